This design comes from an exercise in tuning for small area, a short achievable clock period and few clock cycles on the open sky130 flow, not from production work. RTL that was checked went through simulation tests only; none was proved equivalent to the original. Order is by start time. A run may have started before the one above it ended, and the first run may already hold edits. The series may have gaps, and a smaller design here may also do less where the tests do not look. Only the layout flow was run in run 2; the RTL was not checked for function there.

**design/flow/run.sh**
```bash
#!/bin/bash
# synth_recipe.tcl (not shown) runs the flow's synth.tcl, then flattens the netlist and writes it again
# the make line also repeats each setting of config.mk as NAME=value (left out here)
make -C /OpenROAD-flow-scripts/flow DESIGN_CONFIG=/design/flow/config.mk WORK_HOME=/design/flow/orfs CLKGATE_MAP_FILE= SYNTH_SCRIPT=/design/flow/synth_recipe.tcl finish
```
**design/flow/config.mk**
```make
export PLATFORM = sky130hd
export DESIGN_NAME = kraes_window_mac
export DESIGN_NICKNAME = kraes_window_mac
export VERILOG_FILES = /design/flow/design.v
export SDC_FILE = /design/flow/constraint.sdc
export NUM_CORES = 4
export LEC_CHECK = 0
export CAP_MARGIN = 20
export CORE_MARGIN = 2
export CORE_UTILIZATION = 40
export PLACE_DENSITY = 0.6
export SLEW_MARGIN = 20
```
**design/flow/constraint.sdc**
```tcl
create_clock -name core_clock -period 20.0 [get_ports {clk}]
set_input_delay 4.0000 -clock core_clock [delete_from_list [all_inputs] [get_ports {clk}]]
set_output_delay 4.0000 -clock core_clock [all_outputs]
set_load 0.01 [all_outputs]
```
**design/flow/design.v**
```verilog
module kw_elem_dec (
    input  wire [3:0]        fmt,
    input  wire [15:0]       x,
    output reg               sign,
    output reg  [7:0]        mant,
    output reg  signed [9:0] exp,
    output reg               special,
    output reg               t2bad
);
    always @* begin
        sign    = 1'b0;
        mant    = 8'd0;
        exp     = 10'sd0;
        special = 1'b0;
        t2bad   = 1'b0;
        case (fmt)
            4'h0: begin  
                case (x[1:0])
                    2'b01: mant = 8'd1;
                    2'b11: begin mant = 8'd1; sign = 1'b1; end
                    2'b10: t2bad = 1'b1;
                    default: ;
                endcase
            end
            4'h1: begin  
                sign = x[3];
                mant = x[3] ? {4'd0, 4'd0 - x[3:0]} : {4'd0, x[3:0]};
            end
            4'h2: begin  
                sign = x[7];
                mant = x[7] ? (8'd0 - x[7:0]) : x[7:0];
            end
            4'h3: begin  
                sign = x[3];
                mant = {6'd0, x[2:1] != 2'd0, x[0]};
                exp  = (x[2:1] == 2'd0) ? -10'sd1 : $signed({8'd0, x[2:1]}) - 10'sd2;
            end
            4'h4: begin  
                sign = x[5];
                mant = {4'd0, x[4:3] != 2'd0, x[2:0]};
                exp  = (x[4:3] == 2'd0) ? -10'sd3 : $signed({8'd0, x[4:3]}) - 10'sd4;
            end
            4'h5: begin  
                sign = x[5];
                mant = {5'd0, x[4:2] != 3'd0, x[1:0]};
                exp  = (x[4:2] == 3'd0) ? -10'sd4 : $signed({7'd0, x[4:2]}) - 10'sd5;
            end
            4'h6: begin  
                sign    = x[7];
                mant    = {4'd0, x[6:3] != 4'd0, x[2:0]};
                exp     = (x[6:3] == 4'd0) ? -10'sd9 : $signed({6'd0, x[6:3]}) - 10'sd10;
                special = (x[6:0] == 7'h7F);
            end
            4'h7: begin  
                sign    = x[7];
                mant    = {5'd0, x[6:2] != 5'd0, x[1:0]};
                exp     = (x[6:2] == 5'd0) ? -10'sd16 : $signed({5'd0, x[6:2]}) - 10'sd17;
                special = (x[6:2] == 5'h1F);
            end
            4'h8: begin  
                sign    = x[15];
                mant    = {x[14:7] != 8'd0, x[6:0]};
                exp     = (x[14:7] == 8'd0) ? -10'sd133 : $signed({2'd0, x[14:7]}) - 10'sd134;
                special = (x[14:7] == 8'hFF);
            end
            default: ;  
        endcase
    end
endmodule
module kw_scale_dec (
    input  wire [1:0]        mode,
    input  wire [7:0]        s,
    output reg               sign,
    output reg  [3:0]        mant,
    output reg  signed [8:0] exp,
    output reg               nan
);
    always @* begin
        sign = 1'b0;
        mant = 4'd1;
        exp  = 9'sd0;
        nan  = 1'b0;
        case (mode)
            2'd1: begin
                exp = $signed({1'b0, s}) - 9'sd127;
                nan = (s == 8'hFF);
            end
            2'd2: begin
                sign = s[7];
                mant = {s[6:3] != 4'd0, s[2:0]};
                exp  = (s[6:3] == 4'd0) ? -9'sd9 : $signed({5'd0, s[6:3]}) - 9'sd10;
                nan  = (s[6:0] == 7'h7F);
            end
            default: ;
        endcase
    end
endmodule
module kraes_window_mac (
    input  wire         clk,
    input  wire         rst,
    input  wire         in_valid,
    output wire         in_ready,
    input  wire [1:0]   in_op,
    input  wire [3:0]   in_fmt_a,
    input  wire [3:0]   in_fmt_b,
    input  wire [1:0]   in_scale,
    input  wire [15:0]  in_a,
    input  wire [15:0]  in_b,
    input  wire [7:0]   in_sa,
    input  wire [7:0]   in_sb,
    input  wire [9:0]   in_anchor,
    output reg          res_valid,
    output reg  [127:0] res_acc,
    output reg          res_inexact,
    output reg          res_overflow,
    output reg          res_invalid,
    output reg          res_t2bad
);
    localparam OP_MAC   = 2'd0;
    localparam OP_CLEAR = 2'd1;
    localparam OP_READ  = 2'd2;
    localparam OP_RDCLR = 2'd3;
    assign in_ready = 1'b1;
    reg        c_valid;
    reg [1:0]  c_op;
    reg [3:0]  c_fmt_a, c_fmt_b;
    reg [1:0]  c_scale;
    reg [15:0] c_a, c_b;
    reg [7:0]  c_sa, c_sb;
    reg [9:0]  c_anchor;
    always @(posedge clk) begin
        if (rst) begin
            c_valid <= 1'b0;
        end else begin
            c_valid <= in_valid;
        end
        if (in_valid) begin
            c_op     <= in_op;
            c_fmt_a  <= in_fmt_a;
            c_fmt_b  <= in_fmt_b;
            c_scale  <= in_scale;
            c_a      <= in_a;
            c_b      <= in_b;
            c_sa     <= in_sa;
            c_sb     <= in_sb;
            c_anchor <= in_anchor;
        end
    end
    wire              a_sign, b_sign, sa_sign, sb_sign;
    wire [7:0]        a_mant, b_mant;
    wire [3:0]        sa_mant, sb_mant;
    wire signed [9:0] a_exp, b_exp;
    wire signed [8:0] sa_exp, sb_exp;
    wire              a_special, b_special, sa_nan, sb_nan;
    wire              a_t2bad, b_t2bad;
    kw_elem_dec u_dec_a (.fmt(c_fmt_a), .x(c_a), .sign(a_sign), .mant(a_mant),
                         .exp(a_exp), .special(a_special), .t2bad(a_t2bad));
    kw_elem_dec u_dec_b (.fmt(c_fmt_b), .x(c_b), .sign(b_sign), .mant(b_mant),
                         .exp(b_exp), .special(b_special), .t2bad(b_t2bad));
    kw_scale_dec u_dec_sa (.mode(c_scale), .s(c_sa), .sign(sa_sign), .mant(sa_mant),
                           .exp(sa_exp), .nan(sa_nan));
    kw_scale_dec u_dec_sb (.mode(c_scale), .s(c_sb), .sign(sb_sign), .mant(sb_mant),
                           .exp(sb_exp), .nan(sb_nan));
    reg signed [9:0] anchor;
    reg [127:0]      acc;
    reg              f_inexact, f_overflow, f_invalid, f_t2bad;
    wire [23:0]        p_mant = a_mant * b_mant * sa_mant * sb_mant;
    wire               p_sign = a_sign ^ b_sign ^ sa_sign ^ sb_sign;
    wire signed [11:0] p_exp  = a_exp + b_exp + sa_exp + sb_exp;
    wire               p_bad  = a_special | b_special | sa_nan | sb_nan;
    wire signed [12:0] shift = p_exp - anchor + 13'sd95;
    reg  [99:0]  q_mag;
    reg          q_inexact, q_overflow;
    reg  [123:0] up;
    reg  [23:0]  dn_lost;
    always @* begin
        q_mag      = 100'd0;
        q_inexact  = 1'b0;
        q_overflow = 1'b0;
        up         = 124'd0;
        dn_lost    = 24'd0;
        if (p_mant != 24'd0) begin
            if (shift >= 13'sd100) begin
                q_mag      = {100{1'b1}};
                q_overflow = 1'b1;
            end else if (shift >= 13'sd0) begin
                up = {100'd0, p_mant} << shift[6:0];
                if (up[123:100] != 24'd0) begin
                    q_mag      = {100{1'b1}};
                    q_overflow = 1'b1;
                end else begin
                    q_mag = up[99:0];
                end
            end else if (shift > -13'sd24) begin
                q_mag     = {76'd0, p_mant >> (-shift)};
                dn_lost   = p_mant << (13'sd24 + shift);
                q_inexact = (dn_lost != 24'd0);
            end else begin
                q_inexact = 1'b1;
            end
        end
    end
    wire [127:0] q_ext = {28'd0, q_mag};
    wire [127:0] q     = p_sign ? (128'd0 - q_ext) : q_ext;
    always @(posedge clk) begin
        if (rst) begin
            anchor       <= 10'sd95;
            acc          <= 128'd0;
            f_inexact    <= 1'b0;
            f_overflow   <= 1'b0;
            f_invalid    <= 1'b0;
            f_t2bad      <= 1'b0;
            res_valid    <= 1'b0;
            res_acc      <= 128'd0;
            res_inexact  <= 1'b0;
            res_overflow <= 1'b0;
            res_invalid  <= 1'b0;
            res_t2bad    <= 1'b0;
        end else begin
            res_valid <= 1'b0;
            if (c_valid) begin
                case (c_op)
                    OP_MAC: begin
                        if (p_bad) begin
                            f_invalid <= 1'b1;
                        end else begin
                            acc        <= acc + q;
                            f_inexact  <= f_inexact  | q_inexact;
                            f_overflow <= f_overflow | q_overflow;
                        end
                        f_t2bad <= f_t2bad | a_t2bad | b_t2bad;
                    end
                    OP_CLEAR: begin
                        anchor     <= c_anchor;
                        acc        <= 128'd0;
                        f_inexact  <= 1'b0;
                        f_overflow <= 1'b0;
                        f_invalid  <= 1'b0;
                        f_t2bad    <= 1'b0;
                    end
                    default: begin  
                        res_valid    <= 1'b1;
                        res_acc      <= acc;
                        res_inexact  <= f_inexact;
                        res_overflow <= f_overflow;
                        res_invalid  <= f_invalid;
                        res_t2bad    <= f_t2bad;
                        if (c_op == OP_RDCLR) begin
                            anchor     <= c_anchor;
                            acc        <= 128'd0;
                            f_inexact  <= 1'b0;
                            f_overflow <= 1'b0;
                            f_invalid  <= 1'b0;
                            f_t2bad    <= 1'b0;
                        end
                    end
                endcase
            end
        end
    end
endmodule
```
==> flow_summary.json, run 1 <==
{
  "status": "timing/DRC/antenna clean",
  "core_area_sq_um": 100000,
  "hpwl_mm": 120,
  "netlist_instances": 5543,
  "tritoncts": "done",
  "maxCapViolCount": 0,
  "cp_max_fo": 9,
  "ys_ff_latch": 346,
  "io_buffers": 205,
  "dr.pass1.iters": 8,
  "required_ns": 20.50,
  "ys.flop_type": "dfxtp_1",
  "initialDrtViolationCount": 4530,
  "whs_ns": 0.450,
  "final_max_slew_viol_count": 0,
  "io_pins": 207,
  "vias_per_cell": 6.09,
  "cp-start-kind": "register",
  "nFillCells": 10100,
  "gr-total-overflow": 0,
  "vias": 43400,
  "rr_worst_depth": 82,
  "grt_pass1_wl_mm": 239,
  "hold_viol": 0,
  "slowest_stage": "fa_1",
  "antenna_found_initial": 1,
  "setup_viol": 0,
  "final_cell_mix": "nand2_1 (739), nor2_1 (605), a21oi_1 (530), buf_4 (321), ha_1 (300)",
  "n_antenna_cell": 0,
  "routabilityCongestion": 0.992,
  "rows": 116,
  "tightest_slew_ns": 1.20,
  "final_area_sq_um": 47100,
  "hp-class": "reg2reg",
  "slowest_delay_ns": 0.54,
  "start_util_pct": 40.4,
  "hold_depth": 2,
  "die_w_um": 322,
  "grt_pass1_vias": 40800,
  "synth_edf_count": 70,
  "max_slew_margin_pct": 19.5,
  "wire_per_inst_um": 21.6,
  "layout_commonest_cell": "nand2_1",
  "setup_tns_ns": 0,
  "fin_crit_sh_pct": 95.6,
  "htree_levels": 2,
  "seqCellArea_sq_um": 7630,
  "async_flop_share_pct": 0,
  "max_freq_mhz": 52.3,
  "post_dp_cell_area_sq_um": 45100,
  "grt_usage_pct": 28.9,
  "cp.arrival_ns": 19.63,
  "multi_input_area_sq_um": 30900,
  "cts_buffer_depth": 3,
  "critPathKind": "reg2reg",
  "area_growth_pct": 16.8,
  "drive_above_1_share_pct": 10.6,
  "setup.worst_path.end_class": "register",
  "grt_setup_unrepaired": "yes",
  "cts.clk_slew.worst_paths_ns": 0.05,
  "clk_latency_ns": 0.62,
  "cts_root_buf": "clkbuf_16",
  "postRouteAntennaNets": 0,
  "syn_avg_cell_area_sq_um": 7.28,
  "synthDistinctLibCells": 109,
  "ys.warnings.count": 3,
  "remaining_drc_errors": 0,
  "wl_mm": 154,
  "die-area_sq_um": 103000,
  "final_nets": 6302,
  "synth_area_sq_um": 40400,
  "fin_util_pct": 47.1,
  "numCtsBuffers": 43,
  "fin_crit_ns": 19.12,
  "clock_sinks": 346,
  "chipHeight_um": 322,
  "finClkSkew_ns": 0.0266,
  "grt_max_degree": 91,
  "yosysSeqAreaShare_pct": 18.9
}
-- stage by stage --
step                setup WS, ns  cells
floorplan                  0.407   5543
finish                     0.875   7124
detailed placement       -0.0943   7017
CTS                       0.0852   7096
global placement           0.214   7017
global route              -0.106   7124
-- flip-flops by register name, indices dropped and copies added (netlist names), 2 cells and up --
name,flops
anchor,10
c_fmt_a,4
c_a,16
res_acc,128
c_scale,2
acc,128
c_sb,8
c_sa,8
c_b,16
c_op,2
c_fmt_b,4
c_anchor,10
-- cell type report --
type | instances | area share, %
Sequential cell | 346 | 16.2
Inverter | 298 | 2.37
Clock buffer | 57 | 2.52
Clock inverter | 22 | 0.499
Tap cell | 1298 | 3.44
Multi-Input combinational cell | 4575 | 65.5
Timing Repair Buffer | 528 | 9.51
-- worst max-delay path: cells and delay by family, from the launching register on --
family / cells / cell delay [ns]
compound gates: 32 / 6.87
fa+ha+maj: 14 / 5.57
simple gates: 16 / 2.83
buf+inv: 15 / 1.94
mux: 2 / 0.70
xor+xnor: 3 / 0.61
flops: 1 / 0.47
-- routing by layer --
metal	vias up	routed length, um	track usage (%)
li1	20500	-	-
met1	20700	68300	39.9
met2	1873	67500	44.9
met3	333	12800	5.41
met4	2	5660	9.85
met5	-	9	0
-- logic make-up after synthesis --
| logic type | Yosys count | synth area share [%] |
|---|---|---|
| compound gates | 1719 | 27.8 |
| xor+xnor | 243 | 5.27 |
| fa+ha+maj | 437 | 16.0 |
| buf+inv | 622 | 5.91 |
| flops | 346 | 18.9 |
| mux | 57 | 1.96 |
| other cells | 1 | 0.00929 |
| simple gates | 2118 | 24.1 |
-- Yosys cell counts, types with 104 or more instances --
cell type    n  share of area, %
nor2_1     612               5.7
inv_1      295               2.7
nor3_1     148               1.8
ha_1       304               9.4
xnor2_1    156               3.4
a21oi_1    540               6.7
fa_1       133               6.6
clkbuf_1   281               2.6
dfxtp_1    276                14
nand2_1    741               6.9
a21o_1     104               1.9
o21ai_0    283               3.5
nand3_1    116               1.4
-- final timing paths --
| kind | startpoint | endpoint | slack [ns] |
|---|---|---|---|
| worst max register to register | c_b[2] | acc[104] | 0.88 |
| worst min register to register | res_acc[36] | res_acc[36] | 0.45 |
| worst min-delay path | res_acc[36] | res_acc[36] | 0.45 |
| worst max-delay path | c_b[2] | acc[104] | 0.88 |
-- timing repair --
item | 4_1_cts | 5_1_grt
pin swaps | 0 | 8
setup endpoints to repair | 2 | 57
hold buffers | 0 | 0
gates resized for setup | 4 | 89
setup buffers | 0 | 28
Testbench counts, summed over its fixed seeds: cycles 14,376.
Power of run 1 is not shown: default switching activity piles up to over one toggle a cycle in this logic, so the estimate is an artifact.
==> inputs of run 2 (changes only) <==
==> design/flow/design.v (replaced) <==
module kw_elem_dec (
    input  wire [3:0]  fmt,
    input  wire [15:0] x,
    output reg         sign,
    output reg  [7:0]  mant,
    output reg  [7:0]  ef,
    output reg  [7:0]  ec,
    output reg         special,
    output reg         t2bad
);
    always @* begin
        sign    = 1'b0;
        mant    = 8'd0;
        ef      = 8'd0;
        ec      = 8'd0;
        special = 1'b0;
        t2bad   = 1'b0;
        case (fmt)
            4'h0: begin  
                mant  = {7'd0, x[0]};
                sign  = x[1] & x[0];
                t2bad = x[1] & ~x[0];
            end
            4'h1: begin  
                sign = x[3];
                mant = {4'd0, x[3] ? (4'd0 - x[3:0]) : x[3:0]};
            end
            4'h2: begin  
                sign = x[7];
                mant = x[7] ? (8'd0 - x[7:0]) : x[7:0];
            end
            4'h3: begin  
                sign = x[3];
                mant = {6'd0, x[2:1] != 2'd0, x[0]};
                ef   = {6'd0, x[2], x[1] | ~x[2]};
                ec   = 8'd2;
            end
            4'h4: begin  
                sign = x[5];
                mant = {4'd0, x[4:3] != 2'd0, x[2:0]};
                ef   = {6'd0, x[4], x[3] | ~x[4]};
                ec   = 8'd4;
            end
            4'h5: begin  
                sign = x[5];
                mant = {5'd0, x[4:2] != 3'd0, x[1:0]};
                ef   = {5'd0, x[4:3], x[2] | (x[4:3] == 2'd0)};
                ec   = 8'd5;
            end
            4'h6: begin  
                sign    = x[7];
                mant    = {4'd0, x[6:3] != 4'd0, x[2:0]};
                ef      = {4'd0, x[6:4], x[3] | (x[6:4] == 3'd0)};
                ec      = 8'd10;
                special = (x[6:0] == 7'h7F);
            end
            4'h7: begin  
                sign    = x[7];
                mant    = {5'd0, x[6:2] != 5'd0, x[1:0]};
                ef      = {3'd0, x[6:3], x[2] | (x[6:3] == 4'd0)};
                ec      = 8'd17;
                special = (x[6:2] == 5'h1F);
            end
            4'h8: begin  
                sign    = x[15];
                mant    = {x[14:7] != 8'd0, x[6:0]};
                ef      = {x[14:8], x[7] | (x[14:8] == 7'd0)};
                ec      = 8'd134;
                special = (x[14:7] == 8'hFF);
            end
            default: ;  
        endcase
    end
endmodule
module kw_scale_dec (
    input  wire [1:0] mode,
    input  wire [7:0] s,
    output reg        sign,
    output reg  [3:0] mant,
    output reg  [7:0] ef,
    output reg  [7:0] ec,
    output reg        nan
);
    always @* begin
        sign = 1'b0;
        mant = 4'd1;
        ef   = 8'd0;
        ec   = 8'd0;
        nan  = 1'b0;
        case (mode)
            2'd1: begin
                ef  = s;
                ec  = 8'd127;
                nan = (s == 8'hFF);
            end
            2'd2: begin
                sign = s[7];
                mant = {s[6:3] != 4'd0, s[2:0]};
                ef   = {4'd0, s[6:4], s[3] | (s[6:4] == 3'd0)};
                ec   = 8'd10;
                nan  = (s[6:0] == 7'h7F);
            end
            default: ;
        endcase
    end
endmodule
module kraes_window_mac (
    input  wire         clk,
    input  wire         rst,
    input  wire         in_valid,
    output wire         in_ready,
    input  wire [1:0]   in_op,
    input  wire [3:0]   in_fmt_a,
    input  wire [3:0]   in_fmt_b,
    input  wire [1:0]   in_scale,
    input  wire [15:0]  in_a,
    input  wire [15:0]  in_b,
    input  wire [7:0]   in_sa,
    input  wire [7:0]   in_sb,
    input  wire [9:0]   in_anchor,
    output reg          res_valid,
    output wire [127:0] res_acc,
    output wire         res_inexact,
    output wire         res_overflow,
    output wire         res_invalid,
    output wire         res_t2bad
);
    assign in_ready = 1'b1;
    reg        a_v;
    reg [1:0]  a_op;
    reg [3:0]  a_fa, a_fb;
    reg [1:0]  a_sc;
    reg [15:0] a_a, a_b;
    reg [7:0]  a_sa, a_sb;
    reg [9:0]  anchor;
    always @(posedge clk) begin
        a_v  <= in_valid & ~rst;
        a_op <= in_op;
        a_fa <= in_fmt_a;
        a_fb <= in_fmt_b;
        a_sc <= in_scale;
        a_a  <= in_a;
        a_b  <= in_b;
        a_sa <= in_sa;
        a_sb <= in_sb;
        if (rst)
            anchor <= 10'd95;
        else if (in_valid & in_op[0])
            anchor <= in_anchor;
    end
    wire       da_s, db_s, dsa_s, dsb_s;
    wire [7:0] da_m, db_m;
    wire [3:0] dsa_m, dsb_m;
    wire [7:0] da_ef, da_ec, db_ef, db_ec, dsa_ef, dsa_ec, dsb_ef, dsb_ec;
    wire       da_sp, db_sp, dsa_nan, dsb_nan, da_t2, db_t2;
    kw_elem_dec u_dec_a (.fmt(a_fa), .x(a_a), .sign(da_s), .mant(da_m), .ef(da_ef),
                         .ec(da_ec), .special(da_sp), .t2bad(da_t2));
    kw_elem_dec u_dec_b (.fmt(a_fb), .x(a_b), .sign(db_s), .mant(db_m), .ef(db_ef),
                         .ec(db_ec), .special(db_sp), .t2bad(db_t2));
    kw_scale_dec u_dec_sa (.mode(a_sc), .s(a_sa), .sign(dsa_s), .mant(dsa_m),
                           .ef(dsa_ef), .ec(dsa_ec), .nan(dsa_nan));
    kw_scale_dec u_dec_sb (.mode(a_sc), .s(a_sb), .sign(dsb_s), .mant(dsb_m),
                           .ef(dsb_ef), .ec(dsb_ec), .nan(dsb_nan));
    function [3:0] bitlen8(input [7:0] x);
        integer i;
        begin
            bitlen8 = 4'd0;
            for (i = 0; i < 8; i = i + 1)
                if (x[i]) bitlen8 = i + 1;
        end
    endfunction
    function [2:0] ctz8(input [7:0] x);
        integer i;
        begin
            ctz8 = 3'd0;
            for (i = 7; i >= 0; i = i - 1)
                if (x[i]) ctz8 = i;
        end
    endfunction
    wire b_mac = a_v & (a_op == 2'd0);
    wire b_bad = da_sp | db_sp | dsa_nan | dsb_nan;
    wire b_nz  = (da_m != 8'd0) & (db_m != 8'd0) & (dsa_m != 4'd0) & (dsb_m != 4'd0);
    wire b_sgn = da_s ^ db_s ^ dsa_s ^ dsb_s;
    wire signed [12:0] b_t = $signed({5'd0, da_ef}) + $signed({5'd0, db_ef})
                           + $signed({5'd0, dsa_ef}) + $signed({5'd0, dsb_ef})
                           - $signed({5'd0, da_ec}) - $signed({5'd0, db_ec})
                           - $signed({5'd0, dsa_ec}) - $signed({5'd0, dsb_ec})
                           - $signed({{3{anchor[9]}}, anchor}) + 13'sd118;
    wire [4:0] b_ctz = ctz8(da_m) + ctz8(db_m) + ctz8({4'd0, dsa_m}) + ctz8({4'd0, dsb_m});
    wire [4:0] b_len = bitlen8(da_m) + bitlen8(db_m) + bitlen8({4'd0, dsa_m}) + bitlen8({4'd0, dsb_m});
    wire b_good  = b_mac & ~b_bad & b_nz;
    wire b_under = b_t < 13'sd0;
    wire b_over  = b_t > 13'sd122;
    wire signed [13:0] b_lt  = b_t + $signed({9'd0, b_len});
    wire signed [13:0] b_ct  = b_t + $signed({9'd0, b_ctz});
    wire b_norm  = ~b_under & ~b_over;
    wire       b_use   = b_good & ~b_under & ~rst;
    wire       b_ix    = b_good & (b_under | (b_norm & (b_ct < 14'sd23)));
    wire       b_ovd   = b_good & (b_over | (b_norm & (b_lt > 14'sd126)));
    wire       b_ovm   = b_good & b_norm & (b_lt > 14'sd123) & (b_lt < 14'sd127);
    reg  [15:0] c_pab;
    reg  [7:0]  c_ps;
    reg  [6:0]  c_t;
    reg         c_s, c_ix, c_ovd, c_ovm, c_inv, c_t2, c_rd, c_clr;
    always @(posedge clk) begin
        c_pab <= da_m * db_m;
        c_ps  <= (dsa_m * dsb_m) & {8{b_use}};
        c_t   <= b_t[6:0];
        c_s   <= b_sgn & b_use;
        c_ix  <= b_ix & ~rst;
        c_ovd <= b_ovd & ~rst;
        c_ovm <= b_ovm & ~rst;
        c_inv <= b_mac & b_bad & ~rst;
        c_t2  <= b_mac & (da_t2 | db_t2) & ~rst;
        c_rd  <= a_v & a_op[1] & ~rst;
        c_clr <= a_v & a_op[0] & ~rst;
    end
    wire [23:0] c_m  = c_pab * c_ps;
    wire [30:0] c_mf = {7'd0, c_m} << c_t[2:0];
    reg  [30:0] d_mx;    
    reg  [3:0]  d_k;
    reg         d_s, d_ix, d_ovd, d_ovm, d_inv, d_t2, d_clr, rst_q;
    always @(posedge clk) begin
        d_mx      <= c_mf ^ {31{c_s}};
        d_k       <= c_t[6:3];
        d_s       <= c_s & ~rst;
        d_ix      <= c_ix & ~rst;
        d_ovd     <= c_ovd & ~rst;
        d_ovm     <= c_ovm & ~rst;
        d_inv     <= c_inv & ~rst;
        d_t2      <= c_t2 & ~rst;
        d_clr     <= c_clr & ~rst;
        res_valid <= c_rd & ~rst;
        rst_q     <= rst;
    end
    reg [125:0] sh;
    integer j;
    always @* begin
        sh = {{95{d_s}}, d_mx};
        for (j = 0; j < 4; j = j + 1)
            if (d_k[j])
                sh = (sh << (8 << j)) | ({126{d_s}} & ((126'd1 << (8 << j)) - 126'd1));
    end
    wire        d_ov = d_ovd | (d_ovm & (sh[125:123] != {3{d_s}}));
    wire [99:0] d_w  = d_ov ? {100{~d_s}} : sh[122:23];
    reg [127:0] acc;
    reg         f_inexact, f_overflow, f_invalid, f_t2bad;
    wire [100:0] lo  = {1'b0, acc[99:0]} + {1'b0, d_w} + {100'd0, d_s};
    wire [27:0]  hi  = acc[127:100] + {28{d_s}} + {27'd0, lo[100]};
    wire         clr = rst | rst_q | d_clr;
    always @(posedge clk) begin
        acc <= clr ? 128'd0 : {hi, lo[99:0]};
        if (rst | d_clr) begin
            f_inexact  <= 1'b0;
            f_overflow <= 1'b0;
            f_invalid  <= 1'b0;
            f_t2bad    <= 1'b0;
        end else begin
            f_inexact  <= f_inexact  | d_ix;
            f_overflow <= f_overflow | d_ov;
            f_invalid  <= f_invalid  | d_inv;
            f_t2bad    <= f_t2bad    | d_t2;
        end
    end
    assign res_acc      = acc;
    assign res_inexact  = f_inexact;
    assign res_overflow = f_overflow;
    assign res_invalid  = f_invalid;
    assign res_t2bad    = f_t2bad;
endmodule
==> run 2 against run 1 <==
Net effect: synthesized area shrank 26%; clock skew up 0.0062 ns; synthesized cell count fell by 31%; fmax grew 76%; global-route usage shrank 4.8 points; worst hold slack got worse by 0.13 ns; non-clock buffer count fell by 287; worst setup slack improved by 8.3 ns; critical path depth decreased by 50; die area down 26%; largest cell class unchanged.
==> flow_summary.json, run 2 <==
{
  "status": "timing/DRC/antenna clean",
  "io_buffers": 205,
  "routabilityCongestion": 0.957,
  "final_max_slew_viol_count": 0,
  "finClkSkew_ns": 0.0328,
  "postRouteAntennaNets": 0,
  "synth_top_area_share_pct": 19.2,
  "critPathKind": "reg2reg",
  "largest_register": "acc",
  "slowest_delay_ns": 0.79,
  "cts.clk_slew.worst_paths_ns": 0.06,
  "largestRegisters": "acc: 128 flops, d_mx: 31 flops",
  "cts_hold_buf": 0,
  "synthXorXnorAreaFrac_pct": 5.39,
  "hold_path_end": "d_k[1]",
  "cts_resized": 0,
  "whs_ns": 0.325,
  "syn_avg_cell_area_sq_um": 7.78,
  "synth_compound_area_share_pct": 22.0,
  "synth_comb_area_leader": "adder cells",
  "chipHeight_um": 277,
  "setup.worst_path.end_class": "register",
  "synth_common_cells": "a21oi_1 (418), nand2_1 (353), nor2_1 (347)",
  "synth_mux_area_share_pct": 2.83,
  "antenna_found_initial": 0,
  "yosysSeqAreaShare_pct": 19.2,
  "fin_crit_sh_pct": 54.2,
  "grt_max_degree": 78,
  "final_cell_mix": "a21oi_1 (418), nand2_1 (353), nor2_1 (346), inv_1 (332), ha_1 (292)",
  "clk_latency_ns": 0.58,
  "ys.flop_type": "dfxtp_1",
  "grt_pass1_vias": 27100,
  "required_ns": 20.51,
  "initialDrtViolationCount": 2157,
  "yosys.area_share.simple_pct": 19.2,
  "maxCapViolCount": 0,
  "grt_pass1_wl_mm": 148,
  "post_dp_cell_area_sq_um": 32500,
  "htree_levels": 2,
  "synth_edf_count": 0,
  "gr-total-overflow": 0,
  "cts_buffer_depth": 3,
  "die-area_sq_um": 76600,
  "r2r_setup_slack_ns": 9.16,
  "final_area_sq_um": 33800,
  "wire_per_inst_um": 19.4,
  "area_growth_pct": 13.7,
  "wl_mm": 94.7,
  "hold_start": "c_t[4]",
  "rr_worst_depth": 32,
  "hold_depth": 0,
  "reg2reg_from": "d_s",
  "core_area_sq_um": 74100,
  "tightest_slew_ns": 1.11,
  "cp.arrival_ns": 11.35,
  "setup_tns_ns": 0,
  "synthDistinctLibCells": 91,
  "clock_sinks": 286,
  "io_pins": 207,
  "start_util_pct": 40.2,
  "final_nets": 4440,
  "fin_crit_ns": 10.84,
  "synth_area_sq_um": 29800,
  "slowest_stage": "o31ai_1",
  "vias": 27600,
  "numCtsBuffers": 39,
  "layout_commonest_cell": "a21oi_1",
  "ys.warnings.count": 3,
  "r2r_end": "acc[126]",
  "synthAdderAreaFrac_pct": 24.4,
  "drive_above_1_share_pct": 4.58,
  "setup_viol": 0,
  "tritoncts": "done",
  "vias_per_cell": 5.65,
  "cp-start-kind": "register",
  "synth_top_area_cell": "dfxtp_1",
  "max_slew_margin_pct": 26.2,
  "async_flop_share_pct": 0,
  "largest_register_ffs": 128,
  "grt_usage_pct": 24.1,
  "synth.area.top_cells": "dfxtp_1 (19%), ha_1 (12%), fa_1 (12%), a21oi_1 (7.0%), nand2_1 (4.5%)",
  "hp-class": "reg2reg",
  "rows": 100,
  "n_antenna_cell": 0,
  "crit_top_cell": "fa_1",
  "hold_viol": 0,
  "dr.pass1.iters": 9,
  "ys_ff_latch": 286,
  "netlist_instances": 3824,
  "fin_util_pct": 45.7,
  "hpwl_mm": 75.6,
  "remaining_drc_errors": 0,
  "grt_setup_unrepaired": "no",
  "cts_root_buf": "clkbuf_16",
  "cp_max_fo": 70,
  "yosysMostFrequentCell": "a21oi_1",
  "die_w_um": 277,
  "post-cts-setup-buffer-count": 0,
  "max_freq_mhz": 92.3
}
[run 2: cell count changes in the layout (fill, tap and decap cells not counted), sizes merged, moves of 47 or more]
cell / change
a21oi: -127
a22oi: -86
a31oi: -49
buf: -287
edfxtp: -70
fa: +47
nand2: -390
nand3: -51
nor2: -267
nor3: -74
o21ai: -84
[run 2: through the flow]
stage | std cells | setup slack, ns
2_1_floorplan | 3824 | 11.78
3_3_place_gp | 4823 | 9.25
3_5_place_dp | 4823 | 9.02
4_1_cts | 4895 | 8.99
5_1_grt | 4895 | 8.49
6_report | 4895 | 9.16
[run 2: area by class of cell]
cell class	instances	area (sq um)
fill	7543	40300
inverter	335	1260
sequential	286	5730
tap	969	1210
clock inverter	20	198
clock buffer	52	1110
timing repair buffer	241	2320
multi-input combinational	2992	22000
[run 2: cell families (layout without fill, tap and decap cells)]
family	after synthesis	count (layout)
flip-flops	286	286
AND/OR/NAND/NOR	1203	1203
XOR/XNOR	183	183
adder cells (fa/ha/maj)	472	472
AO/OA/AOI/OAI	1061	1061
multiplexers	72	72
other	1	1
buffers and inverters	546	648
[run 2: worst max path at each step]
| stage | start | endpoint | slack, ns | depth (start not counted) |
|---|---|---|---|---|
| CTS | d_k[1] | acc[126] | 8.99 | 33 |
| global route | d_s | acc[126] | 8.49 | 32 |
| detailed placement | d_k[1] | acc[126] | 9.02 | 33 |
| floorplan | d_s | acc[124] | 11.78 | 31 |
| global placement | d_k[1] | acc[126] | 9.25 | 33 |
| finish | d_s | acc[126] | 9.16 | 32 |
[run 2: worst max-delay path: cells and delay by family (launching register included)]
kind                     cells  cell delay (ns)
AO/OA/AOI/OAI               18             5.77
adder cells (fa/ha/maj)      4             1.23
buffers and inverters        3             1.36
flip-flops                   1             0.31
AND/OR/NAND/NOR              7             2.10
[run 2: metal layers]
| layer | GRT usage, % | up-vias | share of wire [%] | routed length (um) |
|---|---|---|---|---|
| met5 | 0 | - | 0 | 0 |
| met4 | 10.8 | 0 | 4.6 | 4320 |
| met2 | 42.4 | 846 | 49 | 46100 |
| met3 | 2.35 | 212 | 4.7 | 4450 |
| li1 | - | 13400 | - | - |
| met1 | 29.8 | 13200 | 42 | 39900 |
Power of run 2 is not shown: the default activity estimate is doubtful for this run.
==> inputs of run 3 (changes only) <==
==> design/flow/design.v (replaced) <==
module kw_elem_dec (
    input  wire [3:0]  fmt,
    input  wire [15:0] x,
    output reg         sign,
    output reg  [7:0]  mant,
    output reg  [7:0]  ef,
    output reg  [7:0]  ec,
    output reg         special,
    output reg         t2bad
);
    always @* begin
        sign    = 1'b0;
        mant    = 8'd0;
        ef      = 8'd0;
        ec      = 8'd0;
        special = 1'b0;
        t2bad   = 1'b0;
        case (fmt)
            4'h0: begin  
                mant  = {7'd0, x[0]};
                sign  = x[1] & x[0];
                t2bad = x[1] & ~x[0];
            end
            4'h1: begin  
                sign = x[3];
                mant = {4'd0, x[3] ? (4'd0 - x[3:0]) : x[3:0]};
            end
            4'h2: begin  
                sign = x[7];
                mant = x[7] ? (8'd0 - x[7:0]) : x[7:0];
            end
            4'h3: begin  
                sign = x[3];
                mant = {6'd0, x[2:1] != 2'd0, x[0]};
                ef   = {6'd0, x[2], x[1] | ~x[2]};
                ec   = 8'd2;
            end
            4'h4: begin  
                sign = x[5];
                mant = {4'd0, x[4:3] != 2'd0, x[2:0]};
                ef   = {6'd0, x[4], x[3] | ~x[4]};
                ec   = 8'd4;
            end
            4'h5: begin  
                sign = x[5];
                mant = {5'd0, x[4:2] != 3'd0, x[1:0]};
                ef   = {5'd0, x[4:3], x[2] | (x[4:3] == 2'd0)};
                ec   = 8'd5;
            end
            4'h6: begin  
                sign    = x[7];
                mant    = {4'd0, x[6:3] != 4'd0, x[2:0]};
                ef      = {4'd0, x[6:4], x[3] | (x[6:4] == 3'd0)};
                ec      = 8'd10;
                special = (x[6:0] == 7'h7F);
            end
            4'h7: begin  
                sign    = x[7];
                mant    = {5'd0, x[6:2] != 5'd0, x[1:0]};
                ef      = {3'd0, x[6:3], x[2] | (x[6:3] == 4'd0)};
                ec      = 8'd17;
                special = (x[6:2] == 5'h1F);
            end
            4'h8: begin  
                sign    = x[15];
                mant    = {x[14:7] != 8'd0, x[6:0]};
                ef      = {x[14:8], x[7] | (x[14:8] == 7'd0)};
                ec      = 8'd134;
                special = (x[14:7] == 8'hFF);
            end
            default: ;  
        endcase
    end
endmodule
module kw_scale_dec (
    input  wire [1:0] mode,
    input  wire [7:0] s,
    output reg        sign,
    output reg  [3:0] mant,
    output reg  [7:0] ef,
    output reg  [7:0] ec,
    output reg        nan
);
    always @* begin
        sign = 1'b0;
        mant = 4'd1;
        ef   = 8'd0;
        ec   = 8'd0;
        nan  = 1'b0;
        case (mode)
            2'd1: begin
                ef  = s;
                ec  = 8'd127;
                nan = (s == 8'hFF);
            end
            2'd2: begin
                sign = s[7];
                mant = {s[6:3] != 4'd0, s[2:0]};
                ef   = {4'd0, s[6:4], s[3] | (s[6:4] == 3'd0)};
                ec   = 8'd10;
                nan  = (s[6:0] == 7'h7F);
            end
            default: ;
        endcase
    end
endmodule
module kraes_window_mac (
    input  wire         clk,
    input  wire         rst,
    input  wire         in_valid,
    output wire         in_ready,
    input  wire [1:0]   in_op,
    input  wire [3:0]   in_fmt_a,
    input  wire [3:0]   in_fmt_b,
    input  wire [1:0]   in_scale,
    input  wire [15:0]  in_a,
    input  wire [15:0]  in_b,
    input  wire [7:0]   in_sa,
    input  wire [7:0]   in_sb,
    input  wire [9:0]   in_anchor,
    output reg          res_valid,
    output wire [127:0] res_acc,
    output wire         res_inexact,
    output wire         res_overflow,
    output wire         res_invalid,
    output wire         res_t2bad
);
    assign in_ready = 1'b1;
    reg        a_v;
    reg [1:0]  a_op;
    reg [3:0]  a_fa, a_fb;
    reg [1:0]  a_sc;
    reg [15:0] a_a, a_b;
    reg [7:0]  a_sa, a_sb;
    reg [9:0]  a_anc;
    reg        rst_q;
    always @(posedge clk) begin
        a_v   <= in_valid & ~rst;
        a_op  <= in_op;
        a_fa  <= in_fmt_a;
        a_fb  <= in_fmt_b;
        a_sc  <= in_scale;
        a_a   <= in_a;
        a_b   <= in_b;
        a_sa  <= in_sa;
        a_sb  <= in_sb;
        a_anc <= in_anchor;
        rst_q <= rst;
    end
    reg signed [10:0] kanc;
    always @(posedge clk) begin
        if (rst_q)
            kanc <= 11'sd24;
        else if (a_v & a_op[0])
            kanc <= 11'sd119 - $signed({a_anc[9], a_anc});
    end
    wire       da_s, db_s, dsa_s, dsb_s;
    wire [7:0] da_m, db_m;
    wire [3:0] dsa_m, dsb_m;
    wire [7:0] da_ef, da_ec, db_ef, db_ec, dsa_ef, dsa_ec, dsb_ef, dsb_ec;
    wire       da_sp, db_sp, dsa_nan, dsb_nan, da_t2, db_t2;
    kw_elem_dec u_dec_a (.fmt(a_fa), .x(a_a), .sign(da_s), .mant(da_m), .ef(da_ef),
                         .ec(da_ec), .special(da_sp), .t2bad(da_t2));
    kw_elem_dec u_dec_b (.fmt(a_fb), .x(a_b), .sign(db_s), .mant(db_m), .ef(db_ef),
                         .ec(db_ec), .special(db_sp), .t2bad(db_t2));
    kw_scale_dec u_dec_sa (.mode(a_sc), .s(a_sa), .sign(dsa_s), .mant(dsa_m),
                           .ef(dsa_ef), .ec(dsa_ec), .nan(dsa_nan));
    kw_scale_dec u_dec_sb (.mode(a_sc), .s(a_sb), .sign(dsb_s), .mant(dsb_m),
                           .ef(dsb_ef), .ec(dsb_ec), .nan(dsb_nan));
    function [2:0] ctz8(input [7:0] x);
        integer i;
        begin
            ctz8 = 3'd0;
            for (i = 7; i >= 0; i = i - 1)
                if (x[i]) ctz8 = i;
        end
    endfunction
    wire b_mac = a_v & (a_op == 2'd0);
    wire b_bad = da_sp | db_sp | dsa_nan | dsb_nan;
    wire b_nz  = (da_m != 8'd0) & (db_m != 8'd0) & (dsa_m != 4'd0) & (dsb_m != 4'd0);
    wire b_sgn = da_s ^ db_s ^ dsa_s ^ dsb_s;
    wire signed [12:0] b_t;
    kw_tsum u_tsum (.efa(da_ef), .efb(db_ef), .efsa(dsa_ef), .efsb(dsb_ef),
                    .eca(da_ec), .ecb(db_ec), .ecs(dsa_ec), .kanc(kanc), .t(b_t));
    wire [4:0] b_ctz = ctz8(da_m) + ctz8(db_m) + ctz8({4'd0, dsa_m}) + ctz8({4'd0, dsb_m});
    wire [15:0] b_pab;
    wire [7:0]  b_ps;
    kw_mul8x8 u_mab (.a(da_m), .b(db_m), .p(b_pab));
    kw_mul4x4 u_ms (.a(dsa_m), .b(dsb_m), .p(b_ps));
    reg  [15:0] c_pab;
    reg  [7:0]  c_ps;
    reg  signed [12:0] c_t;
    reg  [4:0]  c_ctz;
    reg         c_good, c_s, c_inv, c_t2, c_rd, c_clr;
    always @(posedge clk) begin
        c_pab  <= b_pab;
        c_ps   <= b_ps;
        c_t    <= b_t;
        c_ctz  <= b_ctz;
        c_good <= b_mac & ~b_bad & b_nz & ~rst_q;
        c_s    <= b_sgn;
        c_inv  <= b_mac & b_bad & ~rst_q;
        c_t2   <= b_mac & (da_t2 | db_t2) & ~rst_q;
        c_rd   <= a_v & a_op[1] & ~rst_q;
        c_clr  <= a_v & a_op[0] & ~rst_q;
    end
    wire [23:0] c_m;
    kw_mul16x8 u_mul (.a(c_pab), .b(c_ps), .p(c_m));
    wire c_use = c_good & (c_t > 13'sd0);
    wire c_ix  = c_good & ((c_t + $signed({8'd0, c_ctz})) < 13'sd24);
    reg  [23:0] d_m;
    reg  [6:0]  d_t;
    reg         d_big, d_s, d_use, d_ix, d_inv, d_t2, d_rd, d_clr;
    always @(posedge clk) begin
        d_m   <= c_m;
        d_t   <= c_t[6:0];
        d_big <= c_t > 13'sd127;
        d_s   <= c_s & c_use & ~rst_q;
        d_use <= c_use & ~rst_q;
        d_ix  <= c_ix & ~rst_q;
        d_inv <= c_inv & ~rst_q;
        d_t2  <= c_t2 & ~rst_q;
        d_rd  <= c_rd & ~rst_q;
        d_clr <= c_clr & ~rst_q;
    end
    function [4:0] bitlen24(input [23:0] x);
        integer i;
        begin
            bitlen24 = 5'd0;
            for (i = 0; i < 24; i = i + 1)
                if (x[i]) bitlen24 = i + 1;
        end
    endfunction
    wire        d_ov = d_use & (d_big | (({2'd0, d_t} + {3'd0, bitlen24(d_m)}) > 9'd124));
    wire [30:0] d_mf = {7'd0, d_m} << d_t[2:0];
    wire [15:0] d_oh = (16'd1 << d_t[6:3]) & {16{~d_ov}};
    reg  [30:0] e_mx;    
    reg  [15:0] e_sel;   
    reg         e_fill, e_s, e_ov, e_ix, e_inv, e_t2, e_clr;
    always @(posedge clk) begin
        e_mx      <= (d_mf ^ {31{d_s}}) & {31{d_use & ~rst_q}};
        e_sel     <= d_oh;
        e_fill    <= (d_ov ^ d_s) & ~rst_q;
        e_s       <= d_s & ~rst_q;
        e_ov      <= d_ov & ~rst_q;
        e_ix      <= d_ix & ~rst_q;
        e_inv     <= d_inv & ~rst_q;
        e_t2      <= d_t2 & ~rst_q;
        res_valid <= d_rd & ~rst & ~rst_q;
        e_clr     <= d_clr & ~rst_q;
    end
    wire [31:0] e_mxw = {e_s, e_mx};
    reg  [103:0] e_w;
    integer b, j;
    always @* begin
        for (b = 0; b < 13; b = b + 1) begin
            e_w[8*b +: 8] = {8{e_fill & ~(|e_sel[b +: 4])}};
            for (j = 0; j < 4; j = j + 1)
                e_w[8*b +: 8] = e_w[8*b +: 8] | ({8{e_sel[b + 3 - j]}} & e_mxw[8*j +: 8]);
        end
    end
    reg [127:0] acc;
    reg         f_inexact, f_overflow, f_invalid, f_t2bad;
    wire [99:0] lo;
    wire        lo_c;
    wire [27:0] hi_a1, hi_a0, hi;
    kw_add100 u_add (.a(acc[99:0]), .b(e_w[99:0]), .cin(e_s), .sum(lo), .cout(lo_c));
    kw_hi_pre u_hpre (.h(acc[127:100]), .a1(hi_a1), .a0(hi_a0));
    kw_hi_fin u_hfin (.h(acc[127:100]), .a1(hi_a1), .a0(hi_a0), .c(lo_c), .s(e_s), .hi(hi));
    wire clr = rst_q | e_clr;
    always @(posedge clk) begin
        acc <= clr ? 128'd0 : {hi, lo};
        if (rst_q | e_clr) begin
            f_inexact  <= 1'b0;
            f_overflow <= 1'b0;
            f_invalid  <= 1'b0;
            f_t2bad    <= 1'b0;
        end else begin
            f_inexact  <= f_inexact  | e_ix;
            f_overflow <= f_overflow | e_ov;
            f_invalid  <= f_invalid  | e_inv;
            f_t2bad    <= f_t2bad    | e_t2;
        end
    end
    assign res_acc      = acc;
    assign res_inexact  = f_inexact;
    assign res_overflow = f_overflow;
    assign res_invalid  = f_invalid;
    assign res_t2bad    = f_t2bad;
endmodule
module kw_hi_pre (
    input  wire [27:0] h,
    output reg  [27:0] a1,
    output reg  [27:0] a0
);
    integer i;
    always @* begin
        a1[0] = 1'b1;
        a0[0] = 1'b1;
        for (i = 1; i < 28; i = i + 1) begin
            a1[i] = a1[i-1] & h[i-1];
            a0[i] = a0[i-1] & ~h[i-1];
        end
    end
endmodule
module kw_hi_fin (
    input  wire [27:0] h,
    input  wire [27:0] a1,
    input  wire [27:0] a0,
    input  wire        c,
    input  wire        s,
    output wire [27:0] hi
);
    wire inc = c & ~s;
    wire dec = ~c & s;
    assign hi = h ^ (({28{inc}} & a1) | ({28{dec}} & a0));
endmodule
module kw_tsum (
    input  wire [7:0]         efa,
    input  wire [7:0]         efb,
    input  wire [7:0]         efsa,
    input  wire [7:0]         efsb,
    input  wire [7:0]         eca,
    input  wire [7:0]         ecb,
    input  wire [7:0]         ecs,
    input  wire signed [10:0] kanc,
    output wire signed [12:0] t
);
    wire signed [12:0] k = $signed({{2{kanc[10]}}, kanc}) - $signed({5'd0, eca})
                         - $signed({5'd0, ecb}) - $signed({4'd0, ecs, 1'b0});
    assign t = $signed({5'd0, efa}) + $signed({5'd0, efb}) + $signed({5'd0, efsa})
             + $signed({5'd0, efsb}) + k;
endmodule
module kw_mul8x8 (input [7:0] a, input [7:0] b, output [15:0] p);
  wire w1 = (a[0] & b[6]) ^ (a[1] & b[5]);
  wire w2 = (a[0] & b[6]) & (a[1] & b[5]);
  wire w3 = (a[0] & b[7]) ^ (a[1] & b[6]) ^ (a[2] & b[5]);
  wire w4 = ((a[0] & b[7]) & (a[1] & b[6])) | ((a[0] & b[7]) & (a[2] & b[5])) | ((a[1] & b[6]) & (a[2] & b[5]));
  wire w5 = (a[3] & b[4]) ^ (a[4] & b[3]);
  wire w6 = (a[3] & b[4]) & (a[4] & b[3]);
  wire w7 = (a[1] & b[7]) ^ (a[2] & b[6]) ^ (a[3] & b[5]);
  wire w8 = ((a[1] & b[7]) & (a[2] & b[6])) | ((a[1] & b[7]) & (a[3] & b[5])) | ((a[2] & b[6]) & (a[3] & b[5]));
  wire w9 = (a[4] & b[4]) ^ (a[5] & b[3]);
  wire w10 = (a[4] & b[4]) & (a[5] & b[3]);
  wire w11 = (a[2] & b[7]) ^ (a[3] & b[6]) ^ (a[4] & b[5]);
  wire w12 = ((a[2] & b[7]) & (a[3] & b[6])) | ((a[2] & b[7]) & (a[4] & b[5])) | ((a[3] & b[6]) & (a[4] & b[5]));
  wire w13 = (a[0] & b[4]) ^ (a[1] & b[3]);
  wire w14 = (a[0] & b[4]) & (a[1] & b[3]);
  wire w15 = (a[0] & b[5]) ^ (a[1] & b[4]) ^ (a[2] & b[3]);
  wire w16 = ((a[0] & b[5]) & (a[1] & b[4])) | ((a[0] & b[5]) & (a[2] & b[3])) | ((a[1] & b[4]) & (a[2] & b[3]));
  wire w17 = (a[3] & b[2]) ^ (a[4] & b[1]);
  wire w18 = (a[3] & b[2]) & (a[4] & b[1]);
  wire w19 = w1 ^ (a[2] & b[4]) ^ (a[3] & b[3]);
  wire w20 = (w1 & (a[2] & b[4])) | (w1 & (a[3] & b[3])) | ((a[2] & b[4]) & (a[3] & b[3]));
  wire w21 = (a[4] & b[2]) ^ (a[5] & b[1]) ^ (a[6] & b[0]);
  wire w22 = ((a[4] & b[2]) & (a[5] & b[1])) | ((a[4] & b[2]) & (a[6] & b[0])) | ((a[5] & b[1]) & (a[6] & b[0]));
  wire w23 = w2 ^ w3 ^ w5;
  wire w24 = (w2 & w3) | (w2 & w5) | (w3 & w5);
  wire w25 = (a[5] & b[2]) ^ (a[6] & b[1]) ^ (a[7] & b[0]);
  wire w26 = ((a[5] & b[2]) & (a[6] & b[1])) | ((a[5] & b[2]) & (a[7] & b[0])) | ((a[6] & b[1]) & (a[7] & b[0]));
  wire w27 = w4 ^ w6 ^ w7;
  wire w28 = (w4 & w6) | (w4 & w7) | (w6 & w7);
  wire w29 = w9 ^ (a[6] & b[2]) ^ (a[7] & b[1]);
  wire w30 = (w9 & (a[6] & b[2])) | (w9 & (a[7] & b[1])) | ((a[6] & b[2]) & (a[7] & b[1]));
  wire w31 = w8 ^ w10 ^ w11;
  wire w32 = (w8 & w10) | (w8 & w11) | (w10 & w11);
  wire w33 = (a[5] & b[4]) ^ (a[6] & b[3]) ^ (a[7] & b[2]);
  wire w34 = ((a[5] & b[4]) & (a[6] & b[3])) | ((a[5] & b[4]) & (a[7] & b[2])) | ((a[6] & b[3]) & (a[7] & b[2]));
  wire w35 = w12 ^ (a[3] & b[7]) ^ (a[4] & b[6]);
  wire w36 = (w12 & (a[3] & b[7])) | (w12 & (a[4] & b[6])) | ((a[3] & b[7]) & (a[4] & b[6]));
  wire w37 = (a[5] & b[5]) ^ (a[6] & b[4]) ^ (a[7] & b[3]);
  wire w38 = ((a[5] & b[5]) & (a[6] & b[4])) | ((a[5] & b[5]) & (a[7] & b[3])) | ((a[6] & b[4]) & (a[7] & b[3]));
  wire w39 = (a[4] & b[7]) ^ (a[5] & b[6]) ^ (a[6] & b[5]);
  wire w40 = ((a[4] & b[7]) & (a[5] & b[6])) | ((a[4] & b[7]) & (a[6] & b[5])) | ((a[5] & b[6]) & (a[6] & b[5]));
  wire w41 = (a[0] & b[3]) ^ (a[1] & b[2]);
  wire w42 = (a[0] & b[3]) & (a[1] & b[2]);
  wire w43 = w13 ^ (a[2] & b[2]) ^ (a[3] & b[1]);
  wire w44 = (w13 & (a[2] & b[2])) | (w13 & (a[3] & b[1])) | ((a[2] & b[2]) & (a[3] & b[1]));
  wire w45 = w14 ^ w15 ^ w17;
  wire w46 = (w14 & w15) | (w14 & w17) | (w15 & w17);
  wire w47 = w16 ^ w18 ^ w19;
  wire w48 = (w16 & w18) | (w16 & w19) | (w18 & w19);
  wire w49 = w20 ^ w22 ^ w23;
  wire w50 = (w20 & w22) | (w20 & w23) | (w22 & w23);
  wire w51 = w24 ^ w26 ^ w27;
  wire w52 = (w24 & w26) | (w24 & w27) | (w26 & w27);
  wire w53 = w28 ^ w30 ^ w31;
  wire w54 = (w28 & w30) | (w28 & w31) | (w30 & w31);
  wire w55 = w32 ^ w34 ^ w35;
  wire w56 = (w32 & w34) | (w32 & w35) | (w34 & w35);
  wire w57 = w36 ^ w38 ^ w39;
  wire w58 = (w36 & w38) | (w36 & w39) | (w38 & w39);
  wire w59 = w40 ^ (a[5] & b[7]) ^ (a[6] & b[6]);
  wire w60 = (w40 & (a[5] & b[7])) | (w40 & (a[6] & b[6])) | ((a[5] & b[7]) & (a[6] & b[6]));
  wire w61 = (a[0] & b[2]) ^ (a[1] & b[1]);
  wire w62 = (a[0] & b[2]) & (a[1] & b[1]);
  wire w63 = w41 ^ (a[2] & b[1]) ^ (a[3] & b[0]);
  wire w64 = (w41 & (a[2] & b[1])) | (w41 & (a[3] & b[0])) | ((a[2] & b[1]) & (a[3] & b[0]));
  wire w65 = w42 ^ w43 ^ (a[4] & b[0]);
  wire w66 = (w42 & w43) | (w42 & (a[4] & b[0])) | (w43 & (a[4] & b[0]));
  wire w67 = w44 ^ w45 ^ (a[5] & b[0]);
  wire w68 = (w44 & w45) | (w44 & (a[5] & b[0])) | (w45 & (a[5] & b[0]));
  wire w69 = w46 ^ w47 ^ w21;
  wire w70 = (w46 & w47) | (w46 & w21) | (w47 & w21);
  wire w71 = w48 ^ w49 ^ w25;
  wire w72 = (w48 & w49) | (w48 & w25) | (w49 & w25);
  wire w73 = w50 ^ w51 ^ w29;
  wire w74 = (w50 & w51) | (w50 & w29) | (w51 & w29);
  wire w75 = w52 ^ w53 ^ w33;
  wire w76 = (w52 & w53) | (w52 & w33) | (w53 & w33);
  wire w77 = w54 ^ w55 ^ w37;
  wire w78 = (w54 & w55) | (w54 & w37) | (w55 & w37);
  wire w79 = w56 ^ w57 ^ (a[7] & b[4]);
  wire w80 = (w56 & w57) | (w56 & (a[7] & b[4])) | (w57 & (a[7] & b[4]));
  wire w81 = w58 ^ w59 ^ (a[7] & b[5]);
  wire w82 = (w58 & w59) | (w58 & (a[7] & b[5])) | (w59 & (a[7] & b[5]));
  wire w83 = w60 ^ (a[6] & b[7]) ^ (a[7] & b[6]);
  wire w84 = (w60 & (a[6] & b[7])) | (w60 & (a[7] & b[6])) | ((a[6] & b[7]) & (a[7] & b[6]));
  wire [15:0] ra = {1'b0, w84, w82, w80, w78, w76, w74, w72, w70, w68, w66, w64, w62, w61, (a[0] & b[1]), (a[0] & b[0])};
  wire [15:0] rb = {1'b0, (a[7] & b[7]), w83, w81, w79, w77, w75, w73, w71, w69, w67, w65, w63, (a[2] & b[0]), (a[1] & b[0]), 1'b0};
  wire co;
  kw_mul8x8_cpa u_cpa (.a(ra), .b(rb), .cin(1'b0), .sum(p), .cout(co));
endmodule
module kw_mul8x8_cpa (input [15:0] a, input [15:0] b, input cin, output [15:0] sum, output cout);
  wire [15:0] p = a ^ b;
  wire [15:0] g = a & b;
  wire gc0 = g[0] | (p[0] & cin);
  wire G1 = g[1] | (p[1] & gc0);
  wire G2 = g[3] | (p[3] & g[2]);
  wire P2 = p[3] & p[2];
  wire G3 = g[5] | (p[5] & g[4]);
  wire P3 = p[5] & p[4];
  wire G4 = g[7] | (p[7] & g[6]);
  wire P4 = p[7] & p[6];
  wire G5 = g[9] | (p[9] & g[8]);
  wire P5 = p[9] & p[8];
  wire G6 = g[11] | (p[11] & g[10]);
  wire P6 = p[11] & p[10];
  wire G7 = g[13] | (p[13] & g[12]);
  wire P7 = p[13] & p[12];
  wire G8 = g[15] | (p[15] & g[14]);
  wire P8 = p[15] & p[14];
  wire G9 = g[2] | (p[2] & G1);
  wire G10 = G2 | (P2 & G1);
  wire G11 = g[6] | (p[6] & G3);
  wire P11 = p[6] & P3;
  wire G12 = G4 | (P4 & G3);
  wire P12 = P4 & P3;
  wire G13 = g[10] | (p[10] & G5);
  wire P13 = p[10] & P5;
  wire G14 = G6 | (P6 & G5);
  wire P14 = P6 & P5;
  wire G15 = g[14] | (p[14] & G7);
  wire P15 = p[14] & P7;
  wire G16 = G8 | (P8 & G7);
  wire P16 = P8 & P7;
  wire G17 = g[4] | (p[4] & G10);
  wire G18 = G3 | (P3 & G10);
  wire G19 = G11 | (P11 & G10);
  wire G20 = G12 | (P12 & G10);
  wire G21 = g[12] | (p[12] & G14);
  wire P21 = p[12] & P14;
  wire G22 = G7 | (P7 & G14);
  wire P22 = P7 & P14;
  wire G23 = G15 | (P15 & G14);
  wire P23 = P15 & P14;
  wire G24 = G16 | (P16 & G14);
  wire P24 = P16 & P14;
  wire G25 = g[8] | (p[8] & G20);
  wire G26 = G5 | (P5 & G20);
  wire G27 = G13 | (P13 & G20);
  wire G28 = G14 | (P14 & G20);
  wire G29 = G21 | (P21 & G20);
  wire G30 = G22 | (P22 & G20);
  wire G31 = G23 | (P23 & G20);
  wire G32 = G24 | (P24 & G20);
  assign sum[0] = p[0] ^ cin;
  assign sum[1] = p[1] ^ gc0;
  assign sum[2] = p[2] ^ G1;
  assign sum[3] = p[3] ^ G9;
  assign sum[4] = p[4] ^ G10;
  assign sum[5] = p[5] ^ G17;
  assign sum[6] = p[6] ^ G18;
  assign sum[7] = p[7] ^ G19;
  assign sum[8] = p[8] ^ G20;
  assign sum[9] = p[9] ^ G25;
  assign sum[10] = p[10] ^ G26;
  assign sum[11] = p[11] ^ G27;
  assign sum[12] = p[12] ^ G28;
  assign sum[13] = p[13] ^ G29;
  assign sum[14] = p[14] ^ G30;
  assign sum[15] = p[15] ^ G31;
  assign cout = G32;
endmodule
module kw_mul4x4 (input [3:0] a, input [3:0] b, output [7:0] p);
  wire w1 = (a[0] & b[3]) ^ (a[1] & b[2]);
  wire w2 = (a[0] & b[3]) & (a[1] & b[2]);
  wire w3 = (a[1] & b[3]) ^ (a[2] & b[2]);
  wire w4 = (a[1] & b[3]) & (a[2] & b[2]);
  wire w5 = (a[0] & b[2]) ^ (a[1] & b[1]);
  wire w6 = (a[0] & b[2]) & (a[1] & b[1]);
  wire w7 = w1 ^ (a[2] & b[1]) ^ (a[3] & b[0]);
  wire w8 = (w1 & (a[2] & b[1])) | (w1 & (a[3] & b[0])) | ((a[2] & b[1]) & (a[3] & b[0]));
  wire w9 = w2 ^ w3 ^ (a[3] & b[1]);
  wire w10 = (w2 & w3) | (w2 & (a[3] & b[1])) | (w3 & (a[3] & b[1]));
  wire w11 = w4 ^ (a[2] & b[3]) ^ (a[3] & b[2]);
  wire w12 = (w4 & (a[2] & b[3])) | (w4 & (a[3] & b[2])) | ((a[2] & b[3]) & (a[3] & b[2]));
  wire [7:0] ra = {1'b0, w12, w10, w8, w6, w5, (a[0] & b[1]), (a[0] & b[0])};
  wire [7:0] rb = {1'b0, (a[3] & b[3]), w11, w9, w7, (a[2] & b[0]), (a[1] & b[0]), 1'b0};
  wire co;
  kw_mul4x4_cpa u_cpa (.a(ra), .b(rb), .cin(1'b0), .sum(p), .cout(co));
endmodule
module kw_mul4x4_cpa (input [7:0] a, input [7:0] b, input cin, output [7:0] sum, output cout);
  wire [7:0] p = a ^ b;
  wire [7:0] g = a & b;
  wire gc0 = g[0] | (p[0] & cin);
  wire G1 = g[1] | (p[1] & gc0);
  wire G2 = g[3] | (p[3] & g[2]);
  wire P2 = p[3] & p[2];
  wire G3 = g[5] | (p[5] & g[4]);
  wire P3 = p[5] & p[4];
  wire G4 = g[7] | (p[7] & g[6]);
  wire P4 = p[7] & p[6];
  wire G5 = g[2] | (p[2] & G1);
  wire G6 = G2 | (P2 & G1);
  wire G7 = g[6] | (p[6] & G3);
  wire P7 = p[6] & P3;
  wire G8 = G4 | (P4 & G3);
  wire P8 = P4 & P3;
  wire G9 = g[4] | (p[4] & G6);
  wire G10 = G3 | (P3 & G6);
  wire G11 = G7 | (P7 & G6);
  wire G12 = G8 | (P8 & G6);
  assign sum[0] = p[0] ^ cin;
  assign sum[1] = p[1] ^ gc0;
  assign sum[2] = p[2] ^ G1;
  assign sum[3] = p[3] ^ G5;
  assign sum[4] = p[4] ^ G6;
  assign sum[5] = p[5] ^ G9;
  assign sum[6] = p[6] ^ G10;
  assign sum[7] = p[7] ^ G11;
  assign cout = G12;
endmodule
module kw_mul16x8 (input [15:0] a, input [7:0] b, output [23:0] p);
  wire w1 = (a[0] & b[6]) ^ (a[1] & b[5]);
  wire w2 = (a[0] & b[6]) & (a[1] & b[5]);
  wire w3 = (a[0] & b[7]) ^ (a[1] & b[6]) ^ (a[2] & b[5]);
  wire w4 = ((a[0] & b[7]) & (a[1] & b[6])) | ((a[0] & b[7]) & (a[2] & b[5])) | ((a[1] & b[6]) & (a[2] & b[5]));
  wire w5 = (a[3] & b[4]) ^ (a[4] & b[3]);
  wire w6 = (a[3] & b[4]) & (a[4] & b[3]);
  wire w7 = (a[1] & b[7]) ^ (a[2] & b[6]) ^ (a[3] & b[5]);
  wire w8 = ((a[1] & b[7]) & (a[2] & b[6])) | ((a[1] & b[7]) & (a[3] & b[5])) | ((a[2] & b[6]) & (a[3] & b[5]));
  wire w9 = (a[4] & b[4]) ^ (a[5] & b[3]) ^ (a[6] & b[2]);
  wire w10 = ((a[4] & b[4]) & (a[5] & b[3])) | ((a[4] & b[4]) & (a[6] & b[2])) | ((a[5] & b[3]) & (a[6] & b[2]));
  wire w11 = (a[2] & b[7]) ^ (a[3] & b[6]) ^ (a[4] & b[5]);
  wire w12 = ((a[2] & b[7]) & (a[3] & b[6])) | ((a[2] & b[7]) & (a[4] & b[5])) | ((a[3] & b[6]) & (a[4] & b[5]));
  wire w13 = (a[5] & b[4]) ^ (a[6] & b[3]) ^ (a[7] & b[2]);
  wire w14 = ((a[5] & b[4]) & (a[6] & b[3])) | ((a[5] & b[4]) & (a[7] & b[2])) | ((a[6] & b[3]) & (a[7] & b[2]));
  wire w15 = (a[3] & b[7]) ^ (a[4] & b[6]) ^ (a[5] & b[5]);
  wire w16 = ((a[3] & b[7]) & (a[4] & b[6])) | ((a[3] & b[7]) & (a[5] & b[5])) | ((a[4] & b[6]) & (a[5] & b[5]));
  wire w17 = (a[6] & b[4]) ^ (a[7] & b[3]) ^ (a[8] & b[2]);
  wire w18 = ((a[6] & b[4]) & (a[7] & b[3])) | ((a[6] & b[4]) & (a[8] & b[2])) | ((a[7] & b[3]) & (a[8] & b[2]));
  wire w19 = (a[4] & b[7]) ^ (a[5] & b[6]) ^ (a[6] & b[5]);
  wire w20 = ((a[4] & b[7]) & (a[5] & b[6])) | ((a[4] & b[7]) & (a[6] & b[5])) | ((a[5] & b[6]) & (a[6] & b[5]));
  wire w21 = (a[7] & b[4]) ^ (a[8] & b[3]) ^ (a[9] & b[2]);
  wire w22 = ((a[7] & b[4]) & (a[8] & b[3])) | ((a[7] & b[4]) & (a[9] & b[2])) | ((a[8] & b[3]) & (a[9] & b[2]));
  wire w23 = (a[5] & b[7]) ^ (a[6] & b[6]) ^ (a[7] & b[5]);
  wire w24 = ((a[5] & b[7]) & (a[6] & b[6])) | ((a[5] & b[7]) & (a[7] & b[5])) | ((a[6] & b[6]) & (a[7] & b[5]));
  wire w25 = (a[8] & b[4]) ^ (a[9] & b[3]) ^ (a[10] & b[2]);
  wire w26 = ((a[8] & b[4]) & (a[9] & b[3])) | ((a[8] & b[4]) & (a[10] & b[2])) | ((a[9] & b[3]) & (a[10] & b[2]));
  wire w27 = (a[6] & b[7]) ^ (a[7] & b[6]) ^ (a[8] & b[5]);
  wire w28 = ((a[6] & b[7]) & (a[7] & b[6])) | ((a[6] & b[7]) & (a[8] & b[5])) | ((a[7] & b[6]) & (a[8] & b[5]));
  wire w29 = (a[9] & b[4]) ^ (a[10] & b[3]) ^ (a[11] & b[2]);
  wire w30 = ((a[9] & b[4]) & (a[10] & b[3])) | ((a[9] & b[4]) & (a[11] & b[2])) | ((a[10] & b[3]) & (a[11] & b[2]));
  wire w31 = (a[7] & b[7]) ^ (a[8] & b[6]) ^ (a[9] & b[5]);
  wire w32 = ((a[7] & b[7]) & (a[8] & b[6])) | ((a[7] & b[7]) & (a[9] & b[5])) | ((a[8] & b[6]) & (a[9] & b[5]));
  wire w33 = (a[10] & b[4]) ^ (a[11] & b[3]) ^ (a[12] & b[2]);
  wire w34 = ((a[10] & b[4]) & (a[11] & b[3])) | ((a[10] & b[4]) & (a[12] & b[2])) | ((a[11] & b[3]) & (a[12] & b[2]));
  wire w35 = (a[8] & b[7]) ^ (a[9] & b[6]) ^ (a[10] & b[5]);
  wire w36 = ((a[8] & b[7]) & (a[9] & b[6])) | ((a[8] & b[7]) & (a[10] & b[5])) | ((a[9] & b[6]) & (a[10] & b[5]));
  wire w37 = (a[11] & b[4]) ^ (a[12] & b[3]) ^ (a[13] & b[2]);
  wire w38 = ((a[11] & b[4]) & (a[12] & b[3])) | ((a[11] & b[4]) & (a[13] & b[2])) | ((a[12] & b[3]) & (a[13] & b[2]));
  wire w39 = (a[9] & b[7]) ^ (a[10] & b[6]) ^ (a[11] & b[5]);
  wire w40 = ((a[9] & b[7]) & (a[10] & b[6])) | ((a[9] & b[7]) & (a[11] & b[5])) | ((a[10] & b[6]) & (a[11] & b[5]));
  wire w41 = (a[12] & b[4]) ^ (a[13] & b[3]);
  wire w42 = (a[12] & b[4]) & (a[13] & b[3]);
  wire w43 = (a[10] & b[7]) ^ (a[11] & b[6]) ^ (a[12] & b[5]);
  wire w44 = ((a[10] & b[7]) & (a[11] & b[6])) | ((a[10] & b[7]) & (a[12] & b[5])) | ((a[11] & b[6]) & (a[12] & b[5]));
  wire w45 = (a[0] & b[4]) ^ (a[1] & b[3]);
  wire w46 = (a[0] & b[4]) & (a[1] & b[3]);
  wire w47 = (a[0] & b[5]) ^ (a[1] & b[4]) ^ (a[2] & b[3]);
  wire w48 = ((a[0] & b[5]) & (a[1] & b[4])) | ((a[0] & b[5]) & (a[2] & b[3])) | ((a[1] & b[4]) & (a[2] & b[3]));
  wire w49 = (a[3] & b[2]) ^ (a[4] & b[1]);
  wire w50 = (a[3] & b[2]) & (a[4] & b[1]);
  wire w51 = w1 ^ (a[2] & b[4]) ^ (a[3] & b[3]);
  wire w52 = (w1 & (a[2] & b[4])) | (w1 & (a[3] & b[3])) | ((a[2] & b[4]) & (a[3] & b[3]));
  wire w53 = (a[4] & b[2]) ^ (a[5] & b[1]) ^ (a[6] & b[0]);
  wire w54 = ((a[4] & b[2]) & (a[5] & b[1])) | ((a[4] & b[2]) & (a[6] & b[0])) | ((a[5] & b[1]) & (a[6] & b[0]));
  wire w55 = w2 ^ w3 ^ w5;
  wire w56 = (w2 & w3) | (w2 & w5) | (w3 & w5);
  wire w57 = (a[5] & b[2]) ^ (a[6] & b[1]) ^ (a[7] & b[0]);
  wire w58 = ((a[5] & b[2]) & (a[6] & b[1])) | ((a[5] & b[2]) & (a[7] & b[0])) | ((a[6] & b[1]) & (a[7] & b[0]));
  wire w59 = w4 ^ w6 ^ w7;
  wire w60 = (w4 & w6) | (w4 & w7) | (w6 & w7);
  wire w61 = w9 ^ (a[7] & b[1]) ^ (a[8] & b[0]);
  wire w62 = (w9 & (a[7] & b[1])) | (w9 & (a[8] & b[0])) | ((a[7] & b[1]) & (a[8] & b[0]));
  wire w63 = w8 ^ w10 ^ w11;
  wire w64 = (w8 & w10) | (w8 & w11) | (w10 & w11);
  wire w65 = w13 ^ (a[8] & b[1]) ^ (a[9] & b[0]);
  wire w66 = (w13 & (a[8] & b[1])) | (w13 & (a[9] & b[0])) | ((a[8] & b[1]) & (a[9] & b[0]));
  wire w67 = w12 ^ w14 ^ w15;
  wire w68 = (w12 & w14) | (w12 & w15) | (w14 & w15);
  wire w69 = w17 ^ (a[9] & b[1]) ^ (a[10] & b[0]);
  wire w70 = (w17 & (a[9] & b[1])) | (w17 & (a[10] & b[0])) | ((a[9] & b[1]) & (a[10] & b[0]));
  wire w71 = w16 ^ w18 ^ w19;
  wire w72 = (w16 & w18) | (w16 & w19) | (w18 & w19);
  wire w73 = w21 ^ (a[10] & b[1]) ^ (a[11] & b[0]);
  wire w74 = (w21 & (a[10] & b[1])) | (w21 & (a[11] & b[0])) | ((a[10] & b[1]) & (a[11] & b[0]));
  wire w75 = w20 ^ w22 ^ w23;
  wire w76 = (w20 & w22) | (w20 & w23) | (w22 & w23);
  wire w77 = w25 ^ (a[11] & b[1]) ^ (a[12] & b[0]);
  wire w78 = (w25 & (a[11] & b[1])) | (w25 & (a[12] & b[0])) | ((a[11] & b[1]) & (a[12] & b[0]));
  wire w79 = w24 ^ w26 ^ w27;
  wire w80 = (w24 & w26) | (w24 & w27) | (w26 & w27);
  wire w81 = w29 ^ (a[12] & b[1]) ^ (a[13] & b[0]);
  wire w82 = (w29 & (a[12] & b[1])) | (w29 & (a[13] & b[0])) | ((a[12] & b[1]) & (a[13] & b[0]));
  wire w83 = w28 ^ w30 ^ w31;
  wire w84 = (w28 & w30) | (w28 & w31) | (w30 & w31);
  wire w85 = w33 ^ (a[13] & b[1]) ^ (a[14] & b[0]);
  wire w86 = (w33 & (a[13] & b[1])) | (w33 & (a[14] & b[0])) | ((a[13] & b[1]) & (a[14] & b[0]));
  wire w87 = w32 ^ w34 ^ w35;
  wire w88 = (w32 & w34) | (w32 & w35) | (w34 & w35);
  wire w89 = w37 ^ (a[14] & b[1]) ^ (a[15] & b[0]);
  wire w90 = (w37 & (a[14] & b[1])) | (w37 & (a[15] & b[0])) | ((a[14] & b[1]) & (a[15] & b[0]));
  wire w91 = w36 ^ w38 ^ w39;
  wire w92 = (w36 & w38) | (w36 & w39) | (w38 & w39);
  wire w93 = w41 ^ (a[14] & b[2]) ^ (a[15] & b[1]);
  wire w94 = (w41 & (a[14] & b[2])) | (w41 & (a[15] & b[1])) | ((a[14] & b[2]) & (a[15] & b[1]));
  wire w95 = w40 ^ w42 ^ w43;
  wire w96 = (w40 & w42) | (w40 & w43) | (w42 & w43);
  wire w97 = (a[13] & b[4]) ^ (a[14] & b[3]) ^ (a[15] & b[2]);
  wire w98 = ((a[13] & b[4]) & (a[14] & b[3])) | ((a[13] & b[4]) & (a[15] & b[2])) | ((a[14] & b[3]) & (a[15] & b[2]));
  wire w99 = w44 ^ (a[11] & b[7]) ^ (a[12] & b[6]);
  wire w100 = (w44 & (a[11] & b[7])) | (w44 & (a[12] & b[6])) | ((a[11] & b[7]) & (a[12] & b[6]));
  wire w101 = (a[13] & b[5]) ^ (a[14] & b[4]) ^ (a[15] & b[3]);
  wire w102 = ((a[13] & b[5]) & (a[14] & b[4])) | ((a[13] & b[5]) & (a[15] & b[3])) | ((a[14] & b[4]) & (a[15] & b[3]));
  wire w103 = (a[12] & b[7]) ^ (a[13] & b[6]) ^ (a[14] & b[5]);
  wire w104 = ((a[12] & b[7]) & (a[13] & b[6])) | ((a[12] & b[7]) & (a[14] & b[5])) | ((a[13] & b[6]) & (a[14] & b[5]));
  wire w105 = (a[0] & b[3]) ^ (a[1] & b[2]);
  wire w106 = (a[0] & b[3]) & (a[1] & b[2]);
  wire w107 = w45 ^ (a[2] & b[2]) ^ (a[3] & b[1]);
  wire w108 = (w45 & (a[2] & b[2])) | (w45 & (a[3] & b[1])) | ((a[2] & b[2]) & (a[3] & b[1]));
  wire w109 = w46 ^ w47 ^ w49;
  wire w110 = (w46 & w47) | (w46 & w49) | (w47 & w49);
  wire w111 = w48 ^ w50 ^ w51;
  wire w112 = (w48 & w50) | (w48 & w51) | (w50 & w51);
  wire w113 = w52 ^ w54 ^ w55;
  wire w114 = (w52 & w54) | (w52 & w55) | (w54 & w55);
  wire w115 = w56 ^ w58 ^ w59;
  wire w116 = (w56 & w58) | (w56 & w59) | (w58 & w59);
  wire w117 = w60 ^ w62 ^ w63;
  wire w118 = (w60 & w62) | (w60 & w63) | (w62 & w63);
  wire w119 = w64 ^ w66 ^ w67;
  wire w120 = (w64 & w66) | (w64 & w67) | (w66 & w67);
  wire w121 = w68 ^ w70 ^ w71;
  wire w122 = (w68 & w70) | (w68 & w71) | (w70 & w71);
  wire w123 = w72 ^ w74 ^ w75;
  wire w124 = (w72 & w74) | (w72 & w75) | (w74 & w75);
  wire w125 = w76 ^ w78 ^ w79;
  wire w126 = (w76 & w78) | (w76 & w79) | (w78 & w79);
  wire w127 = w80 ^ w82 ^ w83;
  wire w128 = (w80 & w82) | (w80 & w83) | (w82 & w83);
  wire w129 = w84 ^ w86 ^ w87;
  wire w130 = (w84 & w86) | (w84 & w87) | (w86 & w87);
  wire w131 = w88 ^ w90 ^ w91;
  wire w132 = (w88 & w90) | (w88 & w91) | (w90 & w91);
  wire w133 = w92 ^ w94 ^ w95;
  wire w134 = (w92 & w94) | (w92 & w95) | (w94 & w95);
  wire w135 = w96 ^ w98 ^ w99;
  wire w136 = (w96 & w98) | (w96 & w99) | (w98 & w99);
  wire w137 = w100 ^ w102 ^ w103;
  wire w138 = (w100 & w102) | (w100 & w103) | (w102 & w103);
  wire w139 = w104 ^ (a[13] & b[7]) ^ (a[14] & b[6]);
  wire w140 = (w104 & (a[13] & b[7])) | (w104 & (a[14] & b[6])) | ((a[13] & b[7]) & (a[14] & b[6]));
  wire w141 = (a[0] & b[2]) ^ (a[1] & b[1]);
  wire w142 = (a[0] & b[2]) & (a[1] & b[1]);
  wire w143 = w105 ^ (a[2] & b[1]) ^ (a[3] & b[0]);
  wire w144 = (w105 & (a[2] & b[1])) | (w105 & (a[3] & b[0])) | ((a[2] & b[1]) & (a[3] & b[0]));
  wire w145 = w106 ^ w107 ^ (a[4] & b[0]);
  wire w146 = (w106 & w107) | (w106 & (a[4] & b[0])) | (w107 & (a[4] & b[0]));
  wire w147 = w108 ^ w109 ^ (a[5] & b[0]);
  wire w148 = (w108 & w109) | (w108 & (a[5] & b[0])) | (w109 & (a[5] & b[0]));
  wire w149 = w110 ^ w111 ^ w53;
  wire w150 = (w110 & w111) | (w110 & w53) | (w111 & w53);
  wire w151 = w112 ^ w113 ^ w57;
  wire w152 = (w112 & w113) | (w112 & w57) | (w113 & w57);
  wire w153 = w114 ^ w115 ^ w61;
  wire w154 = (w114 & w115) | (w114 & w61) | (w115 & w61);
  wire w155 = w116 ^ w117 ^ w65;
  wire w156 = (w116 & w117) | (w116 & w65) | (w117 & w65);
  wire w157 = w118 ^ w119 ^ w69;
  wire w158 = (w118 & w119) | (w118 & w69) | (w119 & w69);
  wire w159 = w120 ^ w121 ^ w73;
  wire w160 = (w120 & w121) | (w120 & w73) | (w121 & w73);
  wire w161 = w122 ^ w123 ^ w77;
  wire w162 = (w122 & w123) | (w122 & w77) | (w123 & w77);
  wire w163 = w124 ^ w125 ^ w81;
  wire w164 = (w124 & w125) | (w124 & w81) | (w125 & w81);
  wire w165 = w126 ^ w127 ^ w85;
  wire w166 = (w126 & w127) | (w126 & w85) | (w127 & w85);
  wire w167 = w128 ^ w129 ^ w89;
  wire w168 = (w128 & w129) | (w128 & w89) | (w129 & w89);
  wire w169 = w130 ^ w131 ^ w93;
  wire w170 = (w130 & w131) | (w130 & w93) | (w131 & w93);
  wire w171 = w132 ^ w133 ^ w97;
  wire w172 = (w132 & w133) | (w132 & w97) | (w133 & w97);
  wire w173 = w134 ^ w135 ^ w101;
  wire w174 = (w134 & w135) | (w134 & w101) | (w135 & w101);
  wire w175 = w136 ^ w137 ^ (a[15] & b[4]);
  wire w176 = (w136 & w137) | (w136 & (a[15] & b[4])) | (w137 & (a[15] & b[4]));
  wire w177 = w138 ^ w139 ^ (a[15] & b[5]);
  wire w178 = (w138 & w139) | (w138 & (a[15] & b[5])) | (w139 & (a[15] & b[5]));
  wire w179 = w140 ^ (a[14] & b[7]) ^ (a[15] & b[6]);
  wire w180 = (w140 & (a[14] & b[7])) | (w140 & (a[15] & b[6])) | ((a[14] & b[7]) & (a[15] & b[6]));
  wire [23:0] ra = {1'b0, w180, w178, w176, w174, w172, w170, w168, w166, w164, w162, w160, w158, w156, w154, w152, w150, w148, w146, w144, w142, w141, (a[0] & b[1]), (a[0] & b[0])};
  wire [23:0] rb = {1'b0, (a[15] & b[7]), w179, w177, w175, w173, w171, w169, w167, w165, w163, w161, w159, w157, w155, w153, w151, w149, w147, w145, w143, (a[2] & b[0]), (a[1] & b[0]), 1'b0};
  wire co;
  kw_mul16x8_cpa u_cpa (.a(ra), .b(rb), .cin(1'b0), .sum(p), .cout(co));
endmodule
module kw_mul16x8_cpa (input [23:0] a, input [23:0] b, input cin, output [23:0] sum, output cout);
  wire [23:0] p = a ^ b;
  wire [23:0] g = a & b;
  wire gc0 = g[0] | (p[0] & cin);
  wire G1 = g[1] | (p[1] & gc0);
  wire G2 = g[3] | (p[3] & g[2]);
  wire P2 = p[3] & p[2];
  wire G3 = g[5] | (p[5] & g[4]);
  wire P3 = p[5] & p[4];
  wire G4 = g[7] | (p[7] & g[6]);
  wire P4 = p[7] & p[6];
  wire G5 = g[9] | (p[9] & g[8]);
  wire P5 = p[9] & p[8];
  wire G6 = g[11] | (p[11] & g[10]);
  wire P6 = p[11] & p[10];
  wire G7 = g[13] | (p[13] & g[12]);
  wire P7 = p[13] & p[12];
  wire G8 = g[15] | (p[15] & g[14]);
  wire P8 = p[15] & p[14];
  wire G9 = g[17] | (p[17] & g[16]);
  wire P9 = p[17] & p[16];
  wire G10 = g[19] | (p[19] & g[18]);
  wire P10 = p[19] & p[18];
  wire G11 = g[21] | (p[21] & g[20]);
  wire P11 = p[21] & p[20];
  wire G12 = g[23] | (p[23] & g[22]);
  wire P12 = p[23] & p[22];
  wire G13 = g[2] | (p[2] & G1);
  wire G14 = G2 | (P2 & G1);
  wire G15 = g[6] | (p[6] & G3);
  wire P15 = p[6] & P3;
  wire G16 = G4 | (P4 & G3);
  wire P16 = P4 & P3;
  wire G17 = g[10] | (p[10] & G5);
  wire P17 = p[10] & P5;
  wire G18 = G6 | (P6 & G5);
  wire P18 = P6 & P5;
  wire G19 = g[14] | (p[14] & G7);
  wire P19 = p[14] & P7;
  wire G20 = G8 | (P8 & G7);
  wire P20 = P8 & P7;
  wire G21 = g[18] | (p[18] & G9);
  wire P21 = p[18] & P9;
  wire G22 = G10 | (P10 & G9);
  wire P22 = P10 & P9;
  wire G23 = g[22] | (p[22] & G11);
  wire P23 = p[22] & P11;
  wire G24 = G12 | (P12 & G11);
  wire P24 = P12 & P11;
  wire G25 = g[4] | (p[4] & G14);
  wire G26 = G3 | (P3 & G14);
  wire G27 = G15 | (P15 & G14);
  wire G28 = G16 | (P16 & G14);
  wire G29 = g[12] | (p[12] & G18);
  wire P29 = p[12] & P18;
  wire G30 = G7 | (P7 & G18);
  wire P30 = P7 & P18;
  wire G31 = G19 | (P19 & G18);
  wire P31 = P19 & P18;
  wire G32 = G20 | (P20 & G18);
  wire P32 = P20 & P18;
  wire G33 = g[20] | (p[20] & G22);
  wire P33 = p[20] & P22;
  wire G34 = G11 | (P11 & G22);
  wire P34 = P11 & P22;
  wire G35 = G23 | (P23 & G22);
  wire P35 = P23 & P22;
  wire G36 = G24 | (P24 & G22);
  wire P36 = P24 & P22;
  wire G37 = g[8] | (p[8] & G28);
  wire G38 = G5 | (P5 & G28);
  wire G39 = G17 | (P17 & G28);
  wire G40 = G18 | (P18 & G28);
  wire G41 = G29 | (P29 & G28);
  wire G42 = G30 | (P30 & G28);
  wire G43 = G31 | (P31 & G28);
  wire G44 = G32 | (P32 & G28);
  wire G45 = g[16] | (p[16] & G44);
  wire G46 = G9 | (P9 & G44);
  wire G47 = G21 | (P21 & G44);
  wire G48 = G22 | (P22 & G44);
  wire G49 = G33 | (P33 & G44);
  wire G50 = G34 | (P34 & G44);
  wire G51 = G35 | (P35 & G44);
  wire G52 = G36 | (P36 & G44);
  assign sum[0] = p[0] ^ cin;
  assign sum[1] = p[1] ^ gc0;
  assign sum[2] = p[2] ^ G1;
  assign sum[3] = p[3] ^ G13;
  assign sum[4] = p[4] ^ G14;
  assign sum[5] = p[5] ^ G25;
  assign sum[6] = p[6] ^ G26;
  assign sum[7] = p[7] ^ G27;
  assign sum[8] = p[8] ^ G28;
  assign sum[9] = p[9] ^ G37;
  assign sum[10] = p[10] ^ G38;
  assign sum[11] = p[11] ^ G39;
  assign sum[12] = p[12] ^ G40;
  assign sum[13] = p[13] ^ G41;
  assign sum[14] = p[14] ^ G42;
  assign sum[15] = p[15] ^ G43;
  assign sum[16] = p[16] ^ G44;
  assign sum[17] = p[17] ^ G45;
  assign sum[18] = p[18] ^ G46;
  assign sum[19] = p[19] ^ G47;
  assign sum[20] = p[20] ^ G48;
  assign sum[21] = p[21] ^ G49;
  assign sum[22] = p[22] ^ G50;
  assign sum[23] = p[23] ^ G51;
  assign cout = G52;
endmodule
module kw_add100 (input [99:0] a, input [99:0] b, input cin, output [99:0] sum, output cout);
  wire [99:0] p = a ^ b;
  wire [99:0] g = a & b;
  wire gc0 = g[0] | (p[0] & cin);
  wire G1 = g[1] | (p[1] & gc0);
  wire G2 = g[3] | (p[3] & g[2]);
  wire P2 = p[3] & p[2];
  wire G3 = g[5] | (p[5] & g[4]);
  wire P3 = p[5] & p[4];
  wire G4 = g[7] | (p[7] & g[6]);
  wire P4 = p[7] & p[6];
  wire G5 = g[9] | (p[9] & g[8]);
  wire P5 = p[9] & p[8];
  wire G6 = g[11] | (p[11] & g[10]);
  wire P6 = p[11] & p[10];
  wire G7 = g[13] | (p[13] & g[12]);
  wire P7 = p[13] & p[12];
  wire G8 = g[15] | (p[15] & g[14]);
  wire P8 = p[15] & p[14];
  wire G9 = g[17] | (p[17] & g[16]);
  wire P9 = p[17] & p[16];
  wire G10 = g[19] | (p[19] & g[18]);
  wire P10 = p[19] & p[18];
  wire G11 = g[21] | (p[21] & g[20]);
  wire P11 = p[21] & p[20];
  wire G12 = g[23] | (p[23] & g[22]);
  wire P12 = p[23] & p[22];
  wire G13 = g[25] | (p[25] & g[24]);
  wire P13 = p[25] & p[24];
  wire G14 = g[27] | (p[27] & g[26]);
  wire P14 = p[27] & p[26];
  wire G15 = g[29] | (p[29] & g[28]);
  wire P15 = p[29] & p[28];
  wire G16 = g[31] | (p[31] & g[30]);
  wire P16 = p[31] & p[30];
  wire G17 = g[33] | (p[33] & g[32]);
  wire P17 = p[33] & p[32];
  wire G18 = g[35] | (p[35] & g[34]);
  wire P18 = p[35] & p[34];
  wire G19 = g[37] | (p[37] & g[36]);
  wire P19 = p[37] & p[36];
  wire G20 = g[39] | (p[39] & g[38]);
  wire P20 = p[39] & p[38];
  wire G21 = g[41] | (p[41] & g[40]);
  wire P21 = p[41] & p[40];
  wire G22 = g[43] | (p[43] & g[42]);
  wire P22 = p[43] & p[42];
  wire G23 = g[45] | (p[45] & g[44]);
  wire P23 = p[45] & p[44];
  wire G24 = g[47] | (p[47] & g[46]);
  wire P24 = p[47] & p[46];
  wire G25 = g[49] | (p[49] & g[48]);
  wire P25 = p[49] & p[48];
  wire G26 = g[51] | (p[51] & g[50]);
  wire P26 = p[51] & p[50];
  wire G27 = g[53] | (p[53] & g[52]);
  wire P27 = p[53] & p[52];
  wire G28 = g[55] | (p[55] & g[54]);
  wire P28 = p[55] & p[54];
  wire G29 = g[57] | (p[57] & g[56]);
  wire P29 = p[57] & p[56];
  wire G30 = g[59] | (p[59] & g[58]);
  wire P30 = p[59] & p[58];
  wire G31 = g[61] | (p[61] & g[60]);
  wire P31 = p[61] & p[60];
  wire G32 = g[63] | (p[63] & g[62]);
  wire P32 = p[63] & p[62];
  wire G33 = g[65] | (p[65] & g[64]);
  wire P33 = p[65] & p[64];
  wire G34 = g[67] | (p[67] & g[66]);
  wire P34 = p[67] & p[66];
  wire G35 = g[69] | (p[69] & g[68]);
  wire P35 = p[69] & p[68];
  wire G36 = g[71] | (p[71] & g[70]);
  wire P36 = p[71] & p[70];
  wire G37 = g[73] | (p[73] & g[72]);
  wire P37 = p[73] & p[72];
  wire G38 = g[75] | (p[75] & g[74]);
  wire P38 = p[75] & p[74];
  wire G39 = g[77] | (p[77] & g[76]);
  wire P39 = p[77] & p[76];
  wire G40 = g[79] | (p[79] & g[78]);
  wire P40 = p[79] & p[78];
  wire G41 = g[81] | (p[81] & g[80]);
  wire P41 = p[81] & p[80];
  wire G42 = g[83] | (p[83] & g[82]);
  wire P42 = p[83] & p[82];
  wire G43 = g[85] | (p[85] & g[84]);
  wire P43 = p[85] & p[84];
  wire G44 = g[87] | (p[87] & g[86]);
  wire P44 = p[87] & p[86];
  wire G45 = g[89] | (p[89] & g[88]);
  wire P45 = p[89] & p[88];
  wire G46 = g[91] | (p[91] & g[90]);
  wire P46 = p[91] & p[90];
  wire G47 = g[93] | (p[93] & g[92]);
  wire P47 = p[93] & p[92];
  wire G48 = g[95] | (p[95] & g[94]);
  wire P48 = p[95] & p[94];
  wire G49 = g[97] | (p[97] & g[96]);
  wire P49 = p[97] & p[96];
  wire G50 = g[99] | (p[99] & g[98]);
  wire P50 = p[99] & p[98];
  wire G51 = g[2] | (p[2] & G1);
  wire G52 = G2 | (P2 & G1);
  wire G53 = g[6] | (p[6] & G3);
  wire P53 = p[6] & P3;
  wire G54 = G4 | (P4 & G3);
  wire P54 = P4 & P3;
  wire G55 = g[10] | (p[10] & G5);
  wire P55 = p[10] & P5;
  wire G56 = G6 | (P6 & G5);
  wire P56 = P6 & P5;
  wire G57 = g[14] | (p[14] & G7);
  wire P57 = p[14] & P7;
  wire G58 = G8 | (P8 & G7);
  wire P58 = P8 & P7;
  wire G59 = g[18] | (p[18] & G9);
  wire P59 = p[18] & P9;
  wire G60 = G10 | (P10 & G9);
  wire P60 = P10 & P9;
  wire G61 = g[22] | (p[22] & G11);
  wire P61 = p[22] & P11;
  wire G62 = G12 | (P12 & G11);
  wire P62 = P12 & P11;
  wire G63 = g[26] | (p[26] & G13);
  wire P63 = p[26] & P13;
  wire G64 = G14 | (P14 & G13);
  wire P64 = P14 & P13;
  wire G65 = g[30] | (p[30] & G15);
  wire P65 = p[30] & P15;
  wire G66 = G16 | (P16 & G15);
  wire P66 = P16 & P15;
  wire G67 = g[34] | (p[34] & G17);
  wire P67 = p[34] & P17;
  wire G68 = G18 | (P18 & G17);
  wire P68 = P18 & P17;
  wire G69 = g[38] | (p[38] & G19);
  wire P69 = p[38] & P19;
  wire G70 = G20 | (P20 & G19);
  wire P70 = P20 & P19;
  wire G71 = g[42] | (p[42] & G21);
  wire P71 = p[42] & P21;
  wire G72 = G22 | (P22 & G21);
  wire P72 = P22 & P21;
  wire G73 = g[46] | (p[46] & G23);
  wire P73 = p[46] & P23;
  wire G74 = G24 | (P24 & G23);
  wire P74 = P24 & P23;
  wire G75 = g[50] | (p[50] & G25);
  wire P75 = p[50] & P25;
  wire G76 = G26 | (P26 & G25);
  wire P76 = P26 & P25;
  wire G77 = g[54] | (p[54] & G27);
  wire P77 = p[54] & P27;
  wire G78 = G28 | (P28 & G27);
  wire P78 = P28 & P27;
  wire G79 = g[58] | (p[58] & G29);
  wire P79 = p[58] & P29;
  wire G80 = G30 | (P30 & G29);
  wire P80 = P30 & P29;
  wire G81 = g[62] | (p[62] & G31);
  wire P81 = p[62] & P31;
  wire G82 = G32 | (P32 & G31);
  wire P82 = P32 & P31;
  wire G83 = g[66] | (p[66] & G33);
  wire P83 = p[66] & P33;
  wire G84 = G34 | (P34 & G33);
  wire P84 = P34 & P33;
  wire G85 = g[70] | (p[70] & G35);
  wire P85 = p[70] & P35;
  wire G86 = G36 | (P36 & G35);
  wire P86 = P36 & P35;
  wire G87 = g[74] | (p[74] & G37);
  wire P87 = p[74] & P37;
  wire G88 = G38 | (P38 & G37);
  wire P88 = P38 & P37;
  wire G89 = g[78] | (p[78] & G39);
  wire P89 = p[78] & P39;
  wire G90 = G40 | (P40 & G39);
  wire P90 = P40 & P39;
  wire G91 = g[82] | (p[82] & G41);
  wire P91 = p[82] & P41;
  wire G92 = G42 | (P42 & G41);
  wire P92 = P42 & P41;
  wire G93 = g[86] | (p[86] & G43);
  wire P93 = p[86] & P43;
  wire G94 = G44 | (P44 & G43);
  wire P94 = P44 & P43;
  wire G95 = g[90] | (p[90] & G45);
  wire P95 = p[90] & P45;
  wire G96 = G46 | (P46 & G45);
  wire P96 = P46 & P45;
  wire G97 = g[94] | (p[94] & G47);
  wire P97 = p[94] & P47;
  wire G98 = G48 | (P48 & G47);
  wire P98 = P48 & P47;
  wire G99 = g[98] | (p[98] & G49);
  wire P99 = p[98] & P49;
  wire G100 = G50 | (P50 & G49);
  wire P100 = P50 & P49;
  wire G101 = g[4] | (p[4] & G52);
  wire G102 = G3 | (P3 & G52);
  wire G103 = G53 | (P53 & G52);
  wire G104 = G54 | (P54 & G52);
  wire G105 = g[12] | (p[12] & G56);
  wire P105 = p[12] & P56;
  wire G106 = G7 | (P7 & G56);
  wire P106 = P7 & P56;
  wire G107 = G57 | (P57 & G56);
  wire P107 = P57 & P56;
  wire G108 = G58 | (P58 & G56);
  wire P108 = P58 & P56;
  wire G109 = g[20] | (p[20] & G60);
  wire P109 = p[20] & P60;
  wire G110 = G11 | (P11 & G60);
  wire P110 = P11 & P60;
  wire G111 = G61 | (P61 & G60);
  wire P111 = P61 & P60;
  wire G112 = G62 | (P62 & G60);
  wire P112 = P62 & P60;
  wire G113 = g[28] | (p[28] & G64);
  wire P113 = p[28] & P64;
  wire G114 = G15 | (P15 & G64);
  wire P114 = P15 & P64;
  wire G115 = G65 | (P65 & G64);
  wire P115 = P65 & P64;
  wire G116 = G66 | (P66 & G64);
  wire P116 = P66 & P64;
  wire G117 = g[36] | (p[36] & G68);
  wire P117 = p[36] & P68;
  wire G118 = G19 | (P19 & G68);
  wire P118 = P19 & P68;
  wire G119 = G69 | (P69 & G68);
  wire P119 = P69 & P68;
  wire G120 = G70 | (P70 & G68);
  wire P120 = P70 & P68;
  wire G121 = g[44] | (p[44] & G72);
  wire P121 = p[44] & P72;
  wire G122 = G23 | (P23 & G72);
  wire P122 = P23 & P72;
  wire G123 = G73 | (P73 & G72);
  wire P123 = P73 & P72;
  wire G124 = G74 | (P74 & G72);
  wire P124 = P74 & P72;
  wire G125 = g[52] | (p[52] & G76);
  wire P125 = p[52] & P76;
  wire G126 = G27 | (P27 & G76);
  wire P126 = P27 & P76;
  wire G127 = G77 | (P77 & G76);
  wire P127 = P77 & P76;
  wire G128 = G78 | (P78 & G76);
  wire P128 = P78 & P76;
  wire G129 = g[60] | (p[60] & G80);
  wire P129 = p[60] & P80;
  wire G130 = G31 | (P31 & G80);
  wire P130 = P31 & P80;
  wire G131 = G81 | (P81 & G80);
  wire P131 = P81 & P80;
  wire G132 = G82 | (P82 & G80);
  wire P132 = P82 & P80;
  wire G133 = g[68] | (p[68] & G84);
  wire P133 = p[68] & P84;
  wire G134 = G35 | (P35 & G84);
  wire P134 = P35 & P84;
  wire G135 = G85 | (P85 & G84);
  wire P135 = P85 & P84;
  wire G136 = G86 | (P86 & G84);
  wire P136 = P86 & P84;
  wire G137 = g[76] | (p[76] & G88);
  wire P137 = p[76] & P88;
  wire G138 = G39 | (P39 & G88);
  wire P138 = P39 & P88;
  wire G139 = G89 | (P89 & G88);
  wire P139 = P89 & P88;
  wire G140 = G90 | (P90 & G88);
  wire P140 = P90 & P88;
  wire G141 = g[84] | (p[84] & G92);
  wire P141 = p[84] & P92;
  wire G142 = G43 | (P43 & G92);
  wire P142 = P43 & P92;
  wire G143 = G93 | (P93 & G92);
  wire P143 = P93 & P92;
  wire G144 = G94 | (P94 & G92);
  wire P144 = P94 & P92;
  wire G145 = g[92] | (p[92] & G96);
  wire P145 = p[92] & P96;
  wire G146 = G47 | (P47 & G96);
  wire P146 = P47 & P96;
  wire G147 = G97 | (P97 & G96);
  wire P147 = P97 & P96;
  wire G148 = G98 | (P98 & G96);
  wire P148 = P98 & P96;
  wire G149 = g[8] | (p[8] & G104);
  wire G150 = G5 | (P5 & G104);
  wire G151 = G55 | (P55 & G104);
  wire G152 = G56 | (P56 & G104);
  wire G153 = G105 | (P105 & G104);
  wire G154 = G106 | (P106 & G104);
  wire G155 = G107 | (P107 & G104);
  wire G156 = G108 | (P108 & G104);
  wire G157 = g[24] | (p[24] & G112);
  wire P157 = p[24] & P112;
  wire G158 = G13 | (P13 & G112);
  wire P158 = P13 & P112;
  wire G159 = G63 | (P63 & G112);
  wire P159 = P63 & P112;
  wire G160 = G64 | (P64 & G112);
  wire P160 = P64 & P112;
  wire G161 = G113 | (P113 & G112);
  wire P161 = P113 & P112;
  wire G162 = G114 | (P114 & G112);
  wire P162 = P114 & P112;
  wire G163 = G115 | (P115 & G112);
  wire P163 = P115 & P112;
  wire G164 = G116 | (P116 & G112);
  wire P164 = P116 & P112;
  wire G165 = g[40] | (p[40] & G120);
  wire P165 = p[40] & P120;
  wire G166 = G21 | (P21 & G120);
  wire P166 = P21 & P120;
  wire G167 = G71 | (P71 & G120);
  wire P167 = P71 & P120;
  wire G168 = G72 | (P72 & G120);
  wire P168 = P72 & P120;
  wire G169 = G121 | (P121 & G120);
  wire P169 = P121 & P120;
  wire G170 = G122 | (P122 & G120);
  wire P170 = P122 & P120;
  wire G171 = G123 | (P123 & G120);
  wire P171 = P123 & P120;
  wire G172 = G124 | (P124 & G120);
  wire P172 = P124 & P120;
  wire G173 = g[56] | (p[56] & G128);
  wire P173 = p[56] & P128;
  wire G174 = G29 | (P29 & G128);
  wire P174 = P29 & P128;
  wire G175 = G79 | (P79 & G128);
  wire P175 = P79 & P128;
  wire G176 = G80 | (P80 & G128);
  wire P176 = P80 & P128;
  wire G177 = G129 | (P129 & G128);
  wire P177 = P129 & P128;
  wire G178 = G130 | (P130 & G128);
  wire P178 = P130 & P128;
  wire G179 = G131 | (P131 & G128);
  wire P179 = P131 & P128;
  wire G180 = G132 | (P132 & G128);
  wire P180 = P132 & P128;
  wire G181 = g[72] | (p[72] & G136);
  wire P181 = p[72] & P136;
  wire G182 = G37 | (P37 & G136);
  wire P182 = P37 & P136;
  wire G183 = G87 | (P87 & G136);
  wire P183 = P87 & P136;
  wire G184 = G88 | (P88 & G136);
  wire P184 = P88 & P136;
  wire G185 = G137 | (P137 & G136);
  wire P185 = P137 & P136;
  wire G186 = G138 | (P138 & G136);
  wire P186 = P138 & P136;
  wire G187 = G139 | (P139 & G136);
  wire P187 = P139 & P136;
  wire G188 = G140 | (P140 & G136);
  wire P188 = P140 & P136;
  wire G189 = g[88] | (p[88] & G144);
  wire P189 = p[88] & P144;
  wire G190 = G45 | (P45 & G144);
  wire P190 = P45 & P144;
  wire G191 = G95 | (P95 & G144);
  wire P191 = P95 & P144;
  wire G192 = G96 | (P96 & G144);
  wire P192 = P96 & P144;
  wire G193 = G145 | (P145 & G144);
  wire P193 = P145 & P144;
  wire G194 = G146 | (P146 & G144);
  wire P194 = P146 & P144;
  wire G195 = G147 | (P147 & G144);
  wire P195 = P147 & P144;
  wire G196 = G148 | (P148 & G144);
  wire P196 = P148 & P144;
  wire G197 = g[16] | (p[16] & G156);
  wire G198 = G9 | (P9 & G156);
  wire G199 = G59 | (P59 & G156);
  wire G200 = G60 | (P60 & G156);
  wire G201 = G109 | (P109 & G156);
  wire G202 = G110 | (P110 & G156);
  wire G203 = G111 | (P111 & G156);
  wire G204 = G112 | (P112 & G156);
  wire G205 = G157 | (P157 & G156);
  wire G206 = G158 | (P158 & G156);
  wire G207 = G159 | (P159 & G156);
  wire G208 = G160 | (P160 & G156);
  wire G209 = G161 | (P161 & G156);
  wire G210 = G162 | (P162 & G156);
  wire G211 = G163 | (P163 & G156);
  wire G212 = G164 | (P164 & G156);
  wire G213 = g[48] | (p[48] & G172);
  wire P213 = p[48] & P172;
  wire G214 = G25 | (P25 & G172);
  wire P214 = P25 & P172;
  wire G215 = G75 | (P75 & G172);
  wire P215 = P75 & P172;
  wire G216 = G76 | (P76 & G172);
  wire P216 = P76 & P172;
  wire G217 = G125 | (P125 & G172);
  wire P217 = P125 & P172;
  wire G218 = G126 | (P126 & G172);
  wire P218 = P126 & P172;
  wire G219 = G127 | (P127 & G172);
  wire P219 = P127 & P172;
  wire G220 = G128 | (P128 & G172);
  wire P220 = P128 & P172;
  wire G221 = G173 | (P173 & G172);
  wire P221 = P173 & P172;
  wire G222 = G174 | (P174 & G172);
  wire P222 = P174 & P172;
  wire G223 = G175 | (P175 & G172);
  wire P223 = P175 & P172;
  wire G224 = G176 | (P176 & G172);
  wire P224 = P176 & P172;
  wire G225 = G177 | (P177 & G172);
  wire P225 = P177 & P172;
  wire G226 = G178 | (P178 & G172);
  wire P226 = P178 & P172;
  wire G227 = G179 | (P179 & G172);
  wire P227 = P179 & P172;
  wire G228 = G180 | (P180 & G172);
  wire P228 = P180 & P172;
  wire G229 = g[80] | (p[80] & G188);
  wire P229 = p[80] & P188;
  wire G230 = G41 | (P41 & G188);
  wire P230 = P41 & P188;
  wire G231 = G91 | (P91 & G188);
  wire P231 = P91 & P188;
  wire G232 = G92 | (P92 & G188);
  wire P232 = P92 & P188;
  wire G233 = G141 | (P141 & G188);
  wire P233 = P141 & P188;
  wire G234 = G142 | (P142 & G188);
  wire P234 = P142 & P188;
  wire G235 = G143 | (P143 & G188);
  wire P235 = P143 & P188;
  wire G236 = G144 | (P144 & G188);
  wire P236 = P144 & P188;
  wire G237 = G189 | (P189 & G188);
  wire P237 = P189 & P188;
  wire G238 = G190 | (P190 & G188);
  wire P238 = P190 & P188;
  wire G239 = G191 | (P191 & G188);
  wire P239 = P191 & P188;
  wire G240 = G192 | (P192 & G188);
  wire P240 = P192 & P188;
  wire G241 = G193 | (P193 & G188);
  wire P241 = P193 & P188;
  wire G242 = G194 | (P194 & G188);
  wire P242 = P194 & P188;
  wire G243 = G195 | (P195 & G188);
  wire P243 = P195 & P188;
  wire G244 = G196 | (P196 & G188);
  wire P244 = P196 & P188;
  wire G245 = g[32] | (p[32] & G212);
  wire G246 = G17 | (P17 & G212);
  wire G247 = G67 | (P67 & G212);
  wire G248 = G68 | (P68 & G212);
  wire G249 = G117 | (P117 & G212);
  wire G250 = G118 | (P118 & G212);
  wire G251 = G119 | (P119 & G212);
  wire G252 = G120 | (P120 & G212);
  wire G253 = G165 | (P165 & G212);
  wire G254 = G166 | (P166 & G212);
  wire G255 = G167 | (P167 & G212);
  wire G256 = G168 | (P168 & G212);
  wire G257 = G169 | (P169 & G212);
  wire G258 = G170 | (P170 & G212);
  wire G259 = G171 | (P171 & G212);
  wire G260 = G172 | (P172 & G212);
  wire G261 = G213 | (P213 & G212);
  wire G262 = G214 | (P214 & G212);
  wire G263 = G215 | (P215 & G212);
  wire G264 = G216 | (P216 & G212);
  wire G265 = G217 | (P217 & G212);
  wire G266 = G218 | (P218 & G212);
  wire G267 = G219 | (P219 & G212);
  wire G268 = G220 | (P220 & G212);
  wire G269 = G221 | (P221 & G212);
  wire G270 = G222 | (P222 & G212);
  wire G271 = G223 | (P223 & G212);
  wire G272 = G224 | (P224 & G212);
  wire G273 = G225 | (P225 & G212);
  wire G274 = G226 | (P226 & G212);
  wire G275 = G227 | (P227 & G212);
  wire G276 = G228 | (P228 & G212);
  wire G277 = g[96] | (p[96] & G244);
  wire P277 = p[96] & P244;
  wire G278 = G49 | (P49 & G244);
  wire P278 = P49 & P244;
  wire G279 = G99 | (P99 & G244);
  wire P279 = P99 & P244;
  wire G280 = G100 | (P100 & G244);
  wire P280 = P100 & P244;
  wire G281 = g[64] | (p[64] & G276);
  wire G282 = G33 | (P33 & G276);
  wire G283 = G83 | (P83 & G276);
  wire G284 = G84 | (P84 & G276);
  wire G285 = G133 | (P133 & G276);
  wire G286 = G134 | (P134 & G276);
  wire G287 = G135 | (P135 & G276);
  wire G288 = G136 | (P136 & G276);
  wire G289 = G181 | (P181 & G276);
  wire G290 = G182 | (P182 & G276);
  wire G291 = G183 | (P183 & G276);
  wire G292 = G184 | (P184 & G276);
  wire G293 = G185 | (P185 & G276);
  wire G294 = G186 | (P186 & G276);
  wire G295 = G187 | (P187 & G276);
  wire G296 = G188 | (P188 & G276);
  wire G297 = G229 | (P229 & G276);
  wire G298 = G230 | (P230 & G276);
  wire G299 = G231 | (P231 & G276);
  wire G300 = G232 | (P232 & G276);
  wire G301 = G233 | (P233 & G276);
  wire G302 = G234 | (P234 & G276);
  wire G303 = G235 | (P235 & G276);
  wire G304 = G236 | (P236 & G276);
  wire G305 = G237 | (P237 & G276);
  wire G306 = G238 | (P238 & G276);
  wire G307 = G239 | (P239 & G276);
  wire G308 = G240 | (P240 & G276);
  wire G309 = G241 | (P241 & G276);
  wire G310 = G242 | (P242 & G276);
  wire G311 = G243 | (P243 & G276);
  wire G312 = G244 | (P244 & G276);
  wire G313 = G277 | (P277 & G276);
  wire G314 = G278 | (P278 & G276);
  wire G315 = G279 | (P279 & G276);
  wire G316 = G280 | (P280 & G276);
  assign sum[0] = p[0] ^ cin;
  assign sum[1] = p[1] ^ gc0;
  assign sum[2] = p[2] ^ G1;
  assign sum[3] = p[3] ^ G51;
  assign sum[4] = p[4] ^ G52;
  assign sum[5] = p[5] ^ G101;
  assign sum[6] = p[6] ^ G102;
  assign sum[7] = p[7] ^ G103;
  assign sum[8] = p[8] ^ G104;
  assign sum[9] = p[9] ^ G149;
  assign sum[10] = p[10] ^ G150;
  assign sum[11] = p[11] ^ G151;
  assign sum[12] = p[12] ^ G152;
  assign sum[13] = p[13] ^ G153;
  assign sum[14] = p[14] ^ G154;
  assign sum[15] = p[15] ^ G155;
  assign sum[16] = p[16] ^ G156;
  assign sum[17] = p[17] ^ G197;
  assign sum[18] = p[18] ^ G198;
  assign sum[19] = p[19] ^ G199;
  assign sum[20] = p[20] ^ G200;
  assign sum[21] = p[21] ^ G201;
  assign sum[22] = p[22] ^ G202;
  assign sum[23] = p[23] ^ G203;
  assign sum[24] = p[24] ^ G204;
  assign sum[25] = p[25] ^ G205;
  assign sum[26] = p[26] ^ G206;
  assign sum[27] = p[27] ^ G207;
  assign sum[28] = p[28] ^ G208;
  assign sum[29] = p[29] ^ G209;
  assign sum[30] = p[30] ^ G210;
  assign sum[31] = p[31] ^ G211;
  assign sum[32] = p[32] ^ G212;
  assign sum[33] = p[33] ^ G245;
  assign sum[34] = p[34] ^ G246;
  assign sum[35] = p[35] ^ G247;
  assign sum[36] = p[36] ^ G248;
  assign sum[37] = p[37] ^ G249;
  assign sum[38] = p[38] ^ G250;
  assign sum[39] = p[39] ^ G251;
  assign sum[40] = p[40] ^ G252;
  assign sum[41] = p[41] ^ G253;
  assign sum[42] = p[42] ^ G254;
  assign sum[43] = p[43] ^ G255;
  assign sum[44] = p[44] ^ G256;
  assign sum[45] = p[45] ^ G257;
  assign sum[46] = p[46] ^ G258;
  assign sum[47] = p[47] ^ G259;
  assign sum[48] = p[48] ^ G260;
  assign sum[49] = p[49] ^ G261;
  assign sum[50] = p[50] ^ G262;
  assign sum[51] = p[51] ^ G263;
  assign sum[52] = p[52] ^ G264;
  assign sum[53] = p[53] ^ G265;
  assign sum[54] = p[54] ^ G266;
  assign sum[55] = p[55] ^ G267;
  assign sum[56] = p[56] ^ G268;
  assign sum[57] = p[57] ^ G269;
  assign sum[58] = p[58] ^ G270;
  assign sum[59] = p[59] ^ G271;
  assign sum[60] = p[60] ^ G272;
  assign sum[61] = p[61] ^ G273;
  assign sum[62] = p[62] ^ G274;
  assign sum[63] = p[63] ^ G275;
  assign sum[64] = p[64] ^ G276;
  assign sum[65] = p[65] ^ G281;
  assign sum[66] = p[66] ^ G282;
  assign sum[67] = p[67] ^ G283;
  assign sum[68] = p[68] ^ G284;
  assign sum[69] = p[69] ^ G285;
  assign sum[70] = p[70] ^ G286;
  assign sum[71] = p[71] ^ G287;
  assign sum[72] = p[72] ^ G288;
  assign sum[73] = p[73] ^ G289;
  assign sum[74] = p[74] ^ G290;
  assign sum[75] = p[75] ^ G291;
  assign sum[76] = p[76] ^ G292;
  assign sum[77] = p[77] ^ G293;
  assign sum[78] = p[78] ^ G294;
  assign sum[79] = p[79] ^ G295;
  assign sum[80] = p[80] ^ G296;
  assign sum[81] = p[81] ^ G297;
  assign sum[82] = p[82] ^ G298;
  assign sum[83] = p[83] ^ G299;
  assign sum[84] = p[84] ^ G300;
  assign sum[85] = p[85] ^ G301;
  assign sum[86] = p[86] ^ G302;
  assign sum[87] = p[87] ^ G303;
  assign sum[88] = p[88] ^ G304;
  assign sum[89] = p[89] ^ G305;
  assign sum[90] = p[90] ^ G306;
  assign sum[91] = p[91] ^ G307;
  assign sum[92] = p[92] ^ G308;
  assign sum[93] = p[93] ^ G309;
  assign sum[94] = p[94] ^ G310;
  assign sum[95] = p[95] ^ G311;
  assign sum[96] = p[96] ^ G312;
  assign sum[97] = p[97] ^ G313;
  assign sum[98] = p[98] ^ G314;
  assign sum[99] = p[99] ^ G315;
  assign cout = G316;
endmodule
--- a/design/flow/config.mk
+++ b/design/flow/config.mk
@@ -7,6 +7,7 @@
 export LEC_CHECK = 0
 export CAP_MARGIN = 20
 export CORE_MARGIN = 2
-export CORE_UTILIZATION = 40
-export PLACE_DENSITY = 0.6
+export CORE_UTILIZATION = 60
+export PLACE_DENSITY = 0.7
 export SLEW_MARGIN = 20
+export SYNTH_HIERARCHICAL = 1
==> run 3 against run 2 <==
Net effect: synthesized cell count shrank 15%; sequential share of layout area grew 4.8 points; clock-buffer cell count shrank 2; flip-flop and latch count grew 71; fmax grew 78%; register-to-register slack gained 4.8 ns.
==> flow_summary.json, run 3 <==
{
  "die_w_um": 225,
  "cts_resized": 0,
  "vias": 24100,
  "io_pins": 207,
  "setup_tns_ns": 0,
  "maxCapViolCount": 0,
  "ys.warnings.count": 10,
  "grt_max_degree": 73,
  "start_util_pct": 61.1,
  "clk_latency_ns": 0.59,
  "hpwl_mm": 57.3,
  "r2r_setup_slack_ns": 13.92,
  "max_freq_mhz": 165,
  "hold_viol": 0,
  "postRouteAntennaNets": 0,
  "rows": 80,
  "cts_hold_buf": 0,
  "numCtsBuffers": 41,
  "largest_register_ffs": 128,
  "netlist_instances": 3268,
  "n_antenna_cell": 0,
  "wl_mm": 75.9,
  "cp_max_fo": 25,
  "fin_crit_ns": 6.08,
  "dr.pass1.iters": 9,
  "fin_util_pct": 68.6,
  "tritoncts": "done",
  "fin_crit_sh_pct": 30.4,
  "slowest_delay_ns": 0.77,
  "htree_levels": 2,
  "setup.worst_path.end_class": "register",
  "post-cts-setup-buffer-count": 0,
  "core_area_sq_um": 47900,
  "layout_commonest_cell": "dfxtp_1",
  "path_buf_inv": 3,
  "slowest_stage": "nor3_4",
  "grt_pass1_vias": 23600,
  "tightest_slew_ns": 1.09,
  "cp-start-kind": "register",
  "cpLargestDelayFamily": "adder cells",
  "antenna_found_initial": 1,
  "path_cells": "nor3_4 > a221o_1 > inv_1 > fa_1 > inv_1 > fa_1 > ha_1 > inv_1 > fa_1 > nor2b_1 > o21a_1 > o21a_1 > or3_1 > a32oi_1 > fa_1 > ha_1 > nand4_1 > o21ai_0 > o41a_1 > nor2_1 > xnor2_1",
  "initialDrtViolationCount": 1909,
  "gr-total-overflow": 0,
  "required_ns": 20.52,
  "grt_setup_unrepaired": "no",
  "drive_above_1_share_pct": 7.42,
  "remaining_drc_errors": 0,
  "finClkSkew_ns": 0.0372,
  "clock_sinks": 357,
  "grt_usage_pct": 29.9,
  "final_max_slew_viol_count": 0,
  "cts_root_buf": "clkbuf_16",
  "grt_pass1_wl_mm": 123,
  "cp.arrival_ns": 6.59,
  "area_growth_pct": 12.2,
  "final_nets": 3838,
  "hp-class": "reg2reg",
  "status": "timing/DRC/antenna clean",
  "setup_viol": 0,
  "cts.clk_slew.worst_paths_ns": 0.06,
  "max_slew_margin_pct": 27.2,
  "cts_buffer_depth": 3,
  "final_cell_mix": "dfxtp_1 (355), inv_1 (299), and2_1 (286), a22oi_1 (216), ha_1 (208)",
  "synth_area_sq_um": 29300,
  "io_buffers": 205,
  "die-area_sq_um": 50600,
  "crit_top_cell": "fa_1",
  "wire_per_inst_um": 18.9,
  "largestRegisters": "acc: 128 flops, e_mx: 31 flops, d_m: 24 flops",
  "vias_per_cell": 6.00,
  "largest_register": "acc",
  "critPathKind": "reg2reg",
  "syn_avg_cell_area_sq_um": 8.97,
  "chipHeight_um": 225,
  "routabilityCongestion": 0.922
}
## run 3: worst reg2reg max path, delay by kind of cell, from the launching register on
family | cells | cell delay [ns]
flops | 1 | 0.60
fa+ha+maj | 6 | 2.22
xor+xnor | 1 | 0.12
compound gates | 6 | 1.45
buf+inv | 3 | 0.19
simple gates | 5 | 1.44
## run 3: stage by stage
stage                     cells  hold WS [ns]  setup WS (ns)  instance area, sq um
after floorplan            3280         0.351          14.84                 29400
after global placement     3939         0.371          14.18                 31400
after detailed placement   3939         0.370          13.97                 31400
after CTS                  4012         0.378          13.96                 32900
after global routing       4012         0.384          13.59                 32900
final                      4012         0.372          13.92                 32900
## run 3: worst paths after layout
| kind | start | endpoint | depth (start not counted) |
|---|---|---|---|
| setup / recovery | a_fa[0] | c_t[9] | 21 |
| setup reg to reg | a_fa[0] | c_t[9] | 21 |
| hold / removal | c_t[2] | d_t[2] | 0 |
| hold reg to reg | c_t[2] | d_t[2] | 0 |
## run 3: area by class of cell
class	count	area [sq um]
repair buffers	229	2230
clock inverters	23	342
fillers	3841	15000
clock buffers	50	1130
flip-flops and latches	357	7150
inverters	300	1130
well taps	615	769
multi-input cells	2438	20100
## run 3: per-layer routing
metal  vias to the layer above  part of all wire (%)  GRT usage, %
met5                         -                 0.017             0
met4                         2                   3.2          9.78
met3                       176                   6.4          5.01
li1                      11500                     -             -
met2                       836                    48          50.4
met1                     11600                    42          39.0
Testbench counts for the RTL of run 3, summed over its fixed seeds: cycles 14,392.
Power of run 3 is not shown: the default activity estimate is doubtful for this run.
==> inputs of run 4 (changes only) <==
==> design/flow/design.v (replaced) <==
module kw_elem_dec (
    input  wire [3:0]  fmt,
    input  wire [15:0] x,
    output reg         sign,
    output reg  [7:0]  mant,
    output reg  [7:0]  ef,
    output reg  [7:0]  ec,
    output reg         special,
    output reg         t2bad
);
    always @* begin
        sign    = 1'b0;
        mant    = 8'd0;
        ef      = 8'd0;
        ec      = 8'd0;
        special = 1'b0;
        t2bad   = 1'b0;
        case (fmt)
            4'h0: begin  
                mant  = {7'd0, x[0]};
                sign  = x[1] & x[0];
                t2bad = x[1] & ~x[0];
            end
            4'h1: begin  
                sign = x[3];
                mant = {4'd0, x[3] ? (4'd0 - x[3:0]) : x[3:0]};
            end
            4'h2: begin  
                sign = x[7];
                mant = x[7] ? (8'd0 - x[7:0]) : x[7:0];
            end
            4'h3: begin  
                sign = x[3];
                mant = {6'd0, x[2:1] != 2'd0, x[0]};
                ef   = {6'd0, x[2], x[1] | ~x[2]};
                ec   = 8'd2;
            end
            4'h4: begin  
                sign = x[5];
                mant = {4'd0, x[4:3] != 2'd0, x[2:0]};
                ef   = {6'd0, x[4], x[3] | ~x[4]};
                ec   = 8'd4;
            end
            4'h5: begin  
                sign = x[5];
                mant = {5'd0, x[4:2] != 3'd0, x[1:0]};
                ef   = {5'd0, x[4:3], x[2] | (x[4:3] == 2'd0)};
                ec   = 8'd5;
            end
            4'h6: begin  
                sign    = x[7];
                mant    = {4'd0, x[6:3] != 4'd0, x[2:0]};
                ef      = {4'd0, x[6:4], x[3] | (x[6:4] == 3'd0)};
                ec      = 8'd10;
                special = (x[6:0] == 7'h7F);
            end
            4'h7: begin  
                sign    = x[7];
                mant    = {5'd0, x[6:2] != 5'd0, x[1:0]};
                ef      = {3'd0, x[6:3], x[2] | (x[6:3] == 4'd0)};
                ec      = 8'd17;
                special = (x[6:2] == 5'h1F);
            end
            4'h8: begin  
                sign    = x[15];
                mant    = {x[14:7] != 8'd0, x[6:0]};
                ef      = {x[14:8], x[7] | (x[14:8] == 7'd0)};
                ec      = 8'd134;
                special = (x[14:7] == 8'hFF);
            end
            default: ;  
        endcase
    end
endmodule
module kw_scale_dec (
    input  wire [1:0] mode,
    input  wire [7:0] s,
    output reg        sign,
    output reg  [3:0] mant,
    output reg  [7:0] ef,
    output reg  [7:0] ec,
    output reg        nan
);
    always @* begin
        sign = 1'b0;
        mant = 4'd1;
        ef   = 8'd0;
        ec   = 8'd0;
        nan  = 1'b0;
        case (mode)
            2'd1: begin
                ef  = s;
                ec  = 8'd127;
                nan = (s == 8'hFF);
            end
            2'd2: begin
                sign = s[7];
                mant = {s[6:3] != 4'd0, s[2:0]};
                ef   = {4'd0, s[6:4], s[3] | (s[6:4] == 3'd0)};
                ec   = 8'd10;
                nan  = (s[6:0] == 7'h7F);
            end
            default: ;
        endcase
    end
endmodule
module kraes_window_mac (
    input  wire         clk,
    input  wire         rst,
    input  wire         in_valid,
    output wire         in_ready,
    input  wire [1:0]   in_op,
    input  wire [3:0]   in_fmt_a,
    input  wire [3:0]   in_fmt_b,
    input  wire [1:0]   in_scale,
    input  wire [15:0]  in_a,
    input  wire [15:0]  in_b,
    input  wire [7:0]   in_sa,
    input  wire [7:0]   in_sb,
    input  wire [9:0]   in_anchor,
    output reg          res_valid,
    output wire [127:0] res_acc,
    output wire         res_inexact,
    output wire         res_overflow,
    output wire         res_invalid,
    output wire         res_t2bad
);
    assign in_ready = 1'b1;
    reg        a_v;
    reg [1:0]  a_op;
    reg [3:0]  a_fa, a_fb;
    reg [1:0]  a_sc;
    reg [15:0] a_a, a_b;
    reg [7:0]  a_sa, a_sb;
    reg [9:0]  a_anc;
    reg        rst_q;
    always @(posedge clk) begin
        a_v   <= in_valid & ~rst;
        a_op  <= in_op;
        a_fa  <= in_fmt_a;
        a_fb  <= in_fmt_b;
        a_sc  <= in_scale;
        a_a   <= in_a;
        a_b   <= in_b;
        a_sa  <= in_sa;
        a_sb  <= in_sb;
        a_anc <= in_anchor;
        rst_q <= rst;
    end
    reg [10:0] kanc;
    always @(posedge clk) begin
        if (rst_q)
            kanc <= 11'd27;
        else if (a_v & a_op[0])
            kanc <= 11'd122 - {a_anc[9], a_anc};
    end
    wire       da_s, db_s, dsa_s, dsb_s;
    wire [7:0] da_m, db_m;
    wire [3:0] dsa_m, dsb_m;
    wire [7:0] da_ef, da_ec, db_ef, db_ec, dsa_ef, dsa_ec, dsb_ef, dsb_ec;
    wire       da_sp, db_sp, dsa_nan, dsb_nan, da_t2, db_t2;
    assign {da_s, da_m, da_ef, da_ec, da_sp, da_t2} = elem_dec(a_fa, a_a);
    assign {db_s, db_m, db_ef, db_ec, db_sp, db_t2} = elem_dec(a_fb, a_b);
    assign {dsa_s, dsa_m, dsa_ef, dsa_ec, dsa_nan} = scale_dec(a_sc, a_sa);
    assign {dsb_s, dsb_m, dsb_ef, dsb_ec, dsb_nan} = scale_dec(a_sc, a_sb);
    wire [12:0] b_ts, b_tc;
    assign {b_ts, b_tc} = kw_tcsa(da_ef, db_ef, dsa_ef, dsb_ef, kanc, da_ec, db_ec, {dsa_ec, 1'b0});
    wire [11:0] b_pa = kw_mul8x4(da_m, dsa_m);
    wire [11:0] b_pb = kw_mul8x4(db_m, dsb_m);
    wire b_mac = a_v & (a_op == 2'd0);
    wire b_bad = da_sp | db_sp | dsa_nan | dsb_nan;
    wire b_nz  = (da_m != 8'd0) & (db_m != 8'd0) & (dsa_m != 4'd0) & (dsb_m != 4'd0);
    reg  [11:0] c_pa, c_pb;
    reg  [12:0] c_ts, c_tc;
    reg         c_good, c_s, c_inv, c_t2, c_rd, c_clr;
    always @(posedge clk) begin
        c_pa   <= b_pa;
        c_pb   <= b_pb;
        c_ts   <= b_ts;
        c_tc   <= b_tc;
        c_good <= b_mac & ~b_bad & b_nz & ~rst_q;
        c_s    <= da_s ^ db_s ^ dsa_s ^ dsb_s;
        c_inv  <= b_mac & b_bad & ~rst_q;
        c_t2   <= b_mac & (da_t2 | db_t2) & ~rst_q;
        c_rd   <= a_v & a_op[1] & ~rst_q;
        c_clr  <= a_v & a_op[0] & ~rst_q;
    end
    wire [23:0] c_ms, c_mc;
    assign {c_ms, c_mc} = kw_mul12x12(c_pa, c_pb);
    wire signed [12:0] c_t = c_ts + c_tc;
    wire [6:0] c_t7  = c_t[6:0];
    wire       c_use = c_good & (c_t > 13'sd0);
    wire       c_low = c_good & ~(c_t > 13'sd0);
    wire       c_big = c_t > 13'sd123;
    reg  [23:0] d_ms, d_mc;
    reg  [6:0]  d_t;
    reg         d_big, d_s, d_use, d_low, d_inv, d_t2, d_rd, d_clr;
    always @(posedge clk) begin
        d_ms  <= c_ms;
        d_mc  <= c_mc;
        d_t   <= c_t7;
        d_big <= c_big;
        d_s   <= c_s & c_use & ~rst_q;
        d_use <= c_use & ~rst_q;
        d_low <= c_low & ~rst_q;
        d_inv <= c_inv & ~rst_q;
        d_t2  <= c_t2 & ~rst_q;
        d_rd  <= c_rd & ~rst_q;
        d_clr <= c_clr & ~rst_q;
    end
    wire [23:0] d_m;
    wire        d_mco;
    assign {d_m, d_mco} = kw_add24(d_ms, d_mc, 1'b0);
    reg  [23:0] d_hi;
    integer i;
    always @*
        for (i = 0; i < 24; i = i + 1)
            d_hi[i] = d_t > 7'd123 - i;
    wire        d_ov = d_use & (d_big | ((d_m & d_hi) != 24'd0));
    reg  [23:0] d_lo;
    always @*
        for (i = 0; i < 24; i = i + 1)
            d_lo[i] = d_t < 7'd24 - i;
    wire        d_ix = d_low | (d_use & ~d_big & ((d_m & d_lo) != 24'd0));
    wire [38:0] d_mf   = {15'd0, d_m} << d_t[3:0];
    wire [38:0] d_mx   = d_mf ^ {39{d_s}};
    wire [7:0]  d_oh   = (8'd1 << d_t[6:4]) & {8{~d_ov & d_use & ~rst_q}};
    wire        d_fill = d_ov ^ d_s;
    reg  [38:0] e_mx;    
    reg  [7:0]  e_sel;   
    reg         e_fill, e_s, e_ov, e_ix, e_inv, e_t2, e_clr;
    always @(posedge clk) begin
        e_mx      <= d_mx;
        e_sel     <= d_oh;
        e_fill    <= d_fill & ~rst_q;
        e_s       <= d_s & ~rst_q;
        e_ov      <= d_ov & ~rst_q;
        e_ix      <= d_ix & ~rst_q;
        e_inv     <= d_inv & ~rst_q;
        e_t2      <= d_t2 & ~rst_q;
        res_valid <= d_rd & ~rst & ~rst_q;
        e_clr     <= d_clr & ~rst_q;
    end
    wire [99:0] e_w;
    kw_place u_place (.mx({e_s, e_mx}), .sel(e_sel), .fill(e_fill), .w(e_w));
    reg [127:0] acc;
    reg         f_inexact, f_overflow, f_invalid, f_t2bad;
    wire [99:0] lo;
    wire        lo_c;
    wire [27:0] hi_a1, hi_a0, hi;
    kw_add100 u_add (.a(acc[99:0]), .b(e_w), .cin(e_s), .sum(lo), .cout(lo_c));
    kw_hi_pre u_hpre (.h(acc[127:100]), .a1(hi_a1), .a0(hi_a0));
    kw_hi_fin u_hfin (.h(acc[127:100]), .a1(hi_a1), .a0(hi_a0), .c(lo_c), .s(e_s), .hi(hi));
    wire clr = rst_q | e_clr;
    always @(posedge clk) begin
        acc <= clr ? 128'd0 : {hi, lo};
        if (rst_q | e_clr) begin
            f_inexact  <= 1'b0;
            f_overflow <= 1'b0;
            f_invalid  <= 1'b0;
            f_t2bad    <= 1'b0;
        end else begin
            f_inexact  <= f_inexact  | e_ix;
            f_overflow <= f_overflow | e_ov;
            f_invalid  <= f_invalid  | e_inv;
            f_t2bad    <= f_t2bad    | e_t2;
        end
    end
    assign res_acc      = acc;
    assign res_inexact  = f_inexact;
    assign res_overflow = f_overflow;
    assign res_invalid  = f_invalid;
    assign res_t2bad    = f_t2bad;
    function [26:0] elem_dec(input [3:0] fmt, input [15:0] x);
        reg       sign, special, t2bad;
        reg [7:0] mant, ef, ec;
        begin
            sign    = 1'b0;
            mant    = 8'd0;
            ef      = 8'd0;
            ec      = 8'd0;
            special = 1'b0;
            t2bad   = 1'b0;
            case (fmt)
                4'h0: begin  
                    mant  = {7'd0, x[0]};
                    sign  = x[1] & x[0];
                    t2bad = x[1] & ~x[0];
                end
                4'h1: begin  
                    sign = x[3];
                    mant = {4'd0, x[3] ? (4'd0 - x[3:0]) : x[3:0]};
                end
                4'h2: begin  
                    sign = x[7];
                    mant = x[7] ? (8'd0 - x[7:0]) : x[7:0];
                end
                4'h3: begin  
                    sign = x[3];
                    mant = {6'd0, x[2:1] != 2'd0, x[0]};
                    ef   = {6'd0, x[2], x[1] | ~x[2]};
                    ec   = 8'd2;
                end
                4'h4: begin  
                    sign = x[5];
                    mant = {4'd0, x[4:3] != 2'd0, x[2:0]};
                    ef   = {6'd0, x[4], x[3] | ~x[4]};
                    ec   = 8'd4;
                end
                4'h5: begin  
                    sign = x[5];
                    mant = {5'd0, x[4:2] != 3'd0, x[1:0]};
                    ef   = {5'd0, x[4:3], x[2] | (x[4:3] == 2'd0)};
                    ec   = 8'd5;
                end
                4'h6: begin  
                    sign    = x[7];
                    mant    = {4'd0, x[6:3] != 4'd0, x[2:0]};
                    ef      = {4'd0, x[6:4], x[3] | (x[6:4] == 3'd0)};
                    ec      = 8'd10;
                    special = (x[6:0] == 7'h7F);
                end
                4'h7: begin  
                    sign    = x[7];
                    mant    = {5'd0, x[6:2] != 5'd0, x[1:0]};
                    ef      = {3'd0, x[6:3], x[2] | (x[6:3] == 4'd0)};
                    ec      = 8'd17;
                    special = (x[6:2] == 5'h1F);
                end
                4'h8: begin  
                    sign    = x[15];
                    mant    = {x[14:7] != 8'd0, x[6:0]};
                    ef      = {x[14:8], x[7] | (x[14:8] == 7'd0)};
                    ec      = 8'd134;
                    special = (x[14:7] == 8'hFF);
                end
                default: ;  
            endcase
            elem_dec = {sign, mant, ef, ec, special, t2bad};
        end
    endfunction
    function [21:0] scale_dec(input [1:0] mode, input [7:0] s);
        reg       sign, nan;
        reg [3:0] mant;
        reg [7:0] ef, ec;
        begin
            sign = 1'b0;
            mant = 4'd1;
            ef   = 8'd0;
            ec   = 8'd0;
            nan  = 1'b0;
            case (mode)
                2'd1: begin
                    ef  = s;
                    ec  = 8'd127;
                    nan = (s == 8'hFF);
                end
                2'd2: begin
                    sign = s[7];
                    mant = {s[6:3] != 4'd0, s[2:0]};
                    ef   = {4'd0, s[6:4], s[3] | (s[6:4] == 3'd0)};
                    ec   = 8'd10;
                    nan  = (s[6:0] == 7'h7F);
                end
                default: ;
            endcase
            scale_dec = {sign, mant, ef, ec, nan};
        end
    endfunction
    function [11:0] kw_mul8x4(input [7:0] a, input [3:0] b);
        reg [11:0] p;
        reg w1;
        reg w2;
        reg w3;
        reg w4;
        reg w5;
        reg w6;
        reg w7;
        reg w8;
        reg w9;
        reg w10;
        reg w11;
        reg w12;
        reg w13;
        reg w14;
        reg w15;
        reg w16;
        reg w17;
        reg w18;
        reg w19;
        reg w20;
        reg w21;
        reg w22;
        reg w23;
        reg w24;
        reg w25;
        reg w26;
        reg w27;
        reg w28;
        reg [11:0] ra;
        reg [11:0] rb;
        reg co;
        begin
            w1 = (a[0] & b[3]) ^ (a[1] & b[2]);
            w2 = (a[0] & b[3]) & (a[1] & b[2]);
            w3 = (a[1] & b[3]) ^ (a[2] & b[2]) ^ (a[3] & b[1]);
            w4 = ((a[1] & b[3]) & (a[2] & b[2])) | ((a[1] & b[3]) & (a[3] & b[1])) | ((a[2] & b[2]) & (a[3] & b[1]));
            w5 = (a[2] & b[3]) ^ (a[3] & b[2]) ^ (a[4] & b[1]);
            w6 = ((a[2] & b[3]) & (a[3] & b[2])) | ((a[2] & b[3]) & (a[4] & b[1])) | ((a[3] & b[2]) & (a[4] & b[1]));
            w7 = (a[3] & b[3]) ^ (a[4] & b[2]) ^ (a[5] & b[1]);
            w8 = ((a[3] & b[3]) & (a[4] & b[2])) | ((a[3] & b[3]) & (a[5] & b[1])) | ((a[4] & b[2]) & (a[5] & b[1]));
            w9 = (a[4] & b[3]) ^ (a[5] & b[2]) ^ (a[6] & b[1]);
            w10 = ((a[4] & b[3]) & (a[5] & b[2])) | ((a[4] & b[3]) & (a[6] & b[1])) | ((a[5] & b[2]) & (a[6] & b[1]));
            w11 = (a[5] & b[3]) ^ (a[6] & b[2]);
            w12 = (a[5] & b[3]) & (a[6] & b[2]);
            w13 = (a[0] & b[2]) ^ (a[1] & b[1]);
            w14 = (a[0] & b[2]) & (a[1] & b[1]);
            w15 = w1 ^ (a[2] & b[1]) ^ (a[3] & b[0]);
            w16 = (w1 & (a[2] & b[1])) | (w1 & (a[3] & b[0])) | ((a[2] & b[1]) & (a[3] & b[0]));
            w17 = w2 ^ w3 ^ (a[4] & b[0]);
            w18 = (w2 & w3) | (w2 & (a[4] & b[0])) | (w3 & (a[4] & b[0]));
            w19 = w4 ^ w5 ^ (a[5] & b[0]);
            w20 = (w4 & w5) | (w4 & (a[5] & b[0])) | (w5 & (a[5] & b[0]));
            w21 = w6 ^ w7 ^ (a[6] & b[0]);
            w22 = (w6 & w7) | (w6 & (a[6] & b[0])) | (w7 & (a[6] & b[0]));
            w23 = w8 ^ w9 ^ (a[7] & b[0]);
            w24 = (w8 & w9) | (w8 & (a[7] & b[0])) | (w9 & (a[7] & b[0]));
            w25 = w10 ^ w11 ^ (a[7] & b[1]);
            w26 = (w10 & w11) | (w10 & (a[7] & b[1])) | (w11 & (a[7] & b[1]));
            w27 = w12 ^ (a[6] & b[3]) ^ (a[7] & b[2]);
            w28 = (w12 & (a[6] & b[3])) | (w12 & (a[7] & b[2])) | ((a[6] & b[3]) & (a[7] & b[2]));
            ra = {1'b0, w28, w26, w24, w22, w20, w18, w16, w14, w13, (a[0] & b[1]), (a[0] & b[0])};
            rb = {1'b0, (a[7] & b[3]), w27, w25, w23, w21, w19, w17, w15, (a[2] & b[0]), (a[1] & b[0]), 1'b0};
            {p, co} = kw_mul8x4_cpa(ra, rb, 1'b0);
            kw_mul8x4 = p;
        end
    endfunction
    function [12:0] kw_mul8x4_cpa(input [11:0] a, input [11:0] b, input cin);
        reg [11:0] sum;
        reg cout;
        reg [11:0] p;
        reg [11:0] g;
        reg gc0;
        reg G1;
        reg G2;
        reg P2;
        reg G3;
        reg P3;
        reg G4;
        reg P4;
        reg G5;
        reg P5;
        reg G6;
        reg P6;
        reg G7;
        reg G8;
        reg G9;
        reg P9;
        reg G10;
        reg P10;
        reg G11;
        reg P11;
        reg G12;
        reg P12;
        reg G13;
        reg G14;
        reg G15;
        reg G16;
        reg G17;
        reg G18;
        reg G19;
        reg G20;
        begin
            p = a ^ b;
            g = a & b;
            gc0 = g[0] | (p[0] & cin);
            G1 = g[1] | (p[1] & gc0);
            G2 = g[3] | (p[3] & g[2]);
            P2 = p[3] & p[2];
            G3 = g[5] | (p[5] & g[4]);
            P3 = p[5] & p[4];
            G4 = g[7] | (p[7] & g[6]);
            P4 = p[7] & p[6];
            G5 = g[9] | (p[9] & g[8]);
            P5 = p[9] & p[8];
            G6 = g[11] | (p[11] & g[10]);
            P6 = p[11] & p[10];
            G7 = g[2] | (p[2] & G1);
            G8 = G2 | (P2 & G1);
            G9 = g[6] | (p[6] & G3);
            P9 = p[6] & P3;
            G10 = G4 | (P4 & G3);
            P10 = P4 & P3;
            G11 = g[10] | (p[10] & G5);
            P11 = p[10] & P5;
            G12 = G6 | (P6 & G5);
            P12 = P6 & P5;
            G13 = g[4] | (p[4] & G8);
            G14 = G3 | (P3 & G8);
            G15 = G9 | (P9 & G8);
            G16 = G10 | (P10 & G8);
            G17 = g[8] | (p[8] & G16);
            G18 = G5 | (P5 & G16);
            G19 = G11 | (P11 & G16);
            G20 = G12 | (P12 & G16);
            sum[0] = p[0] ^ cin;
            sum[1] = p[1] ^ gc0;
            sum[2] = p[2] ^ G1;
            sum[3] = p[3] ^ G7;
            sum[4] = p[4] ^ G8;
            sum[5] = p[5] ^ G13;
            sum[6] = p[6] ^ G14;
            sum[7] = p[7] ^ G15;
            sum[8] = p[8] ^ G16;
            sum[9] = p[9] ^ G17;
            sum[10] = p[10] ^ G18;
            sum[11] = p[11] ^ G19;
            cout = G20;
            kw_mul8x4_cpa = {sum, cout};
        end
    endfunction
    function [47:0] kw_mul12x12(input [11:0] a, input [11:0] b);
        reg [23:0] s;
        reg [23:0] c;
        reg w1;
        reg w2;
        reg w3;
        reg w4;
        reg w5;
        reg w6;
        reg w7;
        reg w8;
        reg w9;
        reg w10;
        reg w11;
        reg w12;
        reg w13;
        reg w14;
        reg w15;
        reg w16;
        reg w17;
        reg w18;
        reg w19;
        reg w20;
        reg w21;
        reg w22;
        reg w23;
        reg w24;
        reg w25;
        reg w26;
        reg w27;
        reg w28;
        reg w29;
        reg w30;
        reg w31;
        reg w32;
        reg w33;
        reg w34;
        reg w35;
        reg w36;
        reg w37;
        reg w38;
        reg w39;
        reg w40;
        reg w41;
        reg w42;
        reg w43;
        reg w44;
        reg w45;
        reg w46;
        reg w47;
        reg w48;
        reg w49;
        reg w50;
        reg w51;
        reg w52;
        reg w53;
        reg w54;
        reg w55;
        reg w56;
        reg w57;
        reg w58;
        reg w59;
        reg w60;
        reg w61;
        reg w62;
        reg w63;
        reg w64;
        reg w65;
        reg w66;
        reg w67;
        reg w68;
        reg w69;
        reg w70;
        reg w71;
        reg w72;
        reg w73;
        reg w74;
        reg w75;
        reg w76;
        reg w77;
        reg w78;
        reg w79;
        reg w80;
        reg w81;
        reg w82;
        reg w83;
        reg w84;
        reg w85;
        reg w86;
        reg w87;
        reg w88;
        reg w89;
        reg w90;
        reg w91;
        reg w92;
        reg w93;
        reg w94;
        reg w95;
        reg w96;
        reg w97;
        reg w98;
        reg w99;
        reg w100;
        reg w101;
        reg w102;
        reg w103;
        reg w104;
        reg w105;
        reg w106;
        reg w107;
        reg w108;
        reg w109;
        reg w110;
        reg w111;
        reg w112;
        reg w113;
        reg w114;
        reg w115;
        reg w116;
        reg w117;
        reg w118;
        reg w119;
        reg w120;
        reg w121;
        reg w122;
        reg w123;
        reg w124;
        reg w125;
        reg w126;
        reg w127;
        reg w128;
        reg w129;
        reg w130;
        reg w131;
        reg w132;
        reg w133;
        reg w134;
        reg w135;
        reg w136;
        reg w137;
        reg w138;
        reg w139;
        reg w140;
        reg w141;
        reg w142;
        reg w143;
        reg w144;
        reg w145;
        reg w146;
        reg w147;
        reg w148;
        reg w149;
        reg w150;
        reg w151;
        reg w152;
        reg w153;
        reg w154;
        reg w155;
        reg w156;
        reg w157;
        reg w158;
        reg w159;
        reg w160;
        reg w161;
        reg w162;
        reg w163;
        reg w164;
        reg w165;
        reg w166;
        reg w167;
        reg w168;
        reg w169;
        reg w170;
        reg w171;
        reg w172;
        reg w173;
        reg w174;
        reg w175;
        reg w176;
        reg w177;
        reg w178;
        reg w179;
        reg w180;
        reg w181;
        reg w182;
        reg w183;
        reg w184;
        reg w185;
        reg w186;
        reg w187;
        reg w188;
        reg w189;
        reg w190;
        reg w191;
        reg w192;
        reg w193;
        reg w194;
        reg w195;
        reg w196;
        reg w197;
        reg w198;
        reg w199;
        reg w200;
        reg w201;
        reg w202;
        reg w203;
        reg w204;
        reg w205;
        reg w206;
        reg w207;
        reg w208;
        reg w209;
        reg w210;
        reg w211;
        reg w212;
        reg w213;
        reg w214;
        reg w215;
        reg w216;
        reg w217;
        reg w218;
        reg w219;
        reg w220;
        begin
            w1 = (a[0] & b[9]) ^ (a[1] & b[8]);
            w2 = (a[0] & b[9]) & (a[1] & b[8]);
            w3 = (a[0] & b[10]) ^ (a[1] & b[9]) ^ (a[2] & b[8]);
            w4 = ((a[0] & b[10]) & (a[1] & b[9])) | ((a[0] & b[10]) & (a[2] & b[8])) | ((a[1] & b[9]) & (a[2] & b[8]));
            w5 = (a[3] & b[7]) ^ (a[4] & b[6]);
            w6 = (a[3] & b[7]) & (a[4] & b[6]);
            w7 = (a[0] & b[11]) ^ (a[1] & b[10]) ^ (a[2] & b[9]);
            w8 = ((a[0] & b[11]) & (a[1] & b[10])) | ((a[0] & b[11]) & (a[2] & b[9])) | ((a[1] & b[10]) & (a[2] & b[9]));
            w9 = (a[3] & b[8]) ^ (a[4] & b[7]) ^ (a[5] & b[6]);
            w10 = ((a[3] & b[8]) & (a[4] & b[7])) | ((a[3] & b[8]) & (a[5] & b[6])) | ((a[4] & b[7]) & (a[5] & b[6]));
            w11 = (a[6] & b[5]) ^ (a[7] & b[4]);
            w12 = (a[6] & b[5]) & (a[7] & b[4]);
            w13 = (a[1] & b[11]) ^ (a[2] & b[10]) ^ (a[3] & b[9]);
            w14 = ((a[1] & b[11]) & (a[2] & b[10])) | ((a[1] & b[11]) & (a[3] & b[9])) | ((a[2] & b[10]) & (a[3] & b[9]));
            w15 = (a[4] & b[8]) ^ (a[5] & b[7]) ^ (a[6] & b[6]);
            w16 = ((a[4] & b[8]) & (a[5] & b[7])) | ((a[4] & b[8]) & (a[6] & b[6])) | ((a[5] & b[7]) & (a[6] & b[6]));
            w17 = (a[7] & b[5]) ^ (a[8] & b[4]);
            w18 = (a[7] & b[5]) & (a[8] & b[4]);
            w19 = (a[2] & b[11]) ^ (a[3] & b[10]) ^ (a[4] & b[9]);
            w20 = ((a[2] & b[11]) & (a[3] & b[10])) | ((a[2] & b[11]) & (a[4] & b[9])) | ((a[3] & b[10]) & (a[4] & b[9]));
            w21 = (a[5] & b[8]) ^ (a[6] & b[7]) ^ (a[7] & b[6]);
            w22 = ((a[5] & b[8]) & (a[6] & b[7])) | ((a[5] & b[8]) & (a[7] & b[6])) | ((a[6] & b[7]) & (a[7] & b[6]));
            w23 = (a[3] & b[11]) ^ (a[4] & b[10]) ^ (a[5] & b[9]);
            w24 = ((a[3] & b[11]) & (a[4] & b[10])) | ((a[3] & b[11]) & (a[5] & b[9])) | ((a[4] & b[10]) & (a[5] & b[9]));
            w25 = (a[0] & b[6]) ^ (a[1] & b[5]);
            w26 = (a[0] & b[6]) & (a[1] & b[5]);
            w27 = (a[0] & b[7]) ^ (a[1] & b[6]) ^ (a[2] & b[5]);
            w28 = ((a[0] & b[7]) & (a[1] & b[6])) | ((a[0] & b[7]) & (a[2] & b[5])) | ((a[1] & b[6]) & (a[2] & b[5]));
            w29 = (a[3] & b[4]) ^ (a[4] & b[3]);
            w30 = (a[3] & b[4]) & (a[4] & b[3]);
            w31 = (a[0] & b[8]) ^ (a[1] & b[7]) ^ (a[2] & b[6]);
            w32 = ((a[0] & b[8]) & (a[1] & b[7])) | ((a[0] & b[8]) & (a[2] & b[6])) | ((a[1] & b[7]) & (a[2] & b[6]));
            w33 = (a[3] & b[5]) ^ (a[4] & b[4]) ^ (a[5] & b[3]);
            w34 = ((a[3] & b[5]) & (a[4] & b[4])) | ((a[3] & b[5]) & (a[5] & b[3])) | ((a[4] & b[4]) & (a[5] & b[3]));
            w35 = (a[6] & b[2]) ^ (a[7] & b[1]);
            w36 = (a[6] & b[2]) & (a[7] & b[1]);
            w37 = w1 ^ (a[2] & b[7]) ^ (a[3] & b[6]);
            w38 = (w1 & (a[2] & b[7])) | (w1 & (a[3] & b[6])) | ((a[2] & b[7]) & (a[3] & b[6]));
            w39 = (a[4] & b[5]) ^ (a[5] & b[4]) ^ (a[6] & b[3]);
            w40 = ((a[4] & b[5]) & (a[5] & b[4])) | ((a[4] & b[5]) & (a[6] & b[3])) | ((a[5] & b[4]) & (a[6] & b[3]));
            w41 = (a[7] & b[2]) ^ (a[8] & b[1]) ^ (a[9] & b[0]);
            w42 = ((a[7] & b[2]) & (a[8] & b[1])) | ((a[7] & b[2]) & (a[9] & b[0])) | ((a[8] & b[1]) & (a[9] & b[0]));
            w43 = w2 ^ w3 ^ w5;
            w44 = (w2 & w3) | (w2 & w5) | (w3 & w5);
            w45 = (a[5] & b[5]) ^ (a[6] & b[4]) ^ (a[7] & b[3]);
            w46 = ((a[5] & b[5]) & (a[6] & b[4])) | ((a[5] & b[5]) & (a[7] & b[3])) | ((a[6] & b[4]) & (a[7] & b[3]));
            w47 = (a[8] & b[2]) ^ (a[9] & b[1]) ^ (a[10] & b[0]);
            w48 = ((a[8] & b[2]) & (a[9] & b[1])) | ((a[8] & b[2]) & (a[10] & b[0])) | ((a[9] & b[1]) & (a[10] & b[0]));
            w49 = w4 ^ w6 ^ w7;
            w50 = (w4 & w6) | (w4 & w7) | (w6 & w7);
            w51 = w9 ^ w11 ^ (a[8] & b[3]);
            w52 = (w9 & w11) | (w9 & (a[8] & b[3])) | (w11 & (a[8] & b[3]));
            w53 = (a[9] & b[2]) ^ (a[10] & b[1]) ^ (a[11] & b[0]);
            w54 = ((a[9] & b[2]) & (a[10] & b[1])) | ((a[9] & b[2]) & (a[11] & b[0])) | ((a[10] & b[1]) & (a[11] & b[0]));
            w55 = w8 ^ w10 ^ w12;
            w56 = (w8 & w10) | (w8 & w12) | (w10 & w12);
            w57 = w13 ^ w15 ^ w17;
            w58 = (w13 & w15) | (w13 & w17) | (w15 & w17);
            w59 = (a[9] & b[3]) ^ (a[10] & b[2]) ^ (a[11] & b[1]);
            w60 = ((a[9] & b[3]) & (a[10] & b[2])) | ((a[9] & b[3]) & (a[11] & b[1])) | ((a[10] & b[2]) & (a[11] & b[1]));
            w61 = w14 ^ w16 ^ w18;
            w62 = (w14 & w16) | (w14 & w18) | (w16 & w18);
            w63 = w19 ^ w21 ^ (a[8] & b[5]);
            w64 = (w19 & w21) | (w19 & (a[8] & b[5])) | (w21 & (a[8] & b[5]));
            w65 = (a[9] & b[4]) ^ (a[10] & b[3]) ^ (a[11] & b[2]);
            w66 = ((a[9] & b[4]) & (a[10] & b[3])) | ((a[9] & b[4]) & (a[11] & b[2])) | ((a[10] & b[3]) & (a[11] & b[2]));
            w67 = w20 ^ w22 ^ w23;
            w68 = (w20 & w22) | (w20 & w23) | (w22 & w23);
            w69 = (a[6] & b[8]) ^ (a[7] & b[7]) ^ (a[8] & b[6]);
            w70 = ((a[6] & b[8]) & (a[7] & b[7])) | ((a[6] & b[8]) & (a[8] & b[6])) | ((a[7] & b[7]) & (a[8] & b[6]));
            w71 = (a[9] & b[5]) ^ (a[10] & b[4]) ^ (a[11] & b[3]);
            w72 = ((a[9] & b[5]) & (a[10] & b[4])) | ((a[9] & b[5]) & (a[11] & b[3])) | ((a[10] & b[4]) & (a[11] & b[3]));
            w73 = w24 ^ (a[4] & b[11]) ^ (a[5] & b[10]);
            w74 = (w24 & (a[4] & b[11])) | (w24 & (a[5] & b[10])) | ((a[4] & b[11]) & (a[5] & b[10]));
            w75 = (a[6] & b[9]) ^ (a[7] & b[8]) ^ (a[8] & b[7]);
            w76 = ((a[6] & b[9]) & (a[7] & b[8])) | ((a[6] & b[9]) & (a[8] & b[7])) | ((a[7] & b[8]) & (a[8] & b[7]));
            w77 = (a[9] & b[6]) ^ (a[10] & b[5]) ^ (a[11] & b[4]);
            w78 = ((a[9] & b[6]) & (a[10] & b[5])) | ((a[9] & b[6]) & (a[11] & b[4])) | ((a[10] & b[5]) & (a[11] & b[4]));
            w79 = (a[5] & b[11]) ^ (a[6] & b[10]) ^ (a[7] & b[9]);
            w80 = ((a[5] & b[11]) & (a[6] & b[10])) | ((a[5] & b[11]) & (a[7] & b[9])) | ((a[6] & b[10]) & (a[7] & b[9]));
            w81 = (a[8] & b[8]) ^ (a[9] & b[7]) ^ (a[10] & b[6]);
            w82 = ((a[8] & b[8]) & (a[9] & b[7])) | ((a[8] & b[8]) & (a[10] & b[6])) | ((a[9] & b[7]) & (a[10] & b[6]));
            w83 = (a[6] & b[11]) ^ (a[7] & b[10]) ^ (a[8] & b[9]);
            w84 = ((a[6] & b[11]) & (a[7] & b[10])) | ((a[6] & b[11]) & (a[8] & b[9])) | ((a[7] & b[10]) & (a[8] & b[9]));
            w85 = (a[0] & b[4]) ^ (a[1] & b[3]);
            w86 = (a[0] & b[4]) & (a[1] & b[3]);
            w87 = (a[0] & b[5]) ^ (a[1] & b[4]) ^ (a[2] & b[3]);
            w88 = ((a[0] & b[5]) & (a[1] & b[4])) | ((a[0] & b[5]) & (a[2] & b[3])) | ((a[1] & b[4]) & (a[2] & b[3]));
            w89 = (a[3] & b[2]) ^ (a[4] & b[1]);
            w90 = (a[3] & b[2]) & (a[4] & b[1]);
            w91 = w25 ^ (a[2] & b[4]) ^ (a[3] & b[3]);
            w92 = (w25 & (a[2] & b[4])) | (w25 & (a[3] & b[3])) | ((a[2] & b[4]) & (a[3] & b[3]));
            w93 = (a[4] & b[2]) ^ (a[5] & b[1]) ^ (a[6] & b[0]);
            w94 = ((a[4] & b[2]) & (a[5] & b[1])) | ((a[4] & b[2]) & (a[6] & b[0])) | ((a[5] & b[1]) & (a[6] & b[0]));
            w95 = w26 ^ w27 ^ w29;
            w96 = (w26 & w27) | (w26 & w29) | (w27 & w29);
            w97 = (a[5] & b[2]) ^ (a[6] & b[1]) ^ (a[7] & b[0]);
            w98 = ((a[5] & b[2]) & (a[6] & b[1])) | ((a[5] & b[2]) & (a[7] & b[0])) | ((a[6] & b[1]) & (a[7] & b[0]));
            w99 = w28 ^ w30 ^ w31;
            w100 = (w28 & w30) | (w28 & w31) | (w30 & w31);
            w101 = w33 ^ w35 ^ (a[8] & b[0]);
            w102 = (w33 & w35) | (w33 & (a[8] & b[0])) | (w35 & (a[8] & b[0]));
            w103 = w32 ^ w34 ^ w36;
            w104 = (w32 & w34) | (w32 & w36) | (w34 & w36);
            w105 = w37 ^ w39 ^ w41;
            w106 = (w37 & w39) | (w37 & w41) | (w39 & w41);
            w107 = w38 ^ w40 ^ w42;
            w108 = (w38 & w40) | (w38 & w42) | (w40 & w42);
            w109 = w43 ^ w45 ^ w47;
            w110 = (w43 & w45) | (w43 & w47) | (w45 & w47);
            w111 = w44 ^ w46 ^ w48;
            w112 = (w44 & w46) | (w44 & w48) | (w46 & w48);
            w113 = w49 ^ w51 ^ w53;
            w114 = (w49 & w51) | (w49 & w53) | (w51 & w53);
            w115 = w50 ^ w52 ^ w54;
            w116 = (w50 & w52) | (w50 & w54) | (w52 & w54);
            w117 = w55 ^ w57 ^ w59;
            w118 = (w55 & w57) | (w55 & w59) | (w57 & w59);
            w119 = w56 ^ w58 ^ w60;
            w120 = (w56 & w58) | (w56 & w60) | (w58 & w60);
            w121 = w61 ^ w63 ^ w65;
            w122 = (w61 & w63) | (w61 & w65) | (w63 & w65);
            w123 = w62 ^ w64 ^ w66;
            w124 = (w62 & w64) | (w62 & w66) | (w64 & w66);
            w125 = w67 ^ w69 ^ w71;
            w126 = (w67 & w69) | (w67 & w71) | (w69 & w71);
            w127 = w68 ^ w70 ^ w72;
            w128 = (w68 & w70) | (w68 & w72) | (w70 & w72);
            w129 = w73 ^ w75 ^ w77;
            w130 = (w73 & w75) | (w73 & w77) | (w75 & w77);
            w131 = w74 ^ w76 ^ w78;
            w132 = (w74 & w76) | (w74 & w78) | (w76 & w78);
            w133 = w79 ^ w81 ^ (a[11] & b[5]);
            w134 = (w79 & w81) | (w79 & (a[11] & b[5])) | (w81 & (a[11] & b[5]));
            w135 = w80 ^ w82 ^ w83;
            w136 = (w80 & w82) | (w80 & w83) | (w82 & w83);
            w137 = (a[9] & b[8]) ^ (a[10] & b[7]) ^ (a[11] & b[6]);
            w138 = ((a[9] & b[8]) & (a[10] & b[7])) | ((a[9] & b[8]) & (a[11] & b[6])) | ((a[10] & b[7]) & (a[11] & b[6]));
            w139 = w84 ^ (a[7] & b[11]) ^ (a[8] & b[10]);
            w140 = (w84 & (a[7] & b[11])) | (w84 & (a[8] & b[10])) | ((a[7] & b[11]) & (a[8] & b[10]));
            w141 = (a[9] & b[9]) ^ (a[10] & b[8]) ^ (a[11] & b[7]);
            w142 = ((a[9] & b[9]) & (a[10] & b[8])) | ((a[9] & b[9]) & (a[11] & b[7])) | ((a[10] & b[8]) & (a[11] & b[7]));
            w143 = (a[8] & b[11]) ^ (a[9] & b[10]) ^ (a[10] & b[9]);
            w144 = ((a[8] & b[11]) & (a[9] & b[10])) | ((a[8] & b[11]) & (a[10] & b[9])) | ((a[9] & b[10]) & (a[10] & b[9]));
            w145 = (a[0] & b[3]) ^ (a[1] & b[2]);
            w146 = (a[0] & b[3]) & (a[1] & b[2]);
            w147 = w85 ^ (a[2] & b[2]) ^ (a[3] & b[1]);
            w148 = (w85 & (a[2] & b[2])) | (w85 & (a[3] & b[1])) | ((a[2] & b[2]) & (a[3] & b[1]));
            w149 = w86 ^ w87 ^ w89;
            w150 = (w86 & w87) | (w86 & w89) | (w87 & w89);
            w151 = w88 ^ w90 ^ w91;
            w152 = (w88 & w90) | (w88 & w91) | (w90 & w91);
            w153 = w92 ^ w94 ^ w95;
            w154 = (w92 & w94) | (w92 & w95) | (w94 & w95);
            w155 = w96 ^ w98 ^ w99;
            w156 = (w96 & w98) | (w96 & w99) | (w98 & w99);
            w157 = w100 ^ w102 ^ w103;
            w158 = (w100 & w102) | (w100 & w103) | (w102 & w103);
            w159 = w104 ^ w106 ^ w107;
            w160 = (w104 & w106) | (w104 & w107) | (w106 & w107);
            w161 = w108 ^ w110 ^ w111;
            w162 = (w108 & w110) | (w108 & w111) | (w110 & w111);
            w163 = w112 ^ w114 ^ w115;
            w164 = (w112 & w114) | (w112 & w115) | (w114 & w115);
            w165 = w116 ^ w118 ^ w119;
            w166 = (w116 & w118) | (w116 & w119) | (w118 & w119);
            w167 = w120 ^ w122 ^ w123;
            w168 = (w120 & w122) | (w120 & w123) | (w122 & w123);
            w169 = w124 ^ w126 ^ w127;
            w170 = (w124 & w126) | (w124 & w127) | (w126 & w127);
            w171 = w128 ^ w130 ^ w131;
            w172 = (w128 & w130) | (w128 & w131) | (w130 & w131);
            w173 = w132 ^ w134 ^ w135;
            w174 = (w132 & w134) | (w132 & w135) | (w134 & w135);
            w175 = w136 ^ w138 ^ w139;
            w176 = (w136 & w138) | (w136 & w139) | (w138 & w139);
            w177 = w140 ^ w142 ^ w143;
            w178 = (w140 & w142) | (w140 & w143) | (w142 & w143);
            w179 = w144 ^ (a[9] & b[11]) ^ (a[10] & b[10]);
            w180 = (w144 & (a[9] & b[11])) | (w144 & (a[10] & b[10])) | ((a[9] & b[11]) & (a[10] & b[10]));
            w181 = (a[0] & b[2]) ^ (a[1] & b[1]);
            w182 = (a[0] & b[2]) & (a[1] & b[1]);
            w183 = w145 ^ (a[2] & b[1]) ^ (a[3] & b[0]);
            w184 = (w145 & (a[2] & b[1])) | (w145 & (a[3] & b[0])) | ((a[2] & b[1]) & (a[3] & b[0]));
            w185 = w146 ^ w147 ^ (a[4] & b[0]);
            w186 = (w146 & w147) | (w146 & (a[4] & b[0])) | (w147 & (a[4] & b[0]));
            w187 = w148 ^ w149 ^ (a[5] & b[0]);
            w188 = (w148 & w149) | (w148 & (a[5] & b[0])) | (w149 & (a[5] & b[0]));
            w189 = w150 ^ w151 ^ w93;
            w190 = (w150 & w151) | (w150 & w93) | (w151 & w93);
            w191 = w152 ^ w153 ^ w97;
            w192 = (w152 & w153) | (w152 & w97) | (w153 & w97);
            w193 = w154 ^ w155 ^ w101;
            w194 = (w154 & w155) | (w154 & w101) | (w155 & w101);
            w195 = w156 ^ w157 ^ w105;
            w196 = (w156 & w157) | (w156 & w105) | (w157 & w105);
            w197 = w158 ^ w159 ^ w109;
            w198 = (w158 & w159) | (w158 & w109) | (w159 & w109);
            w199 = w160 ^ w161 ^ w113;
            w200 = (w160 & w161) | (w160 & w113) | (w161 & w113);
            w201 = w162 ^ w163 ^ w117;
            w202 = (w162 & w163) | (w162 & w117) | (w163 & w117);
            w203 = w164 ^ w165 ^ w121;
            w204 = (w164 & w165) | (w164 & w121) | (w165 & w121);
            w205 = w166 ^ w167 ^ w125;
            w206 = (w166 & w167) | (w166 & w125) | (w167 & w125);
            w207 = w168 ^ w169 ^ w129;
            w208 = (w168 & w169) | (w168 & w129) | (w169 & w129);
            w209 = w170 ^ w171 ^ w133;
            w210 = (w170 & w171) | (w170 & w133) | (w171 & w133);
            w211 = w172 ^ w173 ^ w137;
            w212 = (w172 & w173) | (w172 & w137) | (w173 & w137);
            w213 = w174 ^ w175 ^ w141;
            w214 = (w174 & w175) | (w174 & w141) | (w175 & w141);
            w215 = w176 ^ w177 ^ (a[11] & b[8]);
            w216 = (w176 & w177) | (w176 & (a[11] & b[8])) | (w177 & (a[11] & b[8]));
            w217 = w178 ^ w179 ^ (a[11] & b[9]);
            w218 = (w178 & w179) | (w178 & (a[11] & b[9])) | (w179 & (a[11] & b[9]));
            w219 = w180 ^ (a[10] & b[11]) ^ (a[11] & b[10]);
            w220 = (w180 & (a[10] & b[11])) | (w180 & (a[11] & b[10])) | ((a[10] & b[11]) & (a[11] & b[10]));
            s = {1'b0, w220, w218, w216, w214, w212, w210, w208, w206, w204, w202, w200, w198, w196, w194, w192, w190, w188, w186, w184, w182, w181, (a[0] & b[1]), (a[0] & b[0])};
            c = {1'b0, (a[11] & b[11]), w219, w217, w215, w213, w211, w209, w207, w205, w203, w201, w199, w197, w195, w193, w191, w189, w187, w185, w183, (a[2] & b[0]), (a[1] & b[0]), 1'b0};
            kw_mul12x12 = {s, c};
        end
    endfunction
    function [24:0] kw_add24(input [23:0] a, input [23:0] b, input cin);
        reg [23:0] sum;
        reg cout;
        reg [23:0] p;
        reg [23:0] g;
        reg gc0;
        reg G1;
        reg G2;
        reg P2;
        reg G3;
        reg P3;
        reg G4;
        reg P4;
        reg G5;
        reg P5;
        reg G6;
        reg P6;
        reg G7;
        reg P7;
        reg G8;
        reg P8;
        reg G9;
        reg P9;
        reg G10;
        reg P10;
        reg G11;
        reg P11;
        reg G12;
        reg P12;
        reg G13;
        reg G14;
        reg P14;
        reg G15;
        reg P15;
        reg G16;
        reg P16;
        reg G17;
        reg P17;
        reg G18;
        reg P18;
        reg G19;
        reg G20;
        reg P20;
        reg G21;
        reg P21;
        reg G22;
        reg G23;
        reg G24;
        reg G25;
        reg G26;
        reg G27;
        reg G28;
        reg G29;
        reg G30;
        reg G31;
        reg G32;
        reg G33;
        reg G34;
        reg G35;
        reg G36;
        reg G37;
        reg G38;
        reg G39;
        reg G40;
        reg G41;
        begin
            p = a ^ b;
            g = a & b;
            gc0 = g[0] | (p[0] & cin);
            G1 = g[1] | (p[1] & gc0);
            G2 = g[3] | (p[3] & g[2]);
            P2 = p[3] & p[2];
            G3 = g[5] | (p[5] & g[4]);
            P3 = p[5] & p[4];
            G4 = g[7] | (p[7] & g[6]);
            P4 = p[7] & p[6];
            G5 = g[9] | (p[9] & g[8]);
            P5 = p[9] & p[8];
            G6 = g[11] | (p[11] & g[10]);
            P6 = p[11] & p[10];
            G7 = g[13] | (p[13] & g[12]);
            P7 = p[13] & p[12];
            G8 = g[15] | (p[15] & g[14]);
            P8 = p[15] & p[14];
            G9 = g[17] | (p[17] & g[16]);
            P9 = p[17] & p[16];
            G10 = g[19] | (p[19] & g[18]);
            P10 = p[19] & p[18];
            G11 = g[21] | (p[21] & g[20]);
            P11 = p[21] & p[20];
            G12 = g[23] | (p[23] & g[22]);
            P12 = p[23] & p[22];
            G13 = G2 | (P2 & G1);
            G14 = G4 | (P4 & G3);
            P14 = P4 & P3;
            G15 = G6 | (P6 & G5);
            P15 = P6 & P5;
            G16 = G8 | (P8 & G7);
            P16 = P8 & P7;
            G17 = G10 | (P10 & G9);
            P17 = P10 & P9;
            G18 = G12 | (P12 & G11);
            P18 = P12 & P11;
            G19 = G14 | (P14 & G13);
            G20 = G16 | (P16 & G15);
            P20 = P16 & P15;
            G21 = G18 | (P18 & G17);
            P21 = P18 & P17;
            G22 = G20 | (P20 & G19);
            G23 = G21 | (P21 & G22);
            G24 = G15 | (P15 & G19);
            G25 = G17 | (P17 & G22);
            G26 = G3 | (P3 & G13);
            G27 = G5 | (P5 & G19);
            G28 = G7 | (P7 & G24);
            G29 = G9 | (P9 & G22);
            G30 = G11 | (P11 & G25);
            G31 = g[2] | (p[2] & G1);
            G32 = g[4] | (p[4] & G13);
            G33 = g[6] | (p[6] & G26);
            G34 = g[8] | (p[8] & G19);
            G35 = g[10] | (p[10] & G27);
            G36 = g[12] | (p[12] & G24);
            G37 = g[14] | (p[14] & G28);
            G38 = g[16] | (p[16] & G22);
            G39 = g[18] | (p[18] & G29);
            G40 = g[20] | (p[20] & G25);
            G41 = g[22] | (p[22] & G30);
            sum[0] = p[0] ^ cin;
            sum[1] = p[1] ^ gc0;
            sum[2] = p[2] ^ G1;
            sum[3] = p[3] ^ G31;
            sum[4] = p[4] ^ G13;
            sum[5] = p[5] ^ G32;
            sum[6] = p[6] ^ G26;
            sum[7] = p[7] ^ G33;
            sum[8] = p[8] ^ G19;
            sum[9] = p[9] ^ G34;
            sum[10] = p[10] ^ G27;
            sum[11] = p[11] ^ G35;
            sum[12] = p[12] ^ G24;
            sum[13] = p[13] ^ G36;
            sum[14] = p[14] ^ G28;
            sum[15] = p[15] ^ G37;
            sum[16] = p[16] ^ G22;
            sum[17] = p[17] ^ G38;
            sum[18] = p[18] ^ G29;
            sum[19] = p[19] ^ G39;
            sum[20] = p[20] ^ G25;
            sum[21] = p[21] ^ G40;
            sum[22] = p[22] ^ G30;
            sum[23] = p[23] ^ G41;
            cout = G23;
            kw_add24 = {sum, cout};
        end
    endfunction
    function [25:0] kw_tcsa(input [7:0] efa, input [7:0] efb, input [7:0] efsa, input [7:0] efsb, input [10:0] k, input [7:0] eca, input [7:0] ecb, input [8:0] ecs2);
        reg [12:0] s;
        reg [12:0] c;
        reg x1;
        reg x2;
        reg x3;
        reg x4;
        reg x5;
        reg x6;
        reg x7;
        reg x8;
        reg x9;
        reg x10;
        reg x11;
        reg x12;
        reg x13;
        reg x14;
        reg x15;
        reg x16;
        reg x17;
        reg x18;
        reg x19;
        reg x20;
        reg x21;
        reg x22;
        reg x23;
        reg x24;
        reg x25;
        reg x26;
        reg x27;
        reg x28;
        reg x29;
        reg x30;
        reg x31;
        reg x32;
        reg x33;
        reg x34;
        reg x35;
        reg x36;
        reg x37;
        reg x38;
        reg x39;
        reg x40;
        reg x41;
        reg x42;
        reg x43;
        reg x44;
        reg x45;
        reg x46;
        reg x47;
        reg x48;
        reg x49;
        reg x50;
        reg x51;
        reg x52;
        reg x53;
        reg x54;
        reg x55;
        reg x56;
        reg x57;
        reg x58;
        reg x59;
        reg x60;
        reg x61;
        reg x62;
        reg x63;
        reg x64;
        reg x65;
        reg x66;
        reg x67;
        reg x68;
        reg x69;
        reg x70;
        reg x71;
        reg x72;
        reg x73;
        reg x74;
        reg x75;
        reg x76;
        reg x77;
        reg x78;
        reg x79;
        reg x80;
        reg x81;
        reg x82;
        reg x83;
        reg x84;
        reg x85;
        reg x86;
        reg x87;
        reg x88;
        reg x89;
        reg x90;
        reg x91;
        reg x92;
        reg x93;
        reg x94;
        reg x95;
        reg x96;
        reg x97;
        reg x98;
        reg x99;
        reg x100;
        reg x101;
        reg x102;
        reg x103;
        reg x104;
        reg x105;
        reg x106;
        reg x107;
        reg x108;
        reg x109;
        reg x110;
        reg x111;
        reg x112;
        reg x113;
        reg x114;
        reg x115;
        reg x116;
        reg x117;
        reg x118;
        reg x119;
        reg x120;
        reg x121;
        reg x122;
        reg x123;
        reg x124;
        begin
            x1 = efa[0] ^ efb[0] ^ efsa[0];
            x2 = (efa[0] & efb[0]) | (efa[0] & efsa[0]) | (efb[0] & efsa[0]);
            x3 = efa[1] ^ efb[1] ^ efsa[1];
            x4 = (efa[1] & efb[1]) | (efa[1] & efsa[1]) | (efb[1] & efsa[1]);
            x5 = efsb[1] ^ k[1];
            x6 = efsb[1] & k[1];
            x7 = efa[2] ^ efb[2] ^ efsa[2];
            x8 = (efa[2] & efb[2]) | (efa[2] & efsa[2]) | (efb[2] & efsa[2]);
            x9 = efsb[2] ^ k[2] ^ ~eca[2];
            x10 = (efsb[2] & k[2]) | (efsb[2] & ~eca[2]) | (k[2] & ~eca[2]);
            x11 = efa[3] ^ efb[3] ^ efsa[3];
            x12 = (efa[3] & efb[3]) | (efa[3] & efsa[3]) | (efb[3] & efsa[3]);
            x13 = efsb[3] ^ k[3] ^ ~eca[3];
            x14 = (efsb[3] & k[3]) | (efsb[3] & ~eca[3]) | (k[3] & ~eca[3]);
            x15 = efa[4] ^ efb[4] ^ efsa[4];
            x16 = (efa[4] & efb[4]) | (efa[4] & efsa[4]) | (efb[4] & efsa[4]);
            x17 = efsb[4] ^ k[4] ^ ~eca[4];
            x18 = (efsb[4] & k[4]) | (efsb[4] & ~eca[4]) | (k[4] & ~eca[4]);
            x19 = efa[5] ^ efb[5] ^ efsa[5];
            x20 = (efa[5] & efb[5]) | (efa[5] & efsa[5]) | (efb[5] & efsa[5]);
            x21 = efsb[5] ^ k[5] ^ ~eca[5];
            x22 = (efsb[5] & k[5]) | (efsb[5] & ~eca[5]) | (k[5] & ~eca[5]);
            x23 = efa[6] ^ efb[6] ^ efsa[6];
            x24 = (efa[6] & efb[6]) | (efa[6] & efsa[6]) | (efb[6] & efsa[6]);
            x25 = efsb[6] ^ k[6] ^ ~eca[6];
            x26 = (efsb[6] & k[6]) | (efsb[6] & ~eca[6]) | (k[6] & ~eca[6]);
            x27 = efa[7] ^ efb[7] ^ efsa[7];
            x28 = (efa[7] & efb[7]) | (efa[7] & efsa[7]) | (efb[7] & efsa[7]);
            x29 = efsb[7] ^ k[7] ^ ~eca[7];
            x30 = (efsb[7] & k[7]) | (efsb[7] & ~eca[7]) | (k[7] & ~eca[7]);
            x31 = x1 ^ efsb[0] ^ k[0];
            x32 = (x1 & efsb[0]) | (x1 & k[0]) | (efsb[0] & k[0]);
            x33 = x2 ^ x3 ^ x5;
            x34 = (x2 & x3) | (x2 & x5) | (x3 & x5);
            x35 = ~eca[1] ^ ~ecb[1];
            x36 = ~eca[1] & ~ecb[1];
            x37 = x4 ^ x6 ^ x7;
            x38 = (x4 & x6) | (x4 & x7) | (x6 & x7);
            x39 = x9 ^ ~ecb[2] ^ ~ecs2[2];
            x40 = (x9 & ~ecb[2]) | (x9 & ~ecs2[2]) | (~ecb[2] & ~ecs2[2]);
            x41 = x8 ^ x10 ^ x11;
            x42 = (x8 & x10) | (x8 & x11) | (x10 & x11);
            x43 = x13 ^ ~ecb[3] ^ ~ecs2[3];
            x44 = (x13 & ~ecb[3]) | (x13 & ~ecs2[3]) | (~ecb[3] & ~ecs2[3]);
            x45 = x12 ^ x14 ^ x15;
            x46 = (x12 & x14) | (x12 & x15) | (x14 & x15);
            x47 = x17 ^ ~ecb[4] ^ ~ecs2[4];
            x48 = (x17 & ~ecb[4]) | (x17 & ~ecs2[4]) | (~ecb[4] & ~ecs2[4]);
            x49 = x16 ^ x18 ^ x19;
            x50 = (x16 & x18) | (x16 & x19) | (x18 & x19);
            x51 = x21 ^ ~ecb[5] ^ ~ecs2[5];
            x52 = (x21 & ~ecb[5]) | (x21 & ~ecs2[5]) | (~ecb[5] & ~ecs2[5]);
            x53 = x20 ^ x22 ^ x23;
            x54 = (x20 & x22) | (x20 & x23) | (x22 & x23);
            x55 = x25 ^ ~ecb[6] ^ ~ecs2[6];
            x56 = (x25 & ~ecb[6]) | (x25 & ~ecs2[6]) | (~ecb[6] & ~ecs2[6]);
            x57 = x24 ^ x26 ^ x27;
            x58 = (x24 & x26) | (x24 & x27) | (x26 & x27);
            x59 = x29 ^ ~ecb[7] ^ ~ecs2[7];
            x60 = (x29 & ~ecb[7]) | (x29 & ~ecs2[7]) | (~ecb[7] & ~ecs2[7]);
            x61 = x28 ^ x30 ^ k[8];
            x62 = (x28 & x30) | (x28 & k[8]) | (x30 & k[8]);
            x63 = 1'b1 ^ 1'b1 ^ ~ecs2[8];
            x64 = (1'b1 & 1'b1) | (1'b1 & ~ecs2[8]) | (1'b1 & ~ecs2[8]);
            x65 = k[9] ^ 1'b1 ^ 1'b1;
            x66 = (k[9] & 1'b1) | (k[9] & 1'b1) | (1'b1 & 1'b1);
            x67 = k[10] ^ 1'b1;
            x68 = k[10] & 1'b1;
            x69 = k[10] ^ 1'b1;
            x70 = k[10] & 1'b1;
            x71 = k[10] ^ 1'b1;
            x72 = k[10] & 1'b1;
            x73 = x31 ^ ~eca[0];
            x74 = x31 & ~eca[0];
            x75 = x32 ^ x33 ^ x35;
            x76 = (x32 & x33) | (x32 & x35) | (x33 & x35);
            x77 = x34 ^ x36 ^ x37;
            x78 = (x34 & x36) | (x34 & x37) | (x36 & x37);
            x79 = x38 ^ x40 ^ x41;
            x80 = (x38 & x40) | (x38 & x41) | (x40 & x41);
            x81 = x42 ^ x44 ^ x45;
            x82 = (x42 & x44) | (x42 & x45) | (x44 & x45);
            x83 = x46 ^ x48 ^ x49;
            x84 = (x46 & x48) | (x46 & x49) | (x48 & x49);
            x85 = x50 ^ x52 ^ x53;
            x86 = (x50 & x52) | (x50 & x53) | (x52 & x53);
            x87 = x54 ^ x56 ^ x57;
            x88 = (x54 & x56) | (x54 & x57) | (x56 & x57);
            x89 = x58 ^ x60 ^ x61;
            x90 = (x58 & x60) | (x58 & x61) | (x60 & x61);
            x91 = x62 ^ x64 ^ x65;
            x92 = (x62 & x64) | (x62 & x65) | (x64 & x65);
            x93 = x66 ^ x67 ^ 1'b1;
            x94 = (x66 & x67) | (x66 & 1'b1) | (x67 & 1'b1);
            x95 = x68 ^ x69 ^ 1'b1;
            x96 = (x68 & x69) | (x68 & 1'b1) | (x69 & 1'b1);
            x97 = x70 ^ x71 ^ 1'b1;
            x98 = (x70 & x71) | (x70 & 1'b1) | (x71 & 1'b1);
            x99 = x73 ^ ~ecb[0];
            x100 = x73 & ~ecb[0];
            x101 = x74 ^ x75 ^ ~ecs2[1];
            x102 = (x74 & x75) | (x74 & ~ecs2[1]) | (x75 & ~ecs2[1]);
            x103 = x76 ^ x77 ^ x39;
            x104 = (x76 & x77) | (x76 & x39) | (x77 & x39);
            x105 = x78 ^ x79 ^ x43;
            x106 = (x78 & x79) | (x78 & x43) | (x79 & x43);
            x107 = x80 ^ x81 ^ x47;
            x108 = (x80 & x81) | (x80 & x47) | (x81 & x47);
            x109 = x82 ^ x83 ^ x51;
            x110 = (x82 & x83) | (x82 & x51) | (x83 & x51);
            x111 = x84 ^ x85 ^ x55;
            x112 = (x84 & x85) | (x84 & x55) | (x85 & x55);
            x113 = x86 ^ x87 ^ x59;
            x114 = (x86 & x87) | (x86 & x59) | (x87 & x59);
            x115 = x88 ^ x89 ^ x63;
            x116 = (x88 & x89) | (x88 & x63) | (x89 & x63);
            x117 = x90 ^ x91 ^ 1'b1;
            x118 = (x90 & x91) | (x90 & 1'b1) | (x91 & 1'b1);
            x119 = x92 ^ x93 ^ 1'b1;
            x120 = (x92 & x93) | (x92 & 1'b1) | (x93 & 1'b1);
            x121 = x94 ^ x95 ^ 1'b1;
            x122 = (x94 & x95) | (x94 & 1'b1) | (x95 & 1'b1);
            x123 = x96 ^ x97 ^ 1'b1;
            x124 = (x96 & x97) | (x96 & 1'b1) | (x97 & 1'b1);
            s = {x122, x120, x118, x116, x114, x112, x110, x108, x106, x104, x102, x100, x99};
            c = {x123, x121, x119, x117, x115, x113, x111, x109, x107, x105, x103, x101, ~ecs2[0]};
            kw_tcsa = {s, c};
        end
    endfunction
endmodule
module kw_place (
    input  wire [39:0] mx,
    input  wire [7:0]  sel,
    input  wire        fill,
    output wire [99:0] w
);
    reg [103:0] x;
    reg         hit;
    integer b, k;
    always @* begin
        for (b = 0; b < 13; b = b + 1) begin
            x[8*b +: 8] = 8'd0;
            hit = 1'b0;
            for (k = 0; k < 8; k = k + 1)
                if (b + 3 - 2 * k >= 0 && b + 3 - 2 * k <= 4) begin
                    x[8*b +: 8] = x[8*b +: 8] | ({8{sel[k]}} & mx[8*(b + 3 - 2 * k) +: 8]);
                    hit = hit | sel[k];
                end
            x[8*b +: 8] = x[8*b +: 8] | {8{fill & ~hit}};
        end
    end
    assign w = x[99:0];
endmodule
module kw_hi_pre (
    input  wire [27:0] h,
    output reg  [27:0] a1,
    output reg  [27:0] a0
);
    integer i;
    always @* begin
        a1[0] = 1'b1;
        a0[0] = 1'b1;
        for (i = 1; i < 28; i = i + 1) begin
            a1[i] = a1[i-1] & h[i-1];
            a0[i] = a0[i-1] & ~h[i-1];
        end
    end
endmodule
module kw_hi_fin (
    input  wire [27:0] h,
    input  wire [27:0] a1,
    input  wire [27:0] a0,
    input  wire        c,
    input  wire        s,
    output wire [27:0] hi
);
    wire inc = c & ~s;
    wire dec = ~c & s;
    assign hi = h ^ (({28{inc}} & a1) | ({28{dec}} & a0));
endmodule
module kw_add100 (input [99:0] a, input [99:0] b, input cin, output [99:0] sum, output cout);
  wire [99:0] p = a ^ b;
  wire [99:0] g = a & b;
  wire gc0 = g[0] | (p[0] & cin);
  wire G1 = g[1] | (p[1] & gc0);
  wire G2 = g[3] | (p[3] & g[2]);
  wire P2 = p[3] & p[2];
  wire G3 = g[5] | (p[5] & g[4]);
  wire P3 = p[5] & p[4];
  wire G4 = g[7] | (p[7] & g[6]);
  wire P4 = p[7] & p[6];
  wire G5 = g[9] | (p[9] & g[8]);
  wire P5 = p[9] & p[8];
  wire G6 = g[11] | (p[11] & g[10]);
  wire P6 = p[11] & p[10];
  wire G7 = g[13] | (p[13] & g[12]);
  wire P7 = p[13] & p[12];
  wire G8 = g[15] | (p[15] & g[14]);
  wire P8 = p[15] & p[14];
  wire G9 = g[17] | (p[17] & g[16]);
  wire P9 = p[17] & p[16];
  wire G10 = g[19] | (p[19] & g[18]);
  wire P10 = p[19] & p[18];
  wire G11 = g[21] | (p[21] & g[20]);
  wire P11 = p[21] & p[20];
  wire G12 = g[23] | (p[23] & g[22]);
  wire P12 = p[23] & p[22];
  wire G13 = g[25] | (p[25] & g[24]);
  wire P13 = p[25] & p[24];
  wire G14 = g[27] | (p[27] & g[26]);
  wire P14 = p[27] & p[26];
  wire G15 = g[29] | (p[29] & g[28]);
  wire P15 = p[29] & p[28];
  wire G16 = g[31] | (p[31] & g[30]);
  wire P16 = p[31] & p[30];
  wire G17 = g[33] | (p[33] & g[32]);
  wire P17 = p[33] & p[32];
  wire G18 = g[35] | (p[35] & g[34]);
  wire P18 = p[35] & p[34];
  wire G19 = g[37] | (p[37] & g[36]);
  wire P19 = p[37] & p[36];
  wire G20 = g[39] | (p[39] & g[38]);
  wire P20 = p[39] & p[38];
  wire G21 = g[41] | (p[41] & g[40]);
  wire P21 = p[41] & p[40];
  wire G22 = g[43] | (p[43] & g[42]);
  wire P22 = p[43] & p[42];
  wire G23 = g[45] | (p[45] & g[44]);
  wire P23 = p[45] & p[44];
  wire G24 = g[47] | (p[47] & g[46]);
  wire P24 = p[47] & p[46];
  wire G25 = g[49] | (p[49] & g[48]);
  wire P25 = p[49] & p[48];
  wire G26 = g[51] | (p[51] & g[50]);
  wire P26 = p[51] & p[50];
  wire G27 = g[53] | (p[53] & g[52]);
  wire P27 = p[53] & p[52];
  wire G28 = g[55] | (p[55] & g[54]);
  wire P28 = p[55] & p[54];
  wire G29 = g[57] | (p[57] & g[56]);
  wire P29 = p[57] & p[56];
  wire G30 = g[59] | (p[59] & g[58]);
  wire P30 = p[59] & p[58];
  wire G31 = g[61] | (p[61] & g[60]);
  wire P31 = p[61] & p[60];
  wire G32 = g[63] | (p[63] & g[62]);
  wire P32 = p[63] & p[62];
  wire G33 = g[65] | (p[65] & g[64]);
  wire P33 = p[65] & p[64];
  wire G34 = g[67] | (p[67] & g[66]);
  wire P34 = p[67] & p[66];
  wire G35 = g[69] | (p[69] & g[68]);
  wire P35 = p[69] & p[68];
  wire G36 = g[71] | (p[71] & g[70]);
  wire P36 = p[71] & p[70];
  wire G37 = g[73] | (p[73] & g[72]);
  wire P37 = p[73] & p[72];
  wire G38 = g[75] | (p[75] & g[74]);
  wire P38 = p[75] & p[74];
  wire G39 = g[77] | (p[77] & g[76]);
  wire P39 = p[77] & p[76];
  wire G40 = g[79] | (p[79] & g[78]);
  wire P40 = p[79] & p[78];
  wire G41 = g[81] | (p[81] & g[80]);
  wire P41 = p[81] & p[80];
  wire G42 = g[83] | (p[83] & g[82]);
  wire P42 = p[83] & p[82];
  wire G43 = g[85] | (p[85] & g[84]);
  wire P43 = p[85] & p[84];
  wire G44 = g[87] | (p[87] & g[86]);
  wire P44 = p[87] & p[86];
  wire G45 = g[89] | (p[89] & g[88]);
  wire P45 = p[89] & p[88];
  wire G46 = g[91] | (p[91] & g[90]);
  wire P46 = p[91] & p[90];
  wire G47 = g[93] | (p[93] & g[92]);
  wire P47 = p[93] & p[92];
  wire G48 = g[95] | (p[95] & g[94]);
  wire P48 = p[95] & p[94];
  wire G49 = g[97] | (p[97] & g[96]);
  wire P49 = p[97] & p[96];
  wire G50 = g[99] | (p[99] & g[98]);
  wire P50 = p[99] & p[98];
  wire G51 = g[2] | (p[2] & G1);
  wire G52 = G2 | (P2 & G1);
  wire G53 = g[6] | (p[6] & G3);
  wire P53 = p[6] & P3;
  wire G54 = G4 | (P4 & G3);
  wire P54 = P4 & P3;
  wire G55 = g[10] | (p[10] & G5);
  wire P55 = p[10] & P5;
  wire G56 = G6 | (P6 & G5);
  wire P56 = P6 & P5;
  wire G57 = g[14] | (p[14] & G7);
  wire P57 = p[14] & P7;
  wire G58 = G8 | (P8 & G7);
  wire P58 = P8 & P7;
  wire G59 = g[18] | (p[18] & G9);
  wire P59 = p[18] & P9;
  wire G60 = G10 | (P10 & G9);
  wire P60 = P10 & P9;
  wire G61 = g[22] | (p[22] & G11);
  wire P61 = p[22] & P11;
  wire G62 = G12 | (P12 & G11);
  wire P62 = P12 & P11;
  wire G63 = g[26] | (p[26] & G13);
  wire P63 = p[26] & P13;
  wire G64 = G14 | (P14 & G13);
  wire P64 = P14 & P13;
  wire G65 = g[30] | (p[30] & G15);
  wire P65 = p[30] & P15;
  wire G66 = G16 | (P16 & G15);
  wire P66 = P16 & P15;
  wire G67 = g[34] | (p[34] & G17);
  wire P67 = p[34] & P17;
  wire G68 = G18 | (P18 & G17);
  wire P68 = P18 & P17;
  wire G69 = g[38] | (p[38] & G19);
  wire P69 = p[38] & P19;
  wire G70 = G20 | (P20 & G19);
  wire P70 = P20 & P19;
  wire G71 = g[42] | (p[42] & G21);
  wire P71 = p[42] & P21;
  wire G72 = G22 | (P22 & G21);
  wire P72 = P22 & P21;
  wire G73 = g[46] | (p[46] & G23);
  wire P73 = p[46] & P23;
  wire G74 = G24 | (P24 & G23);
  wire P74 = P24 & P23;
  wire G75 = g[50] | (p[50] & G25);
  wire P75 = p[50] & P25;
  wire G76 = G26 | (P26 & G25);
  wire P76 = P26 & P25;
  wire G77 = g[54] | (p[54] & G27);
  wire P77 = p[54] & P27;
  wire G78 = G28 | (P28 & G27);
  wire P78 = P28 & P27;
  wire G79 = g[58] | (p[58] & G29);
  wire P79 = p[58] & P29;
  wire G80 = G30 | (P30 & G29);
  wire P80 = P30 & P29;
  wire G81 = g[62] | (p[62] & G31);
  wire P81 = p[62] & P31;
  wire G82 = G32 | (P32 & G31);
  wire P82 = P32 & P31;
  wire G83 = g[66] | (p[66] & G33);
  wire P83 = p[66] & P33;
  wire G84 = G34 | (P34 & G33);
  wire P84 = P34 & P33;
  wire G85 = g[70] | (p[70] & G35);
  wire P85 = p[70] & P35;
  wire G86 = G36 | (P36 & G35);
  wire P86 = P36 & P35;
  wire G87 = g[74] | (p[74] & G37);
  wire P87 = p[74] & P37;
  wire G88 = G38 | (P38 & G37);
  wire P88 = P38 & P37;
  wire G89 = g[78] | (p[78] & G39);
  wire P89 = p[78] & P39;
  wire G90 = G40 | (P40 & G39);
  wire P90 = P40 & P39;
  wire G91 = g[82] | (p[82] & G41);
  wire P91 = p[82] & P41;
  wire G92 = G42 | (P42 & G41);
  wire P92 = P42 & P41;
  wire G93 = g[86] | (p[86] & G43);
  wire P93 = p[86] & P43;
  wire G94 = G44 | (P44 & G43);
  wire P94 = P44 & P43;
  wire G95 = g[90] | (p[90] & G45);
  wire P95 = p[90] & P45;
  wire G96 = G46 | (P46 & G45);
  wire P96 = P46 & P45;
  wire G97 = g[94] | (p[94] & G47);
  wire P97 = p[94] & P47;
  wire G98 = G48 | (P48 & G47);
  wire P98 = P48 & P47;
  wire G99 = g[98] | (p[98] & G49);
  wire P99 = p[98] & P49;
  wire G100 = G50 | (P50 & G49);
  wire P100 = P50 & P49;
  wire G101 = g[4] | (p[4] & G52);
  wire G102 = G3 | (P3 & G52);
  wire G103 = G53 | (P53 & G52);
  wire G104 = G54 | (P54 & G52);
  wire G105 = g[12] | (p[12] & G56);
  wire P105 = p[12] & P56;
  wire G106 = G7 | (P7 & G56);
  wire P106 = P7 & P56;
  wire G107 = G57 | (P57 & G56);
  wire P107 = P57 & P56;
  wire G108 = G58 | (P58 & G56);
  wire P108 = P58 & P56;
  wire G109 = g[20] | (p[20] & G60);
  wire P109 = p[20] & P60;
  wire G110 = G11 | (P11 & G60);
  wire P110 = P11 & P60;
  wire G111 = G61 | (P61 & G60);
  wire P111 = P61 & P60;
  wire G112 = G62 | (P62 & G60);
  wire P112 = P62 & P60;
  wire G113 = g[28] | (p[28] & G64);
  wire P113 = p[28] & P64;
  wire G114 = G15 | (P15 & G64);
  wire P114 = P15 & P64;
  wire G115 = G65 | (P65 & G64);
  wire P115 = P65 & P64;
  wire G116 = G66 | (P66 & G64);
  wire P116 = P66 & P64;
  wire G117 = g[36] | (p[36] & G68);
  wire P117 = p[36] & P68;
  wire G118 = G19 | (P19 & G68);
  wire P118 = P19 & P68;
  wire G119 = G69 | (P69 & G68);
  wire P119 = P69 & P68;
  wire G120 = G70 | (P70 & G68);
  wire P120 = P70 & P68;
  wire G121 = g[44] | (p[44] & G72);
  wire P121 = p[44] & P72;
  wire G122 = G23 | (P23 & G72);
  wire P122 = P23 & P72;
  wire G123 = G73 | (P73 & G72);
  wire P123 = P73 & P72;
  wire G124 = G74 | (P74 & G72);
  wire P124 = P74 & P72;
  wire G125 = g[52] | (p[52] & G76);
  wire P125 = p[52] & P76;
  wire G126 = G27 | (P27 & G76);
  wire P126 = P27 & P76;
  wire G127 = G77 | (P77 & G76);
  wire P127 = P77 & P76;
  wire G128 = G78 | (P78 & G76);
  wire P128 = P78 & P76;
  wire G129 = g[60] | (p[60] & G80);
  wire P129 = p[60] & P80;
  wire G130 = G31 | (P31 & G80);
  wire P130 = P31 & P80;
  wire G131 = G81 | (P81 & G80);
  wire P131 = P81 & P80;
  wire G132 = G82 | (P82 & G80);
  wire P132 = P82 & P80;
  wire G133 = g[68] | (p[68] & G84);
  wire P133 = p[68] & P84;
  wire G134 = G35 | (P35 & G84);
  wire P134 = P35 & P84;
  wire G135 = G85 | (P85 & G84);
  wire P135 = P85 & P84;
  wire G136 = G86 | (P86 & G84);
  wire P136 = P86 & P84;
  wire G137 = g[76] | (p[76] & G88);
  wire P137 = p[76] & P88;
  wire G138 = G39 | (P39 & G88);
  wire P138 = P39 & P88;
  wire G139 = G89 | (P89 & G88);
  wire P139 = P89 & P88;
  wire G140 = G90 | (P90 & G88);
  wire P140 = P90 & P88;
  wire G141 = g[84] | (p[84] & G92);
  wire P141 = p[84] & P92;
  wire G142 = G43 | (P43 & G92);
  wire P142 = P43 & P92;
  wire G143 = G93 | (P93 & G92);
  wire P143 = P93 & P92;
  wire G144 = G94 | (P94 & G92);
  wire P144 = P94 & P92;
  wire G145 = g[92] | (p[92] & G96);
  wire P145 = p[92] & P96;
  wire G146 = G47 | (P47 & G96);
  wire P146 = P47 & P96;
  wire G147 = G97 | (P97 & G96);
  wire P147 = P97 & P96;
  wire G148 = G98 | (P98 & G96);
  wire P148 = P98 & P96;
  wire G149 = g[8] | (p[8] & G104);
  wire G150 = G5 | (P5 & G104);
  wire G151 = G55 | (P55 & G104);
  wire G152 = G56 | (P56 & G104);
  wire G153 = G105 | (P105 & G104);
  wire G154 = G106 | (P106 & G104);
  wire G155 = G107 | (P107 & G104);
  wire G156 = G108 | (P108 & G104);
  wire G157 = g[24] | (p[24] & G112);
  wire P157 = p[24] & P112;
  wire G158 = G13 | (P13 & G112);
  wire P158 = P13 & P112;
  wire G159 = G63 | (P63 & G112);
  wire P159 = P63 & P112;
  wire G160 = G64 | (P64 & G112);
  wire P160 = P64 & P112;
  wire G161 = G113 | (P113 & G112);
  wire P161 = P113 & P112;
  wire G162 = G114 | (P114 & G112);
  wire P162 = P114 & P112;
  wire G163 = G115 | (P115 & G112);
  wire P163 = P115 & P112;
  wire G164 = G116 | (P116 & G112);
  wire P164 = P116 & P112;
  wire G165 = g[40] | (p[40] & G120);
  wire P165 = p[40] & P120;
  wire G166 = G21 | (P21 & G120);
  wire P166 = P21 & P120;
  wire G167 = G71 | (P71 & G120);
  wire P167 = P71 & P120;
  wire G168 = G72 | (P72 & G120);
  wire P168 = P72 & P120;
  wire G169 = G121 | (P121 & G120);
  wire P169 = P121 & P120;
  wire G170 = G122 | (P122 & G120);
  wire P170 = P122 & P120;
  wire G171 = G123 | (P123 & G120);
  wire P171 = P123 & P120;
  wire G172 = G124 | (P124 & G120);
  wire P172 = P124 & P120;
  wire G173 = g[56] | (p[56] & G128);
  wire P173 = p[56] & P128;
  wire G174 = G29 | (P29 & G128);
  wire P174 = P29 & P128;
  wire G175 = G79 | (P79 & G128);
  wire P175 = P79 & P128;
  wire G176 = G80 | (P80 & G128);
  wire P176 = P80 & P128;
  wire G177 = G129 | (P129 & G128);
  wire P177 = P129 & P128;
  wire G178 = G130 | (P130 & G128);
  wire P178 = P130 & P128;
  wire G179 = G131 | (P131 & G128);
  wire P179 = P131 & P128;
  wire G180 = G132 | (P132 & G128);
  wire P180 = P132 & P128;
  wire G181 = g[72] | (p[72] & G136);
  wire P181 = p[72] & P136;
  wire G182 = G37 | (P37 & G136);
  wire P182 = P37 & P136;
  wire G183 = G87 | (P87 & G136);
  wire P183 = P87 & P136;
  wire G184 = G88 | (P88 & G136);
  wire P184 = P88 & P136;
  wire G185 = G137 | (P137 & G136);
  wire P185 = P137 & P136;
  wire G186 = G138 | (P138 & G136);
  wire P186 = P138 & P136;
  wire G187 = G139 | (P139 & G136);
  wire P187 = P139 & P136;
  wire G188 = G140 | (P140 & G136);
  wire P188 = P140 & P136;
  wire G189 = g[88] | (p[88] & G144);
  wire P189 = p[88] & P144;
  wire G190 = G45 | (P45 & G144);
  wire P190 = P45 & P144;
  wire G191 = G95 | (P95 & G144);
  wire P191 = P95 & P144;
  wire G192 = G96 | (P96 & G144);
  wire P192 = P96 & P144;
  wire G193 = G145 | (P145 & G144);
  wire P193 = P145 & P144;
  wire G194 = G146 | (P146 & G144);
  wire P194 = P146 & P144;
  wire G195 = G147 | (P147 & G144);
  wire P195 = P147 & P144;
  wire G196 = G148 | (P148 & G144);
  wire P196 = P148 & P144;
  wire G197 = g[16] | (p[16] & G156);
  wire G198 = G9 | (P9 & G156);
  wire G199 = G59 | (P59 & G156);
  wire G200 = G60 | (P60 & G156);
  wire G201 = G109 | (P109 & G156);
  wire G202 = G110 | (P110 & G156);
  wire G203 = G111 | (P111 & G156);
  wire G204 = G112 | (P112 & G156);
  wire G205 = G157 | (P157 & G156);
  wire G206 = G158 | (P158 & G156);
  wire G207 = G159 | (P159 & G156);
  wire G208 = G160 | (P160 & G156);
  wire G209 = G161 | (P161 & G156);
  wire G210 = G162 | (P162 & G156);
  wire G211 = G163 | (P163 & G156);
  wire G212 = G164 | (P164 & G156);
  wire G213 = g[48] | (p[48] & G172);
  wire P213 = p[48] & P172;
  wire G214 = G25 | (P25 & G172);
  wire P214 = P25 & P172;
  wire G215 = G75 | (P75 & G172);
  wire P215 = P75 & P172;
  wire G216 = G76 | (P76 & G172);
  wire P216 = P76 & P172;
  wire G217 = G125 | (P125 & G172);
  wire P217 = P125 & P172;
  wire G218 = G126 | (P126 & G172);
  wire P218 = P126 & P172;
  wire G219 = G127 | (P127 & G172);
  wire P219 = P127 & P172;
  wire G220 = G128 | (P128 & G172);
  wire P220 = P128 & P172;
  wire G221 = G173 | (P173 & G172);
  wire P221 = P173 & P172;
  wire G222 = G174 | (P174 & G172);
  wire P222 = P174 & P172;
  wire G223 = G175 | (P175 & G172);
  wire P223 = P175 & P172;
  wire G224 = G176 | (P176 & G172);
  wire P224 = P176 & P172;
  wire G225 = G177 | (P177 & G172);
  wire P225 = P177 & P172;
  wire G226 = G178 | (P178 & G172);
  wire P226 = P178 & P172;
  wire G227 = G179 | (P179 & G172);
  wire P227 = P179 & P172;
  wire G228 = G180 | (P180 & G172);
  wire P228 = P180 & P172;
  wire G229 = g[80] | (p[80] & G188);
  wire P229 = p[80] & P188;
  wire G230 = G41 | (P41 & G188);
  wire P230 = P41 & P188;
  wire G231 = G91 | (P91 & G188);
  wire P231 = P91 & P188;
  wire G232 = G92 | (P92 & G188);
  wire P232 = P92 & P188;
  wire G233 = G141 | (P141 & G188);
  wire P233 = P141 & P188;
  wire G234 = G142 | (P142 & G188);
  wire P234 = P142 & P188;
  wire G235 = G143 | (P143 & G188);
  wire P235 = P143 & P188;
  wire G236 = G144 | (P144 & G188);
  wire P236 = P144 & P188;
  wire G237 = G189 | (P189 & G188);
  wire P237 = P189 & P188;
  wire G238 = G190 | (P190 & G188);
  wire P238 = P190 & P188;
  wire G239 = G191 | (P191 & G188);
  wire P239 = P191 & P188;
  wire G240 = G192 | (P192 & G188);
  wire P240 = P192 & P188;
  wire G241 = G193 | (P193 & G188);
  wire P241 = P193 & P188;
  wire G242 = G194 | (P194 & G188);
  wire P242 = P194 & P188;
  wire G243 = G195 | (P195 & G188);
  wire P243 = P195 & P188;
  wire G244 = G196 | (P196 & G188);
  wire P244 = P196 & P188;
  wire G245 = g[32] | (p[32] & G212);
  wire G246 = G17 | (P17 & G212);
  wire G247 = G67 | (P67 & G212);
  wire G248 = G68 | (P68 & G212);
  wire G249 = G117 | (P117 & G212);
  wire G250 = G118 | (P118 & G212);
  wire G251 = G119 | (P119 & G212);
  wire G252 = G120 | (P120 & G212);
  wire G253 = G165 | (P165 & G212);
  wire G254 = G166 | (P166 & G212);
  wire G255 = G167 | (P167 & G212);
  wire G256 = G168 | (P168 & G212);
  wire G257 = G169 | (P169 & G212);
  wire G258 = G170 | (P170 & G212);
  wire G259 = G171 | (P171 & G212);
  wire G260 = G172 | (P172 & G212);
  wire G261 = G213 | (P213 & G212);
  wire G262 = G214 | (P214 & G212);
  wire G263 = G215 | (P215 & G212);
  wire G264 = G216 | (P216 & G212);
  wire G265 = G217 | (P217 & G212);
  wire G266 = G218 | (P218 & G212);
  wire G267 = G219 | (P219 & G212);
  wire G268 = G220 | (P220 & G212);
  wire G269 = G221 | (P221 & G212);
  wire G270 = G222 | (P222 & G212);
  wire G271 = G223 | (P223 & G212);
  wire G272 = G224 | (P224 & G212);
  wire G273 = G225 | (P225 & G212);
  wire G274 = G226 | (P226 & G212);
  wire G275 = G227 | (P227 & G212);
  wire G276 = G228 | (P228 & G212);
  wire G277 = g[96] | (p[96] & G244);
  wire P277 = p[96] & P244;
  wire G278 = G49 | (P49 & G244);
  wire P278 = P49 & P244;
  wire G279 = G99 | (P99 & G244);
  wire P279 = P99 & P244;
  wire G280 = G100 | (P100 & G244);
  wire P280 = P100 & P244;
  wire G281 = g[64] | (p[64] & G276);
  wire G282 = G33 | (P33 & G276);
  wire G283 = G83 | (P83 & G276);
  wire G284 = G84 | (P84 & G276);
  wire G285 = G133 | (P133 & G276);
  wire G286 = G134 | (P134 & G276);
  wire G287 = G135 | (P135 & G276);
  wire G288 = G136 | (P136 & G276);
  wire G289 = G181 | (P181 & G276);
  wire G290 = G182 | (P182 & G276);
  wire G291 = G183 | (P183 & G276);
  wire G292 = G184 | (P184 & G276);
  wire G293 = G185 | (P185 & G276);
  wire G294 = G186 | (P186 & G276);
  wire G295 = G187 | (P187 & G276);
  wire G296 = G188 | (P188 & G276);
  wire G297 = G229 | (P229 & G276);
  wire G298 = G230 | (P230 & G276);
  wire G299 = G231 | (P231 & G276);
  wire G300 = G232 | (P232 & G276);
  wire G301 = G233 | (P233 & G276);
  wire G302 = G234 | (P234 & G276);
  wire G303 = G235 | (P235 & G276);
  wire G304 = G236 | (P236 & G276);
  wire G305 = G237 | (P237 & G276);
  wire G306 = G238 | (P238 & G276);
  wire G307 = G239 | (P239 & G276);
  wire G308 = G240 | (P240 & G276);
  wire G309 = G241 | (P241 & G276);
  wire G310 = G242 | (P242 & G276);
  wire G311 = G243 | (P243 & G276);
  wire G312 = G244 | (P244 & G276);
  wire G313 = G277 | (P277 & G276);
  wire G314 = G278 | (P278 & G276);
  wire G315 = G279 | (P279 & G276);
  wire G316 = G280 | (P280 & G276);
  assign sum[0] = p[0] ^ cin;
  assign sum[1] = p[1] ^ gc0;
  assign sum[2] = p[2] ^ G1;
  assign sum[3] = p[3] ^ G51;
  assign sum[4] = p[4] ^ G52;
  assign sum[5] = p[5] ^ G101;
  assign sum[6] = p[6] ^ G102;
  assign sum[7] = p[7] ^ G103;
  assign sum[8] = p[8] ^ G104;
  assign sum[9] = p[9] ^ G149;
  assign sum[10] = p[10] ^ G150;
  assign sum[11] = p[11] ^ G151;
  assign sum[12] = p[12] ^ G152;
  assign sum[13] = p[13] ^ G153;
  assign sum[14] = p[14] ^ G154;
  assign sum[15] = p[15] ^ G155;
  assign sum[16] = p[16] ^ G156;
  assign sum[17] = p[17] ^ G197;
  assign sum[18] = p[18] ^ G198;
  assign sum[19] = p[19] ^ G199;
  assign sum[20] = p[20] ^ G200;
  assign sum[21] = p[21] ^ G201;
  assign sum[22] = p[22] ^ G202;
  assign sum[23] = p[23] ^ G203;
  assign sum[24] = p[24] ^ G204;
  assign sum[25] = p[25] ^ G205;
  assign sum[26] = p[26] ^ G206;
  assign sum[27] = p[27] ^ G207;
  assign sum[28] = p[28] ^ G208;
  assign sum[29] = p[29] ^ G209;
  assign sum[30] = p[30] ^ G210;
  assign sum[31] = p[31] ^ G211;
  assign sum[32] = p[32] ^ G212;
  assign sum[33] = p[33] ^ G245;
  assign sum[34] = p[34] ^ G246;
  assign sum[35] = p[35] ^ G247;
  assign sum[36] = p[36] ^ G248;
  assign sum[37] = p[37] ^ G249;
  assign sum[38] = p[38] ^ G250;
  assign sum[39] = p[39] ^ G251;
  assign sum[40] = p[40] ^ G252;
  assign sum[41] = p[41] ^ G253;
  assign sum[42] = p[42] ^ G254;
  assign sum[43] = p[43] ^ G255;
  assign sum[44] = p[44] ^ G256;
  assign sum[45] = p[45] ^ G257;
  assign sum[46] = p[46] ^ G258;
  assign sum[47] = p[47] ^ G259;
  assign sum[48] = p[48] ^ G260;
  assign sum[49] = p[49] ^ G261;
  assign sum[50] = p[50] ^ G262;
  assign sum[51] = p[51] ^ G263;
  assign sum[52] = p[52] ^ G264;
  assign sum[53] = p[53] ^ G265;
  assign sum[54] = p[54] ^ G266;
  assign sum[55] = p[55] ^ G267;
  assign sum[56] = p[56] ^ G268;
  assign sum[57] = p[57] ^ G269;
  assign sum[58] = p[58] ^ G270;
  assign sum[59] = p[59] ^ G271;
  assign sum[60] = p[60] ^ G272;
  assign sum[61] = p[61] ^ G273;
  assign sum[62] = p[62] ^ G274;
  assign sum[63] = p[63] ^ G275;
  assign sum[64] = p[64] ^ G276;
  assign sum[65] = p[65] ^ G281;
  assign sum[66] = p[66] ^ G282;
  assign sum[67] = p[67] ^ G283;
  assign sum[68] = p[68] ^ G284;
  assign sum[69] = p[69] ^ G285;
  assign sum[70] = p[70] ^ G286;
  assign sum[71] = p[71] ^ G287;
  assign sum[72] = p[72] ^ G288;
  assign sum[73] = p[73] ^ G289;
  assign sum[74] = p[74] ^ G290;
  assign sum[75] = p[75] ^ G291;
  assign sum[76] = p[76] ^ G292;
  assign sum[77] = p[77] ^ G293;
  assign sum[78] = p[78] ^ G294;
  assign sum[79] = p[79] ^ G295;
  assign sum[80] = p[80] ^ G296;
  assign sum[81] = p[81] ^ G297;
  assign sum[82] = p[82] ^ G298;
  assign sum[83] = p[83] ^ G299;
  assign sum[84] = p[84] ^ G300;
  assign sum[85] = p[85] ^ G301;
  assign sum[86] = p[86] ^ G302;
  assign sum[87] = p[87] ^ G303;
  assign sum[88] = p[88] ^ G304;
  assign sum[89] = p[89] ^ G305;
  assign sum[90] = p[90] ^ G306;
  assign sum[91] = p[91] ^ G307;
  assign sum[92] = p[92] ^ G308;
  assign sum[93] = p[93] ^ G309;
  assign sum[94] = p[94] ^ G310;
  assign sum[95] = p[95] ^ G311;
  assign sum[96] = p[96] ^ G312;
  assign sum[97] = p[97] ^ G313;
  assign sum[98] = p[98] ^ G314;
  assign sum[99] = p[99] ^ G315;
  assign cout = G316;
endmodule
==> design/flow/flow/run.sh (new file) <==
#!/bin/bash
# The standard layout (standard.sh, standard synthesis included),
# with two changes to how the layout is made, none to its constraints:
# - every port is still buffered, with a plain buf_1 rather than the cell
#   buffer_ports picks on its own (a clock delay buffer);
# - the resizer's timing repair is asked for a setup margin, so that it
#   works on the paths that set the achieved period.
bash standard.sh SETUP_SLACK_MARGIN=15 "BUFFER_PORTS_ARGS=-buffer_cell sky130_fd_sc_hd__buf_1" finish > standard.log 2>&1
==> design/flow/standard.sh (new file) <==
#!/bin/bash
# synth_recipe.tcl (not shown) runs the flow's synth.tcl, then flattens the netlist and writes it again
# the make line also repeats each setting of config.mk as NAME=value (left out here)
make -C /OpenROAD-flow-scripts/flow DESIGN_CONFIG=/design/flow/config.mk WORK_HOME=/design/flow/orfs CLKGATE_MAP_FILE= SYNTH_SCRIPT=/design/flow/synth_recipe.tcl "${@:-finish}"
--- a/design/flow/config.mk
+++ b/design/flow/config.mk
@@ -6,8 +6,9 @@
 export NUM_CORES = 4
 export LEC_CHECK = 0
 export CAP_MARGIN = 20
+export CELL_PAD_IN_SITES_DETAIL_PLACEMENT = 1
 export CORE_MARGIN = 2
-export CORE_UTILIZATION = 60
-export PLACE_DENSITY = 0.7
+export CORE_UTILIZATION = 40
+export PLACE_DENSITY = 0.55
 export SLEW_MARGIN = 20
 export SYNTH_HIERARCHICAL = 1
removed: design/flow/run.sh
==> run 4 against run 3 <==
Net effect: sequential share of layout area rose by 2.0 points; first-iteration DRC count down 17%; register-to-register slack improved by 1.2 ns; critical path depth is 20 lower; worst setup slack better by 1.0 ns; critical path type is now reg2out.
==> flow_summary.json, run 4 <==
{
  "chipHeight_um": 269,
  "wire_per_inst_um": 21.1,
  "slowest_stage": "dfxtp_4",
  "synth_area_sq_um": 28100,
  "cp.arrival_ns": 1.08,
  "cts_buffer_depth": 3,
  "netlist_instances": 3103,
  "critPathKind": "reg2out",
  "grt_pass1_wl_mm": 145,
  "dr.pass1.iters": 13,
  "hp-class": "reg2reg",
  "routabilityCongestion": 0.924,
  "wl_mm": 91.1,
  "max_slew_margin_pct": 35.6,
  "remaining_drc_errors": 0,
  "grt_setup_unrepaired": "yes",
  "layout_commonest_cell": "inv_1",
  "synth_edf_count": 0,
  "synth_mux_area_share_pct": 1.85,
  "largest_register_ffs": 128,
  "hpwl_mm": 65.8,
  "final_cell_mix": "inv_1 (280), and2_1 (262), dfxtp_1 (241), nand2_1 (232), ha_1 (191)",
  "final_nets": 3798,
  "async_flop_share_pct": 0,
  "slowest_delay_ns": 0.37,
  "synthXorXnorAreaFrac_pct": 5.83,
  "hold_viol": 0,
  "gr-total-overflow": 0,
  "die_w_um": 269,
  "fin_crit_ns": 5.08,
  "initialDrtViolationCount": 1593,
  "cpLargestDelayFamily": "flip-flops",
  "io_pins": 207,
  "clock_sinks": 382,
  "cp_max_fo": 2,
  "vias": 24100,
  "syn_avg_cell_area_sq_um": 9.05,
  "dr.max_layer_used": "met4",
  "largest_register": "acc",
  "setup_viol": 0,
  "wl_met1_mm": 37.4,
  "synthAdderAreaFrac_pct": 21.9,
  "route.met3.wl_mm": 3.65,
  "synth_top_area_cell": "dfxtp_1",
  "vias_per_cell": 5.56,
  "numCtsBuffers": 46,
  "core_area_sq_um": 69800,
  "htree_levels": 2,
  "max_freq_mhz": 197,
  "antenna_found_initial": 0,
  "tightest_slew_ns": 0.956,
  "rows": 97,
  "n_antenna_cell": 0,
  "synth_compound_area_share_pct": 16.6,
  "ys.warnings.count": 9,
  "place_ws_ns": 14.13,
  "synthDistinctLibCells": 111,
  "cp-start-kind": "register",
  "grt_usage_pct": 25.2,
  "final_max_slew_viol_count": 0,
  "finClkSkew_ns": 0.0279,
  "drive_above_1_share_pct": 18.4,
  "required_ns": 16.00,
  "path_cells": "buf_6",
  "cts_root_buf": "clkbuf_16",
  "yosysSeqAreaShare_pct": 27.2,
  "fin_crit_sh_pct": 25.4,
  "area_growth_pct": 19.2,
  "die-area_sq_um": 72400,
  "multi_input_area_sq_um": 18700,
  "fin_ws_ns": 14.92,
  "ys.flop_type": "dfxtp_1",
  "path_buf_inv": 1,
  "cts.clk_slew.worst_paths_ns": 0.06,
  "tritoncts": "done",
  "synth.area.top_cells": "dfxtp_1 (27%), fa_1 (13%), ha_1 (8.5%), and2_1 (5.8%), inv_1 (3.7%)",
  "io_buffers": 205,
  "yosysMostFrequentCell": "dfxtp_1",
  "synth_common_cells": "dfxtp_1 (382), inv_1 (280), and2_1 (262)",
  "wl_met2_mm": 47.0,
  "synth_comb_area_leader": "adder cells",
  "ys_ff_latch": 382,
  "largestRegisters": "acc: 128 flops, e_mx: 39 flops, d_ms: 23 flops",
  "start_util_pct": 40.2,
  "setup.worst_path.end_class": "primary output",
  "clk_latency_ns": 0.60,
  "grt_max_degree": 131,
  "status": "timing/DRC/antenna clean",
  "seqCellArea_sq_um": 7940,
  "postRouteAntennaNets": 0,
  "synth_top_area_share_pct": 27.2,
  "setup_tns_ns": 0,
  "grt_pass1_vias": 26100,
  "yosys.area_share.simple_pct": 20.0,
  "nFillCells": 7983,
  "maxCapViolCount": 0
}
run 4: through the flow:
stage | cell area (sq um) | util, % | hold slack (ns) | std cells
global placement | 29400 | 42.1 | 0.418 | 4104
global route | 33500 | 48.0 | 0.448 | 4324
CTS | 33200 | 47.6 | 0.442 | 4305
finish | 33500 | 48.0 | 0.437 | 4324
detailed placement | 29400 | 42.1 | 0.427 | 4104
floorplan | 28100 | - | 0.414 | 3104
run 4: path summary, 6_finish.rpt:
path / from / to / slack, ns / cells after the start
worst min register to register: c_t2 / d_t2 / 0.44 / 1
worst max register to register: e_fill / acc[107] / 15.15 / 21
worst min-delay path: c_t2 / d_t2 / 0.44 / 1
worst max-delay path: acc[2] / res_acc[2] / 14.92 / 1
run 4: kinds of logic after synthesis:
logic type | after synthesis
AND/OR/NAND/NOR | 1044
buffers and inverters | 446
XOR/XNOR | 186
multiplexers | 45
other | 2
AO/OA/AOI/OAI | 619
adder cells (fa/ha/maj) | 379
flip-flops | 382
run 4: per-layer routing:
metal	GRT usage (%)	vias up
li1	-	11200
met1	29.8	12000
met2	46.5	619
met3	3.10	199
met4	8.98	0
met5	0	-
run 4: modules after synthesis, one instance, submodules excluded:
| module | flops+latches | cells |
|---|---|---|
| kw_add100 | 0 | 566 |
| kw_hi_fin | 0 | 64 |
| kraes_window_mac | 382 | 2176 |
| kw_place | 0 | 198 |
| kw_hi_pre | 0 | 99 |
run 4: layout make-up:
| cell class | instances | share of cell area [%] |
|---|---|---|
| clock buffers | 56 | 3.76 |
| clock inverters | 29 | 1.04 |
| repair buffers | 356 | 8.80 |
| well taps | 940 | 3.51 |
| flip-flops and latches | 382 | 23.7 |
| multi-input cells | 2276 | 56.0 |
| inverters | 285 | 3.21 |
run 4: timing repair:
item | in CTS | in global routing
cloned | 0 | 0
hold buffers | 0 | 0
endpoints found under the setup margin | 163 | 177
pin swaps | 2 | 4
resized for setup | 465 | 35
setup buffers | 116 | 19
Testbench counts for the RTL of run 4, summed over its fixed seeds: cycles 14,392.
Power of run 4 is not shown: the default activity estimate is doubtful for this run.
==> inputs of run 5 (changes only) <==
==> design/flow/design.v: back to that of run 3 <==
==> design/flow/flow/run.sh (replaced) <==
#!/bin/bash
# The standard layout (standard.sh, standard synthesis included),
# with the resizer's timing repair asked for a setup margin, so that it
# works on the paths that set the achieved period. Constraints unchanged.
bash standard.sh SETUP_SLACK_MARGIN=15 finish > standard.log 2>&1
--- a/design/flow/config.mk
+++ b/design/flow/config.mk
@@ -6,9 +6,8 @@
 export NUM_CORES = 4
 export LEC_CHECK = 0
 export CAP_MARGIN = 20
-export CELL_PAD_IN_SITES_DETAIL_PLACEMENT = 1
 export CORE_MARGIN = 2
-export CORE_UTILIZATION = 40
-export PLACE_DENSITY = 0.55
+export CORE_UTILIZATION = 60
+export PLACE_DENSITY = 0.7
 export SLEW_MARGIN = 20
 export SYNTH_HIERARCHICAL = 1
==> run 5 against run 4 <==
Net effect: still clean; utilization up 26 points; synthesized cell count up 5.3%; sequential share of layout area down 2.8 points; highest routed layer unchanged.
==> flow_summary.json, run 5 <==
{
  "status": "timing/DRC/antenna clean",
  "netlist_instances": 3268,
  "critPathKind": "reg2reg",
  "finClkSkew_ns": 0.0335,
  "fin_crit_ns": 5.26,
  "setup_tns_ns": 0,
  "vias_per_cell": 5.99,
  "setup_viol": 0,
  "grt_pass1_vias": 24800,
  "syn_avg_cell_area_sq_um": 8.97,
  "cp-start-kind": "register",
  "chipHeight_um": 225,
  "layout_commonest_cell": "inv_1",
  "final_cells": 4225,
  "max_freq_mhz": 190,
  "final_nets": 4049,
  "grt_setup_unrepaired": "yes",
  "area_growth_pct": 21.6,
  "largestRegisters": "acc: 128 flops, e_mx: 31 flops, d_m: 24 flops",
  "place_ws_ns": 14.17,
  "hp-class": "reg2reg",
  "dr.pass1.iters": 8,
  "gr-total-overflow": 0,
  "maxCapViolCount": 0,
  "fin_ws_ns": 14.74,
  "max_slew_margin_pct": 37.4,
  "drive_above_1_share_pct": 23.8,
  "whs_ns": 0.372,
  "htree_levels": 2,
  "rows": 80,
  "die_w_um": 225,
  "hold_viol": 0,
  "n_antenna_cell": 0,
  "core_area_sq_um": 47900,
  "cts.clk_slew.worst_paths_ns": 0.06,
  "ys.warnings.count": 10,
  "cts_root_buf": "clkbuf_16",
  "largest_register_ffs": 128,
  "antenna_found_initial": 0,
  "vias": 25300,
  "initialDrtViolationCount": 1967,
  "wire_per_inst_um": 19.1,
  "synth_area_sq_um": 29300,
  "io_pins": 207,
  "remaining_drc_errors": 0,
  "largest_register": "acc",
  "wl_mm": 80.9,
  "clock_sinks": 357,
  "fin_crit_sh_pct": 26.3,
  "setup.worst_path.end_class": "register",
  "numCtsBuffers": 40,
  "final_cell_mix": "inv_1 (291), and2_1 (280), buf_4 (224), a22oi_1 (207), ha_1 (190)",
  "clk_latency_ns": 0.60,
  "cp.arrival_ns": 5.77,
  "die-area_sq_um": 50600,
  "nFillCells": 3504,
  "placed_cells": 3934,
  "start_util_pct": 61.1,
  "grt_max_degree": 87,
  "grt_usage_pct": 31.1,
  "postRouteAntennaNets": 0,
  "tightest_slew_ns": 0.939,
  "routabilityCongestion": 0.919,
  "io_buffers": 205,
  "grt_pass1_wl_mm": 128,
  "tritoncts": "done",
  "hpwl_mm": 56.8,
  "cp_max_fo": 6,
  "final_max_slew_viol_count": 0,
  "required_ns": 20.51,
  "cts_buffer_depth": 3
}
==> run 5: stage by stage <==
stage / utilization (%) / instance area [sq um]
final: 74.3 / 35600
after floorplan: - / 29400
after global routing: 74.3 / 35600
after detailed placement: 65.6 / 31500
after CTS: 72.5 / 34800
after global placement: 65.6 / 31500
==> run 5: area by class of cell <==
type	instances	area (sq um)	share of cell area (%)
clock inverters	21	280	0.786
flip-flops and latches	357	7470	21.0
inverters	300	1130	3.17
repair buffers	441	4080	11.4
well taps	615	769	2.16
multi-input cells	2438	20800	58.3
clock buffers	53	1140	3.20
==> run 5: layer usage <==
metal  GRT usage (%)  part of all wire, %  wire [um]
met1            39.7                   41      33500
met2            53.1                   49      39400
met3            5.66                  6.4       5210
met4            10.3                  3.5       2820
met5               0                    0          0
==> run 5: path summary, 6_finish.rpt <==
check | depth (start not counted) | endpoint | slack (ns) | start
worst max register to register | 21 | c_t[9] | 14.74 | a_b[11]
worst min-delay path | 0 | d_t[6] | 0.37 | c_t[6]
worst max-delay path | 21 | c_t[9] | 14.74 | a_b[11]
worst min register to register | 0 | d_t[6] | 0.37 | c_t[6]
==> run 5: timing repair <==
item | CTS | global route
hold endpoints to repair | 0 | 0
endpoints found under the setup margin | 178 | 179
hold buffers | 0 | 0
gates resized for setup | 926 | 96
setup buffers | 150 | 64
gates cloned | 0 | 3
pin swaps | 42 | 28
==> run 5: critical path: stages, from the launching register on <==
cell and delay [ns]:
dfxtp_2 0.33, or4_4 0.55, nor4_4 0.20, o21ai_1 0.11
o311ai_2 0.14, fa_2 0.29, fa_1 0.42, ha_2 0.20
inv_2 0.05, fa_2 0.21, nor2b_2 0.05, o21a_1 0.18
o21a_1 0.20, or3_4 0.33, a32oi_2 0.28, fa_1 0.51
ha_4 0.27, nand4_1 0.13, o21ai_1 0.08, o41a_1 0.40
nor2_1 0.16, xnor2_1 0.13
Testbench counts for the RTL of run 5, summed over its fixed seeds: cycles 14,392.
Power of run 5 is not shown: the default activity estimate is doubtful for this run.
==> inputs of run 6 (changes only) <==
==> design/flow/design.v (replaced) <==
module kw_elem_dec (
    input  wire [3:0]  fmt,
    input  wire [15:0] x,
    output reg         sign,
    output reg  [7:0]  mant,
    output reg  [7:0]  ef,
    output reg  [7:0]  ec,
    output reg         special,
    output reg         t2bad
);
    always @* begin
        sign    = 1'b0;
        mant    = 8'd0;
        ef      = 8'd0;
        ec      = 8'd0;
        special = 1'b0;
        t2bad   = 1'b0;
        case (fmt)
            4'h0: begin  
                mant  = {7'd0, x[0]};
                sign  = x[1] & x[0];
                t2bad = x[1] & ~x[0];
            end
            4'h1: begin  
                sign = x[3];
                mant = {4'd0, x[3] ? (4'd0 - x[3:0]) : x[3:0]};
            end
            4'h2: begin  
                sign = x[7];
                mant = x[7] ? (8'd0 - x[7:0]) : x[7:0];
            end
            4'h3: begin  
                sign = x[3];
                mant = {6'd0, x[2:1] != 2'd0, x[0]};
                ef   = {6'd0, x[2], x[1] | ~x[2]};
                ec   = 8'd2;
            end
            4'h4: begin  
                sign = x[5];
                mant = {4'd0, x[4:3] != 2'd0, x[2:0]};
                ef   = {6'd0, x[4], x[3] | ~x[4]};
                ec   = 8'd4;
            end
            4'h5: begin  
                sign = x[5];
                mant = {5'd0, x[4:2] != 3'd0, x[1:0]};
                ef   = {5'd0, x[4:3], x[2] | (x[4:3] == 2'd0)};
                ec   = 8'd5;
            end
            4'h6: begin  
                sign    = x[7];
                mant    = {4'd0, x[6:3] != 4'd0, x[2:0]};
                ef      = {4'd0, x[6:4], x[3] | (x[6:4] == 3'd0)};
                ec      = 8'd10;
                special = (x[6:0] == 7'h7F);
            end
            4'h7: begin  
                sign    = x[7];
                mant    = {5'd0, x[6:2] != 5'd0, x[1:0]};
                ef      = {3'd0, x[6:3], x[2] | (x[6:3] == 4'd0)};
                ec      = 8'd17;
                special = (x[6:2] == 5'h1F);
            end
            4'h8: begin  
                sign    = x[15];
                mant    = {x[14:7] != 8'd0, x[6:0]};
                ef      = {x[14:8], x[7] | (x[14:8] == 7'd0)};
                ec      = 8'd134;
                special = (x[14:7] == 8'hFF);
            end
            default: ;  
        endcase
    end
endmodule
module kw_scale_dec (
    input  wire [1:0] mode,
    input  wire [7:0] s,
    output reg        sign,
    output reg  [3:0] mant,
    output reg  [7:0] ef,
    output reg  [7:0] ec,
    output reg        nan
);
    always @* begin
        sign = 1'b0;
        mant = 4'd1;
        ef   = 8'd0;
        ec   = 8'd0;
        nan  = 1'b0;
        case (mode)
            2'd1: begin
                ef  = s;
                ec  = 8'd127;
                nan = (s == 8'hFF);
            end
            2'd2: begin
                sign = s[7];
                mant = {s[6:3] != 4'd0, s[2:0]};
                ef   = {4'd0, s[6:4], s[3] | (s[6:4] == 3'd0)};
                ec   = 8'd10;
                nan  = (s[6:0] == 7'h7F);
            end
            default: ;
        endcase
    end
endmodule
module kraes_window_mac (
    input  wire         clk,
    input  wire         rst,
    input  wire         in_valid,
    output wire         in_ready,
    input  wire [1:0]   in_op,
    input  wire [3:0]   in_fmt_a,
    input  wire [3:0]   in_fmt_b,
    input  wire [1:0]   in_scale,
    input  wire [15:0]  in_a,
    input  wire [15:0]  in_b,
    input  wire [7:0]   in_sa,
    input  wire [7:0]   in_sb,
    input  wire [9:0]   in_anchor,
    output reg          res_valid,
    output wire [127:0] res_acc,
    output wire         res_inexact,
    output wire         res_overflow,
    output wire         res_invalid,
    output wire         res_t2bad
);
    assign in_ready = 1'b1;
    reg        a_v;
    reg [1:0]  a_op;
    reg [3:0]  a_fa, a_fb;
    reg [1:0]  a_sc;
    reg [15:0] a_a, a_b;
    reg [7:0]  a_sa, a_sb;
    reg [9:0]  a_anc;
    reg        rst_q;
    always @(posedge clk) begin
        a_v   <= in_valid & ~rst;
        a_op  <= in_op;
        a_fa  <= in_fmt_a;
        a_fb  <= in_fmt_b;
        a_sc  <= in_scale;
        a_a   <= in_a;
        a_b   <= in_b;
        a_sa  <= in_sa;
        a_sb  <= in_sb;
        a_anc <= in_anchor;
        rst_q <= rst;
    end
    reg [10:0] kanc;
    always @(posedge clk) begin
        if (rst_q)
            kanc <= 11'd27;
        else if (a_v & a_op[0])
            kanc <= 11'd122 - {a_anc[9], a_anc};
    end
    wire       da_s, db_s, dsa_s, dsb_s;
    wire [7:0] da_m, db_m;
    wire [3:0] dsa_m, dsb_m;
    wire [7:0] da_ef, da_ec, db_ef, db_ec, dsa_ef, dsa_ec, dsb_ef, dsb_ec;
    wire       da_sp, db_sp, dsa_nan, dsb_nan, da_t2, db_t2;
    assign {da_s, da_m, da_ef, da_ec, da_sp, da_t2} = elem_dec(a_fa, a_a);
    assign {db_s, db_m, db_ef, db_ec, db_sp, db_t2} = elem_dec(a_fb, a_b);
    assign {dsa_s, dsa_m, dsa_ef, dsa_ec, dsa_nan} = scale_dec(a_sc, a_sa);
    assign {dsb_s, dsb_m, dsb_ef, dsb_ec, dsb_nan} = scale_dec(a_sc, a_sb);
    wire [12:0] b_ts, b_tc;
    assign {b_ts, b_tc} = kw_tcsa(da_ef, db_ef, dsa_ef, dsb_ef, kanc, da_ec, db_ec, {dsa_ec, 1'b0});
    wire [11:0] b_pa = kw_mul8x4(da_m, dsa_m);
    wire [11:0] b_pb = kw_mul8x4(db_m, dsb_m);
    wire b_mac = a_v & (a_op == 2'd0);
    wire b_bad = da_sp | db_sp | dsa_nan | dsb_nan;
    wire b_nz  = (da_m != 8'd0) & (db_m != 8'd0) & (dsa_m != 4'd0) & (dsb_m != 4'd0);
    reg  [11:0] c_pa, c_pb;
    reg  [12:0] c_ts, c_tc;
    reg         c_good, c_s, c_inv, c_t2, c_rd, c_clr;
    always @(posedge clk) begin
        c_pa   <= b_pa;
        c_pb   <= b_pb;
        c_ts   <= b_ts;
        c_tc   <= b_tc;
        c_good <= b_mac & ~b_bad & b_nz & ~rst_q;
        c_s    <= da_s ^ db_s ^ dsa_s ^ dsb_s;
        c_inv  <= b_mac & b_bad & ~rst_q;
        c_t2   <= b_mac & (da_t2 | db_t2) & ~rst_q;
        c_rd   <= a_v & a_op[1] & ~rst_q;
        c_clr  <= a_v & a_op[0] & ~rst_q;
    end
    wire [23:0] c_ms, c_mc;
    assign {c_ms, c_mc} = kw_mul12x12(c_pa, c_pb);
    wire signed [12:0] c_t = c_ts + c_tc;
    wire [6:0] c_t7  = c_t[6:0];
    wire       c_use = c_good & (c_t > 13'sd0);
    wire       c_low = c_good & ~(c_t > 13'sd0);
    wire       c_big = c_t > 13'sd123;
    reg  [23:0] d_ms, d_mc;
    reg  [6:0]  d_t;
    reg         d_big, d_s, d_use, d_low, d_inv, d_t2, d_rd, d_clr;
    always @(posedge clk) begin
        d_ms  <= c_ms;
        d_mc  <= c_mc;
        d_t   <= c_t7;
        d_big <= c_big;
        d_s   <= c_s & c_use & ~rst_q;
        d_use <= c_use & ~rst_q;
        d_low <= c_low & ~rst_q;
        d_inv <= c_inv & ~rst_q;
        d_t2  <= c_t2 & ~rst_q;
        d_rd  <= c_rd & ~rst_q;
        d_clr <= c_clr & ~rst_q;
    end
    wire [23:0] d_m;
    wire        d_mco;
    assign {d_m, d_mco} = kw_add24(d_ms, d_mc, 1'b0);
    reg  [23:0] d_hi;
    integer i;
    always @*
        for (i = 0; i < 24; i = i + 1)
            d_hi[i] = d_t > 7'd123 - i;
    wire        d_ov = d_use & (d_big | ((d_m & d_hi) != 24'd0));
    reg  [23:0] d_lo;
    always @*
        for (i = 0; i < 24; i = i + 1)
            d_lo[i] = d_t < 7'd24 - i;
    wire        d_ix = d_low | (d_use & ~d_big & ((d_m & d_lo) != 24'd0));
    wire [38:0] d_mf   = {15'd0, d_m} << d_t[3:0];
    wire [38:0] d_mx   = d_mf ^ {39{d_s}};
    wire [7:0]  d_oh   = (8'd1 << d_t[6:4]) & {8{~d_ov & d_use & ~rst_q}};
    wire        d_fill = d_ov ^ d_s;
    reg  [38:0] e_mx;    
    reg  [7:0]  e_sel;   
    reg         e_fill, e_s, e_ov, e_ix, e_inv, e_t2, e_clr;
    always @(posedge clk) begin
        e_mx      <= d_mx;
        e_sel     <= d_oh;
        e_fill    <= d_fill & ~rst_q;
        e_s       <= d_s & ~rst_q;
        e_ov      <= d_ov & ~rst_q;
        e_ix      <= d_ix & ~rst_q;
        e_inv     <= d_inv & ~rst_q;
        e_t2      <= d_t2 & ~rst_q;
        res_valid <= d_rd & ~rst & ~rst_q;
        e_clr     <= d_clr & ~rst_q;
    end
    wire [99:0] e_w;
    kw_place u_place (.mx({e_s, e_mx}), .sel(e_sel), .fill(e_fill), .w(e_w));
    reg [127:0] acc;
    reg         f_inexact, f_overflow, f_invalid, f_t2bad;
    wire [99:0] lo_n;    
    wire        lo_c;
    wire [27:0] hi_a1, hi_a0, hi_n;
    kw_add100 u_add (.a(acc[99:0]), .b(e_w), .cin(e_s), .sum(lo_n), .cout(lo_c));
    kw_hi_pre u_hpre (.h(acc[127:100]), .a1(hi_a1), .a0(hi_a0));
    kw_hi_fin u_hfin (.h(acc[127:100]), .a1(hi_a1), .a0(hi_a0), .c(lo_c), .s(e_s), .hi_n(hi_n));
    wire clr = rst_q | e_clr;
    always @(posedge clk) begin
        acc <= ~({hi_n, lo_n} | {128{clr}});
        if (rst_q | e_clr) begin
            f_inexact  <= 1'b0;
            f_overflow <= 1'b0;
            f_invalid  <= 1'b0;
            f_t2bad    <= 1'b0;
        end else begin
            f_inexact  <= f_inexact  | e_ix;
            f_overflow <= f_overflow | e_ov;
            f_invalid  <= f_invalid  | e_inv;
            f_t2bad    <= f_t2bad    | e_t2;
        end
    end
    assign res_acc      = acc;
    assign res_inexact  = f_inexact;
    assign res_overflow = f_overflow;
    assign res_invalid  = f_invalid;
    assign res_t2bad    = f_t2bad;
    function [26:0] elem_dec(input [3:0] fmt, input [15:0] x);
        reg       sign, special, t2bad;
        reg [7:0] mant, ef, ec;
        begin
            sign    = 1'b0;
            mant    = 8'd0;
            ef      = 8'd0;
            ec      = 8'd0;
            special = 1'b0;
            t2bad   = 1'b0;
            case (fmt)
                4'h0: begin  
                    mant  = {7'd0, x[0]};
                    sign  = x[1] & x[0];
                    t2bad = x[1] & ~x[0];
                end
                4'h1: begin  
                    sign = x[3];
                    mant = {4'd0, x[3] ? (4'd0 - x[3:0]) : x[3:0]};
                end
                4'h2: begin  
                    sign = x[7];
                    mant = x[7] ? (8'd0 - x[7:0]) : x[7:0];
                end
                4'h3: begin  
                    sign = x[3];
                    mant = {6'd0, x[2:1] != 2'd0, x[0]};
                    ef   = {6'd0, x[2], x[1] | ~x[2]};
                    ec   = 8'd2;
                end
                4'h4: begin  
                    sign = x[5];
                    mant = {4'd0, x[4:3] != 2'd0, x[2:0]};
                    ef   = {6'd0, x[4], x[3] | ~x[4]};
                    ec   = 8'd4;
                end
                4'h5: begin  
                    sign = x[5];
                    mant = {5'd0, x[4:2] != 3'd0, x[1:0]};
                    ef   = {5'd0, x[4:3], x[2] | (x[4:3] == 2'd0)};
                    ec   = 8'd5;
                end
                4'h6: begin  
                    sign    = x[7];
                    mant    = {4'd0, x[6:3] != 4'd0, x[2:0]};
                    ef      = {4'd0, x[6:4], x[3] | (x[6:4] == 3'd0)};
                    ec      = 8'd10;
                    special = (x[6:0] == 7'h7F);
                end
                4'h7: begin  
                    sign    = x[7];
                    mant    = {5'd0, x[6:2] != 5'd0, x[1:0]};
                    ef      = {3'd0, x[6:3], x[2] | (x[6:3] == 4'd0)};
                    ec      = 8'd17;
                    special = (x[6:2] == 5'h1F);
                end
                4'h8: begin  
                    sign    = x[15];
                    mant    = {x[14:7] != 8'd0, x[6:0]};
                    ef      = {x[14:8], x[7] | (x[14:8] == 7'd0)};
                    ec      = 8'd134;
                    special = (x[14:7] == 8'hFF);
                end
                default: ;  
            endcase
            elem_dec = {sign, mant, ef, ec, special, t2bad};
        end
    endfunction
    function [21:0] scale_dec(input [1:0] mode, input [7:0] s);
        reg       sign, nan;
        reg [3:0] mant;
        reg [7:0] ef, ec;
        begin
            sign = 1'b0;
            mant = 4'd1;
            ef   = 8'd0;
            ec   = 8'd0;
            nan  = 1'b0;
            case (mode)
                2'd1: begin
                    ef  = s;
                    ec  = 8'd127;
                    nan = (s == 8'hFF);
                end
                2'd2: begin
                    sign = s[7];
                    mant = {s[6:3] != 4'd0, s[2:0]};
                    ef   = {4'd0, s[6:4], s[3] | (s[6:4] == 3'd0)};
                    ec   = 8'd10;
                    nan  = (s[6:0] == 7'h7F);
                end
                default: ;
            endcase
            scale_dec = {sign, mant, ef, ec, nan};
        end
    endfunction
    function [11:0] kw_mul8x4(input [7:0] a, input [3:0] b);
        reg [11:0] p;
        reg w1;
        reg w2;
        reg w3;
        reg w4;
        reg w5;
        reg w6;
        reg w7;
        reg w8;
        reg w9;
        reg w10;
        reg w11;
        reg w12;
        reg w13;
        reg w14;
        reg w15;
        reg w16;
        reg w17;
        reg w18;
        reg w19;
        reg w20;
        reg w21;
        reg w22;
        reg w23;
        reg w24;
        reg w25;
        reg w26;
        reg w27;
        reg w28;
        reg [11:0] ra;
        reg [11:0] rb;
        reg co;
        begin
            w1 = (a[0] & b[3]) ^ (a[1] & b[2]);
            w2 = (a[0] & b[3]) & (a[1] & b[2]);
            w3 = (a[1] & b[3]) ^ (a[2] & b[2]) ^ (a[3] & b[1]);
            w4 = ((a[1] & b[3]) & (a[2] & b[2])) | ((a[1] & b[3]) & (a[3] & b[1])) | ((a[2] & b[2]) & (a[3] & b[1]));
            w5 = (a[2] & b[3]) ^ (a[3] & b[2]) ^ (a[4] & b[1]);
            w6 = ((a[2] & b[3]) & (a[3] & b[2])) | ((a[2] & b[3]) & (a[4] & b[1])) | ((a[3] & b[2]) & (a[4] & b[1]));
            w7 = (a[3] & b[3]) ^ (a[4] & b[2]) ^ (a[5] & b[1]);
            w8 = ((a[3] & b[3]) & (a[4] & b[2])) | ((a[3] & b[3]) & (a[5] & b[1])) | ((a[4] & b[2]) & (a[5] & b[1]));
            w9 = (a[4] & b[3]) ^ (a[5] & b[2]) ^ (a[6] & b[1]);
            w10 = ((a[4] & b[3]) & (a[5] & b[2])) | ((a[4] & b[3]) & (a[6] & b[1])) | ((a[5] & b[2]) & (a[6] & b[1]));
            w11 = (a[5] & b[3]) ^ (a[6] & b[2]);
            w12 = (a[5] & b[3]) & (a[6] & b[2]);
            w13 = (a[0] & b[2]) ^ (a[1] & b[1]);
            w14 = (a[0] & b[2]) & (a[1] & b[1]);
            w15 = w1 ^ (a[2] & b[1]) ^ (a[3] & b[0]);
            w16 = (w1 & (a[2] & b[1])) | (w1 & (a[3] & b[0])) | ((a[2] & b[1]) & (a[3] & b[0]));
            w17 = w2 ^ w3 ^ (a[4] & b[0]);
            w18 = (w2 & w3) | (w2 & (a[4] & b[0])) | (w3 & (a[4] & b[0]));
            w19 = w4 ^ w5 ^ (a[5] & b[0]);
            w20 = (w4 & w5) | (w4 & (a[5] & b[0])) | (w5 & (a[5] & b[0]));
            w21 = w6 ^ w7 ^ (a[6] & b[0]);
            w22 = (w6 & w7) | (w6 & (a[6] & b[0])) | (w7 & (a[6] & b[0]));
            w23 = w8 ^ w9 ^ (a[7] & b[0]);
            w24 = (w8 & w9) | (w8 & (a[7] & b[0])) | (w9 & (a[7] & b[0]));
            w25 = w10 ^ w11 ^ (a[7] & b[1]);
            w26 = (w10 & w11) | (w10 & (a[7] & b[1])) | (w11 & (a[7] & b[1]));
            w27 = w12 ^ (a[6] & b[3]) ^ (a[7] & b[2]);
            w28 = (w12 & (a[6] & b[3])) | (w12 & (a[7] & b[2])) | ((a[6] & b[3]) & (a[7] & b[2]));
            ra = {1'b0, w28, w26, w24, w22, w20, w18, w16, w14, w13, (a[0] & b[1]), (a[0] & b[0])};
            rb = {1'b0, (a[7] & b[3]), w27, w25, w23, w21, w19, w17, w15, (a[2] & b[0]), (a[1] & b[0]), 1'b0};
            {p, co} = kw_mul8x4_cpa(ra, rb, 1'b0);
            kw_mul8x4 = p;
        end
    endfunction
    function [12:0] kw_mul8x4_cpa(input [11:0] a, input [11:0] b, input cin);
        reg [11:0] sum;
        reg cout;
        reg [11:0] p;
        reg [11:0] g;
        reg gc0;
        reg G1;
        reg G2;
        reg P2;
        reg G3;
        reg P3;
        reg G4;
        reg P4;
        reg G5;
        reg P5;
        reg G6;
        reg P6;
        reg G7;
        reg G8;
        reg G9;
        reg P9;
        reg G10;
        reg P10;
        reg G11;
        reg P11;
        reg G12;
        reg P12;
        reg G13;
        reg G14;
        reg G15;
        reg G16;
        reg G17;
        reg G18;
        reg G19;
        reg G20;
        begin
            p = a ^ b;
            g = a & b;
            gc0 = g[0] | (p[0] & cin);
            G1 = g[1] | (p[1] & gc0);
            G2 = g[3] | (p[3] & g[2]);
            P2 = p[3] & p[2];
            G3 = g[5] | (p[5] & g[4]);
            P3 = p[5] & p[4];
            G4 = g[7] | (p[7] & g[6]);
            P4 = p[7] & p[6];
            G5 = g[9] | (p[9] & g[8]);
            P5 = p[9] & p[8];
            G6 = g[11] | (p[11] & g[10]);
            P6 = p[11] & p[10];
            G7 = g[2] | (p[2] & G1);
            G8 = G2 | (P2 & G1);
            G9 = g[6] | (p[6] & G3);
            P9 = p[6] & P3;
            G10 = G4 | (P4 & G3);
            P10 = P4 & P3;
            G11 = g[10] | (p[10] & G5);
            P11 = p[10] & P5;
            G12 = G6 | (P6 & G5);
            P12 = P6 & P5;
            G13 = g[4] | (p[4] & G8);
            G14 = G3 | (P3 & G8);
            G15 = G9 | (P9 & G8);
            G16 = G10 | (P10 & G8);
            G17 = g[8] | (p[8] & G16);
            G18 = G5 | (P5 & G16);
            G19 = G11 | (P11 & G16);
            G20 = G12 | (P12 & G16);
            sum[0] = (p[0] ^ cin);
            sum[1] = (p[1] ^ gc0);
            sum[2] = (p[2] ^ G1);
            sum[3] = (p[3] ^ G7);
            sum[4] = (p[4] ^ G8);
            sum[5] = (p[5] ^ G13);
            sum[6] = (p[6] ^ G14);
            sum[7] = (p[7] ^ G15);
            sum[8] = (p[8] ^ G16);
            sum[9] = (p[9] ^ G17);
            sum[10] = (p[10] ^ G18);
            sum[11] = (p[11] ^ G19);
            cout = G20;
            kw_mul8x4_cpa = {sum, cout};
        end
    endfunction
    function [47:0] kw_mul12x12(input [11:0] a, input [11:0] b);
        reg [23:0] s;
        reg [23:0] c;
        reg w1;
        reg w2;
        reg w3;
        reg w4;
        reg w5;
        reg w6;
        reg w7;
        reg w8;
        reg w9;
        reg w10;
        reg w11;
        reg w12;
        reg w13;
        reg w14;
        reg w15;
        reg w16;
        reg w17;
        reg w18;
        reg w19;
        reg w20;
        reg w21;
        reg w22;
        reg w23;
        reg w24;
        reg w25;
        reg w26;
        reg w27;
        reg w28;
        reg w29;
        reg w30;
        reg w31;
        reg w32;
        reg w33;
        reg w34;
        reg w35;
        reg w36;
        reg w37;
        reg w38;
        reg w39;
        reg w40;
        reg w41;
        reg w42;
        reg w43;
        reg w44;
        reg w45;
        reg w46;
        reg w47;
        reg w48;
        reg w49;
        reg w50;
        reg w51;
        reg w52;
        reg w53;
        reg w54;
        reg w55;
        reg w56;
        reg w57;
        reg w58;
        reg w59;
        reg w60;
        reg w61;
        reg w62;
        reg w63;
        reg w64;
        reg w65;
        reg w66;
        reg w67;
        reg w68;
        reg w69;
        reg w70;
        reg w71;
        reg w72;
        reg w73;
        reg w74;
        reg w75;
        reg w76;
        reg w77;
        reg w78;
        reg w79;
        reg w80;
        reg w81;
        reg w82;
        reg w83;
        reg w84;
        reg w85;
        reg w86;
        reg w87;
        reg w88;
        reg w89;
        reg w90;
        reg w91;
        reg w92;
        reg w93;
        reg w94;
        reg w95;
        reg w96;
        reg w97;
        reg w98;
        reg w99;
        reg w100;
        reg w101;
        reg w102;
        reg w103;
        reg w104;
        reg w105;
        reg w106;
        reg w107;
        reg w108;
        reg w109;
        reg w110;
        reg w111;
        reg w112;
        reg w113;
        reg w114;
        reg w115;
        reg w116;
        reg w117;
        reg w118;
        reg w119;
        reg w120;
        reg w121;
        reg w122;
        reg w123;
        reg w124;
        reg w125;
        reg w126;
        reg w127;
        reg w128;
        reg w129;
        reg w130;
        reg w131;
        reg w132;
        reg w133;
        reg w134;
        reg w135;
        reg w136;
        reg w137;
        reg w138;
        reg w139;
        reg w140;
        reg w141;
        reg w142;
        reg w143;
        reg w144;
        reg w145;
        reg w146;
        reg w147;
        reg w148;
        reg w149;
        reg w150;
        reg w151;
        reg w152;
        reg w153;
        reg w154;
        reg w155;
        reg w156;
        reg w157;
        reg w158;
        reg w159;
        reg w160;
        reg w161;
        reg w162;
        reg w163;
        reg w164;
        reg w165;
        reg w166;
        reg w167;
        reg w168;
        reg w169;
        reg w170;
        reg w171;
        reg w172;
        reg w173;
        reg w174;
        reg w175;
        reg w176;
        reg w177;
        reg w178;
        reg w179;
        reg w180;
        reg w181;
        reg w182;
        reg w183;
        reg w184;
        reg w185;
        reg w186;
        reg w187;
        reg w188;
        reg w189;
        reg w190;
        reg w191;
        reg w192;
        reg w193;
        reg w194;
        reg w195;
        reg w196;
        reg w197;
        reg w198;
        reg w199;
        reg w200;
        reg w201;
        reg w202;
        reg w203;
        reg w204;
        reg w205;
        reg w206;
        reg w207;
        reg w208;
        reg w209;
        reg w210;
        reg w211;
        reg w212;
        reg w213;
        reg w214;
        reg w215;
        reg w216;
        reg w217;
        reg w218;
        reg w219;
        reg w220;
        begin
            w1 = (a[0] & b[9]) ^ (a[1] & b[8]);
            w2 = (a[0] & b[9]) & (a[1] & b[8]);
            w3 = (a[0] & b[10]) ^ (a[1] & b[9]) ^ (a[2] & b[8]);
            w4 = ((a[0] & b[10]) & (a[1] & b[9])) | ((a[0] & b[10]) & (a[2] & b[8])) | ((a[1] & b[9]) & (a[2] & b[8]));
            w5 = (a[3] & b[7]) ^ (a[4] & b[6]);
            w6 = (a[3] & b[7]) & (a[4] & b[6]);
            w7 = (a[0] & b[11]) ^ (a[1] & b[10]) ^ (a[2] & b[9]);
            w8 = ((a[0] & b[11]) & (a[1] & b[10])) | ((a[0] & b[11]) & (a[2] & b[9])) | ((a[1] & b[10]) & (a[2] & b[9]));
            w9 = (a[3] & b[8]) ^ (a[4] & b[7]) ^ (a[5] & b[6]);
            w10 = ((a[3] & b[8]) & (a[4] & b[7])) | ((a[3] & b[8]) & (a[5] & b[6])) | ((a[4] & b[7]) & (a[5] & b[6]));
            w11 = (a[6] & b[5]) ^ (a[7] & b[4]);
            w12 = (a[6] & b[5]) & (a[7] & b[4]);
            w13 = (a[1] & b[11]) ^ (a[2] & b[10]) ^ (a[3] & b[9]);
            w14 = ((a[1] & b[11]) & (a[2] & b[10])) | ((a[1] & b[11]) & (a[3] & b[9])) | ((a[2] & b[10]) & (a[3] & b[9]));
            w15 = (a[4] & b[8]) ^ (a[5] & b[7]) ^ (a[6] & b[6]);
            w16 = ((a[4] & b[8]) & (a[5] & b[7])) | ((a[4] & b[8]) & (a[6] & b[6])) | ((a[5] & b[7]) & (a[6] & b[6]));
            w17 = (a[7] & b[5]) ^ (a[8] & b[4]);
            w18 = (a[7] & b[5]) & (a[8] & b[4]);
            w19 = (a[2] & b[11]) ^ (a[3] & b[10]) ^ (a[4] & b[9]);
            w20 = ((a[2] & b[11]) & (a[3] & b[10])) | ((a[2] & b[11]) & (a[4] & b[9])) | ((a[3] & b[10]) & (a[4] & b[9]));
            w21 = (a[5] & b[8]) ^ (a[6] & b[7]) ^ (a[7] & b[6]);
            w22 = ((a[5] & b[8]) & (a[6] & b[7])) | ((a[5] & b[8]) & (a[7] & b[6])) | ((a[6] & b[7]) & (a[7] & b[6]));
            w23 = (a[3] & b[11]) ^ (a[4] & b[10]) ^ (a[5] & b[9]);
            w24 = ((a[3] & b[11]) & (a[4] & b[10])) | ((a[3] & b[11]) & (a[5] & b[9])) | ((a[4] & b[10]) & (a[5] & b[9]));
            w25 = (a[0] & b[6]) ^ (a[1] & b[5]);
            w26 = (a[0] & b[6]) & (a[1] & b[5]);
            w27 = (a[0] & b[7]) ^ (a[1] & b[6]) ^ (a[2] & b[5]);
            w28 = ((a[0] & b[7]) & (a[1] & b[6])) | ((a[0] & b[7]) & (a[2] & b[5])) | ((a[1] & b[6]) & (a[2] & b[5]));
            w29 = (a[3] & b[4]) ^ (a[4] & b[3]);
            w30 = (a[3] & b[4]) & (a[4] & b[3]);
            w31 = (a[0] & b[8]) ^ (a[1] & b[7]) ^ (a[2] & b[6]);
            w32 = ((a[0] & b[8]) & (a[1] & b[7])) | ((a[0] & b[8]) & (a[2] & b[6])) | ((a[1] & b[7]) & (a[2] & b[6]));
            w33 = (a[3] & b[5]) ^ (a[4] & b[4]) ^ (a[5] & b[3]);
            w34 = ((a[3] & b[5]) & (a[4] & b[4])) | ((a[3] & b[5]) & (a[5] & b[3])) | ((a[4] & b[4]) & (a[5] & b[3]));
            w35 = (a[6] & b[2]) ^ (a[7] & b[1]);
            w36 = (a[6] & b[2]) & (a[7] & b[1]);
            w37 = w1 ^ (a[2] & b[7]) ^ (a[3] & b[6]);
            w38 = (w1 & (a[2] & b[7])) | (w1 & (a[3] & b[6])) | ((a[2] & b[7]) & (a[3] & b[6]));
            w39 = (a[4] & b[5]) ^ (a[5] & b[4]) ^ (a[6] & b[3]);
            w40 = ((a[4] & b[5]) & (a[5] & b[4])) | ((a[4] & b[5]) & (a[6] & b[3])) | ((a[5] & b[4]) & (a[6] & b[3]));
            w41 = (a[7] & b[2]) ^ (a[8] & b[1]) ^ (a[9] & b[0]);
            w42 = ((a[7] & b[2]) & (a[8] & b[1])) | ((a[7] & b[2]) & (a[9] & b[0])) | ((a[8] & b[1]) & (a[9] & b[0]));
            w43 = w2 ^ w3 ^ w5;
            w44 = (w2 & w3) | (w2 & w5) | (w3 & w5);
            w45 = (a[5] & b[5]) ^ (a[6] & b[4]) ^ (a[7] & b[3]);
            w46 = ((a[5] & b[5]) & (a[6] & b[4])) | ((a[5] & b[5]) & (a[7] & b[3])) | ((a[6] & b[4]) & (a[7] & b[3]));
            w47 = (a[8] & b[2]) ^ (a[9] & b[1]) ^ (a[10] & b[0]);
            w48 = ((a[8] & b[2]) & (a[9] & b[1])) | ((a[8] & b[2]) & (a[10] & b[0])) | ((a[9] & b[1]) & (a[10] & b[0]));
            w49 = w4 ^ w6 ^ w7;
            w50 = (w4 & w6) | (w4 & w7) | (w6 & w7);
            w51 = w9 ^ w11 ^ (a[8] & b[3]);
            w52 = (w9 & w11) | (w9 & (a[8] & b[3])) | (w11 & (a[8] & b[3]));
            w53 = (a[9] & b[2]) ^ (a[10] & b[1]) ^ (a[11] & b[0]);
            w54 = ((a[9] & b[2]) & (a[10] & b[1])) | ((a[9] & b[2]) & (a[11] & b[0])) | ((a[10] & b[1]) & (a[11] & b[0]));
            w55 = w8 ^ w10 ^ w12;
            w56 = (w8 & w10) | (w8 & w12) | (w10 & w12);
            w57 = w13 ^ w15 ^ w17;
            w58 = (w13 & w15) | (w13 & w17) | (w15 & w17);
            w59 = (a[9] & b[3]) ^ (a[10] & b[2]) ^ (a[11] & b[1]);
            w60 = ((a[9] & b[3]) & (a[10] & b[2])) | ((a[9] & b[3]) & (a[11] & b[1])) | ((a[10] & b[2]) & (a[11] & b[1]));
            w61 = w14 ^ w16 ^ w18;
            w62 = (w14 & w16) | (w14 & w18) | (w16 & w18);
            w63 = w19 ^ w21 ^ (a[8] & b[5]);
            w64 = (w19 & w21) | (w19 & (a[8] & b[5])) | (w21 & (a[8] & b[5]));
            w65 = (a[9] & b[4]) ^ (a[10] & b[3]) ^ (a[11] & b[2]);
            w66 = ((a[9] & b[4]) & (a[10] & b[3])) | ((a[9] & b[4]) & (a[11] & b[2])) | ((a[10] & b[3]) & (a[11] & b[2]));
            w67 = w20 ^ w22 ^ w23;
            w68 = (w20 & w22) | (w20 & w23) | (w22 & w23);
            w69 = (a[6] & b[8]) ^ (a[7] & b[7]) ^ (a[8] & b[6]);
            w70 = ((a[6] & b[8]) & (a[7] & b[7])) | ((a[6] & b[8]) & (a[8] & b[6])) | ((a[7] & b[7]) & (a[8] & b[6]));
            w71 = (a[9] & b[5]) ^ (a[10] & b[4]) ^ (a[11] & b[3]);
            w72 = ((a[9] & b[5]) & (a[10] & b[4])) | ((a[9] & b[5]) & (a[11] & b[3])) | ((a[10] & b[4]) & (a[11] & b[3]));
            w73 = w24 ^ (a[4] & b[11]) ^ (a[5] & b[10]);
            w74 = (w24 & (a[4] & b[11])) | (w24 & (a[5] & b[10])) | ((a[4] & b[11]) & (a[5] & b[10]));
            w75 = (a[6] & b[9]) ^ (a[7] & b[8]) ^ (a[8] & b[7]);
            w76 = ((a[6] & b[9]) & (a[7] & b[8])) | ((a[6] & b[9]) & (a[8] & b[7])) | ((a[7] & b[8]) & (a[8] & b[7]));
            w77 = (a[9] & b[6]) ^ (a[10] & b[5]) ^ (a[11] & b[4]);
            w78 = ((a[9] & b[6]) & (a[10] & b[5])) | ((a[9] & b[6]) & (a[11] & b[4])) | ((a[10] & b[5]) & (a[11] & b[4]));
            w79 = (a[5] & b[11]) ^ (a[6] & b[10]) ^ (a[7] & b[9]);
            w80 = ((a[5] & b[11]) & (a[6] & b[10])) | ((a[5] & b[11]) & (a[7] & b[9])) | ((a[6] & b[10]) & (a[7] & b[9]));
            w81 = (a[8] & b[8]) ^ (a[9] & b[7]) ^ (a[10] & b[6]);
            w82 = ((a[8] & b[8]) & (a[9] & b[7])) | ((a[8] & b[8]) & (a[10] & b[6])) | ((a[9] & b[7]) & (a[10] & b[6]));
            w83 = (a[6] & b[11]) ^ (a[7] & b[10]) ^ (a[8] & b[9]);
            w84 = ((a[6] & b[11]) & (a[7] & b[10])) | ((a[6] & b[11]) & (a[8] & b[9])) | ((a[7] & b[10]) & (a[8] & b[9]));
            w85 = (a[0] & b[4]) ^ (a[1] & b[3]);
            w86 = (a[0] & b[4]) & (a[1] & b[3]);
            w87 = (a[0] & b[5]) ^ (a[1] & b[4]) ^ (a[2] & b[3]);
            w88 = ((a[0] & b[5]) & (a[1] & b[4])) | ((a[0] & b[5]) & (a[2] & b[3])) | ((a[1] & b[4]) & (a[2] & b[3]));
            w89 = (a[3] & b[2]) ^ (a[4] & b[1]);
            w90 = (a[3] & b[2]) & (a[4] & b[1]);
            w91 = w25 ^ (a[2] & b[4]) ^ (a[3] & b[3]);
            w92 = (w25 & (a[2] & b[4])) | (w25 & (a[3] & b[3])) | ((a[2] & b[4]) & (a[3] & b[3]));
            w93 = (a[4] & b[2]) ^ (a[5] & b[1]) ^ (a[6] & b[0]);
            w94 = ((a[4] & b[2]) & (a[5] & b[1])) | ((a[4] & b[2]) & (a[6] & b[0])) | ((a[5] & b[1]) & (a[6] & b[0]));
            w95 = w26 ^ w27 ^ w29;
            w96 = (w26 & w27) | (w26 & w29) | (w27 & w29);
            w97 = (a[5] & b[2]) ^ (a[6] & b[1]) ^ (a[7] & b[0]);
            w98 = ((a[5] & b[2]) & (a[6] & b[1])) | ((a[5] & b[2]) & (a[7] & b[0])) | ((a[6] & b[1]) & (a[7] & b[0]));
            w99 = w28 ^ w30 ^ w31;
            w100 = (w28 & w30) | (w28 & w31) | (w30 & w31);
            w101 = w33 ^ w35 ^ (a[8] & b[0]);
            w102 = (w33 & w35) | (w33 & (a[8] & b[0])) | (w35 & (a[8] & b[0]));
            w103 = w32 ^ w34 ^ w36;
            w104 = (w32 & w34) | (w32 & w36) | (w34 & w36);
            w105 = w37 ^ w39 ^ w41;
            w106 = (w37 & w39) | (w37 & w41) | (w39 & w41);
            w107 = w38 ^ w40 ^ w42;
            w108 = (w38 & w40) | (w38 & w42) | (w40 & w42);
            w109 = w43 ^ w45 ^ w47;
            w110 = (w43 & w45) | (w43 & w47) | (w45 & w47);
            w111 = w44 ^ w46 ^ w48;
            w112 = (w44 & w46) | (w44 & w48) | (w46 & w48);
            w113 = w49 ^ w51 ^ w53;
            w114 = (w49 & w51) | (w49 & w53) | (w51 & w53);
            w115 = w50 ^ w52 ^ w54;
            w116 = (w50 & w52) | (w50 & w54) | (w52 & w54);
            w117 = w55 ^ w57 ^ w59;
            w118 = (w55 & w57) | (w55 & w59) | (w57 & w59);
            w119 = w56 ^ w58 ^ w60;
            w120 = (w56 & w58) | (w56 & w60) | (w58 & w60);
            w121 = w61 ^ w63 ^ w65;
            w122 = (w61 & w63) | (w61 & w65) | (w63 & w65);
            w123 = w62 ^ w64 ^ w66;
            w124 = (w62 & w64) | (w62 & w66) | (w64 & w66);
            w125 = w67 ^ w69 ^ w71;
            w126 = (w67 & w69) | (w67 & w71) | (w69 & w71);
            w127 = w68 ^ w70 ^ w72;
            w128 = (w68 & w70) | (w68 & w72) | (w70 & w72);
            w129 = w73 ^ w75 ^ w77;
            w130 = (w73 & w75) | (w73 & w77) | (w75 & w77);
            w131 = w74 ^ w76 ^ w78;
            w132 = (w74 & w76) | (w74 & w78) | (w76 & w78);
            w133 = w79 ^ w81 ^ (a[11] & b[5]);
            w134 = (w79 & w81) | (w79 & (a[11] & b[5])) | (w81 & (a[11] & b[5]));
            w135 = w80 ^ w82 ^ w83;
            w136 = (w80 & w82) | (w80 & w83) | (w82 & w83);
            w137 = (a[9] & b[8]) ^ (a[10] & b[7]) ^ (a[11] & b[6]);
            w138 = ((a[9] & b[8]) & (a[10] & b[7])) | ((a[9] & b[8]) & (a[11] & b[6])) | ((a[10] & b[7]) & (a[11] & b[6]));
            w139 = w84 ^ (a[7] & b[11]) ^ (a[8] & b[10]);
            w140 = (w84 & (a[7] & b[11])) | (w84 & (a[8] & b[10])) | ((a[7] & b[11]) & (a[8] & b[10]));
            w141 = (a[9] & b[9]) ^ (a[10] & b[8]) ^ (a[11] & b[7]);
            w142 = ((a[9] & b[9]) & (a[10] & b[8])) | ((a[9] & b[9]) & (a[11] & b[7])) | ((a[10] & b[8]) & (a[11] & b[7]));
            w143 = (a[8] & b[11]) ^ (a[9] & b[10]) ^ (a[10] & b[9]);
            w144 = ((a[8] & b[11]) & (a[9] & b[10])) | ((a[8] & b[11]) & (a[10] & b[9])) | ((a[9] & b[10]) & (a[10] & b[9]));
            w145 = (a[0] & b[3]) ^ (a[1] & b[2]);
            w146 = (a[0] & b[3]) & (a[1] & b[2]);
            w147 = w85 ^ (a[2] & b[2]) ^ (a[3] & b[1]);
            w148 = (w85 & (a[2] & b[2])) | (w85 & (a[3] & b[1])) | ((a[2] & b[2]) & (a[3] & b[1]));
            w149 = w86 ^ w87 ^ w89;
            w150 = (w86 & w87) | (w86 & w89) | (w87 & w89);
            w151 = w88 ^ w90 ^ w91;
            w152 = (w88 & w90) | (w88 & w91) | (w90 & w91);
            w153 = w92 ^ w94 ^ w95;
            w154 = (w92 & w94) | (w92 & w95) | (w94 & w95);
            w155 = w96 ^ w98 ^ w99;
            w156 = (w96 & w98) | (w96 & w99) | (w98 & w99);
            w157 = w100 ^ w102 ^ w103;
            w158 = (w100 & w102) | (w100 & w103) | (w102 & w103);
            w159 = w104 ^ w106 ^ w107;
            w160 = (w104 & w106) | (w104 & w107) | (w106 & w107);
            w161 = w108 ^ w110 ^ w111;
            w162 = (w108 & w110) | (w108 & w111) | (w110 & w111);
            w163 = w112 ^ w114 ^ w115;
            w164 = (w112 & w114) | (w112 & w115) | (w114 & w115);
            w165 = w116 ^ w118 ^ w119;
            w166 = (w116 & w118) | (w116 & w119) | (w118 & w119);
            w167 = w120 ^ w122 ^ w123;
            w168 = (w120 & w122) | (w120 & w123) | (w122 & w123);
            w169 = w124 ^ w126 ^ w127;
            w170 = (w124 & w126) | (w124 & w127) | (w126 & w127);
            w171 = w128 ^ w130 ^ w131;
            w172 = (w128 & w130) | (w128 & w131) | (w130 & w131);
            w173 = w132 ^ w134 ^ w135;
            w174 = (w132 & w134) | (w132 & w135) | (w134 & w135);
            w175 = w136 ^ w138 ^ w139;
            w176 = (w136 & w138) | (w136 & w139) | (w138 & w139);
            w177 = w140 ^ w142 ^ w143;
            w178 = (w140 & w142) | (w140 & w143) | (w142 & w143);
            w179 = w144 ^ (a[9] & b[11]) ^ (a[10] & b[10]);
            w180 = (w144 & (a[9] & b[11])) | (w144 & (a[10] & b[10])) | ((a[9] & b[11]) & (a[10] & b[10]));
            w181 = (a[0] & b[2]) ^ (a[1] & b[1]);
            w182 = (a[0] & b[2]) & (a[1] & b[1]);
            w183 = w145 ^ (a[2] & b[1]) ^ (a[3] & b[0]);
            w184 = (w145 & (a[2] & b[1])) | (w145 & (a[3] & b[0])) | ((a[2] & b[1]) & (a[3] & b[0]));
            w185 = w146 ^ w147 ^ (a[4] & b[0]);
            w186 = (w146 & w147) | (w146 & (a[4] & b[0])) | (w147 & (a[4] & b[0]));
            w187 = w148 ^ w149 ^ (a[5] & b[0]);
            w188 = (w148 & w149) | (w148 & (a[5] & b[0])) | (w149 & (a[5] & b[0]));
            w189 = w150 ^ w151 ^ w93;
            w190 = (w150 & w151) | (w150 & w93) | (w151 & w93);
            w191 = w152 ^ w153 ^ w97;
            w192 = (w152 & w153) | (w152 & w97) | (w153 & w97);
            w193 = w154 ^ w155 ^ w101;
            w194 = (w154 & w155) | (w154 & w101) | (w155 & w101);
            w195 = w156 ^ w157 ^ w105;
            w196 = (w156 & w157) | (w156 & w105) | (w157 & w105);
            w197 = w158 ^ w159 ^ w109;
            w198 = (w158 & w159) | (w158 & w109) | (w159 & w109);
            w199 = w160 ^ w161 ^ w113;
            w200 = (w160 & w161) | (w160 & w113) | (w161 & w113);
            w201 = w162 ^ w163 ^ w117;
            w202 = (w162 & w163) | (w162 & w117) | (w163 & w117);
            w203 = w164 ^ w165 ^ w121;
            w204 = (w164 & w165) | (w164 & w121) | (w165 & w121);
            w205 = w166 ^ w167 ^ w125;
            w206 = (w166 & w167) | (w166 & w125) | (w167 & w125);
            w207 = w168 ^ w169 ^ w129;
            w208 = (w168 & w169) | (w168 & w129) | (w169 & w129);
            w209 = w170 ^ w171 ^ w133;
            w210 = (w170 & w171) | (w170 & w133) | (w171 & w133);
            w211 = w172 ^ w173 ^ w137;
            w212 = (w172 & w173) | (w172 & w137) | (w173 & w137);
            w213 = w174 ^ w175 ^ w141;
            w214 = (w174 & w175) | (w174 & w141) | (w175 & w141);
            w215 = w176 ^ w177 ^ (a[11] & b[8]);
            w216 = (w176 & w177) | (w176 & (a[11] & b[8])) | (w177 & (a[11] & b[8]));
            w217 = w178 ^ w179 ^ (a[11] & b[9]);
            w218 = (w178 & w179) | (w178 & (a[11] & b[9])) | (w179 & (a[11] & b[9]));
            w219 = w180 ^ (a[10] & b[11]) ^ (a[11] & b[10]);
            w220 = (w180 & (a[10] & b[11])) | (w180 & (a[11] & b[10])) | ((a[10] & b[11]) & (a[11] & b[10]));
            s = {1'b0, w220, w218, w216, w214, w212, w210, w208, w206, w204, w202, w200, w198, w196, w194, w192, w190, w188, w186, w184, w182, w181, (a[0] & b[1]), (a[0] & b[0])};
            c = {1'b0, (a[11] & b[11]), w219, w217, w215, w213, w211, w209, w207, w205, w203, w201, w199, w197, w195, w193, w191, w189, w187, w185, w183, (a[2] & b[0]), (a[1] & b[0]), 1'b0};
            kw_mul12x12 = {s, c};
        end
    endfunction
    function [24:0] kw_add24(input [23:0] a, input [23:0] b, input cin);
        reg [23:0] sum;
        reg cout;
        reg [23:0] p;
        reg [23:0] g;
        reg gc0;
        reg G1;
        reg G2;
        reg P2;
        reg G3;
        reg P3;
        reg G4;
        reg P4;
        reg G5;
        reg P5;
        reg G6;
        reg P6;
        reg G7;
        reg P7;
        reg G8;
        reg P8;
        reg G9;
        reg P9;
        reg G10;
        reg P10;
        reg G11;
        reg P11;
        reg G12;
        reg P12;
        reg G13;
        reg G14;
        reg P14;
        reg G15;
        reg P15;
        reg G16;
        reg P16;
        reg G17;
        reg P17;
        reg G18;
        reg P18;
        reg G19;
        reg G20;
        reg P20;
        reg G21;
        reg P21;
        reg G22;
        reg G23;
        reg G24;
        reg G25;
        reg G26;
        reg G27;
        reg G28;
        reg G29;
        reg G30;
        reg G31;
        reg G32;
        reg G33;
        reg G34;
        reg G35;
        reg G36;
        reg G37;
        reg G38;
        reg G39;
        reg G40;
        reg G41;
        begin
            p = a ^ b;
            g = a & b;
            gc0 = g[0] | (p[0] & cin);
            G1 = g[1] | (p[1] & gc0);
            G2 = g[3] | (p[3] & g[2]);
            P2 = p[3] & p[2];
            G3 = g[5] | (p[5] & g[4]);
            P3 = p[5] & p[4];
            G4 = g[7] | (p[7] & g[6]);
            P4 = p[7] & p[6];
            G5 = g[9] | (p[9] & g[8]);
            P5 = p[9] & p[8];
            G6 = g[11] | (p[11] & g[10]);
            P6 = p[11] & p[10];
            G7 = g[13] | (p[13] & g[12]);
            P7 = p[13] & p[12];
            G8 = g[15] | (p[15] & g[14]);
            P8 = p[15] & p[14];
            G9 = g[17] | (p[17] & g[16]);
            P9 = p[17] & p[16];
            G10 = g[19] | (p[19] & g[18]);
            P10 = p[19] & p[18];
            G11 = g[21] | (p[21] & g[20]);
            P11 = p[21] & p[20];
            G12 = g[23] | (p[23] & g[22]);
            P12 = p[23] & p[22];
            G13 = G2 | (P2 & G1);
            G14 = G4 | (P4 & G3);
            P14 = P4 & P3;
            G15 = G6 | (P6 & G5);
            P15 = P6 & P5;
            G16 = G8 | (P8 & G7);
            P16 = P8 & P7;
            G17 = G10 | (P10 & G9);
            P17 = P10 & P9;
            G18 = G12 | (P12 & G11);
            P18 = P12 & P11;
            G19 = G14 | (P14 & G13);
            G20 = G16 | (P16 & G15);
            P20 = P16 & P15;
            G21 = G18 | (P18 & G17);
            P21 = P18 & P17;
            G22 = G20 | (P20 & G19);
            G23 = G21 | (P21 & G22);
            G24 = G15 | (P15 & G19);
            G25 = G17 | (P17 & G22);
            G26 = G3 | (P3 & G13);
            G27 = G5 | (P5 & G19);
            G28 = G7 | (P7 & G24);
            G29 = G9 | (P9 & G22);
            G30 = G11 | (P11 & G25);
            G31 = g[2] | (p[2] & G1);
            G32 = g[4] | (p[4] & G13);
            G33 = g[6] | (p[6] & G26);
            G34 = g[8] | (p[8] & G19);
            G35 = g[10] | (p[10] & G27);
            G36 = g[12] | (p[12] & G24);
            G37 = g[14] | (p[14] & G28);
            G38 = g[16] | (p[16] & G22);
            G39 = g[18] | (p[18] & G29);
            G40 = g[20] | (p[20] & G25);
            G41 = g[22] | (p[22] & G30);
            sum[0] = (p[0] ^ cin);
            sum[1] = (p[1] ^ gc0);
            sum[2] = (p[2] ^ G1);
            sum[3] = (p[3] ^ G31);
            sum[4] = (p[4] ^ G13);
            sum[5] = (p[5] ^ G32);
            sum[6] = (p[6] ^ G26);
            sum[7] = (p[7] ^ G33);
            sum[8] = (p[8] ^ G19);
            sum[9] = (p[9] ^ G34);
            sum[10] = (p[10] ^ G27);
            sum[11] = (p[11] ^ G35);
            sum[12] = (p[12] ^ G24);
            sum[13] = (p[13] ^ G36);
            sum[14] = (p[14] ^ G28);
            sum[15] = (p[15] ^ G37);
            sum[16] = (p[16] ^ G22);
            sum[17] = (p[17] ^ G38);
            sum[18] = (p[18] ^ G29);
            sum[19] = (p[19] ^ G39);
            sum[20] = (p[20] ^ G25);
            sum[21] = (p[21] ^ G40);
            sum[22] = (p[22] ^ G30);
            sum[23] = (p[23] ^ G41);
            cout = G23;
            kw_add24 = {sum, cout};
        end
    endfunction
    function [25:0] kw_tcsa(input [7:0] efa, input [7:0] efb, input [7:0] efsa, input [7:0] efsb, input [10:0] k, input [7:0] eca, input [7:0] ecb, input [8:0] ecs2);
        reg [12:0] s;
        reg [12:0] c;
        reg x1;
        reg x2;
        reg x3;
        reg x4;
        reg x5;
        reg x6;
        reg x7;
        reg x8;
        reg x9;
        reg x10;
        reg x11;
        reg x12;
        reg x13;
        reg x14;
        reg x15;
        reg x16;
        reg x17;
        reg x18;
        reg x19;
        reg x20;
        reg x21;
        reg x22;
        reg x23;
        reg x24;
        reg x25;
        reg x26;
        reg x27;
        reg x28;
        reg x29;
        reg x30;
        reg x31;
        reg x32;
        reg x33;
        reg x34;
        reg x35;
        reg x36;
        reg x37;
        reg x38;
        reg x39;
        reg x40;
        reg x41;
        reg x42;
        reg x43;
        reg x44;
        reg x45;
        reg x46;
        reg x47;
        reg x48;
        reg x49;
        reg x50;
        reg x51;
        reg x52;
        reg x53;
        reg x54;
        reg x55;
        reg x56;
        reg x57;
        reg x58;
        reg x59;
        reg x60;
        reg x61;
        reg x62;
        reg x63;
        reg x64;
        reg x65;
        reg x66;
        reg x67;
        reg x68;
        reg x69;
        reg x70;
        reg x71;
        reg x72;
        reg x73;
        reg x74;
        reg x75;
        reg x76;
        reg x77;
        reg x78;
        reg x79;
        reg x80;
        reg x81;
        reg x82;
        reg x83;
        reg x84;
        reg x85;
        reg x86;
        reg x87;
        reg x88;
        reg x89;
        reg x90;
        reg x91;
        reg x92;
        reg x93;
        reg x94;
        reg x95;
        reg x96;
        reg x97;
        reg x98;
        reg x99;
        reg x100;
        reg x101;
        reg x102;
        reg x103;
        reg x104;
        reg x105;
        reg x106;
        reg x107;
        reg x108;
        reg x109;
        reg x110;
        reg x111;
        reg x112;
        reg x113;
        reg x114;
        reg x115;
        reg x116;
        reg x117;
        reg x118;
        reg x119;
        reg x120;
        reg x121;
        reg x122;
        reg x123;
        reg x124;
        begin
            x1 = efa[0] ^ efb[0] ^ efsa[0];
            x2 = (efa[0] & efb[0]) | (efa[0] & efsa[0]) | (efb[0] & efsa[0]);
            x3 = efa[1] ^ efb[1] ^ efsa[1];
            x4 = (efa[1] & efb[1]) | (efa[1] & efsa[1]) | (efb[1] & efsa[1]);
            x5 = efsb[1] ^ k[1];
            x6 = efsb[1] & k[1];
            x7 = efa[2] ^ efb[2] ^ efsa[2];
            x8 = (efa[2] & efb[2]) | (efa[2] & efsa[2]) | (efb[2] & efsa[2]);
            x9 = efsb[2] ^ k[2] ^ ~eca[2];
            x10 = (efsb[2] & k[2]) | (efsb[2] & ~eca[2]) | (k[2] & ~eca[2]);
            x11 = efa[3] ^ efb[3] ^ efsa[3];
            x12 = (efa[3] & efb[3]) | (efa[3] & efsa[3]) | (efb[3] & efsa[3]);
            x13 = efsb[3] ^ k[3] ^ ~eca[3];
            x14 = (efsb[3] & k[3]) | (efsb[3] & ~eca[3]) | (k[3] & ~eca[3]);
            x15 = efa[4] ^ efb[4] ^ efsa[4];
            x16 = (efa[4] & efb[4]) | (efa[4] & efsa[4]) | (efb[4] & efsa[4]);
            x17 = efsb[4] ^ k[4] ^ ~eca[4];
            x18 = (efsb[4] & k[4]) | (efsb[4] & ~eca[4]) | (k[4] & ~eca[4]);
            x19 = efa[5] ^ efb[5] ^ efsa[5];
            x20 = (efa[5] & efb[5]) | (efa[5] & efsa[5]) | (efb[5] & efsa[5]);
            x21 = efsb[5] ^ k[5] ^ ~eca[5];
            x22 = (efsb[5] & k[5]) | (efsb[5] & ~eca[5]) | (k[5] & ~eca[5]);
            x23 = efa[6] ^ efb[6] ^ efsa[6];
            x24 = (efa[6] & efb[6]) | (efa[6] & efsa[6]) | (efb[6] & efsa[6]);
            x25 = efsb[6] ^ k[6] ^ ~eca[6];
            x26 = (efsb[6] & k[6]) | (efsb[6] & ~eca[6]) | (k[6] & ~eca[6]);
            x27 = efa[7] ^ efb[7] ^ efsa[7];
            x28 = (efa[7] & efb[7]) | (efa[7] & efsa[7]) | (efb[7] & efsa[7]);
            x29 = efsb[7] ^ k[7] ^ ~eca[7];
            x30 = (efsb[7] & k[7]) | (efsb[7] & ~eca[7]) | (k[7] & ~eca[7]);
            x31 = x1 ^ efsb[0] ^ k[0];
            x32 = (x1 & efsb[0]) | (x1 & k[0]) | (efsb[0] & k[0]);
            x33 = x2 ^ x3 ^ x5;
            x34 = (x2 & x3) | (x2 & x5) | (x3 & x5);
            x35 = ~eca[1] ^ ~ecb[1];
            x36 = ~eca[1] & ~ecb[1];
            x37 = x4 ^ x6 ^ x7;
            x38 = (x4 & x6) | (x4 & x7) | (x6 & x7);
            x39 = x9 ^ ~ecb[2] ^ ~ecs2[2];
            x40 = (x9 & ~ecb[2]) | (x9 & ~ecs2[2]) | (~ecb[2] & ~ecs2[2]);
            x41 = x8 ^ x10 ^ x11;
            x42 = (x8 & x10) | (x8 & x11) | (x10 & x11);
            x43 = x13 ^ ~ecb[3] ^ ~ecs2[3];
            x44 = (x13 & ~ecb[3]) | (x13 & ~ecs2[3]) | (~ecb[3] & ~ecs2[3]);
            x45 = x12 ^ x14 ^ x15;
            x46 = (x12 & x14) | (x12 & x15) | (x14 & x15);
            x47 = x17 ^ ~ecb[4] ^ ~ecs2[4];
            x48 = (x17 & ~ecb[4]) | (x17 & ~ecs2[4]) | (~ecb[4] & ~ecs2[4]);
            x49 = x16 ^ x18 ^ x19;
            x50 = (x16 & x18) | (x16 & x19) | (x18 & x19);
            x51 = x21 ^ ~ecb[5] ^ ~ecs2[5];
            x52 = (x21 & ~ecb[5]) | (x21 & ~ecs2[5]) | (~ecb[5] & ~ecs2[5]);
            x53 = x20 ^ x22 ^ x23;
            x54 = (x20 & x22) | (x20 & x23) | (x22 & x23);
            x55 = x25 ^ ~ecb[6] ^ ~ecs2[6];
            x56 = (x25 & ~ecb[6]) | (x25 & ~ecs2[6]) | (~ecb[6] & ~ecs2[6]);
            x57 = x24 ^ x26 ^ x27;
            x58 = (x24 & x26) | (x24 & x27) | (x26 & x27);
            x59 = x29 ^ ~ecb[7] ^ ~ecs2[7];
            x60 = (x29 & ~ecb[7]) | (x29 & ~ecs2[7]) | (~ecb[7] & ~ecs2[7]);
            x61 = x28 ^ x30 ^ k[8];
            x62 = (x28 & x30) | (x28 & k[8]) | (x30 & k[8]);
            x63 = 1'b1 ^ 1'b1 ^ ~ecs2[8];
            x64 = (1'b1 & 1'b1) | (1'b1 & ~ecs2[8]) | (1'b1 & ~ecs2[8]);
            x65 = k[9] ^ 1'b1 ^ 1'b1;
            x66 = (k[9] & 1'b1) | (k[9] & 1'b1) | (1'b1 & 1'b1);
            x67 = k[10] ^ 1'b1;
            x68 = k[10] & 1'b1;
            x69 = k[10] ^ 1'b1;
            x70 = k[10] & 1'b1;
            x71 = k[10] ^ 1'b1;
            x72 = k[10] & 1'b1;
            x73 = x31 ^ ~eca[0];
            x74 = x31 & ~eca[0];
            x75 = x32 ^ x33 ^ x35;
            x76 = (x32 & x33) | (x32 & x35) | (x33 & x35);
            x77 = x34 ^ x36 ^ x37;
            x78 = (x34 & x36) | (x34 & x37) | (x36 & x37);
            x79 = x38 ^ x40 ^ x41;
            x80 = (x38 & x40) | (x38 & x41) | (x40 & x41);
            x81 = x42 ^ x44 ^ x45;
            x82 = (x42 & x44) | (x42 & x45) | (x44 & x45);
            x83 = x46 ^ x48 ^ x49;
            x84 = (x46 & x48) | (x46 & x49) | (x48 & x49);
            x85 = x50 ^ x52 ^ x53;
            x86 = (x50 & x52) | (x50 & x53) | (x52 & x53);
            x87 = x54 ^ x56 ^ x57;
            x88 = (x54 & x56) | (x54 & x57) | (x56 & x57);
            x89 = x58 ^ x60 ^ x61;
            x90 = (x58 & x60) | (x58 & x61) | (x60 & x61);
            x91 = x62 ^ x64 ^ x65;
            x92 = (x62 & x64) | (x62 & x65) | (x64 & x65);
            x93 = x66 ^ x67 ^ 1'b1;
            x94 = (x66 & x67) | (x66 & 1'b1) | (x67 & 1'b1);
            x95 = x68 ^ x69 ^ 1'b1;
            x96 = (x68 & x69) | (x68 & 1'b1) | (x69 & 1'b1);
            x97 = x70 ^ x71 ^ 1'b1;
            x98 = (x70 & x71) | (x70 & 1'b1) | (x71 & 1'b1);
            x99 = x73 ^ ~ecb[0];
            x100 = x73 & ~ecb[0];
            x101 = x74 ^ x75 ^ ~ecs2[1];
            x102 = (x74 & x75) | (x74 & ~ecs2[1]) | (x75 & ~ecs2[1]);
            x103 = x76 ^ x77 ^ x39;
            x104 = (x76 & x77) | (x76 & x39) | (x77 & x39);
            x105 = x78 ^ x79 ^ x43;
            x106 = (x78 & x79) | (x78 & x43) | (x79 & x43);
            x107 = x80 ^ x81 ^ x47;
            x108 = (x80 & x81) | (x80 & x47) | (x81 & x47);
            x109 = x82 ^ x83 ^ x51;
            x110 = (x82 & x83) | (x82 & x51) | (x83 & x51);
            x111 = x84 ^ x85 ^ x55;
            x112 = (x84 & x85) | (x84 & x55) | (x85 & x55);
            x113 = x86 ^ x87 ^ x59;
            x114 = (x86 & x87) | (x86 & x59) | (x87 & x59);
            x115 = x88 ^ x89 ^ x63;
            x116 = (x88 & x89) | (x88 & x63) | (x89 & x63);
            x117 = x90 ^ x91 ^ 1'b1;
            x118 = (x90 & x91) | (x90 & 1'b1) | (x91 & 1'b1);
            x119 = x92 ^ x93 ^ 1'b1;
            x120 = (x92 & x93) | (x92 & 1'b1) | (x93 & 1'b1);
            x121 = x94 ^ x95 ^ 1'b1;
            x122 = (x94 & x95) | (x94 & 1'b1) | (x95 & 1'b1);
            x123 = x96 ^ x97 ^ 1'b1;
            x124 = (x96 & x97) | (x96 & 1'b1) | (x97 & 1'b1);
            s = {x122, x120, x118, x116, x114, x112, x110, x108, x106, x104, x102, x100, x99};
            c = {x123, x121, x119, x117, x115, x113, x111, x109, x107, x105, x103, x101, ~ecs2[0]};
            kw_tcsa = {s, c};
        end
    endfunction
endmodule
module kw_place (
    input  wire [39:0] mx,
    input  wire [7:0]  sel,
    input  wire        fill,
    output wire [99:0] w
);
    reg [103:0] x;
    reg         hit;
    integer b, k;
    always @* begin
        for (b = 0; b < 13; b = b + 1) begin
            x[8*b +: 8] = 8'd0;
            hit = 1'b0;
            for (k = 0; k < 8; k = k + 1)
                if (b + 3 - 2 * k >= 0 && b + 3 - 2 * k <= 4) begin
                    x[8*b +: 8] = x[8*b +: 8] | ({8{sel[k]}} & mx[8*(b + 3 - 2 * k) +: 8]);
                    hit = hit | sel[k];
                end
            x[8*b +: 8] = x[8*b +: 8] | {8{fill & ~hit}};
        end
    end
    assign w = x[99:0];
endmodule
module kw_hi_pre (
    input  wire [27:0] h,
    output reg  [27:0] a1,
    output reg  [27:0] a0
);
    integer i;
    always @* begin
        a1[0] = 1'b1;
        a0[0] = 1'b1;
        for (i = 1; i < 28; i = i + 1) begin
            a1[i] = a1[i-1] & h[i-1];
            a0[i] = a0[i-1] & ~h[i-1];
        end
    end
endmodule
module kw_hi_fin (
    input  wire [27:0] h,
    input  wire [27:0] a1,
    input  wire [27:0] a0,
    input  wire        c,
    input  wire        s,
    output wire [27:0] hi_n
);
    wire inc = c & ~s;
    wire dec = ~c & s;
    assign hi_n = ~(h ^ (({28{inc}} & a1) | ({28{dec}} & a0)));
endmodule
module kw_add100 (input [99:0] a, input [99:0] b, input cin, output [99:0] sum, output cout);
  wire [99:0] p = a ^ b;
  wire [99:0] g = a & b;
  wire gc0 = g[0] | (p[0] & cin);
  wire G1 = g[1] | (p[1] & gc0);
  wire G2 = g[3] | (p[3] & g[2]);
  wire P2 = p[3] & p[2];
  wire G3 = g[5] | (p[5] & g[4]);
  wire P3 = p[5] & p[4];
  wire G4 = g[7] | (p[7] & g[6]);
  wire P4 = p[7] & p[6];
  wire G5 = g[9] | (p[9] & g[8]);
  wire P5 = p[9] & p[8];
  wire G6 = g[11] | (p[11] & g[10]);
  wire P6 = p[11] & p[10];
  wire G7 = g[13] | (p[13] & g[12]);
  wire P7 = p[13] & p[12];
  wire G8 = g[15] | (p[15] & g[14]);
  wire P8 = p[15] & p[14];
  wire G9 = g[17] | (p[17] & g[16]);
  wire P9 = p[17] & p[16];
  wire G10 = g[19] | (p[19] & g[18]);
  wire P10 = p[19] & p[18];
  wire G11 = g[21] | (p[21] & g[20]);
  wire P11 = p[21] & p[20];
  wire G12 = g[23] | (p[23] & g[22]);
  wire P12 = p[23] & p[22];
  wire G13 = g[25] | (p[25] & g[24]);
  wire P13 = p[25] & p[24];
  wire G14 = g[27] | (p[27] & g[26]);
  wire P14 = p[27] & p[26];
  wire G15 = g[29] | (p[29] & g[28]);
  wire P15 = p[29] & p[28];
  wire G16 = g[31] | (p[31] & g[30]);
  wire P16 = p[31] & p[30];
  wire G17 = g[33] | (p[33] & g[32]);
  wire P17 = p[33] & p[32];
  wire G18 = g[35] | (p[35] & g[34]);
  wire P18 = p[35] & p[34];
  wire G19 = g[37] | (p[37] & g[36]);
  wire P19 = p[37] & p[36];
  wire G20 = g[39] | (p[39] & g[38]);
  wire P20 = p[39] & p[38];
  wire G21 = g[41] | (p[41] & g[40]);
  wire P21 = p[41] & p[40];
  wire G22 = g[43] | (p[43] & g[42]);
  wire P22 = p[43] & p[42];
  wire G23 = g[45] | (p[45] & g[44]);
  wire P23 = p[45] & p[44];
  wire G24 = g[47] | (p[47] & g[46]);
  wire P24 = p[47] & p[46];
  wire G25 = g[49] | (p[49] & g[48]);
  wire P25 = p[49] & p[48];
  wire G26 = g[51] | (p[51] & g[50]);
  wire P26 = p[51] & p[50];
  wire G27 = g[53] | (p[53] & g[52]);
  wire P27 = p[53] & p[52];
  wire G28 = g[55] | (p[55] & g[54]);
  wire P28 = p[55] & p[54];
  wire G29 = g[57] | (p[57] & g[56]);
  wire P29 = p[57] & p[56];
  wire G30 = g[59] | (p[59] & g[58]);
  wire P30 = p[59] & p[58];
  wire G31 = g[61] | (p[61] & g[60]);
  wire P31 = p[61] & p[60];
  wire G32 = g[63] | (p[63] & g[62]);
  wire P32 = p[63] & p[62];
  wire G33 = g[65] | (p[65] & g[64]);
  wire P33 = p[65] & p[64];
  wire G34 = g[67] | (p[67] & g[66]);
  wire P34 = p[67] & p[66];
  wire G35 = g[69] | (p[69] & g[68]);
  wire P35 = p[69] & p[68];
  wire G36 = g[71] | (p[71] & g[70]);
  wire P36 = p[71] & p[70];
  wire G37 = g[73] | (p[73] & g[72]);
  wire P37 = p[73] & p[72];
  wire G38 = g[75] | (p[75] & g[74]);
  wire P38 = p[75] & p[74];
  wire G39 = g[77] | (p[77] & g[76]);
  wire P39 = p[77] & p[76];
  wire G40 = g[79] | (p[79] & g[78]);
  wire P40 = p[79] & p[78];
  wire G41 = g[81] | (p[81] & g[80]);
  wire P41 = p[81] & p[80];
  wire G42 = g[83] | (p[83] & g[82]);
  wire P42 = p[83] & p[82];
  wire G43 = g[85] | (p[85] & g[84]);
  wire P43 = p[85] & p[84];
  wire G44 = g[87] | (p[87] & g[86]);
  wire P44 = p[87] & p[86];
  wire G45 = g[89] | (p[89] & g[88]);
  wire P45 = p[89] & p[88];
  wire G46 = g[91] | (p[91] & g[90]);
  wire P46 = p[91] & p[90];
  wire G47 = g[93] | (p[93] & g[92]);
  wire P47 = p[93] & p[92];
  wire G48 = g[95] | (p[95] & g[94]);
  wire P48 = p[95] & p[94];
  wire G49 = g[97] | (p[97] & g[96]);
  wire P49 = p[97] & p[96];
  wire G50 = g[99] | (p[99] & g[98]);
  wire P50 = p[99] & p[98];
  wire G51 = g[2] | (p[2] & G1);
  wire G52 = G2 | (P2 & G1);
  wire G53 = g[6] | (p[6] & G3);
  wire P53 = p[6] & P3;
  wire G54 = G4 | (P4 & G3);
  wire P54 = P4 & P3;
  wire G55 = g[10] | (p[10] & G5);
  wire P55 = p[10] & P5;
  wire G56 = G6 | (P6 & G5);
  wire P56 = P6 & P5;
  wire G57 = g[14] | (p[14] & G7);
  wire P57 = p[14] & P7;
  wire G58 = G8 | (P8 & G7);
  wire P58 = P8 & P7;
  wire G59 = g[18] | (p[18] & G9);
  wire P59 = p[18] & P9;
  wire G60 = G10 | (P10 & G9);
  wire P60 = P10 & P9;
  wire G61 = g[22] | (p[22] & G11);
  wire P61 = p[22] & P11;
  wire G62 = G12 | (P12 & G11);
  wire P62 = P12 & P11;
  wire G63 = g[26] | (p[26] & G13);
  wire P63 = p[26] & P13;
  wire G64 = G14 | (P14 & G13);
  wire P64 = P14 & P13;
  wire G65 = g[30] | (p[30] & G15);
  wire P65 = p[30] & P15;
  wire G66 = G16 | (P16 & G15);
  wire P66 = P16 & P15;
  wire G67 = g[34] | (p[34] & G17);
  wire P67 = p[34] & P17;
  wire G68 = G18 | (P18 & G17);
  wire P68 = P18 & P17;
  wire G69 = g[38] | (p[38] & G19);
  wire P69 = p[38] & P19;
  wire G70 = G20 | (P20 & G19);
  wire P70 = P20 & P19;
  wire G71 = g[42] | (p[42] & G21);
  wire P71 = p[42] & P21;
  wire G72 = G22 | (P22 & G21);
  wire P72 = P22 & P21;
  wire G73 = g[46] | (p[46] & G23);
  wire P73 = p[46] & P23;
  wire G74 = G24 | (P24 & G23);
  wire P74 = P24 & P23;
  wire G75 = g[50] | (p[50] & G25);
  wire P75 = p[50] & P25;
  wire G76 = G26 | (P26 & G25);
  wire P76 = P26 & P25;
  wire G77 = g[54] | (p[54] & G27);
  wire P77 = p[54] & P27;
  wire G78 = G28 | (P28 & G27);
  wire P78 = P28 & P27;
  wire G79 = g[58] | (p[58] & G29);
  wire P79 = p[58] & P29;
  wire G80 = G30 | (P30 & G29);
  wire P80 = P30 & P29;
  wire G81 = g[62] | (p[62] & G31);
  wire P81 = p[62] & P31;
  wire G82 = G32 | (P32 & G31);
  wire P82 = P32 & P31;
  wire G83 = g[66] | (p[66] & G33);
  wire P83 = p[66] & P33;
  wire G84 = G34 | (P34 & G33);
  wire P84 = P34 & P33;
  wire G85 = g[70] | (p[70] & G35);
  wire P85 = p[70] & P35;
  wire G86 = G36 | (P36 & G35);
  wire P86 = P36 & P35;
  wire G87 = g[74] | (p[74] & G37);
  wire P87 = p[74] & P37;
  wire G88 = G38 | (P38 & G37);
  wire P88 = P38 & P37;
  wire G89 = g[78] | (p[78] & G39);
  wire P89 = p[78] & P39;
  wire G90 = G40 | (P40 & G39);
  wire P90 = P40 & P39;
  wire G91 = g[82] | (p[82] & G41);
  wire P91 = p[82] & P41;
  wire G92 = G42 | (P42 & G41);
  wire P92 = P42 & P41;
  wire G93 = g[86] | (p[86] & G43);
  wire P93 = p[86] & P43;
  wire G94 = G44 | (P44 & G43);
  wire P94 = P44 & P43;
  wire G95 = g[90] | (p[90] & G45);
  wire P95 = p[90] & P45;
  wire G96 = G46 | (P46 & G45);
  wire P96 = P46 & P45;
  wire G97 = g[94] | (p[94] & G47);
  wire P97 = p[94] & P47;
  wire G98 = G48 | (P48 & G47);
  wire P98 = P48 & P47;
  wire G99 = g[98] | (p[98] & G49);
  wire P99 = p[98] & P49;
  wire G100 = G50 | (P50 & G49);
  wire P100 = P50 & P49;
  wire G101 = g[4] | (p[4] & G52);
  wire G102 = G3 | (P3 & G52);
  wire G103 = G53 | (P53 & G52);
  wire G104 = G54 | (P54 & G52);
  wire G105 = g[12] | (p[12] & G56);
  wire P105 = p[12] & P56;
  wire G106 = G7 | (P7 & G56);
  wire P106 = P7 & P56;
  wire G107 = G57 | (P57 & G56);
  wire P107 = P57 & P56;
  wire G108 = G58 | (P58 & G56);
  wire P108 = P58 & P56;
  wire G109 = g[20] | (p[20] & G60);
  wire P109 = p[20] & P60;
  wire G110 = G11 | (P11 & G60);
  wire P110 = P11 & P60;
  wire G111 = G61 | (P61 & G60);
  wire P111 = P61 & P60;
  wire G112 = G62 | (P62 & G60);
  wire P112 = P62 & P60;
  wire G113 = g[28] | (p[28] & G64);
  wire P113 = p[28] & P64;
  wire G114 = G15 | (P15 & G64);
  wire P114 = P15 & P64;
  wire G115 = G65 | (P65 & G64);
  wire P115 = P65 & P64;
  wire G116 = G66 | (P66 & G64);
  wire P116 = P66 & P64;
  wire G117 = g[36] | (p[36] & G68);
  wire P117 = p[36] & P68;
  wire G118 = G19 | (P19 & G68);
  wire P118 = P19 & P68;
  wire G119 = G69 | (P69 & G68);
  wire P119 = P69 & P68;
  wire G120 = G70 | (P70 & G68);
  wire P120 = P70 & P68;
  wire G121 = g[44] | (p[44] & G72);
  wire P121 = p[44] & P72;
  wire G122 = G23 | (P23 & G72);
  wire P122 = P23 & P72;
  wire G123 = G73 | (P73 & G72);
  wire P123 = P73 & P72;
  wire G124 = G74 | (P74 & G72);
  wire P124 = P74 & P72;
  wire G125 = g[52] | (p[52] & G76);
  wire P125 = p[52] & P76;
  wire G126 = G27 | (P27 & G76);
  wire P126 = P27 & P76;
  wire G127 = G77 | (P77 & G76);
  wire P127 = P77 & P76;
  wire G128 = G78 | (P78 & G76);
  wire P128 = P78 & P76;
  wire G129 = g[60] | (p[60] & G80);
  wire P129 = p[60] & P80;
  wire G130 = G31 | (P31 & G80);
  wire P130 = P31 & P80;
  wire G131 = G81 | (P81 & G80);
  wire P131 = P81 & P80;
  wire G132 = G82 | (P82 & G80);
  wire P132 = P82 & P80;
  wire G133 = g[68] | (p[68] & G84);
  wire P133 = p[68] & P84;
  wire G134 = G35 | (P35 & G84);
  wire P134 = P35 & P84;
  wire G135 = G85 | (P85 & G84);
  wire P135 = P85 & P84;
  wire G136 = G86 | (P86 & G84);
  wire P136 = P86 & P84;
  wire G137 = g[76] | (p[76] & G88);
  wire P137 = p[76] & P88;
  wire G138 = G39 | (P39 & G88);
  wire P138 = P39 & P88;
  wire G139 = G89 | (P89 & G88);
  wire P139 = P89 & P88;
  wire G140 = G90 | (P90 & G88);
  wire P140 = P90 & P88;
  wire G141 = g[84] | (p[84] & G92);
  wire P141 = p[84] & P92;
  wire G142 = G43 | (P43 & G92);
  wire P142 = P43 & P92;
  wire G143 = G93 | (P93 & G92);
  wire P143 = P93 & P92;
  wire G144 = G94 | (P94 & G92);
  wire P144 = P94 & P92;
  wire G145 = g[92] | (p[92] & G96);
  wire P145 = p[92] & P96;
  wire G146 = G47 | (P47 & G96);
  wire P146 = P47 & P96;
  wire G147 = G97 | (P97 & G96);
  wire P147 = P97 & P96;
  wire G148 = G98 | (P98 & G96);
  wire P148 = P98 & P96;
  wire G149 = g[8] | (p[8] & G104);
  wire G150 = G5 | (P5 & G104);
  wire G151 = G55 | (P55 & G104);
  wire G152 = G56 | (P56 & G104);
  wire G153 = G105 | (P105 & G104);
  wire G154 = G106 | (P106 & G104);
  wire G155 = G107 | (P107 & G104);
  wire G156 = G108 | (P108 & G104);
  wire G157 = g[24] | (p[24] & G112);
  wire P157 = p[24] & P112;
  wire G158 = G13 | (P13 & G112);
  wire P158 = P13 & P112;
  wire G159 = G63 | (P63 & G112);
  wire P159 = P63 & P112;
  wire G160 = G64 | (P64 & G112);
  wire P160 = P64 & P112;
  wire G161 = G113 | (P113 & G112);
  wire P161 = P113 & P112;
  wire G162 = G114 | (P114 & G112);
  wire P162 = P114 & P112;
  wire G163 = G115 | (P115 & G112);
  wire P163 = P115 & P112;
  wire G164 = G116 | (P116 & G112);
  wire P164 = P116 & P112;
  wire G165 = g[40] | (p[40] & G120);
  wire P165 = p[40] & P120;
  wire G166 = G21 | (P21 & G120);
  wire P166 = P21 & P120;
  wire G167 = G71 | (P71 & G120);
  wire P167 = P71 & P120;
  wire G168 = G72 | (P72 & G120);
  wire P168 = P72 & P120;
  wire G169 = G121 | (P121 & G120);
  wire P169 = P121 & P120;
  wire G170 = G122 | (P122 & G120);
  wire P170 = P122 & P120;
  wire G171 = G123 | (P123 & G120);
  wire P171 = P123 & P120;
  wire G172 = G124 | (P124 & G120);
  wire P172 = P124 & P120;
  wire G173 = g[56] | (p[56] & G128);
  wire P173 = p[56] & P128;
  wire G174 = G29 | (P29 & G128);
  wire P174 = P29 & P128;
  wire G175 = G79 | (P79 & G128);
  wire P175 = P79 & P128;
  wire G176 = G80 | (P80 & G128);
  wire P176 = P80 & P128;
  wire G177 = G129 | (P129 & G128);
  wire P177 = P129 & P128;
  wire G178 = G130 | (P130 & G128);
  wire P178 = P130 & P128;
  wire G179 = G131 | (P131 & G128);
  wire P179 = P131 & P128;
  wire G180 = G132 | (P132 & G128);
  wire P180 = P132 & P128;
  wire G181 = g[72] | (p[72] & G136);
  wire P181 = p[72] & P136;
  wire G182 = G37 | (P37 & G136);
  wire P182 = P37 & P136;
  wire G183 = G87 | (P87 & G136);
  wire P183 = P87 & P136;
  wire G184 = G88 | (P88 & G136);
  wire P184 = P88 & P136;
  wire G185 = G137 | (P137 & G136);
  wire P185 = P137 & P136;
  wire G186 = G138 | (P138 & G136);
  wire P186 = P138 & P136;
  wire G187 = G139 | (P139 & G136);
  wire P187 = P139 & P136;
  wire G188 = G140 | (P140 & G136);
  wire P188 = P140 & P136;
  wire G189 = g[88] | (p[88] & G144);
  wire P189 = p[88] & P144;
  wire G190 = G45 | (P45 & G144);
  wire P190 = P45 & P144;
  wire G191 = G95 | (P95 & G144);
  wire P191 = P95 & P144;
  wire G192 = G96 | (P96 & G144);
  wire P192 = P96 & P144;
  wire G193 = G145 | (P145 & G144);
  wire P193 = P145 & P144;
  wire G194 = G146 | (P146 & G144);
  wire P194 = P146 & P144;
  wire G195 = G147 | (P147 & G144);
  wire P195 = P147 & P144;
  wire G196 = G148 | (P148 & G144);
  wire P196 = P148 & P144;
  wire G197 = g[16] | (p[16] & G156);
  wire G198 = G9 | (P9 & G156);
  wire G199 = G59 | (P59 & G156);
  wire G200 = G60 | (P60 & G156);
  wire G201 = G109 | (P109 & G156);
  wire G202 = G110 | (P110 & G156);
  wire G203 = G111 | (P111 & G156);
  wire G204 = G112 | (P112 & G156);
  wire G205 = G157 | (P157 & G156);
  wire G206 = G158 | (P158 & G156);
  wire G207 = G159 | (P159 & G156);
  wire G208 = G160 | (P160 & G156);
  wire G209 = G161 | (P161 & G156);
  wire G210 = G162 | (P162 & G156);
  wire G211 = G163 | (P163 & G156);
  wire G212 = G164 | (P164 & G156);
  wire G213 = g[48] | (p[48] & G172);
  wire P213 = p[48] & P172;
  wire G214 = G25 | (P25 & G172);
  wire P214 = P25 & P172;
  wire G215 = G75 | (P75 & G172);
  wire P215 = P75 & P172;
  wire G216 = G76 | (P76 & G172);
  wire P216 = P76 & P172;
  wire G217 = G125 | (P125 & G172);
  wire P217 = P125 & P172;
  wire G218 = G126 | (P126 & G172);
  wire P218 = P126 & P172;
  wire G219 = G127 | (P127 & G172);
  wire P219 = P127 & P172;
  wire G220 = G128 | (P128 & G172);
  wire P220 = P128 & P172;
  wire G221 = G173 | (P173 & G172);
  wire P221 = P173 & P172;
  wire G222 = G174 | (P174 & G172);
  wire P222 = P174 & P172;
  wire G223 = G175 | (P175 & G172);
  wire P223 = P175 & P172;
  wire G224 = G176 | (P176 & G172);
  wire P224 = P176 & P172;
  wire G225 = G177 | (P177 & G172);
  wire P225 = P177 & P172;
  wire G226 = G178 | (P178 & G172);
  wire P226 = P178 & P172;
  wire G227 = G179 | (P179 & G172);
  wire P227 = P179 & P172;
  wire G228 = G180 | (P180 & G172);
  wire P228 = P180 & P172;
  wire G229 = g[80] | (p[80] & G188);
  wire P229 = p[80] & P188;
  wire G230 = G41 | (P41 & G188);
  wire P230 = P41 & P188;
  wire G231 = G91 | (P91 & G188);
  wire P231 = P91 & P188;
  wire G232 = G92 | (P92 & G188);
  wire P232 = P92 & P188;
  wire G233 = G141 | (P141 & G188);
  wire P233 = P141 & P188;
  wire G234 = G142 | (P142 & G188);
  wire P234 = P142 & P188;
  wire G235 = G143 | (P143 & G188);
  wire P235 = P143 & P188;
  wire G236 = G144 | (P144 & G188);
  wire P236 = P144 & P188;
  wire G237 = G189 | (P189 & G188);
  wire P237 = P189 & P188;
  wire G238 = G190 | (P190 & G188);
  wire P238 = P190 & P188;
  wire G239 = G191 | (P191 & G188);
  wire P239 = P191 & P188;
  wire G240 = G192 | (P192 & G188);
  wire P240 = P192 & P188;
  wire G241 = G193 | (P193 & G188);
  wire P241 = P193 & P188;
  wire G242 = G194 | (P194 & G188);
  wire P242 = P194 & P188;
  wire G243 = G195 | (P195 & G188);
  wire P243 = P195 & P188;
  wire G244 = G196 | (P196 & G188);
  wire P244 = P196 & P188;
  wire G245 = g[32] | (p[32] & G212);
  wire G246 = G17 | (P17 & G212);
  wire G247 = G67 | (P67 & G212);
  wire G248 = G68 | (P68 & G212);
  wire G249 = G117 | (P117 & G212);
  wire G250 = G118 | (P118 & G212);
  wire G251 = G119 | (P119 & G212);
  wire G252 = G120 | (P120 & G212);
  wire G253 = G165 | (P165 & G212);
  wire G254 = G166 | (P166 & G212);
  wire G255 = G167 | (P167 & G212);
  wire G256 = G168 | (P168 & G212);
  wire G257 = G169 | (P169 & G212);
  wire G258 = G170 | (P170 & G212);
  wire G259 = G171 | (P171 & G212);
  wire G260 = G172 | (P172 & G212);
  wire G261 = G213 | (P213 & G212);
  wire G262 = G214 | (P214 & G212);
  wire G263 = G215 | (P215 & G212);
  wire G264 = G216 | (P216 & G212);
  wire G265 = G217 | (P217 & G212);
  wire G266 = G218 | (P218 & G212);
  wire G267 = G219 | (P219 & G212);
  wire G268 = G220 | (P220 & G212);
  wire G269 = G221 | (P221 & G212);
  wire G270 = G222 | (P222 & G212);
  wire G271 = G223 | (P223 & G212);
  wire G272 = G224 | (P224 & G212);
  wire G273 = G225 | (P225 & G212);
  wire G274 = G226 | (P226 & G212);
  wire G275 = G227 | (P227 & G212);
  wire G276 = G228 | (P228 & G212);
  wire G277 = g[96] | (p[96] & G244);
  wire P277 = p[96] & P244;
  wire G278 = G49 | (P49 & G244);
  wire P278 = P49 & P244;
  wire G279 = G99 | (P99 & G244);
  wire P279 = P99 & P244;
  wire G280 = G100 | (P100 & G244);
  wire P280 = P100 & P244;
  wire G281 = g[64] | (p[64] & G276);
  wire G282 = G33 | (P33 & G276);
  wire G283 = G83 | (P83 & G276);
  wire G284 = G84 | (P84 & G276);
  wire G285 = G133 | (P133 & G276);
  wire G286 = G134 | (P134 & G276);
  wire G287 = G135 | (P135 & G276);
  wire G288 = G136 | (P136 & G276);
  wire G289 = G181 | (P181 & G276);
  wire G290 = G182 | (P182 & G276);
  wire G291 = G183 | (P183 & G276);
  wire G292 = G184 | (P184 & G276);
  wire G293 = G185 | (P185 & G276);
  wire G294 = G186 | (P186 & G276);
  wire G295 = G187 | (P187 & G276);
  wire G296 = G188 | (P188 & G276);
  wire G297 = G229 | (P229 & G276);
  wire G298 = G230 | (P230 & G276);
  wire G299 = G231 | (P231 & G276);
  wire G300 = G232 | (P232 & G276);
  wire G301 = G233 | (P233 & G276);
  wire G302 = G234 | (P234 & G276);
  wire G303 = G235 | (P235 & G276);
  wire G304 = G236 | (P236 & G276);
  wire G305 = G237 | (P237 & G276);
  wire G306 = G238 | (P238 & G276);
  wire G307 = G239 | (P239 & G276);
  wire G308 = G240 | (P240 & G276);
  wire G309 = G241 | (P241 & G276);
  wire G310 = G242 | (P242 & G276);
  wire G311 = G243 | (P243 & G276);
  wire G312 = G244 | (P244 & G276);
  wire G313 = G277 | (P277 & G276);
  wire G314 = G278 | (P278 & G276);
  wire G315 = G279 | (P279 & G276);
  wire G316 = G280 | (P280 & G276);
  assign sum[0] = ~(p[0] ^ cin);
  assign sum[1] = ~(p[1] ^ gc0);
  assign sum[2] = ~(p[2] ^ G1);
  assign sum[3] = ~(p[3] ^ G51);
  assign sum[4] = ~(p[4] ^ G52);
  assign sum[5] = ~(p[5] ^ G101);
  assign sum[6] = ~(p[6] ^ G102);
  assign sum[7] = ~(p[7] ^ G103);
  assign sum[8] = ~(p[8] ^ G104);
  assign sum[9] = ~(p[9] ^ G149);
  assign sum[10] = ~(p[10] ^ G150);
  assign sum[11] = ~(p[11] ^ G151);
  assign sum[12] = ~(p[12] ^ G152);
  assign sum[13] = ~(p[13] ^ G153);
  assign sum[14] = ~(p[14] ^ G154);
  assign sum[15] = ~(p[15] ^ G155);
  assign sum[16] = ~(p[16] ^ G156);
  assign sum[17] = ~(p[17] ^ G197);
  assign sum[18] = ~(p[18] ^ G198);
  assign sum[19] = ~(p[19] ^ G199);
  assign sum[20] = ~(p[20] ^ G200);
  assign sum[21] = ~(p[21] ^ G201);
  assign sum[22] = ~(p[22] ^ G202);
  assign sum[23] = ~(p[23] ^ G203);
  assign sum[24] = ~(p[24] ^ G204);
  assign sum[25] = ~(p[25] ^ G205);
  assign sum[26] = ~(p[26] ^ G206);
  assign sum[27] = ~(p[27] ^ G207);
  assign sum[28] = ~(p[28] ^ G208);
  assign sum[29] = ~(p[29] ^ G209);
  assign sum[30] = ~(p[30] ^ G210);
  assign sum[31] = ~(p[31] ^ G211);
  assign sum[32] = ~(p[32] ^ G212);
  assign sum[33] = ~(p[33] ^ G245);
  assign sum[34] = ~(p[34] ^ G246);
  assign sum[35] = ~(p[35] ^ G247);
  assign sum[36] = ~(p[36] ^ G248);
  assign sum[37] = ~(p[37] ^ G249);
  assign sum[38] = ~(p[38] ^ G250);
  assign sum[39] = ~(p[39] ^ G251);
  assign sum[40] = ~(p[40] ^ G252);
  assign sum[41] = ~(p[41] ^ G253);
  assign sum[42] = ~(p[42] ^ G254);
  assign sum[43] = ~(p[43] ^ G255);
  assign sum[44] = ~(p[44] ^ G256);
  assign sum[45] = ~(p[45] ^ G257);
  assign sum[46] = ~(p[46] ^ G258);
  assign sum[47] = ~(p[47] ^ G259);
  assign sum[48] = ~(p[48] ^ G260);
  assign sum[49] = ~(p[49] ^ G261);
  assign sum[50] = ~(p[50] ^ G262);
  assign sum[51] = ~(p[51] ^ G263);
  assign sum[52] = ~(p[52] ^ G264);
  assign sum[53] = ~(p[53] ^ G265);
  assign sum[54] = ~(p[54] ^ G266);
  assign sum[55] = ~(p[55] ^ G267);
  assign sum[56] = ~(p[56] ^ G268);
  assign sum[57] = ~(p[57] ^ G269);
  assign sum[58] = ~(p[58] ^ G270);
  assign sum[59] = ~(p[59] ^ G271);
  assign sum[60] = ~(p[60] ^ G272);
  assign sum[61] = ~(p[61] ^ G273);
  assign sum[62] = ~(p[62] ^ G274);
  assign sum[63] = ~(p[63] ^ G275);
  assign sum[64] = ~(p[64] ^ G276);
  assign sum[65] = ~(p[65] ^ G281);
  assign sum[66] = ~(p[66] ^ G282);
  assign sum[67] = ~(p[67] ^ G283);
  assign sum[68] = ~(p[68] ^ G284);
  assign sum[69] = ~(p[69] ^ G285);
  assign sum[70] = ~(p[70] ^ G286);
  assign sum[71] = ~(p[71] ^ G287);
  assign sum[72] = ~(p[72] ^ G288);
  assign sum[73] = ~(p[73] ^ G289);
  assign sum[74] = ~(p[74] ^ G290);
  assign sum[75] = ~(p[75] ^ G291);
  assign sum[76] = ~(p[76] ^ G292);
  assign sum[77] = ~(p[77] ^ G293);
  assign sum[78] = ~(p[78] ^ G294);
  assign sum[79] = ~(p[79] ^ G295);
  assign sum[80] = ~(p[80] ^ G296);
  assign sum[81] = ~(p[81] ^ G297);
  assign sum[82] = ~(p[82] ^ G298);
  assign sum[83] = ~(p[83] ^ G299);
  assign sum[84] = ~(p[84] ^ G300);
  assign sum[85] = ~(p[85] ^ G301);
  assign sum[86] = ~(p[86] ^ G302);
  assign sum[87] = ~(p[87] ^ G303);
  assign sum[88] = ~(p[88] ^ G304);
  assign sum[89] = ~(p[89] ^ G305);
  assign sum[90] = ~(p[90] ^ G306);
  assign sum[91] = ~(p[91] ^ G307);
  assign sum[92] = ~(p[92] ^ G308);
  assign sum[93] = ~(p[93] ^ G309);
  assign sum[94] = ~(p[94] ^ G310);
  assign sum[95] = ~(p[95] ^ G311);
  assign sum[96] = ~(p[96] ^ G312);
  assign sum[97] = ~(p[97] ^ G313);
  assign sum[98] = ~(p[98] ^ G314);
  assign sum[99] = ~(p[99] ^ G315);
  assign cout = G316;
endmodule
==> design/flow/flow/run.sh (replaced) <==
#!/bin/bash
# The standard layout (standard.sh, standard synthesis included),
# with two changes to how the layout is made, none to its constraints:
# - every port is still buffered, with a plain buf_1 rather than the cell
#   buffer_ports picks on its own (a clock delay buffer);
# - the resizer's timing repair is asked for a setup margin, so that it
#   works on the paths that set the achieved period.
bash standard.sh SETUP_SLACK_MARGIN=14.8 "BUFFER_PORTS_ARGS=-buffer_cell sky130_fd_sc_hd__buf_1" finish > standard.log 2>&1
--- a/design/flow/config.mk
+++ b/design/flow/config.mk
@@ -6,8 +6,9 @@
 export NUM_CORES = 4
 export LEC_CHECK = 0
 export CAP_MARGIN = 20
+export CELL_PAD_IN_SITES_DETAIL_PLACEMENT = 1
 export CORE_MARGIN = 2
-export CORE_UTILIZATION = 60
-export PLACE_DENSITY = 0.7
+export CORE_UTILIZATION = 40
+export PLACE_DENSITY = 0.55
 export SLEW_MARGIN = 20
 export SYNTH_HIERARCHICAL = 1
==> run 6 against run 5 <==
Net effect: critical endpoint is now res_acc[27]; utilization shrank 29 points; clock-buffer cell count grew 5; synthesized area shrank 6.8%; non-clock buffer count shrank 219; sequential share of layout area grew 4.5 points; still clean on timing, DRC and antenna; design area shrank 15%; first-iteration DRC count shrank 21%.
==> flow_summary.json, run 6 <==
{
  "status": "timing/DRC/antenna clean",
  "layout_commonest_cell": "dfxtp_1",
  "cp_max_fo": 2,
  "postRouteAntennaNets": 0,
  "remaining_drc_errors": 0,
  "r2r_end": "acc[105]",
  "die-area_sq_um": 70400,
  "hpwl_mm": 63.4,
  "ys.warnings.count": 9,
  "die_w_um": 265,
  "rr_worst_depth": 19,
  "finClkSkew_ns": 0.0136,
  "numCtsBuffers": 45,
  "hp-class": "reg2reg",
  "cp-start-kind": "register",
  "hold_start": "c_t2",
  "max_slew_margin_pct": 40.8,
  "fin_crit_sh_pct": 25.9,
  "final_cell_mix": "dfxtp_1 (343), nor2_1 (309), inv_1 (274), nand2_1 (216), buf_1 (197)",
  "multi_input_area_sq_um": 18000,
  "yosysSeqAreaShare_pct": 28.0,
  "clk_latency_ns": 0.57,
  "io_pins": 207,
  "dr.pass1.iters": 12,
  "cp.arrival_ns": 1.17,
  "nFillCells": 7856,
  "critPathKind": "reg2out",
  "largestRegisters": "acc: 128 flops, e_mx: 39 flops, d_ms: 23 flops",
  "ys_ff_latch": 382,
  "fin_crit_ns": 5.17,
  "synth_area_sq_um": 27300,
  "slowest_delay_ns": 0.40,
  "netlist_instances": 3036,
  "htree_levels": 2,
  "core_area_sq_um": 67400,
  "setup.worst_path.end_class": "primary output",
  "wire_per_inst_um": 20.5,
  "max_freq_mhz": 193,
  "hold_depth": 1,
  "setup_viol": 0,
  "r2r_setup_slack_ns": 15.05,
  "vias": 22600,
  "path_buf_inv": 1,
  "maxCapViolCount": 0,
  "path_cells": "buf_1",
  "clock_sinks": 382,
  "syn_avg_cell_area_sq_um": 9.00,
  "setup_tns_ns": 0,
  "synth_common_cells": "dfxtp_1 (382), nor2_1 (309), inv_1 (274)",
  "final_max_slew_viol_count": 0,
  "reg2reg_from": "e_sel[2]",
  "n_antenna_cell": 0,
  "ys.flop_type": "dfxtp_1",
  "area_growth_pct": 11.1,
  "yosysMostFrequentCell": "dfxtp_1",
  "largest_register_ffs": 128,
  "wl_mm": 83.1,
  "synth_top_area_cell": "dfxtp_1",
  "gr-total-overflow": 0,
  "start_util_pct": 40.6,
  "synth_top_area_share_pct": 28.0,
  "antenna_found_initial": 0,
  "drive_above_1_share_pct": 7.95,
  "slowest_stage": "dfxtp_1",
  "tightest_slew_ns": 0.888,
  "chipHeight_um": 265,
  "grt_max_degree": 75,
  "required_ns": 16.00,
  "synth_edf_count": 0,
  "cts_hold_buf": 0,
  "synthDistinctLibCells": 110,
  "cts_buffer_depth": 3,
  "cts_root_buf": "clkbuf_16",
  "hold_path_end": "d_t2",
  "io_buffers": 205,
  "fin_util_pct": 45.0,
  "grt_setup_unrepaired": "no",
  "cts.clk_slew.worst_paths_ns": 0.06,
  "hold_viol": 0,
  "grt_pass1_wl_mm": 133,
  "cpLargestDelayFamily": "flip-flops",
  "grt_pass1_vias": 24100,
  "final_nets": 3599,
  "synth.area.top_cells": "dfxtp_1 (28%), fa_1 (14%), ha_1 (8.7%), nor2_1 (4.2%), inv_1 (3.8%)",
  "rows": 95,
  "routabilityCongestion": 0.914,
  "initialDrtViolationCount": 1556,
  "seqCellArea_sq_um": 7720,
  "tritoncts": "done",
  "async_flop_share_pct": 0,
  "grt_usage_pct": 23.4,
  "largest_register": "acc",
  "vias_per_cell": 5.58
}
run 6: worst max path at each step:
stage	end	from	depth (start not counted)	slack, ns
floorplan	res_acc[104]	acc[104]	0	15.51
global placement	acc[100]	e_sel[0]	19	14.85
detailed placement	acc[117]	e_sel[0]	19	14.73
CTS	res_acc[110]	acc[110]	1	14.77
global route	res_acc[27]	acc[27]	1	14.80
finish	res_acc[27]	acc[27]	1	14.83
run 6: final cells by class:
type | instances | area share, %
well taps | 873 | 3.60
multi-input cells | 2218 | 59.2
inverters | 279 | 3.47
clock buffers | 58 | 4.21
repair buffers | 222 | 3.05
flip-flops and latches | 382 | 25.4
clock inverters | 24 | 1.09
run 6: timing repair:
action / CTS / global route
pin swaps: 0 / 1
endpoints found under the hold margin: 0 / 0
setup endpoints to repair: 60 / 46
gates resized for setup: 40 / 27
setup buffers: 0 / 1
run 6: layer usage:
layer / GRT usage (%) / share of wire (%) / vias to the layer above
met5: 0 / 0 / -
met4: 9.02 / 3.8 / 0
met3: 2.48 / 4.0 / 185
met2: 42.1 / 51 / 573
met1: 28.6 / 42 / 11200
li1: - / - / 10700
run 6: stage by stage:
stage / setup slack, ns / area [sq um] / hold WS (ns) / cells
floorplan: 15.51 / 27300 / 0.414 / 3037
finish: 14.83 / 30400 / 0.437 / 4056
CTS: 14.77 / 30300 / 0.438 / 4055
global route: 14.80 / 30400 / 0.452 / 4056
global placement: 14.85 / 28600 / 0.415 / 3973
detailed placement: 14.73 / 28600 / 0.425 / 3973
run 6: per-module statistics from Yosys, one instance, submodules excluded:
module            cell area [sq um]  times used
kw_hi_pre                       611           1
kw_hi_fin                       656           1
kraes_window_mac              20500           1
kw_add100                      4060           1
kw_place                       1550           1
run 6: logic make-up after synthesis:
| kind of cell | synth area share, % |
|---|---|
| AO/OA/AOI/OAI | 16.2 |
| XOR/XNOR | 6.12 |
| adder cells (fa/ha/maj) | 22.4 |
| buffers and inverters | 6.60 |
| flip-flops | 28.0 |
| multiplexers | 1.90 |
| other | 0.0275 |
| AND/OR/NAND/NOR | 18.7 |
Testbench counts for the RTL of run 6, summed over its fixed seeds: cycles 14,392.
Power of run 6 is not shown: the default activity estimate is doubtful for this run.

afterwards: timing with drivers on the ports:
In the flow no input, the clock included, has a driving cell. The finished layouts below were timed again as built, in two steps.
Step 1 assumes that a clkbuf_16 drives the clock port and a buf_2 every other input.
Step 2 moves the port delays by t, midway between the first and last clock arrival at a register: inputs arrive t later, outputs are due t later. That takes back most of the time a late clock gives input paths.
a / b / c = ideal / step 1 / step 2; a / b = the first two.
run | t, ns | slack for setup (ns) | worst register clock-pin slew, ns | worst slew at a driven data input, ns
run 1 | 0.675 | 0.875 / 0.875 / 0.875 | 0.06 / 0.06 | 0.04
run 2 | 0.635 | 9.161 / 9.161 / 9.161 | 0.06 / 0.06 | 0.05
run 3 | 0.630 | 13.925 / 13.925 / 13.925 | 0.06 / 0.06 | 0.07
run 4 | 0.645 | 14.921 / 14.859 / 15.152 | 0.07 / 0.07 | 0.04
run 5 | 0.639 | 14.735 / 14.735 / 14.735 | 0.07 / 0.07 | 0.06
run 6 | 0.625 | 14.828 / 14.772 / 15.050 | 0.06 / 0.06 | 0.05
After both steps every run listed still meets setup and hold.
